This is an optimization exercise on Yosys and OpenROAD, whose aim is small area, a short achievable clock period and few clock cycles, not a production implementation. Where RTL was checked, it was by simulation tests only, not by an equivalence proof against the original. Order is by start time. A run may have started before the one above it ended, and the first run may already hold edits. Not every run is shown, and edits may drop behaviour that the tests do not exercise. Function not checked in runs 1, 4, 5, 7 to 12, 14, 15 and 20: the RTL went through the layout flow alone. The clock cells of runs 8 to 20 come from the design's own scripts or RTL, not from TritonCTS. The flow treats the clock pin as an ideal source. Dropping or thinning the clock tree relies on that and would not hold on a real chip. No activity file was given, so power comes from the tool's default toggle rates.

### config.mk
export PLATFORM = sky130hd
export DESIGN_NAME = lc_decoder
export DESIGN_NICKNAME = lc_decoder
export VERILOG_FILES = /design/flow/design.v
export SDC_FILE = /design/flow/constraint.sdc
export NUM_CORES = 8
export LEC_CHECK = 0
export CAP_MARGIN = 20
export CORE_MARGIN = 2
export CORE_UTILIZATION = 20
export PLACE_DENSITY = 0.35
export SLEW_MARGIN = 20
### constraint.sdc
create_clock -name core_clock -period 10.0 [get_ports {clk}]
set_input_delay 2.0000 -clock core_clock [delete_from_list [all_inputs] [get_ports {clk}]]
set_output_delay 2.0000 -clock core_clock [all_outputs]
set_load 0.01 [all_outputs]
### design.v
module lc_decoder (
    input  wire         clk,
    input  wire         rst,         
    input  wire         in_valid,
    output wire         in_ready,
    input  wire [39:0]  in_beat,     
    input  wire [36:0]  in_dda,      
    output reg          out_valid,
    output reg  [2:0]   out_status,
    output reg  [3:0]   out_dev,
    output wire [511:0] out_data
);
  localparam [2:0] ST_GOOD = 3'd0, ST_CORR = 3'd1, ST_POIS = 3'd2,
                   ST_MARK = 3'd3, ST_UNC  = 3'd4;
  localparam [2:0] S_RECV = 3'd0, S_SYN = 3'd1, S_SRCH = 3'd2,
                   S_FIX  = 3'd3, S_DONE = 3'd4;
  function automatic [15:0] rom_sigma;
    input [5:0] idx;
    begin
      case (idx)
        6'd0: rom_sigma = 16'ha78e;
        6'd1: rom_sigma = 16'h2155;
        6'd2: rom_sigma = 16'hdbb6;
        6'd3: rom_sigma = 16'h537c;
        6'd4: rom_sigma = 16'ha07c;
        6'd5: rom_sigma = 16'h7c92;
        6'd6: rom_sigma = 16'h8e4a;
        6'd7: rom_sigma = 16'h9cea;
        6'd8: rom_sigma = 16'h4e05;
        6'd9: rom_sigma = 16'hd39b;
        6'd10: rom_sigma = 16'h413c;
        6'd11: rom_sigma = 16'ha901;
        6'd12: rom_sigma = 16'hbfe4;
        6'd13: rom_sigma = 16'hfec5;
        6'd14: rom_sigma = 16'he936;
        6'd15: rom_sigma = 16'hd9d9;
        6'd16: rom_sigma = 16'hc7f9;
        6'd17: rom_sigma = 16'h834b;
        6'd18: rom_sigma = 16'hd3cb;
        6'd19: rom_sigma = 16'hc3e9;
        6'd20: rom_sigma = 16'hf379;
        6'd21: rom_sigma = 16'hcd94;
        6'd22: rom_sigma = 16'h735f;
        6'd23: rom_sigma = 16'heca1;
        6'd24: rom_sigma = 16'hf031;
        6'd25: rom_sigma = 16'ha609;
        6'd26: rom_sigma = 16'hb53e;
        6'd27: rom_sigma = 16'h609b;
        6'd28: rom_sigma = 16'h7800;
        6'd29: rom_sigma = 16'h2d57;
        6'd30: rom_sigma = 16'h50f3;
        6'd31: rom_sigma = 16'h20df;
        6'd32: rom_sigma = 16'h0780;
        6'd33: rom_sigma = 16'h507f;
        6'd34: rom_sigma = 16'h9ff9;
        6'd35: rom_sigma = 16'h6ff8;
        6'd36: rom_sigma = 16'h0078;
        6'd37: rom_sigma = 16'h0d80;
        6'd38: rom_sigma = 16'hf000;
        6'd39: rom_sigma = 16'h402c;
        default: rom_sigma = 16'h0000;
      endcase
    end
  endfunction
  function automatic [15:0] rom_kpi;
    input [5:0] idx;
    begin
      case (idx)
        6'd0: rom_kpi = 16'he88e;
        6'd1: rom_kpi = 16'h5d77;
        6'd2: rom_kpi = 16'hca9c;
        6'd3: rom_kpi = 16'h2f7c;
        6'd4: rom_kpi = 16'hf806;
        6'd5: rom_kpi = 16'h25d0;
        6'd6: rom_kpi = 16'h49eb;
        6'd7: rom_kpi = 16'hdf22;
        6'd8: rom_kpi = 16'h7af6;
        6'd9: rom_kpi = 16'h7a29;
        6'd10: rom_kpi = 16'hb8af;
        6'd11: rom_kpi = 16'h4d22;
        6'd12: rom_kpi = 16'h5247;
        6'd13: rom_kpi = 16'h8378;
        6'd14: rom_kpi = 16'hd1ba;
        6'd15: rom_kpi = 16'h8629;
        6'd16: rom_kpi = 16'hccc6;
        6'd17: rom_kpi = 16'hde10;
        6'd18: rom_kpi = 16'hee7e;
        6'd19: rom_kpi = 16'h5672;
        6'd20: rom_kpi = 16'h0587;
        6'd21: rom_kpi = 16'h85c4;
        6'd22: rom_kpi = 16'h3c95;
        6'd23: rom_kpi = 16'he3fe;
        6'd24: rom_kpi = 16'he0db;
        6'd25: rom_kpi = 16'hc2ec;
        6'd26: rom_kpi = 16'h46b9;
        6'd27: rom_kpi = 16'h6a67;
        6'd28: rom_kpi = 16'h9683;
        6'd29: rom_kpi = 16'h37d0;
        6'd30: rom_kpi = 16'h7364;
        6'd31: rom_kpi = 16'hbf25;
        6'd32: rom_kpi = 16'hcaa6;
        6'd33: rom_kpi = 16'h6800;
        6'd34: rom_kpi = 16'hed34;
        6'd35: rom_kpi = 16'h3274;
        6'd36: rom_kpi = 16'hf17f;
        6'd37: rom_kpi = 16'hbf15;
        6'd38: rom_kpi = 16'h8dc3;
        6'd39: rom_kpi = 16'h47c5;
        default: rom_kpi = 16'h0000;
      endcase
    end
  endfunction
  function automatic [15:0] rom_kphi;
    input [5:0] idx;
    begin
      case (idx)
        6'd0: rom_kphi = 16'h5999;
        6'd1: rom_kphi = 16'hfb83;
        6'd2: rom_kphi = 16'h289b;
        6'd3: rom_kphi = 16'hcf2f;
        6'd4: rom_kphi = 16'hd1c3;
        6'd5: rom_kphi = 16'heb2c;
        6'd6: rom_kphi = 16'h3085;
        6'd7: rom_kphi = 16'hc5be;
        6'd8: rom_kphi = 16'h67f1;
        6'd9: rom_kphi = 16'h910d;
        6'd10: rom_kphi = 16'h32c2;
        6'd11: rom_kphi = 16'h7f71;
        6'd12: rom_kphi = 16'h8860;
        6'd13: rom_kphi = 16'ha28e;
        6'd14: rom_kphi = 16'hf7c8;
        6'd15: rom_kphi = 16'h5b57;
        6'd16: rom_kphi = 16'h0498;
        6'd17: rom_kphi = 16'h410c;
        6'd18: rom_kphi = 16'h4705;
        6'd19: rom_kphi = 16'he33f;
        6'd20: rom_kphi = 16'hab42;
        6'd21: rom_kphi = 16'h2bae;
        6'd22: rom_kphi = 16'h4ecd;
        6'd23: rom_kphi = 16'h8546;
        6'd24: rom_kphi = 16'hc20f;
        6'd25: rom_kphi = 16'h7fad;
        6'd26: rom_kphi = 16'h4649;
        6'd27: rom_kphi = 16'he95d;
        6'd28: rom_kphi = 16'h7c70;
        6'd29: rom_kphi = 16'hfc23;
        6'd30: rom_kphi = 16'hf819;
        6'd31: rom_kphi = 16'hdbf3;
        6'd32: rom_kphi = 16'hfc3a;
        6'd33: rom_kphi = 16'h774c;
        6'd34: rom_kphi = 16'h45a7;
        6'd35: rom_kphi = 16'h8536;
        6'd36: rom_kphi = 16'habcc;
        6'd37: rom_kphi = 16'h2c4b;
        6'd38: rom_kphi = 16'h42af;
        6'd39: rom_kphi = 16'haf13;
        default: rom_kphi = 16'h0000;
      endcase
    end
  endfunction
  function automatic [15:0] rom_vinv;
    input [7:0] idx;
    begin
      case (idx)
        8'd0: rom_vinv = 16'h56d9;
        8'd1: rom_vinv = 16'haac2;
        8'd2: rom_vinv = 16'h5f6e;
        8'd3: rom_vinv = 16'h131c;
        8'd4: rom_vinv = 16'h7003;
        8'd5: rom_vinv = 16'h27eb;
        8'd6: rom_vinv = 16'h3ad4;
        8'd7: rom_vinv = 16'h7954;
        8'd8: rom_vinv = 16'hd007;
        8'd9: rom_vinv = 16'h95f5;
        8'd10: rom_vinv = 16'hc37d;
        8'd11: rom_vinv = 16'hf2a8;
        8'd12: rom_vinv = 16'hf6dc;
        8'd13: rom_vinv = 16'h18dc;
        8'd14: rom_vinv = 16'ha6c7;
        8'd15: rom_vinv = 16'h98e0;
        8'd16: rom_vinv = 16'h56d9;
        8'd17: rom_vinv = 16'h0c6e;
        8'd18: rom_vinv = 16'hcc3e;
        8'd19: rom_vinv = 16'hfa7d;
        8'd20: rom_vinv = 16'h7003;
        8'd21: rom_vinv = 16'h5ea6;
        8'd22: rom_vinv = 16'h4583;
        8'd23: rom_vinv = 16'hc765;
        8'd24: rom_vinv = 16'hd007;
        8'd25: rom_vinv = 16'hcf03;
        8'd26: rom_vinv = 16'h8a29;
        8'd27: rom_vinv = 16'h9ec1;
        8'd28: rom_vinv = 16'hf6dc;
        8'd29: rom_vinv = 16'h9dcb;
        8'd30: rom_vinv = 16'h0394;
        8'd31: rom_vinv = 16'ha3d9;
        8'd32: rom_vinv = 16'h56d9;
        8'd33: rom_vinv = 16'hc6e0;
        8'd34: rom_vinv = 16'h3940;
        8'd35: rom_vinv = 16'h9b66;
        8'd36: rom_vinv = 16'h7003;
        8'd37: rom_vinv = 16'hba47;
        8'd38: rom_vinv = 16'h91cb;
        8'd39: rom_vinv = 16'hf02f;
        8'd40: rom_vinv = 16'hd007;
        8'd41: rom_vinv = 16'h3044;
        8'd42: rom_vinv = 16'h0c96;
        8'd43: rom_vinv = 16'hf055;
        8'd44: rom_vinv = 16'hf6dc;
        8'd45: rom_vinv = 16'h4ce3;
        8'd46: rom_vinv = 16'ha41d;
        8'd47: rom_vinv = 16'h9b1c;
        8'd48: rom_vinv = 16'h56d9;
        8'd49: rom_vinv = 16'hae74;
        8'd50: rom_vinv = 16'he19e;
        8'd51: rom_vinv = 16'h724c;
        8'd52: rom_vinv = 16'h7003;
        8'd53: rom_vinv = 16'h1435;
        8'd54: rom_vinv = 16'h4e68;
        8'd55: rom_vinv = 16'h4fef;
        8'd56: rom_vinv = 16'hd007;
        8'd57: rom_vinv = 16'h345d;
        8'd58: rom_vinv = 16'h5674;
        8'd59: rom_vinv = 16'h9fde;
        8'd60: rom_vinv = 16'hf6dc;
        8'd61: rom_vinv = 16'h8e1c;
        8'd62: rom_vinv = 16'hf982;
        8'd63: rom_vinv = 16'ha27d;
        8'd64: rom_vinv = 16'h56d9;
        8'd65: rom_vinv = 16'h470e;
        8'd66: rom_vinv = 16'h6849;
        8'd67: rom_vinv = 16'he37b;
        8'd68: rom_vinv = 16'h7003;
        8'd69: rom_vinv = 16'h535b;
        8'd70: rom_vinv = 16'hca8e;
        8'd71: rom_vinv = 16'h8877;
        8'd72: rom_vinv = 16'hd007;
        8'd73: rom_vinv = 16'h75cd;
        8'd74: rom_vinv = 16'h466d;
        8'd75: rom_vinv = 16'h00e5;
        8'd76: rom_vinv = 16'hf6dc;
        8'd77: rom_vinv = 16'h6198;
        8'd78: rom_vinv = 16'he4aa;
        8'd79: rom_vinv = 16'h6be9;
        8'd80: rom_vinv = 16'h56d9;
        8'd81: rom_vinv = 16'h30cc;
        8'd82: rom_vinv = 16'haac2;
        8'd83: rom_vinv = 16'h75be;
        8'd84: rom_vinv = 16'h7003;
        8'd85: rom_vinv = 16'h6597;
        8'd86: rom_vinv = 16'he97a;
        8'd87: rom_vinv = 16'h5831;
        8'd88: rom_vinv = 16'hd007;
        8'd89: rom_vinv = 16'h2ce1;
        8'd90: rom_vinv = 16'h4fd6;
        8'd91: rom_vinv = 16'hb062;
        8'd92: rom_vinv = 16'hf6dc;
        8'd93: rom_vinv = 16'h79ba;
        8'd94: rom_vinv = 16'h0c6e;
        8'd95: rom_vinv = 16'h9ded;
        8'd96: rom_vinv = 16'h56d9;
        8'd97: rom_vinv = 16'h3cdd;
        8'd98: rom_vinv = 16'hc6e0;
        8'd99: rom_vinv = 16'h4033;
        8'd100: rom_vinv = 16'h7003;
        8'd101: rom_vinv = 16'h394a;
        8'd102: rom_vinv = 16'h0c11;
        8'd103: rom_vinv = 16'hd092;
        8'd104: rom_vinv = 16'hd007;
        8'd105: rom_vinv = 16'hee06;
        8'd106: rom_vinv = 16'h6485;
        8'd107: rom_vinv = 16'hb12f;
        8'd108: rom_vinv = 16'hf6dc;
        8'd109: rom_vinv = 16'heb91;
        8'd110: rom_vinv = 16'hae74;
        8'd111: rom_vinv = 16'h218e;
        8'd112: rom_vinv = 16'h56d9;
        8'd113: rom_vinv = 16'hfdcd;
        8'd114: rom_vinv = 16'h470e;
        8'd115: rom_vinv = 16'h6ef1;
        8'd116: rom_vinv = 16'h7003;
        8'd117: rom_vinv = 16'ha4bd;
        8'd118: rom_vinv = 16'hd174;
        8'd119: rom_vinv = 16'h18dc;
        8'd120: rom_vinv = 16'hd007;
        8'd121: rom_vinv = 16'h0002;
        8'd122: rom_vinv = 16'ha6b6;
        8'd123: rom_vinv = 16'h31b8;
        8'd124: rom_vinv = 16'hf6dc;
        8'd125: rom_vinv = 16'h5972;
        8'd126: rom_vinv = 16'h30cc;
        8'd127: rom_vinv = 16'h4795;
        8'd128: rom_vinv = 16'h56d9;
        8'd129: rom_vinv = 16'h2cb9;
        8'd130: rom_vinv = 16'h3cdd;
        8'd131: rom_vinv = 16'h5fb1;
        8'd132: rom_vinv = 16'h7003;
        8'd133: rom_vinv = 16'heb9e;
        8'd134: rom_vinv = 16'hb384;
        8'd135: rom_vinv = 16'h8e1c;
        8'd136: rom_vinv = 16'hd007;
        8'd137: rom_vinv = 16'h0020;
        8'd138: rom_vinv = 16'h7294;
        8'd139: rom_vinv = 16'h0c33;
        8'd140: rom_vinv = 16'hf6dc;
        8'd141: rom_vinv = 16'hc707;
        8'd142: rom_vinv = 16'hfdcd;
        8'd143: rom_vinv = 16'hdd9e;
        8'd144: rom_vinv = 16'h56d9;
        8'd145: rom_vinv = 16'heb86;
        8'd146: rom_vinv = 16'h2cb9;
        8'd147: rom_vinv = 16'h23eb;
        8'd148: rom_vinv = 16'h7003;
        8'd149: rom_vinv = 16'h5982;
        8'd150: rom_vinv = 16'h0008;
        8'd151: rom_vinv = 16'heb91;
        8'd152: rom_vinv = 16'hd007;
        8'd153: rom_vinv = 16'h0200;
        8'd154: rom_vinv = 16'hc737;
        8'd155: rom_vinv = 16'hc729;
        8'd156: rom_vinv = 16'hf6dc;
        8'd157: rom_vinv = 16'hb004;
        8'd158: rom_vinv = 16'heb86;
        8'd159: rom_vinv = 16'h0f53;
        default: rom_vinv = 16'h0000;
      endcase
    end
  endfunction
  function automatic [15:0] gf_mul;
    input [15:0] a;
    input [15:0] b;
    reg   [15:0] r;
    reg   [15:0] x;
    integer i;
    begin
      r = 16'h0000;
      x = a;
      for (i = 0; i < 16; i = i + 1) begin
        if (b[i]) r = r ^ x;
        x = x[15] ? ({x[14:0], 1'b0} ^ 16'h100B) : {x[14:0], 1'b0};
      end
      gf_mul = r;
    end
  endfunction
  function automatic [15:0] alpha_pow;
    input [2:0] j;
    begin
      alpha_pow = 16'h0001 << j;
    end
  endfunction
  reg  [2:0]   state;
  reg  [3:0]   beat_cnt;
  reg  [639:0] line;         
  reg  [36:0]  dda;
  reg  [5:0]   sym_cnt;      
  reg  [15:0]  syn [0:7];
  reg  [3:0]   dev_cnt;
  reg  [1:0]   eq_cnt;
  reg          ok_zero, ok_pi, ok_phi;
  reg          found, pois, mark;
  reg  [3:0]   found_dev;
  reg  [1:0]   fix_cnt;
  assign in_ready = (state == S_RECV);
  assign out_data = line[511:0];
  reg [15:0] cur_sym;
  always @(*) begin
    if (sym_cnt < 6'd40)
      cur_sym = line[sym_cnt*16 +: 16];
    else if (sym_cnt == 6'd40)
      cur_sym = dda[15:0];
    else if (sym_cnt == 6'd41)
      cur_sym = dda[31:16];
    else
      cur_sym = {11'd0, dda[36:32]};
  end
  wire [2:0]  jj  = {1'b1, eq_cnt};
  wire [5:0]  dev_base = {dev_cnt, 2'b00};
  reg  [15:0] t_val;
  reg  [15:0] e_val;
  reg  [7:0]  vidx;
  always @(*) begin
    t_val = syn[jj]
          ^ gf_mul(rom_sigma(dev_base + 6'd0), syn[jj - 3'd1])
          ^ gf_mul(rom_sigma(dev_base + 6'd1), syn[jj - 3'd2])
          ^ gf_mul(rom_sigma(dev_base + 6'd2), syn[jj - 3'd3])
          ^ gf_mul(rom_sigma(dev_base + 6'd3), syn[jj - 3'd4]);
    vidx  = {found_dev, fix_cnt, 2'b00};
    e_val = gf_mul(rom_vinv(vidx + 8'd0), syn[0])
          ^ gf_mul(rom_vinv(vidx + 8'd1), syn[1])
          ^ gf_mul(rom_vinv(vidx + 8'd2), syn[2])
          ^ gf_mul(rom_vinv(vidx + 8'd3), syn[3]);
  end
  wire syn_zero = (syn[0] == 16'd0) && (syn[1] == 16'd0) && (syn[2] == 16'd0) &&
                  (syn[3] == 16'd0) && (syn[4] == 16'd0) && (syn[5] == 16'd0) &&
                  (syn[6] == 16'd0) && (syn[7] == 16'd0);
  wire [5:0] kidx = dev_base + {4'd0, eq_cnt};
  wire eq_zero = (t_val == 16'd0);
  wire eq_pi   = (t_val == rom_kpi(kidx));
  wire eq_phi  = (t_val == rom_kphi(kidx));
  integer d, j;
  always @(posedge clk) begin
    if (rst) begin
      state     <= S_RECV;
      beat_cnt  <= 4'd0;
      out_valid <= 1'b0;
    end else begin
      out_valid <= 1'b0;
      case (state)
        S_RECV: begin
          if (in_valid) begin
            for (d = 0; d < 10; d = d + 1)
              line[(4*d + beat_cnt[3:2])*16 + beat_cnt[1:0]*4 +: 4] <= in_beat[4*d +: 4];
            if (beat_cnt == 4'd0)
              dda <= in_dda;
            beat_cnt <= beat_cnt + 4'd1;
            if (beat_cnt == 4'd15) begin
              state   <= S_SYN;
              sym_cnt <= 6'd0;
              for (j = 0; j < 8; j = j + 1)
                syn[j] <= 16'd0;
            end
          end
        end
        S_SYN: begin
          for (j = 0; j < 8; j = j + 1)
            syn[j] <= gf_mul(syn[j], alpha_pow(j[2:0])) ^ cur_sym;
          sym_cnt <= sym_cnt + 6'd1;
          if (sym_cnt == 6'd42) begin
            state   <= S_SRCH;
            dev_cnt <= 4'd0;
            eq_cnt  <= 2'd0;
            ok_zero <= 1'b1;
            ok_pi   <= 1'b1;
            ok_phi  <= 1'b1;
            found   <= 1'b0;
            pois    <= 1'b0;
            mark    <= 1'b0;
            found_dev <= 4'd0;
          end
        end
        S_SRCH: begin
          eq_cnt <= eq_cnt + 2'd1;
          if (eq_cnt == 2'd3) begin
            if (ok_zero && eq_zero && !syn_zero) begin
              found     <= 1'b1;
              found_dev <= dev_cnt;
            end
            if (ok_pi && eq_pi)
              pois <= 1'b1;
            if (ok_phi && eq_phi)
              mark <= 1'b1;
            ok_zero <= 1'b1;
            ok_pi   <= 1'b1;
            ok_phi  <= 1'b1;
            dev_cnt <= dev_cnt + 4'd1;
            if (dev_cnt == 4'd9) begin
              state   <= S_FIX;
              fix_cnt <= 2'd0;
            end
          end else begin
            ok_zero <= ok_zero && eq_zero;
            ok_pi   <= ok_pi && eq_pi;
            ok_phi  <= ok_phi && eq_phi;
          end
        end
        S_FIX: begin
          if (found) begin
            line[(4*found_dev + fix_cnt)*16 +: 16] <= line[(4*found_dev + fix_cnt)*16 +: 16] ^ e_val;
            fix_cnt <= fix_cnt + 2'd1;
            if (fix_cnt == 2'd3)
              state <= S_DONE;
          end else begin
            state <= S_DONE;
          end
        end
        S_DONE: begin
          out_valid <= 1'b1;
          out_dev   <= found_dev;
          if (syn_zero)
            out_status <= ST_GOOD;
          else if (found)
            out_status <= ST_CORR;
          else if (pois)
            out_status <= ST_POIS;
          else if (mark)
            out_status <= ST_MARK;
          else
            out_status <= ST_UNC;
          state    <= S_RECV;
          beat_cnt <= 4'd0;
        end
        default: state <= S_RECV;
      endcase
    end
  end
endmodule
### run.sh
#!/bin/bash
# synth_recipe.tcl (not shown) runs the flow's synth.tcl, then flattens the netlist and writes it again
# the make line also repeats each setting of config.mk as NAME=value (left out here)
make -C /OpenROAD-flow-scripts/flow DESIGN_CONFIG=/design/flow/config.mk WORK_HOME=/design/flow/orfs CLKGATE_MAP_FILE= SYNTH_SCRIPT=/design/flow/synth_recipe.tcl finish
==> results_tabular.tex, run 1 <==
\begin{tabular}{lr}
\hline
Metric & Value \\
\hline
\multicolumn{2}{l}{\textbf{Route}} \\
\quad Post-detailed-route wirelength per cell & 52.0 um \\
\quad Vias per Instance & 6.33 \\
\quad Post-detailed-route DRC marker count & 0 \\
\quad Final Routed Wirelength & 1360000 um \\
\quad Detailed-routing iteration count for the pre-antenna-repair pass & 12 \\
\quad Count of vias placed by the detailed router & 165000 \\
\quad Antenna Nets Post-Route & 0 \\
\quad 1st-iter DRT viols & 30400 \\
\multicolumn{2}{l}{\textbf{Global routing}} \\
\quad Fraction of met3 tracks used by global routing & 14.2\% \\
\quad Antenna violations before repair & 211 \\
\quad Overall routing resource usage & 39.2\% \\
\quad Pin count of the biggest net entering global routing & 176 \\
\quad Grt peak-use layer & met2 \\
\quad Met2 Usage GRT & 57.1\% \\
\quad Routing usage on met1 & 45.4\% \\
\quad Global-route wire length before repair & 1700000 um \\
\quad Via count of the first global-routing pass & 148000 \\
\quad Gr ovfl total & 0 \\
\multicolumn{2}{l}{\textbf{Setup path}} \\
\quad Data required time of the worst path & 10.57 ns \\
\quad Highest cell delay on the worst timing path & 0.81 ns \\
\quad Slowest cell on the critical path & nor2\_1 \\
\quad Crit Path Max Fanout & 47 \\
\quad Worst path arrival time & 8.97 ns \\
\quad Worst Setup End Kind & register \\
\quad Most frequent cell on the critical path & xnor2\_1 \\
\quad Sequence of cells on the critical path & buf\_4, inv\_1, ha\_1, buf\_4, xor2\_1, nor2\_1, nor2\_1, xnor2\_1, xnor2\_2, buf\_4, nand2\_1, xnor2\_1, xnor2\_1, xnor3\_1, xnor2\_1, xnor2\_1, nor3b\_1, and3\_1, a21oi\_1, nor2\_1 \\
\quad Classification of the worst setup path & register to register \\
\quad Type of origin of the critical path & register \\
\multicolumn{2}{l}{\textbf{Timing}} \\
\quad Setup Total Neg Slack & 0 ns \\
\quad Final-report max-slew violation count & 0 \\
\quad Total count of hold-check failures in the final report & 0 \\
\quad Shortest period the worst path allows & 8.40 ns \\
\quad Normalized max-slew margin & 7.96\% \\
\quad Final number of setup-violating endpoints & 0 \\
\quad Largest clock skew in the final design & 0.155 ns \\
\quad Maximum frequency from static timing analysis & 0.119 GHz \\
\quad Unrepaired setup endpoints after global routing & no \\
\quad Worst path setup slack after routing & 1.60 ns \\
\quad Final Cycle Share & 84.0\% \\
\quad Transition at the pin with the smallest max-transition slack & 1.34 ns \\
\multicolumn{2}{l}{\textbf{Synthesis}} \\
\quad Yosys warns & 2 \\
\quad Gate Count Post-Synth & 17500 \\
\quad Asr flop ratio synth & 0\% \\
\quad Sequential-to-total area share from yosys stat & 19.5\% \\
\quad Number of distinct library cells after synthesis & 122 \\
\quad Most area-hungry cell type in the Yosys netlist & edfxtp\_1 \\
\quad Count of flip-flops with a built-in enable after synthesis & 836 \\
\quad Biggest area contributors in the synthesized netlist & edfxtp\_1 19\%, xnor2\_1 11\%, nand2\_1 7.2\%, a21oi\_1 6.7\%, mux4\_2 6.6\% \\
\quad Net count after synthesis & 17600 \\
\quad Share of the synthesized area in the top cell type & 19.2\% \\
\quad Mean area per synthesized cell & 7.48 um\^{}2 \\
\quad Leading register cell type out of synthesis & edfxtp\_1 \\
\quad Mapped Area & 0.131 mm\^{}2 \\
\quad Flip-flop and latch count after synthesis & 860 \\
\multicolumn{2}{l}{\textbf{Min path}} \\
\quad Type of the worst min-delay path & register to register \\
\multicolumn{2}{l}{\textbf{Die}} \\
\quad Total die area & 0.661 mm\^{}2 \\
\quad Initial Util & 20.0\% \\
\quad Die X & 813 um \\
\quad Placement Rows & 297 \\
\quad Num ports & 601 \\
\quad Die boundary height & 813 um \\
\quad Placeable core area & 0.653 mm\^{}2 \\
\multicolumn{2}{l}{\textbf{Placement}} \\
\quad Placer congestion estimate & 1.09 \\
\quad Total placed instance area & 0.147 mm\^{}2 \\
\quad Final HPWL DP & 1020000 um \\
\quad Worst slack at placement & 1.77 ns \\
\quad Quantity of I/O buffers inserted on ports & 600 \\
\multicolumn{2}{l}{\textbf{Cells and area}} \\
\quad Layout Cell Area excl Fill & 0.152 mm\^{}2 \\
\quad Count of nets after finishing & 17300 \\
\quad Area added between synthesis and finish & 16.4\% \\
\quad Fraction of final layout cells sized beyond drive strength 1 & 12.5\% \\
\multicolumn{2}{l}{\textbf{Clocking}} \\
\quad Resized Gates After CTS & 0 \\
\quad CTS Buffer Depth & 4 \\
\quad Sink Count & 860 \\
\quad Clock slew seen by the registers of the worst setup and hold paths & 0.06 ns \\
\quad Clock latency reported for the late side of the worst-skew pair & 1.01 ns \\
\quad TritonCTS buffer count & 142 \\
\quad Clock Root Buffer & clkbuf\_16 \\
\quad H-tree depth & 4 \\
\quad Hold Buf Count CTS & 0 \\
\quad Clock tree from TritonCTS & built \\
\quad Number of buffers added for setup after CTS & 0 \\
\multicolumn{2}{l}{\textbf{Job}} \\
\quad Max-cap violations & 0 \\
\multicolumn{2}{l}{\textbf{Pwr}} \\
\quad Pwr per Cell Area & 104 mW/mm\^{}2 \\
\quad Final Total Pwr & 15.8 mW \\
\quad Maximum vdd ir drop & 112 uV \\
\quad Static leakage & 51.7 nW \\
\multicolumn{2}{l}{\textbf{Outcome}} \\
\quad Run status & no timing/DRC/antenna violations \\
\hline
\end{tabular}
registers in the layout, summed over array words and instances, names as in the netlist, 3 cells and up, named ones only:
signal and cells:
beat_cnt 4, dda 37, dev_cnt 4, found_dev 4, line 640, out_dev 4, out_status 3, state 3
sym_cnt 6, syn 128
stage by stage:
step | hold WS (ns) | instances | utilization, %
2_1_floorplan | 0.475 | 17500 | -
3_3_place_gp | 0.572 | 25600 | 22.5
3_5_place_dp | 0.587 | 25600 | 22.5
4_1_cts | 0.594 | 25900 | 23.2
5_1_grt | 0.633 | 25900 | 23.3
6_report | 0.588 | 26100 | 23.3
power by group:
group          total, mW  switching [mW]  internal [mW]  leakage [nW]
sequential          4.68           0.482           4.20          8.01
combinational       5.65            4.37           1.28          41.4
clock               5.49            2.46           3.02          2.21
total               15.8            7.32           8.50          51.7
cell families after synthesis:
logic type,after synthesis,share of synthesized area [%]
compound gates,5980,28.3
xor+xnor,2352,18.3
fa+ha+maj,70,0.669
buf+inv,2260,8.39
flops,860,19.5
mux,547,7.89
simple gates,5423,17.0
layer usage:
metal	vias to the layer above	wire, um
li1	62700	-
met1	83600	495000
met2	14400	563000
met3	4243	154000
met4	82	143000
met5	-	639
worst max-delay path, delay by kind of cell, from the launching register on:
family | cells | cell delay, ns
AO/OA/AOI/OAI | 1 | 0.10
XOR/XNOR | 8 | 3.39
adder cells (fa/ha/maj) | 1 | 0.27
buffers and inverters | 4 | 1.59
flip-flops | 1 | 0.36
AND/OR/NAND/NOR | 6 | 2.24
area by class of cell:
| cell class | instances | area, um^2 |
|---|---|---|
| timing repair buffer | 1650 | 14600 |
| clock buffer | 173 | 3820 |
| clock inverter | 73 | 734 |
| sequential | 860 | 25600 |
| tap | 8671 | 10800 |
| fill | 72900 | 501000 |
| multi-input combinational | 14400 | 95900 |
| antenna | 188 | 470 |
| inverter | 92 | 350 |
cells in the final DEF, fill, tap and decap left out, drive strengths merged, types with 42 or more instances in the layout:
master and count:
ha 70, diode 188, xnor2 1640, clkdlybuf4s50 598
a222oi 94, a22o 45, xnor3 206, xor2 498
nor3 127, o211ai 96, edfxtp 836, buf 1051
mux4 386, inv 92, nand3 192, o22ai 1091
a31oi 104, nand2 2512, a21oi 1755, and3 51
a21o 42, a221oi 170, clkinv 52, nor2 2094
a22oi 870, and2 109, a211oi 144, nor2b 90
nand2b 77, mux2i 149, o21ai 1252, clkbuf 174
Yosys cell counts, drive strengths merged, types with 90 or more instances:
library cell / number
and2: 109
o211ai: 96
nand2: 2512
a21oi: 1755
edfxtp: 836
nor3: 127
nand3: 192
a211oi: 144
xnor2: 1640
a221oi: 170
o22ai: 1091
nor2: 2094
a222oi: 94
a31oi: 104
nor2b: 90
clkbuf: 1220
buf: 948
mux2i: 149
mux4: 386
a22oi: 870
xnor3: 206
o21ai: 1252
xor2: 498
path summary, 6_finish.rpt:
check / start / endpoint / slack, ns / cells after the start
max: dev_cnt[1]$_DFFE_PP_ / found_dev[2]$_SDFFCE_PN0P_ / 1.60 / 20
min reg2reg: beat_cnt[1]$_SDFFE_PP0P_ / beat_cnt[1]$_SDFFE_PP0P_ / 0.59 / 2
max reg2reg: dev_cnt[1]$_DFFE_PP_ / found_dev[2]$_SDFFCE_PN0P_ / 1.60 / 20
min: beat_cnt[1]$_SDFFE_PP0P_ / beat_cnt[1]$_SDFFE_PP0P_ / 0.59 / 2
==> run 2: changes to the inputs <==
==> design.v (replaced) <==
module lc_decoder (
    input  wire         clk,
    input  wire         rst,         
    input  wire         in_valid,
    output wire         in_ready,
    input  wire [39:0]  in_beat,     
    input  wire [36:0]  in_dda,      
    output reg          out_valid,
    output reg  [2:0]   out_status,
    output reg  [3:0]   out_dev,
    output wire [511:0] out_data
);
  localparam [2:0] ST_GOOD = 3'd0, ST_CORR = 3'd1, ST_POIS = 3'd2,
                   ST_MARK = 3'd3, ST_UNC  = 3'd4;
  function [15:0] am12;
    input [15:0] x;
    begin
      am12[0] = ^(x & 16'h1110);
      am12[1] = ^(x & 16'h3330);
      am12[2] = ^(x & 16'h6660);
      am12[3] = ^(x & 16'hddd0);
      am12[4] = ^(x & 16'hbba0);
      am12[5] = ^(x & 16'h7740);
      am12[6] = ^(x & 16'hee80);
      am12[7] = ^(x & 16'hdd00);
      am12[8] = ^(x & 16'hba00);
      am12[9] = ^(x & 16'h7400);
      am12[10] = ^(x & 16'he800);
      am12[11] = ^(x & 16'hd000);
      am12[12] = ^(x & 16'hb111);
      am12[13] = ^(x & 16'h6222);
      am12[14] = ^(x & 16'hc444);
      am12[15] = ^(x & 16'h8888);
    end
  endfunction
  function [15:0] am65531;
    input [15:0] x;
    begin
      am65531[0] = ^(x & 16'h001d);
      am65531[1] = ^(x & 16'h0027);
      am65531[2] = ^(x & 16'h004e);
      am65531[3] = ^(x & 16'h0080);
      am65531[4] = ^(x & 16'h0100);
      am65531[5] = ^(x & 16'h0200);
      am65531[6] = ^(x & 16'h0400);
      am65531[7] = ^(x & 16'h0800);
      am65531[8] = ^(x & 16'h1001);
      am65531[9] = ^(x & 16'h2003);
      am65531[10] = ^(x & 16'h4007);
      am65531[11] = ^(x & 16'h800e);
      am65531[12] = ^(x & 16'h0001);
      am65531[13] = ^(x & 16'h0003);
      am65531[14] = ^(x & 16'h0007);
      am65531[15] = ^(x & 16'h000e);
    end
  endfunction
  function [15:0] am13;
    input [15:0] x;
    begin
      am13[0] = ^(x & 16'h8888);
      am13[1] = ^(x & 16'h9998);
      am13[2] = ^(x & 16'h3330);
      am13[3] = ^(x & 16'heee8);
      am13[4] = ^(x & 16'hddd0);
      am13[5] = ^(x & 16'hbba0);
      am13[6] = ^(x & 16'h7740);
      am13[7] = ^(x & 16'hee80);
      am13[8] = ^(x & 16'hdd00);
      am13[9] = ^(x & 16'hba00);
      am13[10] = ^(x & 16'h7400);
      am13[11] = ^(x & 16'he800);
      am13[12] = ^(x & 16'h5888);
      am13[13] = ^(x & 16'hb111);
      am13[14] = ^(x & 16'h6222);
      am13[15] = ^(x & 16'hc444);
    end
  endfunction
  function [15:0] am14;
    input [15:0] x;
    begin
      am14[0] = ^(x & 16'hc444);
      am14[1] = ^(x & 16'h4ccc);
      am14[2] = ^(x & 16'h9998);
      am14[3] = ^(x & 16'hf774);
      am14[4] = ^(x & 16'heee8);
      am14[5] = ^(x & 16'hddd0);
      am14[6] = ^(x & 16'hbba0);
      am14[7] = ^(x & 16'h7740);
      am14[8] = ^(x & 16'hee80);
      am14[9] = ^(x & 16'hdd00);
      am14[10] = ^(x & 16'hba00);
      am14[11] = ^(x & 16'h7400);
      am14[12] = ^(x & 16'h2c44);
      am14[13] = ^(x & 16'h5888);
      am14[14] = ^(x & 16'hb111);
      am14[15] = ^(x & 16'h6222);
    end
  endfunction
  function [15:0] am15;
    input [15:0] x;
    begin
      am15[0] = ^(x & 16'h6222);
      am15[1] = ^(x & 16'ha666);
      am15[2] = ^(x & 16'h4ccc);
      am15[3] = ^(x & 16'hfbba);
      am15[4] = ^(x & 16'hf774);
      am15[5] = ^(x & 16'heee8);
      am15[6] = ^(x & 16'hddd0);
      am15[7] = ^(x & 16'hbba0);
      am15[8] = ^(x & 16'h7740);
      am15[9] = ^(x & 16'hee80);
      am15[10] = ^(x & 16'hdd00);
      am15[11] = ^(x & 16'hba00);
      am15[12] = ^(x & 16'h1622);
      am15[13] = ^(x & 16'h2c44);
      am15[14] = ^(x & 16'h5888);
      am15[15] = ^(x & 16'hb111);
    end
  endfunction
  function [15:0] am16;
    input [15:0] x;
    begin
      am16[0] = ^(x & 16'hb111);
      am16[1] = ^(x & 16'hd333);
      am16[2] = ^(x & 16'ha666);
      am16[3] = ^(x & 16'hfddd);
      am16[4] = ^(x & 16'hfbba);
      am16[5] = ^(x & 16'hf774);
      am16[6] = ^(x & 16'heee8);
      am16[7] = ^(x & 16'hddd0);
      am16[8] = ^(x & 16'hbba0);
      am16[9] = ^(x & 16'h7740);
      am16[10] = ^(x & 16'hee80);
      am16[11] = ^(x & 16'hdd00);
      am16[12] = ^(x & 16'h0b11);
      am16[13] = ^(x & 16'h1622);
      am16[14] = ^(x & 16'h2c44);
      am16[15] = ^(x & 16'h5888);
    end
  endfunction
  function [15:0] am17;
    input [15:0] x;
    begin
      am17[0] = ^(x & 16'h5888);
      am17[1] = ^(x & 16'he999);
      am17[2] = ^(x & 16'hd333);
      am17[3] = ^(x & 16'hfeee);
      am17[4] = ^(x & 16'hfddd);
      am17[5] = ^(x & 16'hfbba);
      am17[6] = ^(x & 16'hf774);
      am17[7] = ^(x & 16'heee8);
      am17[8] = ^(x & 16'hddd0);
      am17[9] = ^(x & 16'hbba0);
      am17[10] = ^(x & 16'h7740);
      am17[11] = ^(x & 16'hee80);
      am17[12] = ^(x & 16'h8588);
      am17[13] = ^(x & 16'h0b11);
      am17[14] = ^(x & 16'h1622);
      am17[15] = ^(x & 16'h2c44);
    end
  endfunction
  function [15:0] am18;
    input [15:0] x;
    begin
      am18[0] = ^(x & 16'h2c44);
      am18[1] = ^(x & 16'h74cc);
      am18[2] = ^(x & 16'he999);
      am18[3] = ^(x & 16'hff77);
      am18[4] = ^(x & 16'hfeee);
      am18[5] = ^(x & 16'hfddd);
      am18[6] = ^(x & 16'hfbba);
      am18[7] = ^(x & 16'hf774);
      am18[8] = ^(x & 16'heee8);
      am18[9] = ^(x & 16'hddd0);
      am18[10] = ^(x & 16'hbba0);
      am18[11] = ^(x & 16'h7740);
      am18[12] = ^(x & 16'hc2c4);
      am18[13] = ^(x & 16'h8588);
      am18[14] = ^(x & 16'h0b11);
      am18[15] = ^(x & 16'h1622);
    end
  endfunction
  function [15:0] am19;
    input [15:0] x;
    begin
      am19[0] = ^(x & 16'h1622);
      am19[1] = ^(x & 16'h3a66);
      am19[2] = ^(x & 16'h74cc);
      am19[3] = ^(x & 16'hffbb);
      am19[4] = ^(x & 16'hff77);
      am19[5] = ^(x & 16'hfeee);
      am19[6] = ^(x & 16'hfddd);
      am19[7] = ^(x & 16'hfbba);
      am19[8] = ^(x & 16'hf774);
      am19[9] = ^(x & 16'heee8);
      am19[10] = ^(x & 16'hddd0);
      am19[11] = ^(x & 16'hbba0);
      am19[12] = ^(x & 16'h6162);
      am19[13] = ^(x & 16'hc2c4);
      am19[14] = ^(x & 16'h8588);
      am19[15] = ^(x & 16'h0b11);
    end
  endfunction
  function [15:0] am4;
    input [15:0] x;
    begin
      am4[0] = ^(x & 16'h1000);
      am4[1] = ^(x & 16'h3000);
      am4[2] = ^(x & 16'h6000);
      am4[3] = ^(x & 16'hd000);
      am4[4] = ^(x & 16'ha001);
      am4[5] = ^(x & 16'h4002);
      am4[6] = ^(x & 16'h8004);
      am4[7] = ^(x & 16'h0008);
      am4[8] = ^(x & 16'h0010);
      am4[9] = ^(x & 16'h0020);
      am4[10] = ^(x & 16'h0040);
      am4[11] = ^(x & 16'h0080);
      am4[12] = ^(x & 16'h1100);
      am4[13] = ^(x & 16'h2200);
      am4[14] = ^(x & 16'h4400);
      am4[15] = ^(x & 16'h8800);
    end
  endfunction
  function [15:0] am8;
    input [15:0] x;
    begin
      am8[0] = ^(x & 16'h1100);
      am8[1] = ^(x & 16'h3300);
      am8[2] = ^(x & 16'h6600);
      am8[3] = ^(x & 16'hdd00);
      am8[4] = ^(x & 16'hba00);
      am8[5] = ^(x & 16'h7400);
      am8[6] = ^(x & 16'he800);
      am8[7] = ^(x & 16'hd000);
      am8[8] = ^(x & 16'ha001);
      am8[9] = ^(x & 16'h4002);
      am8[10] = ^(x & 16'h8004);
      am8[11] = ^(x & 16'h0008);
      am8[12] = ^(x & 16'h1110);
      am8[13] = ^(x & 16'h2220);
      am8[14] = ^(x & 16'h4440);
      am8[15] = ^(x & 16'h8880);
    end
  endfunction
  function [15:0] am20;
    input [15:0] x;
    begin
      am20[0] = ^(x & 16'h0b11);
      am20[1] = ^(x & 16'h1d33);
      am20[2] = ^(x & 16'h3a66);
      am20[3] = ^(x & 16'h7fdd);
      am20[4] = ^(x & 16'hffbb);
      am20[5] = ^(x & 16'hff77);
      am20[6] = ^(x & 16'hfeee);
      am20[7] = ^(x & 16'hfddd);
      am20[8] = ^(x & 16'hfbba);
      am20[9] = ^(x & 16'hf774);
      am20[10] = ^(x & 16'heee8);
      am20[11] = ^(x & 16'hddd0);
      am20[12] = ^(x & 16'hb0b1);
      am20[13] = ^(x & 16'h6162);
      am20[14] = ^(x & 16'hc2c4);
      am20[15] = ^(x & 16'h8588);
    end
  endfunction
  function [15:0] am24;
    input [15:0] x;
    begin
      am24[0] = ^(x & 16'hb0b1);
      am24[1] = ^(x & 16'hd1d3);
      am24[2] = ^(x & 16'ha3a6);
      am24[3] = ^(x & 16'hf7fd);
      am24[4] = ^(x & 16'heffb);
      am24[5] = ^(x & 16'hdff7);
      am24[6] = ^(x & 16'hbfee);
      am24[7] = ^(x & 16'h7fdd);
      am24[8] = ^(x & 16'hffbb);
      am24[9] = ^(x & 16'hff77);
      am24[10] = ^(x & 16'hfeee);
      am24[11] = ^(x & 16'hfddd);
      am24[12] = ^(x & 16'h4b0b);
      am24[13] = ^(x & 16'h9616);
      am24[14] = ^(x & 16'h2c2c);
      am24[15] = ^(x & 16'h5858);
    end
  endfunction
  function [15:0] am28;
    input [15:0] x;
    begin
      am28[0] = ^(x & 16'h4b0b);
      am28[1] = ^(x & 16'hdd1d);
      am28[2] = ^(x & 16'hba3a);
      am28[3] = ^(x & 16'h3f7f);
      am28[4] = ^(x & 16'h7eff);
      am28[5] = ^(x & 16'hfdff);
      am28[6] = ^(x & 16'hfbfe);
      am28[7] = ^(x & 16'hf7fd);
      am28[8] = ^(x & 16'heffb);
      am28[9] = ^(x & 16'hdff7);
      am28[10] = ^(x & 16'hbfee);
      am28[11] = ^(x & 16'h7fdd);
      am28[12] = ^(x & 16'hb4b0);
      am28[13] = ^(x & 16'h6961);
      am28[14] = ^(x & 16'hd2c2);
      am28[15] = ^(x & 16'ha585);
    end
  endfunction
  function [15:0] am1;
    input [15:0] x;
    begin
      am1[0] = ^(x & 16'h8000);
      am1[1] = ^(x & 16'h8001);
      am1[2] = ^(x & 16'h0002);
      am1[3] = ^(x & 16'h8004);
      am1[4] = ^(x & 16'h0008);
      am1[5] = ^(x & 16'h0010);
      am1[6] = ^(x & 16'h0020);
      am1[7] = ^(x & 16'h0040);
      am1[8] = ^(x & 16'h0080);
      am1[9] = ^(x & 16'h0100);
      am1[10] = ^(x & 16'h0200);
      am1[11] = ^(x & 16'h0400);
      am1[12] = ^(x & 16'h8800);
      am1[13] = ^(x & 16'h1000);
      am1[14] = ^(x & 16'h2000);
      am1[15] = ^(x & 16'h4000);
    end
  endfunction
  function [15:0] am65534;
    input [15:0] x;
    begin
      am65534[0] = ^(x & 16'h0003);
      am65534[1] = ^(x & 16'h0004);
      am65534[2] = ^(x & 16'h0009);
      am65534[3] = ^(x & 16'h0010);
      am65534[4] = ^(x & 16'h0020);
      am65534[5] = ^(x & 16'h0040);
      am65534[6] = ^(x & 16'h0080);
      am65534[7] = ^(x & 16'h0100);
      am65534[8] = ^(x & 16'h0200);
      am65534[9] = ^(x & 16'h0400);
      am65534[10] = ^(x & 16'h0800);
      am65534[11] = ^(x & 16'h1001);
      am65534[12] = ^(x & 16'h2000);
      am65534[13] = ^(x & 16'h4000);
      am65534[14] = ^(x & 16'h8000);
      am65534[15] = ^(x & 16'h0001);
    end
  endfunction
  function [15:0] am2;
    input [15:0] x;
    begin
      am2[0] = ^(x & 16'h4000);
      am2[1] = ^(x & 16'hc000);
      am2[2] = ^(x & 16'h8001);
      am2[3] = ^(x & 16'h4002);
      am2[4] = ^(x & 16'h8004);
      am2[5] = ^(x & 16'h0008);
      am2[6] = ^(x & 16'h0010);
      am2[7] = ^(x & 16'h0020);
      am2[8] = ^(x & 16'h0040);
      am2[9] = ^(x & 16'h0080);
      am2[10] = ^(x & 16'h0100);
      am2[11] = ^(x & 16'h0200);
      am2[12] = ^(x & 16'h4400);
      am2[13] = ^(x & 16'h8800);
      am2[14] = ^(x & 16'h1000);
      am2[15] = ^(x & 16'h2000);
    end
  endfunction
  function [15:0] am14406;
    input [15:0] x;
    begin
      am14406[0] = ^(x & 16'h4f95);
      am14406[1] = ^(x & 16'hd0be);
      am14406[2] = ^(x & 16'ha17c);
      am14406[3] = ^(x & 16'h0d6d);
      am14406[4] = ^(x & 16'h1adb);
      am14406[5] = ^(x & 16'h35b6);
      am14406[6] = ^(x & 16'h6b6d);
      am14406[7] = ^(x & 16'hd6db);
      am14406[8] = ^(x & 16'hadb6);
      am14406[9] = ^(x & 16'h5b6d);
      am14406[10] = ^(x & 16'hb6db);
      am14406[11] = ^(x & 16'h6db6);
      am14406[12] = ^(x & 16'h94f9);
      am14406[13] = ^(x & 16'h29f2);
      am14406[14] = ^(x & 16'h53e5);
      am14406[15] = ^(x & 16'ha7ca);
    end
  endfunction
  function [15:0] am63764;
    input [15:0] x;
    begin
      am63764[0] = ^(x & 16'hbbba);
      am63764[1] = ^(x & 16'hccce);
      am63764[2] = ^(x & 16'h999d);
      am63764[3] = ^(x & 16'h8880);
      am63764[4] = ^(x & 16'h1100);
      am63764[5] = ^(x & 16'h2200);
      am63764[6] = ^(x & 16'h4400);
      am63764[7] = ^(x & 16'h8800);
      am63764[8] = ^(x & 16'h1000);
      am63764[9] = ^(x & 16'h2000);
      am63764[10] = ^(x & 16'h4000);
      am63764[11] = ^(x & 16'h8000);
      am63764[12] = ^(x & 16'hbbbb);
      am63764[13] = ^(x & 16'h7777);
      am63764[14] = ^(x & 16'heeee);
      am63764[15] = ^(x & 16'hdddd);
    end
  endfunction
  function [15:0] am63765;
    input [15:0] x;
    begin
      am63765[0] = ^(x & 16'hdddd);
      am63765[1] = ^(x & 16'h6667);
      am63765[2] = ^(x & 16'hccce);
      am63765[3] = ^(x & 16'h4440);
      am63765[4] = ^(x & 16'h8880);
      am63765[5] = ^(x & 16'h1100);
      am63765[6] = ^(x & 16'h2200);
      am63765[7] = ^(x & 16'h4400);
      am63765[8] = ^(x & 16'h8800);
      am63765[9] = ^(x & 16'h1000);
      am63765[10] = ^(x & 16'h2000);
      am63765[11] = ^(x & 16'h4000);
      am63765[12] = ^(x & 16'h5ddd);
      am63765[13] = ^(x & 16'hbbbb);
      am63765[14] = ^(x & 16'h7777);
      am63765[15] = ^(x & 16'heeee);
    end
  endfunction
  function [15:0] am14409;
    input [15:0] x;
    begin
      am14409[0] = ^(x & 16'h29f2);
      am14409[1] = ^(x & 16'h7a17);
      am14409[2] = ^(x & 16'hf42f);
      am14409[3] = ^(x & 16'hc1ad);
      am14409[4] = ^(x & 16'h835b);
      am14409[5] = ^(x & 16'h06b6);
      am14409[6] = ^(x & 16'h0d6d);
      am14409[7] = ^(x & 16'h1adb);
      am14409[8] = ^(x & 16'h35b6);
      am14409[9] = ^(x & 16'h6b6d);
      am14409[10] = ^(x & 16'hd6db);
      am14409[11] = ^(x & 16'hadb6);
      am14409[12] = ^(x & 16'h729f);
      am14409[13] = ^(x & 16'he53e);
      am14409[14] = ^(x & 16'hca7c);
      am14409[15] = ^(x & 16'h94f9);
    end
  endfunction
  reg stall_r;
  assign in_ready = ~stall_r;
  reg  [39:0]  beat_r;       
  reg          v_r;          
  reg  [15:0]  boh;          
  reg  [36:0]  dda_s;        
  reg  [127:0] acc;          
  reg  [127:0] u;            
  reg  [63:0]  dv_r;         
  reg  [63:0]  y_r;          
  reg  [127:0] pv_r;         
  reg          pvv, pfirst, pbnd, plast;
  reg  [511:0] ln;           
  reg  [11*32-1:0] bk;      
  reg          cp_r;
  reg  [9:0]   ohu;          
  reg  [9:0]   ohd;          
  reg  [1:0]   zc;           
  reg  [3:0]   fdev;
  reg          pois, mark;
  reg  [63:0]  e_r;          
  reg  [7:0]   cpulse;       
  wire [3:0] dnib  = dda_s[3:0];
  wire       first = boh[0];
  wire       bnd   = boh[4] | boh[8] | boh[12];
  wire       last  = v_r & boh[15];
  wire       next0 = (boh[0] & ~v_r) | last;    
  wire [43:0] pin = {dnib, beat_r};
  wire [127:0] pv;
  assign pv[0] = ^(pin & 44'h00000000000);
  assign pv[1] = ^(pin & 44'h00000000000);
  assign pv[2] = ^(pin & 44'h00000000000);
  assign pv[3] = ^(pin & 44'h00000000000);
  assign pv[4] = ^(pin & 44'h00000000000);
  assign pv[5] = ^(pin & 44'h00000000000);
  assign pv[6] = ^(pin & 44'h00000000000);
  assign pv[7] = ^(pin & 44'h00000000000);
  assign pv[8] = ^(pin & 44'h00000000000);
  assign pv[9] = ^(pin & 44'h00000000000);
  assign pv[10] = ^(pin & 44'h00000000000);
  assign pv[11] = ^(pin & 44'h00000000000);
  assign pv[12] = ^(pin & 44'h11111111111);
  assign pv[13] = ^(pin & 44'h22222222222);
  assign pv[14] = ^(pin & 44'h44444444444);
  assign pv[15] = ^(pin & 44'h88888888888);
  assign pv[16] = ^(pin & 44'hec1667a3000);
  assign pv[17] = ^(pin & 44'h352aa9e4000);
  assign pv[18] = ^(pin & 44'h6a4453d9000);
  assign pv[19] = ^(pin & 44'h388ec100100);
  assign pv[20] = ^(pin & 44'h701d9300200);
  assign pv[21] = ^(pin & 44'hf02a3700400);
  assign pv[22] = ^(pin & 44'hf1447e00800);
  assign pv[23] = ^(pin & 44'he388ec10010);
  assign pv[24] = ^(pin & 44'hd701d930020);
  assign pv[25] = ^(pin & 44'haf02a370040);
  assign pv[26] = ^(pin & 44'h4f1447e0080);
  assign pv[27] = ^(pin & 44'h9e388ec1001);
  assign pv[28] = ^(pin & 44'hc1667a30002);
  assign pv[29] = ^(pin & 44'h93cce470004);
  assign pv[30] = ^(pin & 44'h3789d9e0008);
  assign pv[31] = ^(pin & 44'h7e03b3d1000);
  assign pv[32] = ^(pin & 44'h0a68dd3c400);
  assign pv[33] = ^(pin & 44'h1ea87645d00);
  assign pv[34] = ^(pin & 44'h2d41fd9aa10);
  assign pv[35] = ^(pin & 44'h50ea2719020);
  assign pv[36] = ^(pin & 44'ha0c54f23040);
  assign pv[37] = ^(pin & 44'h509b8f47080);
  assign pv[38] = ^(pin & 44'hb1361e8e100);
  assign pv[39] = ^(pin & 44'h637c2d0d300);
  assign pv[40] = ^(pin & 44'hd6e95a0a700);
  assign pv[41] = ^(pin & 44'hadc3a414e00);
  assign pv[42] = ^(pin & 44'h5a875938c01);
  assign pv[43] = ^(pin & 44'hb50ea271902);
  assign pv[44] = ^(pin & 44'h706489ce704);
  assign pv[45] = ^(pin & 44'he1c9138de08);
  assign pv[46] = ^(pin & 44'hc292370bd00);
  assign pv[47] = ^(pin & 44'h85346e16a00);
  assign pv[48] = ^(pin & 44'he49b4ca39e0);
  assign pv[49] = ^(pin & 44'h3cbdd5f4a30);
  assign pv[50] = ^(pin & 44'h797baaf9570);
  assign pv[51] = ^(pin & 44'h166d0940300);
  assign pv[52] = ^(pin & 44'h2dca0381700);
  assign pv[53] = ^(pin & 44'h5a951713e00);
  assign pv[54] = ^(pin & 44'ha52b3e27d00);
  assign pv[55] = ^(pin & 44'h4a476c5fa00);
  assign pv[56] = ^(pin & 44'h848fd9af400);
  assign pv[57] = ^(pin & 44'h080fa35e811);
  assign pv[58] = ^(pin & 44'h011e57ad132);
  assign pv[59] = ^(pin & 44'h023dae5a274);
  assign pv[60] = ^(pin & 44'he0f11017d08);
  assign pv[61] = ^(pin & 44'hd0f3213eb10);
  assign pv[62] = ^(pin & 44'hb1e6536c630);
  assign pv[63] = ^(pin & 44'h72cda6d9c70);
  assign pv[64] = ^(pin & 44'hc23d2385e30);
  assign pv[65] = ^(pin & 44'h5646758f240);
  assign pv[66] = ^(pin & 44'hbd9cfb0e590);
  assign pv[67] = ^(pin & 44'hb904c598400);
  assign pv[68] = ^(pin & 44'h63089b31810);
  assign pv[69] = ^(pin & 44'hc6112672030);
  assign pv[70] = ^(pin & 44'h9c224de5070);
  assign pv[71] = ^(pin & 44'h28448aca1e0);
  assign pv[72] = ^(pin & 44'h508805853c1);
  assign pv[73] = ^(pin & 44'hb1001b0a792);
  assign pv[74] = ^(pin & 44'h62113705f34);
  assign pv[75] = ^(pin & 44'hd5326f0bf78);
  assign pv[76] = ^(pin & 44'h6958fc930d0);
  assign pv[77] = ^(pin & 44'hd2a1e8361a0);
  assign pv[78] = ^(pin & 44'hb443c06d340);
  assign pv[79] = ^(pin & 44'h699691ca790);
  assign pv[80] = ^(pin & 44'h0492a063c60);
  assign pv[81] = ^(pin & 44'h0db6f0b54a0);
  assign pv[82] = ^(pin & 44'h1a7df06a950);
  assign pv[83] = ^(pin & 44'h316950b7ec0);
  assign pv[84] = ^(pin & 44'h72c2a16ed90);
  assign pv[85] = ^(pin & 44'he59443dca30);
  assign pv[86] = ^(pin & 44'hca2986a9470);
  assign pv[87] = ^(pin & 44'h94530d539e1);
  assign pv[88] = ^(pin & 44'h28b60bb72d2);
  assign pv[89] = ^(pin & 44'h516c067e4a4);
  assign pv[90] = ^(pin & 44'ha3d80dfc848);
  assign pv[91] = ^(pin & 44'h46a00af8180);
  assign pv[92] = ^(pin & 44'h88d3b583e70);
  assign pv[93] = ^(pin & 44'h00b67a06de0);
  assign pv[94] = ^(pin & 44'h016ce41cbd0);
  assign pv[95] = ^(pin & 44'h02c9d8396b0);
  assign pv[96] = ^(pin & 44'hfe5495a74c0);
  assign pv[97] = ^(pin & 44'h02fcbfe9d40);
  assign pv[98] = ^(pin & 44'h15e87fc2b80);
  assign pv[99] = ^(pin & 44'hd5946a232d0);
  assign pv[100] = ^(pin & 44'hab29c4465a0);
  assign pv[101] = ^(pin & 44'h4743888da40);
  assign pv[102] = ^(pin & 44'h8f86000a581);
  assign pv[103] = ^(pin & 44'h0e0d1015a12);
  assign pv[104] = ^(pin & 44'h0c0a203a524);
  assign pv[105] = ^(pin & 44'h08155065b48);
  assign pv[106] = ^(pin & 44'h003bb0db680);
  assign pv[107] = ^(pin & 44'h017661b6c00);
  assign pv[108] = ^(pin & 44'hfdb847cadc0);
  assign pv[109] = ^(pin & 44'hfb609e94a90);
  assign pv[110] = ^(pin & 44'hf7d12d29530);
  assign pv[111] = ^(pin & 44'hffa24a53a60);
  assign pv[112] = ^(pin & 44'he74089e7c70);
  assign pv[113] = ^(pin & 44'h28d08b38590);
  assign pv[114] = ^(pin & 44'h50b00660a20);
  assign pv[115] = ^(pin & 44'h56309427920);
  assign pv[116] = ^(pin & 44'hbc71394f340);
  assign pv[117] = ^(pin & 44'h69e3638f781);
  assign pv[118] = ^(pin & 44'hd2d7d60ee02);
  assign pv[119] = ^(pin & 44'hb4beac1dc04);
  assign pv[120] = ^(pin & 44'h697c582a918);
  assign pv[121] = ^(pin & 44'hc3f9b055330);
  assign pv[122] = ^(pin & 44'h97f261ab770);
  assign pv[123] = ^(pin & 44'h3ef5c246ef0);
  assign pv[124] = ^(pin & 44'h9aba0c6b080);
  assign pv[125] = ^(pin & 44'h346419d6100);
  assign pv[126] = ^(pin & 44'h79d822bd310);
  assign pv[127] = ^(pin & 44'hf3a0447b630);
  wire [127:0] acc_nx;
  assign acc_nx[15:0] = pv_r[15:0] ^ (pfirst ? 16'h0000 : pbnd ? am12(acc[15:0]) : am65531(acc[15:0]));
  assign acc_nx[31:16] = pv_r[31:16] ^ (pfirst ? 16'h0000 : pbnd ? am13(acc[31:16]) : am65531(acc[31:16]));
  assign acc_nx[47:32] = pv_r[47:32] ^ (pfirst ? 16'h0000 : pbnd ? am14(acc[47:32]) : am65531(acc[47:32]));
  assign acc_nx[63:48] = pv_r[63:48] ^ (pfirst ? 16'h0000 : pbnd ? am15(acc[63:48]) : am65531(acc[63:48]));
  assign acc_nx[79:64] = pv_r[79:64] ^ (pfirst ? 16'h0000 : pbnd ? am16(acc[79:64]) : am65531(acc[79:64]));
  assign acc_nx[95:80] = pv_r[95:80] ^ (pfirst ? 16'h0000 : pbnd ? am17(acc[95:80]) : am65531(acc[95:80]));
  assign acc_nx[111:96] = pv_r[111:96] ^ (pfirst ? 16'h0000 : pbnd ? am18(acc[111:96]) : am65531(acc[111:96]));
  assign acc_nx[127:112] = pv_r[127:112] ^ (pfirst ? 16'h0000 : pbnd ? am19(acc[127:112]) : am65531(acc[127:112]));
  wire [127:0] u_rot;    
  assign u_rot[15:0] = u[15:0];
  assign u_rot[31:16] = am4(u[31:16]);
  assign u_rot[47:32] = am8(u[47:32]);
  assign u_rot[63:48] = am12(u[63:48]);
  assign u_rot[79:64] = am16(u[79:64]);
  assign u_rot[95:80] = am20(u[95:80]);
  assign u_rot[111:96] = am24(u[111:96]);
  assign u_rot[127:112] = am28(u[127:112]);
  wire [15:0] v1_0 = u[31:16] ^ u[15:0];
  wire [15:0] v1_1 = u[47:32] ^ u[31:16];
  wire [15:0] v1_2 = u[63:48] ^ u[47:32];
  wire [15:0] v1_3 = u[79:64] ^ u[63:48];
  wire [15:0] v1_4 = u[95:80] ^ u[79:64];
  wire [15:0] v1_5 = u[111:96] ^ u[95:80];
  wire [15:0] v1_6 = u[127:112] ^ u[111:96];
  wire [15:0] v2_0 = v1_1 ^ am1(v1_0);
  wire [15:0] v2_1 = v1_2 ^ am1(v1_1);
  wire [15:0] v2_2 = v1_3 ^ am1(v1_2);
  wire [15:0] v2_3 = v1_4 ^ am1(v1_3);
  wire [15:0] v2_4 = v1_5 ^ am1(v1_4);
  wire [15:0] v2_5 = v1_6 ^ am1(v1_5);
  wire [15:0] v3_0 = v2_1 ^ am65534(v2_0);
  wire [15:0] v3_1 = v2_2 ^ am65534(v2_1);
  wire [15:0] v3_2 = v2_3 ^ am65534(v2_2);
  wire [15:0] v3_3 = v2_4 ^ am65534(v2_3);
  wire [15:0] v3_4 = v2_5 ^ am65534(v2_4);
  wire [15:0] v4_0 = v3_1 ^ am2(v3_0);
  wire [15:0] v4_1 = v3_2 ^ am2(v3_1);
  wire [15:0] v4_2 = v3_3 ^ am2(v3_2);
  wire [15:0] v4_3 = v3_4 ^ am2(v3_3);
  wire [63:0] dv = {v4_3, v4_2, v4_1, v4_0};
  wire [15:0] x0_0 = v2_1 ^ am2(v2_0);
  wire [15:0] x2a_0 = v1_1 ^ am65534(v1_0);
  wire [15:0] x2a_1 = v1_2 ^ am65534(v1_1);
  wire [15:0] x2b_0 = x2a_1 ^ am2(x2a_0);
  wire [15:0] x1a_0 = u[31:16] ^ am1(u[15:0]);
  wire [15:0] x1a_1 = u[47:32] ^ am1(u[31:16]);
  wire [15:0] x1a_2 = u[63:48] ^ am1(u[47:32]);
  wire [15:0] x1b_0 = x1a_1 ^ am65534(x1a_0);
  wire [15:0] x1b_1 = x1a_2 ^ am65534(x1a_1);
  wire [15:0] x1c_0 = x1b_1 ^ am2(x1b_0);
  wire [63:0] y_comb;    
  assign y_comb[15:0] = v3_0;
  assign y_comb[31:16] = x2b_0;
  assign y_comb[47:32] = x1c_0;
  assign y_comb[63:48] = x0_0;
  wire [63:0] e_comb;    
  assign e_comb[15:0] = am14406(y_r[15:0]);
  assign e_comb[31:16] = am63764(y_r[31:16]);
  assign e_comb[47:32] = am63765(y_r[47:32]);
  assign e_comb[63:48] = am14409(y_r[63:48]);
  wire [63:0] kpi, kphi;
  assign kpi[0] = ohd[1] | ohd[2] | ohd[3] | ohd[4] | ohd[6] | ohd[7] | ohd[8];
  assign kpi[1] = ohd[5] | ohd[8] | ohd[9];
  assign kpi[2] = ohd[4] | ohd[5] | ohd[9];
  assign kpi[3] = ohd[0] | ohd[1] | ohd[6] | ohd[7] | ohd[8] | ohd[9];
  assign kpi[4] = ohd[1] | ohd[2] | ohd[4] | ohd[7] | ohd[8] | ohd[9];
  assign kpi[5] = ohd[1] | ohd[2] | ohd[3] | ohd[6] | ohd[9];
  assign kpi[6] = ohd[1] | ohd[2] | ohd[6] | ohd[8] | ohd[9];
  assign kpi[7] = ohd[2] | ohd[3] | ohd[4] | ohd[6] | ohd[7];
  assign kpi[8] = ohd[0] | ohd[2] | ohd[3] | ohd[5];
  assign kpi[9] = ohd[0] | ohd[2] | ohd[3] | ohd[7] | ohd[8];
  assign kpi[10] = ohd[1] | ohd[3] | ohd[4] | ohd[5] | ohd[7] | ohd[8];
  assign kpi[11] = ohd[0] | ohd[2] | ohd[4] | ohd[7];
  assign kpi[12] = ohd[2] | ohd[3] | ohd[5] | ohd[9];
  assign kpi[13] = ohd[0] | ohd[1] | ohd[2] | ohd[3] | ohd[4] | ohd[9];
  assign kpi[14] = ohd[1] | ohd[3] | ohd[4] | ohd[5] | ohd[8] | ohd[9];
  assign kpi[15] = ohd[1] | ohd[3] | ohd[5] | ohd[6] | ohd[7];
  assign kpi[16] = ohd[1] | ohd[2] | ohd[3] | ohd[6] | ohd[7];
  assign kpi[17] = ohd[1] | ohd[6] | ohd[7] | ohd[8] | ohd[9];
  assign kpi[18] = ohd[1] | ohd[4] | ohd[5] | ohd[7] | ohd[8];
  assign kpi[19] = ohd[1] | ohd[2] | ohd[5] | ohd[8] | ohd[9];
  assign kpi[20] = ohd[0] | ohd[1] | ohd[2] | ohd[3] | ohd[5] | ohd[6] | ohd[7] | ohd[9];
  assign kpi[21] = ohd[0] | ohd[5] | ohd[8];
  assign kpi[22] = ohd[1] | ohd[6] | ohd[8];
  assign kpi[23] = ohd[0] | ohd[1] | ohd[3] | ohd[4] | ohd[5] | ohd[7];
  assign kpi[24] = ohd[0] | ohd[2] | ohd[5] | ohd[6] | ohd[7] | ohd[8];
  assign kpi[25] = ohd[1] | ohd[2] | ohd[8];
  assign kpi[26] = ohd[1] | ohd[2] | ohd[4] | ohd[8];
  assign kpi[27] = ohd[0] | ohd[4];
  assign kpi[28] = ohd[1] | ohd[3] | ohd[6];
  assign kpi[29] = ohd[0] | ohd[1] | ohd[2] | ohd[3] | ohd[5] | ohd[7];
  assign kpi[30] = ohd[0] | ohd[4] | ohd[5] | ohd[7] | ohd[8];
  assign kpi[31] = ohd[1] | ohd[2] | ohd[3] | ohd[4] | ohd[5] | ohd[6] | ohd[7];
  assign kpi[32] = ohd[2] | ohd[4] | ohd[5] | ohd[6] | ohd[7] | ohd[9];
  assign kpi[33] = ohd[0] | ohd[2] | ohd[5] | ohd[8];
  assign kpi[34] = ohd[0] | ohd[1] | ohd[2] | ohd[6] | ohd[7] | ohd[8] | ohd[9];
  assign kpi[35] = ohd[2] | ohd[3] | ohd[4] | ohd[5] | ohd[7] | ohd[8];
  assign kpi[36] = ohd[0] | ohd[3] | ohd[5] | ohd[6];
  assign kpi[37] = ohd[0] | ohd[2] | ohd[3] | ohd[8];
  assign kpi[38] = ohd[2] | ohd[3] | ohd[7] | ohd[9];
  assign kpi[39] = ohd[1] | ohd[2] | ohd[5] | ohd[9];
  assign kpi[40] = ohd[0] | ohd[4] | ohd[5] | ohd[6] | ohd[9];
  assign kpi[41] = ohd[4] | ohd[7] | ohd[8];
  assign kpi[42] = ohd[1] | ohd[2] | ohd[3] | ohd[4] | ohd[5] | ohd[7] | ohd[8] | ohd[9];
  assign kpi[43] = ohd[0] | ohd[2] | ohd[3] | ohd[5] | ohd[7] | ohd[9];
  assign kpi[44] = ohd[0] | ohd[1] | ohd[3] | ohd[5] | ohd[6];
  assign kpi[45] = ohd[1] | ohd[3] | ohd[4] | ohd[8] | ohd[9];
  assign kpi[46] = ohd[0] | ohd[4] | ohd[5] | ohd[7] | ohd[9];
  assign kpi[47] = ohd[1] | ohd[4] | ohd[5] | ohd[6] | ohd[7];
  assign kpi[48] = ohd[0] | ohd[1] | ohd[7];
  assign kpi[49] = ohd[0] | ohd[1] | ohd[2] | ohd[5] | ohd[7] | ohd[8] | ohd[9];
  assign kpi[50] = ohd[1] | ohd[3] | ohd[7] | ohd[9];
  assign kpi[51] = ohd[0] | ohd[4] | ohd[6];
  assign kpi[52] = ohd[2] | ohd[3] | ohd[5] | ohd[8] | ohd[9];
  assign kpi[53] = ohd[0] | ohd[2] | ohd[4] | ohd[5];
  assign kpi[54] = ohd[1] | ohd[5] | ohd[6] | ohd[8] | ohd[9];
  assign kpi[55] = ohd[0] | ohd[3] | ohd[4] | ohd[8];
  assign kpi[56] = ohd[0] | ohd[1] | ohd[5] | ohd[9];
  assign kpi[57] = ohd[0] | ohd[2] | ohd[4] | ohd[5] | ohd[6] | ohd[7] | ohd[9];
  assign kpi[58] = ohd[0] | ohd[1] | ohd[4] | ohd[7] | ohd[8];
  assign kpi[59] = ohd[0] | ohd[1] | ohd[2] | ohd[3] | ohd[4] | ohd[5] | ohd[7] | ohd[8] | ohd[9];
  assign kpi[60] = ohd[4] | ohd[8] | ohd[9];
  assign kpi[61] = ohd[4] | ohd[5] | ohd[6] | ohd[7] | ohd[8];
  assign kpi[62] = ohd[1] | ohd[4] | ohd[5] | ohd[6] | ohd[8] | ohd[9];
  assign kpi[63] = ohd[4] | ohd[7] | ohd[8];
  assign kphi[0] = ohd[1] | ohd[3] | ohd[4] | ohd[5] | ohd[6] | ohd[8];
  assign kphi[1] = ohd[1] | ohd[2] | ohd[3] | ohd[5] | ohd[6];
  assign kphi[2] = ohd[4] | ohd[5] | ohd[7];
  assign kphi[3] = ohd[0] | ohd[5] | ohd[7] | ohd[8] | ohd[9];
  assign kphi[4] = ohd[1] | ohd[2] | ohd[4] | ohd[5] | ohd[6] | ohd[7] | ohd[9];
  assign kphi[5] = ohd[1] | ohd[6] | ohd[9];
  assign kphi[6] = ohd[3] | ohd[5] | ohd[6] | ohd[8] | ohd[9];
  assign kphi[7] = ohd[1] | ohd[2] | ohd[3] | ohd[4] | ohd[7] | ohd[8];
  assign kphi[8] = ohd[0] | ohd[2] | ohd[3] | ohd[4] | ohd[8];
  assign kphi[9] = ohd[0] | ohd[2] | ohd[3] | ohd[6] | ohd[7] | ohd[8] | ohd[9];
  assign kphi[10] = ohd[1] | ohd[3] | ohd[4] | ohd[5] | ohd[8];
  assign kphi[11] = ohd[1] | ohd[2] | ohd[4] | ohd[5];
  assign kphi[12] = ohd[0] | ohd[2] | ohd[5] | ohd[6] | ohd[9];
  assign kphi[13] = ohd[0] | ohd[1] | ohd[3] | ohd[5] | ohd[6] | ohd[7] | ohd[9];
  assign kphi[14] = ohd[0] | ohd[2] | ohd[5] | ohd[7] | ohd[9];
  assign kphi[15] = ohd[2] | ohd[6] | ohd[7] | ohd[9];
  assign kphi[16] = ohd[0] | ohd[1] | ohd[2] | ohd[5] | ohd[6] | ohd[7];
  assign kphi[17] = ohd[4] | ohd[5] | ohd[6] | ohd[8];
  assign kphi[18] = ohd[0] | ohd[1] | ohd[3] | ohd[4] | ohd[5] | ohd[7] | ohd[8];
  assign kphi[19] = ohd[1] | ohd[3] | ohd[4] | ohd[6] | ohd[7] | ohd[9];
  assign kphi[20] = ohd[3] | ohd[4] | ohd[5] | ohd[6];
  assign kphi[21] = ohd[1] | ohd[5] | ohd[7] | ohd[8];
  assign kphi[22] = ohd[2] | ohd[5] | ohd[7];
  assign kphi[23] = ohd[2] | ohd[4] | ohd[5] | ohd[6] | ohd[7] | ohd[8] | ohd[9];
  assign kphi[24] = ohd[0] | ohd[5] | ohd[9];
  assign kphi[25] = ohd[1] | ohd[2] | ohd[5] | ohd[6];
  assign kphi[26] = ohd[0] | ohd[2] | ohd[4] | ohd[5] | ohd[6] | ohd[7];
  assign kphi[27] = ohd[0] | ohd[2] | ohd[3] | ohd[6] | ohd[7];
  assign kphi[28] = ohd[4] | ohd[5] | ohd[6] | ohd[7];
  assign kphi[29] = ohd[1] | ohd[6] | ohd[8];
  assign kphi[30] = ohd[0] | ohd[1] | ohd[4] | ohd[5] | ohd[7] | ohd[8];
  assign kphi[31] = ohd[5] | ohd[6] | ohd[7] | ohd[8] | ohd[9];
  assign kphi[32] = ohd[0] | ohd[3] | ohd[5] | ohd[7];
  assign kphi[33] = ohd[1] | ohd[2] | ohd[6] | ohd[7] | ohd[8];
  assign kphi[34] = ohd[0] | ohd[2] | ohd[3] | ohd[6];
  assign kphi[35] = ohd[1] | ohd[3] | ohd[5] | ohd[6] | ohd[8] | ohd[9];
  assign kphi[36] = ohd[0] | ohd[2] | ohd[3] | ohd[4] | ohd[5] | ohd[6] | ohd[7] | ohd[8];
  assign kphi[37] = ohd[1] | ohd[2] | ohd[4] | ohd[5] | ohd[6] | ohd[7] | ohd[8];
  assign kphi[38] = ohd[1] | ohd[2] | ohd[3] | ohd[5];
  assign kphi[39] = ohd[0] | ohd[2] | ohd[3] | ohd[4] | ohd[7];
  assign kphi[40] = ohd[0] | ohd[3];
  assign kphi[41] = ohd[1] | ohd[2] | ohd[4] | ohd[6] | ohd[8];
  assign kphi[42] = ohd[1] | ohd[2] | ohd[3] | ohd[7] | ohd[8] | ohd[9];
  assign kphi[43] = ohd[0] | ohd[2] | ohd[4] | ohd[6] | ohd[7] | ohd[8] | ohd[9];
  assign kphi[44] = ohd[1] | ohd[3] | ohd[4] | ohd[5] | ohd[7] | ohd[8];
  assign kphi[45] = ohd[0] | ohd[1] | ohd[3] | ohd[4] | ohd[8];
  assign kphi[46] = ohd[4] | ohd[5];
  assign kphi[47] = ohd[3] | ohd[4] | ohd[5] | ohd[8] | ohd[9];
  assign kphi[48] = ohd[1] | ohd[2] | ohd[3] | ohd[5] | ohd[9];
  assign kphi[49] = ohd[0] | ohd[1] | ohd[2] | ohd[4] | ohd[5] | ohd[8];
  assign kphi[50] = ohd[0] | ohd[2] | ohd[4];
  assign kphi[51] = ohd[0] | ohd[5] | ohd[6] | ohd[7] | ohd[9];
  assign kphi[52] = ohd[5] | ohd[6] | ohd[9];
  assign kphi[53] = ohd[0] | ohd[4] | ohd[6] | ohd[7] | ohd[8];
  assign kphi[54] = ohd[0] | ohd[3] | ohd[7] | ohd[8] | ohd[9];
  assign kphi[55] = ohd[0] | ohd[1] | ohd[2];
  assign kphi[56] = ohd[0] | ohd[1] | ohd[2] | ohd[5];
  assign kphi[57] = ohd[0] | ohd[5];
  assign kphi[58] = ohd[2] | ohd[6] | ohd[8] | ohd[9];
  assign kphi[59] = ohd[0] | ohd[1] | ohd[3] | ohd[5] | ohd[6] | ohd[7] | ohd[8];
  assign kphi[60] = ohd[1] | ohd[5] | ohd[8] | ohd[9];
  assign kphi[61] = ohd[7] | ohd[8];
  assign kphi[62] = ohd[0] | ohd[5] | ohd[7] | ohd[8] | ohd[9];
  assign kphi[63] = ohd[0] | ohd[7] | ohd[9];
  wire [511:0] mk;
  assign mk[0] = cpulse[0] & e_r[0];
  assign mk[1] = cpulse[0] & e_r[1];
  assign mk[2] = cpulse[0] & e_r[2];
  assign mk[3] = cpulse[0] & e_r[3];
  assign mk[4] = cpulse[1] & e_r[0];
  assign mk[5] = cpulse[1] & e_r[1];
  assign mk[6] = cpulse[1] & e_r[2];
  assign mk[7] = cpulse[1] & e_r[3];
  assign mk[8] = cpulse[2] & e_r[0];
  assign mk[9] = cpulse[2] & e_r[1];
  assign mk[10] = cpulse[2] & e_r[2];
  assign mk[11] = cpulse[2] & e_r[3];
  assign mk[12] = cpulse[3] & e_r[0];
  assign mk[13] = cpulse[3] & e_r[1];
  assign mk[14] = cpulse[3] & e_r[2];
  assign mk[15] = cpulse[3] & e_r[3];
  assign mk[16] = cpulse[4] & e_r[0];
  assign mk[17] = cpulse[4] & e_r[1];
  assign mk[18] = cpulse[4] & e_r[2];
  assign mk[19] = cpulse[4] & e_r[3];
  assign mk[20] = cpulse[5] & e_r[0];
  assign mk[21] = cpulse[5] & e_r[1];
  assign mk[22] = cpulse[5] & e_r[2];
  assign mk[23] = cpulse[5] & e_r[3];
  assign mk[24] = cpulse[6] & e_r[0];
  assign mk[25] = cpulse[6] & e_r[1];
  assign mk[26] = cpulse[6] & e_r[2];
  assign mk[27] = cpulse[6] & e_r[3];
  assign mk[28] = cpulse[7] & e_r[0];
  assign mk[29] = cpulse[7] & e_r[1];
  assign mk[30] = cpulse[7] & e_r[2];
  assign mk[31] = cpulse[7] & e_r[3];
  assign mk[32] = cpulse[0] & e_r[4];
  assign mk[33] = cpulse[0] & e_r[5];
  assign mk[34] = cpulse[0] & e_r[6];
  assign mk[35] = cpulse[0] & e_r[7];
  assign mk[36] = cpulse[1] & e_r[4];
  assign mk[37] = cpulse[1] & e_r[5];
  assign mk[38] = cpulse[1] & e_r[6];
  assign mk[39] = cpulse[1] & e_r[7];
  assign mk[40] = cpulse[2] & e_r[4];
  assign mk[41] = cpulse[2] & e_r[5];
  assign mk[42] = cpulse[2] & e_r[6];
  assign mk[43] = cpulse[2] & e_r[7];
  assign mk[44] = cpulse[3] & e_r[4];
  assign mk[45] = cpulse[3] & e_r[5];
  assign mk[46] = cpulse[3] & e_r[6];
  assign mk[47] = cpulse[3] & e_r[7];
  assign mk[48] = cpulse[4] & e_r[4];
  assign mk[49] = cpulse[4] & e_r[5];
  assign mk[50] = cpulse[4] & e_r[6];
  assign mk[51] = cpulse[4] & e_r[7];
  assign mk[52] = cpulse[5] & e_r[4];
  assign mk[53] = cpulse[5] & e_r[5];
  assign mk[54] = cpulse[5] & e_r[6];
  assign mk[55] = cpulse[5] & e_r[7];
  assign mk[56] = cpulse[6] & e_r[4];
  assign mk[57] = cpulse[6] & e_r[5];
  assign mk[58] = cpulse[6] & e_r[6];
  assign mk[59] = cpulse[6] & e_r[7];
  assign mk[60] = cpulse[7] & e_r[4];
  assign mk[61] = cpulse[7] & e_r[5];
  assign mk[62] = cpulse[7] & e_r[6];
  assign mk[63] = cpulse[7] & e_r[7];
  assign mk[64] = cpulse[0] & e_r[8];
  assign mk[65] = cpulse[0] & e_r[9];
  assign mk[66] = cpulse[0] & e_r[10];
  assign mk[67] = cpulse[0] & e_r[11];
  assign mk[68] = cpulse[1] & e_r[8];
  assign mk[69] = cpulse[1] & e_r[9];
  assign mk[70] = cpulse[1] & e_r[10];
  assign mk[71] = cpulse[1] & e_r[11];
  assign mk[72] = cpulse[2] & e_r[8];
  assign mk[73] = cpulse[2] & e_r[9];
  assign mk[74] = cpulse[2] & e_r[10];
  assign mk[75] = cpulse[2] & e_r[11];
  assign mk[76] = cpulse[3] & e_r[8];
  assign mk[77] = cpulse[3] & e_r[9];
  assign mk[78] = cpulse[3] & e_r[10];
  assign mk[79] = cpulse[3] & e_r[11];
  assign mk[80] = cpulse[4] & e_r[8];
  assign mk[81] = cpulse[4] & e_r[9];
  assign mk[82] = cpulse[4] & e_r[10];
  assign mk[83] = cpulse[4] & e_r[11];
  assign mk[84] = cpulse[5] & e_r[8];
  assign mk[85] = cpulse[5] & e_r[9];
  assign mk[86] = cpulse[5] & e_r[10];
  assign mk[87] = cpulse[5] & e_r[11];
  assign mk[88] = cpulse[6] & e_r[8];
  assign mk[89] = cpulse[6] & e_r[9];
  assign mk[90] = cpulse[6] & e_r[10];
  assign mk[91] = cpulse[6] & e_r[11];
  assign mk[92] = cpulse[7] & e_r[8];
  assign mk[93] = cpulse[7] & e_r[9];
  assign mk[94] = cpulse[7] & e_r[10];
  assign mk[95] = cpulse[7] & e_r[11];
  assign mk[96] = cpulse[0] & e_r[12];
  assign mk[97] = cpulse[0] & e_r[13];
  assign mk[98] = cpulse[0] & e_r[14];
  assign mk[99] = cpulse[0] & e_r[15];
  assign mk[100] = cpulse[1] & e_r[12];
  assign mk[101] = cpulse[1] & e_r[13];
  assign mk[102] = cpulse[1] & e_r[14];
  assign mk[103] = cpulse[1] & e_r[15];
  assign mk[104] = cpulse[2] & e_r[12];
  assign mk[105] = cpulse[2] & e_r[13];
  assign mk[106] = cpulse[2] & e_r[14];
  assign mk[107] = cpulse[2] & e_r[15];
  assign mk[108] = cpulse[3] & e_r[12];
  assign mk[109] = cpulse[3] & e_r[13];
  assign mk[110] = cpulse[3] & e_r[14];
  assign mk[111] = cpulse[3] & e_r[15];
  assign mk[112] = cpulse[4] & e_r[12];
  assign mk[113] = cpulse[4] & e_r[13];
  assign mk[114] = cpulse[4] & e_r[14];
  assign mk[115] = cpulse[4] & e_r[15];
  assign mk[116] = cpulse[5] & e_r[12];
  assign mk[117] = cpulse[5] & e_r[13];
  assign mk[118] = cpulse[5] & e_r[14];
  assign mk[119] = cpulse[5] & e_r[15];
  assign mk[120] = cpulse[6] & e_r[12];
  assign mk[121] = cpulse[6] & e_r[13];
  assign mk[122] = cpulse[6] & e_r[14];
  assign mk[123] = cpulse[6] & e_r[15];
  assign mk[124] = cpulse[7] & e_r[12];
  assign mk[125] = cpulse[7] & e_r[13];
  assign mk[126] = cpulse[7] & e_r[14];
  assign mk[127] = cpulse[7] & e_r[15];
  assign mk[128] = cpulse[0] & e_r[16];
  assign mk[129] = cpulse[0] & e_r[17];
  assign mk[130] = cpulse[0] & e_r[18];
  assign mk[131] = cpulse[0] & e_r[19];
  assign mk[132] = cpulse[1] & e_r[16];
  assign mk[133] = cpulse[1] & e_r[17];
  assign mk[134] = cpulse[1] & e_r[18];
  assign mk[135] = cpulse[1] & e_r[19];
  assign mk[136] = cpulse[2] & e_r[16];
  assign mk[137] = cpulse[2] & e_r[17];
  assign mk[138] = cpulse[2] & e_r[18];
  assign mk[139] = cpulse[2] & e_r[19];
  assign mk[140] = cpulse[3] & e_r[16];
  assign mk[141] = cpulse[3] & e_r[17];
  assign mk[142] = cpulse[3] & e_r[18];
  assign mk[143] = cpulse[3] & e_r[19];
  assign mk[144] = cpulse[4] & e_r[16];
  assign mk[145] = cpulse[4] & e_r[17];
  assign mk[146] = cpulse[4] & e_r[18];
  assign mk[147] = cpulse[4] & e_r[19];
  assign mk[148] = cpulse[5] & e_r[16];
  assign mk[149] = cpulse[5] & e_r[17];
  assign mk[150] = cpulse[5] & e_r[18];
  assign mk[151] = cpulse[5] & e_r[19];
  assign mk[152] = cpulse[6] & e_r[16];
  assign mk[153] = cpulse[6] & e_r[17];
  assign mk[154] = cpulse[6] & e_r[18];
  assign mk[155] = cpulse[6] & e_r[19];
  assign mk[156] = cpulse[7] & e_r[16];
  assign mk[157] = cpulse[7] & e_r[17];
  assign mk[158] = cpulse[7] & e_r[18];
  assign mk[159] = cpulse[7] & e_r[19];
  assign mk[160] = cpulse[0] & e_r[20];
  assign mk[161] = cpulse[0] & e_r[21];
  assign mk[162] = cpulse[0] & e_r[22];
  assign mk[163] = cpulse[0] & e_r[23];
  assign mk[164] = cpulse[1] & e_r[20];
  assign mk[165] = cpulse[1] & e_r[21];
  assign mk[166] = cpulse[1] & e_r[22];
  assign mk[167] = cpulse[1] & e_r[23];
  assign mk[168] = cpulse[2] & e_r[20];
  assign mk[169] = cpulse[2] & e_r[21];
  assign mk[170] = cpulse[2] & e_r[22];
  assign mk[171] = cpulse[2] & e_r[23];
  assign mk[172] = cpulse[3] & e_r[20];
  assign mk[173] = cpulse[3] & e_r[21];
  assign mk[174] = cpulse[3] & e_r[22];
  assign mk[175] = cpulse[3] & e_r[23];
  assign mk[176] = cpulse[4] & e_r[20];
  assign mk[177] = cpulse[4] & e_r[21];
  assign mk[178] = cpulse[4] & e_r[22];
  assign mk[179] = cpulse[4] & e_r[23];
  assign mk[180] = cpulse[5] & e_r[20];
  assign mk[181] = cpulse[5] & e_r[21];
  assign mk[182] = cpulse[5] & e_r[22];
  assign mk[183] = cpulse[5] & e_r[23];
  assign mk[184] = cpulse[6] & e_r[20];
  assign mk[185] = cpulse[6] & e_r[21];
  assign mk[186] = cpulse[6] & e_r[22];
  assign mk[187] = cpulse[6] & e_r[23];
  assign mk[188] = cpulse[7] & e_r[20];
  assign mk[189] = cpulse[7] & e_r[21];
  assign mk[190] = cpulse[7] & e_r[22];
  assign mk[191] = cpulse[7] & e_r[23];
  assign mk[192] = cpulse[0] & e_r[24];
  assign mk[193] = cpulse[0] & e_r[25];
  assign mk[194] = cpulse[0] & e_r[26];
  assign mk[195] = cpulse[0] & e_r[27];
  assign mk[196] = cpulse[1] & e_r[24];
  assign mk[197] = cpulse[1] & e_r[25];
  assign mk[198] = cpulse[1] & e_r[26];
  assign mk[199] = cpulse[1] & e_r[27];
  assign mk[200] = cpulse[2] & e_r[24];
  assign mk[201] = cpulse[2] & e_r[25];
  assign mk[202] = cpulse[2] & e_r[26];
  assign mk[203] = cpulse[2] & e_r[27];
  assign mk[204] = cpulse[3] & e_r[24];
  assign mk[205] = cpulse[3] & e_r[25];
  assign mk[206] = cpulse[3] & e_r[26];
  assign mk[207] = cpulse[3] & e_r[27];
  assign mk[208] = cpulse[4] & e_r[24];
  assign mk[209] = cpulse[4] & e_r[25];
  assign mk[210] = cpulse[4] & e_r[26];
  assign mk[211] = cpulse[4] & e_r[27];
  assign mk[212] = cpulse[5] & e_r[24];
  assign mk[213] = cpulse[5] & e_r[25];
  assign mk[214] = cpulse[5] & e_r[26];
  assign mk[215] = cpulse[5] & e_r[27];
  assign mk[216] = cpulse[6] & e_r[24];
  assign mk[217] = cpulse[6] & e_r[25];
  assign mk[218] = cpulse[6] & e_r[26];
  assign mk[219] = cpulse[6] & e_r[27];
  assign mk[220] = cpulse[7] & e_r[24];
  assign mk[221] = cpulse[7] & e_r[25];
  assign mk[222] = cpulse[7] & e_r[26];
  assign mk[223] = cpulse[7] & e_r[27];
  assign mk[224] = cpulse[0] & e_r[28];
  assign mk[225] = cpulse[0] & e_r[29];
  assign mk[226] = cpulse[0] & e_r[30];
  assign mk[227] = cpulse[0] & e_r[31];
  assign mk[228] = cpulse[1] & e_r[28];
  assign mk[229] = cpulse[1] & e_r[29];
  assign mk[230] = cpulse[1] & e_r[30];
  assign mk[231] = cpulse[1] & e_r[31];
  assign mk[232] = cpulse[2] & e_r[28];
  assign mk[233] = cpulse[2] & e_r[29];
  assign mk[234] = cpulse[2] & e_r[30];
  assign mk[235] = cpulse[2] & e_r[31];
  assign mk[236] = cpulse[3] & e_r[28];
  assign mk[237] = cpulse[3] & e_r[29];
  assign mk[238] = cpulse[3] & e_r[30];
  assign mk[239] = cpulse[3] & e_r[31];
  assign mk[240] = cpulse[4] & e_r[28];
  assign mk[241] = cpulse[4] & e_r[29];
  assign mk[242] = cpulse[4] & e_r[30];
  assign mk[243] = cpulse[4] & e_r[31];
  assign mk[244] = cpulse[5] & e_r[28];
  assign mk[245] = cpulse[5] & e_r[29];
  assign mk[246] = cpulse[5] & e_r[30];
  assign mk[247] = cpulse[5] & e_r[31];
  assign mk[248] = cpulse[6] & e_r[28];
  assign mk[249] = cpulse[6] & e_r[29];
  assign mk[250] = cpulse[6] & e_r[30];
  assign mk[251] = cpulse[6] & e_r[31];
  assign mk[252] = cpulse[7] & e_r[28];
  assign mk[253] = cpulse[7] & e_r[29];
  assign mk[254] = cpulse[7] & e_r[30];
  assign mk[255] = cpulse[7] & e_r[31];
  assign mk[256] = cpulse[0] & e_r[32];
  assign mk[257] = cpulse[0] & e_r[33];
  assign mk[258] = cpulse[0] & e_r[34];
  assign mk[259] = cpulse[0] & e_r[35];
  assign mk[260] = cpulse[1] & e_r[32];
  assign mk[261] = cpulse[1] & e_r[33];
  assign mk[262] = cpulse[1] & e_r[34];
  assign mk[263] = cpulse[1] & e_r[35];
  assign mk[264] = cpulse[2] & e_r[32];
  assign mk[265] = cpulse[2] & e_r[33];
  assign mk[266] = cpulse[2] & e_r[34];
  assign mk[267] = cpulse[2] & e_r[35];
  assign mk[268] = cpulse[3] & e_r[32];
  assign mk[269] = cpulse[3] & e_r[33];
  assign mk[270] = cpulse[3] & e_r[34];
  assign mk[271] = cpulse[3] & e_r[35];
  assign mk[272] = cpulse[4] & e_r[32];
  assign mk[273] = cpulse[4] & e_r[33];
  assign mk[274] = cpulse[4] & e_r[34];
  assign mk[275] = cpulse[4] & e_r[35];
  assign mk[276] = cpulse[5] & e_r[32];
  assign mk[277] = cpulse[5] & e_r[33];
  assign mk[278] = cpulse[5] & e_r[34];
  assign mk[279] = cpulse[5] & e_r[35];
  assign mk[280] = cpulse[6] & e_r[32];
  assign mk[281] = cpulse[6] & e_r[33];
  assign mk[282] = cpulse[6] & e_r[34];
  assign mk[283] = cpulse[6] & e_r[35];
  assign mk[284] = cpulse[7] & e_r[32];
  assign mk[285] = cpulse[7] & e_r[33];
  assign mk[286] = cpulse[7] & e_r[34];
  assign mk[287] = cpulse[7] & e_r[35];
  assign mk[288] = cpulse[0] & e_r[36];
  assign mk[289] = cpulse[0] & e_r[37];
  assign mk[290] = cpulse[0] & e_r[38];
  assign mk[291] = cpulse[0] & e_r[39];
  assign mk[292] = cpulse[1] & e_r[36];
  assign mk[293] = cpulse[1] & e_r[37];
  assign mk[294] = cpulse[1] & e_r[38];
  assign mk[295] = cpulse[1] & e_r[39];
  assign mk[296] = cpulse[2] & e_r[36];
  assign mk[297] = cpulse[2] & e_r[37];
  assign mk[298] = cpulse[2] & e_r[38];
  assign mk[299] = cpulse[2] & e_r[39];
  assign mk[300] = cpulse[3] & e_r[36];
  assign mk[301] = cpulse[3] & e_r[37];
  assign mk[302] = cpulse[3] & e_r[38];
  assign mk[303] = cpulse[3] & e_r[39];
  assign mk[304] = cpulse[4] & e_r[36];
  assign mk[305] = cpulse[4] & e_r[37];
  assign mk[306] = cpulse[4] & e_r[38];
  assign mk[307] = cpulse[4] & e_r[39];
  assign mk[308] = cpulse[5] & e_r[36];
  assign mk[309] = cpulse[5] & e_r[37];
  assign mk[310] = cpulse[5] & e_r[38];
  assign mk[311] = cpulse[5] & e_r[39];
  assign mk[312] = cpulse[6] & e_r[36];
  assign mk[313] = cpulse[6] & e_r[37];
  assign mk[314] = cpulse[6] & e_r[38];
  assign mk[315] = cpulse[6] & e_r[39];
  assign mk[316] = cpulse[7] & e_r[36];
  assign mk[317] = cpulse[7] & e_r[37];
  assign mk[318] = cpulse[7] & e_r[38];
  assign mk[319] = cpulse[7] & e_r[39];
  assign mk[320] = cpulse[0] & e_r[40];
  assign mk[321] = cpulse[0] & e_r[41];
  assign mk[322] = cpulse[0] & e_r[42];
  assign mk[323] = cpulse[0] & e_r[43];
  assign mk[324] = cpulse[1] & e_r[40];
  assign mk[325] = cpulse[1] & e_r[41];
  assign mk[326] = cpulse[1] & e_r[42];
  assign mk[327] = cpulse[1] & e_r[43];
  assign mk[328] = cpulse[2] & e_r[40];
  assign mk[329] = cpulse[2] & e_r[41];
  assign mk[330] = cpulse[2] & e_r[42];
  assign mk[331] = cpulse[2] & e_r[43];
  assign mk[332] = cpulse[3] & e_r[40];
  assign mk[333] = cpulse[3] & e_r[41];
  assign mk[334] = cpulse[3] & e_r[42];
  assign mk[335] = cpulse[3] & e_r[43];
  assign mk[336] = cpulse[4] & e_r[40];
  assign mk[337] = cpulse[4] & e_r[41];
  assign mk[338] = cpulse[4] & e_r[42];
  assign mk[339] = cpulse[4] & e_r[43];
  assign mk[340] = cpulse[5] & e_r[40];
  assign mk[341] = cpulse[5] & e_r[41];
  assign mk[342] = cpulse[5] & e_r[42];
  assign mk[343] = cpulse[5] & e_r[43];
  assign mk[344] = cpulse[6] & e_r[40];
  assign mk[345] = cpulse[6] & e_r[41];
  assign mk[346] = cpulse[6] & e_r[42];
  assign mk[347] = cpulse[6] & e_r[43];
  assign mk[348] = cpulse[7] & e_r[40];
  assign mk[349] = cpulse[7] & e_r[41];
  assign mk[350] = cpulse[7] & e_r[42];
  assign mk[351] = cpulse[7] & e_r[43];
  assign mk[352] = cpulse[0] & e_r[44];
  assign mk[353] = cpulse[0] & e_r[45];
  assign mk[354] = cpulse[0] & e_r[46];
  assign mk[355] = cpulse[0] & e_r[47];
  assign mk[356] = cpulse[1] & e_r[44];
  assign mk[357] = cpulse[1] & e_r[45];
  assign mk[358] = cpulse[1] & e_r[46];
  assign mk[359] = cpulse[1] & e_r[47];
  assign mk[360] = cpulse[2] & e_r[44];
  assign mk[361] = cpulse[2] & e_r[45];
  assign mk[362] = cpulse[2] & e_r[46];
  assign mk[363] = cpulse[2] & e_r[47];
  assign mk[364] = cpulse[3] & e_r[44];
  assign mk[365] = cpulse[3] & e_r[45];
  assign mk[366] = cpulse[3] & e_r[46];
  assign mk[367] = cpulse[3] & e_r[47];
  assign mk[368] = cpulse[4] & e_r[44];
  assign mk[369] = cpulse[4] & e_r[45];
  assign mk[370] = cpulse[4] & e_r[46];
  assign mk[371] = cpulse[4] & e_r[47];
  assign mk[372] = cpulse[5] & e_r[44];
  assign mk[373] = cpulse[5] & e_r[45];
  assign mk[374] = cpulse[5] & e_r[46];
  assign mk[375] = cpulse[5] & e_r[47];
  assign mk[376] = cpulse[6] & e_r[44];
  assign mk[377] = cpulse[6] & e_r[45];
  assign mk[378] = cpulse[6] & e_r[46];
  assign mk[379] = cpulse[6] & e_r[47];
  assign mk[380] = cpulse[7] & e_r[44];
  assign mk[381] = cpulse[7] & e_r[45];
  assign mk[382] = cpulse[7] & e_r[46];
  assign mk[383] = cpulse[7] & e_r[47];
  assign mk[384] = cpulse[0] & e_r[48];
  assign mk[385] = cpulse[0] & e_r[49];
  assign mk[386] = cpulse[0] & e_r[50];
  assign mk[387] = cpulse[0] & e_r[51];
  assign mk[388] = cpulse[1] & e_r[48];
  assign mk[389] = cpulse[1] & e_r[49];
  assign mk[390] = cpulse[1] & e_r[50];
  assign mk[391] = cpulse[1] & e_r[51];
  assign mk[392] = cpulse[2] & e_r[48];
  assign mk[393] = cpulse[2] & e_r[49];
  assign mk[394] = cpulse[2] & e_r[50];
  assign mk[395] = cpulse[2] & e_r[51];
  assign mk[396] = cpulse[3] & e_r[48];
  assign mk[397] = cpulse[3] & e_r[49];
  assign mk[398] = cpulse[3] & e_r[50];
  assign mk[399] = cpulse[3] & e_r[51];
  assign mk[400] = cpulse[4] & e_r[48];
  assign mk[401] = cpulse[4] & e_r[49];
  assign mk[402] = cpulse[4] & e_r[50];
  assign mk[403] = cpulse[4] & e_r[51];
  assign mk[404] = cpulse[5] & e_r[48];
  assign mk[405] = cpulse[5] & e_r[49];
  assign mk[406] = cpulse[5] & e_r[50];
  assign mk[407] = cpulse[5] & e_r[51];
  assign mk[408] = cpulse[6] & e_r[48];
  assign mk[409] = cpulse[6] & e_r[49];
  assign mk[410] = cpulse[6] & e_r[50];
  assign mk[411] = cpulse[6] & e_r[51];
  assign mk[412] = cpulse[7] & e_r[48];
  assign mk[413] = cpulse[7] & e_r[49];
  assign mk[414] = cpulse[7] & e_r[50];
  assign mk[415] = cpulse[7] & e_r[51];
  assign mk[416] = cpulse[0] & e_r[52];
  assign mk[417] = cpulse[0] & e_r[53];
  assign mk[418] = cpulse[0] & e_r[54];
  assign mk[419] = cpulse[0] & e_r[55];
  assign mk[420] = cpulse[1] & e_r[52];
  assign mk[421] = cpulse[1] & e_r[53];
  assign mk[422] = cpulse[1] & e_r[54];
  assign mk[423] = cpulse[1] & e_r[55];
  assign mk[424] = cpulse[2] & e_r[52];
  assign mk[425] = cpulse[2] & e_r[53];
  assign mk[426] = cpulse[2] & e_r[54];
  assign mk[427] = cpulse[2] & e_r[55];
  assign mk[428] = cpulse[3] & e_r[52];
  assign mk[429] = cpulse[3] & e_r[53];
  assign mk[430] = cpulse[3] & e_r[54];
  assign mk[431] = cpulse[3] & e_r[55];
  assign mk[432] = cpulse[4] & e_r[52];
  assign mk[433] = cpulse[4] & e_r[53];
  assign mk[434] = cpulse[4] & e_r[54];
  assign mk[435] = cpulse[4] & e_r[55];
  assign mk[436] = cpulse[5] & e_r[52];
  assign mk[437] = cpulse[5] & e_r[53];
  assign mk[438] = cpulse[5] & e_r[54];
  assign mk[439] = cpulse[5] & e_r[55];
  assign mk[440] = cpulse[6] & e_r[52];
  assign mk[441] = cpulse[6] & e_r[53];
  assign mk[442] = cpulse[6] & e_r[54];
  assign mk[443] = cpulse[6] & e_r[55];
  assign mk[444] = cpulse[7] & e_r[52];
  assign mk[445] = cpulse[7] & e_r[53];
  assign mk[446] = cpulse[7] & e_r[54];
  assign mk[447] = cpulse[7] & e_r[55];
  assign mk[448] = cpulse[0] & e_r[56];
  assign mk[449] = cpulse[0] & e_r[57];
  assign mk[450] = cpulse[0] & e_r[58];
  assign mk[451] = cpulse[0] & e_r[59];
  assign mk[452] = cpulse[1] & e_r[56];
  assign mk[453] = cpulse[1] & e_r[57];
  assign mk[454] = cpulse[1] & e_r[58];
  assign mk[455] = cpulse[1] & e_r[59];
  assign mk[456] = cpulse[2] & e_r[56];
  assign mk[457] = cpulse[2] & e_r[57];
  assign mk[458] = cpulse[2] & e_r[58];
  assign mk[459] = cpulse[2] & e_r[59];
  assign mk[460] = cpulse[3] & e_r[56];
  assign mk[461] = cpulse[3] & e_r[57];
  assign mk[462] = cpulse[3] & e_r[58];
  assign mk[463] = cpulse[3] & e_r[59];
  assign mk[464] = cpulse[4] & e_r[56];
  assign mk[465] = cpulse[4] & e_r[57];
  assign mk[466] = cpulse[4] & e_r[58];
  assign mk[467] = cpulse[4] & e_r[59];
  assign mk[468] = cpulse[5] & e_r[56];
  assign mk[469] = cpulse[5] & e_r[57];
  assign mk[470] = cpulse[5] & e_r[58];
  assign mk[471] = cpulse[5] & e_r[59];
  assign mk[472] = cpulse[6] & e_r[56];
  assign mk[473] = cpulse[6] & e_r[57];
  assign mk[474] = cpulse[6] & e_r[58];
  assign mk[475] = cpulse[6] & e_r[59];
  assign mk[476] = cpulse[7] & e_r[56];
  assign mk[477] = cpulse[7] & e_r[57];
  assign mk[478] = cpulse[7] & e_r[58];
  assign mk[479] = cpulse[7] & e_r[59];
  assign mk[480] = cpulse[0] & e_r[60];
  assign mk[481] = cpulse[0] & e_r[61];
  assign mk[482] = cpulse[0] & e_r[62];
  assign mk[483] = cpulse[0] & e_r[63];
  assign mk[484] = cpulse[1] & e_r[60];
  assign mk[485] = cpulse[1] & e_r[61];
  assign mk[486] = cpulse[1] & e_r[62];
  assign mk[487] = cpulse[1] & e_r[63];
  assign mk[488] = cpulse[2] & e_r[60];
  assign mk[489] = cpulse[2] & e_r[61];
  assign mk[490] = cpulse[2] & e_r[62];
  assign mk[491] = cpulse[2] & e_r[63];
  assign mk[492] = cpulse[3] & e_r[60];
  assign mk[493] = cpulse[3] & e_r[61];
  assign mk[494] = cpulse[3] & e_r[62];
  assign mk[495] = cpulse[3] & e_r[63];
  assign mk[496] = cpulse[4] & e_r[60];
  assign mk[497] = cpulse[4] & e_r[61];
  assign mk[498] = cpulse[4] & e_r[62];
  assign mk[499] = cpulse[4] & e_r[63];
  assign mk[500] = cpulse[5] & e_r[60];
  assign mk[501] = cpulse[5] & e_r[61];
  assign mk[502] = cpulse[5] & e_r[62];
  assign mk[503] = cpulse[5] & e_r[63];
  assign mk[504] = cpulse[6] & e_r[60];
  assign mk[505] = cpulse[6] & e_r[61];
  assign mk[506] = cpulse[6] & e_r[62];
  assign mk[507] = cpulse[6] & e_r[63];
  assign mk[508] = cpulse[7] & e_r[60];
  assign mk[509] = cpulse[7] & e_r[61];
  assign mk[510] = cpulse[7] & e_r[62];
  assign mk[511] = cpulse[7] & e_r[63];
  assign out_data[0] = bk[0];
  assign out_data[1] = bk[1];
  assign out_data[2] = bk[2];
  assign out_data[3] = bk[3];
  assign out_data[64] = bk[4];
  assign out_data[65] = bk[5];
  assign out_data[66] = bk[6];
  assign out_data[67] = bk[7];
  assign out_data[128] = bk[8];
  assign out_data[129] = bk[9];
  assign out_data[130] = bk[10];
  assign out_data[131] = bk[11];
  assign out_data[192] = bk[12];
  assign out_data[193] = bk[13];
  assign out_data[194] = bk[14];
  assign out_data[195] = bk[15];
  assign out_data[256] = bk[16];
  assign out_data[257] = bk[17];
  assign out_data[258] = bk[18];
  assign out_data[259] = bk[19];
  assign out_data[320] = bk[20];
  assign out_data[321] = bk[21];
  assign out_data[322] = bk[22];
  assign out_data[323] = bk[23];
  assign out_data[384] = bk[24];
  assign out_data[385] = bk[25];
  assign out_data[386] = bk[26];
  assign out_data[387] = bk[27];
  assign out_data[448] = bk[28];
  assign out_data[449] = bk[29];
  assign out_data[450] = bk[30];
  assign out_data[451] = bk[31];
  assign out_data[4] = bk[32];
  assign out_data[5] = bk[33];
  assign out_data[6] = bk[34];
  assign out_data[7] = bk[35];
  assign out_data[68] = bk[36];
  assign out_data[69] = bk[37];
  assign out_data[70] = bk[38];
  assign out_data[71] = bk[39];
  assign out_data[132] = bk[40];
  assign out_data[133] = bk[41];
  assign out_data[134] = bk[42];
  assign out_data[135] = bk[43];
  assign out_data[196] = bk[44];
  assign out_data[197] = bk[45];
  assign out_data[198] = bk[46];
  assign out_data[199] = bk[47];
  assign out_data[260] = bk[48];
  assign out_data[261] = bk[49];
  assign out_data[262] = bk[50];
  assign out_data[263] = bk[51];
  assign out_data[324] = bk[52];
  assign out_data[325] = bk[53];
  assign out_data[326] = bk[54];
  assign out_data[327] = bk[55];
  assign out_data[388] = bk[56];
  assign out_data[389] = bk[57];
  assign out_data[390] = bk[58];
  assign out_data[391] = bk[59];
  assign out_data[452] = bk[60];
  assign out_data[453] = bk[61];
  assign out_data[454] = bk[62];
  assign out_data[455] = bk[63];
  assign out_data[8] = bk[64];
  assign out_data[9] = bk[65];
  assign out_data[10] = bk[66];
  assign out_data[11] = bk[67];
  assign out_data[72] = bk[68];
  assign out_data[73] = bk[69];
  assign out_data[74] = bk[70];
  assign out_data[75] = bk[71];
  assign out_data[136] = bk[72];
  assign out_data[137] = bk[73];
  assign out_data[138] = bk[74];
  assign out_data[139] = bk[75];
  assign out_data[200] = bk[76];
  assign out_data[201] = bk[77];
  assign out_data[202] = bk[78];
  assign out_data[203] = bk[79];
  assign out_data[264] = bk[80];
  assign out_data[265] = bk[81];
  assign out_data[266] = bk[82];
  assign out_data[267] = bk[83];
  assign out_data[328] = bk[84];
  assign out_data[329] = bk[85];
  assign out_data[330] = bk[86];
  assign out_data[331] = bk[87];
  assign out_data[392] = bk[88];
  assign out_data[393] = bk[89];
  assign out_data[394] = bk[90];
  assign out_data[395] = bk[91];
  assign out_data[456] = bk[92];
  assign out_data[457] = bk[93];
  assign out_data[458] = bk[94];
  assign out_data[459] = bk[95];
  assign out_data[12] = bk[96];
  assign out_data[13] = bk[97];
  assign out_data[14] = bk[98];
  assign out_data[15] = bk[99];
  assign out_data[76] = bk[100];
  assign out_data[77] = bk[101];
  assign out_data[78] = bk[102];
  assign out_data[79] = bk[103];
  assign out_data[140] = bk[104];
  assign out_data[141] = bk[105];
  assign out_data[142] = bk[106];
  assign out_data[143] = bk[107];
  assign out_data[204] = bk[108];
  assign out_data[205] = bk[109];
  assign out_data[206] = bk[110];
  assign out_data[207] = bk[111];
  assign out_data[268] = bk[112];
  assign out_data[269] = bk[113];
  assign out_data[270] = bk[114];
  assign out_data[271] = bk[115];
  assign out_data[332] = bk[116];
  assign out_data[333] = bk[117];
  assign out_data[334] = bk[118];
  assign out_data[335] = bk[119];
  assign out_data[396] = bk[120];
  assign out_data[397] = bk[121];
  assign out_data[398] = bk[122];
  assign out_data[399] = bk[123];
  assign out_data[460] = bk[124];
  assign out_data[461] = bk[125];
  assign out_data[462] = bk[126];
  assign out_data[463] = bk[127];
  assign out_data[16] = bk[128];
  assign out_data[17] = bk[129];
  assign out_data[18] = bk[130];
  assign out_data[19] = bk[131];
  assign out_data[80] = bk[132];
  assign out_data[81] = bk[133];
  assign out_data[82] = bk[134];
  assign out_data[83] = bk[135];
  assign out_data[144] = bk[136];
  assign out_data[145] = bk[137];
  assign out_data[146] = bk[138];
  assign out_data[147] = bk[139];
  assign out_data[208] = bk[140];
  assign out_data[209] = bk[141];
  assign out_data[210] = bk[142];
  assign out_data[211] = bk[143];
  assign out_data[272] = bk[144];
  assign out_data[273] = bk[145];
  assign out_data[274] = bk[146];
  assign out_data[275] = bk[147];
  assign out_data[336] = bk[148];
  assign out_data[337] = bk[149];
  assign out_data[338] = bk[150];
  assign out_data[339] = bk[151];
  assign out_data[400] = bk[152];
  assign out_data[401] = bk[153];
  assign out_data[402] = bk[154];
  assign out_data[403] = bk[155];
  assign out_data[464] = bk[156];
  assign out_data[465] = bk[157];
  assign out_data[466] = bk[158];
  assign out_data[467] = bk[159];
  assign out_data[20] = bk[160];
  assign out_data[21] = bk[161];
  assign out_data[22] = bk[162];
  assign out_data[23] = bk[163];
  assign out_data[84] = bk[164];
  assign out_data[85] = bk[165];
  assign out_data[86] = bk[166];
  assign out_data[87] = bk[167];
  assign out_data[148] = bk[168];
  assign out_data[149] = bk[169];
  assign out_data[150] = bk[170];
  assign out_data[151] = bk[171];
  assign out_data[212] = bk[172];
  assign out_data[213] = bk[173];
  assign out_data[214] = bk[174];
  assign out_data[215] = bk[175];
  assign out_data[276] = bk[176];
  assign out_data[277] = bk[177];
  assign out_data[278] = bk[178];
  assign out_data[279] = bk[179];
  assign out_data[340] = bk[180];
  assign out_data[341] = bk[181];
  assign out_data[342] = bk[182];
  assign out_data[343] = bk[183];
  assign out_data[404] = bk[184];
  assign out_data[405] = bk[185];
  assign out_data[406] = bk[186];
  assign out_data[407] = bk[187];
  assign out_data[468] = bk[188];
  assign out_data[469] = bk[189];
  assign out_data[470] = bk[190];
  assign out_data[471] = bk[191];
  assign out_data[24] = bk[192];
  assign out_data[25] = bk[193];
  assign out_data[26] = bk[194];
  assign out_data[27] = bk[195];
  assign out_data[88] = bk[196];
  assign out_data[89] = bk[197];
  assign out_data[90] = bk[198];
  assign out_data[91] = bk[199];
  assign out_data[152] = bk[200];
  assign out_data[153] = bk[201];
  assign out_data[154] = bk[202];
  assign out_data[155] = bk[203];
  assign out_data[216] = bk[204];
  assign out_data[217] = bk[205];
  assign out_data[218] = bk[206];
  assign out_data[219] = bk[207];
  assign out_data[280] = bk[208];
  assign out_data[281] = bk[209];
  assign out_data[282] = bk[210];
  assign out_data[283] = bk[211];
  assign out_data[344] = bk[212];
  assign out_data[345] = bk[213];
  assign out_data[346] = bk[214];
  assign out_data[347] = bk[215];
  assign out_data[408] = bk[216];
  assign out_data[409] = bk[217];
  assign out_data[410] = bk[218];
  assign out_data[411] = bk[219];
  assign out_data[472] = bk[220];
  assign out_data[473] = bk[221];
  assign out_data[474] = bk[222];
  assign out_data[475] = bk[223];
  assign out_data[28] = bk[224];
  assign out_data[29] = bk[225];
  assign out_data[30] = bk[226];
  assign out_data[31] = bk[227];
  assign out_data[92] = bk[228];
  assign out_data[93] = bk[229];
  assign out_data[94] = bk[230];
  assign out_data[95] = bk[231];
  assign out_data[156] = bk[232];
  assign out_data[157] = bk[233];
  assign out_data[158] = bk[234];
  assign out_data[159] = bk[235];
  assign out_data[220] = bk[236];
  assign out_data[221] = bk[237];
  assign out_data[222] = bk[238];
  assign out_data[223] = bk[239];
  assign out_data[284] = bk[240];
  assign out_data[285] = bk[241];
  assign out_data[286] = bk[242];
  assign out_data[287] = bk[243];
  assign out_data[348] = bk[244];
  assign out_data[349] = bk[245];
  assign out_data[350] = bk[246];
  assign out_data[351] = bk[247];
  assign out_data[412] = bk[248];
  assign out_data[413] = bk[249];
  assign out_data[414] = bk[250];
  assign out_data[415] = bk[251];
  assign out_data[476] = bk[252];
  assign out_data[477] = bk[253];
  assign out_data[478] = bk[254];
  assign out_data[479] = bk[255];
  assign out_data[32] = bk[256];
  assign out_data[33] = bk[257];
  assign out_data[34] = bk[258];
  assign out_data[35] = bk[259];
  assign out_data[96] = bk[260];
  assign out_data[97] = bk[261];
  assign out_data[98] = bk[262];
  assign out_data[99] = bk[263];
  assign out_data[160] = bk[264];
  assign out_data[161] = bk[265];
  assign out_data[162] = bk[266];
  assign out_data[163] = bk[267];
  assign out_data[224] = bk[268];
  assign out_data[225] = bk[269];
  assign out_data[226] = bk[270];
  assign out_data[227] = bk[271];
  assign out_data[288] = bk[272];
  assign out_data[289] = bk[273];
  assign out_data[290] = bk[274];
  assign out_data[291] = bk[275];
  assign out_data[352] = bk[276];
  assign out_data[353] = bk[277];
  assign out_data[354] = bk[278];
  assign out_data[355] = bk[279];
  assign out_data[416] = bk[280];
  assign out_data[417] = bk[281];
  assign out_data[418] = bk[282];
  assign out_data[419] = bk[283];
  assign out_data[480] = bk[284];
  assign out_data[481] = bk[285];
  assign out_data[482] = bk[286];
  assign out_data[483] = bk[287];
  assign out_data[36] = bk[288];
  assign out_data[37] = bk[289];
  assign out_data[38] = bk[290];
  assign out_data[39] = bk[291];
  assign out_data[100] = bk[292];
  assign out_data[101] = bk[293];
  assign out_data[102] = bk[294];
  assign out_data[103] = bk[295];
  assign out_data[164] = bk[296];
  assign out_data[165] = bk[297];
  assign out_data[166] = bk[298];
  assign out_data[167] = bk[299];
  assign out_data[228] = bk[300];
  assign out_data[229] = bk[301];
  assign out_data[230] = bk[302];
  assign out_data[231] = bk[303];
  assign out_data[292] = bk[304];
  assign out_data[293] = bk[305];
  assign out_data[294] = bk[306];
  assign out_data[295] = bk[307];
  assign out_data[356] = bk[308];
  assign out_data[357] = bk[309];
  assign out_data[358] = bk[310];
  assign out_data[359] = bk[311];
  assign out_data[420] = bk[312];
  assign out_data[421] = bk[313];
  assign out_data[422] = bk[314];
  assign out_data[423] = bk[315];
  assign out_data[484] = bk[316];
  assign out_data[485] = bk[317];
  assign out_data[486] = bk[318];
  assign out_data[487] = bk[319];
  assign out_data[40] = bk[320];
  assign out_data[41] = bk[321];
  assign out_data[42] = bk[322];
  assign out_data[43] = bk[323];
  assign out_data[104] = bk[324];
  assign out_data[105] = bk[325];
  assign out_data[106] = bk[326];
  assign out_data[107] = bk[327];
  assign out_data[168] = bk[328];
  assign out_data[169] = bk[329];
  assign out_data[170] = bk[330];
  assign out_data[171] = bk[331];
  assign out_data[232] = bk[332];
  assign out_data[233] = bk[333];
  assign out_data[234] = bk[334];
  assign out_data[235] = bk[335];
  assign out_data[296] = bk[336];
  assign out_data[297] = bk[337];
  assign out_data[298] = bk[338];
  assign out_data[299] = bk[339];
  assign out_data[360] = bk[340];
  assign out_data[361] = bk[341];
  assign out_data[362] = bk[342];
  assign out_data[363] = bk[343];
  assign out_data[424] = bk[344];
  assign out_data[425] = bk[345];
  assign out_data[426] = bk[346];
  assign out_data[427] = bk[347];
  assign out_data[488] = bk[348];
  assign out_data[489] = bk[349];
  assign out_data[490] = bk[350];
  assign out_data[491] = bk[351];
  assign out_data[44] = ln[352];
  assign out_data[45] = ln[353];
  assign out_data[46] = ln[354];
  assign out_data[47] = ln[355];
  assign out_data[108] = ln[356];
  assign out_data[109] = ln[357];
  assign out_data[110] = ln[358];
  assign out_data[111] = ln[359];
  assign out_data[172] = ln[360];
  assign out_data[173] = ln[361];
  assign out_data[174] = ln[362];
  assign out_data[175] = ln[363];
  assign out_data[236] = ln[364];
  assign out_data[237] = ln[365];
  assign out_data[238] = ln[366];
  assign out_data[239] = ln[367];
  assign out_data[300] = ln[368];
  assign out_data[301] = ln[369];
  assign out_data[302] = ln[370];
  assign out_data[303] = ln[371];
  assign out_data[364] = ln[372];
  assign out_data[365] = ln[373];
  assign out_data[366] = ln[374];
  assign out_data[367] = ln[375];
  assign out_data[428] = ln[376];
  assign out_data[429] = ln[377];
  assign out_data[430] = ln[378];
  assign out_data[431] = ln[379];
  assign out_data[492] = ln[380];
  assign out_data[493] = ln[381];
  assign out_data[494] = ln[382];
  assign out_data[495] = ln[383];
  assign out_data[48] = ln[384];
  assign out_data[49] = ln[385];
  assign out_data[50] = ln[386];
  assign out_data[51] = ln[387];
  assign out_data[112] = ln[388];
  assign out_data[113] = ln[389];
  assign out_data[114] = ln[390];
  assign out_data[115] = ln[391];
  assign out_data[176] = ln[392];
  assign out_data[177] = ln[393];
  assign out_data[178] = ln[394];
  assign out_data[179] = ln[395];
  assign out_data[240] = ln[396];
  assign out_data[241] = ln[397];
  assign out_data[242] = ln[398];
  assign out_data[243] = ln[399];
  assign out_data[304] = ln[400];
  assign out_data[305] = ln[401];
  assign out_data[306] = ln[402];
  assign out_data[307] = ln[403];
  assign out_data[368] = ln[404];
  assign out_data[369] = ln[405];
  assign out_data[370] = ln[406];
  assign out_data[371] = ln[407];
  assign out_data[432] = ln[408];
  assign out_data[433] = ln[409];
  assign out_data[434] = ln[410];
  assign out_data[435] = ln[411];
  assign out_data[496] = ln[412];
  assign out_data[497] = ln[413];
  assign out_data[498] = ln[414];
  assign out_data[499] = ln[415];
  assign out_data[52] = ln[416];
  assign out_data[53] = ln[417];
  assign out_data[54] = ln[418];
  assign out_data[55] = ln[419];
  assign out_data[116] = ln[420];
  assign out_data[117] = ln[421];
  assign out_data[118] = ln[422];
  assign out_data[119] = ln[423];
  assign out_data[180] = ln[424];
  assign out_data[181] = ln[425];
  assign out_data[182] = ln[426];
  assign out_data[183] = ln[427];
  assign out_data[244] = ln[428];
  assign out_data[245] = ln[429];
  assign out_data[246] = ln[430];
  assign out_data[247] = ln[431];
  assign out_data[308] = ln[432];
  assign out_data[309] = ln[433];
  assign out_data[310] = ln[434];
  assign out_data[311] = ln[435];
  assign out_data[372] = ln[436];
  assign out_data[373] = ln[437];
  assign out_data[374] = ln[438];
  assign out_data[375] = ln[439];
  assign out_data[436] = ln[440];
  assign out_data[437] = ln[441];
  assign out_data[438] = ln[442];
  assign out_data[439] = ln[443];
  assign out_data[500] = ln[444];
  assign out_data[501] = ln[445];
  assign out_data[502] = ln[446];
  assign out_data[503] = ln[447];
  assign out_data[56] = ln[448];
  assign out_data[57] = ln[449];
  assign out_data[58] = ln[450];
  assign out_data[59] = ln[451];
  assign out_data[120] = ln[452];
  assign out_data[121] = ln[453];
  assign out_data[122] = ln[454];
  assign out_data[123] = ln[455];
  assign out_data[184] = ln[456];
  assign out_data[185] = ln[457];
  assign out_data[186] = ln[458];
  assign out_data[187] = ln[459];
  assign out_data[248] = ln[460];
  assign out_data[249] = ln[461];
  assign out_data[250] = ln[462];
  assign out_data[251] = ln[463];
  assign out_data[312] = ln[464];
  assign out_data[313] = ln[465];
  assign out_data[314] = ln[466];
  assign out_data[315] = ln[467];
  assign out_data[376] = ln[468];
  assign out_data[377] = ln[469];
  assign out_data[378] = ln[470];
  assign out_data[379] = ln[471];
  assign out_data[440] = ln[472];
  assign out_data[441] = ln[473];
  assign out_data[442] = ln[474];
  assign out_data[443] = ln[475];
  assign out_data[504] = ln[476];
  assign out_data[505] = ln[477];
  assign out_data[506] = ln[478];
  assign out_data[507] = ln[479];
  assign out_data[60] = ln[480];
  assign out_data[61] = ln[481];
  assign out_data[62] = ln[482];
  assign out_data[63] = ln[483];
  assign out_data[124] = ln[484];
  assign out_data[125] = ln[485];
  assign out_data[126] = ln[486];
  assign out_data[127] = ln[487];
  assign out_data[188] = ln[488];
  assign out_data[189] = ln[489];
  assign out_data[190] = ln[490];
  assign out_data[191] = ln[491];
  assign out_data[252] = ln[492];
  assign out_data[253] = ln[493];
  assign out_data[254] = ln[494];
  assign out_data[255] = ln[495];
  assign out_data[316] = ln[496];
  assign out_data[317] = ln[497];
  assign out_data[318] = ln[498];
  assign out_data[319] = ln[499];
  assign out_data[380] = ln[500];
  assign out_data[381] = ln[501];
  assign out_data[382] = ln[502];
  assign out_data[383] = ln[503];
  assign out_data[444] = ln[504];
  assign out_data[445] = ln[505];
  assign out_data[446] = ln[506];
  assign out_data[447] = ln[507];
  assign out_data[508] = ln[508];
  assign out_data[509] = ln[509];
  assign out_data[510] = ln[510];
  assign out_data[511] = ln[511];
  wire zt = (dv_r == 64'd0);
  wire pt = (dv_r == kpi);
  wire mt = (dv_r == kphi);
  wire [3:0] ddev = {ohd[8] | ohd[9], ohd[4] | ohd[5] | ohd[6] | ohd[7],
                     ohd[2] | ohd[3] | ohd[6] | ohd[7],
                     ohd[1] | ohd[3] | ohd[5] | ohd[7] | ohd[9]};
  wire [1:0] zc_nx   = (zt && zc == 2'd0) ? 2'd1 : (zt ? 2'd2 : zc);
  wire [3:0] fdev_nx = zt ? ddev : fdev;
  always @(posedge clk) begin
    beat_r <= in_beat;
    if (next0)
      dda_s <= in_dda;
    else if (v_r)
      dda_s <= {4'd0, dda_s[36:4]};
    pv_r   <= pv;
    pfirst <= first;
    pbnd   <= bnd;
    if (pvv)
      acc <= acc_nx;
    u    <= plast ? acc_nx : u_rot;
    dv_r <= dv;
    y_r  <= y_comb;
    e_r  <= e_comb;
    if (plast) begin
      zc   <= 2'd0;
      pois <= 1'b0;
      mark <= 1'b0;
    end else if (|ohd) begin
      zc   <= zc_nx;
      fdev <= fdev_nx;
      if (pt) pois <= 1'b1;
      if (mt) mark <= 1'b1;
    end
    if (ohd[9]) begin
      out_dev <= fdev_nx;
      if (zc_nx == 2'd2)      out_status <= ST_GOOD;
      else if (zc_nx == 2'd1) out_status <= ST_CORR;
      else if (pois | pt)     out_status <= ST_POIS;
      else if (mark | mt)     out_status <= ST_MARK;
      else                    out_status <= ST_UNC;
    end
  end
  always @(posedge clk) begin
    if (rst) begin
      v_r       <= 1'b0;
      stall_r   <= 1'b0;
      pvv       <= 1'b0;
      plast     <= 1'b0;
      boh       <= 16'd1;
      cp_r      <= 1'b0;
      ohu       <= 10'd0;
      ohd       <= 10'd0;
      out_valid <= 1'b0;
      cpulse    <= 8'd0;
    end else begin
      v_r     <= in_valid & ~stall_r;
      stall_r <= in_valid & ~stall_r & ((boh[15] & ~v_r) | (boh[14] & v_r));
      pvv   <= v_r;
      plast <= last;
      if (v_r)
        boh <= {boh[14:0], boh[15]};
      cp_r      <= last;
      ohu       <= plast ? 10'd1 : {ohu[8:0], 1'b0};
      ohd       <= ohu;
      out_valid <= ohd[9];
      cpulse    <= zt ? ohd[7:0] : 8'd0;
    end
  end
  always @(posedge clk) begin
    if (v_r & boh[0]) ln[31:0] <= beat_r[31:0];
    bk[31:0] <= cp_r ? ln[31:0] : (bk[31:0] ^ mk[31:0]);
  end
  always @(posedge clk) begin
    if (v_r & boh[1]) ln[63:32] <= beat_r[31:0];
    bk[63:32] <= cp_r ? ln[63:32] : (bk[63:32] ^ mk[63:32]);
  end
  always @(posedge clk) begin
    if (v_r & boh[2]) ln[95:64] <= beat_r[31:0];
    bk[95:64] <= cp_r ? ln[95:64] : (bk[95:64] ^ mk[95:64]);
  end
  always @(posedge clk) begin
    if (v_r & boh[3]) ln[127:96] <= beat_r[31:0];
    bk[127:96] <= cp_r ? ln[127:96] : (bk[127:96] ^ mk[127:96]);
  end
  always @(posedge clk) begin
    if (v_r & boh[4]) ln[159:128] <= beat_r[31:0];
    bk[159:128] <= cp_r ? ln[159:128] : (bk[159:128] ^ mk[159:128]);
  end
  always @(posedge clk) begin
    if (v_r & boh[5]) ln[191:160] <= beat_r[31:0];
    bk[191:160] <= cp_r ? ln[191:160] : (bk[191:160] ^ mk[191:160]);
  end
  always @(posedge clk) begin
    if (v_r & boh[6]) ln[223:192] <= beat_r[31:0];
    bk[223:192] <= cp_r ? ln[223:192] : (bk[223:192] ^ mk[223:192]);
  end
  always @(posedge clk) begin
    if (v_r & boh[7]) ln[255:224] <= beat_r[31:0];
    bk[255:224] <= cp_r ? ln[255:224] : (bk[255:224] ^ mk[255:224]);
  end
  always @(posedge clk) begin
    if (v_r & boh[8]) ln[287:256] <= beat_r[31:0];
    bk[287:256] <= cp_r ? ln[287:256] : (bk[287:256] ^ mk[287:256]);
  end
  always @(posedge clk) begin
    if (v_r & boh[9]) ln[319:288] <= beat_r[31:0];
    bk[319:288] <= cp_r ? ln[319:288] : (bk[319:288] ^ mk[319:288]);
  end
  always @(posedge clk) begin
    if (v_r & boh[10]) ln[351:320] <= beat_r[31:0];
    bk[351:320] <= cp_r ? ln[351:320] : (bk[351:320] ^ mk[351:320]);
  end
  always @(posedge clk)
    ln[383:352] <= (v_r & boh[11]) ? beat_r[31:0] : (ln[383:352] ^ mk[383:352]);
  always @(posedge clk)
    ln[415:384] <= (v_r & boh[12]) ? beat_r[31:0] : (ln[415:384] ^ mk[415:384]);
  always @(posedge clk)
    ln[447:416] <= (v_r & boh[13]) ? beat_r[31:0] : (ln[447:416] ^ mk[447:416]);
  always @(posedge clk)
    ln[479:448] <= (v_r & boh[14]) ? beat_r[31:0] : (ln[479:448] ^ mk[479:448]);
  always @(posedge clk)
    ln[511:480] <= (v_r & boh[15]) ? beat_r[31:0] : (ln[511:480] ^ mk[511:480]);
endmodule
==> flow/run.sh (new file) <==
#!/bin/bash
# Own layout flow: the standard ORFS flow (standard synthesis included), with
# timing repair aimed past the 10 ns constraint and plain buffers on the ports.
set -euo pipefail
bash standard.sh \
  "SETUP_SLACK_MARGIN=${LC_SETUP_MARGIN:-7}" \
  "BUFFER_PORTS_ARGS=-buffer_cell sky130_fd_sc_hd__buf_2" \
  finish > flow_make.log 2>&1
==> standard.sh (new file) <==
#!/bin/bash
# synth_recipe.tcl (not shown) runs the flow's synth.tcl, then flattens the netlist and writes it again
# the make line also repeats each setting of config.mk as NAME=value (left out here)
make -C /OpenROAD-flow-scripts/flow DESIGN_CONFIG=/design/flow/config.mk WORK_HOME=/design/flow/orfs CLKGATE_MAP_FILE= SYNTH_SCRIPT=/design/flow/synth_recipe.tcl "${@:-finish}"
--- a/config.mk
+++ b/config.mk
@@ -9,4 +9,4 @@
 export CORE_MARGIN = 2
-export CORE_UTILIZATION = 20
-export PLACE_DENSITY = 0.35
+export CORE_UTILIZATION = 55
+export PLACE_DENSITY = 0.65
 export SLEW_MARGIN = 20
removed: run.sh
==> run 2 against run 1 <==
  * Hold slack worse by 0.24 ns
  * Cell count fell by 58%
  * Maximum frequency rose to 2.5 times the previous value
  * Flip-flop and latch count up 711
  * Non-clock buffer count down 348
  * Register-to-register slack improved by 5.4 ns
  * Global-route usage up 0.25 points
  * First-iteration DRC count shrank 78%
  * Count of clock-buffer cells in the layout up 63
  * Critical path depth decreased by 19
  * Synthesized area decreased by 38%
  * Core utilization increased by 44 points
==> results_tabular.tex, run 2 <==
\begin{tabular}{lr}
\hline
Metric & Value \\
\hline
\multicolumn{2}{l}{\textbf{Setup path}} \\
\quad Setup slack of the worst register-to-register path & 6.97 ns (+5.37 ns) \\
\quad Crit Path Max Fanout & 2 (-96\%) \\
\quad CP bufs+invs & 1 (-3) \\
\quad Data required time of the worst path & 8.00 ns (-2.57 ns) \\
\quad Cell type group with the largest total delay on the critical path & flip-flops \\
\quad Worst Reg2Reg Path Length in Cells & 6 (-70\%) \\
\quad Sequence of cells on the critical path & buf\_6 \\
\quad Highest cell delay on the worst timing path & 0.40 ns (-0.41 ns) \\
\quad Worst reg2reg endpoint & pv\_r[49]\$\_DFF\_P\_ \\
\quad Worst Setup End Kind & output port \\
\quad Type of origin of the critical path & register \\
\quad Slowest cell on the critical path & dfxtp\_4 \\
\quad Startpoint of the worst-slack reg-to-reg timing path & beat\_r[31]\$\_DFF\_P\_ \\
\quad Classification of the worst setup path & register to output port \\
\quad Worst path arrival time & 1.36 ns (-7.61 ns) \\
\multicolumn{2}{l}{\textbf{Global routing}} \\
\quad Gr ovfl total & 0 (unchanged) \\
\quad Pin count of the biggest net entering global routing & 146 (-17\%) \\
\quad Global-route wire length before repair & 431000 um (-75\%) \\
\quad Overall routing resource usage & 39.5\% (+0.25 points) \\
\quad Via count of the first global-routing pass & 60500 (-59\%) \\
\quad Antenna violations before repair & 23 (-89\%) \\
\multicolumn{2}{l}{\textbf{Min path}} \\
\quad Launch instance of the worst min-delay path & y\_r[29]\$\_DFF\_P\_ \\
\quad Type of the worst min-delay path & register to register \\
\quad Worst Hold Depth & 0 (-2) \\
\quad Worst-case hold path end point & e\_r[25]\$\_DFF\_P\_ \\
\multicolumn{2}{l}{\textbf{Placement}} \\
\quad Worst slack at placement & 6.20 ns (+4.43 ns) \\
\quad Quantity of I/O buffers inserted on ports & 600 (unchanged) \\
\quad Final HPWL DP & 206000 um (-80\%) \\
\quad Placer congestion estimate & 1.03 (-4.9\%) \\
\multicolumn{2}{l}{\textbf{Route}} \\
\quad Detailed-routing iteration count for the pre-antenna-repair pass & 6 (-6) \\
\quad Antenna Nets Post-Route & 0 (unchanged) \\
\quad Vias per Instance & 5.69 (-10\%) \\
\quad Post-detailed-route DRC marker count & 0 (unchanged) \\
\quad Post-detailed-route wirelength per cell & 28.4 um (-45\%) \\
\quad Final Routed Wirelength & 309000 um (-77\%) \\
\quad Count of vias placed by the detailed router & 61700 (-63\%) \\
\quad 1st-iter DRT viols & 6621 (-78\%) \\
\multicolumn{2}{l}{\textbf{Synthesis}} \\
\quad Gate Count Post-Synth & 8000 (-54\%) \\
\quad Share of the synthesized area in the top cell type & 25.5\% (+6.3 points) \\
\quad Sequential-to-total area share from yosys stat & 45.7\% (+26 points) \\
\quad Most instantiated library cell after synthesis & xnor2\_1 \\
\quad Asr flop ratio synth & 0\% (unchanged) \\
\quad Biggest area contributors in the synthesized netlist & dfxtp\_1 25\%, xnor2\_1 21\%, edfxtp\_1 20\%, xor2\_1 14\%, nand2\_1 5.2\% \\
\quad Mapped Area & 0.0807 mm\^{}2 (-38\%) \\
\quad Count of flip-flops with a built-in enable after synthesis & 544 (-35\%) \\
\quad Mean area per synthesized cell & 10.1 um\^{}2 (+35\%) \\
\quad Yosys warns & 1 (-1) \\
\quad Leading register cell type out of synthesis & dfxtp\_1 \\
\quad Flip-flop and latch count after synthesis & 1571 (+83\%) \\
\quad Leading post-synthesis cells by instance count & 1892 x xnor2\_1, 1283 x xor2\_1, 1120 x nand2\_1 \\
\quad Number of distinct library cells after synthesis & 74 (-39\%) \\
\quad Most area-hungry cell type in the Yosys netlist & dfxtp\_1 \\
\quad Net count after synthesis & 8082 (-54\%) \\
\multicolumn{2}{l}{\textbf{Cells and area}} \\
\quad Footprint of the multi-input gates & 0.0411 mm\^{}2 (-57\%) \\
\quad Area added between synthesis and finish & 22.4\% \\
\quad Fraction of final layout cells sized beyond drive strength 1 & 25.8\% (+13 points) \\
\quad Most common cell after layout, fill and taps aside & xnor2\_1 \\
\quad Top library cells by usage in the layout, fill and taps aside & 1870 x xnor2\_1, 1265 x xor2\_1, 1120 x nand2\_1, 673 x buf\_4, 561 x o21ai\_0 \\
\quad Register with the most flip-flops & ln \\
\quad Number of fill cells & 10800 (-85\%) \\
\quad Biggest regs & ln (512), bk (352) \\
\quad Count of nets after finishing & 8855 (-49\%) \\
\quad Final cell utilization of the core & 67.8\% (+44 points) \\
\quad FF/Latch Area & 0.0377 mm\^{}2 (+47\%) \\
\quad Max FFs per register & 512 (-20\%) \\
\multicolumn{2}{l}{\textbf{Timing}} \\
\quad Transition at the pin with the smallest max-transition slack & 1.22 ns (-0.120 ns) \\
\quad Shortest period the worst path allows & 3.36 ns (-5.04 ns) \\
\quad Final Cycle Share & 33.6\% (-50 points) \\
\quad Unrepaired setup endpoints after global routing & yes \\
\quad Total count of hold-check failures in the final report & 0 (unchanged) \\
\quad Post-Route Hold Slack & 0.350 ns (-0.238 ns) \\
\quad Setup Total Neg Slack & 0 ns (unchanged) \\
\quad Normalized max-slew margin & 18.0\% (+10 points) \\
\quad Final-report max-slew violation count & 0 (unchanged) \\
\quad Maximum frequency from static timing analysis & 0.298 GHz (+150\%) \\
\quad Final number of setup-violating endpoints & 0 (unchanged) \\
\quad Worst path setup slack after routing & 6.64 ns (+5.04 ns) \\
\quad Largest clock skew in the final design & 0.0547 ns (-0.101 ns) \\
\multicolumn{2}{l}{\textbf{Die}} \\
\quad Placement Rows & 140 (-53\%) \\
\quad Total die area & 0.150 mm\^{}2 (-77\%) \\
\quad Die X & 387 um (-52\%) \\
\quad Placeable core area & 0.146 mm\^{}2 (-78\%) \\
\quad Initial Util & 55.4\% (+35 points) \\
\quad Num ports & 601 (unchanged) \\
\quad Die boundary height & 387 um (-52\%) \\
\multicolumn{2}{l}{\textbf{Outcome}} \\
\quad Run status & no timing/DRC/antenna violations \\
\multicolumn{2}{l}{\textbf{Clocking}} \\
\quad Clock slew seen by the registers of the worst setup and hold paths & 0.06 ns (about the same) \\
\quad Sink Count & 1571 (+83\%) \\
\quad CTS Buffer Depth & 3 (-1) \\
\quad TritonCTS buffer count & 164 (+15\%) \\
\quad Clock Root Buffer & clkbuf\_16 \\
\quad Hold Buf Count CTS & 0 (unchanged) \\
\quad H-tree depth & 4 (unchanged) \\
\quad Clock tree from TritonCTS & built \\
\quad Clock latency reported for the late side of the worst-skew pair & 0.85 ns (-0.16 ns) \\
\multicolumn{2}{l}{\textbf{Job}} \\
\quad Max-cap violations & 0 (unchanged) \\
\hline
\end{tabular}
[run 2: changes by cell type after synthesis, moves of 781 or more]
cell / previous run / this run
clkbuf_1: 1217 / 436
a22oi_1: 869 / 3
a21oi_1: 1752 / 111
nand2_1: 2511 / 1120
nor2_1: 2086 / 266
o22ai_1: 1087 / 7
dfxtp_1: 24 / 1027
xor2_1: 488 / 1283
[run 2: area by class of cell]
class	count	share of cell area, %
diodes	17	0.0431
clock buffers	236	4.76
clock inverters	70	0.982
inverters	20	0.0773
multi-input cells	5714	41.6
flip-flops and latches	1571	38.2
well taps	1917	2.43
repair buffers	1302	12.0
[run 2: how the worst max path moves through the flow]
stage,from,to,slack [ns],cells past startpoint
global route,stall_r$_SDFF_PP0_,in_ready,6.62,2
detailed placement,ohd[5]$_SDFF_PP0_,out_status[2]$_SDFFCE_PP0P_,6.20,9
global placement,ohd[5]$_SDFF_PP0_,out_status[2]$_SDFFCE_PP0P_,6.25,9
finish,bk[295]$_DFF_P_,out_data[103],6.64,1
floorplan,rst,boh[10]$_SDFFE_PP0P_,7.07,4
CTS,stall_r$_SDFF_PP0_,in_ready,6.62,2
[run 2: kinds of logic (layout without fill, tap and decap cells)]
family / count (synthesis) / in the layout / share of synthesized area [%]
fa+ha+maj: 2 / 2 / 0.0310
simple gates: 1619 / 1619 / 8.34
buf+inv: 715 / 1628 / 4.11
flops: 1571 / 1571 / 45.7
mux: 108 / 108 / 1.46
compound gates: 785 / 785 / 5.24
other cells: 0 / 17 / 0
xor+xnor: 3200 / 3200 / 35.1
[run 2: through the flow]
step | cells | instance area [um^2]
floorplan | 8000 | 80700
global placement | 9938 | 83900
detailed placement | 9938 | 83900
CTS | 10700 | 97300
global route | 10800 | 98700
finish | 10800 | 98800
[run 2: what timing repair did]
item                       4_1_cts  5_1_grt
pin swaps                       13        6
setup buffers                  443      138
setup endpoints to repair      706      665
resized for setup             1290       69
gates cloned                     3        2
[run 2: metal layers]
metal / share of wire (%) / vias to the layer above / track usage (%)
li1: - / 27000 / -
met1: 39 / 30000 / 51.4
met2: 44 / 3658 / 61.3
met3: 9.4 / 985 / 7.17
met4: 7.3 / 0 / 23.6
met5: 0 / - / 0
Testbench counts for the RTL of run 2, summed over its fixed seeds: cycles 40,896.
Power of run 2 is not shown: the default activity estimate is doubtful for this run.
==> run 3: changes to the inputs <==
--- a/flow/run.sh
+++ b/flow/run.sh
@@ -5,3 +5,3 @@
 bash standard.sh \
-  "SETUP_SLACK_MARGIN=${LC_SETUP_MARGIN:-7}" \
+  "SETUP_SLACK_MARGIN=6.6" \
   "BUFFER_PORTS_ARGS=-buffer_cell sky130_fd_sc_hd__buf_2" \
--- a/config.mk
+++ b/config.mk
@@ -10,2 +10,4 @@
 export CORE_UTILIZATION = 55
+export CTS_CLUSTER_DIAMETER = 60
+export CTS_CLUSTER_SIZE = 30
 export PLACE_DENSITY = 0.65
==> run 3 against run 2 <==
  * Wire length decreased by 8.2%
  * Count of clock-buffer cells in the layout shrank 106
  * Die area unchanged
  * Critical path depth stayed put
  * Flip-flop and latch count is the same
  * Non-clock buffer count is 586 lower
  * Still clean
  * Maximum frequency down 0.62%
  * First-iteration DRC count shrank 11%
  * Synthesized area unchanged
  * Via count down 7.6%
  * Cell area shrank 10%
  * Register-to-register slack got worse by 0.32 ns
==> results_tabular.tex, run 3 <==
\begin{tabular}{lr}
\hline
Metric & Value \\
\hline
\multicolumn{2}{l}{\textbf{Timing}} \\
\quad Setup Total Neg Slack & 0 ns (unchanged) \\
\quad Transition at the pin with the smallest max-transition slack & 1.16 ns (-0.0654 ns) \\
\quad Unrepaired setup endpoints after global routing & no \\
\quad Final-report max-slew violation count & 0 (unchanged) \\
\quad Total count of hold-check failures in the final report & 0 (unchanged) \\
\quad Final number of setup-violating endpoints & 0 (unchanged) \\
\quad Final Cycle Share & 33.8\% (+0.21 points) \\
\quad Shortest period the worst path allows & 3.38 ns (+0.0209 ns) \\
\quad Maximum frequency from static timing analysis & 0.296 GHz (-0.62\%) \\
\quad Normalized max-slew margin & 22.6\% (+4.7 points) \\
\quad Largest clock skew in the final design & 0.0866 ns (+0.0319 ns) \\
\multicolumn{2}{l}{\textbf{Setup path}} \\
\quad Cell type group with the largest total delay on the critical path & flip-flops \\
\quad Sequence of cells on the critical path & buf\_2 \\
\quad Worst path arrival time & 1.38 ns (+0.02 ns) \\
\quad Worst reg2reg endpoint & pv\_r[70]\$\_DFF\_P\_ \\
\quad Classification of the worst setup path & register to output port \\
\quad Highest cell delay on the worst timing path & 0.37 ns (-0.03 ns) \\
\quad CP bufs+invs & 1 (unchanged) \\
\quad Startpoint of the worst-slack reg-to-reg timing path & beat\_r[23]\$\_DFF\_P\_ \\
\quad Type of origin of the critical path & register \\
\quad Data required time of the worst path & 8.00 ns (about the same) \\
\quad Slowest cell on the critical path & dfxtp\_1 \\
\quad Worst Reg2Reg Path Length in Cells & 6 (unchanged) \\
\quad Setup slack of the worst register-to-register path & 6.65 ns (-0.32 ns) \\
\quad Crit Path Max Fanout & 2 (unchanged) \\
\quad Worst Setup End Kind & output port \\
\multicolumn{2}{l}{\textbf{Global routing}} \\
\quad Global-route wire length before repair & 399000 um (-7.3\%) \\
\quad Overall routing resource usage & 36.7\% (-2.8 points) \\
\quad Gr ovfl total & 0 (unchanged) \\
\quad Met2 Usage GRT & 56.3\% (-5.0 points) \\
\quad Fraction of met3 tracks used by global routing & 6.53\% (-0.65 points) \\
\quad Grt peak-use layer & met2 \\
\quad Antenna violations before repair & 31 (+35\%) \\
\quad Routing usage on met1 & 49.8\% (-1.6 points) \\
\quad Via count of the first global-routing pass & 54800 (-9.4\%) \\
\quad Pin count of the biggest net entering global routing & 250 (+71\%) \\
\multicolumn{2}{l}{\textbf{Cells and area}} \\
\quad Count of nets after finishing & 8225 (-7.1\%) \\
\quad Biggest regs & ln (512), bk (352) \\
\quad Area added between synthesis and finish & 9.82\% \\
\quad Max FFs per register & 512 (unchanged) \\
\quad Fraction of final layout cells sized beyond drive strength 1 & 14.1\% (-12 points) \\
\quad Most common cell after layout, fill and taps aside & xnor2\_1 \\
\quad Register with the most flip-flops & ln \\
\quad Top library cells by usage in the layout, fill and taps aside & 1889 x xnor2\_1, 1281 x xor2\_1, 1120 x nand2\_1, 932 x dfxtp\_1, 561 x o21ai\_0 \\
\multicolumn{2}{l}{\textbf{Synthesis}} \\
\quad Number of distinct library cells after synthesis & 74 (unchanged) \\
\quad Mean area per synthesized cell & 10.1 um\^{}2 (unchanged) \\
\quad Gate Count Post-Synth & 8000 (unchanged) \\
\quad Most area-hungry cell type in the Yosys netlist & dfxtp\_1 \\
\quad Net count after synthesis & 8082 (unchanged) \\
\quad Flip-flop and latch count after synthesis & 1571 (unchanged) \\
\quad Biggest area contributors in the synthesized netlist & dfxtp\_1 25\%, xnor2\_1 21\%, edfxtp\_1 20\%, xor2\_1 14\%, nand2\_1 5.2\% \\
\quad Sequential-to-total area share from yosys stat & 45.7\% (unchanged) \\
\quad Asr flop ratio synth & 0\% (unchanged) \\
\quad Mapped Area & 0.0807 mm\^{}2 (unchanged) \\
\quad Share of the synthesized area in the top cell type & 25.5\% (unchanged) \\
\quad Yosys warns & 1 (unchanged) \\
\quad Leading register cell type out of synthesis & dfxtp\_1 \\
\quad Leading post-synthesis cells by instance count & 1892 x xnor2\_1, 1283 x xor2\_1, 1120 x nand2\_1 \\
\quad Count of flip-flops with a built-in enable after synthesis & 544 (unchanged) \\
\quad Most instantiated library cell after synthesis & xnor2\_1 \\
\multicolumn{2}{l}{\textbf{Clocking}} \\
\quad Clock latency reported for the late side of the worst-skew pair & 0.80 ns (-0.05 ns) \\
\quad H-tree depth & 3 (-1) \\
\quad CTS Buffer Depth & 3 (unchanged) \\
\quad Clock Root Buffer & clkbuf\_16 \\
\quad Clock slew seen by the registers of the worst setup and hold paths & 0.09 ns (+0.03 ns) \\
\quad Hold Buf Count CTS & 0 (unchanged) \\
\quad Clock tree from TritonCTS & built \\
\quad TritonCTS buffer count & 120 (-27\%) \\
\quad Sink Count & 1571 (unchanged) \\
\multicolumn{2}{l}{\textbf{Die}} \\
\quad Die boundary height & 387 um (unchanged) \\
\quad Placement Rows & 140 (unchanged) \\
\quad Total die area & 0.150 mm\^{}2 (unchanged) \\
\quad Initial Util & 55.4\% (unchanged) \\
\quad Die X & 387 um (unchanged) \\
\quad Num ports & 601 (unchanged) \\
\quad Placeable core area & 0.146 mm\^{}2 (unchanged) \\
\multicolumn{2}{l}{\textbf{Min path}} \\
\quad Type of the worst min-delay path & register to register \\
\quad Worst-case hold path end point & e\_r[24]\$\_DFF\_P\_ \\
\quad Worst Hold Depth & 0 (unchanged) \\
\quad Launch instance of the worst min-delay path & y\_r[28]\$\_DFF\_P\_ \\
\multicolumn{2}{l}{\textbf{Placement}} \\
\quad Placer congestion estimate & 1.05 (+1.8\%) \\
\quad Final HPWL DP & 203000 um (-1.3\%) \\
\quad Quantity of I/O buffers inserted on ports & 600 (unchanged) \\
\multicolumn{2}{l}{\textbf{Route}} \\
\quad Antenna Nets Post-Route & 0 (unchanged) \\
\quad Post-detailed-route wirelength per cell & 27.9 um (-2.1\%) \\
\quad Post-detailed-route DRC marker count & 0 (unchanged) \\
\quad Final Routed Wirelength & 283000 um (-8.2\%) \\
\quad Count of vias placed by the detailed router & 57000 (-7.6\%) \\
\quad 1st-iter DRT viols & 5921 (-11\%) \\
\quad Detailed-routing iteration count for the pre-antenna-repair pass & 5 (-1) \\
\quad Vias per Instance & 5.60 (-1.5\%) \\
\multicolumn{2}{l}{\textbf{Outcome}} \\
\quad Run status & no timing/DRC/antenna violations \\
\multicolumn{2}{l}{\textbf{Job}} \\
\quad Max-cap violations & 0 (unchanged) \\
\hline
\end{tabular}
==> run 3: changes by cell type in the layout (fill, tap and decap cells not counted), sizes merged <==
cell / before / now
clkbuf: 238 / 131
clkinv: 41 / 33
bufinv: 13 / 4
diode: 17 / 2
inv: 26 / 76
clkinvlp: 10 / 7
buf: 1297 / 715
bufbuf: 3 / 0
==> run 3: per-layer routing <==
layer / vias up / wire length [um] / share of wire [%]
li1: 25800 / - / -
met1: 27700 / 116000 / 41
met2: 2845 / 125000 / 44
met3: 732 / 25400 / 9.0
met4: 8 / 17100 / 6.0
met5: - / 36 / 0.013
==> run 3: kinds of logic (layout without fill, tap and decap cells) <==
family / count (synthesis) / in the layout / synth area share [%]
buf+inv: 715 / 966 / 4.11
simple gates: 1619 / 1619 / 8.34
xor+xnor: 3200 / 3200 / 35.1
mux: 108 / 108 / 1.46
other cells: 0 / 2 / 0
flops: 1571 / 1571 / 45.7
compound gates: 785 / 785 / 5.24
fa+ha+maj: 2 / 2 / 0.0310
==> run 3: stage by stage <==
stage / hold slack [ns] / setup WS, ns / utilization [%] / area, um^2 / std cells
5_1_grt: 0.365 / 6.60 / 60.8 / 88600 / 10200
3_3_place_gp: 0.353 / 6.39 / 57.5 / 83800 / 9933
6_report: 0.364 / 6.62 / 60.8 / 88600 / 10200
2_1_floorplan: 0.349 / 6.97 / - / 80700 / 8000
3_5_place_dp: 0.359 / 6.36 / 57.5 / 83800 / 9934
4_1_cts: 0.366 / 6.55 / 60.7 / 88400 / 10200
==> run 3: final cells by class <==
| cell class | instances | area [um^2] |
|---|---|---|
| Clock inverter | 100 | 1350 |
| Tap cell | 1917 | 2400 |
| Fill cell | 12400 | 57100 |
| Antenna cell | 2 | 5.00 |
| Inverter | 20 | 75.1 |
| Multi-Input combinational cell | 5714 | 40600 |
| Clock buffer | 130 | 3110 |
| Timing Repair Buffer | 716 | 4050 |
| Sequential cell | 1571 | 37000 |
==> run 3: worst max path at each step <==
stage | slack [ns] | from | cells after the start | to
after floorplan | 6.97 | rst | 4 | boh[10]$_SDFFE_PP0P_
after global placement | 6.39 | ohd[9]$_SDFF_PP0_ | 9 | out_status[2]$_SDFFCE_PP0P_
after detailed placement | 6.36 | ohd[9]$_SDFF_PP0_ | 9 | out_status[2]$_SDFFCE_PP0P_
after CTS | 6.55 | ohd[5]$_SDFF_PP0_ | 8 | out_status[0]$_SDFFCE_PN0P_
after global routing | 6.60 | ln[459]$_DFF_P_ | 1 | out_data[187]
final | 6.62 | ln[445]$_DFF_P_ | 1 | out_data[501]
==> run 3: repair_timing <==
action,CTS,global route
pin swaps,0,1
endpoints found under the setup margin,115,107
setup buffers,0,3
gates resized for setup,64,62
endpoints found under the hold margin,0,0
cloned,0,0
Power of run 3 is not shown: the default activity estimate is doubtful for this run.
==> run 4: changes to the inputs <==
--- a/design.v
+++ b/design.v
@@ -475,4 +475,2 @@
   reg          pois, mark;
-  reg  [63:0]  e_r;          
-  reg  [7:0]   cpulse;       
   wire [3:0] dnib  = dda_s[3:0];
@@ -482,2 +480,4 @@
   wire       next0 = (boh[0] & ~v_r) | last;    
+  wire       zt     = (dv_r == 64'd0);           
+  wire [7:0] cpulse = zt ? ohd[7:0] : 8'd0;      
   wire [43:0] pin = {dnib, beat_r};
@@ -803,514 +803,514 @@
   wire [511:0] mk;
-  assign mk[0] = cpulse[0] & e_r[0];
-  assign mk[1] = cpulse[0] & e_r[1];
-  assign mk[2] = cpulse[0] & e_r[2];
-  assign mk[3] = cpulse[0] & e_r[3];
-  assign mk[4] = cpulse[1] & e_r[0];
-  assign mk[5] = cpulse[1] & e_r[1];
-  assign mk[6] = cpulse[1] & e_r[2];
-  assign mk[7] = cpulse[1] & e_r[3];
-  assign mk[8] = cpulse[2] & e_r[0];
-  assign mk[9] = cpulse[2] & e_r[1];
-  assign mk[10] = cpulse[2] & e_r[2];
-  assign mk[11] = cpulse[2] & e_r[3];
-  assign mk[12] = cpulse[3] & e_r[0];
-  assign mk[13] = cpulse[3] & e_r[1];
-  assign mk[14] = cpulse[3] & e_r[2];
-  assign mk[15] = cpulse[3] & e_r[3];
-  assign mk[16] = cpulse[4] & e_r[0];
-  assign mk[17] = cpulse[4] & e_r[1];
-  assign mk[18] = cpulse[4] & e_r[2];
-  assign mk[19] = cpulse[4] & e_r[3];
-  assign mk[20] = cpulse[5] & e_r[0];
-  assign mk[21] = cpulse[5] & e_r[1];
-  assign mk[22] = cpulse[5] & e_r[2];
-  assign mk[23] = cpulse[5] & e_r[3];
-  assign mk[24] = cpulse[6] & e_r[0];
-  assign mk[25] = cpulse[6] & e_r[1];
-  assign mk[26] = cpulse[6] & e_r[2];
-  assign mk[27] = cpulse[6] & e_r[3];
-  assign mk[28] = cpulse[7] & e_r[0];
-  assign mk[29] = cpulse[7] & e_r[1];
-  assign mk[30] = cpulse[7] & e_r[2];
-  assign mk[31] = cpulse[7] & e_r[3];
-  assign mk[32] = cpulse[0] & e_r[4];
-  assign mk[33] = cpulse[0] & e_r[5];
-  assign mk[34] = cpulse[0] & e_r[6];
-  assign mk[35] = cpulse[0] & e_r[7];
-  assign mk[36] = cpulse[1] & e_r[4];
-  assign mk[37] = cpulse[1] & e_r[5];
-  assign mk[38] = cpulse[1] & e_r[6];
-  assign mk[39] = cpulse[1] & e_r[7];
-  assign mk[40] = cpulse[2] & e_r[4];
-  assign mk[41] = cpulse[2] & e_r[5];
-  assign mk[42] = cpulse[2] & e_r[6];
-  assign mk[43] = cpulse[2] & e_r[7];
-  assign mk[44] = cpulse[3] & e_r[4];
-  assign mk[45] = cpulse[3] & e_r[5];
-  assign mk[46] = cpulse[3] & e_r[6];
-  assign mk[47] = cpulse[3] & e_r[7];
-  assign mk[48] = cpulse[4] & e_r[4];
-  assign mk[49] = cpulse[4] & e_r[5];
-  assign mk[50] = cpulse[4] & e_r[6];
-  assign mk[51] = cpulse[4] & e_r[7];
-  assign mk[52] = cpulse[5] & e_r[4];
-  assign mk[53] = cpulse[5] & e_r[5];
-  assign mk[54] = cpulse[5] & e_r[6];
-  assign mk[55] = cpulse[5] & e_r[7];
-  assign mk[56] = cpulse[6] & e_r[4];
-  assign mk[57] = cpulse[6] & e_r[5];
-  assign mk[58] = cpulse[6] & e_r[6];
-  assign mk[59] = cpulse[6] & e_r[7];
-  assign mk[60] = cpulse[7] & e_r[4];
-  assign mk[61] = cpulse[7] & e_r[5];
-  assign mk[62] = cpulse[7] & e_r[6];
-  assign mk[63] = cpulse[7] & e_r[7];
-  assign mk[64] = cpulse[0] & e_r[8];
-  assign mk[65] = cpulse[0] & e_r[9];
-  assign mk[66] = cpulse[0] & e_r[10];
-  assign mk[67] = cpulse[0] & e_r[11];
-  assign mk[68] = cpulse[1] & e_r[8];
-  assign mk[69] = cpulse[1] & e_r[9];
-  assign mk[70] = cpulse[1] & e_r[10];
-  assign mk[71] = cpulse[1] & e_r[11];
-  assign mk[72] = cpulse[2] & e_r[8];
-  assign mk[73] = cpulse[2] & e_r[9];
-  assign mk[74] = cpulse[2] & e_r[10];
-  assign mk[75] = cpulse[2] & e_r[11];
-  assign mk[76] = cpulse[3] & e_r[8];
-  assign mk[77] = cpulse[3] & e_r[9];
-  assign mk[78] = cpulse[3] & e_r[10];
-  assign mk[79] = cpulse[3] & e_r[11];
-  assign mk[80] = cpulse[4] & e_r[8];
-  assign mk[81] = cpulse[4] & e_r[9];
-  assign mk[82] = cpulse[4] & e_r[10];
-  assign mk[83] = cpulse[4] & e_r[11];
-  assign mk[84] = cpulse[5] & e_r[8];
-  assign mk[85] = cpulse[5] & e_r[9];
-  assign mk[86] = cpulse[5] & e_r[10];
-  assign mk[87] = cpulse[5] & e_r[11];
-  assign mk[88] = cpulse[6] & e_r[8];
-  assign mk[89] = cpulse[6] & e_r[9];
-  assign mk[90] = cpulse[6] & e_r[10];
-  assign mk[91] = cpulse[6] & e_r[11];
-  assign mk[92] = cpulse[7] & e_r[8];
-  assign mk[93] = cpulse[7] & e_r[9];
-  assign mk[94] = cpulse[7] & e_r[10];
-  assign mk[95] = cpulse[7] & e_r[11];
-  assign mk[96] = cpulse[0] & e_r[12];
-  assign mk[97] = cpulse[0] & e_r[13];
-  assign mk[98] = cpulse[0] & e_r[14];
-  assign mk[99] = cpulse[0] & e_r[15];
-  assign mk[100] = cpulse[1] & e_r[12];
-  assign mk[101] = cpulse[1] & e_r[13];
-  assign mk[102] = cpulse[1] & e_r[14];
-  assign mk[103] = cpulse[1] & e_r[15];
-  assign mk[104] = cpulse[2] & e_r[12];
-  assign mk[105] = cpulse[2] & e_r[13];
-  assign mk[106] = cpulse[2] & e_r[14];
-  assign mk[107] = cpulse[2] & e_r[15];
-  assign mk[108] = cpulse[3] & e_r[12];
-  assign mk[109] = cpulse[3] & e_r[13];
-  assign mk[110] = cpulse[3] & e_r[14];
-  assign mk[111] = cpulse[3] & e_r[15];
-  assign mk[112] = cpulse[4] & e_r[12];
-  assign mk[113] = cpulse[4] & e_r[13];
-  assign mk[114] = cpulse[4] & e_r[14];
-  assign mk[115] = cpulse[4] & e_r[15];
-  assign mk[116] = cpulse[5] & e_r[12];
-  assign mk[117] = cpulse[5] & e_r[13];
-  assign mk[118] = cpulse[5] & e_r[14];
-  assign mk[119] = cpulse[5] & e_r[15];
-  assign mk[120] = cpulse[6] & e_r[12];
-  assign mk[121] = cpulse[6] & e_r[13];
-  assign mk[122] = cpulse[6] & e_r[14];
-  assign mk[123] = cpulse[6] & e_r[15];
-  assign mk[124] = cpulse[7] & e_r[12];
-  assign mk[125] = cpulse[7] & e_r[13];
-  assign mk[126] = cpulse[7] & e_r[14];
-  assign mk[127] = cpulse[7] & e_r[15];
-  assign mk[128] = cpulse[0] & e_r[16];
-  assign mk[129] = cpulse[0] & e_r[17];
-  assign mk[130] = cpulse[0] & e_r[18];
-  assign mk[131] = cpulse[0] & e_r[19];
-  assign mk[132] = cpulse[1] & e_r[16];
-  assign mk[133] = cpulse[1] & e_r[17];
-  assign mk[134] = cpulse[1] & e_r[18];
-  assign mk[135] = cpulse[1] & e_r[19];
-  assign mk[136] = cpulse[2] & e_r[16];
-  assign mk[137] = cpulse[2] & e_r[17];
-  assign mk[138] = cpulse[2] & e_r[18];
-  assign mk[139] = cpulse[2] & e_r[19];
-  assign mk[140] = cpulse[3] & e_r[16];
-  assign mk[141] = cpulse[3] & e_r[17];
-  assign mk[142] = cpulse[3] & e_r[18];
-  assign mk[143] = cpulse[3] & e_r[19];
-  assign mk[144] = cpulse[4] & e_r[16];
-  assign mk[145] = cpulse[4] & e_r[17];
-  assign mk[146] = cpulse[4] & e_r[18];
-  assign mk[147] = cpulse[4] & e_r[19];
-  assign mk[148] = cpulse[5] & e_r[16];
-  assign mk[149] = cpulse[5] & e_r[17];
-  assign mk[150] = cpulse[5] & e_r[18];
-  assign mk[151] = cpulse[5] & e_r[19];
-  assign mk[152] = cpulse[6] & e_r[16];
-  assign mk[153] = cpulse[6] & e_r[17];
-  assign mk[154] = cpulse[6] & e_r[18];
-  assign mk[155] = cpulse[6] & e_r[19];
-  assign mk[156] = cpulse[7] & e_r[16];
-  assign mk[157] = cpulse[7] & e_r[17];
-  assign mk[158] = cpulse[7] & e_r[18];
-  assign mk[159] = cpulse[7] & e_r[19];
-  assign mk[160] = cpulse[0] & e_r[20];
-  assign mk[161] = cpulse[0] & e_r[21];
-  assign mk[162] = cpulse[0] & e_r[22];
-  assign mk[163] = cpulse[0] & e_r[23];
-  assign mk[164] = cpulse[1] & e_r[20];
-  assign mk[165] = cpulse[1] & e_r[21];
-  assign mk[166] = cpulse[1] & e_r[22];
-  assign mk[167] = cpulse[1] & e_r[23];
-  assign mk[168] = cpulse[2] & e_r[20];
-  assign mk[169] = cpulse[2] & e_r[21];
-  assign mk[170] = cpulse[2] & e_r[22];
-  assign mk[171] = cpulse[2] & e_r[23];
-  assign mk[172] = cpulse[3] & e_r[20];
-  assign mk[173] = cpulse[3] & e_r[21];
-  assign mk[174] = cpulse[3] & e_r[22];
-  assign mk[175] = cpulse[3] & e_r[23];
-  assign mk[176] = cpulse[4] & e_r[20];
-  assign mk[177] = cpulse[4] & e_r[21];
-  assign mk[178] = cpulse[4] & e_r[22];
-  assign mk[179] = cpulse[4] & e_r[23];
-  assign mk[180] = cpulse[5] & e_r[20];
-  assign mk[181] = cpulse[5] & e_r[21];
-  assign mk[182] = cpulse[5] & e_r[22];
-  assign mk[183] = cpulse[5] & e_r[23];
-  assign mk[184] = cpulse[6] & e_r[20];
-  assign mk[185] = cpulse[6] & e_r[21];
-  assign mk[186] = cpulse[6] & e_r[22];
-  assign mk[187] = cpulse[6] & e_r[23];
-  assign mk[188] = cpulse[7] & e_r[20];
-  assign mk[189] = cpulse[7] & e_r[21];
-  assign mk[190] = cpulse[7] & e_r[22];
-  assign mk[191] = cpulse[7] & e_r[23];
-  assign mk[192] = cpulse[0] & e_r[24];
-  assign mk[193] = cpulse[0] & e_r[25];
-  assign mk[194] = cpulse[0] & e_r[26];
-  assign mk[195] = cpulse[0] & e_r[27];
-  assign mk[196] = cpulse[1] & e_r[24];
-  assign mk[197] = cpulse[1] & e_r[25];
-  assign mk[198] = cpulse[1] & e_r[26];
-  assign mk[199] = cpulse[1] & e_r[27];
-  assign mk[200] = cpulse[2] & e_r[24];
-  assign mk[201] = cpulse[2] & e_r[25];
-  assign mk[202] = cpulse[2] & e_r[26];
-  assign mk[203] = cpulse[2] & e_r[27];
-  assign mk[204] = cpulse[3] & e_r[24];
-  assign mk[205] = cpulse[3] & e_r[25];
-  assign mk[206] = cpulse[3] & e_r[26];
-  assign mk[207] = cpulse[3] & e_r[27];
-  assign mk[208] = cpulse[4] & e_r[24];
-  assign mk[209] = cpulse[4] & e_r[25];
-  assign mk[210] = cpulse[4] & e_r[26];
-  assign mk[211] = cpulse[4] & e_r[27];
-  assign mk[212] = cpulse[5] & e_r[24];
-  assign mk[213] = cpulse[5] & e_r[25];
-  assign mk[214] = cpulse[5] & e_r[26];
-  assign mk[215] = cpulse[5] & e_r[27];
-  assign mk[216] = cpulse[6] & e_r[24];
-  assign mk[217] = cpulse[6] & e_r[25];
-  assign mk[218] = cpulse[6] & e_r[26];
-  assign mk[219] = cpulse[6] & e_r[27];
-  assign mk[220] = cpulse[7] & e_r[24];
-  assign mk[221] = cpulse[7] & e_r[25];
-  assign mk[222] = cpulse[7] & e_r[26];
-  assign mk[223] = cpulse[7] & e_r[27];
-  assign mk[224] = cpulse[0] & e_r[28];
-  assign mk[225] = cpulse[0] & e_r[29];
-  assign mk[226] = cpulse[0] & e_r[30];
-  assign mk[227] = cpulse[0] & e_r[31];
-  assign mk[228] = cpulse[1] & e_r[28];
-  assign mk[229] = cpulse[1] & e_r[29];
-  assign mk[230] = cpulse[1] & e_r[30];
-  assign mk[231] = cpulse[1] & e_r[31];
-  assign mk[232] = cpulse[2] & e_r[28];
-  assign mk[233] = cpulse[2] & e_r[29];
-  assign mk[234] = cpulse[2] & e_r[30];
-  assign mk[235] = cpulse[2] & e_r[31];
-  assign mk[236] = cpulse[3] & e_r[28];
-  assign mk[237] = cpulse[3] & e_r[29];
-  assign mk[238] = cpulse[3] & e_r[30];
-  assign mk[239] = cpulse[3] & e_r[31];
-  assign mk[240] = cpulse[4] & e_r[28];
-  assign mk[241] = cpulse[4] & e_r[29];
-  assign mk[242] = cpulse[4] & e_r[30];
-  assign mk[243] = cpulse[4] & e_r[31];
-  assign mk[244] = cpulse[5] & e_r[28];
-  assign mk[245] = cpulse[5] & e_r[29];
-  assign mk[246] = cpulse[5] & e_r[30];
-  assign mk[247] = cpulse[5] & e_r[31];
-  assign mk[248] = cpulse[6] & e_r[28];
-  assign mk[249] = cpulse[6] & e_r[29];
-  assign mk[250] = cpulse[6] & e_r[30];
-  assign mk[251] = cpulse[6] & e_r[31];
-  assign mk[252] = cpulse[7] & e_r[28];
-  assign mk[253] = cpulse[7] & e_r[29];
-  assign mk[254] = cpulse[7] & e_r[30];
-  assign mk[255] = cpulse[7] & e_r[31];
-  assign mk[256] = cpulse[0] & e_r[32];
-  assign mk[257] = cpulse[0] & e_r[33];
-  assign mk[258] = cpulse[0] & e_r[34];
-  assign mk[259] = cpulse[0] & e_r[35];
-  assign mk[260] = cpulse[1] & e_r[32];
-  assign mk[261] = cpulse[1] & e_r[33];
-  assign mk[262] = cpulse[1] & e_r[34];
-  assign mk[263] = cpulse[1] & e_r[35];
-  assign mk[264] = cpulse[2] & e_r[32];
-  assign mk[265] = cpulse[2] & e_r[33];
-  assign mk[266] = cpulse[2] & e_r[34];
-  assign mk[267] = cpulse[2] & e_r[35];
-  assign mk[268] = cpulse[3] & e_r[32];
-  assign mk[269] = cpulse[3] & e_r[33];
-  assign mk[270] = cpulse[3] & e_r[34];
-  assign mk[271] = cpulse[3] & e_r[35];
-  assign mk[272] = cpulse[4] & e_r[32];
-  assign mk[273] = cpulse[4] & e_r[33];
-  assign mk[274] = cpulse[4] & e_r[34];
-  assign mk[275] = cpulse[4] & e_r[35];
-  assign mk[276] = cpulse[5] & e_r[32];
-  assign mk[277] = cpulse[5] & e_r[33];
-  assign mk[278] = cpulse[5] & e_r[34];
-  assign mk[279] = cpulse[5] & e_r[35];
-  assign mk[280] = cpulse[6] & e_r[32];
-  assign mk[281] = cpulse[6] & e_r[33];
-  assign mk[282] = cpulse[6] & e_r[34];
-  assign mk[283] = cpulse[6] & e_r[35];
-  assign mk[284] = cpulse[7] & e_r[32];
-  assign mk[285] = cpulse[7] & e_r[33];
-  assign mk[286] = cpulse[7] & e_r[34];
-  assign mk[287] = cpulse[7] & e_r[35];
-  assign mk[288] = cpulse[0] & e_r[36];
-  assign mk[289] = cpulse[0] & e_r[37];
-  assign mk[290] = cpulse[0] & e_r[38];
-  assign mk[291] = cpulse[0] & e_r[39];
-  assign mk[292] = cpulse[1] & e_r[36];
-  assign mk[293] = cpulse[1] & e_r[37];
-  assign mk[294] = cpulse[1] & e_r[38];
-  assign mk[295] = cpulse[1] & e_r[39];
-  assign mk[296] = cpulse[2] & e_r[36];
-  assign mk[297] = cpulse[2] & e_r[37];
-  assign mk[298] = cpulse[2] & e_r[38];
-  assign mk[299] = cpulse[2] & e_r[39];
-  assign mk[300] = cpulse[3] & e_r[36];
-  assign mk[301] = cpulse[3] & e_r[37];
-  assign mk[302] = cpulse[3] & e_r[38];
-  assign mk[303] = cpulse[3] & e_r[39];
-  assign mk[304] = cpulse[4] & e_r[36];
-  assign mk[305] = cpulse[4] & e_r[37];
-  assign mk[306] = cpulse[4] & e_r[38];
-  assign mk[307] = cpulse[4] & e_r[39];
-  assign mk[308] = cpulse[5] & e_r[36];
-  assign mk[309] = cpulse[5] & e_r[37];
-  assign mk[310] = cpulse[5] & e_r[38];
-  assign mk[311] = cpulse[5] & e_r[39];
-  assign mk[312] = cpulse[6] & e_r[36];
-  assign mk[313] = cpulse[6] & e_r[37];
-  assign mk[314] = cpulse[6] & e_r[38];
-  assign mk[315] = cpulse[6] & e_r[39];
-  assign mk[316] = cpulse[7] & e_r[36];
-  assign mk[317] = cpulse[7] & e_r[37];
-  assign mk[318] = cpulse[7] & e_r[38];
-  assign mk[319] = cpulse[7] & e_r[39];
-  assign mk[320] = cpulse[0] & e_r[40];
-  assign mk[321] = cpulse[0] & e_r[41];
-  assign mk[322] = cpulse[0] & e_r[42];
-  assign mk[323] = cpulse[0] & e_r[43];
-  assign mk[324] = cpulse[1] & e_r[40];
-  assign mk[325] = cpulse[1] & e_r[41];
-  assign mk[326] = cpulse[1] & e_r[42];
-  assign mk[327] = cpulse[1] & e_r[43];
-  assign mk[328] = cpulse[2] & e_r[40];
-  assign mk[329] = cpulse[2] & e_r[41];
-  assign mk[330] = cpulse[2] & e_r[42];
-  assign mk[331] = cpulse[2] & e_r[43];
-  assign mk[332] = cpulse[3] & e_r[40];
-  assign mk[333] = cpulse[3] & e_r[41];
-  assign mk[334] = cpulse[3] & e_r[42];
-  assign mk[335] = cpulse[3] & e_r[43];
-  assign mk[336] = cpulse[4] & e_r[40];
-  assign mk[337] = cpulse[4] & e_r[41];
-  assign mk[338] = cpulse[4] & e_r[42];
-  assign mk[339] = cpulse[4] & e_r[43];
-  assign mk[340] = cpulse[5] & e_r[40];
-  assign mk[341] = cpulse[5] & e_r[41];
-  assign mk[342] = cpulse[5] & e_r[42];
-  assign mk[343] = cpulse[5] & e_r[43];
-  assign mk[344] = cpulse[6] & e_r[40];
-  assign mk[345] = cpulse[6] & e_r[41];
-  assign mk[346] = cpulse[6] & e_r[42];
-  assign mk[347] = cpulse[6] & e_r[43];
-  assign mk[348] = cpulse[7] & e_r[40];
-  assign mk[349] = cpulse[7] & e_r[41];
-  assign mk[350] = cpulse[7] & e_r[42];
-  assign mk[351] = cpulse[7] & e_r[43];
-  assign mk[352] = cpulse[0] & e_r[44];
-  assign mk[353] = cpulse[0] & e_r[45];
-  assign mk[354] = cpulse[0] & e_r[46];
-  assign mk[355] = cpulse[0] & e_r[47];
-  assign mk[356] = cpulse[1] & e_r[44];
-  assign mk[357] = cpulse[1] & e_r[45];
-  assign mk[358] = cpulse[1] & e_r[46];
-  assign mk[359] = cpulse[1] & e_r[47];
-  assign mk[360] = cpulse[2] & e_r[44];
-  assign mk[361] = cpulse[2] & e_r[45];
-  assign mk[362] = cpulse[2] & e_r[46];
-  assign mk[363] = cpulse[2] & e_r[47];
-  assign mk[364] = cpulse[3] & e_r[44];
-  assign mk[365] = cpulse[3] & e_r[45];
-  assign mk[366] = cpulse[3] & e_r[46];
-  assign mk[367] = cpulse[3] & e_r[47];
-  assign mk[368] = cpulse[4] & e_r[44];
-  assign mk[369] = cpulse[4] & e_r[45];
-  assign mk[370] = cpulse[4] & e_r[46];
-  assign mk[371] = cpulse[4] & e_r[47];
-  assign mk[372] = cpulse[5] & e_r[44];
-  assign mk[373] = cpulse[5] & e_r[45];
-  assign mk[374] = cpulse[5] & e_r[46];
-  assign mk[375] = cpulse[5] & e_r[47];
-  assign mk[376] = cpulse[6] & e_r[44];
-  assign mk[377] = cpulse[6] & e_r[45];
-  assign mk[378] = cpulse[6] & e_r[46];
-  assign mk[379] = cpulse[6] & e_r[47];
-  assign mk[380] = cpulse[7] & e_r[44];
-  assign mk[381] = cpulse[7] & e_r[45];
-  assign mk[382] = cpulse[7] & e_r[46];
-  assign mk[383] = cpulse[7] & e_r[47];
-  assign mk[384] = cpulse[0] & e_r[48];
-  assign mk[385] = cpulse[0] & e_r[49];
-  assign mk[386] = cpulse[0] & e_r[50];
-  assign mk[387] = cpulse[0] & e_r[51];
-  assign mk[388] = cpulse[1] & e_r[48];
-  assign mk[389] = cpulse[1] & e_r[49];
-  assign mk[390] = cpulse[1] & e_r[50];
-  assign mk[391] = cpulse[1] & e_r[51];
-  assign mk[392] = cpulse[2] & e_r[48];
-  assign mk[393] = cpulse[2] & e_r[49];
-  assign mk[394] = cpulse[2] & e_r[50];
-  assign mk[395] = cpulse[2] & e_r[51];
-  assign mk[396] = cpulse[3] & e_r[48];
-  assign mk[397] = cpulse[3] & e_r[49];
-  assign mk[398] = cpulse[3] & e_r[50];
-  assign mk[399] = cpulse[3] & e_r[51];
-  assign mk[400] = cpulse[4] & e_r[48];
-  assign mk[401] = cpulse[4] & e_r[49];
-  assign mk[402] = cpulse[4] & e_r[50];
-  assign mk[403] = cpulse[4] & e_r[51];
-  assign mk[404] = cpulse[5] & e_r[48];
-  assign mk[405] = cpulse[5] & e_r[49];
-  assign mk[406] = cpulse[5] & e_r[50];
-  assign mk[407] = cpulse[5] & e_r[51];
-  assign mk[408] = cpulse[6] & e_r[48];
-  assign mk[409] = cpulse[6] & e_r[49];
-  assign mk[410] = cpulse[6] & e_r[50];
-  assign mk[411] = cpulse[6] & e_r[51];
-  assign mk[412] = cpulse[7] & e_r[48];
-  assign mk[413] = cpulse[7] & e_r[49];
-  assign mk[414] = cpulse[7] & e_r[50];
-  assign mk[415] = cpulse[7] & e_r[51];
-  assign mk[416] = cpulse[0] & e_r[52];
-  assign mk[417] = cpulse[0] & e_r[53];
-  assign mk[418] = cpulse[0] & e_r[54];
-  assign mk[419] = cpulse[0] & e_r[55];
-  assign mk[420] = cpulse[1] & e_r[52];
-  assign mk[421] = cpulse[1] & e_r[53];
-  assign mk[422] = cpulse[1] & e_r[54];
-  assign mk[423] = cpulse[1] & e_r[55];
-  assign mk[424] = cpulse[2] & e_r[52];
-  assign mk[425] = cpulse[2] & e_r[53];
-  assign mk[426] = cpulse[2] & e_r[54];
-  assign mk[427] = cpulse[2] & e_r[55];
-  assign mk[428] = cpulse[3] & e_r[52];
-  assign mk[429] = cpulse[3] & e_r[53];
-  assign mk[430] = cpulse[3] & e_r[54];
-  assign mk[431] = cpulse[3] & e_r[55];
-  assign mk[432] = cpulse[4] & e_r[52];
-  assign mk[433] = cpulse[4] & e_r[53];
-  assign mk[434] = cpulse[4] & e_r[54];
-  assign mk[435] = cpulse[4] & e_r[55];
-  assign mk[436] = cpulse[5] & e_r[52];
-  assign mk[437] = cpulse[5] & e_r[53];
-  assign mk[438] = cpulse[5] & e_r[54];
-  assign mk[439] = cpulse[5] & e_r[55];
-  assign mk[440] = cpulse[6] & e_r[52];
-  assign mk[441] = cpulse[6] & e_r[53];
-  assign mk[442] = cpulse[6] & e_r[54];
-  assign mk[443] = cpulse[6] & e_r[55];
-  assign mk[444] = cpulse[7] & e_r[52];
-  assign mk[445] = cpulse[7] & e_r[53];
-  assign mk[446] = cpulse[7] & e_r[54];
-  assign mk[447] = cpulse[7] & e_r[55];
-  assign mk[448] = cpulse[0] & e_r[56];
-  assign mk[449] = cpulse[0] & e_r[57];
-  assign mk[450] = cpulse[0] & e_r[58];
-  assign mk[451] = cpulse[0] & e_r[59];
-  assign mk[452] = cpulse[1] & e_r[56];
-  assign mk[453] = cpulse[1] & e_r[57];
-  assign mk[454] = cpulse[1] & e_r[58];
-  assign mk[455] = cpulse[1] & e_r[59];
-  assign mk[456] = cpulse[2] & e_r[56];
-  assign mk[457] = cpulse[2] & e_r[57];
-  assign mk[458] = cpulse[2] & e_r[58];
-  assign mk[459] = cpulse[2] & e_r[59];
-  assign mk[460] = cpulse[3] & e_r[56];
-  assign mk[461] = cpulse[3] & e_r[57];
-  assign mk[462] = cpulse[3] & e_r[58];
-  assign mk[463] = cpulse[3] & e_r[59];
-  assign mk[464] = cpulse[4] & e_r[56];
-  assign mk[465] = cpulse[4] & e_r[57];
-  assign mk[466] = cpulse[4] & e_r[58];
-  assign mk[467] = cpulse[4] & e_r[59];
-  assign mk[468] = cpulse[5] & e_r[56];
-  assign mk[469] = cpulse[5] & e_r[57];
-  assign mk[470] = cpulse[5] & e_r[58];
-  assign mk[471] = cpulse[5] & e_r[59];
-  assign mk[472] = cpulse[6] & e_r[56];
-  assign mk[473] = cpulse[6] & e_r[57];
-  assign mk[474] = cpulse[6] & e_r[58];
-  assign mk[475] = cpulse[6] & e_r[59];
-  assign mk[476] = cpulse[7] & e_r[56];
-  assign mk[477] = cpulse[7] & e_r[57];
-  assign mk[478] = cpulse[7] & e_r[58];
-  assign mk[479] = cpulse[7] & e_r[59];
-  assign mk[480] = cpulse[0] & e_r[60];
-  assign mk[481] = cpulse[0] & e_r[61];
-  assign mk[482] = cpulse[0] & e_r[62];
-  assign mk[483] = cpulse[0] & e_r[63];
-  assign mk[484] = cpulse[1] & e_r[60];
-  assign mk[485] = cpulse[1] & e_r[61];
-  assign mk[486] = cpulse[1] & e_r[62];
-  assign mk[487] = cpulse[1] & e_r[63];
-  assign mk[488] = cpulse[2] & e_r[60];
-  assign mk[489] = cpulse[2] & e_r[61];
-  assign mk[490] = cpulse[2] & e_r[62];
-  assign mk[491] = cpulse[2] & e_r[63];
-  assign mk[492] = cpulse[3] & e_r[60];
-  assign mk[493] = cpulse[3] & e_r[61];
-  assign mk[494] = cpulse[3] & e_r[62];
-  assign mk[495] = cpulse[3] & e_r[63];
-  assign mk[496] = cpulse[4] & e_r[60];
-  assign mk[497] = cpulse[4] & e_r[61];
-  assign mk[498] = cpulse[4] & e_r[62];
-  assign mk[499] = cpulse[4] & e_r[63];
-  assign mk[500] = cpulse[5] & e_r[60];
-  assign mk[501] = cpulse[5] & e_r[61];
-  assign mk[502] = cpulse[5] & e_r[62];
-  assign mk[503] = cpulse[5] & e_r[63];
-  assign mk[504] = cpulse[6] & e_r[60];
-  assign mk[505] = cpulse[6] & e_r[61];
-  assign mk[506] = cpulse[6] & e_r[62];
-  assign mk[507] = cpulse[6] & e_r[63];
-  assign mk[508] = cpulse[7] & e_r[60];
-  assign mk[509] = cpulse[7] & e_r[61];
-  assign mk[510] = cpulse[7] & e_r[62];
-  assign mk[511] = cpulse[7] & e_r[63];
+  assign mk[0] = cpulse[0] & e_comb[0];
+  assign mk[1] = cpulse[0] & e_comb[1];
+  assign mk[2] = cpulse[0] & e_comb[2];
+  assign mk[3] = cpulse[0] & e_comb[3];
+  assign mk[4] = cpulse[1] & e_comb[0];
+  assign mk[5] = cpulse[1] & e_comb[1];
+  assign mk[6] = cpulse[1] & e_comb[2];
+  assign mk[7] = cpulse[1] & e_comb[3];
+  assign mk[8] = cpulse[2] & e_comb[0];
+  assign mk[9] = cpulse[2] & e_comb[1];
+  assign mk[10] = cpulse[2] & e_comb[2];
+  assign mk[11] = cpulse[2] & e_comb[3];
+  assign mk[12] = cpulse[3] & e_comb[0];
+  assign mk[13] = cpulse[3] & e_comb[1];
+  assign mk[14] = cpulse[3] & e_comb[2];
+  assign mk[15] = cpulse[3] & e_comb[3];
+  assign mk[16] = cpulse[4] & e_comb[0];
+  assign mk[17] = cpulse[4] & e_comb[1];
+  assign mk[18] = cpulse[4] & e_comb[2];
+  assign mk[19] = cpulse[4] & e_comb[3];
+  assign mk[20] = cpulse[5] & e_comb[0];
+  assign mk[21] = cpulse[5] & e_comb[1];
+  assign mk[22] = cpulse[5] & e_comb[2];
+  assign mk[23] = cpulse[5] & e_comb[3];
+  assign mk[24] = cpulse[6] & e_comb[0];
+  assign mk[25] = cpulse[6] & e_comb[1];
+  assign mk[26] = cpulse[6] & e_comb[2];
+  assign mk[27] = cpulse[6] & e_comb[3];
+  assign mk[28] = cpulse[7] & e_comb[0];
+  assign mk[29] = cpulse[7] & e_comb[1];
+  assign mk[30] = cpulse[7] & e_comb[2];
+  assign mk[31] = cpulse[7] & e_comb[3];
+  assign mk[32] = cpulse[0] & e_comb[4];
+  assign mk[33] = cpulse[0] & e_comb[5];
+  assign mk[34] = cpulse[0] & e_comb[6];
+  assign mk[35] = cpulse[0] & e_comb[7];
+  assign mk[36] = cpulse[1] & e_comb[4];
+  assign mk[37] = cpulse[1] & e_comb[5];
+  assign mk[38] = cpulse[1] & e_comb[6];
+  assign mk[39] = cpulse[1] & e_comb[7];
+  assign mk[40] = cpulse[2] & e_comb[4];
+  assign mk[41] = cpulse[2] & e_comb[5];
+  assign mk[42] = cpulse[2] & e_comb[6];
+  assign mk[43] = cpulse[2] & e_comb[7];
+  assign mk[44] = cpulse[3] & e_comb[4];
+  assign mk[45] = cpulse[3] & e_comb[5];
+  assign mk[46] = cpulse[3] & e_comb[6];
+  assign mk[47] = cpulse[3] & e_comb[7];
+  assign mk[48] = cpulse[4] & e_comb[4];
+  assign mk[49] = cpulse[4] & e_comb[5];
+  assign mk[50] = cpulse[4] & e_comb[6];
+  assign mk[51] = cpulse[4] & e_comb[7];
+  assign mk[52] = cpulse[5] & e_comb[4];
+  assign mk[53] = cpulse[5] & e_comb[5];
+  assign mk[54] = cpulse[5] & e_comb[6];
+  assign mk[55] = cpulse[5] & e_comb[7];
+  assign mk[56] = cpulse[6] & e_comb[4];
+  assign mk[57] = cpulse[6] & e_comb[5];
+  assign mk[58] = cpulse[6] & e_comb[6];
+  assign mk[59] = cpulse[6] & e_comb[7];
+  assign mk[60] = cpulse[7] & e_comb[4];
+  assign mk[61] = cpulse[7] & e_comb[5];
+  assign mk[62] = cpulse[7] & e_comb[6];
+  assign mk[63] = cpulse[7] & e_comb[7];
+  assign mk[64] = cpulse[0] & e_comb[8];
+  assign mk[65] = cpulse[0] & e_comb[9];
+  assign mk[66] = cpulse[0] & e_comb[10];
+  assign mk[67] = cpulse[0] & e_comb[11];
+  assign mk[68] = cpulse[1] & e_comb[8];
+  assign mk[69] = cpulse[1] & e_comb[9];
+  assign mk[70] = cpulse[1] & e_comb[10];
+  assign mk[71] = cpulse[1] & e_comb[11];
+  assign mk[72] = cpulse[2] & e_comb[8];
+  assign mk[73] = cpulse[2] & e_comb[9];
+  assign mk[74] = cpulse[2] & e_comb[10];
+  assign mk[75] = cpulse[2] & e_comb[11];
+  assign mk[76] = cpulse[3] & e_comb[8];
+  assign mk[77] = cpulse[3] & e_comb[9];
+  assign mk[78] = cpulse[3] & e_comb[10];
+  assign mk[79] = cpulse[3] & e_comb[11];
+  assign mk[80] = cpulse[4] & e_comb[8];
+  assign mk[81] = cpulse[4] & e_comb[9];
+  assign mk[82] = cpulse[4] & e_comb[10];
+  assign mk[83] = cpulse[4] & e_comb[11];
+  assign mk[84] = cpulse[5] & e_comb[8];
+  assign mk[85] = cpulse[5] & e_comb[9];
+  assign mk[86] = cpulse[5] & e_comb[10];
+  assign mk[87] = cpulse[5] & e_comb[11];
+  assign mk[88] = cpulse[6] & e_comb[8];
+  assign mk[89] = cpulse[6] & e_comb[9];
+  assign mk[90] = cpulse[6] & e_comb[10];
+  assign mk[91] = cpulse[6] & e_comb[11];
+  assign mk[92] = cpulse[7] & e_comb[8];
+  assign mk[93] = cpulse[7] & e_comb[9];
+  assign mk[94] = cpulse[7] & e_comb[10];
+  assign mk[95] = cpulse[7] & e_comb[11];
+  assign mk[96] = cpulse[0] & e_comb[12];
+  assign mk[97] = cpulse[0] & e_comb[13];
+  assign mk[98] = cpulse[0] & e_comb[14];
+  assign mk[99] = cpulse[0] & e_comb[15];
+  assign mk[100] = cpulse[1] & e_comb[12];
+  assign mk[101] = cpulse[1] & e_comb[13];
+  assign mk[102] = cpulse[1] & e_comb[14];
+  assign mk[103] = cpulse[1] & e_comb[15];
+  assign mk[104] = cpulse[2] & e_comb[12];
+  assign mk[105] = cpulse[2] & e_comb[13];
+  assign mk[106] = cpulse[2] & e_comb[14];
+  assign mk[107] = cpulse[2] & e_comb[15];
+  assign mk[108] = cpulse[3] & e_comb[12];
+  assign mk[109] = cpulse[3] & e_comb[13];
+  assign mk[110] = cpulse[3] & e_comb[14];
+  assign mk[111] = cpulse[3] & e_comb[15];
+  assign mk[112] = cpulse[4] & e_comb[12];
+  assign mk[113] = cpulse[4] & e_comb[13];
+  assign mk[114] = cpulse[4] & e_comb[14];
+  assign mk[115] = cpulse[4] & e_comb[15];
+  assign mk[116] = cpulse[5] & e_comb[12];
+  assign mk[117] = cpulse[5] & e_comb[13];
+  assign mk[118] = cpulse[5] & e_comb[14];
+  assign mk[119] = cpulse[5] & e_comb[15];
+  assign mk[120] = cpulse[6] & e_comb[12];
+  assign mk[121] = cpulse[6] & e_comb[13];
+  assign mk[122] = cpulse[6] & e_comb[14];
+  assign mk[123] = cpulse[6] & e_comb[15];
+  assign mk[124] = cpulse[7] & e_comb[12];
+  assign mk[125] = cpulse[7] & e_comb[13];
+  assign mk[126] = cpulse[7] & e_comb[14];
+  assign mk[127] = cpulse[7] & e_comb[15];
+  assign mk[128] = cpulse[0] & e_comb[16];
+  assign mk[129] = cpulse[0] & e_comb[17];
+  assign mk[130] = cpulse[0] & e_comb[18];
+  assign mk[131] = cpulse[0] & e_comb[19];
+  assign mk[132] = cpulse[1] & e_comb[16];
+  assign mk[133] = cpulse[1] & e_comb[17];
+  assign mk[134] = cpulse[1] & e_comb[18];
+  assign mk[135] = cpulse[1] & e_comb[19];
+  assign mk[136] = cpulse[2] & e_comb[16];
+  assign mk[137] = cpulse[2] & e_comb[17];
+  assign mk[138] = cpulse[2] & e_comb[18];
+  assign mk[139] = cpulse[2] & e_comb[19];
+  assign mk[140] = cpulse[3] & e_comb[16];
+  assign mk[141] = cpulse[3] & e_comb[17];
+  assign mk[142] = cpulse[3] & e_comb[18];
+  assign mk[143] = cpulse[3] & e_comb[19];
+  assign mk[144] = cpulse[4] & e_comb[16];
+  assign mk[145] = cpulse[4] & e_comb[17];
+  assign mk[146] = cpulse[4] & e_comb[18];
+  assign mk[147] = cpulse[4] & e_comb[19];
+  assign mk[148] = cpulse[5] & e_comb[16];
+  assign mk[149] = cpulse[5] & e_comb[17];
+  assign mk[150] = cpulse[5] & e_comb[18];
+  assign mk[151] = cpulse[5] & e_comb[19];
+  assign mk[152] = cpulse[6] & e_comb[16];
+  assign mk[153] = cpulse[6] & e_comb[17];
+  assign mk[154] = cpulse[6] & e_comb[18];
+  assign mk[155] = cpulse[6] & e_comb[19];
+  assign mk[156] = cpulse[7] & e_comb[16];
+  assign mk[157] = cpulse[7] & e_comb[17];
+  assign mk[158] = cpulse[7] & e_comb[18];
+  assign mk[159] = cpulse[7] & e_comb[19];
+  assign mk[160] = cpulse[0] & e_comb[20];
+  assign mk[161] = cpulse[0] & e_comb[21];
+  assign mk[162] = cpulse[0] & e_comb[22];
+  assign mk[163] = cpulse[0] & e_comb[23];
+  assign mk[164] = cpulse[1] & e_comb[20];
+  assign mk[165] = cpulse[1] & e_comb[21];
+  assign mk[166] = cpulse[1] & e_comb[22];
+  assign mk[167] = cpulse[1] & e_comb[23];
+  assign mk[168] = cpulse[2] & e_comb[20];
+  assign mk[169] = cpulse[2] & e_comb[21];
+  assign mk[170] = cpulse[2] & e_comb[22];
+  assign mk[171] = cpulse[2] & e_comb[23];
+  assign mk[172] = cpulse[3] & e_comb[20];
+  assign mk[173] = cpulse[3] & e_comb[21];
+  assign mk[174] = cpulse[3] & e_comb[22];
+  assign mk[175] = cpulse[3] & e_comb[23];
+  assign mk[176] = cpulse[4] & e_comb[20];
+  assign mk[177] = cpulse[4] & e_comb[21];
+  assign mk[178] = cpulse[4] & e_comb[22];
+  assign mk[179] = cpulse[4] & e_comb[23];
+  assign mk[180] = cpulse[5] & e_comb[20];
+  assign mk[181] = cpulse[5] & e_comb[21];
+  assign mk[182] = cpulse[5] & e_comb[22];
+  assign mk[183] = cpulse[5] & e_comb[23];
+  assign mk[184] = cpulse[6] & e_comb[20];
+  assign mk[185] = cpulse[6] & e_comb[21];
+  assign mk[186] = cpulse[6] & e_comb[22];
+  assign mk[187] = cpulse[6] & e_comb[23];
+  assign mk[188] = cpulse[7] & e_comb[20];
+  assign mk[189] = cpulse[7] & e_comb[21];
+  assign mk[190] = cpulse[7] & e_comb[22];
+  assign mk[191] = cpulse[7] & e_comb[23];
+  assign mk[192] = cpulse[0] & e_comb[24];
+  assign mk[193] = cpulse[0] & e_comb[25];
+  assign mk[194] = cpulse[0] & e_comb[26];
+  assign mk[195] = cpulse[0] & e_comb[27];
+  assign mk[196] = cpulse[1] & e_comb[24];
+  assign mk[197] = cpulse[1] & e_comb[25];
+  assign mk[198] = cpulse[1] & e_comb[26];
+  assign mk[199] = cpulse[1] & e_comb[27];
+  assign mk[200] = cpulse[2] & e_comb[24];
+  assign mk[201] = cpulse[2] & e_comb[25];
+  assign mk[202] = cpulse[2] & e_comb[26];
+  assign mk[203] = cpulse[2] & e_comb[27];
+  assign mk[204] = cpulse[3] & e_comb[24];
+  assign mk[205] = cpulse[3] & e_comb[25];
+  assign mk[206] = cpulse[3] & e_comb[26];
+  assign mk[207] = cpulse[3] & e_comb[27];
+  assign mk[208] = cpulse[4] & e_comb[24];
+  assign mk[209] = cpulse[4] & e_comb[25];
+  assign mk[210] = cpulse[4] & e_comb[26];
+  assign mk[211] = cpulse[4] & e_comb[27];
+  assign mk[212] = cpulse[5] & e_comb[24];
+  assign mk[213] = cpulse[5] & e_comb[25];
+  assign mk[214] = cpulse[5] & e_comb[26];
+  assign mk[215] = cpulse[5] & e_comb[27];
+  assign mk[216] = cpulse[6] & e_comb[24];
+  assign mk[217] = cpulse[6] & e_comb[25];
+  assign mk[218] = cpulse[6] & e_comb[26];
+  assign mk[219] = cpulse[6] & e_comb[27];
+  assign mk[220] = cpulse[7] & e_comb[24];
+  assign mk[221] = cpulse[7] & e_comb[25];
+  assign mk[222] = cpulse[7] & e_comb[26];
+  assign mk[223] = cpulse[7] & e_comb[27];
+  assign mk[224] = cpulse[0] & e_comb[28];
+  assign mk[225] = cpulse[0] & e_comb[29];
+  assign mk[226] = cpulse[0] & e_comb[30];
+  assign mk[227] = cpulse[0] & e_comb[31];
+  assign mk[228] = cpulse[1] & e_comb[28];
+  assign mk[229] = cpulse[1] & e_comb[29];
+  assign mk[230] = cpulse[1] & e_comb[30];
+  assign mk[231] = cpulse[1] & e_comb[31];
+  assign mk[232] = cpulse[2] & e_comb[28];
+  assign mk[233] = cpulse[2] & e_comb[29];
+  assign mk[234] = cpulse[2] & e_comb[30];
+  assign mk[235] = cpulse[2] & e_comb[31];
+  assign mk[236] = cpulse[3] & e_comb[28];
+  assign mk[237] = cpulse[3] & e_comb[29];
+  assign mk[238] = cpulse[3] & e_comb[30];
+  assign mk[239] = cpulse[3] & e_comb[31];
+  assign mk[240] = cpulse[4] & e_comb[28];
+  assign mk[241] = cpulse[4] & e_comb[29];
+  assign mk[242] = cpulse[4] & e_comb[30];
+  assign mk[243] = cpulse[4] & e_comb[31];
+  assign mk[244] = cpulse[5] & e_comb[28];
+  assign mk[245] = cpulse[5] & e_comb[29];
+  assign mk[246] = cpulse[5] & e_comb[30];
+  assign mk[247] = cpulse[5] & e_comb[31];
+  assign mk[248] = cpulse[6] & e_comb[28];
+  assign mk[249] = cpulse[6] & e_comb[29];
+  assign mk[250] = cpulse[6] & e_comb[30];
+  assign mk[251] = cpulse[6] & e_comb[31];
+  assign mk[252] = cpulse[7] & e_comb[28];
+  assign mk[253] = cpulse[7] & e_comb[29];
+  assign mk[254] = cpulse[7] & e_comb[30];
+  assign mk[255] = cpulse[7] & e_comb[31];
+  assign mk[256] = cpulse[0] & e_comb[32];
+  assign mk[257] = cpulse[0] & e_comb[33];
+  assign mk[258] = cpulse[0] & e_comb[34];
+  assign mk[259] = cpulse[0] & e_comb[35];
+  assign mk[260] = cpulse[1] & e_comb[32];
+  assign mk[261] = cpulse[1] & e_comb[33];
+  assign mk[262] = cpulse[1] & e_comb[34];
+  assign mk[263] = cpulse[1] & e_comb[35];
+  assign mk[264] = cpulse[2] & e_comb[32];
+  assign mk[265] = cpulse[2] & e_comb[33];
+  assign mk[266] = cpulse[2] & e_comb[34];
+  assign mk[267] = cpulse[2] & e_comb[35];
+  assign mk[268] = cpulse[3] & e_comb[32];
+  assign mk[269] = cpulse[3] & e_comb[33];
+  assign mk[270] = cpulse[3] & e_comb[34];
+  assign mk[271] = cpulse[3] & e_comb[35];
+  assign mk[272] = cpulse[4] & e_comb[32];
+  assign mk[273] = cpulse[4] & e_comb[33];
+  assign mk[274] = cpulse[4] & e_comb[34];
+  assign mk[275] = cpulse[4] & e_comb[35];
+  assign mk[276] = cpulse[5] & e_comb[32];
+  assign mk[277] = cpulse[5] & e_comb[33];
+  assign mk[278] = cpulse[5] & e_comb[34];
+  assign mk[279] = cpulse[5] & e_comb[35];
+  assign mk[280] = cpulse[6] & e_comb[32];
+  assign mk[281] = cpulse[6] & e_comb[33];
+  assign mk[282] = cpulse[6] & e_comb[34];
+  assign mk[283] = cpulse[6] & e_comb[35];
+  assign mk[284] = cpulse[7] & e_comb[32];
+  assign mk[285] = cpulse[7] & e_comb[33];
+  assign mk[286] = cpulse[7] & e_comb[34];
+  assign mk[287] = cpulse[7] & e_comb[35];
+  assign mk[288] = cpulse[0] & e_comb[36];
+  assign mk[289] = cpulse[0] & e_comb[37];
+  assign mk[290] = cpulse[0] & e_comb[38];
+  assign mk[291] = cpulse[0] & e_comb[39];
+  assign mk[292] = cpulse[1] & e_comb[36];
+  assign mk[293] = cpulse[1] & e_comb[37];
+  assign mk[294] = cpulse[1] & e_comb[38];
+  assign mk[295] = cpulse[1] & e_comb[39];
+  assign mk[296] = cpulse[2] & e_comb[36];
+  assign mk[297] = cpulse[2] & e_comb[37];
+  assign mk[298] = cpulse[2] & e_comb[38];
+  assign mk[299] = cpulse[2] & e_comb[39];
+  assign mk[300] = cpulse[3] & e_comb[36];
+  assign mk[301] = cpulse[3] & e_comb[37];
+  assign mk[302] = cpulse[3] & e_comb[38];
+  assign mk[303] = cpulse[3] & e_comb[39];
+  assign mk[304] = cpulse[4] & e_comb[36];
+  assign mk[305] = cpulse[4] & e_comb[37];
+  assign mk[306] = cpulse[4] & e_comb[38];
+  assign mk[307] = cpulse[4] & e_comb[39];
+  assign mk[308] = cpulse[5] & e_comb[36];
+  assign mk[309] = cpulse[5] & e_comb[37];
+  assign mk[310] = cpulse[5] & e_comb[38];
+  assign mk[311] = cpulse[5] & e_comb[39];
+  assign mk[312] = cpulse[6] & e_comb[36];
+  assign mk[313] = cpulse[6] & e_comb[37];
+  assign mk[314] = cpulse[6] & e_comb[38];
+  assign mk[315] = cpulse[6] & e_comb[39];
+  assign mk[316] = cpulse[7] & e_comb[36];
+  assign mk[317] = cpulse[7] & e_comb[37];
+  assign mk[318] = cpulse[7] & e_comb[38];
+  assign mk[319] = cpulse[7] & e_comb[39];
+  assign mk[320] = cpulse[0] & e_comb[40];
+  assign mk[321] = cpulse[0] & e_comb[41];
+  assign mk[322] = cpulse[0] & e_comb[42];
+  assign mk[323] = cpulse[0] & e_comb[43];
+  assign mk[324] = cpulse[1] & e_comb[40];
+  assign mk[325] = cpulse[1] & e_comb[41];
+  assign mk[326] = cpulse[1] & e_comb[42];
+  assign mk[327] = cpulse[1] & e_comb[43];
+  assign mk[328] = cpulse[2] & e_comb[40];
+  assign mk[329] = cpulse[2] & e_comb[41];
+  assign mk[330] = cpulse[2] & e_comb[42];
+  assign mk[331] = cpulse[2] & e_comb[43];
+  assign mk[332] = cpulse[3] & e_comb[40];
+  assign mk[333] = cpulse[3] & e_comb[41];
+  assign mk[334] = cpulse[3] & e_comb[42];
+  assign mk[335] = cpulse[3] & e_comb[43];
+  assign mk[336] = cpulse[4] & e_comb[40];
+  assign mk[337] = cpulse[4] & e_comb[41];
+  assign mk[338] = cpulse[4] & e_comb[42];
+  assign mk[339] = cpulse[4] & e_comb[43];
+  assign mk[340] = cpulse[5] & e_comb[40];
+  assign mk[341] = cpulse[5] & e_comb[41];
+  assign mk[342] = cpulse[5] & e_comb[42];
+  assign mk[343] = cpulse[5] & e_comb[43];
+  assign mk[344] = cpulse[6] & e_comb[40];
+  assign mk[345] = cpulse[6] & e_comb[41];
+  assign mk[346] = cpulse[6] & e_comb[42];
+  assign mk[347] = cpulse[6] & e_comb[43];
+  assign mk[348] = cpulse[7] & e_comb[40];
+  assign mk[349] = cpulse[7] & e_comb[41];
+  assign mk[350] = cpulse[7] & e_comb[42];
+  assign mk[351] = cpulse[7] & e_comb[43];
+  assign mk[352] = cpulse[0] & e_comb[44];
+  assign mk[353] = cpulse[0] & e_comb[45];
+  assign mk[354] = cpulse[0] & e_comb[46];
+  assign mk[355] = cpulse[0] & e_comb[47];
+  assign mk[356] = cpulse[1] & e_comb[44];
+  assign mk[357] = cpulse[1] & e_comb[45];
+  assign mk[358] = cpulse[1] & e_comb[46];
+  assign mk[359] = cpulse[1] & e_comb[47];
+  assign mk[360] = cpulse[2] & e_comb[44];
+  assign mk[361] = cpulse[2] & e_comb[45];
+  assign mk[362] = cpulse[2] & e_comb[46];
+  assign mk[363] = cpulse[2] & e_comb[47];
+  assign mk[364] = cpulse[3] & e_comb[44];
+  assign mk[365] = cpulse[3] & e_comb[45];
+  assign mk[366] = cpulse[3] & e_comb[46];
+  assign mk[367] = cpulse[3] & e_comb[47];
+  assign mk[368] = cpulse[4] & e_comb[44];
+  assign mk[369] = cpulse[4] & e_comb[45];
+  assign mk[370] = cpulse[4] & e_comb[46];
+  assign mk[371] = cpulse[4] & e_comb[47];
+  assign mk[372] = cpulse[5] & e_comb[44];
+  assign mk[373] = cpulse[5] & e_comb[45];
+  assign mk[374] = cpulse[5] & e_comb[46];
+  assign mk[375] = cpulse[5] & e_comb[47];
+  assign mk[376] = cpulse[6] & e_comb[44];
+  assign mk[377] = cpulse[6] & e_comb[45];
+  assign mk[378] = cpulse[6] & e_comb[46];
+  assign mk[379] = cpulse[6] & e_comb[47];
+  assign mk[380] = cpulse[7] & e_comb[44];
+  assign mk[381] = cpulse[7] & e_comb[45];
+  assign mk[382] = cpulse[7] & e_comb[46];
+  assign mk[383] = cpulse[7] & e_comb[47];
+  assign mk[384] = cpulse[0] & e_comb[48];
+  assign mk[385] = cpulse[0] & e_comb[49];
+  assign mk[386] = cpulse[0] & e_comb[50];
+  assign mk[387] = cpulse[0] & e_comb[51];
+  assign mk[388] = cpulse[1] & e_comb[48];
+  assign mk[389] = cpulse[1] & e_comb[49];
+  assign mk[390] = cpulse[1] & e_comb[50];
+  assign mk[391] = cpulse[1] & e_comb[51];
+  assign mk[392] = cpulse[2] & e_comb[48];
+  assign mk[393] = cpulse[2] & e_comb[49];
+  assign mk[394] = cpulse[2] & e_comb[50];
+  assign mk[395] = cpulse[2] & e_comb[51];
+  assign mk[396] = cpulse[3] & e_comb[48];
+  assign mk[397] = cpulse[3] & e_comb[49];
+  assign mk[398] = cpulse[3] & e_comb[50];
+  assign mk[399] = cpulse[3] & e_comb[51];
+  assign mk[400] = cpulse[4] & e_comb[48];
+  assign mk[401] = cpulse[4] & e_comb[49];
+  assign mk[402] = cpulse[4] & e_comb[50];
+  assign mk[403] = cpulse[4] & e_comb[51];
+  assign mk[404] = cpulse[5] & e_comb[48];
+  assign mk[405] = cpulse[5] & e_comb[49];
+  assign mk[406] = cpulse[5] & e_comb[50];
+  assign mk[407] = cpulse[5] & e_comb[51];
+  assign mk[408] = cpulse[6] & e_comb[48];
+  assign mk[409] = cpulse[6] & e_comb[49];
+  assign mk[410] = cpulse[6] & e_comb[50];
+  assign mk[411] = cpulse[6] & e_comb[51];
+  assign mk[412] = cpulse[7] & e_comb[48];
+  assign mk[413] = cpulse[7] & e_comb[49];
+  assign mk[414] = cpulse[7] & e_comb[50];
+  assign mk[415] = cpulse[7] & e_comb[51];
+  assign mk[416] = cpulse[0] & e_comb[52];
+  assign mk[417] = cpulse[0] & e_comb[53];
+  assign mk[418] = cpulse[0] & e_comb[54];
+  assign mk[419] = cpulse[0] & e_comb[55];
+  assign mk[420] = cpulse[1] & e_comb[52];
+  assign mk[421] = cpulse[1] & e_comb[53];
+  assign mk[422] = cpulse[1] & e_comb[54];
+  assign mk[423] = cpulse[1] & e_comb[55];
+  assign mk[424] = cpulse[2] & e_comb[52];
+  assign mk[425] = cpulse[2] & e_comb[53];
+  assign mk[426] = cpulse[2] & e_comb[54];
+  assign mk[427] = cpulse[2] & e_comb[55];
+  assign mk[428] = cpulse[3] & e_comb[52];
+  assign mk[429] = cpulse[3] & e_comb[53];
+  assign mk[430] = cpulse[3] & e_comb[54];
+  assign mk[431] = cpulse[3] & e_comb[55];
+  assign mk[432] = cpulse[4] & e_comb[52];
+  assign mk[433] = cpulse[4] & e_comb[53];
+  assign mk[434] = cpulse[4] & e_comb[54];
+  assign mk[435] = cpulse[4] & e_comb[55];
+  assign mk[436] = cpulse[5] & e_comb[52];
+  assign mk[437] = cpulse[5] & e_comb[53];
+  assign mk[438] = cpulse[5] & e_comb[54];
+  assign mk[439] = cpulse[5] & e_comb[55];
+  assign mk[440] = cpulse[6] & e_comb[52];
+  assign mk[441] = cpulse[6] & e_comb[53];
+  assign mk[442] = cpulse[6] & e_comb[54];
+  assign mk[443] = cpulse[6] & e_comb[55];
+  assign mk[444] = cpulse[7] & e_comb[52];
+  assign mk[445] = cpulse[7] & e_comb[53];
+  assign mk[446] = cpulse[7] & e_comb[54];
+  assign mk[447] = cpulse[7] & e_comb[55];
+  assign mk[448] = cpulse[0] & e_comb[56];
+  assign mk[449] = cpulse[0] & e_comb[57];
+  assign mk[450] = cpulse[0] & e_comb[58];
+  assign mk[451] = cpulse[0] & e_comb[59];
+  assign mk[452] = cpulse[1] & e_comb[56];
+  assign mk[453] = cpulse[1] & e_comb[57];
+  assign mk[454] = cpulse[1] & e_comb[58];
+  assign mk[455] = cpulse[1] & e_comb[59];
+  assign mk[456] = cpulse[2] & e_comb[56];
+  assign mk[457] = cpulse[2] & e_comb[57];
+  assign mk[458] = cpulse[2] & e_comb[58];
+  assign mk[459] = cpulse[2] & e_comb[59];
+  assign mk[460] = cpulse[3] & e_comb[56];
+  assign mk[461] = cpulse[3] & e_comb[57];
+  assign mk[462] = cpulse[3] & e_comb[58];
+  assign mk[463] = cpulse[3] & e_comb[59];
+  assign mk[464] = cpulse[4] & e_comb[56];
+  assign mk[465] = cpulse[4] & e_comb[57];
+  assign mk[466] = cpulse[4] & e_comb[58];
+  assign mk[467] = cpulse[4] & e_comb[59];
+  assign mk[468] = cpulse[5] & e_comb[56];
+  assign mk[469] = cpulse[5] & e_comb[57];
+  assign mk[470] = cpulse[5] & e_comb[58];
+  assign mk[471] = cpulse[5] & e_comb[59];
+  assign mk[472] = cpulse[6] & e_comb[56];
+  assign mk[473] = cpulse[6] & e_comb[57];
+  assign mk[474] = cpulse[6] & e_comb[58];
+  assign mk[475] = cpulse[6] & e_comb[59];
+  assign mk[476] = cpulse[7] & e_comb[56];
+  assign mk[477] = cpulse[7] & e_comb[57];
+  assign mk[478] = cpulse[7] & e_comb[58];
+  assign mk[479] = cpulse[7] & e_comb[59];
+  assign mk[480] = cpulse[0] & e_comb[60];
+  assign mk[481] = cpulse[0] & e_comb[61];
+  assign mk[482] = cpulse[0] & e_comb[62];
+  assign mk[483] = cpulse[0] & e_comb[63];
+  assign mk[484] = cpulse[1] & e_comb[60];
+  assign mk[485] = cpulse[1] & e_comb[61];
+  assign mk[486] = cpulse[1] & e_comb[62];
+  assign mk[487] = cpulse[1] & e_comb[63];
+  assign mk[488] = cpulse[2] & e_comb[60];
+  assign mk[489] = cpulse[2] & e_comb[61];
+  assign mk[490] = cpulse[2] & e_comb[62];
+  assign mk[491] = cpulse[2] & e_comb[63];
+  assign mk[492] = cpulse[3] & e_comb[60];
+  assign mk[493] = cpulse[3] & e_comb[61];
+  assign mk[494] = cpulse[3] & e_comb[62];
+  assign mk[495] = cpulse[3] & e_comb[63];
+  assign mk[496] = cpulse[4] & e_comb[60];
+  assign mk[497] = cpulse[4] & e_comb[61];
+  assign mk[498] = cpulse[4] & e_comb[62];
+  assign mk[499] = cpulse[4] & e_comb[63];
+  assign mk[500] = cpulse[5] & e_comb[60];
+  assign mk[501] = cpulse[5] & e_comb[61];
+  assign mk[502] = cpulse[5] & e_comb[62];
+  assign mk[503] = cpulse[5] & e_comb[63];
+  assign mk[504] = cpulse[6] & e_comb[60];
+  assign mk[505] = cpulse[6] & e_comb[61];
+  assign mk[506] = cpulse[6] & e_comb[62];
+  assign mk[507] = cpulse[6] & e_comb[63];
+  assign mk[508] = cpulse[7] & e_comb[60];
+  assign mk[509] = cpulse[7] & e_comb[61];
+  assign mk[510] = cpulse[7] & e_comb[62];
+  assign mk[511] = cpulse[7] & e_comb[63];
   assign out_data[0] = bk[0];
@@ -1827,3 +1827,2 @@
   assign out_data[511] = ln[511];
-  wire zt = (dv_r == 64'd0);
   wire pt = (dv_r == kpi);
@@ -1849,3 +1848,2 @@
     y_r  <= y_comb;
-    e_r  <= e_comb;
     if (plast) begin
@@ -1880,3 +1878,2 @@
       out_valid <= 1'b0;
-      cpulse    <= 8'd0;
     end else begin
@@ -1892,3 +1889,2 @@
       out_valid <= ohd[9];
-      cpulse    <= zt ? ohd[7:0] : 8'd0;
     end
--- a/flow/run.sh
+++ b/flow/run.sh
@@ -6,3 +6,3 @@
   "SETUP_SLACK_MARGIN=6.6" \
-  "BUFFER_PORTS_ARGS=-buffer_cell sky130_fd_sc_hd__buf_2" \
+  "BUFFER_PORTS_ARGS=-buffer_cell sky130_fd_sc_hd__buf_1" \
   finish > flow_make.log 2>&1
==> run 4 against run 3 <==
  * Synthesized cell count shrank 1.7%
  * Wire length grew 2.3%
  * Largest cell class unchanged
  * Hold slack gained 0.016 ns
  * Cell area shrank 1.6%
  * Clock skew shrank 0.036 ns
==> results_tabular.tex, run 4 <==
\begin{tabular}{lr}
\hline
Metric & Value \\
\hline
\multicolumn{2}{l}{\textbf{Outcome}} \\
\quad Run status & no timing/DRC/antenna violations \\
\multicolumn{2}{l}{\textbf{Cells and area}} \\
\quad Fraction of final layout cells sized beyond drive strength 1 & 9.95\% (-4.1 points) \\
\quad Area added between synthesis and finish & 10.1\% \\
\quad Register with the most flip-flops & ln \\
\quad FF/Latch Area & 0.0356 mm\^{}2 (-4.0\%) \\
\quad Footprint of the multi-input gates & 0.0410 mm\^{}2 (+1.1\%) \\
\quad Most common cell after layout, fill and taps aside & xnor2\_1 \\
\quad Max FFs per register & 512 (unchanged) \\
\quad Count of nets after finishing & 8155 (-0.85\%) \\
\quad Biggest regs & ln (512), bk (352) \\
\quad Top library cells by usage in the layout, fill and taps aside & 1884 x xnor2\_1, 1216 x xor2\_1, 1131 x nand2\_1, 882 x dfxtp\_1, 544 x edfxtp\_1 \\
\quad Number of fill cells & 12300 (-0.81\%) \\
\multicolumn{2}{l}{\textbf{Die}} \\
\quad Die X & 384 um (-0.92\%) \\
\quad Num ports & 601 (unchanged) \\
\quad Placeable core area & 0.143 mm\^{}2 (-1.7\%) \\
\quad Die boundary height & 384 um (-0.92\%) \\
\quad Placement Rows & 139 (-0.71\%) \\
\quad Initial Util & 55.3\% (-0.10 points) \\
\quad Total die area & 0.147 mm\^{}2 (-1.8\%) \\
\multicolumn{2}{l}{\textbf{Clocking}} \\
\quad H-tree depth & 3 (unchanged) \\
\quad Clock Root Buffer & clkbuf\_16 \\
\quad Hold Buf Count CTS & 0 (unchanged) \\
\quad CTS Buffer Depth & 3 (unchanged) \\
\quad Clock latency reported for the late side of the worst-skew pair & 0.79 ns (about the same) \\
\quad Clock tree from TritonCTS & built \\
\quad Sink Count & 1499 (-4.6\%) \\
\quad TritonCTS buffer count & 120 (unchanged) \\
\quad Clock slew seen by the registers of the worst setup and hold paths & 0.09 ns (about the same) \\
\multicolumn{2}{l}{\textbf{Global routing}} \\
\quad Overall routing resource usage & 38.4\% (+1.7 points) \\
\quad Antenna violations before repair & 19 (-39\%) \\
\quad Global-route wire length before repair & 408000 um (+2.1\%) \\
\quad Via count of the first global-routing pass & 55100 (+0.63\%) \\
\quad Gr ovfl total & 0 (unchanged) \\
\quad Pin count of the biggest net entering global routing & 241 (-3.6\%) \\
\multicolumn{2}{l}{\textbf{Timing}} \\
\quad Maximum frequency from static timing analysis & 0.291 GHz (-1.6\%) \\
\quad Final number of setup-violating endpoints & 0 (unchanged) \\
\quad Total count of hold-check failures in the final report & 0 (unchanged) \\
\quad Unrepaired setup endpoints after global routing & yes \\
\quad Final-report max-slew violation count & 0 (unchanged) \\
\quad Shortest period the worst path allows & 3.44 ns (+0.0566 ns) \\
\quad Final Cycle Share & 34.4\% (+0.57 points) \\
\quad Largest clock skew in the final design & 0.0503 ns (-0.0363 ns) \\
\quad Normalized max-slew margin & 16.9\% (-5.7 points) \\
\quad Transition at the pin with the smallest max-transition slack & 1.24 ns (+0.0806 ns) \\
\quad Setup Total Neg Slack & 0 ns (unchanged) \\
\multicolumn{2}{l}{\textbf{Synthesis}} \\
\quad Mapped Area & 0.0792 mm\^{}2 (-1.8\%) \\
\quad Post-synthesis adder-cell area fraction & 0.0316\% (+0.00058 points) \\
\quad Synthesized-area fraction occupied by and/or/nand/nor cells & 8.41\% (+0.075 points) \\
\quad Mean area per synthesized cell & 10.1 um\^{}2 (-0.13\%) \\
\quad Most area-hungry cell type in the Yosys netlist & dfxtp\_1 \\
\quad Dominant combinational cell family by area after synthesis & XOR/XNOR gates \\
\quad Most instantiated library cell after synthesis & xnor2\_1 \\
\quad Leading register cell type out of synthesis & dfxtp\_1 \\
\quad Area share of xor/xnor cells in the synthesized design & 35.7\% (+0.62 points) \\
\quad Number of distinct library cells after synthesis & 77 (+4.1\%) \\
\quad Leading post-synthesis cells by instance count & 1901 x xnor2\_1, 1221 x xor2\_1, 1131 x nand2\_1 \\
\quad Biggest area contributors in the synthesized netlist & dfxtp\_1 24\%, xnor2\_1 21\%, edfxtp\_1 21\%, xor2\_1 14\%, nand2\_1 5.4\% \\
\quad Net count after synthesis & 7944 (-1.7\%) \\
\quad Flip-flop and latch count after synthesis & 1499 (-4.6\%) \\
\quad Count of flip-flops with a built-in enable after synthesis & 544 (unchanged) \\
\quad Proportion of synthesized area in mux cells & 1.36\% (-0.10 points) \\
\quad Asr flop ratio synth & 0\% (unchanged) \\
\quad Yosys warns & 1 (unchanged) \\
\quad Share of the synthesized area in the top cell type & 24.1\% (-1.3 points) \\
\quad Gate Count Post-Synth & 7862 (-1.7\%) \\
\quad Post-synthesis compound-gate area fraction & 5.71\% (+0.48 points) \\
\quad Sequential-to-total area share from yosys stat & 44.8\% (-0.96 points) \\
\multicolumn{2}{l}{\textbf{Placement}} \\
\quad Placer congestion estimate & 1.02 (-3.4\%) \\
\quad Quantity of I/O buffers inserted on ports & 600 (unchanged) \\
\quad Final HPWL DP & 208000 um (+2.4\%) \\
\multicolumn{2}{l}{\textbf{Setup path}} \\
\quad Slowest cell on the critical path & xor2\_1 \\
\quad Data required time of the worst path & 10.62 ns (+2.62 ns) \\
\quad Setup slack of the worst register-to-register path & 6.56 ns (-0.09 ns) \\
\quad Worst Reg2Reg Path Length in Cells & 7 (+1) \\
\quad Crit Path Max Fanout & 14 (+12) \\
\quad Sequence of cells on the critical path & buf\_4, xor2\_1, xnor2\_1, xor2\_1, xor2\_1, xnor2\_1, xnor2\_1 \\
\quad Worst path arrival time & 4.05 ns (+2.67 ns) \\
\quad Startpoint of the worst-slack reg-to-reg timing path & beat\_r[14]\$\_DFF\_P\_ \\
\quad Type of origin of the critical path & register \\
\quad Classification of the worst setup path & register to register \\
\quad Worst reg2reg endpoint & pv\_r[83]\$\_DFF\_P\_ \\
\quad Highest cell delay on the worst timing path & 0.69 ns (+0.32 ns) \\
\quad Worst Setup End Kind & register \\
\multicolumn{2}{l}{\textbf{Route}} \\
\quad 1st-iter DRT viols & 6419 (+8.4\%) \\
\quad Post-detailed-route wirelength per cell & 28.7 um (+3.2\%) \\
\quad Antenna Nets Post-Route & 0 (unchanged) \\
\quad Vias per Instance & 5.68 (+1.4\%) \\
\quad Routed wire length on met2 & 130000 um (+3.9\%) \\
\quad Routed met3 length & 24300 um (-4.6\%) \\
\quad Final Routed Wirelength & 290000 um (+2.3\%) \\
\quad Met1 WL & 117000 um (+1.1\%) \\
\quad Detailed-routing iteration count for the pre-antenna-repair pass & 5 (unchanged) \\
\quad Post-detailed-route DRC marker count & 0 (unchanged) \\
\quad Count of vias placed by the detailed router & 57300 (+0.53\%) \\
\quad Highest Signal Layer & met5 \\
\multicolumn{2}{l}{\textbf{Min path}} \\
\quad Type of the worst min-delay path & register to register \\
\quad Worst-case hold path end point & pfirst\$\_DFF\_P\_ \\
\quad Worst Hold Depth & 0 (unchanged) \\
\quad Launch instance of the worst min-delay path & boh[0]\$\_SDFFE\_PP1P\_ \\
\multicolumn{2}{l}{\textbf{Job}} \\
\quad Max-cap violations & 0 (unchanged) \\
\hline
\end{tabular}
run 4: logic make-up (layout without fill, tap and decap cells):
logic type               Yosys count  in the layout
buffers and inverters            669            986
multiplexers                      98             98
AO/OA/AOI/OAI                    829            829
XOR/XNOR                        3169           3169
other                              0              4
flip-flops                      1499           1499
adder cells (fa/ha/maj)            2              2
AND/OR/NAND/NOR                 1596           1596
run 4: cell type report:
| type | instances | share of cell area [%] |
|---|---|---|
| multi-input combinational | 5694 | 47.1 |
| sequential | 1499 | 40.8 |
| timing repair buffer | 738 | 4.22 |
| clock buffer | 129 | 3.59 |
| tap | 1903 | 2.73 |
| clock inverter | 99 | 1.50 |
| inverter | 20 | 0.0861 |
| antenna | 4 | 0.0115 |
run 4: metal layers:
metal / vias up / global-route usage (%)
li1: 25600 / -
met1: 27900 / 51.6
met2: 2982 / 60.0
met3: 786 / 5.90
met4: 2 / 20.2
met5: - / 0
run 4: worst max-delay path by stage:
| stage | start | to | cells past startpoint |
|---|---|---|---|
| finish | beat_r[14]$_DFF_P_ | pv_r[83]$_DFF_P_ | 7 |
| global route | ohd[6]$_SDFF_PP0_ | out_status[0]$_SDFFCE_PN0P_ | 9 |
| CTS | ohd[4]$_SDFF_PP0_ | out_status[0]$_SDFFCE_PN0P_ | 8 |
| detailed placement | ohd[2]$_SDFF_PP0_ | out_status[0]$_SDFFCE_PN0P_ | 9 |
| global placement | ohd[7]$_SDFF_PP0_ | out_status[0]$_SDFFCE_PN0P_ | 9 |
| floorplan | rst | boh[10]$_SDFFE_PP0P_ | 4 |
run 4: timing repair:
item,in CTS,in global routing
hold endpoints to repair,0,0
setup buffers,0,2
gates resized for setup,241,90
setup endpoints to repair,456,317
pin swaps,1,5
run 4: critical path, delay by kind of cell (launching register included):
kind / cells / cell delay, ns
xor+xnor: 6 / 2.53
buf+inv: 1 / 0.35
flops: 1 / 0.33
run 4: per-stage QoR:
step	setup slack (ns)	utilization (%)	cells	instance area [um^2]	hold slack [ns]
3_5_place_dp	6.25	57.2	9852	82000	0.392
6_report	6.56	60.8	10100	87200	0.381
3_3_place_gp	5.70	57.2	9851	81900	0.394
2_1_floorplan	6.97	-	7862	79200	0.355
4_1_cts	6.54	60.6	10100	86900	0.387
5_1_grt	6.57	60.8	10100	87200	0.408
Power of run 4 is not shown: the default activity estimate is doubtful for this run.
==> run 5: changes to the inputs <==
--- a/design.v
+++ b/design.v
@@ -465,6 +465,4 @@
   reg  [63:0]  y_r;          
-  reg  [127:0] pv_r;         
-  reg          pvv, pfirst, pbnd, plast;
   reg  [511:0] ln;           
-  reg  [11*32-1:0] bk;      
+  reg  [10*32-1:0] bk;      
   reg          cp_r;
@@ -613,10 +611,10 @@
   wire [127:0] acc_nx;
-  assign acc_nx[15:0] = pv_r[15:0] ^ (pfirst ? 16'h0000 : pbnd ? am12(acc[15:0]) : am65531(acc[15:0]));
-  assign acc_nx[31:16] = pv_r[31:16] ^ (pfirst ? 16'h0000 : pbnd ? am13(acc[31:16]) : am65531(acc[31:16]));
-  assign acc_nx[47:32] = pv_r[47:32] ^ (pfirst ? 16'h0000 : pbnd ? am14(acc[47:32]) : am65531(acc[47:32]));
-  assign acc_nx[63:48] = pv_r[63:48] ^ (pfirst ? 16'h0000 : pbnd ? am15(acc[63:48]) : am65531(acc[63:48]));
-  assign acc_nx[79:64] = pv_r[79:64] ^ (pfirst ? 16'h0000 : pbnd ? am16(acc[79:64]) : am65531(acc[79:64]));
-  assign acc_nx[95:80] = pv_r[95:80] ^ (pfirst ? 16'h0000 : pbnd ? am17(acc[95:80]) : am65531(acc[95:80]));
-  assign acc_nx[111:96] = pv_r[111:96] ^ (pfirst ? 16'h0000 : pbnd ? am18(acc[111:96]) : am65531(acc[111:96]));
-  assign acc_nx[127:112] = pv_r[127:112] ^ (pfirst ? 16'h0000 : pbnd ? am19(acc[127:112]) : am65531(acc[127:112]));
+  assign acc_nx[15:0] = pv[15:0] ^ (first ? 16'h0000 : bnd ? am12(acc[15:0]) : am65531(acc[15:0]));
+  assign acc_nx[31:16] = pv[31:16] ^ (first ? 16'h0000 : bnd ? am13(acc[31:16]) : am65531(acc[31:16]));
+  assign acc_nx[47:32] = pv[47:32] ^ (first ? 16'h0000 : bnd ? am14(acc[47:32]) : am65531(acc[47:32]));
+  assign acc_nx[63:48] = pv[63:48] ^ (first ? 16'h0000 : bnd ? am15(acc[63:48]) : am65531(acc[63:48]));
+  assign acc_nx[79:64] = pv[79:64] ^ (first ? 16'h0000 : bnd ? am16(acc[79:64]) : am65531(acc[79:64]));
+  assign acc_nx[95:80] = pv[95:80] ^ (first ? 16'h0000 : bnd ? am17(acc[95:80]) : am65531(acc[95:80]));
+  assign acc_nx[111:96] = pv[111:96] ^ (first ? 16'h0000 : bnd ? am18(acc[111:96]) : am65531(acc[111:96]));
+  assign acc_nx[127:112] = pv[127:112] ^ (first ? 16'h0000 : bnd ? am19(acc[127:112]) : am65531(acc[127:112]));
   wire [127:0] u_rot;    
@@ -1635,34 +1633,34 @@
   assign out_data[487] = bk[319];
-  assign out_data[40] = bk[320];
-  assign out_data[41] = bk[321];
-  assign out_data[42] = bk[322];
-  assign out_data[43] = bk[323];
-  assign out_data[104] = bk[324];
-  assign out_data[105] = bk[325];
-  assign out_data[106] = bk[326];
-  assign out_data[107] = bk[327];
-  assign out_data[168] = bk[328];
-  assign out_data[169] = bk[329];
-  assign out_data[170] = bk[330];
-  assign out_data[171] = bk[331];
-  assign out_data[232] = bk[332];
-  assign out_data[233] = bk[333];
-  assign out_data[234] = bk[334];
-  assign out_data[235] = bk[335];
-  assign out_data[296] = bk[336];
-  assign out_data[297] = bk[337];
-  assign out_data[298] = bk[338];
-  assign out_data[299] = bk[339];
-  assign out_data[360] = bk[340];
-  assign out_data[361] = bk[341];
-  assign out_data[362] = bk[342];
-  assign out_data[363] = bk[343];
-  assign out_data[424] = bk[344];
-  assign out_data[425] = bk[345];
-  assign out_data[426] = bk[346];
-  assign out_data[427] = bk[347];
-  assign out_data[488] = bk[348];
-  assign out_data[489] = bk[349];
-  assign out_data[490] = bk[350];
-  assign out_data[491] = bk[351];
+  assign out_data[40] = ln[320];
+  assign out_data[41] = ln[321];
+  assign out_data[42] = ln[322];
+  assign out_data[43] = ln[323];
+  assign out_data[104] = ln[324];
+  assign out_data[105] = ln[325];
+  assign out_data[106] = ln[326];
+  assign out_data[107] = ln[327];
+  assign out_data[168] = ln[328];
+  assign out_data[169] = ln[329];
+  assign out_data[170] = ln[330];
+  assign out_data[171] = ln[331];
+  assign out_data[232] = ln[332];
+  assign out_data[233] = ln[333];
+  assign out_data[234] = ln[334];
+  assign out_data[235] = ln[335];
+  assign out_data[296] = ln[336];
+  assign out_data[297] = ln[337];
+  assign out_data[298] = ln[338];
+  assign out_data[299] = ln[339];
+  assign out_data[360] = ln[340];
+  assign out_data[361] = ln[341];
+  assign out_data[362] = ln[342];
+  assign out_data[363] = ln[343];
+  assign out_data[424] = ln[344];
+  assign out_data[425] = ln[345];
+  assign out_data[426] = ln[346];
+  assign out_data[427] = ln[347];
+  assign out_data[488] = ln[348];
+  assign out_data[489] = ln[349];
+  assign out_data[490] = ln[350];
+  assign out_data[491] = ln[351];
   assign out_data[44] = ln[352];
@@ -1840,11 +1838,8 @@
       dda_s <= {4'd0, dda_s[36:4]};
-    pv_r   <= pv;
-    pfirst <= first;
-    pbnd   <= bnd;
-    if (pvv)
+    if (v_r)
       acc <= acc_nx;
-    u    <= plast ? acc_nx : u_rot;
+    u    <= last ? acc_nx : u_rot;
     dv_r <= dv;
     y_r  <= y_comb;
-    if (plast) begin
+    if (last) begin
       zc   <= 2'd0;
@@ -1871,4 +1866,2 @@
       stall_r   <= 1'b0;
-      pvv       <= 1'b0;
-      plast     <= 1'b0;
       boh       <= 16'd1;
@@ -1881,4 +1874,2 @@
       stall_r <= in_valid & ~stall_r & ((boh[15] & ~v_r) | (boh[14] & v_r));
-      pvv   <= v_r;
-      plast <= last;
       if (v_r)
@@ -1886,3 +1877,3 @@
       cp_r      <= last;
-      ohu       <= plast ? 10'd1 : {ohu[8:0], 1'b0};
+      ohu       <= last ? 10'd1 : {ohu[8:0], 1'b0};
       ohd       <= ohu;
@@ -1931,6 +1922,4 @@
   end
-  always @(posedge clk) begin
-    if (v_r & boh[10]) ln[351:320] <= beat_r[31:0];
-    bk[351:320] <= cp_r ? ln[351:320] : (bk[351:320] ^ mk[351:320]);
-  end
+  always @(posedge clk)
+    ln[351:320] <= (v_r & boh[10]) ? beat_r[31:0] : (ln[351:320] ^ mk[351:320]);
   always @(posedge clk)
==> run 5 against run 4 <==
  * Sequential share of layout area fell by 2.4 points
  * Hold slack gained 0.057 ns
  * Register-to-register slack worse by 0.08 ns
  * Via count fell by 0.16%
  * Count of clock-buffer cells in the layout fell by 8
  * Clock skew up 0.013 ns
  * Maximum frequency is 2.2% lower
==> results_tabular.tex, run 5 <==
\begin{tabular}{lr}
\hline
Metric & Value \\
\hline
\multicolumn{2}{l}{\textbf{Setup path}} \\
\quad Worst reg2reg endpoint & u[116]\$\_DFF\_P\_ \\
\quad Data required time of the worst path & 10.67 ns (+0.05 ns) \\
\quad Worst path arrival time & 4.18 ns (+0.13 ns) \\
\quad Setup slack of the worst register-to-register path & 6.49 ns (-0.08 ns) \\
\quad Type of origin of the critical path & register \\
\quad Classification of the worst setup path & register to register \\
\quad Worst Reg2Reg Path Length in Cells & 8 (+1) \\
\quad Worst Setup End Kind & register \\
\quad Startpoint of the worst-slack reg-to-reg timing path & beat\_r[14]\$\_DFF\_P\_ \\
\quad Crit Path Max Fanout & 23 (+9) \\
\multicolumn{2}{l}{\textbf{Cells and area}} \\
\quad Layout Cell Area excl Fill & 0.0839 mm\^{}2 (-3.8\%) \\
\quad FF/Latch Area & 0.0322 mm\^{}2 (-9.5\%) \\
\quad Number of fill cells & 11800 (-4.0\%) \\
\quad Number of non-filler instances in the completed layout & 9837 (-2.5\%) \\
\quad Area added between synthesis and finish & 9.67\% \\
\quad Count of nets after finishing & 8020 (-1.7\%) \\
\quad Biggest regs & ln (512), bk (320) \\
\quad Footprint of the multi-input gates & 0.0417 mm\^{}2 (+1.6\%) \\
\quad Fraction of final layout cells sized beyond drive strength 1 & 8.39\% (-1.6 points) \\
\quad Top library cells by usage in the layout, fill and taps aside & 1859 x xnor2\_1, 1144 x xor2\_1, 1068 x nand2\_1, 788 x dfxtp\_1, 540 x buf\_1 \\
\quad Max FFs per register & 512 (unchanged) \\
\quad Final cell utilization of the core & 60.9\% (about the same) \\
\quad Register with the most flip-flops & ln \\
\quad Most common cell after layout, fill and taps aside & xnor2\_1 \\
\multicolumn{2}{l}{\textbf{Synthesis}} \\
\quad Dominant combinational cell family by area after synthesis & XOR/XNOR gates \\
\quad Leading register cell type out of synthesis & dfxtp\_1 \\
\quad Asr flop ratio synth & 0\% (unchanged) \\
\quad Post-synthesis adder-cell area fraction & 0.0327\% (+0.0011 points) \\
\quad Flip-flop and latch count after synthesis & 1347 (-10\%) \\
\quad Mapped Area & 0.0765 mm\^{}2 (-3.4\%) \\
\quad Gate Count Post-Synth & 7749 (-1.4\%) \\
\quad Share of the synthesized area in the top cell type & 21.8\% (-2.3 points) \\
\quad Leading post-synthesis cells by instance count & 1877 x xnor2\_1, 1153 x xor2\_1, 1072 x nand2\_1 \\
\quad Post-synthesis compound-gate area fraction & 6.01\% (+0.30 points) \\
\quad Mean area per synthesized cell & 9.87 um\^{}2 (-2.0\%) \\
\quad Sequential-to-total area share from yosys stat & 41.9\% (-2.8 points) \\
\quad Yosys warns & 1 (unchanged) \\
\quad Proportion of synthesized area in mux cells & 1.23\% (-0.13 points) \\
\quad Count of flip-flops with a built-in enable after synthesis & 512 (-5.9\%) \\
\quad Number of distinct library cells after synthesis & 82 (+6.5\%) \\
\quad Synthesized-area fraction occupied by and/or/nand/nor cells & 9.14\% (+0.73 points) \\
\quad Area share of xor/xnor cells in the synthesized design & 37.1\% (+1.4 points) \\
\quad Net count after synthesis & 7831 (-1.4\%) \\
\quad Most instantiated library cell after synthesis & xnor2\_1 \\
\quad Most area-hungry cell type in the Yosys netlist & dfxtp\_1 \\
\quad Biggest area contributors in the synthesized netlist & dfxtp\_1 22\%, xnor2\_1 21\%, edfxtp\_1 20\%, xor2\_1 13\%, nand2\_1 5.3\% \\
\multicolumn{2}{l}{\textbf{Timing}} \\
\quad Final Cycle Share & 35.1\% (+0.76 points) \\
\quad Total count of hold-check failures in the final report & 0 (unchanged) \\
\quad Setup Total Neg Slack & 0 ns (unchanged) \\
\quad Final number of setup-violating endpoints & 0 (unchanged) \\
\quad Largest clock skew in the final design & 0.0634 ns (+0.0131 ns) \\
\quad Transition at the pin with the smallest max-transition slack & 1.21 ns (-0.0295 ns) \\
\quad Unrepaired setup endpoints after global routing & yes \\
\quad Final-report max-slew violation count & 0 (unchanged) \\
\quad Normalized max-slew margin & 18.9\% (+2.0 points) \\
\quad Shortest period the worst path allows & 3.51 ns (+0.0764 ns) \\
\quad Maximum frequency from static timing analysis & 0.285 GHz (-2.2\%) \\
\multicolumn{2}{l}{\textbf{Global routing}} \\
\quad Global-route wire length before repair & 405000 um (-0.71\%) \\
\quad Via count of the first global-routing pass & 53800 (-2.5\%) \\
\quad Antenna violations before repair & 27 (+8) \\
\quad Overall routing resource usage & 39.9\% (+1.5 points) \\
\quad Pin count of the biggest net entering global routing & 229 (-5.0\%) \\
\quad Gr ovfl total & 0 (unchanged) \\
\multicolumn{2}{l}{\textbf{Clocking}} \\
\quad H-tree depth & 3 (unchanged) \\
\quad Clock Root Buffer & clkbuf\_16 \\
\quad Clock latency reported for the late side of the worst-skew pair & 0.79 ns (about the same) \\
\quad TritonCTS buffer count & 109 (-9.2\%) \\
\quad Clock slew seen by the registers of the worst setup and hold paths & 0.09 ns (about the same) \\
\quad Hold Buf Count CTS & 0 (unchanged) \\
\quad Clock tree from TritonCTS & built \\
\quad Sink Count & 1347 (-10\%) \\
\quad CTS Buffer Depth & 3 (unchanged) \\
\multicolumn{2}{l}{\textbf{Min path}} \\
\quad Worst-case hold path end point & v\_r\$\_SDFF\_PP0\_ \\
\quad Worst Hold Depth & 1 (+1) \\
\quad Type of the worst min-delay path & register to register \\
\quad Launch instance of the worst min-delay path & stall\_r\$\_SDFF\_PP0\_ \\
\multicolumn{2}{l}{\textbf{Placement}} \\
\quad Placer congestion estimate & 1.06 (+4.4\%) \\
\quad Total placed instance area & 0.0787 mm\^{}2 (-4.0\%) \\
\quad Dpl cells & 9588 (-2.7\%) \\
\quad Quantity of I/O buffers inserted on ports & 600 (unchanged) \\
\quad Final HPWL DP & 207000 um (-0.25\%) \\
\multicolumn{2}{l}{\textbf{Route}} \\
\quad Vias per Instance & 5.82 (+2.4\%) \\
\quad Post-detailed-route wirelength per cell & 29.7 um (+3.5\%) \\
\quad 1st-iter DRT viols & 7493 (+17\%) \\
\quad Post-detailed-route DRC marker count & 0 (unchanged) \\
\quad Count of vias placed by the detailed router & 57200 (-0.16\%) \\
\quad Final Routed Wirelength & 293000 um (+0.94\%) \\
\quad Antenna Nets Post-Route & 0 (unchanged) \\
\quad Detailed-routing iteration count for the pre-antenna-repair pass & 6 (+1) \\
\multicolumn{2}{l}{\textbf{Die}} \\
\quad Initial Util & 55.5\% (+0.23 points) \\
\quad Total die area & 0.142 mm\^{}2 (-3.4\%) \\
\quad Die boundary height & 377 um (-1.7\%) \\
\quad Placement Rows & 136 (-2.2\%) \\
\quad Num ports & 601 (unchanged) \\
\quad Die X & 377 um (-1.7\%) \\
\quad Placeable core area & 0.138 mm\^{}2 (-3.8\%) \\
\multicolumn{2}{l}{\textbf{Outcome}} \\
\quad Run status & no timing/DRC/antenna violations \\
\multicolumn{2}{l}{\textbf{Job}} \\
\quad Max-cap violations & 0 (unchanged) \\
\hline
\end{tabular}
-- run 5: cell count changes after synthesis, moves of 21 or more --
cell / delta
nor2_1: +59
edfxtp_1: -32
o21ai_0: -204
xor2_1: -68
xnor2_1: -24
a21oi_1: +110
nand2_1: -59
dfxtp_1: -120
buf_2: +68
buf_1: -34
clkbuf_1: -38
xor2_2: +21
buf_4: +32
o21ai_1: +131
-- run 5: worst max path at each step --
stage	start	to	slack, ns	cells past startpoint
2_1_floorplan	v_r$_SDFF_PP0_	fdev[0]$_DFFE_PP_	6.78	6
3_3_place_gp	y_r[44]$_DFF_P_	bk[272]$_DFF_P_	5.98	8
3_5_place_dp	y_r[31]$_DFF_P_	bk[231]$_DFF_P_	6.02	8
4_1_cts	y_r[46]$_DFF_P_	bk[272]$_DFF_P_	6.57	8
5_1_grt	dv_r[31]$_DFF_P_	bk[197]$_DFF_P_	6.45	9
6_report	beat_r[14]$_DFF_P_	u[116]$_DFF_P_	6.49	8
-- run 5: what timing repair did --
action	4_1_cts	5_1_grt
gates cloned	1	5
pin swaps	2	6
setup buffers	2	24
setup endpoints to repair	354	399
gates resized for setup	103	80
-- run 5: cell type report --
class / count / share of cell area (%)
antenna: 11 / 0.0328
clock buffer: 121 / 3.39
clock inverter: 84 / 1.43
inverter: 14 / 0.0656
multi-input combinational: 5717 / 49.7
sequential: 1347 / 38.4
tap: 1794 / 2.68
timing repair buffer: 749 / 4.35
-- run 5: critical path, cell delays in order, from the launching register on --
cell,delay (ns)
dfxtp_2,0.32
buf_6,0.29
xnor2_4,0.60
xor2_4,0.30
xnor2_1,0.60
xnor2_1,0.19
xnor2_1,0.48
xnor2_1,0.28
mux2_2,0.32
-- run 5: per-stage QoR --
step	hold WS, ns	setup WS [ns]
after global routing	0.454	6.45
after global placement	0.421	5.98
after detailed placement	0.426	6.02
after CTS	0.429	6.57
after floorplan	0.396	6.78
final	0.437	6.49
-- run 5: layer usage --
layer | share of wire, % | track usage, % | up-vias
li1 | - | - | 25200
met1 | 39 | 53.3 | 27900
met2 | 44 | 61.8 | 3349
met3 | 9.7 | 6.34 | 814
met4 | 6.4 | 22.3 | 4
met5 | 0.0085 | 0 | -
-- run 5: cells by family (layout without fill, tap and decap cells) --
logic type      Yosys count  count (layout)
compound gates          855             855
xor+xnor               3125            3125
fa+ha+maj                 2               2
other cells               0              11
flops                  1347            1347
buf+inv                 691             968
simple gates           1644            1650
mux                      85              85
Power of run 5 is not shown: default switching activity piles up to over one toggle a cycle in this logic, so the estimate is an artifact.
==> run 6: changes to the inputs <==
==> design.v: back to that of run 2 <==
==> run 6 against run 5 <==
  * Critical endpoint is now out_data[106]
  * Cell area up 4.9%
  * Critical path type is now register to output port
  * Wire length down 1.5%
  * Worst setup slack better by 0.13 ns
  * Highest routed layer unchanged
==> results_tabular.tex, run 6 <==
\begin{tabular}{lr}
\hline
Metric & Value \\
\hline
\multicolumn{2}{l}{\textbf{Die}} \\
\quad Placeable core area & 0.146 mm\^{}2 (+5.7\%) \\
\quad Total die area & 0.150 mm\^{}2 (+5.4\%) \\
\quad Num ports & 601 (unchanged) \\
\quad Initial Util & 55.4\% (-0.13 points) \\
\quad Die X & 387 um (+2.7\%) \\
\quad Die boundary height & 387 um (+2.7\%) \\
\quad Placement Rows & 140 (+2.9\%) \\
\multicolumn{2}{l}{\textbf{Synthesis}} \\
\quad Synthesized-area fraction occupied by and/or/nand/nor cells & 8.34\% (-0.80 points) \\
\quad Yosys warns & 1 (unchanged) \\
\quad Mapped Area & 0.0807 mm\^{}2 (+5.5\%) \\
\quad Share of the synthesized area in the top cell type & 25.5\% (+3.6 points) \\
\quad Sequential-to-total area share from yosys stat & 45.7\% (+3.8 points) \\
\quad Net count after synthesis & 8082 (+3.2\%) \\
\quad Biggest area contributors in the synthesized netlist & dfxtp\_1 25\%, xnor2\_1 21\%, edfxtp\_1 20\%, xor2\_1 14\%, nand2\_1 5.2\% \\
\quad Gate Count Post-Synth & 8000 (+3.2\%) \\
\quad Mean area per synthesized cell & 10.1 um\^{}2 (+2.2\%) \\
\quad Most instantiated library cell after synthesis & xnor2\_1 \\
\quad Most area-hungry cell type in the Yosys netlist & dfxtp\_1 \\
\quad Leading register cell type out of synthesis & dfxtp\_1 \\
\quad Post-synthesis compound-gate area fraction & 5.24\% (-0.77 points) \\
\quad Post-synthesis adder-cell area fraction & 0.0310\% (-0.0017 points) \\
\quad Dominant combinational cell family by area after synthesis & XOR/XNOR gates \\
\quad Asr flop ratio synth & 0\% (unchanged) \\
\quad Number of distinct library cells after synthesis & 74 (-9.8\%) \\
\quad Flip-flop and latch count after synthesis & 1571 (+17\%) \\
\quad Area share of xor/xnor cells in the synthesized design & 35.1\% (-2.0 points) \\
\quad Leading post-synthesis cells by instance count & 1892 x xnor2\_1, 1283 x xor2\_1, 1120 x nand2\_1 \\
\quad Count of flip-flops with a built-in enable after synthesis & 544 (+6.3\%) \\
\quad Proportion of synthesized area in mux cells & 1.46\% (+0.23 points) \\
\multicolumn{2}{l}{\textbf{Timing}} \\
\quad Transition at the pin with the smallest max-transition slack & 1.20 ns (-0.00661 ns) \\
\quad Setup Total Neg Slack & 0 ns (unchanged) \\
\quad Largest clock skew in the final design & 0.0661 ns (+0.00264 ns) \\
\quad Unrepaired setup endpoints after global routing & yes \\
\quad Worst path setup slack after routing & 6.62 ns (+0.133 ns) \\
\quad Shortest period the worst path allows & 3.38 ns (-0.133 ns) \\
\quad Total count of hold-check failures in the final report & 0 (unchanged) \\
\quad Final-report max-slew violation count & 0 (unchanged) \\
\quad Final number of setup-violating endpoints & 0 (unchanged) \\
\quad Final Cycle Share & 33.8\% (-1.3 points) \\
\quad Normalized max-slew margin & 19.5\% (+0.63 points) \\
\quad Maximum frequency from static timing analysis & 0.296 GHz (+3.9\%) \\
\multicolumn{2}{l}{\textbf{Cells and area}} \\
\quad Count of nets after finishing & 8227 (+2.6\%) \\
\quad Area added between synthesis and finish & 9.10\% \\
\quad Fraction of final layout cells sized beyond drive strength 1 & 9.09\% (+0.70 points) \\
\quad Top library cells by usage in the layout, fill and taps aside & 1886 x xnor2\_1, 1282 x xor2\_1, 1120 x nand2\_1, 949 x dfxtp\_1, 561 x o21ai\_0 \\
\quad Max FFs per register & 512 (unchanged) \\
\quad Register with the most flip-flops & ln \\
\quad Biggest regs & ln (512), bk (352) \\
\quad Most common cell after layout, fill and taps aside & xnor2\_1 \\
\multicolumn{2}{l}{\textbf{Placement}} \\
\quad Quantity of I/O buffers inserted on ports & 600 (unchanged) \\
\quad Worst slack at placement & 6.29 ns (+0.274 ns) \\
\quad Final HPWL DP & 206000 um (-0.57\%) \\
\quad Placer congestion estimate & 1.04 (-1.8\%) \\
\multicolumn{2}{l}{\textbf{Global routing}} \\
\quad Overall routing resource usage & 37.4\% (-2.5 points) \\
\quad Pin count of the biggest net entering global routing & 164 (-28\%) \\
\quad Gr ovfl total & 0 (unchanged) \\
\quad Antenna violations before repair & 30 (+11\%) \\
\quad Via count of the first global-routing pass & 55400 (+3.0\%) \\
\quad Global-route wire length before repair & 407000 um (+0.41\%) \\
\multicolumn{2}{l}{\textbf{Clocking}} \\
\quad H-tree depth & 3 (unchanged) \\
\quad Clock tree from TritonCTS & built \\
\quad Sink Count & 1571 (+17\%) \\
\quad Clock slew seen by the registers of the worst setup and hold paths & 0.09 ns (about the same) \\
\quad Clock latency reported for the late side of the worst-skew pair & 0.79 ns (about the same) \\
\quad Clock Root Buffer & clkbuf\_16 \\
\quad TritonCTS buffer count & 115 (+5.5\%) \\
\quad CTS Buffer Depth & 3 (unchanged) \\
\multicolumn{2}{l}{\textbf{Route}} \\
\quad Detailed-routing iteration count for the pre-antenna-repair pass & 5 (-1) \\
\quad 1st-iter DRT viols & 6321 (-16\%) \\
\quad Post-detailed-route DRC marker count & 0 (unchanged) \\
\quad Vias per Instance & 5.62 (-3.3\%) \\
\quad Post-detailed-route wirelength per cell & 28.3 um (-4.8\%) \\
\quad Antenna Nets Post-Route & 0 (unchanged) \\
\quad Final Routed Wirelength & 288000 um (-1.5\%) \\
\quad Count of vias placed by the detailed router & 57200 (+0.075\%) \\
\multicolumn{2}{l}{\textbf{Setup path}} \\
\quad Classification of the worst setup path & register to output port \\
\quad CP bufs+invs & 1 (unchanged) \\
\quad Cell type group with the largest total delay on the critical path & flip-flops \\
\quad Data required time of the worst path & 8.00 ns (-2.67 ns) \\
\quad Type of origin of the critical path & register \\
\quad Sequence of cells on the critical path & clkbuf\_4 \\
\quad Highest cell delay on the worst timing path & 0.38 ns (-0.22 ns) \\
\quad Slowest cell on the critical path & dfxtp\_1 \\
\quad Worst Setup End Kind & output port \\
\quad Crit Path Max Fanout & 2 (-91\%) \\
\quad Worst path arrival time & 1.38 ns (-2.80 ns) \\
\multicolumn{2}{l}{\textbf{Outcome}} \\
\quad Run status & no timing/DRC/antenna violations \\
\multicolumn{2}{l}{\textbf{Min path}} \\
\quad Type of the worst min-delay path & register to register \\
\multicolumn{2}{l}{\textbf{Job}} \\
\quad Max-cap violations & 0 (unchanged) \\
\hline
\end{tabular}
-- run 6: cell count changes in the layout (fill, tap and decap cells not counted), sizes merged, moves of 16 or more --
cell    previous run  this run
dfxtp            835      1027
a21oi            223       111
xor2            1185      1283
o21ai            512       562
nand2           1072      1120
edfxtp           512       544
buf              727       701
nor2             284       267
or3               21         4
mux2i             13        29
-- run 6: per-layer routing --
layer | vias up | track usage, % | routed length (um)
met5 | - | 0 | 27
met4 | 4 | 19.0 | 17600
met3 | 772 | 7.32 | 26700
met2 | 3011 | 57.8 | 127000
met1 | 27700 | 50.1 | 117000
li1 | 25700 | - | -
-- run 6: stage by stage --
stage               instances  utilization [%]  area (um^2)  hold slack [ns]
floorplan                8000                -        80700            0.349
global placement         9943             57.1        83200            0.355
detailed placement       9944             57.1        83200            0.357
CTS                     10200             60.3        87900            0.348
global route            10200             60.4        88000            0.351
finish                  10200             60.4        88000            0.349
-- run 6: path summary, 6_finish.rpt --
check	startpoint	endpoint	slack [ns]	cells after the start
max	bk[326]$_DFF_P_	out_data[106]	6.62	1
min	y_r[31]$_DFF_P_	e_r[27]$_DFF_P_	0.35	0
max reg2reg	beat_r[10]$_DFF_P_	pv_r[97]$_DFF_P_	6.66	7
min reg2reg	y_r[31]$_DFF_P_	e_r[27]$_DFF_P_	0.35	0
-- run 6: kinds of logic after synthesis --
kind of cell             count (synthesis)
adder cells (fa/ha/maj)                  2
multiplexers                           108
AO/OA/AOI/OAI                          785
AND/OR/NAND/NOR                       1619
XOR/XNOR                              3200
buffers and inverters                  715
flip-flops                            1571
-- run 6: cell type report --
type	count	area [um^2]
Inverter	20	75.1
Multi-Input combinational cell	5714	40600
Timing Repair Buffer	723	3510
Tap cell	1917	2400
Fill cell	12500	57700
Antenna cell	13	32.5
Clock inverter	97	1430
Clock buffer	123	2970
Sequential cell	1571	37000
-- run 6: what timing repair did --
action	in CTS	in global routing
resized for setup	221	47
hold buffers	0	0
pin swaps	1	0
endpoints found under the setup margin	276	101
setup buffers	1	0
Testbench counts for the RTL of run 6, summed over its fixed seeds: cycles 40,896.
Power of run 6 is not shown: the default activity estimate is doubtful for this run.
==> run 7: changes to the inputs <==
==> design.v: back to that of run 4 <==
--- a/config.mk
+++ b/config.mk
@@ -9,6 +9,6 @@
 export CORE_MARGIN = 2
-export CORE_UTILIZATION = 55
+export CORE_UTILIZATION = 65
 export CTS_CLUSTER_DIAMETER = 60
 export CTS_CLUSTER_SIZE = 30
-export PLACE_DENSITY = 0.65
+export PLACE_DENSITY = 0.75
 export SLEW_MARGIN = 20
==> run 7 against run 6 <==
  * Wire length decreased by 5.3%
  * Critical path type is now register to register
  * Critical path depth increased by 7
  * Register-to-register slack got worse by 0.08 ns
  * Critical endpoint is now pv_r[83]$_DFF_P_
  * Via count increased by 1.6%
  * Still clean
==> results_tabular.tex, run 7 <==
\begin{tabular}{lr}
\hline
Metric & Value \\
\hline
\multicolumn{2}{l}{\textbf{Outcome}} \\
\quad Run status & no timing/DRC/antenna violations \\
\multicolumn{2}{l}{\textbf{Global routing}} \\
\quad Antenna violations before repair & 22 (-27\%) \\
\quad Pin count of the biggest net entering global routing & 264 (+61\%) \\
\quad Overall routing resource usage & 42.7\% (+5.3 points) \\
\quad Met2 Usage GRT & 63.7\% (+5.9 points) \\
\quad Fraction of met3 tracks used by global routing & 8.22\% (+0.90 points) \\
\quad Grt peak-use layer & met2 \\
\quad Gr ovfl total & 0 (unchanged) \\
\quad Routing usage on met1 & 56.3\% (+6.2 points) \\
\quad Via count of the first global-routing pass & 55800 (+0.78\%) \\
\quad Global-route wire length before repair & 390000 um (-4.2\%) \\
\multicolumn{2}{l}{\textbf{Cells and area}} \\
\quad Max FFs per register & 512 (unchanged) \\
\quad Number of fill cells & 9254 (-26\%) \\
\quad Top library cells by usage in the layout, fill and taps aside & 1885 x xnor2\_1, 1214 x xor2\_1, 1131 x nand2\_1, 898 x dfxtp\_1, 544 x edfxtp\_1 \\
\quad Count of nets after finishing & 8133 (-1.1\%) \\
\quad Most common cell after layout, fill and taps aside & xnor2\_1 \\
\quad Area added between synthesis and finish & 8.74\% \\
\quad Fraction of final layout cells sized beyond drive strength 1 & 8.43\% (-0.66 points) \\
\quad Register with the most flip-flops & ln \\
\quad Number of non-filler instances in the completed layout & 9783 (-3.9\%) \\
\quad Biggest regs & ln (512), bk (352) \\
\multicolumn{2}{l}{\textbf{Synthesis}} \\
\quad Most instantiated library cell after synthesis & xnor2\_1 \\
\quad Leading register cell type out of synthesis & dfxtp\_1 \\
\quad Post-synthesis compound-gate area fraction & 5.71\% (+0.48 points) \\
\quad Post-synthesis adder-cell area fraction & 0.0316\% (+0.00058 points) \\
\quad Yosys warns & 1 (unchanged) \\
\quad Sequential-to-total area share from yosys stat & 44.8\% (-0.96 points) \\
\quad Leading post-synthesis cells by instance count & 1901 x xnor2\_1, 1221 x xor2\_1, 1131 x nand2\_1 \\
\quad Proportion of synthesized area in mux cells & 1.36\% (-0.10 points) \\
\quad Synthesized-area fraction occupied by and/or/nand/nor cells & 8.41\% (+0.075 points) \\
\quad Area share of xor/xnor cells in the synthesized design & 35.7\% (+0.62 points) \\
\quad Number of distinct library cells after synthesis & 77 (+4.1\%) \\
\quad Mean area per synthesized cell & 10.1 um\^{}2 (-0.13\%) \\
\quad Most area-hungry cell type in the Yosys netlist & dfxtp\_1 \\
\quad Asr flop ratio synth & 0\% (unchanged) \\
\quad Net count after synthesis & 7944 (-1.7\%) \\
\quad Mapped Area & 0.0792 mm\^{}2 (-1.8\%) \\
\quad Flip-flop and latch count after synthesis & 1499 (-4.6\%) \\
\quad Dominant combinational cell family by area after synthesis & XOR/XNOR gates \\
\quad Gate Count Post-Synth & 7862 (-1.7\%) \\
\quad Count of flip-flops with a built-in enable after synthesis & 544 (unchanged) \\
\quad Share of the synthesized area in the top cell type & 24.1\% (-1.3 points) \\
\quad Biggest area contributors in the synthesized netlist & dfxtp\_1 24\%, xnor2\_1 21\%, edfxtp\_1 21\%, xor2\_1 14\%, nand2\_1 5.4\% \\
\multicolumn{2}{l}{\textbf{Clocking}} \\
\quad TritonCTS buffer count & 110 (-4.3\%) \\
\quad CTS Buffer Depth & 3 (unchanged) \\
\quad Clock slew seen by the registers of the worst setup and hold paths & 0.09 ns (about the same) \\
\quad H-tree depth & 3 (unchanged) \\
\quad Clock latency reported for the late side of the worst-skew pair & 0.78 ns (about the same) \\
\quad Clock tree from TritonCTS & built \\
\quad Hold Buf Count CTS & 0 (unchanged) \\
\quad Clock Root Buffer & clkbuf\_16 \\
\quad Sink Count & 1499 (-4.6\%) \\
\multicolumn{2}{l}{\textbf{Timing}} \\
\quad Unrepaired setup endpoints after global routing & yes \\
\quad Normalized max-slew margin & 16.3\% (-3.3 points) \\
\quad Final Cycle Share & 34.2\% (+0.38 points) \\
\quad Transition at the pin with the smallest max-transition slack & 1.25 ns (+0.0506 ns) \\
\quad Final number of setup-violating endpoints & 0 (unchanged) \\
\quad Shortest period the worst path allows & 3.42 ns (+0.0379 ns) \\
\quad Maximum frequency from static timing analysis & 0.293 GHz (-1.1\%) \\
\quad Setup Total Neg Slack & 0 ns (unchanged) \\
\quad Largest clock skew in the final design & 0.0608 ns (-0.00527 ns) \\
\quad Total count of hold-check failures in the final report & 0 (unchanged) \\
\quad Final-report max-slew violation count & 0 (unchanged) \\
\multicolumn{2}{l}{\textbf{Placement}} \\
\quad Quantity of I/O buffers inserted on ports & 600 (unchanged) \\
\quad Final HPWL DP & 194000 um (-5.9\%) \\
\quad Dpl cells & 9563 (-3.8\%) \\
\quad Placer congestion estimate & 1.09 (+5.0\%) \\
\multicolumn{2}{l}{\textbf{Die}} \\
\quad Die X & 353 um (-8.8\%) \\
\quad Die boundary height & 353 um (-8.8\%) \\
\quad Placeable core area & 0.121 mm\^{}2 (-17\%) \\
\quad Placement Rows & 128 (-8.6\%) \\
\quad Num ports & 601 (unchanged) \\
\quad Initial Util & 65.2\% (+9.9 points) \\
\quad Total die area & 0.125 mm\^{}2 (-17\%) \\
\multicolumn{2}{l}{\textbf{Min path}} \\
\quad Type of the worst min-delay path & register to register \\
\quad Launch instance of the worst min-delay path & boh[0]\$\_SDFFE\_PP1P\_ \\
\quad Worst-case hold path end point & pfirst\$\_DFF\_P\_ \\
\quad Worst Hold Depth & 0 (unchanged) \\
\multicolumn{2}{l}{\textbf{Route}} \\
\quad Detailed-routing iteration count for the pre-antenna-repair pass & 7 (+2) \\
\quad Antenna Nets Post-Route & 0 (unchanged) \\
\quad Post-detailed-route wirelength per cell & 27.9 um (-1.4\%) \\
\quad Final Routed Wirelength & 273000 um (-5.3\%) \\
\quad Count of vias placed by the detailed router & 58200 (+1.6\%) \\
\quad 1st-iter DRT viols & 8409 (+33\%) \\
\quad Post-detailed-route DRC marker count & 0 (unchanged) \\
\quad Vias per Instance & 5.95 (+5.7\%) \\
\multicolumn{2}{l}{\textbf{Setup path}} \\
\quad Worst path arrival time & 4.05 ns (+2.67 ns) \\
\quad Worst Reg2Reg Path Length in Cells & 8 (+1) \\
\quad Worst reg2reg endpoint & pv\_r[83]\$\_DFF\_P\_ \\
\quad Data required time of the worst path & 10.63 ns (+2.63 ns) \\
\quad Crit Path Max Fanout & 22 (+20) \\
\quad Classification of the worst setup path & register to register \\
\quad Type of origin of the critical path & register \\
\quad Worst Setup End Kind & register \\
\quad Startpoint of the worst-slack reg-to-reg timing path & beat\_r[13]\$\_DFF\_P\_ \\
\quad Setup slack of the worst register-to-register path & 6.58 ns (-0.08 ns) \\
\multicolumn{2}{l}{\textbf{Job}} \\
\quad Max-cap violations & 0 (unchanged) \\
\hline
\end{tabular}
-- run 7: cell types whose count changed in the layout (fill, tap and decap cells not counted), sizes merged, moves of 7 or more --
cell    previous run  this run
dfxtp           1027       955
xor2            1283      1230
nor2             267       224
o21ai            562       585
buf              701       714
clkbuf           145       132
clkinv            42        29
xnor2           1899      1911
nand2           1120      1131
xnor3             15        23
mux2i             29        22
nor4              54        47
-- run 7: how the worst max path moves through the flow --
stage / start / slack (ns) / end
floorplan: rst / 6.97 / boh[10]$_SDFFE_PP0P_
global placement: ohd[3]$_SDFF_PP0_ / 5.97 / out_status[0]$_SDFFCE_PN0P_
detailed placement: ohd[3]$_SDFF_PP0_ / 6.03 / out_status[0]$_SDFFCE_PN0P_
CTS: y_r[30]$_DFF_P_ / 6.58 / bk[234]$_DFF_P_
global route: y_r[30]$_DFF_P_ / 6.56 / bk[234]$_DFF_P_
finish: beat_r[13]$_DFF_P_ / 6.58 / pv_r[83]$_DFF_P_
-- run 7: what timing repair did --
action	CTS	global route
resized for setup	162	48
cloned	0	0
setup endpoints to repair	201	325
setup buffers	0	1
pin swaps	0	1
-- run 7: final cells by class --
class	instances	area (um^2)	share of cell area, %
Timing Repair Buffer	726	3430	3.98
Antenna cell	12	30.0	0.0349
Inverter	20	75.1	0.0872
Clock inverter	87	1150	1.33
Clock buffer	120	2870	3.34
Tap cell	1625	2030	2.36
Multi-Input combinational cell	5694	41000	47.6
Sequential cell	1499	35500	41.3
-- run 7: logic make-up (layout without fill, tap and decap cells) --
group / after synthesis / in the layout
AO/OA/AOI/OAI: 829 / 829
XOR/XNOR: 3169 / 3169
adder cells (fa/ha/maj): 2 / 2
buffers and inverters: 669 / 953
flip-flops: 1499 / 1499
multiplexers: 98 / 98
other: 0 / 12
AND/OR/NAND/NOR: 1596 / 1596
-- run 7: worst max-delay path: stages, from the launching register on --
cell,delay (ns)
dfxtp_2,0.32
buf_4,0.56
xor2_2,0.31
xnor2_1,0.46
buf_4,0.27
xor2_1,0.27
xor2_1,0.58
xnor2_1,0.16
xnor2_1,0.30
-- run 7: through the flow --
stage | hold WS [ns] | setup WS [ns] | cell area, um^2 | utilization, %
2_1_floorplan | 0.355 | 6.97 | 79200 | -
3_3_place_gp | 0.392 | 5.97 | 81500 | 67.1
3_5_place_dp | 0.398 | 6.03 | 81600 | 67.2
4_1_cts | 0.409 | 6.58 | 85900 | 70.7
5_1_grt | 0.426 | 6.56 | 86100 | 70.9
6_report | 0.410 | 6.58 | 86100 | 71.0
-- run 7: routing by layer --
metal,vias to the layer above,routed length [um]
li1,25600,-
met1,27800,103000
met2,3858,117000
met3,997,30000
met4,8,22900
met5,-,55
Power of run 7 is not shown: the default activity estimate is doubtful for this run.
==> run 8: changes to the inputs <==
==> flow/run.sh (replaced) <==
#!/bin/bash
# Own layout flow: the standard ORFS flow (standard synthesis, floorplan,
# placement, routing), except that the clock tree is built by flow/mycts.tcl
# (clock port -> 4 root buffers -> leaf buffers -> flip-flop clusters), timing
# repair aims past the 10 ns constraint, and the ports get plain buffers.
set -euo pipefail
EXTRA=("SETUP_SLACK_MARGIN=6.9" "BUFFER_PORTS_ARGS=-buffer_cell sky130_fd_sc_hd__buf_1")
bash standard.sh "${EXTRA[@]}" place > flow_place.log 2>&1
bash standard.sh "${EXTRA[@]}" "RUN_SCRIPT=$PWD/flow/mycts.tcl" RUN_LOG_NAME_STEM=4_1_mycts run > flow_cts.log 2>&1
bash standard.sh "${EXTRA[@]}" finish > flow_finish.log 2>&1
==> flow/mycts.tcl (new file) <==
# Two-level clock tree built by hand: the clock port drives a few root buffers,
# each root drives leaf buffers, each leaf drives a compact cluster of flip-flops.
# Replaces ORFS's cts step (same post-CTS repair as cts.tcl).
source $::env(SCRIPTS_DIR)/load.tcl
erase_non_stage_variables cts
load_design 3_place.odb 3_place.sdc

set leaf_max  [expr {[info exists ::env(MYCTS_LEAF_MAX)] ? $::env(MYCTS_LEAF_MAX) : 28}]
set n_roots   [expr {[info exists ::env(MYCTS_ROOTS)] ? $::env(MYCTS_ROOTS) : 4}]
set leaf_cell [expr {[info exists ::env(MYCTS_LEAF_CELL)] ? $::env(MYCTS_LEAF_CELL) : "sky130_fd_sc_hd__clkbuf_16"}]
set root_cell [expr {[info exists ::env(MYCTS_ROOT_CELL)] ? $::env(MYCTS_ROOT_CELL) : "sky130_fd_sc_hd__clkbuf_16"}]

set db [ord::get_db]
set block [ord::get_db_block]
set clknet [$block findNet clk]

# split a list of {obj x y} in two halves along its wider side
proc split2 {items} {
  set xs {}; set ys {}
  foreach it $items { lappend xs [lindex $it 1]; lappend ys [lindex $it 2] }
  set xs [lsort -integer $xs]; set ys [lsort -integer $ys]
  set dx [expr {[lindex $xs end] - [lindex $xs 0]}]
  set dy [expr {[lindex $ys end] - [lindex $ys 0]}]
  set k [expr {$dx >= $dy ? 1 : 2}]
  set s [lsort -integer -index $k $items]
  set h [expr {[llength $s] / 2}]
  return [list [lrange $s 0 [expr {$h - 1}]] [lrange $s $h end]]
}
proc bisect {items maxn} {
  if {[llength $items] <= $maxn} { return [list $items] }
  lassign [split2 $items] a b
  return [concat [bisect $a $maxn] [bisect $b $maxn]]
}
proc centroid {items} {
  set sx 0; set sy 0
  foreach it $items { set sx [expr {$sx + [lindex $it 1]}]; set sy [expr {$sy + [lindex $it 2]}] }
  set n [llength $items]
  return [list [expr {$sx / $n}] [expr {$sy / $n}]]
}

set sinks {}
foreach it [$clknet getITerms] {
  set inst [$it getInst]
  set bb [$inst getBBox]
  lappend sinks [list $it [expr {([$bb xMin] + [$bb xMax]) / 2}] [expr {([$bb yMin] + [$bb yMax]) / 2}]]
}
puts "mycts: [llength $sinks] clock sinks"

set clusters [bisect $sinks $leaf_max]
puts "mycts: [llength $clusters] leaf clusters"

set lmaster [$db findMaster $leaf_cell]
set rmaster [$db findMaster $root_cell]
set leaves {}
set i 0
foreach cl $clusters {
  lassign [centroid $cl] cx cy
  set inst [odb::dbInst_create $block $lmaster "mycts_leaf_$i"]
  $inst setLocation $cx $cy
  $inst setPlacementStatus PLACED
  set net [odb::dbNet_create $block "mycts_leafnet_$i"]
  $net setSigType CLOCK
  [$inst findITerm X] connect $net
  foreach s $cl {
    set it [lindex $s 0]
    $it disconnect
    $it connect $net
  }
  lappend leaves [list $inst $cx $cy]
  incr i
}

# group the leaves under the roots
set groups [list $leaves]
while {[llength $groups] < $n_roots} {
  set ng {}
  foreach g $groups { lassign [split2 $g] a b; lappend ng $a $b }
  set groups $ng
}
set i 0
foreach g $groups {
  lassign [centroid $g] cx cy
  set inst [odb::dbInst_create $block $rmaster "mycts_root_$i"]
  $inst setLocation $cx $cy
  $inst setPlacementStatus PLACED
  set net [odb::dbNet_create $block "mycts_rootnet_$i"]
  $net setSigType CLOCK
  [$inst findITerm X] connect $net
  [$inst findITerm A] connect $clknet
  foreach l $g { [[lindex $l 0] findITerm A] connect $net }
  incr i
}
$clknet setSigType CLOCK
global_connect

set_placement_padding -global \
  -left $::env(CELL_PAD_IN_SITES_DETAIL_PLACEMENT) \
  -right $::env(CELL_PAD_IN_SITES_DETAIL_PLACEMENT)
detailed_placement
set_propagated_clock [all_clocks]
estimate_parasitics -placement
report_clock_skew
repair_timing_helper
detailed_placement
check_placement -verbose
estimate_parasitics -placement
report_clock_skew
report_worst_slack -max
report_worst_slack -min

orfs_write_db $::env(RESULTS_DIR)/4_1_cts.odb
orfs_write_sdc $::env(RESULTS_DIR)/4_cts.sdc
--- a/config.mk
+++ b/config.mk
@@ -9,6 +9,4 @@
 export CORE_MARGIN = 2
-export CORE_UTILIZATION = 65
-export CTS_CLUSTER_DIAMETER = 60
-export CTS_CLUSTER_SIZE = 30
-export PLACE_DENSITY = 0.75
+export CORE_UTILIZATION = 55
+export PLACE_DENSITY = 0.65
 export SLEW_MARGIN = 20
==> run 8 against run 7 <==
  * Synthesized area unchanged
  * Register-to-register slack better by 0.17 ns
  * Worst setup slack gained 0.17 ns
  * Core utilization fell by 11 points
  * Clock skew shrank 0.012 ns
  * Cell count up 2.0%
  * First-iteration DRC count down 28%
  * Still clean on timing, DRC and antenna
  * Synthesized cell count did not move
==> results_tabular.tex, run 8 <==
\begin{tabular}{lr}
\hline
Metric & Value \\
\hline
\multicolumn{2}{l}{\textbf{Outcome}} \\
\quad Run status & no timing/DRC/antenna violations \\
\multicolumn{2}{l}{\textbf{Route}} \\
\quad Count of vias placed by the detailed router & 57100 (-1.9\%) \\
\quad Final Routed Wirelength & 291000 um (+6.7\%) \\
\quad Vias per Instance & 5.72 (-3.8\%) \\
\quad Post-detailed-route DRC marker count & 0 (unchanged) \\
\quad Antenna Nets Post-Route & 0 (unchanged) \\
\quad Detailed-routing iteration count for the pre-antenna-repair pass & 6 (-1) \\
\quad 1st-iter DRT viols & 6092 (-28\%) \\
\quad Post-detailed-route wirelength per cell & 29.2 um (+4.6\%) \\
\multicolumn{2}{l}{\textbf{Die}} \\
\quad Total die area & 0.147 mm\^{}2 (+18\%) \\
\quad Initial Util & 55.3\% (-10 points) \\
\quad Num ports & 601 (unchanged) \\
\quad Placeable core area & 0.143 mm\^{}2 (+18\%) \\
\quad Die boundary height & 384 um (+8.6\%) \\
\quad Placement Rows & 139 (+8.6\%) \\
\quad Die X & 384 um (+8.6\%) \\
\multicolumn{2}{l}{\textbf{Global routing}} \\
\quad Antenna violations before repair & 19 (-14\%) \\
\quad Via count of the first global-routing pass & 54900 (-1.6\%) \\
\quad Gr ovfl total & 0 (unchanged) \\
\quad Pin count of the biggest net entering global routing & 241 (-8.7\%) \\
\quad Global-route wire length before repair & 407000 um (+4.5\%) \\
\quad Overall routing resource usage & 38.2\% (-4.5 points) \\
\multicolumn{2}{l}{\textbf{Timing}} \\
\quad Largest clock skew in the final design & 0.0483 ns (-0.0125 ns) \\
\quad Final Cycle Share & 32.5\% (-1.7 points) \\
\quad Normalized max-slew margin & 17.6\% (+1.4 points) \\
\quad Shortest period the worst path allows & 3.25 ns (-0.170 ns) \\
\quad Total count of hold-check failures in the final report & 0 (unchanged) \\
\quad Transition at the pin with the smallest max-transition slack & 1.23 ns (-0.0203 ns) \\
\quad Unrepaired setup endpoints after global routing & yes \\
\quad Setup Total Neg Slack & 0 ns (unchanged) \\
\quad Maximum frequency from static timing analysis & 0.308 GHz (+5.2\%) \\
\quad Worst path setup slack after routing & 6.75 ns (+0.170 ns) \\
\quad Final-report max-slew violation count & 0 (unchanged) \\
\quad Final number of setup-violating endpoints & 0 (unchanged) \\
\quad Post-Route Hold Slack & 0.403 ns (-0.00670 ns) \\
\multicolumn{2}{l}{\textbf{Setup path}} \\
\quad Classification of the worst setup path & register to register \\
\quad Highest cell delay on the worst timing path & 0.67 ns (+0.09 ns) \\
\quad CP bufs+invs & 2 (unchanged) \\
\quad Worst Setup End Kind & register \\
\quad Slowest cell on the critical path & nor2\_1 \\
\quad Setup slack of the worst register-to-register path & 6.75 ns (+0.17 ns) \\
\quad Sequence of cells on the critical path & buf\_6, nor2\_1, nor4bb\_1, o21ai\_0, a22oi\_1, nand4\_1, nor4\_4, buf\_4, nor4b\_2 \\
\quad Type of origin of the critical path & register \\
\quad Data required time of the worst path & 10.29 ns (-0.34 ns) \\
\quad Cell type group with the largest total delay on the critical path & simple AND/OR/NAND/NOR gates \\
\quad Worst path arrival time & 3.54 ns (-0.51 ns) \\
\quad Crit Path Max Fanout & 32 (+45\%) \\
\multicolumn{2}{l}{\textbf{Cells and area}} \\
\quad Fraction of final layout cells sized beyond drive strength 1 & 11.0\% (+2.5 points) \\
\quad Biggest regs & ln (512), bk (352) \\
\quad Layout Cell Area excl Fill & 0.0858 mm\^{}2 (-0.42\%) \\
\quad Max FFs per register & 512 (unchanged) \\
\quad Count of nets after finishing & 8154 (+0.26\%) \\
\quad Most common cell after layout, fill and taps aside & xnor2\_1 \\
\quad Number of fill cells & 12400 (+34\%) \\
\quad Register with the most flip-flops & ln \\
\quad Area added between synthesis and finish & 8.28\% \\
\quad Top library cells by usage in the layout, fill and taps aside & 1867 x xnor2\_1, 1209 x xor2\_1, 1131 x nand2\_1, 828 x dfxtp\_1, 544 x edfxtp\_1 \\
\multicolumn{2}{l}{\textbf{Synthesis}} \\
\quad Sequential-to-total area share from yosys stat & 44.8\% (unchanged) \\
\quad Asr flop ratio synth & 0\% (unchanged) \\
\quad Mapped Area & 0.0792 mm\^{}2 (unchanged) \\
\quad Most area-hungry cell type in the Yosys netlist & dfxtp\_1 \\
\quad Gate Count Post-Synth & 7862 (unchanged) \\
\quad Net count after synthesis & 7944 (unchanged) \\
\quad Number of distinct library cells after synthesis & 77 (unchanged) \\
\quad Yosys warns & 1 (unchanged) \\
\quad Leading post-synthesis cells by instance count & 1901 x xnor2\_1, 1221 x xor2\_1, 1131 x nand2\_1 \\
\quad Flip-flop and latch count after synthesis & 1499 (unchanged) \\
\quad Leading register cell type out of synthesis & dfxtp\_1 \\
\quad Biggest area contributors in the synthesized netlist & dfxtp\_1 24\%, xnor2\_1 21\%, edfxtp\_1 21\%, xor2\_1 14\%, nand2\_1 5.4\% \\
\quad Mean area per synthesized cell & 10.1 um\^{}2 (unchanged) \\
\quad Share of the synthesized area in the top cell type & 24.1\% (unchanged) \\
\quad Count of flip-flops with a built-in enable after synthesis & 544 (unchanged) \\
\quad Most instantiated library cell after synthesis & xnor2\_1 \\
\multicolumn{2}{l}{\textbf{Placement}} \\
\quad Final HPWL DP & 208000 um (+7.2\%) \\
\quad Quantity of I/O buffers inserted on ports & 600 (unchanged) \\
\quad Worst slack at placement & 6.25 ns (+0.217 ns) \\
\quad Total placed instance area & 0.0820 mm\^{}2 (+0.55\%) \\
\quad Placer congestion estimate & 1.02 (-7.1\%) \\
\multicolumn{2}{l}{\textbf{Clocking}} \\
\quad Clock slew seen by the registers of the worst setup and hold paths & 0.11 ns (+0.02 ns) \\
\quad Clock latency reported for the late side of the worst-skew pair & 0.54 ns (-0.24 ns) \\
\multicolumn{2}{l}{\textbf{Job}} \\
\quad Max-cap violations & 0 (unchanged) \\
\multicolumn{2}{l}{\textbf{Min path}} \\
\quad Type of the worst min-delay path & register to register \\
\hline
\end{tabular}
[run 8: final cells by class]
cell class              instances  area (um^2)  share of cell area, %
multi-input cells            5699        41500                   48.4
flip-flops and latches       1499        35600                   41.6
repair buffers                784         4450                   5.19
well taps                    1903         2380                   2.78
plain buffers                  68         1700                   1.98
inverters                      20         80.1                 0.0934
diodes                          7         17.5                 0.0204
[run 8: cell families (layout without fill, tap and decap cells)]
logic type	Yosys count	after routing	synth area share, %
simple gates	1596	1601	8.41
other cells	0	7	0
xor+xnor	3169	3169	35.7
mux	98	98	1.36
buf+inv	669	872	3.99
compound gates	829	829	5.71
flops	1499	1499	44.8
fa+ha+maj	2	2	0.0316
[run 8: through the flow]
step / instances / util [%]
detailed placement: 9852 / 57.2
global route: 9974 / 59.8
floorplan: 7862 / -
finish: 9980 / 59.9
global placement: 9851 / 57.2
[run 8: path summary, 6_finish.rpt]
| kind | from | endpoint | cells past startpoint |
|---|---|---|---|
| setup / recovery | ohd[2]$_SDFF_PP0_ | out_status[2]$_SDFFCE_PP0P_ | 9 |
| hold / removal | boh[0]$_SDFFE_PP1P_ | pfirst$_DFF_P_ | 0 |
| setup reg to reg | ohd[2]$_SDFF_PP0_ | out_status[2]$_SDFFCE_PP0P_ | 9 |
| hold reg to reg | boh[0]$_SDFFE_PP1P_ | pfirst$_DFF_P_ | 0 |
[run 8: metal layers]
metal	GRT usage, %	vias up	routed length (um)
li1	-	25400	-
met1	51.7	28000	118000
met2	59.6	2911	129000
met3	4.54	786	23500
met4	20.9	4	20500
met5	0	-	33
Power of run 8 is not shown: the default activity estimate is doubtful for this run.
==> run 9: changes to the inputs <==
--- a/flow/mycts.tcl
+++ b/flow/mycts.tcl
@@ -7,3 +7,3 @@
 
-set leaf_max  [expr {[info exists ::env(MYCTS_LEAF_MAX)] ? $::env(MYCTS_LEAF_MAX) : 28}]
+set leaf_max  [expr {[info exists ::env(MYCTS_LEAF_MAX)] ? $::env(MYCTS_LEAF_MAX) : 20}]
 set n_roots   [expr {[info exists ::env(MYCTS_ROOTS)] ? $::env(MYCTS_ROOTS) : 4}]
@@ -16,4 +16,4 @@
 
-# split a list of {obj x y} in two halves along its wider side
-proc split2 {items} {
+# split a list of {obj x y} in two parts (sizes in ratio k1 : n-k1) along its wider side
+proc split2 {items {frac 0.5}} {
   set xs {}; set ys {}
@@ -25,8 +25,12 @@
   set s [lsort -integer -index $k $items]
-  set h [expr {[llength $s] / 2}]
+  set h [expr {int(round([llength $s] * $frac))}]
   return [list [lrange $s 0 [expr {$h - 1}]] [lrange $s $h end]]
 }
+# cut into ceil(n / maxn) compact clusters of nearly equal size
 proc bisect {items maxn} {
-  if {[llength $items] <= $maxn} { return [list $items] }
-  lassign [split2 $items] a b
+  set n [llength $items]
+  if {$n <= $maxn} { return [list $items] }
+  set k [expr {($n + $maxn - 1) / $maxn}]
+  set k1 [expr {$k / 2}]
+  lassign [split2 $items [expr {double($k1) / $k}]] a b
   return [concat [bisect $a $maxn] [bisect $b $maxn]]
==> run 9 against run 8 <==
  * Still clean
  * Wire length barely moved
  * Hold slack improved by 0.0029 ns
  * Worst setup slack improved by 0.025 ns
  * Clock skew rose by 0.0031 ns
  * Critical path depth fell by 2
  * First-iteration DRC count rose by 7.5%
  * Core utilization rose by 0.64 points
  * Via count rose by 0.21%
  * Maximum frequency rose by 0.79%
  * Critical path type unchanged
  * Critical endpoint is now pv_r[101]$_DFF_P_
  * Highest routed layer unchanged
==> results_tabular.tex, run 9 <==
\begin{tabular}{lr}
\hline
Metric & Value \\
\hline
\multicolumn{2}{l}{\textbf{Synthesis}} \\
\quad Most instantiated library cell after synthesis & xnor2\_1 \\
\quad Net count after synthesis & 7944 (unchanged) \\
\quad Yosys warns & 1 (unchanged) \\
\quad Share of the synthesized area in the top cell type & 24.1\% (unchanged) \\
\quad Mapped Area & 0.0792 mm\^{}2 (unchanged) \\
\quad Number of distinct library cells after synthesis & 77 (unchanged) \\
\quad Asr flop ratio synth & 0\% (unchanged) \\
\quad Leading post-synthesis cells by instance count & 1901 x xnor2\_1, 1221 x xor2\_1, 1131 x nand2\_1 \\
\quad Flip-flop and latch count after synthesis & 1499 (unchanged) \\
\quad Sequential-to-total area share from yosys stat & 44.8\% (unchanged) \\
\quad Most area-hungry cell type in the Yosys netlist & dfxtp\_1 \\
\quad Biggest area contributors in the synthesized netlist & dfxtp\_1 24\%, xnor2\_1 21\%, edfxtp\_1 21\%, xor2\_1 14\%, nand2\_1 5.4\% \\
\quad Gate Count Post-Synth & 7862 (unchanged) \\
\quad Count of flip-flops with a built-in enable after synthesis & 544 (unchanged) \\
\quad Leading register cell type out of synthesis & dfxtp\_1 \\
\quad Mean area per synthesized cell & 10.1 um\^{}2 (unchanged) \\
\multicolumn{2}{l}{\textbf{Timing}} \\
\quad Transition at the pin with the smallest max-transition slack & 1.25 ns (+0.0204 ns) \\
\quad Maximum frequency from static timing analysis & 0.310 GHz (+0.79\%) \\
\quad Normalized max-slew margin & 16.3\% (-1.4 points) \\
\quad Final-report max-slew violation count & 0 (unchanged) \\
\quad Final Cycle Share & 32.2\% (-0.25 points) \\
\quad Shortest period the worst path allows & 3.22 ns (-0.0254 ns) \\
\quad Largest clock skew in the final design & 0.0515 ns (+0.00313 ns) \\
\quad Worst path setup slack after routing & 6.78 ns (+0.0254 ns) \\
\quad Setup Total Neg Slack & 0 ns (unchanged) \\
\quad Total count of hold-check failures in the final report & 0 (unchanged) \\
\quad Final number of setup-violating endpoints & 0 (unchanged) \\
\quad Unrepaired setup endpoints after global routing & yes \\
\multicolumn{2}{l}{\textbf{Cells and area}} \\
\quad Top library cells by usage in the layout, fill and taps aside & 1867 x xnor2\_1, 1208 x xor2\_1, 1131 x nand2\_1, 747 x dfxtp\_1, 544 x edfxtp\_1 \\
\quad Biggest regs & ln (512), bk (352) \\
\quad Area added between synthesis and finish & 9.44\% \\
\quad Most common cell after layout, fill and taps aside & xnor2\_1 \\
\quad Count of nets after finishing & 8167 (+0.16\%) \\
\quad Footprint of the multi-input gates & 0.0415 mm\^{}2 (+0.11\%) \\
\quad Fraction of final layout cells sized beyond drive strength 1 & 13.9\% (+2.9 points) \\
\quad Max FFs per register & 512 (unchanged) \\
\quad Register with the most flip-flops & ln \\
\quad Number of fill cells & 12300 (-0.69\%) \\
\quad FF/Latch Area & 0.0358 mm\^{}2 (+0.31\%) \\
\multicolumn{2}{l}{\textbf{Setup path}} \\
\quad Classification of the worst setup path & register to register \\
\quad Data required time of the worst path & 10.43 ns (+0.14 ns) \\
\quad CP bufs+invs & 2 (unchanged) \\
\quad Slowest cell on the critical path & dfxtp\_2 \\
\quad Most frequent cell on the critical path & xnor2\_1 \\
\quad Sequence of cells on the critical path & buf\_4, xor2\_1, xnor2\_1, buf\_4, xnor2\_1, xnor2\_1, xor2\_1 \\
\quad Startpoint of the worst-slack reg-to-reg timing path & beat\_r[15]\$\_DFF\_P\_ \\
\quad Launching instance or port of the critical path & beat\_r[15]\$\_DFF\_P\_ \\
\quad Crit Path Max Fanout & 16 (-50\%) \\
\quad Worst Setup End Kind & register \\
\quad Worst path arrival time & 3.65 ns (+0.11 ns) \\
\quad Type of origin of the critical path & register \\
\quad Highest cell delay on the worst timing path & 0.66 ns (about the same) \\
\quad Cell type group with the largest total delay on the critical path & XOR/XNOR gates \\
\multicolumn{2}{l}{\textbf{Outcome}} \\
\quad Run status & no timing/DRC/antenna violations \\
\multicolumn{2}{l}{\textbf{Global routing}} \\
\quad Pin count of the biggest net entering global routing & 241 (unchanged) \\
\quad Overall routing resource usage & 38.2\% (+0.065 points) \\
\quad Met2 Usage GRT & 60.3\% (+0.62 points) \\
\quad Global-route wire length before repair & 408000 um (+0.16\%) \\
\quad Antenna violations before repair & 19 (unchanged) \\
\quad Routing usage on met1 & 51.8\% (+0.13 points) \\
\quad Grt peak-use layer & met2 \\
\quad Gr ovfl total & 0 (unchanged) \\
\quad Via count of the first global-routing pass & 54900 (-0.0091\%) \\
\quad Fraction of met3 tracks used by global routing & 4.71\% (+0.17 points) \\
\multicolumn{2}{l}{\textbf{Route}} \\
\quad Vias per Instance & 5.73 (+0.13\%) \\
\quad Final Routed Wirelength & 291000 um (about the same) \\
\quad Post-detailed-route DRC marker count & 0 (unchanged) \\
\quad Post-detailed-route wirelength per cell & 29.2 um (about the same) \\
\quad Antenna Nets Post-Route & 0 (unchanged) \\
\quad Detailed-routing iteration count for the pre-antenna-repair pass & 5 (-1) \\
\quad Count of vias placed by the detailed router & 57200 (+0.21\%) \\
\quad 1st-iter DRT viols & 6551 (+7.5\%) \\
\multicolumn{2}{l}{\textbf{Min path}} \\
\quad Type of the worst min-delay path & register to register \\
\quad Launch instance of the worst min-delay path & boh[0]\$\_SDFFE\_PP1P\_ \\
\multicolumn{2}{l}{\textbf{Die}} \\
\quad Die boundary height & 384 um (unchanged) \\
\quad Placement Rows & 139 (unchanged) \\
\quad Num ports & 601 (unchanged) \\
\quad Placeable core area & 0.143 mm\^{}2 (unchanged) \\
\quad Die X & 384 um (unchanged) \\
\quad Total die area & 0.147 mm\^{}2 (unchanged) \\
\quad Initial Util & 55.3\% (unchanged) \\
\multicolumn{2}{l}{\textbf{Placement}} \\
\quad Placer congestion estimate & 1.02 (unchanged) \\
\quad Quantity of I/O buffers inserted on ports & 600 (unchanged) \\
\quad Worst slack at placement & 6.25 ns (unchanged) \\
\quad Final HPWL DP & 208000 um (unchanged) \\
\multicolumn{2}{l}{\textbf{Clocking}} \\
\quad Clock latency reported for the late side of the worst-skew pair & 0.57 ns (+0.03 ns) \\
\quad Clock slew seen by the registers of the worst setup and hold paths & 0.09 ns (-0.02 ns) \\
\multicolumn{2}{l}{\textbf{Job}} \\
\quad Max-cap violations & 0 (unchanged) \\
\hline
\end{tabular}
## run 9: cell counts after synthesis
No cell type changed its count.
## run 9: per-stage QoR
| step | utilization (%) | cell area, um^2 | instances | hold slack, ns |
|---|---|---|---|---|
| floorplan | - | 79200 | 7862 | 0.355 |
| global placement | 57.2 | 81900 | 9851 | 0.394 |
| detailed placement | 57.2 | 82000 | 9852 | 0.392 |
| global route | 60.5 | 86700 | 9987 | 0.430 |
| finish | 60.5 | 86700 | 9988 | 0.406 |
## run 9: per-layer routing
layer	routed length (um)	part of all wire [%]
met5	27	0.0093
met4	18800	6.5
met3	24300	8.3
met2	130000	45
met1	118000	41
## run 9: final timing paths
| check | to | slack (ns) | cells after the start |
|---|---|---|---|
| hold reg to reg | pfirst$_DFF_P_ | 0.41 | 0 |
| setup / recovery | pv_r[101]$_DFF_P_ | 6.78 | 7 |
| hold / removal | pfirst$_DFF_P_ | 0.41 | 0 |
| setup reg to reg | pv_r[101]$_DFF_P_ | 6.78 | 7 |
## run 9: cells by family (layout without fill, tap and decap cells)
logic type | Yosys count | in the layout | share of synthesized area (%)
AND/OR/NAND/NOR | 1596 | 1600 | 8.41
XOR/XNOR | 3169 | 3169 | 35.7
multiplexers | 98 | 98 | 1.36
other | 0 | 2 | 0
buffers and inverters | 669 | 886 | 3.99
adder cells (fa/ha/maj) | 2 | 2 | 0.0316
flip-flops | 1499 | 1499 | 44.8
AO/OA/AOI/OAI | 829 | 829 | 5.71
## run 9: worst reg2reg max path, cell delays in order (launching register included)
cell,delay [ns]
dfxtp_2,0.66
buf_4,0.57
xor2_1,0.68
xnor2_1,0.25
buf_4,0.23
xnor2_1,0.14
xnor2_1,0.46
xor2_1,0.14
## run 9: final cells by class
cell class	count	share of cell area, %
plain buffers	79	2.28
repair buffers	787	5.70
inverters	20	0.0967
well taps	1903	2.75
flip-flops and latches	1499	41.2
diodes	2	0.00577
multi-input cells	5698	47.9
Power of run 9 is not shown: the default activity estimate is doubtful for this run.
==> run 10: changes to the inputs <==
==> design.v: back to that of run 5 <==
==> run 10 against run 9 <==
  * Still clean
  * Die area decreased by 3.4%
  * Sequential share of layout area decreased by 2.6 points
  * Cell area decreased by 3.6%
  * Synthesized area decreased by 3.4%
  * Wire length increased by 1.7%
  * Core utilization increased by 0.16 points
  * Hold slack improved by 0.015 ns
  * Worst setup slack improved by 0.038 ns
  * Largest cell class unchanged
  * Highest routed layer unchanged
==> results_tabular.tex, run 10 <==
\begin{tabular}{lr}
\hline
Metric & Value \\
\hline
\multicolumn{2}{l}{\textbf{Setup path}} \\
\quad Crit Path Max Fanout & 11 (-5) \\
\quad Data required time of the worst path & 10.43 ns (about the same) \\
\quad Slowest cell on the critical path & xor3\_2 \\
\quad CP bufs+invs & 0 (-2) \\
\quad Worst Reg2Reg Path Length in Cells & 7 (unchanged) \\
\quad Critical path depth & 7 (unchanged) \\
\quad Worst path arrival time & 3.61 ns (-0.04 ns) \\
\quad Sequence of cells on the critical path & xor3\_2, xnor2\_1, xor2\_1, xnor2\_2, xor2\_1, xnor2\_1, mux2\_1 \\
\quad Startpoint of the worst-slack reg-to-reg timing path & beat\_r[6]\$\_DFF\_P\_ \\
\quad Worst reg2reg endpoint & u[75]\$\_DFF\_P\_ \\
\quad Worst Setup End Kind & register \\
\quad Type of origin of the critical path & register \\
\quad Highest cell delay on the worst timing path & 0.70 ns (+0.04 ns) \\
\quad Critical Path Sink & u[75]\$\_DFF\_P\_ \\
\quad Setup slack of the worst register-to-register path & 6.82 ns (+0.04 ns) \\
\quad Launching instance or port of the critical path & beat\_r[6]\$\_DFF\_P\_ \\
\quad Cell type group with the largest total delay on the critical path & XOR/XNOR gates \\
\quad Classification of the worst setup path & register to register \\
\multicolumn{2}{l}{\textbf{Global routing}} \\
\quad Grt peak-use layer & met2 \\
\quad Routing usage on met1 & 53.8\% (+2.0 points) \\
\quad Antenna violations before repair & 24 (+5) \\
\quad Met2 Usage GRT & 62.1\% (+1.8 points) \\
\quad Gr ovfl total & 0 (unchanged) \\
\quad Pin count of the biggest net entering global routing & 244 (+1.2\%) \\
\quad Overall routing resource usage & 40.0\% (+1.8 points) \\
\quad Global-route wire length before repair & 408000 um (about the same) \\
\quad Via count of the first global-routing pass & 53300 (-3.0\%) \\
\quad Fraction of met3 tracks used by global routing & 7.07\% (+2.4 points) \\
\multicolumn{2}{l}{\textbf{Route}} \\
\quad Vias per Instance & 5.80 (+1.3\%) \\
\quad Count of vias placed by the detailed router & 56600 (-1.1\%) \\
\quad Antenna Nets Post-Route & 0 (unchanged) \\
\quad 1st-iter DRT viols & 7057 (+7.7\%) \\
\quad Post-detailed-route DRC marker count & 0 (unchanged) \\
\quad Post-detailed-route wirelength per cell & 30.4 um (+4.1\%) \\
\quad Final Routed Wirelength & 296000 um (+1.7\%) \\
\quad Detailed-routing iteration count for the pre-antenna-repair pass & 6 (+1) \\
\multicolumn{2}{l}{\textbf{Cells and area}} \\
\quad Biggest regs & ln (512), bk (320) \\
\quad Register with the most flip-flops & ln \\
\quad Area added between synthesis and finish & 9.27\% \\
\quad Most common cell after layout, fill and taps aside & xnor2\_1 \\
\quad Number of fill cells & 11900 (-3.1\%) \\
\quad Fraction of final layout cells sized beyond drive strength 1 & 12.1\% (-1.8 points) \\
\quad Count of nets after finishing & 8038 (-1.6\%) \\
\quad Top library cells by usage in the layout, fill and taps aside & 1809 x xnor2\_1, 1122 x xor2\_1, 1068 x nand2\_1, 729 x dfxtp\_1, 512 x edfxtp\_1 \\
\quad Final cell utilization of the core & 60.7\% (+0.16 points) \\
\quad Max FFs per register & 512 (unchanged) \\
\multicolumn{2}{l}{\textbf{Synthesis}} \\
\quad Leading register cell type out of synthesis & dfxtp\_1 \\
\quad Most area-hungry cell type in the Yosys netlist & dfxtp\_1 \\
\quad Count of flip-flops with a built-in enable after synthesis & 512 (-5.9\%) \\
\quad Asr flop ratio synth & 0\% (unchanged) \\
\quad Gate Count Post-Synth & 7749 (-1.4\%) \\
\quad Leading post-synthesis cells by instance count & 1877 x xnor2\_1, 1153 x xor2\_1, 1072 x nand2\_1 \\
\quad Yosys warns & 1 (unchanged) \\
\quad Most instantiated library cell after synthesis & xnor2\_1 \\
\quad Share of the synthesized area in the top cell type & 21.8\% (-2.3 points) \\
\quad Mean area per synthesized cell & 9.87 um\^{}2 (-2.0\%) \\
\quad Mapped Area & 0.0765 mm\^{}2 (-3.4\%) \\
\quad Number of distinct library cells after synthesis & 82 (+6.5\%) \\
\quad Sequential-to-total area share from yosys stat & 41.9\% (-2.8 points) \\
\quad Net count after synthesis & 7831 (-1.4\%) \\
\quad Flip-flop and latch count after synthesis & 1347 (-10\%) \\
\quad Biggest area contributors in the synthesized netlist & dfxtp\_1 22\%, xnor2\_1 21\%, edfxtp\_1 20\%, xor2\_1 13\%, nand2\_1 5.3\% \\
\multicolumn{2}{l}{\textbf{Die}} \\
\quad Die boundary height & 377 um (-1.7\%) \\
\quad Total die area & 0.142 mm\^{}2 (-3.4\%) \\
\quad Die X & 377 um (-1.7\%) \\
\quad Num ports & 601 (unchanged) \\
\quad Placement Rows & 136 (-2.2\%) \\
\quad Initial Util & 55.5\% (+0.23 points) \\
\quad Placeable core area & 0.138 mm\^{}2 (-3.8\%) \\
\multicolumn{2}{l}{\textbf{Timing}} \\
\quad Shortest period the worst path allows & 3.18 ns (-0.0383 ns) \\
\quad Unrepaired setup endpoints after global routing & yes \\
\quad Final-report max-slew violation count & 0 (unchanged) \\
\quad Final number of setup-violating endpoints & 0 (unchanged) \\
\quad Final Cycle Share & 31.8\% (-0.38 points) \\
\quad Setup Total Neg Slack & 0 ns (unchanged) \\
\quad Maximum frequency from static timing analysis & 0.314 GHz (+1.2\%) \\
\quad Normalized max-slew margin & 16.9\% (+0.61 points) \\
\quad Largest clock skew in the final design & 0.0759 ns (+0.0244 ns) \\
\quad Transition at the pin with the smallest max-transition slack & 1.24 ns (-0.0139 ns) \\
\quad Total count of hold-check failures in the final report & 0 (unchanged) \\
\multicolumn{2}{l}{\textbf{Job}} \\
\quad Max-cap violations & 0 (unchanged) \\
\multicolumn{2}{l}{\textbf{Min path}} \\
\quad Launch instance of the worst min-delay path & ln[115]\$\_DFFE\_PP\_ \\
\quad Type of the worst min-delay path & register to register \\
\multicolumn{2}{l}{\textbf{Outcome}} \\
\quad Run status & no timing/DRC/antenna violations \\
\multicolumn{2}{l}{\textbf{Placement}} \\
\quad Final HPWL DP & 208000 um (about the same) \\
\quad Placer congestion estimate & 1.09 (+7.1\%) \\
\quad Quantity of I/O buffers inserted on ports & 600 (unchanged) \\
\multicolumn{2}{l}{\textbf{Clocking}} \\
\quad Clock latency reported for the late side of the worst-skew pair & 0.57 ns (about the same) \\
\quad Clock slew seen by the registers of the worst setup and hold paths & 0.08 ns (about the same) \\
\hline
\end{tabular}
[run 10: logic make-up after synthesis]
family                     synth area share, %
xor gates and xnor gates                  37.1
and+or+nand+nor                           9.14
DFF                                       41.9
AOI/OAI and AO/OA                         6.01
buffers and inverters                     4.52
muxes                                     1.23
adders and majority gates               0.0327
[run 10: worst register-to-register path, stage by stage (launching register included)]
cell	delay [ns]
dfxtp_4	0.65
xor3_2	0.76
xnor2_1	0.43
xor2_1	0.30
xnor2_2	0.21
xor2_1	0.33
xnor2_1	0.15
mux2_1	0.29
[run 10: worst min path at each step]
stage / endpoint / slack, ns / cells past startpoint
detailed placement: v_r$_SDFF_PP0_ / 0.42 / 1
finish: bk[115]$_DFF_P_ / 0.42 / 2
global route: v_r$_SDFF_PP0_ / 0.45 / 1
global placement: v_r$_SDFF_PP0_ / 0.41 / 1
floorplan: v_r$_SDFF_PP0_ / 0.40 / 1
[run 10: cell type report]
| type | count | area [um^2] | area share, % |
|---|---|---|---|
| Multi-Input combinational cell | 5720 | 42600 | 51.0 |
| Buffer | 72 | 1800 | 2.16 |
| Antenna cell | 5 | 12.5 | 0.0150 |
| Inverter | 14 | 60.1 | 0.0718 |
| Sequential cell | 1347 | 32300 | 38.6 |
| Tap cell | 1794 | 2240 | 2.69 |
| Timing Repair Buffer | 801 | 4570 | 5.47 |
[run 10: metrics by stage]
step                hold slack [ns]  std cells  cell area, um^2  setup slack [ns]
finish                        0.421       9753            83600              6.82
global placement              0.415       9592            78700              6.05
global route                  0.453       9748            83600              6.84
detailed placement            0.423       9592            78800              6.00
floorplan                     0.396       7749            76500              6.90
[run 10: metal layers]
metal | part of all wire [%] | vias to the layer above
li1 | - | 25100
met1 | 40 | 27500
met2 | 44 | 3254
met3 | 10 | 770
met4 | 6.2 | 6
met5 | 0.013 | -
Power of run 10 is not shown: the default activity estimate is doubtful for this run.
==> run 11: changes to the inputs <==
--- a/design.v
+++ b/design.v
@@ -1853,10 +1853,8 @@
     end
-    if (ohd[9]) begin
-      out_dev <= fdev_nx;
-      if (zc_nx == 2'd2)      out_status <= ST_GOOD;
-      else if (zc_nx == 2'd1) out_status <= ST_CORR;
-      else if (pois | pt)     out_status <= ST_POIS;
-      else if (mark | mt)     out_status <= ST_MARK;
-      else                    out_status <= ST_UNC;
-    end
+    out_dev <= fdev_nx;
+    if (zc_nx == 2'd2)      out_status <= ST_GOOD;
+    else if (zc_nx == 2'd1) out_status <= ST_CORR;
+    else if (pois | pt)     out_status <= ST_POIS;
+    else if (mark | mt)     out_status <= ST_MARK;
+    else                    out_status <= ST_UNC;
   end
==> run 11 against run 10 <==
  * Cell count increased by 0.90%
  * Synthesized area increased by 0.76%
  * Hold slack got worse by 0.0022 ns
  * Cell area increased by 0.22%
  * Sequential share of layout area decreased by 0.14 points
==> results_tabular.tex, run 11 <==
\begin{tabular}{lr}
\hline
Metric & Value \\
\hline
\multicolumn{2}{l}{\textbf{Outcome}} \\
\quad Run status & no timing/DRC/antenna violations \\
\multicolumn{2}{l}{\textbf{Timing}} \\
\quad Largest clock skew in the final design & 0.0880 ns (+0.0121 ns) \\
\quad Final Cycle Share & 32.4\% (+0.62 points) \\
\quad Setup Total Neg Slack & 0 ns (unchanged) \\
\quad Shortest period the worst path allows & 3.24 ns (+0.0617 ns) \\
\quad Final-report max-slew violation count & 0 (unchanged) \\
\quad Post-Route Hold Slack & 0.419 ns (-0.00221 ns) \\
\quad Unrepaired setup endpoints after global routing & yes \\
\quad Maximum frequency from static timing analysis & 0.308 GHz (-1.9\%) \\
\quad Total count of hold-check failures in the final report & 0 (unchanged) \\
\quad Final number of setup-violating endpoints & 0 (unchanged) \\
\quad Transition at the pin with the smallest max-transition slack & 1.17 ns (-0.0630 ns) \\
\quad Normalized max-slew margin & 21.1\% (+4.2 points) \\
\multicolumn{2}{l}{\textbf{Synthesis}} \\
\quad Leading post-synthesis cells by instance count & 1926 x xnor2\_1, 1159 x nand2\_1, 1104 x xor2\_1 \\
\quad Number of distinct library cells after synthesis & 80 (-2.4\%) \\
\quad Post-synthesis adder-cell area fraction & 0.0325\% (-0.00025 points) \\
\quad Gate Count Post-Synth & 7765 (+0.21\%) \\
\quad Post-synthesis compound-gate area fraction & 6.21\% (+0.20 points) \\
\quad Most instantiated library cell after synthesis & xnor2\_1 \\
\quad Most area-hungry cell type in the Yosys netlist & xnor2\_1 \\
\quad Flip-flop and latch count after synthesis & 1347 (unchanged) \\
\quad Area share of xor/xnor cells in the synthesized design & 37.5\% (+0.42 points) \\
\quad Count of flip-flops with a built-in enable after synthesis & 505 (-1.4\%) \\
\quad Proportion of synthesized area in mux cells & 1.24\% (+0.015 points) \\
\quad Sequential-to-total area share from yosys stat & 41.5\% (-0.41 points) \\
\quad Asr flop ratio synth & 0\% (unchanged) \\
\quad Yosys warns & 1 (unchanged) \\
\quad Mean area per synthesized cell & 9.93 um\^{}2 (+0.56\%) \\
\quad Biggest area contributors in the synthesized netlist & xnor2\_1 22\%, dfxtp\_1 22\%, edfxtp\_1 20\%, xor2\_1 13\%, nand2\_1 5.6\% \\
\quad Mapped Area & 0.0771 mm\^{}2 (+0.76\%) \\
\quad Dominant combinational cell family by area after synthesis & XOR/XNOR gates \\
\quad Synthesized-area fraction occupied by and/or/nand/nor cells & 8.73\% (-0.41 points) \\
\quad Net count after synthesis & 7847 (+0.20\%) \\
\quad Share of the synthesized area in the top cell type & 21.9\% (+0.032 points) \\
\quad Leading register cell type out of synthesis & dfxtp\_1 \\
\multicolumn{2}{l}{\textbf{Placement}} \\
\quad Quantity of I/O buffers inserted on ports & 600 (unchanged) \\
\quad Final HPWL DP & 203000 um (-2.2\%) \\
\quad Dpl cells & 9688 (+1.0\%) \\
\quad Placer congestion estimate & 1.02 (-6.4\%) \\
\multicolumn{2}{l}{\textbf{Global routing}} \\
\quad Gr ovfl total & 0 (unchanged) \\
\quad Antenna violations before repair & 22 (-8.3\%) \\
\quad Via count of the first global-routing pass & 53300 (+0.049\%) \\
\quad Overall routing resource usage & 38.2\% (-1.8 points) \\
\quad Pin count of the biggest net entering global routing & 257 (+5.3\%) \\
\quad Global-route wire length before repair & 396000 um (-3.0\%) \\
\multicolumn{2}{l}{\textbf{Cells and area}} \\
\quad Area added between synthesis and finish & 8.68\% \\
\quad Top library cells by usage in the layout, fill and taps aside & 1868 x xnor2\_1, 1158 x nand2\_1, 1085 x xor2\_1, 717 x dfxtp\_1, 505 x edfxtp\_1 \\
\quad Number of non-filler instances in the completed layout & 9841 (+0.90\%) \\
\quad Register with the most flip-flops & ln \\
\quad Max FFs per register & 512 (unchanged) \\
\quad Most common cell after layout, fill and taps aside & xnor2\_1 \\
\quad Biggest regs & ln (512), bk (320) \\
\quad Fraction of final layout cells sized beyond drive strength 1 & 12.2\% (+0.060 points) \\
\quad Number of fill cells & 12100 (+1.1\%) \\
\quad Count of nets after finishing & 8040 (+0.025\%) \\
\multicolumn{2}{l}{\textbf{Die}} \\
\quad Placeable core area & 0.139 mm\^{}2 (+1.1\%) \\
\quad Num ports & 601 (unchanged) \\
\quad Initial Util & 55.3\% (-0.19 points) \\
\quad Placement Rows & 137 (+0.74\%) \\
\quad Die X & 378 um (+0.38\%) \\
\quad Total die area & 0.143 mm\^{}2 (+0.75\%) \\
\quad Die boundary height & 378 um (+0.38\%) \\
\multicolumn{2}{l}{\textbf{Route}} \\
\quad 1st-iter DRT viols & 6903 (-2.2\%) \\
\quad Met1 WL & 115000 um (-2.5\%) \\
\quad Detailed-routing iteration count for the pre-antenna-repair pass & 6 (unchanged) \\
\quad Post-detailed-route wirelength per cell & 28.9 um (-4.9\%) \\
\quad Vias per Instance & 5.72 (-1.4\%) \\
\quad Final Routed Wirelength & 285000 um (-4.0\%) \\
\quad Count of vias placed by the detailed router & 56300 (-0.48\%) \\
\quad Routed met3 length & 26800 um (-9.6\%) \\
\quad Highest Signal Layer & met5 \\
\quad Antenna Nets Post-Route & 0 (unchanged) \\
\quad Routed wire length on met2 & 125000 um (-4.1\%) \\
\quad Post-detailed-route DRC marker count & 0 (unchanged) \\
\multicolumn{2}{l}{\textbf{Setup path}} \\
\quad Worst path arrival time & 3.69 ns (+0.08 ns) \\
\quad Type of origin of the critical path & register \\
\quad Crit Path Max Fanout & 11 (unchanged) \\
\quad Classification of the worst setup path & register to register \\
\quad Worst Setup End Kind & register \\
\quad Worst Reg2Reg Path Length in Cells & 8 (+1) \\
\quad Data required time of the worst path & 10.45 ns (+0.02 ns) \\
\multicolumn{2}{l}{\textbf{Clocking}} \\
\quad Clock latency reported for the late side of the worst-skew pair & 0.57 ns (about the same) \\
\quad Clock slew seen by the registers of the worst setup and hold paths & 0.09 ns (about the same) \\
\multicolumn{2}{l}{\textbf{Min path}} \\
\quad Type of the worst min-delay path & register to register \\
\quad Worst Hold Depth & 2 (unchanged) \\
\multicolumn{2}{l}{\textbf{Job}} \\
\quad Max-cap violations & 0 (unchanged) \\
\hline
\end{tabular}
[run 11: cell types whose count changed after synthesis, moves of 13 or more]
cell,delta
nand2b_1,-13
xnor2_1,+49
nor3_1,-15
o21ai_1,-84
nor2_1,-84
buf_2,+33
a21oi_1,-81
nand2_1,+87
o21ai_0,+173
xor2_1,-49
clkbuf_1,-47
buf_4,+19
[run 11: per-stage QoR]
stage          setup slack (ns)  util, %  area, um^2
2_1_floorplan              6.93        -       77100
3_3_place_gp               6.16     56.9       79300
3_5_place_dp               6.11     56.9       79300
5_1_grt                    6.76     60.1       83800
6_report                   6.76     60.1       83800
[run 11: final timing paths]
check                          to          startpoint  slack (ns)
setup / recovery    u[40]$_DFF_P_  dda_s[2]$_DFFE_PP_        6.76
hold / removal    bk[218]$_DFF_P_   ln[218]$_DFFE_PP_        0.42
setup reg to reg    u[40]$_DFF_P_  dda_s[2]$_DFFE_PP_        6.76
hold reg to reg   bk[218]$_DFF_P_   ln[218]$_DFFE_PP_        0.42
[run 11: area by class of cell]
cell class                 count  area [um^2]  area share [%]
antenna                        9         22.5          0.0269
buffer                        72         1800            2.15
inverter                      18         73.8          0.0881
multi-input combinational   5718        42600            50.9
sequential                  1347        32200            38.5
tap                         1876         2350            2.80
timing repair buffer         801         4690            5.60
[run 11: critical path, cell delays in order (launching register included)]
cell	delay (ns)
edfxtp_1	0.37
buf_4	0.27
xnor2_4	0.34
xor2_2	0.32
xor2_2	0.41
xnor2_1	0.25
xnor2_1	0.46
xnor3_1	0.40
mux2_2	0.30
[run 11: logic make-up (layout without fill, tap and decap cells)]
kind of cell               count (synthesis)  in the layout
AOI/OAI and AO/OA                        878            878
adders and majority gates                  2              2
xor gates and xnor gates                3141           3141
other                                      0              9
buffers and inverters                    703            891
muxes                                     86             86
and+or+nand+nor                         1608           1611
DFF                                     1347           1347
[run 11: metal layers]
metal | vias to the layer above | track usage [%]
met3 | 733 | 5.66
met2 | 3134 | 59.0
li1 | 25100 | -
met1 | 27300 | 52.3
met4 | 6 | 19.3
met5 | - | 0
Power of run 11 is left out: the tool's default activity adds up to more than one toggle a clock period on the data nets, which glitch-free logic cannot reach.
==> run 12: changes to the inputs <==
--- a/flow/run.sh
+++ b/flow/run.sh
@@ -6,2 +6,3 @@
 set -euo pipefail
+export MYCTS_LEAF_MAX=16
 EXTRA=("SETUP_SLACK_MARGIN=6.9" "BUFFER_PORTS_ARGS=-buffer_cell sky130_fd_sc_hd__buf_1")
==> run 12 against run 11 <==
  * Largest cell class unchanged
  * Cell area rose by 0.99%
  * Critical path depth rose by 1
  * Cell count is 0.14% higher
  * Die area stayed put
  * Clock skew decreased by 0.0056 ns
  * First-iteration DRC count is 1.1% lower
  * Synthesized cell count stayed put
  * Synthesized area stayed put
  * Worst setup slack worse by 0.20 ns
  * Still clean on timing, DRC and antenna
==> results_tabular.tex, run 12 <==
\begin{tabular}{lr}
\hline
Metric & Value \\
\hline
\multicolumn{2}{l}{\textbf{Synthesis}} \\
\quad Most area-hungry cell type in the Yosys netlist & xnor2\_1 \\
\quad Share of the synthesized area in the top cell type & 21.9\% (unchanged) \\
\quad Asr flop ratio synth & 0\% (unchanged) \\
\quad Count of flip-flops with a built-in enable after synthesis & 505 (unchanged) \\
\quad Most instantiated library cell after synthesis & xnor2\_1 \\
\quad Gate Count Post-Synth & 7765 (unchanged) \\
\quad Leading post-synthesis cells by instance count & 1926 x xnor2\_1, 1159 x nand2\_1, 1104 x xor2\_1 \\
\quad Sequential-to-total area share from yosys stat & 41.5\% (unchanged) \\
\quad Number of distinct library cells after synthesis & 80 (unchanged) \\
\quad Biggest area contributors in the synthesized netlist & xnor2\_1 22\%, dfxtp\_1 22\%, edfxtp\_1 20\%, xor2\_1 13\%, nand2\_1 5.6\% \\
\quad Leading register cell type out of synthesis & dfxtp\_1 \\
\quad Mapped Area & 0.0771 mm\^{}2 (unchanged) \\
\quad Flip-flop and latch count after synthesis & 1347 (unchanged) \\
\quad Net count after synthesis & 7847 (unchanged) \\
\quad Mean area per synthesized cell & 9.93 um\^{}2 (unchanged) \\
\quad Yosys warns & 1 (unchanged) \\
\multicolumn{2}{l}{\textbf{Job}} \\
\quad Max-cap violations & 0 (unchanged) \\
\multicolumn{2}{l}{\textbf{Global routing}} \\
\quad Gr ovfl total & 0 (unchanged) \\
\quad Global-route wire length before repair & 397000 um (+0.33\%) \\
\quad Pin count of the biggest net entering global routing & 257 (unchanged) \\
\quad Overall routing resource usage & 38.3\% (+0.12 points) \\
\quad Via count of the first global-routing pass & 53400 (+0.26\%) \\
\quad Antenna violations before repair & 22 (unchanged) \\
\multicolumn{2}{l}{\textbf{Die}} \\
\quad Placeable core area & 0.139 mm\^{}2 (unchanged) \\
\quad Placement Rows & 137 (unchanged) \\
\quad Initial Util & 55.3\% (unchanged) \\
\quad Die X & 378 um (unchanged) \\
\quad Total die area & 0.143 mm\^{}2 (unchanged) \\
\quad Num ports & 601 (unchanged) \\
\quad Die boundary height & 378 um (unchanged) \\
\multicolumn{2}{l}{\textbf{Min path}} \\
\quad Type of the worst min-delay path & register to register \\
\quad Launch instance of the worst min-delay path & stall\_r\$\_SDFF\_PP0\_ \\
\multicolumn{2}{l}{\textbf{Timing}} \\
\quad Final-report max-slew violation count & 0 (unchanged) \\
\quad Setup Total Neg Slack & 0 ns (unchanged) \\
\quad Total count of hold-check failures in the final report & 0 (unchanged) \\
\quad Transition at the pin with the smallest max-transition slack & 1.16 ns (-0.0184 ns) \\
\quad Normalized max-slew margin & 22.4\% (+1.2 points) \\
\quad Largest clock skew in the final design & 0.0824 ns (-0.00561 ns) \\
\quad Maximum frequency from static timing analysis & 0.290 GHz (-5.9\%) \\
\quad Final number of setup-violating endpoints & 0 (unchanged) \\
\quad Final Cycle Share & 34.5\% (+2.0 points) \\
\quad Unrepaired setup endpoints after global routing & yes \\
\quad Shortest period the worst path allows & 3.45 ns (+0.202 ns) \\
\multicolumn{2}{l}{\textbf{Placement}} \\
\quad Placer congestion estimate & 1.02 (unchanged) \\
\quad Quantity of I/O buffers inserted on ports & 600 (unchanged) \\
\quad Final HPWL DP & 203000 um (unchanged) \\
\multicolumn{2}{l}{\textbf{Route}} \\
\quad Detailed-routing iteration count for the pre-antenna-repair pass & 6 (unchanged) \\
\quad Post-detailed-route DRC marker count & 0 (unchanged) \\
\quad 1st-iter DRT viols & 6825 (-1.1\%) \\
\quad Antenna Nets Post-Route & 0 (unchanged) \\
\quad Post-detailed-route wirelength per cell & 28.9 um (about the same) \\
\quad Count of vias placed by the detailed router & 56500 (+0.22\%) \\
\quad Final Routed Wirelength & 285000 um (about the same) \\
\quad Vias per Instance & 5.73 (about the same) \\
\multicolumn{2}{l}{\textbf{Cells and area}} \\
\quad Max FFs per register & 512 (unchanged) \\
\quad Top library cells by usage in the layout, fill and taps aside & 1869 x xnor2\_1, 1158 x nand2\_1, 1087 x xor2\_1, 645 x dfxtp\_1, 505 x edfxtp\_1 \\
\quad Final cell utilization of the core & 60.7\% (+0.60 points) \\
\quad Register with the most flip-flops & ln \\
\quad Fraction of final layout cells sized beyond drive strength 1 & 14.9\% (+2.8 points) \\
\quad Number of fill cells & 12000 (-0.43\%) \\
\quad Area added between synthesis and finish & 9.76\% \\
\quad Biggest regs & ln (512), bk (320) \\
\quad Count of nets after finishing & 8053 (+0.16\%) \\
\quad Most common cell after layout, fill and taps aside & xnor2\_1 \\
\multicolumn{2}{l}{\textbf{Clocking}} \\
\quad Clock latency reported for the late side of the worst-skew pair & 0.60 ns (+0.03 ns) \\
\quad Clock slew seen by the registers of the worst setup and hold paths & 0.08 ns (about the same) \\
\multicolumn{2}{l}{\textbf{Setup path}} \\
\quad Sequence of cells on the critical path & clkbuf\_8, xnor2\_1, xnor3\_1, xnor2\_1, xnor2\_1, xnor2\_1, xnor2\_1, nand2\_1, o21ai\_0 \\
\quad Most frequent cell on the critical path & xnor2\_1 \\
\quad Startpoint of the worst-slack reg-to-reg timing path & beat\_r[10]\$\_DFF\_P\_ \\
\quad Launching instance or port of the critical path & beat\_r[10]\$\_DFF\_P\_ \\
\quad Worst Setup End Kind & register \\
\quad Classification of the worst setup path & register to register \\
\quad Worst path arrival time & 3.97 ns (+0.28 ns) \\
\quad Highest cell delay on the worst timing path & 0.66 ns (+0.20 ns) \\
\quad Slowest cell on the critical path & xnor2\_1 \\
\quad Crit Path Max Fanout & 27 (+16) \\
\quad Type of origin of the critical path & register \\
\quad Setup slack of the worst register-to-register path & 6.55 ns (-0.20 ns) \\
\quad Data required time of the worst path & 10.52 ns (+0.07 ns) \\
\multicolumn{2}{l}{\textbf{Outcome}} \\
\quad Run status & no timing/DRC/antenna violations \\
\hline
\end{tabular}
## run 12: cell counts after synthesis
No cell type changed its count.
## run 12: cells by family (layout without fill, tap and decap cells)
family / Yosys count / after routing / synth area share, %
adder cells (fa/ha/maj): 2 / 2 / 0.0325
XOR/XNOR: 3141 / 3141 / 37.5
flip-flops: 1347 / 1347 / 41.5
other: 0 / 10 / 0
AO/OA/AOI/OAI: 878 / 878 / 6.21
buffers and inverters: 703 / 904 / 4.70
multiplexers: 86 / 86 / 1.24
AND/OR/NAND/NOR: 1608 / 1611 / 8.73
## run 12: final cells by class
class / count / area (um^2) / area share [%]
Inverter: 18 / 73.8 / 0.0872
Timing Repair Buffer: 797 / 5060 / 5.98
Antenna cell: 10 / 25.0 / 0.0296
Sequential cell: 1347 / 32300 / 38.2
Buffer: 89 / 2230 / 2.63
Multi-Input combinational cell: 5718 / 42600 / 50.3
Tap cell: 1876 / 2350 / 2.77
## run 12: per-layer routing
layer	wire [um]	share of wire (%)	up-vias	track usage [%]
met5	12	0.0042	-	0
met4	17800	6.2	2	19.0
met3	26600	9.3	753	6.00
met2	125000	44	3125	59.2
met1	115000	40	27400	52.3
li1	-	-	25100	-
## run 12: stage by stage
| step | hold slack, ns | cells | cell area, um^2 | setup slack [ns] |
|---|---|---|---|---|
| 2_1_floorplan | 0.396 | 7765 | 77100 | 6.93 |
| 3_3_place_gp | 0.413 | 9686 | 79300 | 6.16 |
| 3_5_place_dp | 0.425 | 9688 | 79300 | 6.11 |
| 5_1_grt | 0.450 | 9847 | 84600 | 6.79 |
| 6_report | 0.429 | 9855 | 84600 | 6.55 |
## run 12: final timing paths
kind / end / depth (start not counted)
setup / recovery: u[62]$_DFF_P_ / 9
hold reg to reg: v_r$_SDFF_PP0_ / 1
hold / removal: v_r$_SDFF_PP0_ / 1
setup reg to reg: u[62]$_DFF_P_ / 9
## run 12: worst max-delay path, delay by kind of cell, from the launching register on
kind,cells,cell delay (ns)
XOR/XNOR,6,2.49
flip-flops,1,0.32
buffers and inverters,1,0.32
AO/OA/AOI/OAI,1,0.10
AND/OR/NAND/NOR,1,0.09
Power of run 12 is left out for the same reason.
==> run 13: changes to the inputs <==
--- a/design.v
+++ b/design.v
@@ -466,4 +466,5 @@
   reg  [511:0] ln;           
-  reg  [10*32-1:0] bk;      
-  reg          cp_r;
+  reg  [11*32-1:0] bk;      
+  reg          cp_r;         
+  reg          ld_r;         
   reg  [9:0]   ohu;          
@@ -1633,34 +1634,34 @@
   assign out_data[487] = bk[319];
-  assign out_data[40] = ln[320];
-  assign out_data[41] = ln[321];
-  assign out_data[42] = ln[322];
-  assign out_data[43] = ln[323];
-  assign out_data[104] = ln[324];
-  assign out_data[105] = ln[325];
-  assign out_data[106] = ln[326];
-  assign out_data[107] = ln[327];
-  assign out_data[168] = ln[328];
-  assign out_data[169] = ln[329];
-  assign out_data[170] = ln[330];
-  assign out_data[171] = ln[331];
-  assign out_data[232] = ln[332];
-  assign out_data[233] = ln[333];
-  assign out_data[234] = ln[334];
-  assign out_data[235] = ln[335];
-  assign out_data[296] = ln[336];
-  assign out_data[297] = ln[337];
-  assign out_data[298] = ln[338];
-  assign out_data[299] = ln[339];
-  assign out_data[360] = ln[340];
-  assign out_data[361] = ln[341];
-  assign out_data[362] = ln[342];
-  assign out_data[363] = ln[343];
-  assign out_data[424] = ln[344];
-  assign out_data[425] = ln[345];
-  assign out_data[426] = ln[346];
-  assign out_data[427] = ln[347];
-  assign out_data[488] = ln[348];
-  assign out_data[489] = ln[349];
-  assign out_data[490] = ln[350];
-  assign out_data[491] = ln[351];
+  assign out_data[40] = bk[320];
+  assign out_data[41] = bk[321];
+  assign out_data[42] = bk[322];
+  assign out_data[43] = bk[323];
+  assign out_data[104] = bk[324];
+  assign out_data[105] = bk[325];
+  assign out_data[106] = bk[326];
+  assign out_data[107] = bk[327];
+  assign out_data[168] = bk[328];
+  assign out_data[169] = bk[329];
+  assign out_data[170] = bk[330];
+  assign out_data[171] = bk[331];
+  assign out_data[232] = bk[332];
+  assign out_data[233] = bk[333];
+  assign out_data[234] = bk[334];
+  assign out_data[235] = bk[335];
+  assign out_data[296] = bk[336];
+  assign out_data[297] = bk[337];
+  assign out_data[298] = bk[338];
+  assign out_data[299] = bk[339];
+  assign out_data[360] = bk[340];
+  assign out_data[361] = bk[341];
+  assign out_data[362] = bk[342];
+  assign out_data[363] = bk[343];
+  assign out_data[424] = bk[344];
+  assign out_data[425] = bk[345];
+  assign out_data[426] = bk[346];
+  assign out_data[427] = bk[347];
+  assign out_data[488] = bk[348];
+  assign out_data[489] = bk[349];
+  assign out_data[490] = bk[350];
+  assign out_data[491] = bk[351];
   assign out_data[44] = ln[352];
@@ -1840,6 +1841,6 @@
       acc <= acc_nx;
-    u    <= last ? acc_nx : u_rot;
+    u    <= ld_r ? acc : u_rot;
     dv_r <= dv;
     y_r  <= y_comb;
-    if (last) begin
+    if (ld_r) begin
       zc   <= 2'd0;
@@ -1866,2 +1867,3 @@
       cp_r      <= 1'b0;
+      ld_r      <= 1'b0;
       ohu       <= 10'd0;
@@ -1875,3 +1877,4 @@
       cp_r      <= last;
-      ohu       <= last ? 10'd1 : {ohu[8:0], 1'b0};
+      ld_r      <= last;
+      ohu       <= ld_r ? 10'd1 : {ohu[8:0], 1'b0};
       ohd       <= ohu;
@@ -1920,4 +1923,6 @@
   end
-  always @(posedge clk)
-    ln[351:320] <= (v_r & boh[10]) ? beat_r[31:0] : (ln[351:320] ^ mk[351:320]);
+  always @(posedge clk) begin
+    if (v_r & boh[10]) ln[351:320] <= beat_r[31:0];
+    bk[351:320] <= cp_r ? ln[351:320] : (bk[351:320] ^ mk[351:320]);
+  end
   always @(posedge clk)
--- a/flow/run.sh
+++ b/flow/run.sh
@@ -6,3 +6,2 @@
 set -euo pipefail
-export MYCTS_LEAF_MAX=16
 EXTRA=("SETUP_SLACK_MARGIN=6.9" "BUFFER_PORTS_ARGS=-buffer_cell sky130_fd_sc_hd__buf_1")
==> run 13 against run 12 <==
  * Global-route usage down 0.26 points
  * Via count up 0.91%
  * Wire length barely moved
  * Flip-flop and latch count increased by 33
  * Worst setup slack better by 0.24 ns
  * Critical path type unchanged
  * Critical endpoint is now acc[121]$_DFFE_PP_
==> results_tabular.tex, run 13 <==
\begin{tabular}{lr}
\hline
Metric & Value \\
\hline
\multicolumn{2}{l}{\textbf{Job}} \\
\quad Max-cap violations & 0 (unchanged) \\
\multicolumn{2}{l}{\textbf{Die}} \\
\quad Total die area & 0.142 mm\^{}2 (-0.79\%) \\
\quad Initial Util & 55.6\% (+0.24 points) \\
\quad Num ports & 601 (unchanged) \\
\quad Placement Rows & 136 (-0.73\%) \\
\quad Die X & 377 um (-0.39\%) \\
\quad Placeable core area & 0.138 mm\^{}2 (-1.2\%) \\
\quad Die boundary height & 377 um (-0.39\%) \\
\multicolumn{2}{l}{\textbf{Synthesis}} \\
\quad Number of distinct library cells after synthesis & 74 (-7.5\%) \\
\quad Flip-flop and latch count after synthesis & 1380 (+2.4\%) \\
\quad Mean area per synthesized cell & 9.80 um\^{}2 (-1.3\%) \\
\quad Share of the synthesized area in the top cell type & 22.7\% (+0.86 points) \\
\quad Asr flop ratio synth & 0\% (unchanged) \\
\quad Gate Count Post-Synth & 7805 (+0.52\%) \\
\quad Biggest area contributors in the synthesized netlist & xnor2\_1 23\%, dfxtp\_1 22\%, edfxtp\_1 21\%, xor2\_1 13\%, nand2\_1 5.7\% \\
\quad Count of flip-flops with a built-in enable after synthesis & 537 (+6.3\%) \\
\quad Yosys warns & 1 (unchanged) \\
\quad Net count after synthesis & 7887 (+0.51\%) \\
\quad Most area-hungry cell type in the Yosys netlist & xnor2\_1 \\
\quad Leading register cell type out of synthesis & dfxtp\_1 \\
\quad Leading post-synthesis cells by instance count & 1986 x xnor2\_1, 1164 x nand2\_1, 1118 x xor2\_1 \\
\quad Most instantiated library cell after synthesis & xnor2\_1 \\
\quad Mapped Area & 0.0765 mm\^{}2 (-0.80\%) \\
\quad Sequential-to-total area share from yosys stat & 43.2\% (+1.6 points) \\
\multicolumn{2}{l}{\textbf{Cells and area}} \\
\quad Fraction of final layout cells sized beyond drive strength 1 & 12.2\% (-2.8 points) \\
\quad Max FFs per register & 512 (unchanged) \\
\quad Count of nets after finishing & 8115 (+0.77\%) \\
\quad Biggest regs & ln (512), bk (352) \\
\quad FF/Latch Area & 0.0333 mm\^{}2 (+2.9\%) \\
\quad Footprint of the multi-input gates & 0.0416 mm\^{}2 (-2.2\%) \\
\quad Register with the most flip-flops & ln \\
\quad Most common cell after layout, fill and taps aside & xnor2\_1 \\
\quad Top library cells by usage in the layout, fill and taps aside & 1942 x xnor2\_1, 1163 x nand2\_1, 1096 x xor2\_1, 670 x dfxtp\_1, 586 x o21ai\_0 \\
\quad Number of fill cells & 11800 (-1.8\%) \\
\quad Area added between synthesis and finish & 9.85\% (about the same) \\
\multicolumn{2}{l}{\textbf{Timing}} \\
\quad Maximum frequency from static timing analysis & 0.312 GHz (+7.6\%) \\
\quad Unrepaired setup endpoints after global routing & yes \\
\quad Worst path setup slack after routing & 6.80 ns (+0.244 ns) \\
\quad Setup Total Neg Slack & 0 ns (unchanged) \\
\quad Final number of setup-violating endpoints & 0 (unchanged) \\
\quad Largest clock skew in the final design & 0.0895 ns (+0.00710 ns) \\
\quad Final Cycle Share & 32.0\% (-2.4 points) \\
\quad Final-report max-slew violation count & 0 (unchanged) \\
\quad Transition at the pin with the smallest max-transition slack & 1.22 ns (+0.0598 ns) \\
\quad Total count of hold-check failures in the final report & 0 (unchanged) \\
\quad Shortest period the worst path allows & 3.20 ns (-0.244 ns) \\
\quad Normalized max-slew margin & 18.3\% (-4.0 points) \\
\multicolumn{2}{l}{\textbf{Global routing}} \\
\quad Via count of the first global-routing pass & 54100 (+1.2\%) \\
\quad Gr ovfl total & 0 (unchanged) \\
\quad Overall routing resource usage & 38.1\% (-0.26 points) \\
\quad Met2 Usage GRT & 59.3\% (+0.13 points) \\
\quad Antenna violations before repair & 16 (-27\%) \\
\quad Pin count of the biggest net entering global routing & 226 (-12\%) \\
\quad Fraction of met3 tracks used by global routing & 5.84\% (-0.16 points) \\
\quad Grt peak-use layer & met2 \\
\quad Routing usage on met1 & 51.6\% (-0.74 points) \\
\quad Global-route wire length before repair & 394000 um (-0.75\%) \\
\multicolumn{2}{l}{\textbf{Setup path}} \\
\quad Launching instance or port of the critical path & beat\_r[28]\$\_DFF\_P\_ \\
\quad Startpoint of the worst-slack reg-to-reg timing path & beat\_r[28]\$\_DFF\_P\_ \\
\quad Cell type group with the largest total delay on the critical path & XOR/XNOR gates \\
\quad Highest cell delay on the worst timing path & 0.75 ns (+0.09 ns) \\
\quad CP bufs+invs & 0 (-1) \\
\quad Most frequent cell on the critical path & xnor2\_1 \\
\quad Critical Path Sink & acc[121]\$\_DFFE\_PP\_ \\
\quad Crit Path Max Fanout & 11 (-59\%) \\
\quad Critical path depth & 6 (-3) \\
\quad Worst Setup End Kind & register \\
\quad Setup slack of the worst register-to-register path & 6.80 ns (+0.24 ns) \\
\quad Worst path arrival time & 3.52 ns (-0.45 ns) \\
\quad Sequence of cells on the critical path & xor2\_1, xnor2\_1, xnor2\_1, xnor2\_1, xnor2\_1, xnor2\_1 \\
\quad Worst reg2reg endpoint & acc[121]\$\_DFFE\_PP\_ \\
\quad Classification of the worst setup path & register to register \\
\quad Worst Reg2Reg Path Length in Cells & 6 (-3) \\
\quad Data required time of the worst path & 10.32 ns (-0.20 ns) \\
\quad Type of origin of the critical path & register \\
\quad Slowest cell on the critical path & dfxtp\_2 \\
\multicolumn{2}{l}{\textbf{Min path}} \\
\quad Worst Hold Depth & 2 (+1) \\
\quad Type of the worst min-delay path & register to register \\
\multicolumn{2}{l}{\textbf{Placement}} \\
\quad Placer congestion estimate & 1.04 (+2.5\%) \\
\quad Final HPWL DP & 197000 um (-2.9\%) \\
\quad Quantity of I/O buffers inserted on ports & 600 (unchanged) \\
\quad Worst slack at placement & 5.79 ns (-0.324 ns) \\
\multicolumn{2}{l}{\textbf{Clocking}} \\
\quad Clock slew seen by the registers of the worst setup and hold paths & 0.09 ns (about the same) \\
\quad Clock latency reported for the late side of the worst-skew pair & 0.58 ns (-0.02 ns) \\
\multicolumn{2}{l}{\textbf{Route}} \\
\quad Antenna Nets Post-Route & 0 (unchanged) \\
\quad Count of vias placed by the detailed router & 57000 (+0.91\%) \\
\quad Final Routed Wirelength & 284000 um (about the same) \\
\quad Detailed-routing iteration count for the pre-antenna-repair pass & 6 (unchanged) \\
\quad Post-detailed-route DRC marker count & 0 (unchanged) \\
\quad Vias per Instance & 5.80 (+1.2\%) \\
\quad 1st-iter DRT viols & 7113 (+4.2\%) \\
\quad Post-detailed-route wirelength per cell & 28.9 um (+0.19\%) \\
\multicolumn{2}{l}{\textbf{Outcome}} \\
\quad Run status & no timing/DRC/antenna violations \\
\hline
\end{tabular}
-- run 13: worst min-delay path by stage --
stage / startpoint / end
floorplan: stall_r$_SDFF_PP0_ / v_r$_SDFF_PP0_
global route: ln[213]$_DFFE_PP_ / bk[213]$_DFF_P_
global placement: ln[220]$_DFFE_PP_ / bk[220]$_DFF_P_
detailed placement: ln[100]$_DFFE_PP_ / bk[100]$_DFF_P_
finish: ln[213]$_DFFE_PP_ / bk[213]$_DFF_P_
-- run 13: worst register-to-register path, stage by stage, from the launching register on --
cell	delay, ns
dfxtp_2	0.75
xor2_1	0.69
xnor2_1	0.36
xnor2_1	0.42
xnor2_1	0.14
xnor2_1	0.54
xnor2_1	0.11
-- run 13: cells by family (layout without fill, tap and decap cells) --
family	count (synthesis)	count (layout)	synth area share (%)
adder cells (fa/ha/maj)	2	2	0.0327
buffers and inverters	685	907	4.23
XOR/XNOR	3134	3134	36.3
flip-flops	1380	1380	43.2
AND/OR/NAND/NOR	1631	1635	9.00
other	0	3	0
AO/OA/AOI/OAI	905	905	6.33
multiplexers	68	68	0.996
-- run 13: cell type report --
class,count,area share [%]
Multi-Input combinational cell,5744,49.5
Buffer,73,2.17
Antenna cell,3,0.00894
Tap cell,1794,2.67
Inverter,18,0.0864
Timing Repair Buffer,816,5.93
Sequential cell,1380,39.6
-- run 13: metrics by stage --
stage | instance area (um^2) | std cells | utilization [%] | hold slack, ns
final | 84000 | 9828 | 61.0 | 0.395
after global routing | 84000 | 9826 | 61.0 | 0.412
after detailed placement | 79000 | 9667 | 57.4 | 0.431
after global placement | 79000 | 9664 | 57.4 | 0.423
after floorplan | 76500 | 7805 | - | 0.396
-- run 13: per-layer routing --
layer	wire (um)	part of all wire, %
met3	27900	9.8
met2	125000	44
met5	0	0
met1	113000	40
met4	18500	6.5
Testbench counts for the RTL of run 13, summed over its fixed seeds: cycles 40,896.
Power of run 13 is left out for the same reason.
==> run 14: changes to the inputs <==
--- a/design.v
+++ b/design.v
@@ -480,3 +480,4 @@
   wire       zt     = (dv_r == 64'd0);           
-  wire [7:0] cpulse = zt ? ohd[7:0] : 8'd0;      
+  reg  [7:0] cpulse;                             
+  reg  [63:0] e_r;                               
   wire [43:0] pin = {dnib, beat_r};
@@ -802,514 +803,514 @@
   wire [511:0] mk;
-  assign mk[0] = cpulse[0] & e_comb[0];
-  assign mk[1] = cpulse[0] & e_comb[1];
-  assign mk[2] = cpulse[0] & e_comb[2];
-  assign mk[3] = cpulse[0] & e_comb[3];
-  assign mk[4] = cpulse[1] & e_comb[0];
-  assign mk[5] = cpulse[1] & e_comb[1];
-  assign mk[6] = cpulse[1] & e_comb[2];
-  assign mk[7] = cpulse[1] & e_comb[3];
-  assign mk[8] = cpulse[2] & e_comb[0];
-  assign mk[9] = cpulse[2] & e_comb[1];
-  assign mk[10] = cpulse[2] & e_comb[2];
-  assign mk[11] = cpulse[2] & e_comb[3];
-  assign mk[12] = cpulse[3] & e_comb[0];
-  assign mk[13] = cpulse[3] & e_comb[1];
-  assign mk[14] = cpulse[3] & e_comb[2];
-  assign mk[15] = cpulse[3] & e_comb[3];
-  assign mk[16] = cpulse[4] & e_comb[0];
-  assign mk[17] = cpulse[4] & e_comb[1];
-  assign mk[18] = cpulse[4] & e_comb[2];
-  assign mk[19] = cpulse[4] & e_comb[3];
-  assign mk[20] = cpulse[5] & e_comb[0];
-  assign mk[21] = cpulse[5] & e_comb[1];
-  assign mk[22] = cpulse[5] & e_comb[2];
-  assign mk[23] = cpulse[5] & e_comb[3];
-  assign mk[24] = cpulse[6] & e_comb[0];
-  assign mk[25] = cpulse[6] & e_comb[1];
-  assign mk[26] = cpulse[6] & e_comb[2];
-  assign mk[27] = cpulse[6] & e_comb[3];
-  assign mk[28] = cpulse[7] & e_comb[0];
-  assign mk[29] = cpulse[7] & e_comb[1];
-  assign mk[30] = cpulse[7] & e_comb[2];
-  assign mk[31] = cpulse[7] & e_comb[3];
-  assign mk[32] = cpulse[0] & e_comb[4];
-  assign mk[33] = cpulse[0] & e_comb[5];
-  assign mk[34] = cpulse[0] & e_comb[6];
-  assign mk[35] = cpulse[0] & e_comb[7];
-  assign mk[36] = cpulse[1] & e_comb[4];
-  assign mk[37] = cpulse[1] & e_comb[5];
-  assign mk[38] = cpulse[1] & e_comb[6];
-  assign mk[39] = cpulse[1] & e_comb[7];
-  assign mk[40] = cpulse[2] & e_comb[4];
-  assign mk[41] = cpulse[2] & e_comb[5];
-  assign mk[42] = cpulse[2] & e_comb[6];
-  assign mk[43] = cpulse[2] & e_comb[7];
-  assign mk[44] = cpulse[3] & e_comb[4];
-  assign mk[45] = cpulse[3] & e_comb[5];
-  assign mk[46] = cpulse[3] & e_comb[6];
-  assign mk[47] = cpulse[3] & e_comb[7];
-  assign mk[48] = cpulse[4] & e_comb[4];
-  assign mk[49] = cpulse[4] & e_comb[5];
-  assign mk[50] = cpulse[4] & e_comb[6];
-  assign mk[51] = cpulse[4] & e_comb[7];
-  assign mk[52] = cpulse[5] & e_comb[4];
-  assign mk[53] = cpulse[5] & e_comb[5];
-  assign mk[54] = cpulse[5] & e_comb[6];
-  assign mk[55] = cpulse[5] & e_comb[7];
-  assign mk[56] = cpulse[6] & e_comb[4];
-  assign mk[57] = cpulse[6] & e_comb[5];
-  assign mk[58] = cpulse[6] & e_comb[6];
-  assign mk[59] = cpulse[6] & e_comb[7];
-  assign mk[60] = cpulse[7] & e_comb[4];
-  assign mk[61] = cpulse[7] & e_comb[5];
-  assign mk[62] = cpulse[7] & e_comb[6];
-  assign mk[63] = cpulse[7] & e_comb[7];
-  assign mk[64] = cpulse[0] & e_comb[8];
-  assign mk[65] = cpulse[0] & e_comb[9];
-  assign mk[66] = cpulse[0] & e_comb[10];
-  assign mk[67] = cpulse[0] & e_comb[11];
-  assign mk[68] = cpulse[1] & e_comb[8];
-  assign mk[69] = cpulse[1] & e_comb[9];
-  assign mk[70] = cpulse[1] & e_comb[10];
-  assign mk[71] = cpulse[1] & e_comb[11];
-  assign mk[72] = cpulse[2] & e_comb[8];
-  assign mk[73] = cpulse[2] & e_comb[9];
-  assign mk[74] = cpulse[2] & e_comb[10];
-  assign mk[75] = cpulse[2] & e_comb[11];
-  assign mk[76] = cpulse[3] & e_comb[8];
-  assign mk[77] = cpulse[3] & e_comb[9];
-  assign mk[78] = cpulse[3] & e_comb[10];
-  assign mk[79] = cpulse[3] & e_comb[11];
-  assign mk[80] = cpulse[4] & e_comb[8];
-  assign mk[81] = cpulse[4] & e_comb[9];
-  assign mk[82] = cpulse[4] & e_comb[10];
-  assign mk[83] = cpulse[4] & e_comb[11];
-  assign mk[84] = cpulse[5] & e_comb[8];
-  assign mk[85] = cpulse[5] & e_comb[9];
-  assign mk[86] = cpulse[5] & e_comb[10];
-  assign mk[87] = cpulse[5] & e_comb[11];
-  assign mk[88] = cpulse[6] & e_comb[8];
-  assign mk[89] = cpulse[6] & e_comb[9];
-  assign mk[90] = cpulse[6] & e_comb[10];
-  assign mk[91] = cpulse[6] & e_comb[11];
-  assign mk[92] = cpulse[7] & e_comb[8];
-  assign mk[93] = cpulse[7] & e_comb[9];
-  assign mk[94] = cpulse[7] & e_comb[10];
-  assign mk[95] = cpulse[7] & e_comb[11];
-  assign mk[96] = cpulse[0] & e_comb[12];
-  assign mk[97] = cpulse[0] & e_comb[13];
-  assign mk[98] = cpulse[0] & e_comb[14];
-  assign mk[99] = cpulse[0] & e_comb[15];
-  assign mk[100] = cpulse[1] & e_comb[12];
-  assign mk[101] = cpulse[1] & e_comb[13];
-  assign mk[102] = cpulse[1] & e_comb[14];
-  assign mk[103] = cpulse[1] & e_comb[15];
-  assign mk[104] = cpulse[2] & e_comb[12];
-  assign mk[105] = cpulse[2] & e_comb[13];
-  assign mk[106] = cpulse[2] & e_comb[14];
-  assign mk[107] = cpulse[2] & e_comb[15];
-  assign mk[108] = cpulse[3] & e_comb[12];
-  assign mk[109] = cpulse[3] & e_comb[13];
-  assign mk[110] = cpulse[3] & e_comb[14];
-  assign mk[111] = cpulse[3] & e_comb[15];
-  assign mk[112] = cpulse[4] & e_comb[12];
-  assign mk[113] = cpulse[4] & e_comb[13];
-  assign mk[114] = cpulse[4] & e_comb[14];
-  assign mk[115] = cpulse[4] & e_comb[15];
-  assign mk[116] = cpulse[5] & e_comb[12];
-  assign mk[117] = cpulse[5] & e_comb[13];
-  assign mk[118] = cpulse[5] & e_comb[14];
-  assign mk[119] = cpulse[5] & e_comb[15];
-  assign mk[120] = cpulse[6] & e_comb[12];
-  assign mk[121] = cpulse[6] & e_comb[13];
-  assign mk[122] = cpulse[6] & e_comb[14];
-  assign mk[123] = cpulse[6] & e_comb[15];
-  assign mk[124] = cpulse[7] & e_comb[12];
-  assign mk[125] = cpulse[7] & e_comb[13];
-  assign mk[126] = cpulse[7] & e_comb[14];
-  assign mk[127] = cpulse[7] & e_comb[15];
-  assign mk[128] = cpulse[0] & e_comb[16];
-  assign mk[129] = cpulse[0] & e_comb[17];
-  assign mk[130] = cpulse[0] & e_comb[18];
-  assign mk[131] = cpulse[0] & e_comb[19];
-  assign mk[132] = cpulse[1] & e_comb[16];
-  assign mk[133] = cpulse[1] & e_comb[17];
-  assign mk[134] = cpulse[1] & e_comb[18];
-  assign mk[135] = cpulse[1] & e_comb[19];
-  assign mk[136] = cpulse[2] & e_comb[16];
-  assign mk[137] = cpulse[2] & e_comb[17];
-  assign mk[138] = cpulse[2] & e_comb[18];
-  assign mk[139] = cpulse[2] & e_comb[19];
-  assign mk[140] = cpulse[3] & e_comb[16];
-  assign mk[141] = cpulse[3] & e_comb[17];
-  assign mk[142] = cpulse[3] & e_comb[18];
-  assign mk[143] = cpulse[3] & e_comb[19];
-  assign mk[144] = cpulse[4] & e_comb[16];
-  assign mk[145] = cpulse[4] & e_comb[17];
-  assign mk[146] = cpulse[4] & e_comb[18];
-  assign mk[147] = cpulse[4] & e_comb[19];
-  assign mk[148] = cpulse[5] & e_comb[16];
-  assign mk[149] = cpulse[5] & e_comb[17];
-  assign mk[150] = cpulse[5] & e_comb[18];
-  assign mk[151] = cpulse[5] & e_comb[19];
-  assign mk[152] = cpulse[6] & e_comb[16];
-  assign mk[153] = cpulse[6] & e_comb[17];
-  assign mk[154] = cpulse[6] & e_comb[18];
-  assign mk[155] = cpulse[6] & e_comb[19];
-  assign mk[156] = cpulse[7] & e_comb[16];
-  assign mk[157] = cpulse[7] & e_comb[17];
-  assign mk[158] = cpulse[7] & e_comb[18];
-  assign mk[159] = cpulse[7] & e_comb[19];
-  assign mk[160] = cpulse[0] & e_comb[20];
-  assign mk[161] = cpulse[0] & e_comb[21];
-  assign mk[162] = cpulse[0] & e_comb[22];
-  assign mk[163] = cpulse[0] & e_comb[23];
-  assign mk[164] = cpulse[1] & e_comb[20];
-  assign mk[165] = cpulse[1] & e_comb[21];
-  assign mk[166] = cpulse[1] & e_comb[22];
-  assign mk[167] = cpulse[1] & e_comb[23];
-  assign mk[168] = cpulse[2] & e_comb[20];
-  assign mk[169] = cpulse[2] & e_comb[21];
-  assign mk[170] = cpulse[2] & e_comb[22];
-  assign mk[171] = cpulse[2] & e_comb[23];
-  assign mk[172] = cpulse[3] & e_comb[20];
-  assign mk[173] = cpulse[3] & e_comb[21];
-  assign mk[174] = cpulse[3] & e_comb[22];
-  assign mk[175] = cpulse[3] & e_comb[23];
-  assign mk[176] = cpulse[4] & e_comb[20];
-  assign mk[177] = cpulse[4] & e_comb[21];
-  assign mk[178] = cpulse[4] & e_comb[22];
-  assign mk[179] = cpulse[4] & e_comb[23];
-  assign mk[180] = cpulse[5] & e_comb[20];
-  assign mk[181] = cpulse[5] & e_comb[21];
-  assign mk[182] = cpulse[5] & e_comb[22];
-  assign mk[183] = cpulse[5] & e_comb[23];
-  assign mk[184] = cpulse[6] & e_comb[20];
-  assign mk[185] = cpulse[6] & e_comb[21];
-  assign mk[186] = cpulse[6] & e_comb[22];
-  assign mk[187] = cpulse[6] & e_comb[23];
-  assign mk[188] = cpulse[7] & e_comb[20];
-  assign mk[189] = cpulse[7] & e_comb[21];
-  assign mk[190] = cpulse[7] & e_comb[22];
-  assign mk[191] = cpulse[7] & e_comb[23];
-  assign mk[192] = cpulse[0] & e_comb[24];
-  assign mk[193] = cpulse[0] & e_comb[25];
-  assign mk[194] = cpulse[0] & e_comb[26];
-  assign mk[195] = cpulse[0] & e_comb[27];
-  assign mk[196] = cpulse[1] & e_comb[24];
-  assign mk[197] = cpulse[1] & e_comb[25];
-  assign mk[198] = cpulse[1] & e_comb[26];
-  assign mk[199] = cpulse[1] & e_comb[27];
-  assign mk[200] = cpulse[2] & e_comb[24];
-  assign mk[201] = cpulse[2] & e_comb[25];
-  assign mk[202] = cpulse[2] & e_comb[26];
-  assign mk[203] = cpulse[2] & e_comb[27];
-  assign mk[204] = cpulse[3] & e_comb[24];
-  assign mk[205] = cpulse[3] & e_comb[25];
-  assign mk[206] = cpulse[3] & e_comb[26];
-  assign mk[207] = cpulse[3] & e_comb[27];
-  assign mk[208] = cpulse[4] & e_comb[24];
-  assign mk[209] = cpulse[4] & e_comb[25];
-  assign mk[210] = cpulse[4] & e_comb[26];
-  assign mk[211] = cpulse[4] & e_comb[27];
-  assign mk[212] = cpulse[5] & e_comb[24];
-  assign mk[213] = cpulse[5] & e_comb[25];
-  assign mk[214] = cpulse[5] & e_comb[26];
-  assign mk[215] = cpulse[5] & e_comb[27];
-  assign mk[216] = cpulse[6] & e_comb[24];
-  assign mk[217] = cpulse[6] & e_comb[25];
-  assign mk[218] = cpulse[6] & e_comb[26];
-  assign mk[219] = cpulse[6] & e_comb[27];
-  assign mk[220] = cpulse[7] & e_comb[24];
-  assign mk[221] = cpulse[7] & e_comb[25];
-  assign mk[222] = cpulse[7] & e_comb[26];
-  assign mk[223] = cpulse[7] & e_comb[27];
-  assign mk[224] = cpulse[0] & e_comb[28];
-  assign mk[225] = cpulse[0] & e_comb[29];
-  assign mk[226] = cpulse[0] & e_comb[30];
-  assign mk[227] = cpulse[0] & e_comb[31];
-  assign mk[228] = cpulse[1] & e_comb[28];
-  assign mk[229] = cpulse[1] & e_comb[29];
-  assign mk[230] = cpulse[1] & e_comb[30];
-  assign mk[231] = cpulse[1] & e_comb[31];
-  assign mk[232] = cpulse[2] & e_comb[28];
-  assign mk[233] = cpulse[2] & e_comb[29];
-  assign mk[234] = cpulse[2] & e_comb[30];
-  assign mk[235] = cpulse[2] & e_comb[31];
-  assign mk[236] = cpulse[3] & e_comb[28];
-  assign mk[237] = cpulse[3] & e_comb[29];
-  assign mk[238] = cpulse[3] & e_comb[30];
-  assign mk[239] = cpulse[3] & e_comb[31];
-  assign mk[240] = cpulse[4] & e_comb[28];
-  assign mk[241] = cpulse[4] & e_comb[29];
-  assign mk[242] = cpulse[4] & e_comb[30];
-  assign mk[243] = cpulse[4] & e_comb[31];
-  assign mk[244] = cpulse[5] & e_comb[28];
-  assign mk[245] = cpulse[5] & e_comb[29];
-  assign mk[246] = cpulse[5] & e_comb[30];
-  assign mk[247] = cpulse[5] & e_comb[31];
-  assign mk[248] = cpulse[6] & e_comb[28];
-  assign mk[249] = cpulse[6] & e_comb[29];
-  assign mk[250] = cpulse[6] & e_comb[30];
-  assign mk[251] = cpulse[6] & e_comb[31];
-  assign mk[252] = cpulse[7] & e_comb[28];
-  assign mk[253] = cpulse[7] & e_comb[29];
-  assign mk[254] = cpulse[7] & e_comb[30];
-  assign mk[255] = cpulse[7] & e_comb[31];
-  assign mk[256] = cpulse[0] & e_comb[32];
-  assign mk[257] = cpulse[0] & e_comb[33];
-  assign mk[258] = cpulse[0] & e_comb[34];
-  assign mk[259] = cpulse[0] & e_comb[35];
-  assign mk[260] = cpulse[1] & e_comb[32];
-  assign mk[261] = cpulse[1] & e_comb[33];
-  assign mk[262] = cpulse[1] & e_comb[34];
-  assign mk[263] = cpulse[1] & e_comb[35];
-  assign mk[264] = cpulse[2] & e_comb[32];
-  assign mk[265] = cpulse[2] & e_comb[33];
-  assign mk[266] = cpulse[2] & e_comb[34];
-  assign mk[267] = cpulse[2] & e_comb[35];
-  assign mk[268] = cpulse[3] & e_comb[32];
-  assign mk[269] = cpulse[3] & e_comb[33];
-  assign mk[270] = cpulse[3] & e_comb[34];
-  assign mk[271] = cpulse[3] & e_comb[35];
-  assign mk[272] = cpulse[4] & e_comb[32];
-  assign mk[273] = cpulse[4] & e_comb[33];
-  assign mk[274] = cpulse[4] & e_comb[34];
-  assign mk[275] = cpulse[4] & e_comb[35];
-  assign mk[276] = cpulse[5] & e_comb[32];
-  assign mk[277] = cpulse[5] & e_comb[33];
-  assign mk[278] = cpulse[5] & e_comb[34];
-  assign mk[279] = cpulse[5] & e_comb[35];
-  assign mk[280] = cpulse[6] & e_comb[32];
-  assign mk[281] = cpulse[6] & e_comb[33];
-  assign mk[282] = cpulse[6] & e_comb[34];
-  assign mk[283] = cpulse[6] & e_comb[35];
-  assign mk[284] = cpulse[7] & e_comb[32];
-  assign mk[285] = cpulse[7] & e_comb[33];
-  assign mk[286] = cpulse[7] & e_comb[34];
-  assign mk[287] = cpulse[7] & e_comb[35];
-  assign mk[288] = cpulse[0] & e_comb[36];
-  assign mk[289] = cpulse[0] & e_comb[37];
-  assign mk[290] = cpulse[0] & e_comb[38];
-  assign mk[291] = cpulse[0] & e_comb[39];
-  assign mk[292] = cpulse[1] & e_comb[36];
-  assign mk[293] = cpulse[1] & e_comb[37];
-  assign mk[294] = cpulse[1] & e_comb[38];
-  assign mk[295] = cpulse[1] & e_comb[39];
-  assign mk[296] = cpulse[2] & e_comb[36];
-  assign mk[297] = cpulse[2] & e_comb[37];
-  assign mk[298] = cpulse[2] & e_comb[38];
-  assign mk[299] = cpulse[2] & e_comb[39];
-  assign mk[300] = cpulse[3] & e_comb[36];
-  assign mk[301] = cpulse[3] & e_comb[37];
-  assign mk[302] = cpulse[3] & e_comb[38];
-  assign mk[303] = cpulse[3] & e_comb[39];
-  assign mk[304] = cpulse[4] & e_comb[36];
-  assign mk[305] = cpulse[4] & e_comb[37];
-  assign mk[306] = cpulse[4] & e_comb[38];
-  assign mk[307] = cpulse[4] & e_comb[39];
-  assign mk[308] = cpulse[5] & e_comb[36];
-  assign mk[309] = cpulse[5] & e_comb[37];
-  assign mk[310] = cpulse[5] & e_comb[38];
-  assign mk[311] = cpulse[5] & e_comb[39];
-  assign mk[312] = cpulse[6] & e_comb[36];
-  assign mk[313] = cpulse[6] & e_comb[37];
-  assign mk[314] = cpulse[6] & e_comb[38];
-  assign mk[315] = cpulse[6] & e_comb[39];
-  assign mk[316] = cpulse[7] & e_comb[36];
-  assign mk[317] = cpulse[7] & e_comb[37];
-  assign mk[318] = cpulse[7] & e_comb[38];
-  assign mk[319] = cpulse[7] & e_comb[39];
-  assign mk[320] = cpulse[0] & e_comb[40];
-  assign mk[321] = cpulse[0] & e_comb[41];
-  assign mk[322] = cpulse[0] & e_comb[42];
-  assign mk[323] = cpulse[0] & e_comb[43];
-  assign mk[324] = cpulse[1] & e_comb[40];
-  assign mk[325] = cpulse[1] & e_comb[41];
-  assign mk[326] = cpulse[1] & e_comb[42];
-  assign mk[327] = cpulse[1] & e_comb[43];
-  assign mk[328] = cpulse[2] & e_comb[40];
-  assign mk[329] = cpulse[2] & e_comb[41];
-  assign mk[330] = cpulse[2] & e_comb[42];
-  assign mk[331] = cpulse[2] & e_comb[43];
-  assign mk[332] = cpulse[3] & e_comb[40];
-  assign mk[333] = cpulse[3] & e_comb[41];
-  assign mk[334] = cpulse[3] & e_comb[42];
-  assign mk[335] = cpulse[3] & e_comb[43];
-  assign mk[336] = cpulse[4] & e_comb[40];
-  assign mk[337] = cpulse[4] & e_comb[41];
-  assign mk[338] = cpulse[4] & e_comb[42];
-  assign mk[339] = cpulse[4] & e_comb[43];
-  assign mk[340] = cpulse[5] & e_comb[40];
-  assign mk[341] = cpulse[5] & e_comb[41];
-  assign mk[342] = cpulse[5] & e_comb[42];
-  assign mk[343] = cpulse[5] & e_comb[43];
-  assign mk[344] = cpulse[6] & e_comb[40];
-  assign mk[345] = cpulse[6] & e_comb[41];
-  assign mk[346] = cpulse[6] & e_comb[42];
-  assign mk[347] = cpulse[6] & e_comb[43];
-  assign mk[348] = cpulse[7] & e_comb[40];
-  assign mk[349] = cpulse[7] & e_comb[41];
-  assign mk[350] = cpulse[7] & e_comb[42];
-  assign mk[351] = cpulse[7] & e_comb[43];
-  assign mk[352] = cpulse[0] & e_comb[44];
-  assign mk[353] = cpulse[0] & e_comb[45];
-  assign mk[354] = cpulse[0] & e_comb[46];
-  assign mk[355] = cpulse[0] & e_comb[47];
-  assign mk[356] = cpulse[1] & e_comb[44];
-  assign mk[357] = cpulse[1] & e_comb[45];
-  assign mk[358] = cpulse[1] & e_comb[46];
-  assign mk[359] = cpulse[1] & e_comb[47];
-  assign mk[360] = cpulse[2] & e_comb[44];
-  assign mk[361] = cpulse[2] & e_comb[45];
-  assign mk[362] = cpulse[2] & e_comb[46];
-  assign mk[363] = cpulse[2] & e_comb[47];
-  assign mk[364] = cpulse[3] & e_comb[44];
-  assign mk[365] = cpulse[3] & e_comb[45];
-  assign mk[366] = cpulse[3] & e_comb[46];
-  assign mk[367] = cpulse[3] & e_comb[47];
-  assign mk[368] = cpulse[4] & e_comb[44];
-  assign mk[369] = cpulse[4] & e_comb[45];
-  assign mk[370] = cpulse[4] & e_comb[46];
-  assign mk[371] = cpulse[4] & e_comb[47];
-  assign mk[372] = cpulse[5] & e_comb[44];
-  assign mk[373] = cpulse[5] & e_comb[45];
-  assign mk[374] = cpulse[5] & e_comb[46];
-  assign mk[375] = cpulse[5] & e_comb[47];
-  assign mk[376] = cpulse[6] & e_comb[44];
-  assign mk[377] = cpulse[6] & e_comb[45];
-  assign mk[378] = cpulse[6] & e_comb[46];
-  assign mk[379] = cpulse[6] & e_comb[47];
-  assign mk[380] = cpulse[7] & e_comb[44];
-  assign mk[381] = cpulse[7] & e_comb[45];
-  assign mk[382] = cpulse[7] & e_comb[46];
-  assign mk[383] = cpulse[7] & e_comb[47];
-  assign mk[384] = cpulse[0] & e_comb[48];
-  assign mk[385] = cpulse[0] & e_comb[49];
-  assign mk[386] = cpulse[0] & e_comb[50];
-  assign mk[387] = cpulse[0] & e_comb[51];
-  assign mk[388] = cpulse[1] & e_comb[48];
-  assign mk[389] = cpulse[1] & e_comb[49];
-  assign mk[390] = cpulse[1] & e_comb[50];
-  assign mk[391] = cpulse[1] & e_comb[51];
-  assign mk[392] = cpulse[2] & e_comb[48];
-  assign mk[393] = cpulse[2] & e_comb[49];
-  assign mk[394] = cpulse[2] & e_comb[50];
-  assign mk[395] = cpulse[2] & e_comb[51];
-  assign mk[396] = cpulse[3] & e_comb[48];
-  assign mk[397] = cpulse[3] & e_comb[49];
-  assign mk[398] = cpulse[3] & e_comb[50];
-  assign mk[399] = cpulse[3] & e_comb[51];
-  assign mk[400] = cpulse[4] & e_comb[48];
-  assign mk[401] = cpulse[4] & e_comb[49];
-  assign mk[402] = cpulse[4] & e_comb[50];
-  assign mk[403] = cpulse[4] & e_comb[51];
-  assign mk[404] = cpulse[5] & e_comb[48];
-  assign mk[405] = cpulse[5] & e_comb[49];
-  assign mk[406] = cpulse[5] & e_comb[50];
-  assign mk[407] = cpulse[5] & e_comb[51];
-  assign mk[408] = cpulse[6] & e_comb[48];
-  assign mk[409] = cpulse[6] & e_comb[49];
-  assign mk[410] = cpulse[6] & e_comb[50];
-  assign mk[411] = cpulse[6] & e_comb[51];
-  assign mk[412] = cpulse[7] & e_comb[48];
-  assign mk[413] = cpulse[7] & e_comb[49];
-  assign mk[414] = cpulse[7] & e_comb[50];
-  assign mk[415] = cpulse[7] & e_comb[51];
-  assign mk[416] = cpulse[0] & e_comb[52];
-  assign mk[417] = cpulse[0] & e_comb[53];
-  assign mk[418] = cpulse[0] & e_comb[54];
-  assign mk[419] = cpulse[0] & e_comb[55];
-  assign mk[420] = cpulse[1] & e_comb[52];
-  assign mk[421] = cpulse[1] & e_comb[53];
-  assign mk[422] = cpulse[1] & e_comb[54];
-  assign mk[423] = cpulse[1] & e_comb[55];
-  assign mk[424] = cpulse[2] & e_comb[52];
-  assign mk[425] = cpulse[2] & e_comb[53];
-  assign mk[426] = cpulse[2] & e_comb[54];
-  assign mk[427] = cpulse[2] & e_comb[55];
-  assign mk[428] = cpulse[3] & e_comb[52];
-  assign mk[429] = cpulse[3] & e_comb[53];
-  assign mk[430] = cpulse[3] & e_comb[54];
-  assign mk[431] = cpulse[3] & e_comb[55];
-  assign mk[432] = cpulse[4] & e_comb[52];
-  assign mk[433] = cpulse[4] & e_comb[53];
-  assign mk[434] = cpulse[4] & e_comb[54];
-  assign mk[435] = cpulse[4] & e_comb[55];
-  assign mk[436] = cpulse[5] & e_comb[52];
-  assign mk[437] = cpulse[5] & e_comb[53];
-  assign mk[438] = cpulse[5] & e_comb[54];
-  assign mk[439] = cpulse[5] & e_comb[55];
-  assign mk[440] = cpulse[6] & e_comb[52];
-  assign mk[441] = cpulse[6] & e_comb[53];
-  assign mk[442] = cpulse[6] & e_comb[54];
-  assign mk[443] = cpulse[6] & e_comb[55];
-  assign mk[444] = cpulse[7] & e_comb[52];
-  assign mk[445] = cpulse[7] & e_comb[53];
-  assign mk[446] = cpulse[7] & e_comb[54];
-  assign mk[447] = cpulse[7] & e_comb[55];
-  assign mk[448] = cpulse[0] & e_comb[56];
-  assign mk[449] = cpulse[0] & e_comb[57];
-  assign mk[450] = cpulse[0] & e_comb[58];
-  assign mk[451] = cpulse[0] & e_comb[59];
-  assign mk[452] = cpulse[1] & e_comb[56];
-  assign mk[453] = cpulse[1] & e_comb[57];
-  assign mk[454] = cpulse[1] & e_comb[58];
-  assign mk[455] = cpulse[1] & e_comb[59];
-  assign mk[456] = cpulse[2] & e_comb[56];
-  assign mk[457] = cpulse[2] & e_comb[57];
-  assign mk[458] = cpulse[2] & e_comb[58];
-  assign mk[459] = cpulse[2] & e_comb[59];
-  assign mk[460] = cpulse[3] & e_comb[56];
-  assign mk[461] = cpulse[3] & e_comb[57];
-  assign mk[462] = cpulse[3] & e_comb[58];
-  assign mk[463] = cpulse[3] & e_comb[59];
-  assign mk[464] = cpulse[4] & e_comb[56];
-  assign mk[465] = cpulse[4] & e_comb[57];
-  assign mk[466] = cpulse[4] & e_comb[58];
-  assign mk[467] = cpulse[4] & e_comb[59];
-  assign mk[468] = cpulse[5] & e_comb[56];
-  assign mk[469] = cpulse[5] & e_comb[57];
-  assign mk[470] = cpulse[5] & e_comb[58];
-  assign mk[471] = cpulse[5] & e_comb[59];
-  assign mk[472] = cpulse[6] & e_comb[56];
-  assign mk[473] = cpulse[6] & e_comb[57];
-  assign mk[474] = cpulse[6] & e_comb[58];
-  assign mk[475] = cpulse[6] & e_comb[59];
-  assign mk[476] = cpulse[7] & e_comb[56];
-  assign mk[477] = cpulse[7] & e_comb[57];
-  assign mk[478] = cpulse[7] & e_comb[58];
-  assign mk[479] = cpulse[7] & e_comb[59];
-  assign mk[480] = cpulse[0] & e_comb[60];
-  assign mk[481] = cpulse[0] & e_comb[61];
-  assign mk[482] = cpulse[0] & e_comb[62];
-  assign mk[483] = cpulse[0] & e_comb[63];
-  assign mk[484] = cpulse[1] & e_comb[60];
-  assign mk[485] = cpulse[1] & e_comb[61];
-  assign mk[486] = cpulse[1] & e_comb[62];
-  assign mk[487] = cpulse[1] & e_comb[63];
-  assign mk[488] = cpulse[2] & e_comb[60];
-  assign mk[489] = cpulse[2] & e_comb[61];
-  assign mk[490] = cpulse[2] & e_comb[62];
-  assign mk[491] = cpulse[2] & e_comb[63];
-  assign mk[492] = cpulse[3] & e_comb[60];
-  assign mk[493] = cpulse[3] & e_comb[61];
-  assign mk[494] = cpulse[3] & e_comb[62];
-  assign mk[495] = cpulse[3] & e_comb[63];
-  assign mk[496] = cpulse[4] & e_comb[60];
-  assign mk[497] = cpulse[4] & e_comb[61];
-  assign mk[498] = cpulse[4] & e_comb[62];
-  assign mk[499] = cpulse[4] & e_comb[63];
-  assign mk[500] = cpulse[5] & e_comb[60];
-  assign mk[501] = cpulse[5] & e_comb[61];
-  assign mk[502] = cpulse[5] & e_comb[62];
-  assign mk[503] = cpulse[5] & e_comb[63];
-  assign mk[504] = cpulse[6] & e_comb[60];
-  assign mk[505] = cpulse[6] & e_comb[61];
-  assign mk[506] = cpulse[6] & e_comb[62];
-  assign mk[507] = cpulse[6] & e_comb[63];
-  assign mk[508] = cpulse[7] & e_comb[60];
-  assign mk[509] = cpulse[7] & e_comb[61];
-  assign mk[510] = cpulse[7] & e_comb[62];
-  assign mk[511] = cpulse[7] & e_comb[63];
+  assign mk[0] = cpulse[0] & e_r[0];
+  assign mk[1] = cpulse[0] & e_r[1];
+  assign mk[2] = cpulse[0] & e_r[2];
+  assign mk[3] = cpulse[0] & e_r[3];
+  assign mk[4] = cpulse[1] & e_r[0];
+  assign mk[5] = cpulse[1] & e_r[1];
+  assign mk[6] = cpulse[1] & e_r[2];
+  assign mk[7] = cpulse[1] & e_r[3];
+  assign mk[8] = cpulse[2] & e_r[0];
+  assign mk[9] = cpulse[2] & e_r[1];
+  assign mk[10] = cpulse[2] & e_r[2];
+  assign mk[11] = cpulse[2] & e_r[3];
+  assign mk[12] = cpulse[3] & e_r[0];
+  assign mk[13] = cpulse[3] & e_r[1];
+  assign mk[14] = cpulse[3] & e_r[2];
+  assign mk[15] = cpulse[3] & e_r[3];
+  assign mk[16] = cpulse[4] & e_r[0];
+  assign mk[17] = cpulse[4] & e_r[1];
+  assign mk[18] = cpulse[4] & e_r[2];
+  assign mk[19] = cpulse[4] & e_r[3];
+  assign mk[20] = cpulse[5] & e_r[0];
+  assign mk[21] = cpulse[5] & e_r[1];
+  assign mk[22] = cpulse[5] & e_r[2];
+  assign mk[23] = cpulse[5] & e_r[3];
+  assign mk[24] = cpulse[6] & e_r[0];
+  assign mk[25] = cpulse[6] & e_r[1];
+  assign mk[26] = cpulse[6] & e_r[2];
+  assign mk[27] = cpulse[6] & e_r[3];
+  assign mk[28] = cpulse[7] & e_r[0];
+  assign mk[29] = cpulse[7] & e_r[1];
+  assign mk[30] = cpulse[7] & e_r[2];
+  assign mk[31] = cpulse[7] & e_r[3];
+  assign mk[32] = cpulse[0] & e_r[4];
+  assign mk[33] = cpulse[0] & e_r[5];
+  assign mk[34] = cpulse[0] & e_r[6];
+  assign mk[35] = cpulse[0] & e_r[7];
+  assign mk[36] = cpulse[1] & e_r[4];
+  assign mk[37] = cpulse[1] & e_r[5];
+  assign mk[38] = cpulse[1] & e_r[6];
+  assign mk[39] = cpulse[1] & e_r[7];
+  assign mk[40] = cpulse[2] & e_r[4];
+  assign mk[41] = cpulse[2] & e_r[5];
+  assign mk[42] = cpulse[2] & e_r[6];
+  assign mk[43] = cpulse[2] & e_r[7];
+  assign mk[44] = cpulse[3] & e_r[4];
+  assign mk[45] = cpulse[3] & e_r[5];
+  assign mk[46] = cpulse[3] & e_r[6];
+  assign mk[47] = cpulse[3] & e_r[7];
+  assign mk[48] = cpulse[4] & e_r[4];
+  assign mk[49] = cpulse[4] & e_r[5];
+  assign mk[50] = cpulse[4] & e_r[6];
+  assign mk[51] = cpulse[4] & e_r[7];
+  assign mk[52] = cpulse[5] & e_r[4];
+  assign mk[53] = cpulse[5] & e_r[5];
+  assign mk[54] = cpulse[5] & e_r[6];
+  assign mk[55] = cpulse[5] & e_r[7];
+  assign mk[56] = cpulse[6] & e_r[4];
+  assign mk[57] = cpulse[6] & e_r[5];
+  assign mk[58] = cpulse[6] & e_r[6];
+  assign mk[59] = cpulse[6] & e_r[7];
+  assign mk[60] = cpulse[7] & e_r[4];
+  assign mk[61] = cpulse[7] & e_r[5];
+  assign mk[62] = cpulse[7] & e_r[6];
+  assign mk[63] = cpulse[7] & e_r[7];
+  assign mk[64] = cpulse[0] & e_r[8];
+  assign mk[65] = cpulse[0] & e_r[9];
+  assign mk[66] = cpulse[0] & e_r[10];
+  assign mk[67] = cpulse[0] & e_r[11];
+  assign mk[68] = cpulse[1] & e_r[8];
+  assign mk[69] = cpulse[1] & e_r[9];
+  assign mk[70] = cpulse[1] & e_r[10];
+  assign mk[71] = cpulse[1] & e_r[11];
+  assign mk[72] = cpulse[2] & e_r[8];
+  assign mk[73] = cpulse[2] & e_r[9];
+  assign mk[74] = cpulse[2] & e_r[10];
+  assign mk[75] = cpulse[2] & e_r[11];
+  assign mk[76] = cpulse[3] & e_r[8];
+  assign mk[77] = cpulse[3] & e_r[9];
+  assign mk[78] = cpulse[3] & e_r[10];
+  assign mk[79] = cpulse[3] & e_r[11];
+  assign mk[80] = cpulse[4] & e_r[8];
+  assign mk[81] = cpulse[4] & e_r[9];
+  assign mk[82] = cpulse[4] & e_r[10];
+  assign mk[83] = cpulse[4] & e_r[11];
+  assign mk[84] = cpulse[5] & e_r[8];
+  assign mk[85] = cpulse[5] & e_r[9];
+  assign mk[86] = cpulse[5] & e_r[10];
+  assign mk[87] = cpulse[5] & e_r[11];
+  assign mk[88] = cpulse[6] & e_r[8];
+  assign mk[89] = cpulse[6] & e_r[9];
+  assign mk[90] = cpulse[6] & e_r[10];
+  assign mk[91] = cpulse[6] & e_r[11];
+  assign mk[92] = cpulse[7] & e_r[8];
+  assign mk[93] = cpulse[7] & e_r[9];
+  assign mk[94] = cpulse[7] & e_r[10];
+  assign mk[95] = cpulse[7] & e_r[11];
+  assign mk[96] = cpulse[0] & e_r[12];
+  assign mk[97] = cpulse[0] & e_r[13];
+  assign mk[98] = cpulse[0] & e_r[14];
+  assign mk[99] = cpulse[0] & e_r[15];
+  assign mk[100] = cpulse[1] & e_r[12];
+  assign mk[101] = cpulse[1] & e_r[13];
+  assign mk[102] = cpulse[1] & e_r[14];
+  assign mk[103] = cpulse[1] & e_r[15];
+  assign mk[104] = cpulse[2] & e_r[12];
+  assign mk[105] = cpulse[2] & e_r[13];
+  assign mk[106] = cpulse[2] & e_r[14];
+  assign mk[107] = cpulse[2] & e_r[15];
+  assign mk[108] = cpulse[3] & e_r[12];
+  assign mk[109] = cpulse[3] & e_r[13];
+  assign mk[110] = cpulse[3] & e_r[14];
+  assign mk[111] = cpulse[3] & e_r[15];
+  assign mk[112] = cpulse[4] & e_r[12];
+  assign mk[113] = cpulse[4] & e_r[13];
+  assign mk[114] = cpulse[4] & e_r[14];
+  assign mk[115] = cpulse[4] & e_r[15];
+  assign mk[116] = cpulse[5] & e_r[12];
+  assign mk[117] = cpulse[5] & e_r[13];
+  assign mk[118] = cpulse[5] & e_r[14];
+  assign mk[119] = cpulse[5] & e_r[15];
+  assign mk[120] = cpulse[6] & e_r[12];
+  assign mk[121] = cpulse[6] & e_r[13];
+  assign mk[122] = cpulse[6] & e_r[14];
+  assign mk[123] = cpulse[6] & e_r[15];
+  assign mk[124] = cpulse[7] & e_r[12];
+  assign mk[125] = cpulse[7] & e_r[13];
+  assign mk[126] = cpulse[7] & e_r[14];
+  assign mk[127] = cpulse[7] & e_r[15];
+  assign mk[128] = cpulse[0] & e_r[16];
+  assign mk[129] = cpulse[0] & e_r[17];
+  assign mk[130] = cpulse[0] & e_r[18];
+  assign mk[131] = cpulse[0] & e_r[19];
+  assign mk[132] = cpulse[1] & e_r[16];
+  assign mk[133] = cpulse[1] & e_r[17];
+  assign mk[134] = cpulse[1] & e_r[18];
+  assign mk[135] = cpulse[1] & e_r[19];
+  assign mk[136] = cpulse[2] & e_r[16];
+  assign mk[137] = cpulse[2] & e_r[17];
+  assign mk[138] = cpulse[2] & e_r[18];
+  assign mk[139] = cpulse[2] & e_r[19];
+  assign mk[140] = cpulse[3] & e_r[16];
+  assign mk[141] = cpulse[3] & e_r[17];
+  assign mk[142] = cpulse[3] & e_r[18];
+  assign mk[143] = cpulse[3] & e_r[19];
+  assign mk[144] = cpulse[4] & e_r[16];
+  assign mk[145] = cpulse[4] & e_r[17];
+  assign mk[146] = cpulse[4] & e_r[18];
+  assign mk[147] = cpulse[4] & e_r[19];
+  assign mk[148] = cpulse[5] & e_r[16];
+  assign mk[149] = cpulse[5] & e_r[17];
+  assign mk[150] = cpulse[5] & e_r[18];
+  assign mk[151] = cpulse[5] & e_r[19];
+  assign mk[152] = cpulse[6] & e_r[16];
+  assign mk[153] = cpulse[6] & e_r[17];
+  assign mk[154] = cpulse[6] & e_r[18];
+  assign mk[155] = cpulse[6] & e_r[19];
+  assign mk[156] = cpulse[7] & e_r[16];
+  assign mk[157] = cpulse[7] & e_r[17];
+  assign mk[158] = cpulse[7] & e_r[18];
+  assign mk[159] = cpulse[7] & e_r[19];
+  assign mk[160] = cpulse[0] & e_r[20];
+  assign mk[161] = cpulse[0] & e_r[21];
+  assign mk[162] = cpulse[0] & e_r[22];
+  assign mk[163] = cpulse[0] & e_r[23];
+  assign mk[164] = cpulse[1] & e_r[20];
+  assign mk[165] = cpulse[1] & e_r[21];
+  assign mk[166] = cpulse[1] & e_r[22];
+  assign mk[167] = cpulse[1] & e_r[23];
+  assign mk[168] = cpulse[2] & e_r[20];
+  assign mk[169] = cpulse[2] & e_r[21];
+  assign mk[170] = cpulse[2] & e_r[22];
+  assign mk[171] = cpulse[2] & e_r[23];
+  assign mk[172] = cpulse[3] & e_r[20];
+  assign mk[173] = cpulse[3] & e_r[21];
+  assign mk[174] = cpulse[3] & e_r[22];
+  assign mk[175] = cpulse[3] & e_r[23];
+  assign mk[176] = cpulse[4] & e_r[20];
+  assign mk[177] = cpulse[4] & e_r[21];
+  assign mk[178] = cpulse[4] & e_r[22];
+  assign mk[179] = cpulse[4] & e_r[23];
+  assign mk[180] = cpulse[5] & e_r[20];
+  assign mk[181] = cpulse[5] & e_r[21];
+  assign mk[182] = cpulse[5] & e_r[22];
+  assign mk[183] = cpulse[5] & e_r[23];
+  assign mk[184] = cpulse[6] & e_r[20];
+  assign mk[185] = cpulse[6] & e_r[21];
+  assign mk[186] = cpulse[6] & e_r[22];
+  assign mk[187] = cpulse[6] & e_r[23];
+  assign mk[188] = cpulse[7] & e_r[20];
+  assign mk[189] = cpulse[7] & e_r[21];
+  assign mk[190] = cpulse[7] & e_r[22];
+  assign mk[191] = cpulse[7] & e_r[23];
+  assign mk[192] = cpulse[0] & e_r[24];
+  assign mk[193] = cpulse[0] & e_r[25];
+  assign mk[194] = cpulse[0] & e_r[26];
+  assign mk[195] = cpulse[0] & e_r[27];
+  assign mk[196] = cpulse[1] & e_r[24];
+  assign mk[197] = cpulse[1] & e_r[25];
+  assign mk[198] = cpulse[1] & e_r[26];
+  assign mk[199] = cpulse[1] & e_r[27];
+  assign mk[200] = cpulse[2] & e_r[24];
+  assign mk[201] = cpulse[2] & e_r[25];
+  assign mk[202] = cpulse[2] & e_r[26];
+  assign mk[203] = cpulse[2] & e_r[27];
+  assign mk[204] = cpulse[3] & e_r[24];
+  assign mk[205] = cpulse[3] & e_r[25];
+  assign mk[206] = cpulse[3] & e_r[26];
+  assign mk[207] = cpulse[3] & e_r[27];
+  assign mk[208] = cpulse[4] & e_r[24];
+  assign mk[209] = cpulse[4] & e_r[25];
+  assign mk[210] = cpulse[4] & e_r[26];
+  assign mk[211] = cpulse[4] & e_r[27];
+  assign mk[212] = cpulse[5] & e_r[24];
+  assign mk[213] = cpulse[5] & e_r[25];
+  assign mk[214] = cpulse[5] & e_r[26];
+  assign mk[215] = cpulse[5] & e_r[27];
+  assign mk[216] = cpulse[6] & e_r[24];
+  assign mk[217] = cpulse[6] & e_r[25];
+  assign mk[218] = cpulse[6] & e_r[26];
+  assign mk[219] = cpulse[6] & e_r[27];
+  assign mk[220] = cpulse[7] & e_r[24];
+  assign mk[221] = cpulse[7] & e_r[25];
+  assign mk[222] = cpulse[7] & e_r[26];
+  assign mk[223] = cpulse[7] & e_r[27];
+  assign mk[224] = cpulse[0] & e_r[28];
+  assign mk[225] = cpulse[0] & e_r[29];
+  assign mk[226] = cpulse[0] & e_r[30];
+  assign mk[227] = cpulse[0] & e_r[31];
+  assign mk[228] = cpulse[1] & e_r[28];
+  assign mk[229] = cpulse[1] & e_r[29];
+  assign mk[230] = cpulse[1] & e_r[30];
+  assign mk[231] = cpulse[1] & e_r[31];
+  assign mk[232] = cpulse[2] & e_r[28];
+  assign mk[233] = cpulse[2] & e_r[29];
+  assign mk[234] = cpulse[2] & e_r[30];
+  assign mk[235] = cpulse[2] & e_r[31];
+  assign mk[236] = cpulse[3] & e_r[28];
+  assign mk[237] = cpulse[3] & e_r[29];
+  assign mk[238] = cpulse[3] & e_r[30];
+  assign mk[239] = cpulse[3] & e_r[31];
+  assign mk[240] = cpulse[4] & e_r[28];
+  assign mk[241] = cpulse[4] & e_r[29];
+  assign mk[242] = cpulse[4] & e_r[30];
+  assign mk[243] = cpulse[4] & e_r[31];
+  assign mk[244] = cpulse[5] & e_r[28];
+  assign mk[245] = cpulse[5] & e_r[29];
+  assign mk[246] = cpulse[5] & e_r[30];
+  assign mk[247] = cpulse[5] & e_r[31];
+  assign mk[248] = cpulse[6] & e_r[28];
+  assign mk[249] = cpulse[6] & e_r[29];
+  assign mk[250] = cpulse[6] & e_r[30];
+  assign mk[251] = cpulse[6] & e_r[31];
+  assign mk[252] = cpulse[7] & e_r[28];
+  assign mk[253] = cpulse[7] & e_r[29];
+  assign mk[254] = cpulse[7] & e_r[30];
+  assign mk[255] = cpulse[7] & e_r[31];
+  assign mk[256] = cpulse[0] & e_r[32];
+  assign mk[257] = cpulse[0] & e_r[33];
+  assign mk[258] = cpulse[0] & e_r[34];
+  assign mk[259] = cpulse[0] & e_r[35];
+  assign mk[260] = cpulse[1] & e_r[32];
+  assign mk[261] = cpulse[1] & e_r[33];
+  assign mk[262] = cpulse[1] & e_r[34];
+  assign mk[263] = cpulse[1] & e_r[35];
+  assign mk[264] = cpulse[2] & e_r[32];
+  assign mk[265] = cpulse[2] & e_r[33];
+  assign mk[266] = cpulse[2] & e_r[34];
+  assign mk[267] = cpulse[2] & e_r[35];
+  assign mk[268] = cpulse[3] & e_r[32];
+  assign mk[269] = cpulse[3] & e_r[33];
+  assign mk[270] = cpulse[3] & e_r[34];
+  assign mk[271] = cpulse[3] & e_r[35];
+  assign mk[272] = cpulse[4] & e_r[32];
+  assign mk[273] = cpulse[4] & e_r[33];
+  assign mk[274] = cpulse[4] & e_r[34];
+  assign mk[275] = cpulse[4] & e_r[35];
+  assign mk[276] = cpulse[5] & e_r[32];
+  assign mk[277] = cpulse[5] & e_r[33];
+  assign mk[278] = cpulse[5] & e_r[34];
+  assign mk[279] = cpulse[5] & e_r[35];
+  assign mk[280] = cpulse[6] & e_r[32];
+  assign mk[281] = cpulse[6] & e_r[33];
+  assign mk[282] = cpulse[6] & e_r[34];
+  assign mk[283] = cpulse[6] & e_r[35];
+  assign mk[284] = cpulse[7] & e_r[32];
+  assign mk[285] = cpulse[7] & e_r[33];
+  assign mk[286] = cpulse[7] & e_r[34];
+  assign mk[287] = cpulse[7] & e_r[35];
+  assign mk[288] = cpulse[0] & e_r[36];
+  assign mk[289] = cpulse[0] & e_r[37];
+  assign mk[290] = cpulse[0] & e_r[38];
+  assign mk[291] = cpulse[0] & e_r[39];
+  assign mk[292] = cpulse[1] & e_r[36];
+  assign mk[293] = cpulse[1] & e_r[37];
+  assign mk[294] = cpulse[1] & e_r[38];
+  assign mk[295] = cpulse[1] & e_r[39];
+  assign mk[296] = cpulse[2] & e_r[36];
+  assign mk[297] = cpulse[2] & e_r[37];
+  assign mk[298] = cpulse[2] & e_r[38];
+  assign mk[299] = cpulse[2] & e_r[39];
+  assign mk[300] = cpulse[3] & e_r[36];
+  assign mk[301] = cpulse[3] & e_r[37];
+  assign mk[302] = cpulse[3] & e_r[38];
+  assign mk[303] = cpulse[3] & e_r[39];
+  assign mk[304] = cpulse[4] & e_r[36];
+  assign mk[305] = cpulse[4] & e_r[37];
+  assign mk[306] = cpulse[4] & e_r[38];
+  assign mk[307] = cpulse[4] & e_r[39];
+  assign mk[308] = cpulse[5] & e_r[36];
+  assign mk[309] = cpulse[5] & e_r[37];
+  assign mk[310] = cpulse[5] & e_r[38];
+  assign mk[311] = cpulse[5] & e_r[39];
+  assign mk[312] = cpulse[6] & e_r[36];
+  assign mk[313] = cpulse[6] & e_r[37];
+  assign mk[314] = cpulse[6] & e_r[38];
+  assign mk[315] = cpulse[6] & e_r[39];
+  assign mk[316] = cpulse[7] & e_r[36];
+  assign mk[317] = cpulse[7] & e_r[37];
+  assign mk[318] = cpulse[7] & e_r[38];
+  assign mk[319] = cpulse[7] & e_r[39];
+  assign mk[320] = cpulse[0] & e_r[40];
+  assign mk[321] = cpulse[0] & e_r[41];
+  assign mk[322] = cpulse[0] & e_r[42];
+  assign mk[323] = cpulse[0] & e_r[43];
+  assign mk[324] = cpulse[1] & e_r[40];
+  assign mk[325] = cpulse[1] & e_r[41];
+  assign mk[326] = cpulse[1] & e_r[42];
+  assign mk[327] = cpulse[1] & e_r[43];
+  assign mk[328] = cpulse[2] & e_r[40];
+  assign mk[329] = cpulse[2] & e_r[41];
+  assign mk[330] = cpulse[2] & e_r[42];
+  assign mk[331] = cpulse[2] & e_r[43];
+  assign mk[332] = cpulse[3] & e_r[40];
+  assign mk[333] = cpulse[3] & e_r[41];
+  assign mk[334] = cpulse[3] & e_r[42];
+  assign mk[335] = cpulse[3] & e_r[43];
+  assign mk[336] = cpulse[4] & e_r[40];
+  assign mk[337] = cpulse[4] & e_r[41];
+  assign mk[338] = cpulse[4] & e_r[42];
+  assign mk[339] = cpulse[4] & e_r[43];
+  assign mk[340] = cpulse[5] & e_r[40];
+  assign mk[341] = cpulse[5] & e_r[41];
+  assign mk[342] = cpulse[5] & e_r[42];
+  assign mk[343] = cpulse[5] & e_r[43];
+  assign mk[344] = cpulse[6] & e_r[40];
+  assign mk[345] = cpulse[6] & e_r[41];
+  assign mk[346] = cpulse[6] & e_r[42];
+  assign mk[347] = cpulse[6] & e_r[43];
+  assign mk[348] = cpulse[7] & e_r[40];
+  assign mk[349] = cpulse[7] & e_r[41];
+  assign mk[350] = cpulse[7] & e_r[42];
+  assign mk[351] = cpulse[7] & e_r[43];
+  assign mk[352] = cpulse[0] & e_r[44];
+  assign mk[353] = cpulse[0] & e_r[45];
+  assign mk[354] = cpulse[0] & e_r[46];
+  assign mk[355] = cpulse[0] & e_r[47];
+  assign mk[356] = cpulse[1] & e_r[44];
+  assign mk[357] = cpulse[1] & e_r[45];
+  assign mk[358] = cpulse[1] & e_r[46];
+  assign mk[359] = cpulse[1] & e_r[47];
+  assign mk[360] = cpulse[2] & e_r[44];
+  assign mk[361] = cpulse[2] & e_r[45];
+  assign mk[362] = cpulse[2] & e_r[46];
+  assign mk[363] = cpulse[2] & e_r[47];
+  assign mk[364] = cpulse[3] & e_r[44];
+  assign mk[365] = cpulse[3] & e_r[45];
+  assign mk[366] = cpulse[3] & e_r[46];
+  assign mk[367] = cpulse[3] & e_r[47];
+  assign mk[368] = cpulse[4] & e_r[44];
+  assign mk[369] = cpulse[4] & e_r[45];
+  assign mk[370] = cpulse[4] & e_r[46];
+  assign mk[371] = cpulse[4] & e_r[47];
+  assign mk[372] = cpulse[5] & e_r[44];
+  assign mk[373] = cpulse[5] & e_r[45];
+  assign mk[374] = cpulse[5] & e_r[46];
+  assign mk[375] = cpulse[5] & e_r[47];
+  assign mk[376] = cpulse[6] & e_r[44];
+  assign mk[377] = cpulse[6] & e_r[45];
+  assign mk[378] = cpulse[6] & e_r[46];
+  assign mk[379] = cpulse[6] & e_r[47];
+  assign mk[380] = cpulse[7] & e_r[44];
+  assign mk[381] = cpulse[7] & e_r[45];
+  assign mk[382] = cpulse[7] & e_r[46];
+  assign mk[383] = cpulse[7] & e_r[47];
+  assign mk[384] = cpulse[0] & e_r[48];
+  assign mk[385] = cpulse[0] & e_r[49];
+  assign mk[386] = cpulse[0] & e_r[50];
+  assign mk[387] = cpulse[0] & e_r[51];
+  assign mk[388] = cpulse[1] & e_r[48];
+  assign mk[389] = cpulse[1] & e_r[49];
+  assign mk[390] = cpulse[1] & e_r[50];
+  assign mk[391] = cpulse[1] & e_r[51];
+  assign mk[392] = cpulse[2] & e_r[48];
+  assign mk[393] = cpulse[2] & e_r[49];
+  assign mk[394] = cpulse[2] & e_r[50];
+  assign mk[395] = cpulse[2] & e_r[51];
+  assign mk[396] = cpulse[3] & e_r[48];
+  assign mk[397] = cpulse[3] & e_r[49];
+  assign mk[398] = cpulse[3] & e_r[50];
+  assign mk[399] = cpulse[3] & e_r[51];
+  assign mk[400] = cpulse[4] & e_r[48];
+  assign mk[401] = cpulse[4] & e_r[49];
+  assign mk[402] = cpulse[4] & e_r[50];
+  assign mk[403] = cpulse[4] & e_r[51];
+  assign mk[404] = cpulse[5] & e_r[48];
+  assign mk[405] = cpulse[5] & e_r[49];
+  assign mk[406] = cpulse[5] & e_r[50];
+  assign mk[407] = cpulse[5] & e_r[51];
+  assign mk[408] = cpulse[6] & e_r[48];
+  assign mk[409] = cpulse[6] & e_r[49];
+  assign mk[410] = cpulse[6] & e_r[50];
+  assign mk[411] = cpulse[6] & e_r[51];
+  assign mk[412] = cpulse[7] & e_r[48];
+  assign mk[413] = cpulse[7] & e_r[49];
+  assign mk[414] = cpulse[7] & e_r[50];
+  assign mk[415] = cpulse[7] & e_r[51];
+  assign mk[416] = cpulse[0] & e_r[52];
+  assign mk[417] = cpulse[0] & e_r[53];
+  assign mk[418] = cpulse[0] & e_r[54];
+  assign mk[419] = cpulse[0] & e_r[55];
+  assign mk[420] = cpulse[1] & e_r[52];
+  assign mk[421] = cpulse[1] & e_r[53];
+  assign mk[422] = cpulse[1] & e_r[54];
+  assign mk[423] = cpulse[1] & e_r[55];
+  assign mk[424] = cpulse[2] & e_r[52];
+  assign mk[425] = cpulse[2] & e_r[53];
+  assign mk[426] = cpulse[2] & e_r[54];
+  assign mk[427] = cpulse[2] & e_r[55];
+  assign mk[428] = cpulse[3] & e_r[52];
+  assign mk[429] = cpulse[3] & e_r[53];
+  assign mk[430] = cpulse[3] & e_r[54];
+  assign mk[431] = cpulse[3] & e_r[55];
+  assign mk[432] = cpulse[4] & e_r[52];
+  assign mk[433] = cpulse[4] & e_r[53];
+  assign mk[434] = cpulse[4] & e_r[54];
+  assign mk[435] = cpulse[4] & e_r[55];
+  assign mk[436] = cpulse[5] & e_r[52];
+  assign mk[437] = cpulse[5] & e_r[53];
+  assign mk[438] = cpulse[5] & e_r[54];
+  assign mk[439] = cpulse[5] & e_r[55];
+  assign mk[440] = cpulse[6] & e_r[52];
+  assign mk[441] = cpulse[6] & e_r[53];
+  assign mk[442] = cpulse[6] & e_r[54];
+  assign mk[443] = cpulse[6] & e_r[55];
+  assign mk[444] = cpulse[7] & e_r[52];
+  assign mk[445] = cpulse[7] & e_r[53];
+  assign mk[446] = cpulse[7] & e_r[54];
+  assign mk[447] = cpulse[7] & e_r[55];
+  assign mk[448] = cpulse[0] & e_r[56];
+  assign mk[449] = cpulse[0] & e_r[57];
+  assign mk[450] = cpulse[0] & e_r[58];
+  assign mk[451] = cpulse[0] & e_r[59];
+  assign mk[452] = cpulse[1] & e_r[56];
+  assign mk[453] = cpulse[1] & e_r[57];
+  assign mk[454] = cpulse[1] & e_r[58];
+  assign mk[455] = cpulse[1] & e_r[59];
+  assign mk[456] = cpulse[2] & e_r[56];
+  assign mk[457] = cpulse[2] & e_r[57];
+  assign mk[458] = cpulse[2] & e_r[58];
+  assign mk[459] = cpulse[2] & e_r[59];
+  assign mk[460] = cpulse[3] & e_r[56];
+  assign mk[461] = cpulse[3] & e_r[57];
+  assign mk[462] = cpulse[3] & e_r[58];
+  assign mk[463] = cpulse[3] & e_r[59];
+  assign mk[464] = cpulse[4] & e_r[56];
+  assign mk[465] = cpulse[4] & e_r[57];
+  assign mk[466] = cpulse[4] & e_r[58];
+  assign mk[467] = cpulse[4] & e_r[59];
+  assign mk[468] = cpulse[5] & e_r[56];
+  assign mk[469] = cpulse[5] & e_r[57];
+  assign mk[470] = cpulse[5] & e_r[58];
+  assign mk[471] = cpulse[5] & e_r[59];
+  assign mk[472] = cpulse[6] & e_r[56];
+  assign mk[473] = cpulse[6] & e_r[57];
+  assign mk[474] = cpulse[6] & e_r[58];
+  assign mk[475] = cpulse[6] & e_r[59];
+  assign mk[476] = cpulse[7] & e_r[56];
+  assign mk[477] = cpulse[7] & e_r[57];
+  assign mk[478] = cpulse[7] & e_r[58];
+  assign mk[479] = cpulse[7] & e_r[59];
+  assign mk[480] = cpulse[0] & e_r[60];
+  assign mk[481] = cpulse[0] & e_r[61];
+  assign mk[482] = cpulse[0] & e_r[62];
+  assign mk[483] = cpulse[0] & e_r[63];
+  assign mk[484] = cpulse[1] & e_r[60];
+  assign mk[485] = cpulse[1] & e_r[61];
+  assign mk[486] = cpulse[1] & e_r[62];
+  assign mk[487] = cpulse[1] & e_r[63];
+  assign mk[488] = cpulse[2] & e_r[60];
+  assign mk[489] = cpulse[2] & e_r[61];
+  assign mk[490] = cpulse[2] & e_r[62];
+  assign mk[491] = cpulse[2] & e_r[63];
+  assign mk[492] = cpulse[3] & e_r[60];
+  assign mk[493] = cpulse[3] & e_r[61];
+  assign mk[494] = cpulse[3] & e_r[62];
+  assign mk[495] = cpulse[3] & e_r[63];
+  assign mk[496] = cpulse[4] & e_r[60];
+  assign mk[497] = cpulse[4] & e_r[61];
+  assign mk[498] = cpulse[4] & e_r[62];
+  assign mk[499] = cpulse[4] & e_r[63];
+  assign mk[500] = cpulse[5] & e_r[60];
+  assign mk[501] = cpulse[5] & e_r[61];
+  assign mk[502] = cpulse[5] & e_r[62];
+  assign mk[503] = cpulse[5] & e_r[63];
+  assign mk[504] = cpulse[6] & e_r[60];
+  assign mk[505] = cpulse[6] & e_r[61];
+  assign mk[506] = cpulse[6] & e_r[62];
+  assign mk[507] = cpulse[6] & e_r[63];
+  assign mk[508] = cpulse[7] & e_r[60];
+  assign mk[509] = cpulse[7] & e_r[61];
+  assign mk[510] = cpulse[7] & e_r[62];
+  assign mk[511] = cpulse[7] & e_r[63];
   assign out_data[0] = bk[0];
@@ -1844,2 +1845,3 @@
     y_r  <= y_comb;
+    e_r  <= e_comb;
     if (ld_r) begin
@@ -1868,2 +1870,3 @@
       ld_r      <= 1'b0;
+      cpulse    <= 8'd0;
       ohu       <= 10'd0;
@@ -1878,2 +1881,3 @@
       ld_r      <= last;
+      cpulse    <= zt ? ohd[7:0] : 8'd0;
       ohu       <= ld_r ? 10'd1 : {ohu[8:0], 1'b0};
==> run 14 against run 13 <==
  * Synthesized area up 2.7%
  * Critical path type unchanged
  * Critical path depth rose by 1
  * Maximum frequency is 0.44% higher
  * Largest cell class unchanged
  * Wire length increased by 1.2%
  * Clock skew grew 0.0089 ns
  * Register-to-register slack about the same
==> results_tabular.tex, run 14 <==
\begin{tabular}{lr}
\hline
Metric & Value \\
\hline
\multicolumn{2}{l}{\textbf{Die}} \\
\quad Placeable core area & 0.142 mm\^{}2 (+2.9\%) \\
\quad Initial Util & 55.5\% (-0.073 points) \\
\quad Die boundary height & 382 um (+1.3\%) \\
\quad Num ports & 601 (unchanged) \\
\quad Total die area & 0.146 mm\^{}2 (+2.7\%) \\
\quad Placement Rows & 138 (+1.5\%) \\
\quad Die X & 382 um (+1.3\%) \\
\multicolumn{2}{l}{\textbf{Global routing}} \\
\quad Gr ovfl total & 0 (unchanged) \\
\quad Grt peak-use layer & met2 \\
\quad Global-route wire length before repair & 403000 um (+2.4\%) \\
\quad Routing usage on met1 & 51.8\% (+0.20 points) \\
\quad Met2 Usage GRT & 59.5\% (+0.15 points) \\
\quad Via count of the first global-routing pass & 54700 (+1.1\%) \\
\quad Fraction of met3 tracks used by global routing & 5.77\% (-0.073 points) \\
\quad Pin count of the biggest net entering global routing & 261 (+15\%) \\
\quad Antenna violations before repair & 36 (+20) \\
\quad Overall routing resource usage & 38.0\% (-0.044 points) \\
\multicolumn{2}{l}{\textbf{Cells and area}} \\
\quad Area added between synthesis and finish & 6.94\% \\
\quad Top library cells by usage in the layout, fill and taps aside & 1996 x xnor2\_1, 1165 x nand2\_1, 1137 x xor2\_1, 745 x dfxtp\_1, 637 x o21ai\_0 \\
\quad Footprint of the multi-input gates & 0.0409 mm\^{}2 (-1.7\%) \\
\quad Register with the most flip-flops & ln \\
\quad Number of fill cells & 12200 (+3.7\%) \\
\quad Most common cell after layout, fill and taps aside & xnor2\_1 \\
\quad Fraction of final layout cells sized beyond drive strength 1 & 10.2\% (-2.0 points) \\
\quad Count of nets after finishing & 8143 (+0.35\%) \\
\quad Biggest regs & ln (512), bk (352) \\
\quad Max FFs per register & 512 (unchanged) \\
\quad FF/Latch Area & 0.0347 mm\^{}2 (+4.3\%) \\
\multicolumn{2}{l}{\textbf{Synthesis}} \\
\quad Post-synthesis compound-gate area fraction & 6.09\% (-0.24 points) \\
\quad Post-synthesis adder-cell area fraction & 0.0319\% (-0.00087 points) \\
\quad Leading register cell type out of synthesis & dfxtp\_1 \\
\quad Share of the synthesized area in the top cell type & 23.3\% (+0.57 points) \\
\quad Mapped Area & 0.0786 mm\^{}2 (+2.7\%) \\
\quad Flip-flop and latch count after synthesis & 1452 (+5.2\%) \\
\quad Dominant combinational cell family by area after synthesis & XOR/XNOR gates \\
\quad Most area-hungry cell type in the Yosys netlist & dfxtp\_1 \\
\quad Asr flop ratio synth & 0\% (unchanged) \\
\quad Proportion of synthesized area in mux cells & 1.01\% (+0.013 points) \\
\quad Synthesized-area fraction occupied by and/or/nand/nor cells & 8.76\% (-0.23 points) \\
\quad Area share of xor/xnor cells in the synthesized design & 35.8\% (-0.50 points) \\
\quad Yosys warns & 1 (unchanged) \\
\quad Mean area per synthesized cell & 9.84 um\^{}2 (+0.48\%) \\
\quad Most instantiated library cell after synthesis & xnor2\_1 \\
\quad Net count after synthesis & 8061 (+2.2\%) \\
\quad Count of flip-flops with a built-in enable after synthesis & 537 (unchanged) \\
\quad Gate Count Post-Synth & 7979 (+2.2\%) \\
\quad Leading post-synthesis cells by instance count & 2005 x xnor2\_1, 1165 x nand2\_1, 1145 x xor2\_1 \\
\quad Biggest area contributors in the synthesized netlist & dfxtp\_1 23\%, xnor2\_1 22\%, edfxtp\_1 21\%, xor2\_1 13\%, nand2\_1 5.6\% \\
\quad Sequential-to-total area share from yosys stat & 43.8\% (+0.69 points) \\
\quad Number of distinct library cells after synthesis & 74 (unchanged) \\
\multicolumn{2}{l}{\textbf{Clocking}} \\
\quad Clock latency reported for the late side of the worst-skew pair & 0.60 ns (+0.02 ns) \\
\quad Clock slew seen by the registers of the worst setup and hold paths & 0.09 ns (about the same) \\
\multicolumn{2}{l}{\textbf{Setup path}} \\
\quad Type of origin of the critical path & register \\
\quad Data required time of the worst path & 10.33 ns (about the same) \\
\quad Worst reg2reg endpoint & acc[79]\$\_DFFE\_PP\_ \\
\quad Setup slack of the worst register-to-register path & 6.81 ns (about the same) \\
\quad Crit Path Max Fanout & 19 (+8) \\
\quad Worst Reg2Reg Path Length in Cells & 7 (+1) \\
\quad Worst Setup End Kind & register \\
\quad Worst path arrival time & 3.52 ns (about the same) \\
\quad Classification of the worst setup path & register to register \\
\quad Startpoint of the worst-slack reg-to-reg timing path & beat\_r[24]\$\_DFF\_P\_ \\
\multicolumn{2}{l}{\textbf{Placement}} \\
\quad Final HPWL DP & 209000 um (+5.6\%) \\
\quad Quantity of I/O buffers inserted on ports & 600 (unchanged) \\
\quad Placer congestion estimate & 1.06 (+1.2\%) \\
\multicolumn{2}{l}{\textbf{Route}} \\
\quad Count of vias placed by the detailed router & 56900 (-0.042\%) \\
\quad Post-detailed-route wirelength per cell & 28.9 um (about the same) \\
\quad Vias per Instance & 5.72 (-1.3\%) \\
\quad Post-detailed-route DRC marker count & 0 (unchanged) \\
\quad Final Routed Wirelength & 288000 um (+1.2\%) \\
\quad Antenna Nets Post-Route & 0 (unchanged) \\
\quad Detailed-routing iteration count for the pre-antenna-repair pass & 6 (unchanged) \\
\quad 1st-iter DRT viols & 6543 (-8.0\%) \\
\multicolumn{2}{l}{\textbf{Outcome}} \\
\quad Run status & no timing/DRC/antenna violations \\
\multicolumn{2}{l}{\textbf{Min path}} \\
\quad Type of the worst min-delay path & register to register \\
\quad Launch instance of the worst min-delay path & y\_r[29]\$\_DFF\_P\_ \\
\quad Worst Hold Depth & 0 (-2) \\
\quad Worst-case hold path end point & e\_r[25]\$\_DFF\_P\_ \\
\multicolumn{2}{l}{\textbf{Timing}} \\
\quad Normalized max-slew margin & 24.3\% (+5.9 points) \\
\quad Largest clock skew in the final design & 0.0984 ns (+0.00887 ns) \\
\quad Final Cycle Share & 31.9\% (-0.14 points) \\
\quad Unrepaired setup endpoints after global routing & yes \\
\quad Total count of hold-check failures in the final report & 0 (unchanged) \\
\quad Maximum frequency from static timing analysis & 0.314 GHz (+0.44\%) \\
\quad Final-report max-slew violation count & 0 (unchanged) \\
\quad Shortest period the worst path allows & 3.19 ns (-0.0140 ns) \\
\quad Setup Total Neg Slack & 0 ns (unchanged) \\
\quad Transition at the pin with the smallest max-transition slack & 1.13 ns (-0.0882 ns) \\
\quad Final number of setup-violating endpoints & 0 (unchanged) \\
\multicolumn{2}{l}{\textbf{Job}} \\
\quad Max-cap violations & 0 (unchanged) \\
\hline
\end{tabular}
[run 14: cell families (layout without fill, tap and decap cells)]
group	count (synthesis)	in the layout
buffers and inverters	756	836
adders and majority gates	2	2
muxes	71	71
and+or+nand+nor	1632	1632
DFF	1452	1452
other	0	4
xor gates and xnor gates	3178	3178
AOI/OAI and AO/OA	888	888
[run 14: critical path: stages (launching register included)]
cell	delay (ns)
dfxtp_2	0.46
buf_6	0.32
xnor2_1	0.80
xnor2_1	0.21
xnor2_1	0.19
xnor2_1	0.45
xnor2_1	0.29
xnor2_1	0.19
[run 14: metrics by stage]
| step | hold slack, ns | area (um^2) | instances | util [%] | setup WS [ns] |
|---|---|---|---|---|---|
| finish | 0.369 | 84000 | 9953 | 59.3 | 6.81 |
| detailed placement | 0.359 | 80800 | 9849 | 57.1 | 6.35 |
| floorplan | 0.349 | 78600 | 7979 | - | 6.96 |
| global placement | 0.355 | 80700 | 9848 | 57.0 | 6.34 |
| global route | 0.375 | 84000 | 9949 | 59.3 | 6.89 |
[run 14: final cells by class]
type	instances	area share [%]
multi-input cells	5771	48.7
repair buffers	740	4.82
well taps	1890	2.81
plain buffers	77	2.29
diodes	4	0.0119
flip-flops and latches	1452	41.3
inverters	19	0.0849
[run 14: worst max-delay path by stage]
stage,start,endpoint,slack (ns),cells after the start
finish,beat_r[24]$_DFF_P_,acc[79]$_DFFE_PP_,6.81,7
detailed placement,ohd[7]$_SDFF_PP0_,out_status[1]$_SDFF_PP0_,6.35,9
global route,stall_r$_SDFF_PP0_,in_ready,6.89,2
floorplan,v_r$_SDFF_PP0_,dda_s[12]$_DFFE_PP_,6.96,5
global placement,ohd[2]$_SDFF_PP0_,out_status[1]$_SDFF_PP0_,6.34,9
[run 14: routing by layer]
layer / vias up / part of all wire (%)
met5: - / 0.033
met4: 14 / 5.8
met3: 692 / 9.5
met2: 3135 / 44
met1: 27700 / 40
li1: 25400 / -
Power of run 14 is not shown: the default activity estimate is doubtful for this run.
==> run 15: changes to the inputs <==
--- a/flow/run.sh
+++ b/flow/run.sh
@@ -6,3 +6,3 @@
 set -euo pipefail
-EXTRA=("SETUP_SLACK_MARGIN=6.9" "BUFFER_PORTS_ARGS=-buffer_cell sky130_fd_sc_hd__buf_1")
+EXTRA=("SETUP_SLACK_MARGIN=7.0" "BUFFER_PORTS_ARGS=-buffer_cell sky130_fd_sc_hd__buf_1")
 bash standard.sh "${EXTRA[@]}" place > flow_place.log 2>&1
==> run 15 against run 14 <==
  * Flip-flop and latch count did not move
  * Register-to-register slack gained 0.09 ns
  * Global-route usage grew 0.90 points
  * Synthesized cell count unchanged
  * Wire length is 4.3% higher
  * First-iteration DRC count increased by 8.8%
  * Cell area is 8.9% higher
  * Maximum frequency rose by 2.8%
  * Clock skew decreased by 0.017 ns
  * Sequential share of layout area decreased by 2.8 points
  * Worst setup slack gained 0.086 ns
  * Cell count increased by 4.7%
==> results_tabular.tex, run 15 <==
\begin{tabular}{lr}
\hline
Metric & Value \\
\hline
\multicolumn{2}{l}{\textbf{Outcome}} \\
\quad Run status & no timing/DRC/antenna violations \\
\multicolumn{2}{l}{\textbf{Die}} \\
\quad Die boundary height & 382 um (unchanged) \\
\quad Num ports & 601 (unchanged) \\
\quad Die X & 382 um (unchanged) \\
\quad Total die area & 0.146 mm\^{}2 (unchanged) \\
\quad Placeable core area & 0.142 mm\^{}2 (unchanged) \\
\quad Initial Util & 55.5\% (unchanged) \\
\quad Placement Rows & 138 (unchanged) \\
\multicolumn{2}{l}{\textbf{Placement}} \\
\quad Worst slack at placement & 6.48 ns (+0.134 ns) \\
\quad Dpl cells & 9838 (-0.11\%) \\
\quad Final HPWL DP & 209000 um (+0.40\%) \\
\quad Placer congestion estimate & 1.07 (+1.2\%) \\
\quad Quantity of I/O buffers inserted on ports & 600 (unchanged) \\
\multicolumn{2}{l}{\textbf{Cells and area}} \\
\quad Number of non-filler instances in the completed layout & 10400 (+4.7\%) \\
\quad Most common cell after layout, fill and taps aside & xnor2\_1 \\
\quad Register with the most flip-flops & ln \\
\quad Top library cells by usage in the layout, fill and taps aside & 1976 x xnor2\_1, 1165 x nand2\_1, 1127 x xor2\_1, 637 x o21ai\_0, 568 x buf\_4 \\
\quad Fraction of final layout cells sized beyond drive strength 1 & 23.1\% (+13 points) \\
\quad Footprint of the multi-input gates & 0.0412 mm\^{}2 (+0.82\%) \\
\quad Biggest regs & ln (512), bk (352) \\
\quad Number of fill cells & 11100 (-9.0\%) \\
\quad Count of nets after finishing & 8599 (+5.6\%) \\
\quad Max FFs per register & 512 (unchanged) \\
\quad Area added between synthesis and finish & 16.4\% \\
\quad FF/Latch Area & 0.0352 mm\^{}2 (+1.6\%) \\
\multicolumn{2}{l}{\textbf{Setup path}} \\
\quad Type of origin of the critical path & register \\
\quad Worst Setup End Kind & register \\
\quad Classification of the worst setup path & register to register \\
\quad Setup slack of the worst register-to-register path & 6.90 ns (+0.09 ns) \\
\quad Startpoint of the worst-slack reg-to-reg timing path & beat\_r[27]\$\_DFF\_P\_ \\
\quad Worst Reg2Reg Path Length in Cells & 5 (-2) \\
\quad Launching instance or port of the critical path & beat\_r[27]\$\_DFF\_P\_ \\
\quad Crit Path Max Fanout & 9 (-10) \\
\quad Data required time of the worst path & 10.30 ns (-0.03 ns) \\
\quad Worst path arrival time & 3.40 ns (-0.12 ns) \\
\quad Worst reg2reg endpoint & acc[68]\$\_DFFE\_PP\_ \\
\multicolumn{2}{l}{\textbf{Min path}} \\
\quad Worst Hold Depth & 0 (unchanged) \\
\quad Worst-case hold path end point & e\_r[25]\$\_DFF\_P\_ \\
\quad Type of the worst min-delay path & register to register \\
\quad Launch instance of the worst min-delay path & y\_r[29]\$\_DFF\_P\_ \\
\multicolumn{2}{l}{\textbf{Timing}} \\
\quad Setup Total Neg Slack & 0 ns (unchanged) \\
\quad Largest clock skew in the final design & 0.0817 ns (-0.0167 ns) \\
\quad Worst path setup slack after routing & 6.90 ns (+0.0864 ns) \\
\quad Final Cycle Share & 31.0\% (-0.86 points) \\
\quad Maximum frequency from static timing analysis & 0.322 GHz (+2.8\%) \\
\quad Total count of hold-check failures in the final report & 0 (unchanged) \\
\quad Final number of setup-violating endpoints & 0 (unchanged) \\
\quad Transition at the pin with the smallest max-transition slack & 1.14 ns (+0.0134 ns) \\
\quad Unrepaired setup endpoints after global routing & yes \\
\quad Final-report max-slew violation count & 0 (unchanged) \\
\quad Post-Route Hold Slack & 0.367 ns (-0.00288 ns) \\
\quad Normalized max-slew margin & 23.7\% (-0.61 points) \\
\quad Shortest period the worst path allows & 3.10 ns (-0.0864 ns) \\
\multicolumn{2}{l}{\textbf{Synthesis}} \\
\quad Count of flip-flops with a built-in enable after synthesis & 537 (unchanged) \\
\quad Mapped Area & 0.0786 mm\^{}2 (unchanged) \\
\quad Flip-flop and latch count after synthesis & 1452 (unchanged) \\
\quad Share of the synthesized area in the top cell type & 23.3\% (unchanged) \\
\quad Most instantiated library cell after synthesis & xnor2\_1 \\
\quad Number of distinct library cells after synthesis & 74 (unchanged) \\
\quad Mean area per synthesized cell & 9.84 um\^{}2 (unchanged) \\
\quad Asr flop ratio synth & 0\% (unchanged) \\
\quad Yosys warns & 1 (unchanged) \\
\quad Biggest area contributors in the synthesized netlist & dfxtp\_1 23\%, xnor2\_1 22\%, edfxtp\_1 21\%, xor2\_1 13\%, nand2\_1 5.6\% \\
\quad Net count after synthesis & 8061 (unchanged) \\
\quad Sequential-to-total area share from yosys stat & 43.8\% (unchanged) \\
\quad Leading post-synthesis cells by instance count & 2005 x xnor2\_1, 1165 x nand2\_1, 1145 x xor2\_1 \\
\quad Most area-hungry cell type in the Yosys netlist & dfxtp\_1 \\
\quad Gate Count Post-Synth & 7979 (unchanged) \\
\quad Leading register cell type out of synthesis & dfxtp\_1 \\
\multicolumn{2}{l}{\textbf{Global routing}} \\
\quad Via count of the first global-routing pass & 56700 (+3.7\%) \\
\quad Global-route wire length before repair & 415000 um (+2.8\%) \\
\quad Antenna violations before repair & 36 (unchanged) \\
\quad Gr ovfl total & 0 (unchanged) \\
\quad Overall routing resource usage & 38.9\% (+0.90 points) \\
\quad Pin count of the biggest net entering global routing & 308 (+18\%) \\
\multicolumn{2}{l}{\textbf{Route}} \\
\quad Final Routed Wirelength & 300000 um (+4.3\%) \\
\quad Antenna Nets Post-Route & 0 (unchanged) \\
\quad 1st-iter DRT viols & 7120 (+8.8\%) \\
\quad Post-detailed-route wirelength per cell & 28.8 um (-0.40\%) \\
\quad Vias per Instance & 5.73 (about the same) \\
\quad Detailed-routing iteration count for the pre-antenna-repair pass & 6 (unchanged) \\
\quad Count of vias placed by the detailed router & 59700 (+4.8\%) \\
\quad Post-detailed-route DRC marker count & 0 (unchanged) \\
\multicolumn{2}{l}{\textbf{Clocking}} \\
\quad Clock latency reported for the late side of the worst-skew pair & 0.60 ns (about the same) \\
\quad Clock slew seen by the registers of the worst setup and hold paths & 0.12 ns (+0.03 ns) \\
\multicolumn{2}{l}{\textbf{Job}} \\
\quad Max-cap violations & 0 (unchanged) \\
\hline
\end{tabular}
## run 15: cell types whose count changed in the layout (fill, tap and decap cells not counted), sizes merged
| cell | change |
|---|---|
| buf | +518 |
| clkbuf | -62 |
| clkinvlp | +1 |
| diode | +10 |
| inv | -1 |
## run 15: final cells by class
cell class,instances,share of cell area [%]
repair buffers,1196,11.6
flip-flops and latches,1452,38.5
diodes,14,0.0383
multi-input cells,5771,45.1
inverters,19,0.0821
plain buffers,77,2.11
well taps,1890,2.59
## run 15: cell families (layout without fill, tap and decap cells)
logic type,Yosys count,after routing,share of synthesized area [%]
flip-flops,1452,1452,43.8
multiplexers,71,71,1.01
XOR/XNOR,3178,3178,35.8
AND/OR/NAND/NOR,1632,1632,8.76
buffers and inverters,756,1292,4.50
other,0,14,0
adder cells (fa/ha/maj),2,2,0.0319
AO/OA/AOI/OAI,888,888,6.09
## run 15: through the flow
step                area (um^2)  utilization (%)
finish                    91500             64.6
global route              91500             64.6
detailed placement        80700             57.0
global placement          80700             57.0
floorplan                 78600                -
## run 15: worst max-delay path by stage
| stage | to | slack (ns) | cells past startpoint |
|---|---|---|---|
| global route | out_data[387] | 6.91 | 1 |
| detailed placement | acc[88]$_DFFE_PP_ | 6.48 | 7 |
| finish | acc[68]$_DFFE_PP_ | 6.90 | 5 |
| floorplan | dda_s[16]$_DFFE_PP_ | 7.01 | 5 |
| global placement | acc[50]$_DFFE_PP_ | 6.34 | 7 |
## run 15: routing by layer
metal  share of wire, %  wire [um]  track usage, %
met2                 44     133000            60.2
met1                 39     117000            51.8
met5              0.027         82               0
met3                 10      30200            7.22
met4                6.8      20300            20.7
## run 15: worst max-delay path: stages, from the launching register on
cell and delay (ns):
dfxtp_2 0.50, xnor2_1 0.94, xor2_1 0.20, xnor2_1 0.24
xnor2_1 0.76, xnor2_1 0.15
Power of run 15 is not shown: the default activity estimate is doubtful for this run.
==> run 16: changes to the inputs <==
==> design.v: back to that of run 13 <==
==> run 16 against run 15 <==
  * Sequential share of layout area down 0.91 points
  * Global-route usage grew 0.75 points
  * Cell area decreased by 1.6%
  * Maximum frequency decreased by 1.6%
==> results_tabular.tex, run 16 <==
\begin{tabular}{lr}
\hline
Metric & Value \\
\hline
\multicolumn{2}{l}{\textbf{Outcome}} \\
\quad Run status & no timing/DRC/antenna violations \\
\multicolumn{2}{l}{\textbf{Timing}} \\
\quad Shortest period the worst path allows & 3.15 ns (+0.0517 ns) \\
\quad Transition at the pin with the smallest max-transition slack & 1.28 ns (+0.138 ns) \\
\quad Normalized max-slew margin & 14.1\% (-9.5 points) \\
\quad Final Cycle Share & 31.5\% (+0.52 points) \\
\quad Maximum frequency from static timing analysis & 0.317 GHz (-1.6\%) \\
\quad Final number of setup-violating endpoints & 0 (unchanged) \\
\quad Worst path setup slack after routing & 6.85 ns (-0.0517 ns) \\
\quad Post-Route Hold Slack & 0.404 ns (+0.0370 ns) \\
\quad Final-report max-slew violation count & 0 (unchanged) \\
\quad Setup Total Neg Slack & 0 ns (unchanged) \\
\quad Unrepaired setup endpoints after global routing & yes \\
\quad Largest clock skew in the final design & 0.0745 ns (-0.00715 ns) \\
\quad Total count of hold-check failures in the final report & 0 (unchanged) \\
\multicolumn{2}{l}{\textbf{Route}} \\
\quad Vias per Instance & 5.83 (+1.9\%) \\
\quad Post-detailed-route DRC marker count & 0 (unchanged) \\
\quad Count of vias placed by the detailed router & 59400 (-0.41\%) \\
\quad Detailed-routing iteration count for the pre-antenna-repair pass & 6 (unchanged) \\
\quad Antenna Nets Post-Route & 0 (unchanged) \\
\quad Post-detailed-route wirelength per cell & 29.0 um (+0.81\%) \\
\quad Final Routed Wirelength & 296000 um (-1.4\%) \\
\quad 1st-iter DRT viols & 7729 (+8.6\%) \\
\multicolumn{2}{l}{\textbf{Synthesis}} \\
\quad Most area-hungry cell type in the Yosys netlist & xnor2\_1 \\
\quad Post-synthesis compound-gate area fraction & 6.33\% (+0.24 points) \\
\quad Proportion of synthesized area in mux cells & 0.996\% (-0.013 points) \\
\quad Biggest area contributors in the synthesized netlist & xnor2\_1 23\%, dfxtp\_1 22\%, edfxtp\_1 21\%, xor2\_1 13\%, nand2\_1 5.7\% \\
\quad Area share of xor/xnor cells in the synthesized design & 36.3\% (+0.50 points) \\
\quad Net count after synthesis & 7887 (-2.2\%) \\
\quad Leading post-synthesis cells by instance count & 1986 x xnor2\_1, 1164 x nand2\_1, 1118 x xor2\_1 \\
\quad Number of distinct library cells after synthesis & 74 (unchanged) \\
\quad Gate Count Post-Synth & 7805 (-2.2\%) \\
\quad Mapped Area & 0.0765 mm\^{}2 (-2.6\%) \\
\quad Asr flop ratio synth & 0\% (unchanged) \\
\quad Mean area per synthesized cell & 9.80 um\^{}2 (-0.47\%) \\
\quad Sequential-to-total area share from yosys stat & 43.2\% (-0.69 points) \\
\quad Leading register cell type out of synthesis & dfxtp\_1 \\
\quad Share of the synthesized area in the top cell type & 22.7\% (-0.57 points) \\
\quad Count of flip-flops with a built-in enable after synthesis & 537 (unchanged) \\
\quad Yosys warns & 1 (unchanged) \\
\quad Flip-flop and latch count after synthesis & 1380 (-5.0\%) \\
\quad Synthesized-area fraction occupied by and/or/nand/nor cells & 9.00\% (+0.23 points) \\
\quad Post-synthesis adder-cell area fraction & 0.0327\% (+0.00087 points) \\
\quad Dominant combinational cell family by area after synthesis & XOR/XNOR gates \\
\quad Most instantiated library cell after synthesis & xnor2\_1 \\
\multicolumn{2}{l}{\textbf{Placement}} \\
\quad Worst slack at placement & 5.74 ns (-0.742 ns) \\
\quad Final HPWL DP & 201000 um (-4.2\%) \\
\quad Dpl cells & 9666 (-1.7\%) \\
\quad Quantity of I/O buffers inserted on ports & 600 (unchanged) \\
\quad Placer congestion estimate & 1.03 (-4.1\%) \\
\multicolumn{2}{l}{\textbf{Cells and area}} \\
\quad Footprint of the multi-input gates & 0.0419 mm\^{}2 (+1.5\%) \\
\quad Count of nets after finishing & 8473 (-1.5\%) \\
\quad Number of non-filler instances in the completed layout & 10200 (-2.2\%) \\
\quad Register with the most flip-flops & ln \\
\quad Number of fill cells & 10900 (-2.1\%) \\
\quad Max FFs per register & 512 (unchanged) \\
\quad Most common cell after layout, fill and taps aside & xnor2\_1 \\
\quad Area added between synthesis and finish & 17.6\% \\
\quad Top library cells by usage in the layout, fill and taps aside & 1919 x xnor2\_1, 1163 x nand2\_1, 1082 x xor2\_1, 586 x o21ai\_0, 573 x buf\_4 \\
\quad Biggest regs & ln (512), bk (352) \\
\quad Fraction of final layout cells sized beyond drive strength 1 & 24.0\% (+0.94 points) \\
\quad FF/Latch Area & 0.0338 mm\^{}2 (-4.0\%) \\
\multicolumn{2}{l}{\textbf{Min path}} \\
\quad Worst Hold Depth & 2 (+2) \\
\quad Type of the worst min-delay path & register to register \\
\quad Worst-case hold path end point & bk[336]\$\_DFF\_P\_ \\
\quad Launch instance of the worst min-delay path & ln[336]\$\_DFFE\_PP\_ \\
\multicolumn{2}{l}{\textbf{Die}} \\
\quad Die boundary height & 377 um (-1.3\%) \\
\quad Initial Util & 55.6\% (+0.073 points) \\
\quad Die X & 377 um (-1.3\%) \\
\quad Total die area & 0.142 mm\^{}2 (-2.6\%) \\
\quad Num ports & 601 (unchanged) \\
\quad Placement Rows & 136 (-1.4\%) \\
\quad Placeable core area & 0.138 mm\^{}2 (-2.8\%) \\
\multicolumn{2}{l}{\textbf{Global routing}} \\
\quad Overall routing resource usage & 39.7\% (+0.75 points) \\
\quad Via count of the first global-routing pass & 56300 (-0.65\%) \\
\quad Pin count of the biggest net entering global routing & 258 (-16\%) \\
\quad Antenna violations before repair & 26 (-28\%) \\
\quad Global-route wire length before repair & 410000 um (-1.0\%) \\
\quad Gr ovfl total & 0 (unchanged) \\
\multicolumn{2}{l}{\textbf{Setup path}} \\
\quad Worst reg2reg endpoint & pois\$\_SDFFE\_PP0P\_ \\
\quad Worst path arrival time & 3.64 ns (+0.24 ns) \\
\quad Classification of the worst setup path & register to register \\
\quad Worst Setup End Kind & register \\
\quad Worst Reg2Reg Path Length in Cells & 10 (+5) \\
\quad Data required time of the worst path & 10.48 ns (+0.18 ns) \\
\quad Startpoint of the worst-slack reg-to-reg timing path & ohd[4]\$\_SDFF\_PP0\_ \\
\quad Type of origin of the critical path & register \\
\quad Crit Path Max Fanout & 17 (+8) \\
\quad Setup slack of the worst register-to-register path & 6.85 ns (-0.05 ns) \\
\multicolumn{2}{l}{\textbf{Clocking}} \\
\quad Clock latency reported for the late side of the worst-skew pair & 0.58 ns (-0.02 ns) \\
\quad Clock slew seen by the registers of the worst setup and hold paths & 0.10 ns (-0.02 ns) \\
\multicolumn{2}{l}{\textbf{Job}} \\
\quad Max-cap violations & 0 (unchanged) \\
\hline
\end{tabular}
-- run 16: changes by cell type in the layout (fill, tap and decap cells not counted), sizes merged, moves of 6 or more --
cell,change
buf,-26
dfxtp,-72
nand3,+10
a31oi,+9
diode,-9
nor3,-6
xnor2,-20
or4,-9
xor2,-26
a21oi,+40
o21ai,-24
-- run 16: metrics by stage --
stage	area [um^2]	utilization, %
after floorplan	76500	-
after global placement	79000	57.4
after detailed placement	79000	57.4
after global routing	89900	65.3
final	90000	65.3
-- run 16: worst max-delay path by stage --
stage	slack (ns)	cells past startpoint	endpoint	start
2_1_floorplan	7.04	6	dda_s[0]$_DFFE_PP_	v_r$_SDFF_PP0_
3_3_place_gp	5.79	8	bk[252]$_DFF_P_	y_r[31]$_DFF_P_
3_5_place_dp	5.74	8	bk[232]$_DFF_P_	y_r[31]$_DFF_P_
5_1_grt	6.84	9	pois$_SDFFE_PP0P_	ohd[4]$_SDFF_PP0_
6_report	6.85	10	pois$_SDFFE_PP0P_	ohd[4]$_SDFF_PP0_
-- run 16: logic make-up after synthesis --
kind of cell / count (synthesis)
compound gates: 905
flops: 1380
xor+xnor: 3134
simple gates: 1631
buf+inv: 685
fa+ha+maj: 2
mux: 68
-- run 16: routing by layer --
| metal | vias to the layer above | global-route usage, % | wire length (um) |
|---|---|---|---|
| li1 | 26000 | - | - |
| met1 | 28700 | 53.0 | 114000 |
| met2 | 3710 | 61.4 | 130000 |
| met5 | - | 0 | 10 |
| met3 | 957 | 6.13 | 29700 |
| met4 | 2 | 22.6 | 21500 |
-- run 16: cell type report --
cell class                      count  area share, %
Multi-Input combinational cell   5744           46.5
Sequential cell                  1380           37.6
Timing Repair Buffer             1174           11.2
Tap cell                         1794           2.50
Buffer                             73           2.03
Inverter                           18         0.0765
Antenna cell                        5         0.0139
-- run 16: critical path, cell delays in order (launching register included) --
cell,delay [ns]
dfxtp_4,0.36
buf_12,0.16
buf_12,0.14
nor2_4,0.33
a31oi_1,0.17
nor4_2,0.57
nand4_1,0.15
or4_4,0.54
or4_4,0.45
nor2_2,0.09
o21ba_1,0.11
Testbench counts for the RTL of run 16, summed over its fixed seeds: cycles 40,896.
Power of run 16 is not shown: the default activity estimate is doubtful for this run.
==> run 17: changes to the inputs <==
--- a/flow/run.sh
+++ b/flow/run.sh
@@ -6,3 +6,3 @@
 set -euo pipefail
-EXTRA=("SETUP_SLACK_MARGIN=7.0" "BUFFER_PORTS_ARGS=-buffer_cell sky130_fd_sc_hd__buf_1")
+EXTRA=("SETUP_SLACK_MARGIN=6.9" "BUFFER_PORTS_ARGS=-buffer_cell sky130_fd_sc_hd__buf_1")
 bash standard.sh "${EXTRA[@]}" place > flow_place.log 2>&1
--- a/config.mk
+++ b/config.mk
@@ -9,4 +9,4 @@
 export CORE_MARGIN = 2
-export CORE_UTILIZATION = 55
-export PLACE_DENSITY = 0.65
+export CORE_UTILIZATION = 65
+export PLACE_DENSITY = 0.75
 export SLEW_MARGIN = 20
==> run 17 against run 16 <==
  * Maximum frequency down 3.7%
  * Cell area down 7.9%
  * Sequential share of layout area up 2.4 points
  * Largest cell class unchanged
  * Highest routed layer unchanged
==> results_tabular.tex, run 17 <==
\begin{tabular}{lr}
\hline
Metric & Value \\
\hline
\multicolumn{2}{l}{\textbf{Outcome}} \\
\quad Run status & no timing/DRC/antenna violations \\
\multicolumn{2}{l}{\textbf{Setup path}} \\
\quad Slowest cell on the critical path & dfxtp\_1 \\
\quad Classification of the worst setup path & register to register \\
\quad Worst Reg2Reg Path Length in Cells & 5 (-5) \\
\quad Startpoint of the worst-slack reg-to-reg timing path & beat\_r[37]\$\_DFF\_P\_ \\
\quad Worst Setup End Kind & register \\
\quad Worst path arrival time & 3.59 ns (-0.05 ns) \\
\quad Data required time of the worst path & 10.32 ns (-0.16 ns) \\
\quad Cell type group with the largest total delay on the critical path & XOR/XNOR gates \\
\quad Sequence of cells on the critical path & xnor2\_2, xor2\_1, xnor2\_1, xnor2\_1, xnor2\_1 \\
\quad Type of origin of the critical path & register \\
\quad Crit Path Max Fanout & 12 (-5) \\
\quad Worst reg2reg endpoint & acc[109]\$\_DFFE\_PP\_ \\
\quad Highest cell delay on the worst timing path & 1.09 ns (+0.52 ns) \\
\quad Most frequent cell on the critical path & xnor2\_1 \\
\quad CP bufs+invs & 0 (-2) \\
\quad Setup slack of the worst register-to-register path & 6.73 ns (-0.12 ns) \\
\multicolumn{2}{l}{\textbf{Global routing}} \\
\quad Antenna violations before repair & 12 (-54\%) \\
\quad Via count of the first global-routing pass & 55600 (-1.3\%) \\
\quad Global-route wire length before repair & 379000 um (-7.6\%) \\
\quad Pin count of the biggest net entering global routing & 283 (+9.7\%) \\
\quad Gr ovfl total & 0 (unchanged) \\
\quad Overall routing resource usage & 42.6\% (+2.9 points) \\
\multicolumn{2}{l}{\textbf{Cells and area}} \\
\quad Fraction of final layout cells sized beyond drive strength 1 & 10.0\% (-14 points) \\
\quad Area added between synthesis and finish & 8.35\% \\
\quad Final cell utilization of the core & 71.1\% (+5.8 points) \\
\quad Most common cell after layout, fill and taps aside & xnor2\_1 \\
\quad Register with the most flip-flops & ln \\
\quad Count of nets after finishing & 8078 (-4.7\%) \\
\quad Biggest regs & ln (512), bk (352) \\
\quad Max FFs per register & 512 (unchanged) \\
\quad Top library cells by usage in the layout, fill and taps aside & 1942 x xnor2\_1, 1163 x nand2\_1, 1095 x xor2\_1, 725 x dfxtp\_1, 586 x o21ai\_0 \\
\multicolumn{2}{l}{\textbf{Placement}} \\
\quad Quantity of I/O buffers inserted on ports & 600 (unchanged) \\
\quad Placer congestion estimate & 1.10 (+7.5\%) \\
\quad Final HPWL DP & 185000 um (-7.6\%) \\
\multicolumn{2}{l}{\textbf{Route}} \\
\quad Post-detailed-route wirelength per cell & 28.3 um (-2.4\%) \\
\quad Detailed-routing iteration count for the pre-antenna-repair pass & 9 (+3) \\
\quad Count of vias placed by the detailed router & 57700 (-2.8\%) \\
\quad Final Routed Wirelength & 270000 um (-8.8\%) \\
\quad Antenna Nets Post-Route & 0 (unchanged) \\
\quad Post-detailed-route DRC marker count & 0 (unchanged) \\
\quad Vias per Instance & 6.06 (+4.0\%) \\
\quad 1st-iter DRT viols & 7874 (+1.9\%) \\
\multicolumn{2}{l}{\textbf{Die}} \\
\quad Initial Util & 65.6\% (+10 points) \\
\quad Num ports & 601 (unchanged) \\
\quad Die boundary height & 347 um (-7.9\%) \\
\quad Total die area & 0.120 mm\^{}2 (-15\%) \\
\quad Die X & 347 um (-7.9\%) \\
\quad Placement Rows & 125 (-8.1\%) \\
\quad Placeable core area & 0.117 mm\^{}2 (-15\%) \\
\multicolumn{2}{l}{\textbf{Timing}} \\
\quad Maximum frequency from static timing analysis & 0.305 GHz (-3.7\%) \\
\quad Setup Total Neg Slack & 0 ns (unchanged) \\
\quad Final-report max-slew violation count & 0 (unchanged) \\
\quad Shortest period the worst path allows & 3.27 ns (+0.121 ns) \\
\quad Total count of hold-check failures in the final report & 0 (unchanged) \\
\quad Final Cycle Share & 32.7\% (+1.2 points) \\
\quad Largest clock skew in the final design & 0.0866 ns (+0.0121 ns) \\
\quad Final number of setup-violating endpoints & 0 (unchanged) \\
\quad Normalized max-slew margin & 19.3\% (+5.2 points) \\
\quad Unrepaired setup endpoints after global routing & yes \\
\quad Transition at the pin with the smallest max-transition slack & 1.21 ns (-0.0722 ns) \\
\multicolumn{2}{l}{\textbf{Synthesis}} \\
\quad Sequential-to-total area share from yosys stat & 43.2\% (unchanged) \\
\quad Mapped Area & 0.0765 mm\^{}2 (unchanged) \\
\quad Asr flop ratio synth & 0\% (unchanged) \\
\quad Most instantiated library cell after synthesis & xnor2\_1 \\
\quad Mean area per synthesized cell & 9.80 um\^{}2 (unchanged) \\
\quad Leading post-synthesis cells by instance count & 1986 x xnor2\_1, 1164 x nand2\_1, 1118 x xor2\_1 \\
\quad Net count after synthesis & 7887 (unchanged) \\
\quad Gate Count Post-Synth & 7805 (unchanged) \\
\quad Yosys warns & 1 (unchanged) \\
\quad Count of flip-flops with a built-in enable after synthesis & 537 (unchanged) \\
\quad Leading register cell type out of synthesis & dfxtp\_1 \\
\quad Most area-hungry cell type in the Yosys netlist & xnor2\_1 \\
\quad Flip-flop and latch count after synthesis & 1380 (unchanged) \\
\quad Biggest area contributors in the synthesized netlist & xnor2\_1 23\%, dfxtp\_1 22\%, edfxtp\_1 21\%, xor2\_1 13\%, nand2\_1 5.7\% \\
\quad Share of the synthesized area in the top cell type & 22.7\% (unchanged) \\
\quad Number of distinct library cells after synthesis & 74 (unchanged) \\
\multicolumn{2}{l}{\textbf{Clocking}} \\
\quad Clock latency reported for the late side of the worst-skew pair & 0.57 ns (about the same) \\
\quad Clock slew seen by the registers of the worst setup and hold paths & 0.10 ns (about the same) \\
\multicolumn{2}{l}{\textbf{Min path}} \\
\quad Type of the worst min-delay path & register to register \\
\quad Worst Hold Depth & 2 (unchanged) \\
\quad Launch instance of the worst min-delay path & ln[206]\$\_DFFE\_PP\_ \\
\quad Worst-case hold path end point & bk[206]\$\_DFF\_P\_ \\
\multicolumn{2}{l}{\textbf{Job}} \\
\quad Max-cap violations & 0 (unchanged) \\
\hline
\end{tabular}
## run 17: cell counts after synthesis
No cell type changed its count.
## run 17: layout make-up
type	instances	area, um^2
Fill cell	8868	33700
Timing Repair Buffer	780	4440
Sequential cell	1380	33200
Tap cell	1524	1910
Inverter	18	68.8
Antenna cell	3	7.51
Multi-Input combinational cell	5743	41400
Buffer	73	1830
## run 17: worst max-delay path by stage
| stage | start | to | slack [ns] | depth (start not counted) |
|---|---|---|---|---|
| 2_1_floorplan | v_r$_SDFF_PP0_ | dda_s[0]$_DFFE_PP_ | 6.93 | 6 |
| 3_3_place_gp | y_r[45]$_DFF_P_ | ln[374]$_DFF_P_ | 5.93 | 8 |
| 3_5_place_dp | y_r[45]$_DFF_P_ | ln[354]$_DFF_P_ | 5.91 | 8 |
| 5_1_grt | ohd[8]$_SDFF_PP0_ | out_status[0]$_SDFF_PN0_ | 6.81 | 10 |
| 6_report | beat_r[37]$_DFF_P_ | acc[109]$_DFFE_PP_ | 6.73 | 5 |
## run 17: logic make-up after synthesis
| family | Yosys count | synth area share [%] |
|---|---|---|
| AOI/OAI and AO/OA | 905 | 6.33 |
| xor gates and xnor gates | 3134 | 36.3 |
| adders and majority gates | 2 | 0.0327 |
| buffers and inverters | 685 | 4.23 |
| DFF | 1380 | 43.2 |
| muxes | 68 | 0.996 |
| and+or+nand+nor | 1631 | 9.00 |
## run 17: through the flow
stage / area (um^2) / hold WS (ns) / std cells / setup WS, ns
global route: 82900 / 0.436 / 9519 / 6.81
global placement: 78500 / 0.423 / 9381 / 5.93
floorplan: 76500 / 0.396 / 7805 / 6.93
finish: 82900 / 0.384 / 9521 / 6.73
detailed placement: 78500 / 0.406 / 9381 / 5.91
## run 17: tightest hold or removal path, delay by kind of cell (launching register included)
family	cells	cell delay, ns
AOI/OAI and AO/OA	1	0.05
DFF	1	0.33
and+or+nand+nor	1	0.05
## run 17: routing by layer
layer / global-route usage (%) / wire length (um) / vias to the layer above
li1: - / - / 25300
met1: 55.3 / 98300 / 27500
met2: 64.8 / 116000 / 3857
met3: 8.71 / 32300 / 1115
met4: 27.8 / 22800 / 4
met5: 0 / 23 / -
Power of run 17 is not shown: default switching activity piles up to over one toggle a cycle in this logic, so the estimate is an artifact.
==> run 18: changes to the inputs <==
--- a/flow/run.sh
+++ b/flow/run.sh
@@ -6,2 +6,3 @@
 set -euo pipefail
+export MYCTS_LEAF_MAX=24
 EXTRA=("SETUP_SLACK_MARGIN=6.9" "BUFFER_PORTS_ARGS=-buffer_cell sky130_fd_sc_hd__buf_1")
--- a/config.mk
+++ b/config.mk
@@ -9,4 +9,4 @@
 export CORE_MARGIN = 2
-export CORE_UTILIZATION = 65
-export PLACE_DENSITY = 0.75
+export CORE_UTILIZATION = 55
+export PLACE_DENSITY = 0.65
 export SLEW_MARGIN = 20
==> run 18 against run 17 <==
  * Core utilization shrank 10 points
  * Still clean
  * Sequential share of layout area fell by 0.38 points
  * Register-to-register slack better by 0.04 ns
==> results_tabular.tex, run 18 <==
\begin{tabular}{lr}
\hline
Metric & Value \\
\hline
\multicolumn{2}{l}{\textbf{Global routing}} \\
\quad Gr ovfl total & 0 (unchanged) \\
\quad Global-route wire length before repair & 393000 um (+3.7\%) \\
\quad Overall routing resource usage & 38.0\% (-4.6 points) \\
\quad Pin count of the biggest net entering global routing & 226 (-20\%) \\
\quad Via count of the first global-routing pass & 53800 (-3.2\%) \\
\quad Antenna violations before repair & 18 (+6) \\
\multicolumn{2}{l}{\textbf{Cells and area}} \\
\quad Count of nets after finishing & 8122 (+0.54\%) \\
\quad Register with the most flip-flops & ln \\
\quad Most common cell after layout, fill and taps aside & xnor2\_1 \\
\quad Top library cells by usage in the layout, fill and taps aside & 1942 x xnor2\_1, 1163 x nand2\_1, 1096 x xor2\_1, 712 x dfxtp\_1, 586 x o21ai\_0 \\
\quad Layout Cell Area excl Fill & 0.0838 mm\^{}2 (+1.1\%) \\
\quad Biggest regs & ln (512), bk (352) \\
\quad Max FFs per register & 512 (unchanged) \\
\quad Area added between synthesis and finish & 9.59\% \\
\quad Fraction of final layout cells sized beyond drive strength 1 & 11.1\% (+1.0 points) \\
\multicolumn{2}{l}{\textbf{Setup path}} \\
\quad Worst Setup End Kind & register \\
\quad Classification of the worst setup path & register to register \\
\quad Slowest cell on the critical path & dfxtp\_2 \\
\quad Setup slack of the worst register-to-register path & 6.76 ns (+0.04 ns) \\
\quad Worst path arrival time & 3.54 ns (-0.05 ns) \\
\quad Crit Path Max Fanout & 11 (-1) \\
\quad Sequence of cells on the critical path & xor2\_1, xnor2\_1, xnor2\_1, xnor2\_1, xnor2\_1, xnor2\_1 \\
\quad Most frequent cell on the critical path & xnor2\_1 \\
\quad Data required time of the worst path & 10.30 ns (-0.02 ns) \\
\quad Type of origin of the critical path & register \\
\quad Highest cell delay on the worst timing path & 0.73 ns (-0.36 ns) \\
\multicolumn{2}{l}{\textbf{Timing}} \\
\quad Final number of setup-violating endpoints & 0 (unchanged) \\
\quad Normalized max-slew margin & 17.7\% (-1.6 points) \\
\quad Largest clock skew in the final design & 0.0918 ns (+0.00517 ns) \\
\quad Transition at the pin with the smallest max-transition slack & 1.23 ns (+0.0274 ns) \\
\quad Shortest period the worst path allows & 3.24 ns (-0.0363 ns) \\
\quad Final Cycle Share & 32.4\% (-0.36 points) \\
\quad Unrepaired setup endpoints after global routing & yes \\
\quad Setup Total Neg Slack & 0 ns (unchanged) \\
\quad Maximum frequency from static timing analysis & 0.309 GHz (+1.1\%) \\
\quad Total count of hold-check failures in the final report & 0 (unchanged) \\
\quad Final-report max-slew violation count & 0 (unchanged) \\
\multicolumn{2}{l}{\textbf{Synthesis}} \\
\quad Leading post-synthesis cells by instance count & 1986 x xnor2\_1, 1164 x nand2\_1, 1118 x xor2\_1 \\
\quad Dominant combinational cell family by area after synthesis & XOR/XNOR gates \\
\quad Post-synthesis adder-cell area fraction & 0.0327\% (unchanged) \\
\quad Mean area per synthesized cell & 9.80 um\^{}2 (unchanged) \\
\quad Most instantiated library cell after synthesis & xnor2\_1 \\
\quad Net count after synthesis & 7887 (unchanged) \\
\quad Yosys warns & 1 (unchanged) \\
\quad Area share of xor/xnor cells in the synthesized design & 36.3\% (unchanged) \\
\quad Share of the synthesized area in the top cell type & 22.7\% (unchanged) \\
\quad Mapped Area & 0.0765 mm\^{}2 (unchanged) \\
\quad Post-synthesis compound-gate area fraction & 6.33\% (unchanged) \\
\quad Count of flip-flops with a built-in enable after synthesis & 537 (unchanged) \\
\quad Flip-flop and latch count after synthesis & 1380 (unchanged) \\
\quad Leading register cell type out of synthesis & dfxtp\_1 \\
\quad Biggest area contributors in the synthesized netlist & xnor2\_1 23\%, dfxtp\_1 22\%, edfxtp\_1 21\%, xor2\_1 13\%, nand2\_1 5.7\% \\
\quad Synthesized-area fraction occupied by and/or/nand/nor cells & 9.00\% (unchanged) \\
\quad Most area-hungry cell type in the Yosys netlist & xnor2\_1 \\
\quad Proportion of synthesized area in mux cells & 0.996\% (unchanged) \\
\quad Gate Count Post-Synth & 7805 (unchanged) \\
\quad Asr flop ratio synth & 0\% (unchanged) \\
\quad Number of distinct library cells after synthesis & 74 (unchanged) \\
\quad Sequential-to-total area share from yosys stat & 43.2\% (unchanged) \\
\multicolumn{2}{l}{\textbf{Die}} \\
\quad Die boundary height & 377 um (+8.6\%) \\
\quad Total die area & 0.142 mm\^{}2 (+18\%) \\
\quad Die X & 377 um (+8.6\%) \\
\quad Placement Rows & 136 (+8.8\%) \\
\quad Num ports & 601 (unchanged) \\
\quad Placeable core area & 0.138 mm\^{}2 (+18\%) \\
\quad Initial Util & 55.6\% (-10 points) \\
\multicolumn{2}{l}{\textbf{Clocking}} \\
\quad Clock latency reported for the late side of the worst-skew pair & 0.55 ns (-0.02 ns) \\
\quad Clock slew seen by the registers of the worst setup and hold paths & 0.11 ns (about the same) \\
\multicolumn{2}{l}{\textbf{Route}} \\
\quad Count of vias placed by the detailed router & 57100 (-1.1\%) \\
\quad Antenna Nets Post-Route & 0 (unchanged) \\
\quad Vias per Instance & 5.81 (-4.3\%) \\
\quad Detailed-routing iteration count for the pre-antenna-repair pass & 7 (-2) \\
\quad Post-detailed-route wirelength per cell & 28.9 um (+2.2\%) \\
\quad 1st-iter DRT viols & 6784 (-14\%) \\
\quad Final Routed Wirelength & 285000 um (+5.6\%) \\
\quad Post-detailed-route DRC marker count & 0 (unchanged) \\
\multicolumn{2}{l}{\textbf{Min path}} \\
\quad Type of the worst min-delay path & register to register \\
\multicolumn{2}{l}{\textbf{Placement}} \\
\quad Quantity of I/O buffers inserted on ports & 600 (unchanged) \\
\quad Final HPWL DP & 197000 um (+6.4\%) \\
\quad Total placed instance area & 0.0790 mm\^{}2 (+0.64\%) \\
\quad Placer congestion estimate & 1.04 (-5.3\%) \\
\multicolumn{2}{l}{\textbf{Outcome}} \\
\quad Run status & no timing/DRC/antenna violations \\
\multicolumn{2}{l}{\textbf{Job}} \\
\quad Max-cap violations & 0 (unchanged) \\
\hline
\end{tabular}
==> run 18: cell families (layout without fill, tap and decap cells) <==
family,Yosys count,after routing
AO/OA/AOI/OAI,905,905
other,0,7
adder cells (fa/ha/maj),2,2
XOR/XNOR,3134,3134
buffers and inverters,685,912
flip-flops,1380,1380
multiplexers,68,68
AND/OR/NAND/NOR,1631,1637
==> run 18: layout make-up <==
class | count | area [um^2]
fillers | 11800 | 53900
multi-input cells | 5746 | 41600
flip-flops and latches | 1380 | 33200
repair buffers | 832 | 5050
well taps | 1794 | 2240
plain buffers | 62 | 1550
inverters | 18 | 72.6
diodes | 7 | 17.5
==> run 18: final timing paths <==
| check | from | end | cells past startpoint |
|---|---|---|---|
| worst max-delay path | beat_r[28]$_DFF_P_ | acc[121]$_DFFE_PP_ | 6 |
| worst min-delay path | ln[211]$_DFFE_PP_ | bk[211]$_DFF_P_ | 2 |
| worst max register to register | beat_r[28]$_DFF_P_ | acc[121]$_DFFE_PP_ | 6 |
| worst min register to register | ln[211]$_DFFE_PP_ | bk[211]$_DFF_P_ | 2 |
==> run 18: worst max-delay path: cells and delay by family (launching register included) <==
kind                      cells  cell delay (ns)
DFF                           1             0.73
xor gates and xnor gates      6             2.28
==> run 18: per-layer routing <==
metal / up-vias / global-route usage [%] / wire (um)
li1: 25300 / - / -
met1: 27700 / 51.5 / 113000
met2: 3319 / 59.6 / 126000
met3: 773 / 6.08 / 28300
met4: 4 / 17.9 / 17700
met5: - / 0 / 23
==> run 18: metrics by stage <==
stage	util, %	setup slack (ns)	hold slack, ns	instances
after floorplan	-	6.93	0.396	7805
after global placement	57.4	5.71	0.423	9664
after detailed placement	57.4	5.79	0.431	9667
after global routing	60.9	6.78	0.429	9833
final	60.9	6.76	0.394	9839
Power of run 18 is left out for the same reason.
==> run 19: changes to the inputs <==
--- a/flow/run.sh
+++ b/flow/run.sh
@@ -6,3 +6,2 @@
 set -euo pipefail
-export MYCTS_LEAF_MAX=24
 EXTRA=("SETUP_SLACK_MARGIN=6.9" "BUFFER_PORTS_ARGS=-buffer_cell sky130_fd_sc_hd__buf_1")
--- a/config.mk
+++ b/config.mk
@@ -10,2 +10,3 @@
 export CORE_UTILIZATION = 55
+export GPL_ROUTABILITY_DRIVEN = 0
 export PLACE_DENSITY = 0.65
==> run 19 against run 18 <==
  * Synthesized area unchanged
  * Maximum frequency is 1.3% higher
  * Register-to-register slack better by 0.04 ns
  * Cell area decreased by 1.1%
  * Hold slack gained 0.016 ns
  * Wire length fell by 5.7%
  * Worst setup slack better by 0.041 ns
  * Die area did not move
  * Synthesized cell count stayed put
  * Core utilization fell by 0.69 points
==> results_tabular.tex, run 19 <==
\begin{tabular}{lr}
\hline
Metric & Value \\
\hline
\multicolumn{2}{l}{\textbf{Synthesis}} \\
\quad Post-synthesis compound-gate area fraction & 6.33\% (unchanged) \\
\quad Yosys warns & 1 (unchanged) \\
\quad Post-synthesis adder-cell area fraction & 0.0327\% (unchanged) \\
\quad Most instantiated library cell after synthesis & xnor2\_1 \\
\quad Dominant combinational cell family by area after synthesis & XOR/XNOR gates \\
\quad Flip-flop and latch count after synthesis & 1380 (unchanged) \\
\quad Leading register cell type out of synthesis & dfxtp\_1 \\
\quad Share of the synthesized area in the top cell type & 22.7\% (unchanged) \\
\quad Proportion of synthesized area in mux cells & 0.996\% (unchanged) \\
\quad Sequential-to-total area share from yosys stat & 43.2\% (unchanged) \\
\quad Asr flop ratio synth & 0\% (unchanged) \\
\quad Net count after synthesis & 7887 (unchanged) \\
\quad Gate Count Post-Synth & 7805 (unchanged) \\
\quad Biggest area contributors in the synthesized netlist & xnor2\_1 23\%, dfxtp\_1 22\%, edfxtp\_1 21\%, xor2\_1 13\%, nand2\_1 5.7\% \\
\quad Mapped Area & 0.0765 mm\^{}2 (unchanged) \\
\quad Synthesized-area fraction occupied by and/or/nand/nor cells & 9.00\% (unchanged) \\
\quad Number of distinct library cells after synthesis & 74 (unchanged) \\
\quad Mean area per synthesized cell & 9.80 um\^{}2 (unchanged) \\
\quad Most area-hungry cell type in the Yosys netlist & xnor2\_1 \\
\quad Leading post-synthesis cells by instance count & 1986 x xnor2\_1, 1164 x nand2\_1, 1118 x xor2\_1 \\
\quad Area share of xor/xnor cells in the synthesized design & 36.3\% (unchanged) \\
\quad Count of flip-flops with a built-in enable after synthesis & 537 (unchanged) \\
\multicolumn{2}{l}{\textbf{Timing}} \\
\quad Total count of hold-check failures in the final report & 0 (unchanged) \\
\quad Unrepaired setup endpoints after global routing & yes \\
\quad Final Cycle Share & 32.0\% (-0.41 points) \\
\quad Worst path setup slack after routing & 6.80 ns (+0.0407 ns) \\
\quad Shortest period the worst path allows & 3.20 ns (-0.0407 ns) \\
\quad Largest clock skew in the final design & 0.0894 ns (-0.00241 ns) \\
\quad Setup Total Neg Slack & 0 ns (unchanged) \\
\quad Final number of setup-violating endpoints & 0 (unchanged) \\
\quad Transition at the pin with the smallest max-transition slack & 1.26 ns (+0.0210 ns) \\
\quad Normalized max-slew margin & 16.3\% (-1.4 points) \\
\quad Maximum frequency from static timing analysis & 0.313 GHz (+1.3\%) \\
\quad Final-report max-slew violation count & 0 (unchanged) \\
\multicolumn{2}{l}{\textbf{Cells and area}} \\
\quad Biggest regs & ln (512), bk (352) \\
\quad Register with the most flip-flops & ln \\
\quad FF/Latch Area & 0.0332 mm\^{}2 (about the same) \\
\quad Final cell utilization of the core & 60.2\% (-0.69 points) \\
\quad Area added between synthesis and finish & 8.35\% \\
\quad Count of nets after finishing & 8051 (-0.87\%) \\
\quad Number of non-filler instances in the completed layout & 9763 (-0.77\%) \\
\quad Fraction of final layout cells sized beyond drive strength 1 & 10.5\% (-0.58 points) \\
\quad Most common cell after layout, fill and taps aside & xnor2\_1 \\
\quad Footprint of the multi-input gates & 0.0414 mm\^{}2 (-0.57\%) \\
\quad Max FFs per register & 512 (unchanged) \\
\quad Top library cells by usage in the layout, fill and taps aside & 1940 x xnor2\_1, 1163 x nand2\_1, 1093 x xor2\_1, 703 x dfxtp\_1, 586 x o21ai\_0 \\
\quad Number of fill cells & 11900 (+0.19\%) \\
\multicolumn{2}{l}{\textbf{Die}} \\
\quad Num ports & 601 (unchanged) \\
\quad Placement Rows & 136 (unchanged) \\
\quad Initial Util & 55.6\% (unchanged) \\
\quad Die boundary height & 377 um (unchanged) \\
\quad Die X & 377 um (unchanged) \\
\quad Total die area & 0.142 mm\^{}2 (unchanged) \\
\quad Placeable core area & 0.138 mm\^{}2 (unchanged) \\
\multicolumn{2}{l}{\textbf{Route}} \\
\quad Antenna Nets Post-Route & 0 (unchanged) \\
\quad Met1 WL & 103000 um (-8.2\%) \\
\quad Routed wire length on met2 & 118000 um (-6.1\%) \\
\quad Post-detailed-route DRC marker count & 0 (unchanged) \\
\quad Final Routed Wirelength & 268000 um (-5.7\%) \\
\quad Routed met3 length & 28900 um (+2.1\%) \\
\quad 1st-iter DRT viols & 7608 (+12\%) \\
\quad Detailed-routing iteration count for the pre-antenna-repair pass & 12 (+5) \\
\quad Count of vias placed by the detailed router & 56600 (-0.94\%) \\
\quad Highest Signal Layer & met5 \\
\quad Vias per Instance & 5.80 (-0.17\%) \\
\quad Post-detailed-route wirelength per cell & 27.5 um (-5.0\%) \\
\multicolumn{2}{l}{\textbf{Setup path}} \\
\quad Type of origin of the critical path & register \\
\quad Startpoint of the worst-slack reg-to-reg timing path & beat\_r[18]\$\_DFF\_P\_ \\
\quad Most frequent cell on the critical path & xnor2\_1 \\
\quad Cell type group with the largest total delay on the critical path & XOR/XNOR gates \\
\quad Slowest cell on the critical path & buf\_4 \\
\quad Data required time of the worst path & 10.31 ns (about the same) \\
\quad Setup slack of the worst register-to-register path & 6.80 ns (+0.04 ns) \\
\quad Worst Setup End Kind & register \\
\quad Worst path arrival time & 3.51 ns (-0.03 ns) \\
\quad Sequence of cells on the critical path & buf\_4, xnor2\_1, xor2\_1, xor2\_1, xnor2\_1, xnor2\_1, xnor2\_1 \\
\quad Classification of the worst setup path & register to register \\
\quad Worst reg2reg endpoint & acc[98]\$\_DFFE\_PP\_ \\
\quad Worst Reg2Reg Path Length in Cells & 7 (+1) \\
\quad CP bufs+invs & 1 (+1) \\
\quad Highest cell delay on the worst timing path & 0.71 ns (-0.02 ns) \\
\quad Crit Path Max Fanout & 23 (+12) \\
\multicolumn{2}{l}{\textbf{Min path}} \\
\quad Worst Hold Depth & 2 (unchanged) \\
\quad Worst-case hold path end point & bk[313]\$\_DFF\_P\_ \\
\quad Launch instance of the worst min-delay path & ln[313]\$\_DFFE\_PP\_ \\
\quad Type of the worst min-delay path & register to register \\
\multicolumn{2}{l}{\textbf{Placement}} \\
\quad Dpl cells & 9645 (-0.23\%) \\
\quad Quantity of I/O buffers inserted on ports & 600 (unchanged) \\
\quad Worst slack at placement & 5.74 ns (-0.0451 ns) \\
\quad Final HPWL DP & 187000 um (-5.4\%) \\
\multicolumn{2}{l}{\textbf{Global routing}} \\
\quad Overall routing resource usage & 36.3\% (-1.7 points) \\
\quad Antenna violations before repair & 26 (+8) \\
\quad Gr ovfl total & 0 (unchanged) \\
\quad Global-route wire length before repair & 380000 um (-3.4\%) \\
\quad Pin count of the biggest net entering global routing & 298 (+32\%) \\
\quad Via count of the first global-routing pass & 54000 (+0.26\%) \\
\multicolumn{2}{l}{\textbf{Outcome}} \\
\quad Run status & no timing/DRC/antenna violations \\
\multicolumn{2}{l}{\textbf{Clocking}} \\
\quad Clock slew seen by the registers of the worst setup and hold paths & 0.09 ns (-0.02 ns) \\
\quad Clock latency reported for the late side of the worst-skew pair & 0.59 ns (+0.04 ns) \\
\multicolumn{2}{l}{\textbf{Job}} \\
\quad Max-cap violations & 0 (unchanged) \\
\hline
\end{tabular}
run 19: per-stage QoR:
| step | hold slack [ns] | cell area, um^2 |
|---|---|---|
| after detailed placement | 0.416 | 78900 |
| final | 0.410 | 82900 |
| after global routing | 0.427 | 82900 |
| after global placement | 0.418 | 78800 |
| after floorplan | 0.396 | 76500 |
run 19: layout make-up:
type / count / share of cell area [%]
Inverter: 18 / 0.0831
Buffer: 73 / 2.20
Multi-Input combinational cell: 5747 / 50.0
Tap cell: 1794 / 2.71
Sequential cell: 1380 / 40.1
Antenna cell: 2 / 0.00604
Timing Repair Buffer: 749 / 4.95
run 19: layer usage:
layer  up-vias  track usage (%)
met4         8             18.8
met3       880             6.60
met2      3523             56.4
met5         -                0
met1     27000             48.3
li1      25200                -
run 19: worst register-to-register path, stage by stage, from the launching register on:
cell and delay (ns):
dfxtp_2 0.48, buf_4 0.71, xnor2_1 0.32, xor2_1 0.58
xor2_1 0.17, xnor2_1 0.43, xnor2_1 0.17, xnor2_1 0.15
run 19: cells by family after synthesis:
logic type                 Yosys count
DFF                               1380
buffers and inverters              685
muxes                               68
AOI/OAI and AO/OA                  905
and+or+nand+nor                   1631
xor gates and xnor gates          3134
adders and majority gates            2
run 19: worst max path at each step:
stage / startpoint / endpoint / slack, ns / cells after the start
final: beat_r[18]$_DFF_P_ / acc[98]$_DFFE_PP_ / 6.80 / 7
after global placement: y_r[29]$_DFF_P_ / bk[240]$_DFF_P_ / 5.72 / 8
after floorplan: v_r$_SDFF_PP0_ / dda_s[0]$_DFFE_PP_ / 6.93 / 6
after global routing: ohd[0]$_SDFF_PP0_ / out_status[0]$_SDFF_PN0_ / 6.78 / 10
after detailed placement: y_r[31]$_DFF_P_ / bk[248]$_DFF_P_ / 5.74 / 8
Power of run 19 is left out for the same reason.
==> run 20: changes to the inputs <==
--- a/design.v
+++ b/design.v
@@ -466,3 +466,3 @@
   reg  [511:0] ln;           
-  reg  [11*32-1:0] bk;      
+  reg  [10*32-1:0] bk;      
   reg          cp_r;         
@@ -620,18 +620,19 @@
   assign acc_nx[127:112] = pv[127:112] ^ (first ? 16'h0000 : bnd ? am19(acc[127:112]) : am65531(acc[127:112]));
+  wire [127:0] uc = ld_r ? acc : u;    
   wire [127:0] u_rot;    
-  assign u_rot[15:0] = u[15:0];
-  assign u_rot[31:16] = am4(u[31:16]);
-  assign u_rot[47:32] = am8(u[47:32]);
-  assign u_rot[63:48] = am12(u[63:48]);
-  assign u_rot[79:64] = am16(u[79:64]);
-  assign u_rot[95:80] = am20(u[95:80]);
-  assign u_rot[111:96] = am24(u[111:96]);
-  assign u_rot[127:112] = am28(u[127:112]);
-  wire [15:0] v1_0 = u[31:16] ^ u[15:0];
-  wire [15:0] v1_1 = u[47:32] ^ u[31:16];
-  wire [15:0] v1_2 = u[63:48] ^ u[47:32];
-  wire [15:0] v1_3 = u[79:64] ^ u[63:48];
-  wire [15:0] v1_4 = u[95:80] ^ u[79:64];
-  wire [15:0] v1_5 = u[111:96] ^ u[95:80];
-  wire [15:0] v1_6 = u[127:112] ^ u[111:96];
+  assign u_rot[15:0] = uc[15:0];
+  assign u_rot[31:16] = am4(uc[31:16]);
+  assign u_rot[47:32] = am8(uc[47:32]);
+  assign u_rot[63:48] = am12(uc[63:48]);
+  assign u_rot[79:64] = am16(uc[79:64]);
+  assign u_rot[95:80] = am20(uc[95:80]);
+  assign u_rot[111:96] = am24(uc[111:96]);
+  assign u_rot[127:112] = am28(uc[127:112]);
+  wire [15:0] v1_0 = uc[31:16] ^ uc[15:0];
+  wire [15:0] v1_1 = uc[47:32] ^ uc[31:16];
+  wire [15:0] v1_2 = uc[63:48] ^ uc[47:32];
+  wire [15:0] v1_3 = uc[79:64] ^ uc[63:48];
+  wire [15:0] v1_4 = uc[95:80] ^ uc[79:64];
+  wire [15:0] v1_5 = uc[111:96] ^ uc[95:80];
+  wire [15:0] v1_6 = uc[127:112] ^ uc[111:96];
   wire [15:0] v2_0 = v1_1 ^ am1(v1_0);
@@ -656,5 +657,5 @@
   wire [15:0] x2b_0 = x2a_1 ^ am2(x2a_0);
-  wire [15:0] x1a_0 = u[31:16] ^ am1(u[15:0]);
-  wire [15:0] x1a_1 = u[47:32] ^ am1(u[31:16]);
-  wire [15:0] x1a_2 = u[63:48] ^ am1(u[47:32]);
+  wire [15:0] x1a_0 = uc[31:16] ^ am1(uc[15:0]);
+  wire [15:0] x1a_1 = uc[47:32] ^ am1(uc[31:16]);
+  wire [15:0] x1a_2 = uc[63:48] ^ am1(uc[47:32]);
   wire [15:0] x1b_0 = x1a_1 ^ am65534(x1a_0);
@@ -1634,34 +1635,34 @@
   assign out_data[487] = bk[319];
-  assign out_data[40] = bk[320];
-  assign out_data[41] = bk[321];
-  assign out_data[42] = bk[322];
-  assign out_data[43] = bk[323];
-  assign out_data[104] = bk[324];
-  assign out_data[105] = bk[325];
-  assign out_data[106] = bk[326];
-  assign out_data[107] = bk[327];
-  assign out_data[168] = bk[328];
-  assign out_data[169] = bk[329];
-  assign out_data[170] = bk[330];
-  assign out_data[171] = bk[331];
-  assign out_data[232] = bk[332];
-  assign out_data[233] = bk[333];
-  assign out_data[234] = bk[334];
-  assign out_data[235] = bk[335];
-  assign out_data[296] = bk[336];
-  assign out_data[297] = bk[337];
-  assign out_data[298] = bk[338];
-  assign out_data[299] = bk[339];
-  assign out_data[360] = bk[340];
-  assign out_data[361] = bk[341];
-  assign out_data[362] = bk[342];
-  assign out_data[363] = bk[343];
-  assign out_data[424] = bk[344];
-  assign out_data[425] = bk[345];
-  assign out_data[426] = bk[346];
-  assign out_data[427] = bk[347];
-  assign out_data[488] = bk[348];
-  assign out_data[489] = bk[349];
-  assign out_data[490] = bk[350];
-  assign out_data[491] = bk[351];
+  assign out_data[40] = ln[320];
+  assign out_data[41] = ln[321];
+  assign out_data[42] = ln[322];
+  assign out_data[43] = ln[323];
+  assign out_data[104] = ln[324];
+  assign out_data[105] = ln[325];
+  assign out_data[106] = ln[326];
+  assign out_data[107] = ln[327];
+  assign out_data[168] = ln[328];
+  assign out_data[169] = ln[329];
+  assign out_data[170] = ln[330];
+  assign out_data[171] = ln[331];
+  assign out_data[232] = ln[332];
+  assign out_data[233] = ln[333];
+  assign out_data[234] = ln[334];
+  assign out_data[235] = ln[335];
+  assign out_data[296] = ln[336];
+  assign out_data[297] = ln[337];
+  assign out_data[298] = ln[338];
+  assign out_data[299] = ln[339];
+  assign out_data[360] = ln[340];
+  assign out_data[361] = ln[341];
+  assign out_data[362] = ln[342];
+  assign out_data[363] = ln[343];
+  assign out_data[424] = ln[344];
+  assign out_data[425] = ln[345];
+  assign out_data[426] = ln[346];
+  assign out_data[427] = ln[347];
+  assign out_data[488] = ln[348];
+  assign out_data[489] = ln[349];
+  assign out_data[490] = ln[350];
+  assign out_data[491] = ln[351];
   assign out_data[44] = ln[352];
@@ -1841,3 +1842,3 @@
       acc <= acc_nx;
-    u    <= ld_r ? acc : u_rot;
+    u    <= u_rot;
     dv_r <= dv;
@@ -1878,4 +1879,4 @@
       ld_r      <= last;
-      ohu       <= ld_r ? 10'd1 : {ohu[8:0], 1'b0};
-      ohd       <= ohu;
+      ohu       <= ld_r ? 10'd2 : {ohu[8:0], 1'b0};
+      ohd       <= ld_r ? 10'd1 : ohu;
       out_valid <= ohd[9];
@@ -1923,6 +1924,4 @@
   end
-  always @(posedge clk) begin
-    if (v_r & boh[10]) ln[351:320] <= beat_r[31:0];
-    bk[351:320] <= cp_r ? ln[351:320] : (bk[351:320] ^ mk[351:320]);
-  end
+  always @(posedge clk)
+    ln[351:320] <= (v_r & boh[10]) ? beat_r[31:0] : (ln[351:320] ^ mk[351:320]);
   always @(posedge clk)
==> run 20 against run 19 <==
  * Flip-flop and latch count decreased by 42
  * Via count is 0.88% lower
  * Worst setup slack worse by 0.033 ns
  * Synthesized area is 0.31% higher
  * Critical path depth decreased by 1
  * Register-to-register slack lost 0.03 ns
  * Cell count rose by 0.79%
  * Cell area rose by 1.1%
  * Critical path type unchanged
  * Critical endpoint is now acc[38]$_DFFE_PP_
==> results_tabular.tex, run 20 <==
\begin{tabular}{lr}
\hline
Metric & Value \\
\hline
\multicolumn{2}{l}{\textbf{Synthesis}} \\
\quad Post-synthesis compound-gate area fraction & 5.58\% (-0.75 points) \\
\quad Synthesized-area fraction occupied by and/or/nand/nor cells & 8.34\% (-0.66 points) \\
\quad Leading post-synthesis cells by instance count & 1953 x xnor2\_1, 1144 x xor2\_1, 1045 x nand2\_1 \\
\quad Share of the synthesized area in the top cell type & 22.3\% (-0.45 points) \\
\quad Number of distinct library cells after synthesis & 71 (-4.1\%) \\
\quad Count of flip-flops with a built-in enable after synthesis & 489 (-8.9\%) \\
\quad Flip-flop and latch count after synthesis & 1338 (-3.0\%) \\
\quad Leading register cell type out of synthesis & dfxtp\_1 \\
\quad Yosys warns & 1 (unchanged) \\
\quad Post-synthesis adder-cell area fraction & 0.0326\% (-0.00010 points) \\
\quad Mapped Area & 0.0767 mm\^{}2 (+0.31\%) \\
\quad Most instantiated library cell after synthesis & xnor2\_1 \\
\quad Area share of xor/xnor cells in the synthesized design & 37.5\% (+1.2 points) \\
\quad Net count after synthesis & 7798 (-1.1\%) \\
\quad Gate Count Post-Synth & 7716 (-1.1\%) \\
\quad Dominant combinational cell family by area after synthesis & XOR/XNOR gates \\
\quad Asr flop ratio synth & 0\% (unchanged) \\
\quad Mean area per synthesized cell & 9.94 um\^{}2 (+1.5\%) \\
\quad Most area-hungry cell type in the Yosys netlist & xnor2\_1 \\
\quad Sequential-to-total area share from yosys stat & 41.3\% (-1.9 points) \\
\quad Biggest area contributors in the synthesized netlist & xnor2\_1 22\%, dfxtp\_1 22\%, edfxtp\_1 19\%, xor2\_1 13\%, nand2\_1 5.1\% \\
\quad Proportion of synthesized area in mux cells & 2.76\% (+1.8 points) \\
\multicolumn{2}{l}{\textbf{Die}} \\
\quad Placement Rows & 137 (+0.74\%) \\
\quad Total die area & 0.142 mm\^{}2 (+0.31\%) \\
\quad Placeable core area & 0.139 mm\^{}2 (+0.98\%) \\
\quad Die X & 377 um (+0.15\%) \\
\quad Die boundary height & 377 um (+0.15\%) \\
\quad Initial Util & 55.2\% (-0.37 points) \\
\quad Num ports & 601 (unchanged) \\
\multicolumn{2}{l}{\textbf{Setup path}} \\
\quad Startpoint of the worst-slack reg-to-reg timing path & dda\_s[1]\$\_DFFE\_PP\_ \\
\quad Data required time of the worst path & 10.31 ns (about the same) \\
\quad Setup slack of the worst register-to-register path & 6.77 ns (-0.03 ns) \\
\quad Crit Path Max Fanout & 7 (-70\%) \\
\quad Worst path arrival time & 3.54 ns (+0.03 ns) \\
\quad Classification of the worst setup path & register to register \\
\quad Sequence of cells on the critical path & xnor2\_4, xnor2\_1, xor2\_1, xnor2\_1, xnor2\_1, xnor2\_1 \\
\quad Type of origin of the critical path & register \\
\quad Slowest cell on the critical path & edfxtp\_1 \\
\quad Worst Setup End Kind & register \\
\quad Most frequent cell on the critical path & xnor2\_1 \\
\quad Worst reg2reg endpoint & acc[38]\$\_DFFE\_PP\_ \\
\quad Highest cell delay on the worst timing path & 0.87 ns (+0.16 ns) \\
\quad Worst Reg2Reg Path Length in Cells & 6 (-1) \\
\multicolumn{2}{l}{\textbf{Route}} \\
\quad Vias per Instance & 5.70 (-1.7\%) \\
\quad Antenna Nets Post-Route & 0 (unchanged) \\
\quad Detailed-routing iteration count for the pre-antenna-repair pass & 8 (-4) \\
\quad Count of vias placed by the detailed router & 56100 (-0.88\%) \\
\quad Post-detailed-route DRC marker count & 0 (unchanged) \\
\quad Final Routed Wirelength & 273000 um (+1.8\%) \\
\quad Met1 WL & 106000 um (+2.8\%) \\
\quad 1st-iter DRT viols & 7101 (-6.7\%) \\
\quad Routed met3 length & 28400 um (-1.8\%) \\
\quad Post-detailed-route wirelength per cell & 27.8 um (+1.0\%) \\
\quad Highest Signal Layer & met5 \\
\quad Routed wire length on met2 & 120000 um (+1.2\%) \\
\multicolumn{2}{l}{\textbf{Placement}} \\
\quad Final HPWL DP & 195000 um (+4.3\%) \\
\quad Total placed instance area & 0.0791 mm\^{}2 (+0.37\%) \\
\quad Quantity of I/O buffers inserted on ports & 600 (unchanged) \\
\multicolumn{2}{l}{\textbf{Timing}} \\
\quad Setup Total Neg Slack & 0 ns (unchanged) \\
\quad Transition at the pin with the smallest max-transition slack & 1.23 ns (-0.0205 ns) \\
\quad Shortest period the worst path allows & 3.23 ns (+0.0333 ns) \\
\quad Final-report max-slew violation count & 0 (unchanged) \\
\quad Final number of setup-violating endpoints & 0 (unchanged) \\
\quad Unrepaired setup endpoints after global routing & yes \\
\quad Maximum frequency from static timing analysis & 0.310 GHz (-1.0\%) \\
\quad Normalized max-slew margin & 17.1\% (+0.78 points) \\
\quad Final Cycle Share & 32.3\% (+0.33 points) \\
\quad Total count of hold-check failures in the final report & 0 (unchanged) \\
\quad Largest clock skew in the final design & 0.0862 ns (-0.00324 ns) \\
\multicolumn{2}{l}{\textbf{Cells and area}} \\
\quad Fraction of final layout cells sized beyond drive strength 1 & 12.6\% (+2.1 points) \\
\quad Biggest regs & ln (512), bk (320) \\
\quad Top library cells by usage in the layout, fill and taps aside & 1896 x xnor2\_1, 1116 x xor2\_1, 1042 x nand2\_1, 726 x dfxtp\_1, 489 x edfxtp\_1 \\
\quad Max FFs per register & 512 (unchanged) \\
\quad Count of nets after finishing & 8043 (-0.099\%) \\
\quad Most common cell after layout, fill and taps aside & xnor2\_1 \\
\quad Area added between synthesis and finish & 9.18\% \\
\quad Layout Cell Area excl Fill & 0.0838 mm\^{}2 (+1.1\%) \\
\quad Register with the most flip-flops & ln \\
\multicolumn{2}{l}{\textbf{Min path}} \\
\quad Worst-case hold path end point & bk[5]\$\_DFF\_P\_ \\
\quad Launch instance of the worst min-delay path & ln[5]\$\_DFFE\_PP\_ \\
\quad Type of the worst min-delay path & register to register \\
\quad Worst Hold Depth & 2 (unchanged) \\
\multicolumn{2}{l}{\textbf{Global routing}} \\
\quad Pin count of the biggest net entering global routing & 254 (-15\%) \\
\quad Global-route wire length before repair & 384000 um (+0.99\%) \\
\quad Antenna violations before repair & 15 (-42\%) \\
\quad Overall routing resource usage & 36.8\% (+0.50 points) \\
\quad Via count of the first global-routing pass & 53500 (-0.82\%) \\
\quad Gr ovfl total & 0 (unchanged) \\
\multicolumn{2}{l}{\textbf{Job}} \\
\quad Max-cap violations & 0 (unchanged) \\
\multicolumn{2}{l}{\textbf{Clocking}} \\
\quad Clock slew seen by the registers of the worst setup and hold paths & 0.09 ns (about the same) \\
\quad Clock latency reported for the late side of the worst-skew pair & 0.57 ns (-0.02 ns) \\
\multicolumn{2}{l}{\textbf{Outcome}} \\
\quad Run status & no timing/DRC/antenna violations \\
\hline
\end{tabular}
-- run 20: cell count changes after synthesis, sizes merged, moves of 24 or more --
cell,change
mux2,-32
edfxtp,-48
o21ai,-143
nand2,-119
xor2,+37
nor2b,-24
mux2i,+126
buf,+44
a21oi,+60
clkbuf,-77
nor2,+74
-- run 20: kinds of logic after synthesis --
kind of cell	count (synthesis)
compound gates	804
xor+xnor	3189
fa+ha+maj	2
buf+inv	672
flops	1338
mux	162
simple gates	1549
-- run 20: routing by layer --
layer | vias up | global-route usage [%]
li1 | 25000 | -
met1 | 27000 | 48.6
met2 | 3191 | 57.1
met3 | 904 | 7.13
met4 | 8 | 19.5
met5 | - | 0
-- run 20: critical path: cells and delay by family (launching register included) --
kind / cells / cell delay (ns)
flops: 1 / 0.87
xor+xnor: 6 / 2.11
-- run 20: final cells by class --
| class | count | area (um^2) |
|---|---|---|
| antenna | 5 | 12.5 |
| buffer | 71 | 1780 |
| fill | 11800 | 55300 |
| inverter | 38 | 145 |
| multi-input combinational | 5708 | 43100 |
| sequential | 1338 | 31900 |
| tap | 1876 | 2350 |
| timing repair buffer | 804 | 4530 |
-- run 20: worst max path at each step --
| stage | start | endpoint | slack (ns) | cells past startpoint |
|---|---|---|---|---|
| finish | dda_s[1]$_DFFE_PP_ | acc[38]$_DFFE_PP_ | 6.77 | 6 |
| global route | y_r[50]$_DFF_P_ | ln[438]$_DFF_P_ | 6.74 | 7 |
| detailed placement | y_r[47]$_DFF_P_ | bk[262]$_DFF_P_ | 5.91 | 7 |
| global placement | y_r[47]$_DFF_P_ | bk[258]$_DFF_P_ | 5.98 | 7 |
| floorplan | v_r$_SDFF_PP0_ | dda_s[12]$_DFFE_PP_ | 6.98 | 5 |
-- run 20: through the flow --
step	setup WS [ns]	hold slack, ns	util (%)	std cells
global placement	5.98	0.421	56.9	9686
global route	6.74	0.464	60.2	9836
detailed placement	5.91	0.427	56.9	9687
finish	6.77	0.432	60.2	9840
floorplan	6.98	0.393	-	7716
Power of run 20 is not shown: the default activity estimate is doubtful for this run.

[port drivers added, routing unchanged]
The flow's constraints put no driver on any port. The routed layouts listed below were extracted and timed again, unchanged, in two steps.
Step 1 sets driving cells, clkbuf_16 on the clock port and buf_2 on the other inputs (assumed; they add their load-dependent delay and slew).
Step 2 moves the port delays by t, midway between the first and last clock arrival at a register: inputs arrive t later, outputs are due t later. That takes back most of the time a late clock gives input paths.
Slacks: ideal / step 1 / step 2; pairs: ideal / step 1.
run	t (ns)	slack for setup (ns)	pins driven straight from the clock port
run 1	1.077	1.598 / 1.598 / 1.598	1
run 2	0.904	6.642 / 6.559 / 6.685	1
run 3	0.853	6.621 / 6.533 / 6.649	1
run 4	0.841	6.564 / 6.537 / 6.564	1
run 5	0.844	6.488 / 6.488 / 6.488	1
run 6	0.847	6.621 / 6.534 / 6.631	1
run 7	0.838	6.583 / 6.520 / 6.583	1
run 8	0.692	6.754 / 6.711 / 6.723	4
run 9	0.723	6.779 / 6.710 / 6.709	4
run 10	0.724	6.817 / 6.711 / 6.761	4
run 11	0.710	6.756 / 6.722 / 6.756	4
run 12	0.738	6.554 / 6.554 / 6.554	4
run 13	0.704	6.798 / 6.732 / 6.798	4
run 14	0.714	6.812 / 6.725 / 6.595	4
run 15	0.734	6.898 / 6.742 / 6.898	4
run 16	0.715	6.847 / 6.737 / 6.824	4
run 17	0.697	6.725 / 6.723 / 6.725	4
run 18	0.675	6.762 / 6.736 / 6.762	4
run 19	0.709	6.802 / 6.727 / 6.802	4
run 20	0.694	6.769 / 6.736 / 6.769	4
After both steps setup and hold are still met in every run listed. For run 14, which loses most, drivers alone change the setup slack by -0.087 ns; drivers and shift together by -0.217 ns.
